This is an optimization exercise on Yosys and OpenROAD, whose aim is small area and a short achievable clock period, not a production implementation.
RTL that was checked went through simulation tests only; none was proved equivalent to the original.
The runs stand in the order in which they began. Some may have run side by side, so a run need not build on the results above it, and the first need not be the original design.
Not every run is shown, and edits may drop behaviour that the tests do not exercise.
Function not checked in runs 1 to 13, 20 and 21: the RTL went through the layout flow alone.
Power figures rest on the tool's default switching activity, not on a simulated workload.

--- flow/run.sh ---
#!/bin/bash
# synth_recipe.tcl (not shown) runs the flow's synth.tcl, then flattens the netlist and writes it again
# the make line also repeats each setting of config.mk as NAME=value (left out here)
make -C /OpenROAD-flow-scripts/flow DESIGN_CONFIG=/design/flow/config.mk WORK_HOME=/design/flow/orfs CLKGATE_MAP_FILE= SYNTH_SCRIPT=/design/flow/synth_recipe.tcl finish
--- flow/config.mk ---
export PLATFORM = sky130hd
export DESIGN_NAME = ecc144_codec
export DESIGN_NICKNAME = ecc144_codec
export VERILOG_FILES = /design/flow/design.v
export SDC_FILE = /design/flow/constraint.sdc
export NUM_CORES = 4
export LEC_CHECK = 0
export CAP_MARGIN = 20
export CORE_MARGIN = 2
export CORE_UTILIZATION = 40
export SLEW_MARGIN = 20
--- flow/constraint.sdc ---
create_clock -name core_clock -period 7.5 [get_ports {clk}]
set_input_delay 1.5000 -clock core_clock [delete_from_list [all_inputs] [get_ports {clk}]]
set_output_delay 1.5000 -clock core_clock [all_outputs]
set_load 0.01 [all_outputs]
--- flow/design.v ---
module ecc144_syndrome (
    input  wire [127:0] data,
    input  wire [15:0]  check,
    output reg  [15:0]  syn
);
    function [3:0] gf_mul(input [3:0] x, input [3:0] y);
        reg [6:0] r;
        integer i;
        begin
            r = 7'd0;
            for (i = 0; i < 4; i = i + 1)
                if (y[i]) r = r ^ ({3'd0, x} << i);
            for (i = 6; i >= 4; i = i - 1)
                if (r[i]) r = r ^ (7'h13 << (i - 4));
            gf_mul = r[3:0];
        end
    endfunction
    function [3:0] col_a(input integer p);
        begin
            if (p < 16)       col_a = p[3:0];
            else if (p < 32)  col_a = p[3:0];           
            else              col_a = {3'd0, p[0]};     
        end
    endfunction
    function [3:0] col_b(input integer p);
        begin
            if (p < 16)       col_b = 4'h2;
            else if (p < 32)  col_b = 4'h3;
            else              col_b = {3'd0, p[1]};     
        end
    endfunction
    function [3:0] col_q(input [3:0] a, input [3:0] b);
        begin
            col_q = gf_mul(a, a) ^ gf_mul(a, b) ^ gf_mul(4'h8, gf_mul(b, b));
        end
    endfunction
    wire [143:0] word = {check, data};
    integer p;
    reg [3:0] v;
    always @* begin
        syn = 16'd0;
        for (p = 0; p < 36; p = p + 1) begin
            v = word[4*p +: 4];
            syn[3:0]   = syn[3:0]   ^ v;
            syn[7:4]   = syn[7:4]   ^ gf_mul(v, col_a(p));
            syn[11:8]  = syn[11:8]  ^ gf_mul(v, col_b(p));
            syn[15:12] = syn[15:12] ^ gf_mul(v, col_q(col_a(p), col_b(p)));
        end
    end
endmodule
module ecc144_encoder (
    input  wire [127:0] data,
    output wire [15:0]  check
);
    wire [15:0] d;
    ecc144_syndrome u_syn (.data(data), .check(16'd0), .syn(d));
    wire [3:0] d0 = d[3:0];
    wire [3:0] d1 = d[7:4];
    wire [3:0] d2 = d[11:8];
    wire [3:0] d3 = d[15:12];
    wire [3:0] d2_x8 = {d2[0] ^ d2[3], d2[3] ^ d2[2], d2[2] ^ d2[1], d2[1]};
    wire [3:0] c1 = d3 ^ d2_x8;
    wire [3:0] c3 = d1 ^ c1;
    wire [3:0] c2 = d2 ^ c3;
    wire [3:0] c0 = d0 ^ c1 ^ c2 ^ c3;
    assign check = {c3, c2, c1, c0};
endmodule
module ecc144_decoder (
    input  wire [127:0] data,
    input  wire [15:0]  check,
    output reg  [127:0] data_out,
    output reg  [15:0]  check_out,
    output reg  [1:0]   status,
    output reg  [5:0]   sym,
    output reg  [3:0]   err
);
    function [3:0] gf_mul(input [3:0] x, input [3:0] y);
        reg [6:0] r;
        integer i;
        begin
            r = 7'd0;
            for (i = 0; i < 4; i = i + 1)
                if (y[i]) r = r ^ ({3'd0, x} << i);
            for (i = 6; i >= 4; i = i - 1)
                if (r[i]) r = r ^ (7'h13 << (i - 4));
            gf_mul = r[3:0];
        end
    endfunction
    function [3:0] gf_inv(input [3:0] x);
        begin
            case (x)
                4'h1: gf_inv = 4'h1;  4'h2: gf_inv = 4'h9;
                4'h3: gf_inv = 4'hE;  4'h4: gf_inv = 4'hD;
                4'h5: gf_inv = 4'hB;  4'h6: gf_inv = 4'h7;
                4'h7: gf_inv = 4'h6;  4'h8: gf_inv = 4'hF;
                4'h9: gf_inv = 4'h2;  4'hA: gf_inv = 4'hC;
                4'hB: gf_inv = 4'h5;  4'hC: gf_inv = 4'hA;
                4'hD: gf_inv = 4'h4;  4'hE: gf_inv = 4'h3;
                4'hF: gf_inv = 4'h8;  default: gf_inv = 4'h0;
            endcase
        end
    endfunction
    wire [15:0] s;
    ecc144_syndrome u_syn (.data(data), .check(check), .syn(s));
    wire [3:0] s0 = s[3:0];
    wire [3:0] s1 = s[7:4];
    wire [3:0] s2 = s[11:8];
    wire [3:0] s3 = s[15:12];
    wire [3:0] inv0 = gf_inv(s0);
    wire [3:0] a    = gf_mul(s1, inv0);
    wire [3:0] b    = gf_mul(s2, inv0);
    wire [3:0] q    = gf_mul(s3, inv0);
    wire [3:0] qab  = gf_mul(a, a) ^ gf_mul(a, b) ^ gf_mul(4'h8, gf_mul(b, b));
    reg        pos_ok;
    reg [5:0]  pos;
    always @* begin
        pos_ok = 1'b1;
        pos    = 6'd0;
        case (b)
            4'h2: pos = {2'b00, a};
            4'h3: pos = {2'b01, a};
            4'h0: if (a == 4'h0) pos = 6'd32;
                  else if (a == 4'h1) pos = 6'd33;
                  else pos_ok = 1'b0;
            4'h1: if (a == 4'h0) pos = 6'd34;
                  else if (a == 4'h1) pos = 6'd35;
                  else pos_ok = 1'b0;
            default: pos_ok = 1'b0;
        endcase
    end
    wire syn_zero    = (s == 16'd0);
    wire correctable = (s0 != 4'h0) && pos_ok && (q == qab);
    integer k;
    always @* begin
        data_out  = data;
        check_out = check;
        sym       = 6'd0;
        err       = 4'h0;
        if (syn_zero) begin
            status = 2'd0;
        end else if (correctable) begin
            status = 2'd1;
            sym    = pos;
            err    = s0;
            for (k = 0; k < 32; k = k + 1)
                if (pos == k) data_out[4*k +: 4] = data[4*k +: 4] ^ s0;
            for (k = 0; k < 4; k = k + 1)
                if (pos == 32 + k) check_out[4*k +: 4] = check[4*k +: 4] ^ s0;
        end else begin
            status = 2'd2;
        end
    end
endmodule
module ecc144_codec (
    input  wire         clk,
    input  wire         rst,
    input  wire         in_valid,
    input  wire         in_op,         
    input  wire [2:0]   in_src,
    input  wire [127:0] in_data,
    input  wire [15:0]  in_check,
    output reg          out_valid,
    output reg  [127:0] out_data,
    output reg  [15:0]  out_check,
    output reg  [1:0]   out_status,
    output reg  [5:0]   out_sym,
    output reg  [3:0]   out_err,
    output reg  [15:0]  corr_cnt,
    output reg  [15:0]  uncorr_cnt,
    output reg  [2:0]   last_src,
    output reg  [5:0]   last_sym,
    output reg  [3:0]   last_err
);
    localparam [1:0] ST_OK = 2'd0, ST_CORR = 2'd1, ST_UNCORR = 2'd2;
    localparam [15:0] CNT_MAX = 16'hFFFE;
    reg         s1_valid;
    reg         s1_op;
    reg [2:0]   s1_src;
    reg [127:0] s1_data;
    reg [15:0]  s1_check;
    always @(posedge clk) begin
        if (rst) s1_valid <= 1'b0;
        else     s1_valid <= in_valid;
        s1_op    <= in_op;
        s1_src   <= in_src;
        s1_data  <= in_data;
        s1_check <= in_check;
    end
    wire [15:0]  enc_check;
    wire [127:0] dec_data;
    wire [15:0]  dec_check;
    wire [1:0]   dec_status;
    wire [5:0]   dec_sym;
    wire [3:0]   dec_err;
    ecc144_encoder u_enc (.data(s1_data), .check(enc_check));
    ecc144_decoder u_dec (
        .data(s1_data), .check(s1_check),
        .data_out(dec_data), .check_out(dec_check),
        .status(dec_status), .sym(dec_sym), .err(dec_err)
    );
    reg [2:0] out_src;
    always @(posedge clk) begin
        if (rst) out_valid <= 1'b0;
        else     out_valid <= s1_valid;
        out_src <= s1_src;
        if (s1_op) begin
            out_data   <= dec_data;
            out_check  <= dec_check;
            out_status <= dec_status;
            out_sym    <= dec_sym;
            out_err    <= dec_err;
        end else begin
            out_data   <= s1_data;
            out_check  <= enc_check;
            out_status <= ST_OK;
            out_sym    <= 6'd0;
            out_err    <= 4'h0;
        end
    end
    always @(posedge clk) begin
        if (rst) begin
            corr_cnt   <= 16'd0;
            uncorr_cnt <= 16'd0;
            last_src   <= 3'd0;
            last_sym   <= 6'd0;
            last_err   <= 4'h0;
        end else if (out_valid) begin
            if (out_status == ST_CORR) begin
                if (corr_cnt != CNT_MAX) corr_cnt <= corr_cnt + 16'd1;
                last_src <= out_src;
                last_sym <= out_sym;
                last_err <= out_err;
            end
            if (out_status == ST_UNCORR && uncorr_cnt != CNT_MAX)
                uncorr_cnt <= uncorr_cnt + 16'd1;
        end
    end
endmodule
==> results of run 1 <==
==> critical path, cell delays in order (launching register included) <==
cell and delay, ps:
dfxtp_1 450, xnor3_1 460, xnor3_1 290, xnor3_1 450, xnor2_2 310, xor2_2 290
xnor2_2 210, inv_4 180, ha_1 240, inv_1 80, mux2i_2 100, mux2_2 380
or3_1 380, a31oi_1 240, xor2_1 280, a21oi_1 90, xnor2_1 260, xnor3_1 450
or3_1 520, a211o_2 510, buf_12 220, nor3_2 210, xor2_1 220
==> through the flow <==
stage	hold slack, ps	utilization, %
floorplan	309.6	-
global placement	313.7	51.32
detailed placement	315.8	51.32
CTS	327.8	54.43
global route	326.5	54.43
finish	322.7	54.43
==> cell usage after synthesis, types with 4 or more instances <==
cell type    n  share of area [%]
dfxtp_1    354                 41
xnor2_1    354                 18
xor2_1     146                7.3
nor2_1     108                2.3
nand4_1     80                2.9
nand2_1     71                1.5
xnor3_1     71                9.2
clkbuf_1    59                1.3
nor3_1      41                1.2
a21oi_1     33               0.95
nand3_1     30               0.86
nor3_2      29                1.7
mux2i_1     18                1.0
inv_1       16               0.34
or3_1       14               0.50
buf_2       12               0.34
or2_2       12               0.43
ha_1        11               0.79
o21ai_0     11               0.32
a211oi_1     9               0.39
and3_1       9               0.32
a31oi_1      8               0.29
buf_1        8               0.17
nor2b_1      8               0.29
nor4_1       8               0.29
xnor2_2      8               0.75
xor3_1       8                1.1
buf_6        6               0.39
nand2b_1     5               0.18
nand3b_1     5               0.22
and2_1       4               0.14
or4_1        4               0.17
xnor3_2      4               0.54
==> kinds of logic after synthesis <==
group | Yosys count | share of synthesized area [%]
multiplexers | 29 | 1.957
flip-flops | 354 | 40.60
buffers and inverters | 103 | 2.595
AND/OR/NAND/NOR | 436 | 13.35
adder cells (fa/ha/maj) | 11 | 0.7885
AO/OA/AOI/OAI | 89 | 3.419
XOR/XNOR | 596 | 37.29
==> registers in the layout (all words and copies together) (netlist names), 4 cells and up <==
| signal | cells |
|---|---|
| out_check | 16 |
| last_sym | 6 |
| out_data | 128 |
| s1_check | 16 |
| out_sym | 6 |
| corr_cnt | 16 |
| last_err | 4 |
| s1_data | 128 |
| uncorr_cnt | 16 |
| out_err | 4 |
==> per-layer routing <==
metal	global-route usage, %	routed length (um)	vias up
met5	0	17	-
met4	7.331	1347	2
met3	5.177	4676	71
met2	43.61	28100	502
met1	38.10	28580	6342
li1	-	-	6224
==> final timing paths <==
| path | endpoint | cells past startpoint |
|---|---|---|
| max | out_data[110]$_DFF_P_ | 22 |
| min reg2reg | out_src[1]$_DFF_P_ | 0 |
| min | out_src[1]$_DFF_P_ | 0 |
| max reg2reg | out_data[110]$_DFF_P_ | 22 |
==> final cells by class <==
class / count / area, um2 / area share, %
multi-input combinational: 1161 / 9920 / 42.31
sequential: 354 / 7088 / 30.23
timing repair buffer: 452 / 4299 / 18.34
clock buffer: 56 / 1151 / 4.909
tap: 585 / 732.0 / 3.122
clock inverter: 13 / 191.4 / 0.8164
inverter: 17 / 66.31 / 0.2828
==> metrics.md, run 1 <==
| Metric | Value |
|---|---|
| Worst setup path startpoint | `s1_data[100]$_DFF_P_` |
| CP Class | `register to register` |
| Core footprint | `43080 um2` |
| Unrepaired setup endpoints after global routing | `no` |
| Upper clock frequency limit | `143.6 MHz` |
| Count of unique library cells instantiated by Yosys | `69` |
| Worst reg2reg startpoint | `s1_data[100]$_DFF_P_` |
| Worst Clk Skew | `23.01 ps` |
| Worst-path fanout max | `15` |
| Final min period | `6963 ps` |
| Outcome | `finished clean` |
| Crit start category | `register` |
| Pin count of the biggest net entering global routing | `63` |
| Vias per std cell | `4.981` |
| Count of pins over their slew limit | `0` |
| Number of detailed-route iterations in the first pass | `5` |
| Cell area reported after detailed placement | `22110 um2` |
| Filler instances | `3810` |
| Top library cells by usage in the layout, fill and taps aside | `xnor2_1, dfxtp_1, clkdlybuf4s50_1, xor2_1, nor2_1` |
| Minimum setup slack among reg-to-reg paths | `540 ps` |
| Chip Height | `212.9 um` |
| Required @ worst endpoint | `7970 ps` |
| Cell area after technology mapping | `17460 um2` |
| Root buf cell | `clkbuf_16` |
| HPWL after detailed placement | `50740 um` |
| Number of hold-repair buffers added at the cts stage | `0` |
| Number of nets still failing antenna checks after routing | `0` |
| Portion of the post-synthesis area used by sequential elements | `40.60%` |
| CTS tree | `done` |
| Routability Congestion | `0.9408` |
| Final setup slack of the worst path | `537.1 ps` |
| Number of endpoints with negative hold slack in the final report | `0` |
| Avg WL per Cell | `23.77 um` |
| Number of top-level design ports | `353` |
| CTS Buf Count | `39` |
| Total of max-cap violations | `0` |
| Antenna fix cells | `0` |
| Starting DRT DRC Count | `1123` |
| Most used flip-flop cell after synthesis | `dfxtp_1` |
| Worst slew pin tran | `1085 ps` |
| Number of I/O port buffers | `352` |
| Asr flop ratio synth | `0%` |
| Largest buffer count on any clock path | `3` |
| Arrival time of data at the critical path endpoint | `7430 ps` |
| Deepest level of the CTS H-tree | `2` |
| Final Instance Area | `23450 um2` |
| Number of antenna violations at the first check in global routing | `1` |
| Fraction of final layout cells with drive strength greater than 1 | `11.64%` |
| Final-stage net count | `2187` |
| Clk sink count | `354` |
| Commonest non-fill, non-tap cell in the layout | `xnor2_1` |
| Post-Syn Instances | `1618` |
| Total vias in the final route | `13140` |
| Worst slew margin relative to its limit | `27.15%` |
| Net count after synthesis | `1780` |
| Number of enable flip-flop cells after synthesis | `0` |
| Min-delay worst type | `register to register` |
| Clock latency at the later pin of the worst-skew pair | `560 ps` |
| Final global-route overflow total | `0` |
| Die area | `45330 um2` |
| Endpoint class of the critical path | `register` |
| Post-route non-filler standard cell count | `2638` |
| Share of the cycle needed by the critical path after routing | `92.84%` |
| Overall routing resource usage | `27.41%` |
| Buffers inserted by post-CTS timing repair | `0` |
| Number of DRC violations after detailed routing | `0` |
| Worst hold start | `s1_src[1]$_DFF_P_` |
| Number of gates resized after cts | `0` |
| Clock-pin slew on the worst setup and hold paths | `60 ps` |
| Count of standard-cell rows | `76` |
| Number of global-route vias before repair | `13130` |
| Effective utilization at floorplan | `40.52%` |
| Aggregate negative setup slack | `0 ps` |
| # placed instances | `2569` |
| Average instance area after synthesis | `10.79 um2` |
| Global-route wire length before repair | `88950 um` |
| Chip width | `212.9 um` |
| Final WL | `62720 um` |
| Count of warnings emitted by yosys | `3` |
| Layout area overhead | `34.33%` |
| Number of register bits inferred by synthesis | `354` |
| Endpoints failing setup | `0` |
| Setup WS pre-CTS | `580.6 ps` |
Power of run 1 is not shown: default switching activity piles up to over one toggle a cycle in this logic, so the estimate is an artifact.
==> inputs of run 2 (changes only) <==
==> flow/design.v (replaced) <==
module ecc144_codec (
    input  wire         clk,
    input  wire         rst,
    input  wire         in_valid,
    input  wire         in_op,         
    input  wire [2:0]   in_src,
    input  wire [127:0] in_data,
    input  wire [15:0]  in_check,
    output reg          out_valid,
    output reg  [127:0] out_data,
    output reg  [15:0]  out_check,
    output reg  [1:0]   out_status,
    output reg  [5:0]   out_sym,
    output reg  [3:0]   out_err,
    output reg  [15:0]  corr_cnt,
    output reg  [15:0]  uncorr_cnt,
    output reg  [2:0]   last_src,
    output reg  [5:0]   last_sym,
    output reg  [3:0]   last_err
);
    localparam [1:0] ST_OK = 2'd0, ST_CORR = 2'd1, ST_UNCORR = 2'd2;
    localparam [15:0] CNT_MAX = 16'hFFFE;
    function [3:0] gf_mul(input [3:0] x, input [3:0] y);
        reg [6:0] r;
        integer i;
        begin
            r = 7'd0;
            for (i = 0; i < 4; i = i + 1)
                if (y[i]) r = r ^ ({3'd0, x} << i);
            for (i = 6; i >= 4; i = i - 1)
                if (r[i]) r = r ^ (7'h13 << (i - 4));
            gf_mul = r[3:0];
        end
    endfunction
    wire [15:0] dsyn;
    wire t128 = in_data[47] ^ in_data[107];
    wire t129 = in_data[87] ^ in_data[91];
    wire t130 = in_data[21] ^ in_data[29];
    wire t131 = in_data[22] ^ in_data[30];
    wire t132 = in_data[120] ^ in_data[124];
    wire t133 = in_data[15] ^ in_data[76];
    wire t134 = in_data[31] ^ in_data[95];
    wire t135 = in_data[100] ^ in_data[108];
    wire t136 = in_data[23] ^ in_data[79];
    wire t137 = in_data[73] ^ in_data[77];
    wire t138 = in_data[121] ^ in_data[125];
    wire t139 = in_data[114] ^ in_data[122];
    wire t140 = in_data[39] ^ in_data[103];
    wire t141 = in_data[86] ^ in_data[94];
    wire t142 = in_data[20] ^ in_data[28];
    wire t143 = in_data[43] ^ in_data[111];
    wire t144 = t128 ^ t143;
    wire t145 = in_data[60] ^ in_data[92];
    wire t146 = in_data[46] ^ in_data[106];
    wire t147 = in_data[35] ^ in_data[99];
    wire t148 = in_data[45] ^ in_data[105];
    wire t149 = in_data[96] ^ in_data[104];
    wire t150 = in_data[85] ^ in_data[113];
    wire t151 = in_data[82] ^ in_data[90];
    wire t152 = in_data[84] ^ in_data[88];
    wire t153 = in_data[16] ^ in_data[24];
    wire t154 = in_data[115] ^ in_data[127];
    wire t155 = in_data[78] ^ in_data[126];
    wire t156 = in_data[6] ^ in_data[14];
    wire t157 = in_data[7] ^ in_data[71];
    wire t158 = in_data[65] ^ in_data[69];
    wire t159 = in_data[112] ^ in_data[116];
    wire t160 = in_data[119] ^ in_data[123];
    wire t161 = in_data[36] ^ in_data[44];
    wire t162 = in_data[49] ^ in_data[57];
    wire t163 = in_data[89] ^ in_data[93];
    wire t164 = in_data[51] ^ in_data[59];
    wire t165 = in_data[75] ^ in_data[83];
    wire t166 = t141 ^ t151;
    wire t167 = in_data[118] ^ t139;
    wire t168 = t129 ^ t140;
    wire t169 = t137 ^ t158;
    wire t170 = t132 ^ t159;
    wire t171 = in_data[117] ^ t138;
    wire t172 = t135 ^ t149;
    wire t173 = in_data[11] ^ t144;
    wire t174 = in_data[38] ^ in_data[102];
    wire t175 = in_data[64] ^ in_data[68];
    wire t176 = in_data[41] ^ in_data[97];
    wire t177 = in_data[50] ^ in_data[58];
    wire t178 = in_data[70] ^ in_data[74];
    wire t179 = in_data[18] ^ in_data[26];
    wire t180 = in_data[2] ^ in_data[10];
    wire t181 = in_data[5] ^ in_data[13];
    wire t182 = in_data[17] ^ in_data[25];
    wire t183 = in_data[32] ^ in_data[40];
    wire t184 = in_data[53] ^ in_data[61];
    wire t185 = in_data[98] ^ in_data[110];
    wire t186 = in_data[101] ^ in_data[109];
    wire t187 = in_data[4] ^ in_data[12];
    wire t188 = in_data[19] ^ in_data[27];
    wire t189 = in_data[48] ^ in_data[56];
    wire t190 = in_data[34] ^ in_data[42];
    wire t191 = t131 ^ t177;
    wire t192 = in_data[55] ^ t136;
    wire t193 = t130 ^ t182;
    wire t194 = in_data[72] ^ t175;
    wire t195 = in_data[52] ^ t145;
    wire t196 = t142 ^ t153;
    wire t197 = in_data[33] ^ t176;
    wire t198 = in_data[67] ^ t165;
    wire t199 = t154 ^ t160;
    wire t200 = t134 ^ t157;
    wire t201 = in_data[81] ^ t163;
    wire t202 = in_data[37] ^ t148;
    wire t203 = in_data[66] ^ t155;
    wire t204 = t146 ^ t174;
    wire t205 = in_data[80] ^ t152;
    wire t206 = t150 ^ t162;
    wire t207 = t147 ^ t170;
    wire t208 = t164 ^ t168;
    wire t209 = t172 ^ t183;
    wire t210 = t133 ^ t173;
    wire t211 = in_data[54] ^ in_data[62];
    wire t212 = in_data[1] ^ in_data[9];
    wire t213 = in_data[0] ^ in_data[8];
    wire t214 = t185 ^ t190;
    wire t215 = t156 ^ t180;
    wire t216 = t161 ^ t189;
    wire t217 = in_data[63] ^ t198;
    wire t218 = t166 ^ t167;
    wire t219 = t169 ^ t193;
    wire t220 = t192 ^ t200;
    wire t221 = in_data[3] ^ t199;
    wire t222 = t194 ^ t196;
    wire t223 = t171 ^ t186;
    wire t224 = t197 ^ t202;
    wire t225 = t195 ^ t205;
    wire t226 = t178 ^ t203;
    wire t227 = t184 ^ t201;
    wire t228 = t204 ^ t214;
    wire t229 = t188 ^ t208;
    wire t230 = t217 ^ t220;
    wire t231 = t179 ^ t211;
    wire t232 = t187 ^ t213;
    wire t233 = t181 ^ t212;
    wire t234 = t191 ^ t231;
    wire t235 = t207 ^ t221;
    wire t236 = t215 ^ t226;
    wire t237 = t209 ^ t222;
    wire t238 = t206 ^ t227;
    wire t239 = t218 ^ t234;
    wire t240 = t223 ^ t224;
    wire t241 = t219 ^ t233;
    wire t242 = t210 ^ t235;
    wire t243 = t229 ^ t230;
    wire t244 = in_data[75] ^ in_data[124];
    wire t245 = in_data[87] ^ in_data[115];
    wire t246 = in_data[126] ^ t244;
    wire t247 = in_data[113] ^ t161;
    wire t248 = t130 ^ t181;
    wire t249 = in_data[77] ^ t131;
    wire t250 = in_data[78] ^ t156;
    wire t251 = in_data[104] ^ t248;
    wire t252 = t166 ^ t206;
    wire t253 = t169 ^ t216;
    wire t254 = in_data[90] ^ t171;
    wire t255 = t142 ^ t246;
    wire t256 = t128 ^ t167;
    wire t257 = t225 ^ t232;
    wire t258 = t249 ^ t252;
    wire t259 = t228 ^ t251;
    wire t260 = t136 ^ t209;
    wire t261 = t238 ^ t240;
    wire t262 = in_data[79] ^ t239;
    wire t263 = t228 ^ t236;
    wire t264 = t237 ^ t257;
    wire t265 = t241 ^ t261;
    wire t266 = t242 ^ t243;
    wire t267 = in_data[76] ^ t170;
    wire t268 = t216 ^ t267;
    wire t269 = t268 ^ t264;
    wire t270 = t239 ^ t263;
    wire t271 = in_data[15] ^ t147;
    wire t272 = t271 ^ t173;
    wire t273 = t221 ^ t272;
    wire t274 = t243 ^ t273;
    wire t275 = in_data[27] ^ in_data[59];
    wire t276 = in_data[63] ^ in_data[68];
    wire t277 = in_data[84] ^ in_data[91];
    wire t278 = in_data[116] ^ in_data[123];
    wire t279 = in_data[127] ^ t134;
    wire t280 = t135 ^ t162;
    wire t281 = t184 ^ t187;
    wire t282 = t275 ^ t276;
    wire t283 = t277 ^ t278;
    wire t284 = t195 ^ t247;
    wire t285 = t279 ^ t280;
    wire t286 = t281 ^ t282;
    wire t287 = t283 ^ t255;
    wire t288 = t284 ^ t285;
    wire t289 = t286 ^ t210;
    wire t290 = t240 ^ t287;
    wire t291 = t288 ^ t262;
    wire t292 = t289 ^ t290;
    wire t293 = t291 ^ t292;
    wire t294 = in_data[8] ^ in_data[12];
    wire t295 = in_data[19] ^ in_data[24];
    wire t296 = in_data[28] ^ in_data[40];
    wire t297 = in_data[44] ^ in_data[51];
    wire t298 = in_data[56] ^ in_data[69];
    wire t299 = in_data[72] ^ in_data[88];
    wire t300 = in_data[93] ^ in_data[105];
    wire t301 = in_data[108] ^ in_data[119];
    wire t302 = in_data[121] ^ t132;
    wire t303 = t145 ^ t165;
    wire t304 = t179 ^ t245;
    wire t305 = t294 ^ t295;
    wire t306 = t296 ^ t297;
    wire t307 = t298 ^ t299;
    wire t308 = t300 ^ t301;
    wire t309 = t192 ^ t197;
    wire t310 = t302 ^ t303;
    wire t311 = t304 ^ t305;
    wire t312 = t306 ^ t307;
    wire t313 = t308 ^ t309;
    wire t314 = t310 ^ t311;
    wire t315 = t312 ^ t210;
    wire t316 = t258 ^ t259;
    wire t317 = t313 ^ t314;
    wire t318 = t315 ^ t316;
    wire t319 = t317 ^ t318;
    wire t320 = in_data[9] ^ in_data[13];
    wire t321 = in_data[23] ^ in_data[25];
    wire t322 = in_data[29] ^ in_data[41];
    wire t323 = in_data[57] ^ in_data[61];
    wire t324 = in_data[70] ^ in_data[83];
    wire t325 = in_data[98] ^ in_data[106];
    wire t326 = in_data[109] ^ t134;
    wire t327 = t137 ^ t138;
    wire t328 = t139 ^ t141;
    wire t329 = t148 ^ t163;
    wire t330 = t188 ^ t189;
    wire t331 = t190 ^ t320;
    wire t332 = t321 ^ t322;
    wire t333 = t323 ^ t324;
    wire t334 = t325 ^ t144;
    wire t335 = t168 ^ t191;
    wire t336 = t196 ^ t250;
    wire t337 = t326 ^ t327;
    wire t338 = t328 ^ t329;
    wire t339 = t330 ^ t331;
    wire t340 = t332 ^ t333;
    wire t341 = t207 ^ t225;
    wire t342 = t334 ^ t335;
    wire t343 = t336 ^ t337;
    wire t344 = t338 ^ t339;
    wire t345 = t340 ^ t341;
    wire t346 = t342 ^ t343;
    wire t347 = t344 ^ t345;
    wire t348 = t346 ^ t347;
    wire t349 = in_data[10] ^ in_data[14];
    wire t350 = in_data[15] ^ in_data[26];
    wire t351 = in_data[30] ^ in_data[42];
    wire t352 = in_data[43] ^ in_data[52];
    wire t353 = in_data[58] ^ in_data[60];
    wire t354 = in_data[62] ^ in_data[74];
    wire t355 = in_data[94] ^ in_data[107];
    wire t356 = in_data[110] ^ in_data[122];
    wire t357 = in_data[123] ^ t146;
    wire t358 = t155 ^ t164;
    wire t359 = t245 ^ t349;
    wire t360 = t350 ^ t351;
    wire t361 = t352 ^ t353;
    wire t362 = t354 ^ t355;
    wire t363 = t356 ^ t193;
    wire t364 = t200 ^ t216;
    wire t365 = t357 ^ t358;
    wire t366 = t359 ^ t360;
    wire t367 = t361 ^ t362;
    wire t368 = t207 ^ t254;
    wire t369 = t363 ^ t364;
    wire t370 = t365 ^ t366;
    wire t371 = t367 ^ t238;
    wire t372 = t260 ^ t368;
    wire t373 = t369 ^ t370;
    wire t374 = t371 ^ t372;
    wire t375 = t373 ^ t374;
    wire t376 = in_data[92] ^ t172;
    wire t377 = t194 ^ t205;
    wire t378 = t376 ^ t377;
    wire t379 = t378 ^ t266;
    wire t380 = in_data[97] ^ in_data[105];
    wire t381 = t150 ^ t380;
    wire t382 = t201 ^ t381;
    wire t383 = t223 ^ t253;
    wire t384 = t382 ^ t383;
    wire t385 = t264 ^ t384;
    wire t386 = t266 ^ t385;
    wire t387 = in_data[102] ^ in_data[106];
    wire t388 = t185 ^ t387;
    wire t389 = t388 ^ t218;
    wire t390 = t226 ^ t389;
    wire t391 = t390 ^ t265;
    wire t392 = in_data[71] ^ in_data[95];
    wire t393 = in_data[99] ^ in_data[103];
    wire t394 = in_data[107] ^ in_data[111];
    wire t395 = t129 ^ t392;
    wire t396 = t393 ^ t394;
    wire t397 = t198 ^ t199;
    wire t398 = t395 ^ t396;
    wire t399 = t397 ^ t398;
    wire t400 = t399 ^ t262;
    wire t401 = t263 ^ t400;
    wire t402 = in_data[3] ^ in_data[11];
    wire t403 = in_data[31] ^ in_data[67];
    wire t404 = t131 ^ t153;
    wire t405 = t154 ^ t179;
    wire t406 = t186 ^ t187;
    wire t407 = t402 ^ t403;
    wire t408 = t404 ^ t405;
    wire t409 = t406 ^ t407;
    wire t410 = t208 ^ t219;
    wire t411 = t224 ^ t225;
    wire t412 = t256 ^ t408;
    wire t413 = t409 ^ t236;
    wire t414 = t260 ^ t410;
    wire t415 = t411 ^ t412;
    wire t416 = t413 ^ t414;
    wire t417 = t415 ^ t416;
    wire t418 = in_data[37] ^ in_data[45];
    wire t419 = in_data[64] ^ in_data[85];
    wire t420 = in_data[100] ^ in_data[112];
    wire t421 = t133 ^ t152;
    wire t422 = t157 ^ t160;
    wire t423 = t213 ^ t418;
    wire t424 = t419 ^ t420;
    wire t425 = t215 ^ t421;
    wire t426 = t422 ^ t423;
    wire t427 = t424 ^ t227;
    wire t428 = t253 ^ t255;
    wire t429 = t256 ^ t425;
    wire t430 = t426 ^ t229;
    wire t431 = t259 ^ t427;
    wire t432 = t428 ^ t429;
    wire t433 = t430 ^ t431;
    wire t434 = t432 ^ t433;
    wire t435 = in_data[7] ^ in_data[38];
    wire t436 = in_data[46] ^ in_data[65];
    wire t437 = in_data[66] ^ in_data[89];
    wire t438 = in_data[101] ^ in_data[125];
    wire t439 = t130 ^ t140;
    wire t440 = t178 ^ t211;
    wire t441 = t212 ^ t435;
    wire t442 = t436 ^ t437;
    wire t443 = t438 ^ t202;
    wire t444 = t232 ^ t250;
    wire t445 = t439 ^ t440;
    wire t446 = t441 ^ t442;
    wire t447 = t222 ^ t443;
    wire t448 = t444 ^ t445;
    wire t449 = t446 ^ t258;
    wire t450 = t447 ^ t448;
    wire t451 = t242 ^ t449;
    wire t452 = t450 ^ t451;
    wire t453 = in_data[39] ^ in_data[47];
    wire t454 = in_data[86] ^ in_data[114];
    wire t455 = t129 ^ t133;
    wire t456 = t180 ^ t453;
    wire t457 = t454 ^ t191;
    wire t458 = t203 ^ t204;
    wire t459 = t247 ^ t455;
    wire t460 = t456 ^ t254;
    wire t461 = t457 ^ t458;
    wire t462 = t459 ^ t230;
    wire t463 = t237 ^ t241;
    wire t464 = t460 ^ t461;
    wire t465 = t462 ^ t463;
    wire t466 = t464 ^ t465;
    assign dsyn[0] = t269;
    assign dsyn[1] = t265;
    assign dsyn[2] = t270;
    assign dsyn[3] = t274;
    assign dsyn[4] = t293;
    assign dsyn[5] = t319;
    assign dsyn[6] = t348;
    assign dsyn[7] = t375;
    assign dsyn[8] = t379;
    assign dsyn[9] = t386;
    assign dsyn[10] = t391;
    assign dsyn[11] = t401;
    assign dsyn[12] = t417;
    assign dsyn[13] = t434;
    assign dsyn[14] = t452;
    assign dsyn[15] = t466;
    reg         r1_valid;
    reg         r1_op;
    reg [2:0]   r1_src;
    reg [127:0] r1_data;
    reg [15:0]  r1_check;
    reg [15:0]  r1_dsyn;
    always @(posedge clk) begin
        if (rst) r1_valid <= 1'b0;
        else     r1_valid <= in_valid;
        r1_op    <= in_op;
        r1_src   <= in_src;
        r1_data  <= in_data;
        r1_check <= in_check;
        r1_dsyn  <= dsyn;
    end
    wire [3:0] d0 = r1_dsyn[3:0];
    wire [3:0] d1 = r1_dsyn[7:4];
    wire [3:0] d2 = r1_dsyn[11:8];
    wire [3:0] d3 = r1_dsyn[15:12];
    wire [3:0] k0 = r1_check[3:0];
    wire [3:0] k1 = r1_check[7:4];
    wire [3:0] k2 = r1_check[11:8];
    wire [3:0] k3 = r1_check[15:12];
    wire [3:0] c1 = d3 ^ gf_mul(4'h8, d2);
    wire [3:0] c3 = d1 ^ c1;
    wire [3:0] c2 = d2 ^ c3;
    wire [3:0] c0 = d0 ^ d2 ^ c1;
    wire [15:0] enc_check = {c3, c2, c1, c0};
    wire [3:0] s0 = d0 ^ k0 ^ k1 ^ k2 ^ k3;
    wire [3:0] s1 = d1 ^ k1 ^ k3;
    wire [3:0] s2 = d2 ^ k2 ^ k3;
    wire [3:0] s3 = d3 ^ k1 ^ gf_mul(4'h8, k2 ^ k3);
    wire nz0  = |s0;
    wire zero = ~|{s3, s2, s1, s0};
    wire [15:0] eq1;
    wire [3:0]  eq2;
    genvar gc;
    generate
        for (gc = 0; gc < 16; gc = gc + 1) begin : g_eq1
            assign eq1[gc] = (s1 == gf_mul(gc, s0));
        end
        for (gc = 0; gc < 4; gc = gc + 1) begin : g_eq2
            assign eq2[gc] = (s2 == gf_mul(gc, s0));
        end
    endgenerate
    wire [3:0] qe  = gf_mul(s1, s1) ^ gf_mul(s1, s2) ^ gf_mul(4'h8, gf_mul(s2, s2)) ^ gf_mul(s0, s3);
    wire       qok = (qe == 4'h0);
    wire is_data = eq2[2] | eq2[3];
    wire posok   = is_data | ((eq2[0] | eq2[1]) & (eq1[0] | eq1[1]));
    wire corr    = nz0 & qok & posok;
    wire [3:0] a_bin;
    assign a_bin[0] = |{eq1[1], eq1[3], eq1[5], eq1[7], eq1[9], eq1[11], eq1[13], eq1[15]};
    assign a_bin[1] = |{eq1[2], eq1[3], eq1[6], eq1[7], eq1[10], eq1[11], eq1[14], eq1[15]};
    assign a_bin[2] = |{eq1[4], eq1[5], eq1[6], eq1[7], eq1[12], eq1[13], eq1[14], eq1[15]};
    assign a_bin[3] = |eq1[15:8];
    wire [5:0] pos = is_data ? {1'b0, eq2[3], a_bin} : {2'b10, 2'b00, eq2[1], a_bin[0]};
    wire [1:0] dec_status = zero ? ST_OK : (corr ? ST_CORR : ST_UNCORR);
    wire [5:0] dec_sym    = corr ? pos : 6'd0;
    wire [3:0] dec_err    = corr ? s0 : 4'h0;
    wire g0 = r1_op & qok & eq2[0];
    wire g1 = r1_op & qok & eq2[1];
    wire g2 = r1_op & qok & eq2[2];
    wire g3 = r1_op & qok & eq2[3];
    wire [127:0] cdata;
    generate
        for (gc = 0; gc < 16; gc = gc + 1) begin : g_cd
            assign cdata[4*gc +: 4]      = s0 & {4{g2 & eq1[gc]}};
            assign cdata[64 + 4*gc +: 4] = s0 & {4{g3 & eq1[gc]}};
        end
    endgenerate
    wire [15:0] ccheck = {s0 & {4{g1 & eq1[1]}}, s0 & {4{g1 & eq1[0]}},
                          s0 & {4{g0 & eq1[1]}}, s0 & {4{g0 & eq1[0]}}};
    reg [2:0] out_src;
    always @(posedge clk) begin
        if (rst) out_valid <= 1'b0;
        else     out_valid <= r1_valid;
        out_src    <= r1_src;
        out_data   <= r1_data ^ cdata;
        out_check  <= r1_op ? (r1_check ^ ccheck) : enc_check;
        out_status <= r1_op ? dec_status : ST_OK;
        out_sym    <= r1_op ? dec_sym : 6'd0;
        out_err    <= r1_op ? dec_err : 4'h0;
    end
    always @(posedge clk) begin
        if (rst) begin
            corr_cnt   <= 16'd0;
            uncorr_cnt <= 16'd0;
            last_src   <= 3'd0;
            last_sym   <= 6'd0;
            last_err   <= 4'h0;
        end else if (out_valid) begin
            if (out_status == ST_CORR) begin
                if (corr_cnt != CNT_MAX) corr_cnt <= corr_cnt + 16'd1;
                last_src <= out_src;
                last_sym <= out_sym;
                last_err <= out_err;
            end
            if (out_status == ST_UNCORR && uncorr_cnt != CNT_MAX)
                uncorr_cnt <= uncorr_cnt + 16'd1;
        end
    end
endmodule
==> run 2 against run 1 <==
  * Clock-buffer cell count grew 3
  * Sequential cell count grew 16
  * Cell count shrank 3.1%
  * Die area shrank 3.4%
  * Hold slack lost 1.3 ps
  * Setup slack gained 2100 ps
  * Critical path type unchanged
  * Largest cell class unchanged
  * Sequential share of layout area grew 2.9 points
  * Non-clock buffer count shrank 76
  * Routed wire length shrank 5.6%
  * Clock skew grew 3.2 ps
  * Highest routed layer unchanged
  * Cell area shrank 4.6%
  * Via count shrank 3.3%
  * Critical endpoint is now out_sym[1]$_SDFF_PN0_
==> metrics.md, run 2 <==
| Metric | Value |
|---|---|
| Required @ worst endpoint | `7930 ps (-40 ps)` |
| Top post-synthesis cells by count | `dfxtp_1, xnor2_1, xor2_1` |
| Upper clock frequency limit | `205.5 MHz (+43%)` |
| Peak supply drop | `515.9 uV` |
| Overall routing resource usage | `26.68% (-0.73 points)` |
| CP Class | `register to register` |
| Count of unique library cells instantiated by Yosys | `66 (-4.3%)` |
| Number of global-route vias before repair | `12980 (-1.1%)` |
| Number of endpoints with negative hold slack in the final report | `0 (unchanged)` |
| Clock latency at the later pin of the worst-skew pair | `590 ps (+30 ps)` |
| Vias per std cell | `4.972 (-0.19%)` |
| Total vias in the final route | `12710 (-3.3%)` |
| Worst slew margin relative to its limit | `29.03% (+1.9 points)` |
| Worst Clk Skew | `26.20 ps (+3.193 ps)` |
| Chip Height | `209.2 um (-1.7%)` |
| Deepest level of the CTS H-tree | `2 (unchanged)` |
| Asr flop ratio synth | `0% (unchanged)` |
| HPWL after detailed placement | `45710 um (-9.9%)` |
| Top area cells in the synthesized netlist | `dfxtp_1, xnor2_1, xor2_1, nor3_1, xnor3_1` |
| Largest registers ranked by flip-flop count | `out_data (128), r1_data (128)` |
| Area of the multi-input gates | `9096 um2 (-8.3%)` |
| Total of max-cap violations | `0 (unchanged)` |
| Crit start category | `register` |
| Root buf cell | `clkbuf_16` |
| Fraction of final layout cells with drive strength greater than 1 | `7.360% (-4.3 points)` |
| Final WL | `59180 um (-5.6%)` |
| Unrepaired setup endpoints after global routing | `no` |
| Number of DRC violations after detailed routing | `0 (unchanged)` |
| Worst-path fanout max | `13 (-2)` |
| Fraction of synthesized cell area taken by the top area cell type | `43.98% (+3.4 points)` |
| Avg WL per Cell | `23.15 um (-2.6%)` |
| Layout area overhead | `32.80%` |
| Pin count of the biggest net entering global routing | `51 (-19%)` |
| Storage cell area | `7407 um2 (+4.5%)` |
| Aggregate negative setup slack | `0 ps (unchanged)` |
| Starting DRT DRC Count | `877 (-22%)` |
| Outcome | `finished clean` |
| Endpoints failing setup | `0 (unchanged)` |
| Final Core Density | `53.57% (-0.87 points)` |
| Clk sink count | `370 (+4.5%)` |
| Count of warnings emitted by yosys | `1 (-2)` |
| Number of gates resized after cts | `0 (unchanged)` |
| Cell area after technology mapping | `16840 um2 (-3.5%)` |
| Clock-pin slew on the worst setup and hold paths | `60 ps (about the same)` |
| Number of I/O port buffers | `352 (unchanged)` |
| Final-stage net count | `2139 (-2.2%)` |
| Chip width | `209.2 um (-1.7%)` |
| Post-Syn Instances | `1631 (+0.80%)` |
| Post-synth top area cell | `dfxtp_1` |
| Filler instances | `3698 (-2.9%)` |
| Routability Congestion | `0.9228 (-1.9%)` |
| Most used flip-flop cell after synthesis | `dfxtp_1` |
| Count of pins over their slew limit | `0 (unchanged)` |
| Number of antenna violations at the first check in global routing | `11 (+10)` |
| Global-route wire length before repair | `85260 um (-4.2%)` |
| Final global-route overflow total | `0 (unchanged)` |
| Net count after synthesis | `1789 (+0.51%)` |
| Share of the cycle needed by the critical path after routing | `64.87% (-28 points)` |
| Final min period | `4866 ps (-2097 ps)` |
| Min-delay worst type | `register to register` |
| Buffers inserted by post-CTS timing repair | `0 (unchanged)` |
| Number of enable flip-flop cells after synthesis | `0 (unchanged)` |
| Average instance area after synthesis | `10.33 um2 (-4.3%)` |
| CTS tree | `done` |
| Count of standard-cell rows | `75 (-1.3%)` |
| Number of hold-repair buffers added at the cts stage | `0 (unchanged)` |
| Number of top-level design ports | `353 (unchanged)` |
| Number of register bits inferred by synthesis | `370 (+4.5%)` |
| Arrival time of data at the critical path endpoint | `5300 ps (-2130 ps)` |
| Largest buffer count on any clock path | `3 (unchanged)` |
| Number of detailed-route iterations in the first pass | `6 (+1)` |
| Effective utilization at floorplan | `40.34% (-0.19 points)` |
| Worst slew pin tran | `1065 ps (-20.34 ps)` |
| Worst hold slack | `321.4 ps (-1.306 ps)` |
| Endpoint class of the critical path | `register` |
| Commonest non-fill, non-tap cell in the layout | `dfxtp_1` |
| CTS Buf Count | `40 (+2.6%)` |
| Portion of the post-synthesis area used by sequential elements | `43.98% (+3.4 points)` |
| Number of nets still failing antenna checks after routing | `0 (unchanged)` |
| Leakage power | `8.306 nW` |
| Die area | `43770 um2 (-3.4%)` |
| Top library cells by usage in the layout, fill and taps aside | `dfxtp_1, xnor2_1, clkdlybuf4s50_1, xor2_1, nand2_1` |
| P per Cell Area | `465.7 nW/um2` |
| Core footprint | `41760 um2 (-3.1%)` |
-- run 2: cell types whose count changed after synthesis, moves of 12 or more --
cell and change:
nand4_1 -73, xor2_1 +54, nor2_1 -28, nor3b_1 +12
xnor2_1 +16, nand3_1 +33, xnor3_1 -53, nor3_1 +51
nand2_1 +22, dfxtp_1 +16, clkbuf_1 -14
-- run 2: cell type report --
| class | count | share of cell area (%) |
|---|---|---|
| well taps | 539 | 3.015 |
| flip-flops and latches | 370 | 33.11 |
| repair buffers | 376 | 16.65 |
| clock inverters | 13 | 0.9397 |
| multi-input cells | 1177 | 40.66 |
| clock buffers | 59 | 5.286 |
| inverters | 16 | 0.2685 |
| diodes | 6 | 0.06712 |
-- run 2: worst paths after layout --
path | end | slack, ps | start | depth (start not counted)
setup / recovery | out_sym[1]$_SDFF_PN0_ | 2630 | r1_check[5]$_DFF_P_ | 12
hold / removal | out_src[1]$_DFF_P_ | 320 | r1_src[1]$_DFF_P_ | 0
setup reg to reg | out_sym[1]$_SDFF_PN0_ | 2630 | r1_check[5]$_DFF_P_ | 12
hold reg to reg | out_src[1]$_DFF_P_ | 320 | r1_src[1]$_DFF_P_ | 0
-- run 2: critical path, stage by stage, from the launching register on --
cell	delay, ps
dfxtp_1	550
xnor3_1	390
xnor2_2	160
buf_4	230
inv_1	490
ha_1	530
xnor2_1	570
or3_1	190
a211oi_1	70
o21ai_1	600
buf_4	290
nor4bb_1	570
nor3_2	80
-- run 2: power by group --
group / switching [mW] / internal (mW)
registers: 0.146 / 2.18
clock network: 0.846 / 1.21
logic: 3.72 / 2.32
-- run 2: logic make-up after synthesis --
| family | after synthesis | share of synthesized area [%] |
|---|---|---|
| simple gates | 454 | 14.08 |
| mux | 8 | 0.4754 |
| compound gates | 101 | 3.907 |
| buf+inv | 84 | 2.429 |
| xor+xnor | 607 | 34.62 |
| flops | 370 | 43.98 |
| fa+ha+maj | 7 | 0.5200 |
-- run 2: layer usage --
metal | global-route usage [%] | up-vias | routed length [um]
li1 | - | 6073 | -
met4 | 11.70 | 8 | 2379
met5 | 0 | - | 65
met3 | 6.522 | 126 | 4064
met2 | 43.95 | 463 | 27970
met1 | 33.19 | 6038 | 24700
-- run 2: metrics by stage --
stage                     power [mW]  worst slack [ps]  cells  instance area [um2]
after CTS                      10.32              2621   2549                22320
after global routing           10.94              2513   2553                22360
final                          10.42              2635   2556                22370
after floorplan                6.582              3822   1631                16840
after global placement         8.217              2608   2477                20920
after detailed placement       8.247              2630   2477                20930
==> inputs of run 3 (changes only) <==
--- a/flow/config.mk
+++ b/flow/config.mk
@@ -9,3 +9,4 @@
 export CORE_MARGIN = 2
 export CORE_UTILIZATION = 40
+export SETUP_SLACK_MARGIN = 4.5
 export SLEW_MARGIN = 20
==> run 3 against run 2 <==
  * Largest cell class unchanged
  * Sequential cell count stayed put
  * Critical path type unchanged
  * First-iteration DRC count is 13% higher
  * Critical path depth is 1 higher
  * Register-to-register slack better by 1100 ps
  * Cell area is 22% higher
  * Global-route usage is 2.4 points higher
  * Highest routed layer unchanged
  * Hold slack better by 6.5 ps
==> metrics.md, run 3 <==
| Metric | Value |
|---|---|
| Endpoints failing setup | `0 (unchanged)` |
| Layout area overhead | `61.89%` |
| Setup WS pre-CTS | `2935 ps (+305.7 ps)` |
| Min-delay worst type | `register to register` |
| Fraction of synthesized cell area taken by the top area cell type | `43.98% (unchanged)` |
| Number of detailed-route iterations in the first pass | `6 (unchanged)` |
| Count of standard-cell rows | `75 (unchanged)` |
| Endpoint class of the critical path | `register` |
| CTS Buf Count | `40 (unchanged)` |
| Metal-1 WL | `27110 um (+9.8%)` |
| Routed met2 length | `31930 um (+14%)` |
| Worst slew pin tran | `1166 ps (+101.3 ps)` |
| Required @ worst endpoint | `7940 ps (about the same)` |
| Final min period | `3729 ps (-1136 ps)` |
| Clock-pin slew on the worst setup and hold paths | `60 ps (about the same)` |
| Clk sink count | `370 (unchanged)` |
| Number of enable flip-flop cells after synthesis | `0 (unchanged)` |
| Die area | `43770 um2 (unchanged)` |
| Top area cells in the synthesized netlist | `dfxtp_1, xnor2_1, xor2_1, nor3_1, xnor3_1` |
| Number of endpoints with negative hold slack in the final report | `0 (unchanged)` |
| Final Core Density | `65.30% (+12 points)` |
| Effective utilization at floorplan | `40.34% (unchanged)` |
| Total vias in the final route | `14030 (+10%)` |
| Post-route non-filler standard cell count | `2716 (+6.3%)` |
| Starting DRT DRC Count | `990 (+13%)` |
| Root buf cell | `clkbuf_16` |
| Worst Clk Skew | `21.44 ps (-4.763 ps)` |
| Outcome | `finished clean` |
| Chip Height | `209.2 um (unchanged)` |
| Global-route wire length before repair | `93360 um (+9.5%)` |
| Number of antenna violations at the first check in global routing | `9 (-2)` |
| Portion of the post-synthesis area used by sequential elements | `43.98% (unchanged)` |
| Average instance area after synthesis | `10.33 um2 (unchanged)` |
| Count of unique library cells instantiated by Yosys | `66 (unchanged)` |
| Top post-synthesis cells by count | `dfxtp_1, xnor2_1, xor2_1` |
| Final-stage net count | `2303 (+7.7%)` |
| Number of hold-repair buffers added at the cts stage | `0 (unchanged)` |
| # placed instances | `2469 (-0.32%)` |
| Number of I/O port buffers | `352 (unchanged)` |
| CP Class | `register to register` |
| Most used flip-flop cell after synthesis | `dfxtp_1` |
| Avg WL per Cell | `24.47 um (+5.7%)` |
| Final setup slack of the worst path | `3771 ps (+1136 ps)` |
| Worst slew margin relative to its limit | `22.00% (-7.0 points)` |
| Post-synth top area cell | `dfxtp_1` |
| Largest buffer count on any clock path | `3 (unchanged)` |
| Post-Syn Instances | `1631 (unchanged)` |
| Share of the cycle needed by the critical path after routing | `49.72% (-15 points)` |
| Final global-route overflow total | `0 (unchanged)` |
| Largest registers ranked by flip-flop count | `out_data (128), r1_data (128)` |
| Vias per std cell | `5.164 (+3.9%)` |
| Count of pins over their slew limit | `0 (unchanged)` |
| Unrepaired setup endpoints after global routing | `yes` |
| Net count after synthesis | `1789 (unchanged)` |
| Core footprint | `41760 um2 (unchanged)` |
| Routed met3 length | `4692 um (+15%)` |
| Overall routing resource usage | `29.08% (+2.4 points)` |
| Chip width | `209.2 um (unchanged)` |
| Asr flop ratio synth | `0% (unchanged)` |
| Count of warnings emitted by yosys | `1 (unchanged)` |
| Fraction of final layout cells with drive strength greater than 1 | `30.92% (+24 points)` |
| Arrival time of data at the critical path endpoint | `4170 ps (-1130 ps)` |
| Routability Congestion | `0.9094 (-1.5%)` |
| Uppermost layer routed | `met5` |
| Top library cells by usage in the layout, fill and taps aside | `dfxtp_1, xnor2_1, clkdlybuf4s50_1, xor2_1, buf_4` |
| Number of register bits inferred by synthesis | `370 (unchanged)` |
| Upper clock frequency limit | `268.2 MHz (+30%)` |
| Number of top-level design ports | `353 (unchanged)` |
| Number of nets still failing antenna checks after routing | `0 (unchanged)` |
| Aggregate negative setup slack | `0 ps (unchanged)` |
| Pin count of the biggest net entering global routing | `51 (unchanged)` |
| Crit start category | `register` |
| Final WL | `66470 um (+12%)` |
| Cell area after technology mapping | `16840 um2 (unchanged)` |
| Worst-path fanout max | `7 (-6)` |
| CTS tree | `done` |
| Clock latency at the later pin of the worst-skew pair | `580 ps (about the same)` |
| Number of global-route vias before repair | `14100 (+8.6%)` |
| Commonest non-fill, non-tap cell in the layout | `dfxtp_1` |
| Deepest level of the CTS H-tree | `2 (unchanged)` |
| Number of DRC violations after detailed routing | `0 (unchanged)` |
| HPWL after detailed placement | `45750 um (about the same)` |
| Total of max-cap violations | `0 (unchanged)` |
[run 3: cell counts after synthesis]
No cell type changed its count.
[run 3: final timing paths]
kind / to / start / slack [ps] / cells after the start
max: out_sym[1]$_SDFF_PN0_ / r1_check[10]$_DFF_P_ / 3770 / 13
min: out_src[0]$_DFF_P_ / r1_src[0]$_DFF_P_ / 330 / 0
min reg2reg: out_src[0]$_DFF_P_ / r1_src[0]$_DFF_P_ / 330 / 0
max reg2reg: out_sym[1]$_SDFF_PN0_ / r1_check[10]$_DFF_P_ / 3770 / 13
[run 3: routing by layer]
layer	up-vias	GRT usage, %
met2	537	48.94
met1	6891	36.47
met3	146	6.552
li1	6446	-
met5	-	0
met4	6	10.81
[run 3: worst max-delay path, stage by stage, from the launching register on]
cell,delay (ps)
dfxtp_2,410
xnor3_2,380
buf_6,150
xor2_4,220
clkinv_4,150
buf_6,160
ha_4,240
buf_4,160
xnor2_2,340
nand3b_1,200
a22oi_2,110
or4_1,520
nor4bb_1,480
nor3_2,60
[run 3: repair_timing]
action,4_1_cts,5_1_grt
setup buffers,96,54
gates cloned,15,8
gates resized for setup,349,246
setup endpoints to repair,220,198
pin swaps,111,158
[run 3: stage by stage]
stage / area (um2) / hold slack, ps
2_1_floorplan: 17630 / 309.6
3_3_place_gp: 21550 / 312.9
3_5_place_dp: 21550 / 315.1
4_1_cts: 25460 / 328.8
5_1_grt: 27270 / 340.2
6_report: 27270 / 327.8
[run 3: cell type report]
class / instances / area [um2]
clock buffers: 59 / 1195
well taps: 539 / 674.4
inverters: 16 / 75.07
multi-input cells: 1181 / 12140
fillers: 3228 / 14490
repair buffers: 535 / 5569
flip-flops and latches: 370 / 7448
diodes: 4 / 10.01
clock inverters: 11 / 152.6
repair inverters: 1 / 7.507
[run 3: kinds of logic after synthesis]
group | after synthesis | share of synthesized area [%]
xor+xnor | 607 | 34.62
simple gates | 454 | 14.08
flops | 370 | 43.98
compound gates | 101 | 3.907
buf+inv | 84 | 2.429
mux | 8 | 0.4754
fa+ha+maj | 7 | 0.5200
Power of run 3 is not shown: the default activity estimate is doubtful for this run.
==> inputs of run 4 (changes only) <==
==> flow/design.v (replaced) <==
module ecc144_codec (
    input  wire         clk,
    input  wire         rst,
    input  wire         in_valid,
    input  wire         in_op,         
    input  wire [2:0]   in_src,
    input  wire [127:0] in_data,
    input  wire [15:0]  in_check,
    output reg          out_valid,
    output reg  [127:0] out_data,
    output reg  [15:0]  out_check,
    output reg  [1:0]   out_status,
    output reg  [5:0]   out_sym,
    output reg  [3:0]   out_err,
    output reg  [15:0]  corr_cnt,
    output reg  [15:0]  uncorr_cnt,
    output reg  [2:0]   last_src,
    output reg  [5:0]   last_sym,
    output reg  [3:0]   last_err
);
    localparam [1:0] ST_OK = 2'd0, ST_CORR = 2'd1, ST_UNCORR = 2'd2;
    localparam [15:0] CNT_MAX = 16'hFFFE;
    function [3:0] gf_mul(input [3:0] x, input [3:0] y);
        reg [6:0] r;
        integer i;
        begin
            r = 7'd0;
            for (i = 0; i < 4; i = i + 1)
                if (y[i]) r = r ^ ({3'd0, x} << i);
            for (i = 6; i >= 4; i = i - 1)
                if (r[i]) r = r ^ (7'h13 << (i - 4));
            gf_mul = r[3:0];
        end
    endfunction
    wire [15:0] kg = in_check & {16{in_op}};
    wire [15:0] syn;
    wire t144 = in_data[87] ^ in_data[107];
    wire t145 = in_data[21] ^ in_data[29];
    wire t146 = in_data[39] ^ in_data[47];
    wire t147 = in_data[22] ^ in_data[30];
    wire t148 = in_data[69] ^ in_data[77];
    wire t149 = in_data[91] ^ in_data[95];
    wire t150 = in_data[76] ^ in_data[124];
    wire t151 = in_data[104] ^ in_data[108];
    wire t152 = in_data[15] ^ in_data[43];
    wire t153 = in_data[114] ^ in_data[122];
    wire t154 = in_data[90] ^ in_data[94];
    wire t155 = in_data[75] ^ in_data[79];
    wire t156 = in_data[113] ^ in_data[121];
    wire t157 = in_data[20] ^ in_data[28];
    wire t158 = in_data[23] ^ in_data[31];
    wire t159 = in_data[51] ^ t144;
    wire t160 = in_data[86] ^ t147;
    wire t161 = in_data[103] ^ t146;
    wire t162 = in_data[116] ^ in_data[120];
    wire t163 = in_data[99] ^ in_data[123];
    wire t164 = in_data[106] ^ in_data[126];
    wire t165 = in_data[7] ^ in_data[71];
    wire t166 = in_data[70] ^ in_data[78];
    wire t167 = in_data[105] ^ in_data[109];
    wire t168 = in_data[11] ^ in_data[127];
    wire t169 = in_data[6] ^ in_data[14];
    wire t170 = in_data[52] ^ in_data[60];
    wire t171 = in_data[83] ^ in_data[111];
    wire t172 = in_data[36] ^ in_data[100];
    wire t173 = in_data[38] ^ in_data[46];
    wire t174 = in_data[84] ^ in_data[88];
    wire t175 = in_data[49] ^ in_data[57];
    wire t176 = in_data[37] ^ in_data[45];
    wire t177 = in_data[117] ^ in_data[125];
    wire t178 = in_data[85] ^ in_data[89];
    wire t179 = in_data[16] ^ in_data[24];
    wire t180 = in_data[115] ^ in_data[119];
    wire t181 = in_data[65] ^ in_data[73];
    wire t182 = t156 ^ t177;
    wire t183 = in_data[44] ^ t172;
    wire t184 = in_data[96] ^ t151;
    wire t185 = t148 ^ t181;
    wire t186 = t149 ^ t155;
    wire t187 = in_data[112] ^ t162;
    wire t188 = in_data[118] ^ t153;
    wire t189 = in_data[82] ^ t154;
    wire t190 = in_data[59] ^ t159;
    wire t191 = in_data[4] ^ in_data[12];
    wire t192 = in_data[33] ^ in_data[97];
    wire t193 = in_data[102] ^ in_data[110];
    wire t194 = in_data[80] ^ in_data[92];
    wire t195 = in_data[61] ^ in_data[93];
    wire t196 = in_data[42] ^ in_data[98];
    wire t197 = in_data[64] ^ in_data[68];
    wire t198 = in_data[2] ^ in_data[10];
    wire t199 = in_data[17] ^ in_data[25];
    wire t200 = in_data[50] ^ in_data[58];
    wire t201 = in_data[19] ^ in_data[27];
    wire t202 = in_data[66] ^ in_data[74];
    wire t203 = in_data[48] ^ in_data[56];
    wire t204 = in_data[5] ^ in_data[13];
    wire t205 = in_data[18] ^ in_data[26];
    wire t206 = in_data[32] ^ in_data[40];
    wire t207 = in_data[101] ^ t167;
    wire t208 = t174 ^ t194;
    wire t209 = in_data[41] ^ t192;
    wire t210 = t145 ^ t204;
    wire t211 = t152 ^ t163;
    wire t212 = t158 ^ t165;
    wire t213 = in_data[3] ^ t168;
    wire t214 = in_data[81] ^ t178;
    wire t215 = in_data[72] ^ t197;
    wire t216 = in_data[34] ^ t196;
    wire t217 = t166 ^ t202;
    wire t218 = t150 ^ t157;
    wire t219 = t171 ^ t180;
    wire t220 = t184 ^ t206;
    wire t221 = in_data[35] ^ t187;
    wire t222 = in_data[63] ^ t186;
    wire t223 = t160 ^ t173;
    wire t224 = t161 ^ t201;
    wire t225 = in_data[0] ^ in_data[8];
    wire t226 = in_data[1] ^ in_data[9];
    wire t227 = in_data[55] ^ in_data[67];
    wire t228 = in_data[54] ^ in_data[62];
    wire t229 = t170 ^ t179;
    wire t230 = t164 ^ t193;
    wire t231 = t175 ^ t176;
    wire t232 = kg[9] ^ kg[13];
    wire t233 = t169 ^ t198;
    wire t234 = kg[10] ^ kg[14];
    wire t235 = kg[11] ^ kg[15];
    wire t236 = in_data[53] ^ t195;
    wire t237 = t212 ^ t227;
    wire t238 = t182 ^ t185;
    wire t239 = t208 ^ t229;
    wire t240 = t214 ^ t236;
    wire t241 = t189 ^ t217;
    wire t242 = t188 ^ t233;
    wire t243 = t211 ^ t213;
    wire t244 = t218 ^ t225;
    wire t245 = t183 ^ t203;
    wire t246 = t207 ^ t209;
    wire t247 = t222 ^ t237;
    wire t248 = t190 ^ t224;
    wire t249 = t200 ^ t205;
    wire t250 = t199 ^ t226;
    wire t251 = kg[4] ^ t191;
    wire t252 = kg[8] ^ kg[12];
    wire t253 = t228 ^ t249;
    wire t254 = kg[5] ^ t210;
    wire t255 = t230 ^ t234;
    wire t256 = t215 ^ t252;
    wire t257 = t223 ^ t241;
    wire t258 = t238 ^ t250;
    wire t259 = t216 ^ t242;
    wire t260 = t221 ^ t243;
    wire t261 = t244 ^ t245;
    wire t262 = t220 ^ t239;
    wire t263 = t231 ^ t246;
    wire t264 = t247 ^ t248;
    wire t265 = in_data[79] ^ in_data[115];
    wire t266 = in_data[107] ^ in_data[111];
    wire t267 = in_data[47] ^ in_data[92];
    wire t268 = in_data[77] ^ in_data[125];
    wire t269 = in_data[78] ^ t164;
    wire t270 = t145 ^ t199;
    wire t271 = t169 ^ t268;
    wire t272 = t152 ^ t267;
    wire t273 = in_data[91] ^ t176;
    wire t274 = t157 ^ t200;
    wire t275 = t219 ^ t235;
    wire t276 = in_data[93] ^ t219;
    wire t277 = t185 ^ t232;
    wire t278 = t179 ^ t235;
    wire t279 = t265 ^ t270;
    wire t280 = t170 ^ t182;
    wire t281 = t191 ^ t215;
    wire t282 = in_data[106] ^ t216;
    wire t283 = kg[6] ^ t271;
    wire t284 = t189 ^ t272;
    wire t285 = in_data[126] ^ t251;
    wire t286 = kg[7] ^ t269;
    wire t287 = t220 ^ t286;
    wire t288 = t273 ^ t277;
    wire t289 = in_data[124] ^ t221;
    wire t290 = t240 ^ t255;
    wire t291 = t190 ^ t279;
    wire t292 = t261 ^ t262;
    wire t293 = t260 ^ t281;
    wire t294 = t210 ^ t258;
    wire t295 = t253 ^ t257;
    wire t296 = t188 ^ t263;
    wire t297 = kg[0] ^ t187;
    wire t298 = t251 ^ t256;
    wire t299 = t297 ^ t298;
    wire t300 = t292 ^ t299;
    wire t301 = kg[1] ^ t232;
    wire t302 = t240 ^ t254;
    wire t303 = t301 ^ t258;
    wire t304 = t263 ^ t302;
    wire t305 = t303 ^ t304;
    wire t306 = kg[2] ^ kg[6];
    wire t307 = t306 ^ t255;
    wire t308 = t259 ^ t307;
    wire t309 = t295 ^ t308;
    wire t310 = in_data[35] ^ kg[3];
    wire t311 = kg[7] ^ t310;
    wire t312 = t243 ^ t275;
    wire t313 = t311 ^ t312;
    wire t314 = t264 ^ t313;
    wire t315 = in_data[27] ^ in_data[31];
    wire t316 = in_data[53] ^ in_data[59];
    wire t317 = in_data[61] ^ in_data[68];
    wire t318 = in_data[84] ^ in_data[108];
    wire t319 = in_data[116] ^ in_data[123];
    wire t320 = kg[12] ^ t168;
    wire t321 = t266 ^ t315;
    wire t322 = t316 ^ t317;
    wire t323 = t318 ^ t319;
    wire t324 = t160 ^ t183;
    wire t325 = t218 ^ t320;
    wire t326 = t321 ^ t322;
    wire t327 = t323 ^ t222;
    wire t328 = t253 ^ t280;
    wire t329 = t284 ^ t285;
    wire t330 = t324 ^ t325;
    wire t331 = t326 ^ t327;
    wire t332 = t328 ^ t329;
    wire t333 = t330 ^ t296;
    wire t334 = t331 ^ t332;
    wire t335 = t333 ^ t334;
    wire t336 = in_data[8] ^ in_data[11];
    wire t337 = in_data[12] ^ in_data[19];
    wire t338 = in_data[23] ^ in_data[24];
    wire t339 = in_data[28] ^ in_data[40];
    wire t340 = in_data[44] ^ in_data[55];
    wire t341 = in_data[56] ^ in_data[60];
    wire t342 = in_data[72] ^ in_data[85];
    wire t343 = in_data[88] ^ in_data[105];
    wire t344 = in_data[120] ^ kg[13];
    wire t345 = t148 ^ t150;
    wire t346 = t151 ^ t155;
    wire t347 = t156 ^ t175;
    wire t348 = t193 ^ t205;
    wire t349 = t336 ^ t337;
    wire t350 = t338 ^ t339;
    wire t351 = t340 ^ t341;
    wire t352 = t342 ^ t343;
    wire t353 = t159 ^ t209;
    wire t354 = t344 ^ t345;
    wire t355 = t346 ^ t347;
    wire t356 = t348 ^ t349;
    wire t357 = t350 ^ t351;
    wire t358 = t352 ^ t223;
    wire t359 = t254 ^ t276;
    wire t360 = t282 ^ t284;
    wire t361 = t353 ^ t354;
    wire t362 = t355 ^ t356;
    wire t363 = t357 ^ t358;
    wire t364 = t359 ^ t360;
    wire t365 = t361 ^ t362;
    wire t366 = t363 ^ t364;
    wire t367 = t365 ^ t366;
    wire t368 = in_data[9] ^ in_data[13];
    wire t369 = in_data[25] ^ in_data[29];
    wire t370 = in_data[41] ^ in_data[43];
    wire t371 = in_data[45] ^ in_data[57];
    wire t372 = in_data[73] ^ in_data[89];
    wire t373 = in_data[94] ^ in_data[99];
    wire t374 = in_data[121] ^ kg[14];
    wire t375 = t144 ^ t149;
    wire t376 = t153 ^ t158;
    wire t377 = t166 ^ t167;
    wire t378 = t171 ^ t195;
    wire t379 = t203 ^ t368;
    wire t380 = t369 ^ t370;
    wire t381 = t371 ^ t372;
    wire t382 = t373 ^ t160;
    wire t383 = t274 ^ t374;
    wire t384 = t375 ^ t376;
    wire t385 = t377 ^ t378;
    wire t386 = t379 ^ t380;
    wire t387 = t381 ^ t224;
    wire t388 = t239 ^ t282;
    wire t389 = t283 ^ t382;
    wire t390 = t383 ^ t384;
    wire t391 = t385 ^ t386;
    wire t392 = t289 ^ t387;
    wire t393 = t388 ^ t389;
    wire t394 = t390 ^ t391;
    wire t395 = t392 ^ t393;
    wire t396 = t394 ^ t395;
    wire t397 = in_data[10] ^ in_data[14];
    wire t398 = in_data[26] ^ in_data[30];
    wire t399 = in_data[42] ^ in_data[46];
    wire t400 = in_data[58] ^ in_data[62];
    wire t401 = in_data[74] ^ in_data[95];
    wire t402 = in_data[110] ^ in_data[122];
    wire t403 = kg[15] ^ t154;
    wire t404 = t175 ^ t397;
    wire t405 = t398 ^ t399;
    wire t406 = t400 ^ t401;
    wire t407 = t402 ^ t211;
    wire t408 = t212 ^ t403;
    wire t409 = t404 ^ t405;
    wire t410 = t406 ^ t240;
    wire t411 = t245 ^ t280;
    wire t412 = t407 ^ t408;
    wire t413 = t409 ^ t287;
    wire t414 = t289 ^ t291;
    wire t415 = t410 ^ t411;
    wire t416 = t412 ^ t413;
    wire t417 = t414 ^ t415;
    wire t418 = t416 ^ t417;
    wire t419 = in_data[100] ^ t150;
    wire t420 = t184 ^ t208;
    wire t421 = t219 ^ t419;
    wire t422 = t256 ^ t420;
    wire t423 = t421 ^ t260;
    wire t424 = t422 ^ t264;
    wire t425 = t423 ^ t424;
    wire t426 = in_data[97] ^ t207;
    wire t427 = t214 ^ t232;
    wire t428 = t238 ^ t276;
    wire t429 = t426 ^ t427;
    wire t430 = t428 ^ t429;
    wire t431 = t264 ^ t292;
    wire t432 = t293 ^ t430;
    wire t433 = t431 ^ t432;
    wire t434 = in_data[86] ^ in_data[98];
    wire t435 = t434 ^ t241;
    wire t436 = t290 ^ t435;
    wire t437 = t294 ^ t296;
    wire t438 = t436 ^ t437;
    wire t439 = in_data[67] ^ in_data[71];
    wire t440 = in_data[103] ^ in_data[127];
    wire t441 = t144 ^ t163;
    wire t442 = t439 ^ t440;
    wire t443 = t186 ^ t230;
    wire t444 = t441 ^ t442;
    wire t445 = t275 ^ t443;
    wire t446 = t444 ^ t259;
    wire t447 = t445 ^ t295;
    wire t448 = t446 ^ t447;
    wire t449 = in_data[67] ^ in_data[100];
    wire t450 = t147 ^ t158;
    wire t451 = t205 ^ t449;
    wire t452 = t161 ^ t213;
    wire t453 = t217 ^ t450;
    wire t454 = t451 ^ t242;
    wire t455 = t246 ^ t285;
    wire t456 = t452 ^ t453;
    wire t457 = t262 ^ t288;
    wire t458 = t291 ^ t454;
    wire t459 = t455 ^ t456;
    wire t460 = t457 ^ t458;
    wire t461 = t459 ^ t460;
    wire t462 = in_data[15] ^ in_data[64];
    wire t463 = in_data[75] ^ in_data[104];
    wire t464 = in_data[112] ^ in_data[119];
    wire t465 = in_data[123] ^ t165;
    wire t466 = t173 ^ t174;
    wire t467 = t462 ^ t463;
    wire t468 = t464 ^ t465;
    wire t469 = t466 ^ t467;
    wire t470 = t254 ^ t468;
    wire t471 = t469 ^ t248;
    wire t472 = t259 ^ t261;
    wire t473 = t288 ^ t290;
    wire t474 = t470 ^ t471;
    wire t475 = t472 ^ t473;
    wire t476 = t474 ^ t475;
    wire t477 = in_data[7] ^ in_data[65];
    wire t478 = in_data[101] ^ in_data[105];
    wire t479 = in_data[113] ^ t145;
    wire t480 = t178 ^ t180;
    wire t481 = t226 ^ t228;
    wire t482 = t266 ^ t477;
    wire t483 = t478 ^ t161;
    wire t484 = t231 ^ t234;
    wire t485 = t479 ^ t480;
    wire t486 = t481 ^ t482;
    wire t487 = t244 ^ t278;
    wire t488 = t283 ^ t483;
    wire t489 = t484 ^ t485;
    wire t490 = t486 ^ t257;
    wire t491 = t487 ^ t488;
    wire t492 = t489 ^ t293;
    wire t493 = t490 ^ t491;
    wire t494 = t492 ^ t493;
    wire t495 = in_data[15] ^ in_data[66];
    wire t496 = in_data[76] ^ in_data[83];
    wire t497 = in_data[87] ^ in_data[90];
    wire t498 = in_data[102] ^ in_data[114];
    wire t499 = t146 ^ t198;
    wire t500 = t495 ^ t496;
    wire t501 = t497 ^ t498;
    wire t502 = t183 ^ t274;
    wire t503 = t499 ^ t500;
    wire t504 = t501 ^ t223;
    wire t505 = t256 ^ t278;
    wire t506 = t502 ^ t503;
    wire t507 = t247 ^ t287;
    wire t508 = t504 ^ t505;
    wire t509 = t506 ^ t294;
    wire t510 = t507 ^ t508;
    wire t511 = t509 ^ t510;
    assign syn[0] = t300;
    assign syn[1] = t305;
    assign syn[2] = t309;
    assign syn[3] = t314;
    assign syn[4] = t335;
    assign syn[5] = t367;
    assign syn[6] = t396;
    assign syn[7] = t418;
    assign syn[8] = t425;
    assign syn[9] = t433;
    assign syn[10] = t438;
    assign syn[11] = t448;
    assign syn[12] = t461;
    assign syn[13] = t476;
    assign syn[14] = t494;
    assign syn[15] = t511;
    reg         r1_valid;
    reg         r1_op;
    reg [2:0]   r1_src;
    reg [127:0] r1_data;
    reg [15:0]  r1_check;
    reg [15:0]  r1_syn;
    always @(posedge clk) begin
        if (rst) r1_valid <= 1'b0;
        else     r1_valid <= in_valid;
        r1_op    <= in_op;
        r1_src   <= in_src;
        r1_data  <= in_data;
        r1_check <= in_check;
        r1_syn   <= syn;
    end
    wire [3:0] s0 = r1_syn[3:0];
    wire [3:0] s1 = r1_syn[7:4];
    wire [3:0] s2 = r1_syn[11:8];
    wire [3:0] s3 = r1_syn[15:12];
    wire [3:0] c1 = s3 ^ gf_mul(4'h8, s2);
    wire [3:0] c3 = s1 ^ c1;
    wire [3:0] c2 = s2 ^ c3;
    wire [3:0] c0 = s0 ^ s2 ^ c1;
    wire [15:0] enc_check = {c3, c2, c1, c0};
    wire nz0  = |s0;
    wire zero = ~|{s3, s2, s1, s0};
    wire [15:0] eq1;
    wire [3:0]  eq2;
    genvar gc;
    generate
        for (gc = 0; gc < 16; gc = gc + 1) begin : g_eq1
            assign eq1[gc] = (s1 == gf_mul(gc, s0));
        end
        for (gc = 0; gc < 4; gc = gc + 1) begin : g_eq2
            assign eq2[gc] = (s2 == gf_mul(gc, s0));
        end
    endgenerate
    wire [3:0] qe  = gf_mul(s1, s1) ^ gf_mul(s1, s2) ^ gf_mul(4'h8, gf_mul(s2, s2)) ^ gf_mul(s0, s3);
    wire       qok = (qe == 4'h0);
    wire is_data = eq2[2] | eq2[3];
    wire posok   = is_data | ((eq2[0] | eq2[1]) & (eq1[0] | eq1[1]));
    wire corr    = nz0 & qok & posok;
    wire [3:0] a_bin;
    assign a_bin[0] = |{eq1[1], eq1[3], eq1[5], eq1[7], eq1[9], eq1[11], eq1[13], eq1[15]};
    assign a_bin[1] = |{eq1[2], eq1[3], eq1[6], eq1[7], eq1[10], eq1[11], eq1[14], eq1[15]};
    assign a_bin[2] = |{eq1[4], eq1[5], eq1[6], eq1[7], eq1[12], eq1[13], eq1[14], eq1[15]};
    assign a_bin[3] = |eq1[15:8];
    wire [5:0] pos = is_data ? {1'b0, eq2[3], a_bin} : {2'b10, 2'b00, eq2[1], a_bin[0]};
    wire [1:0] dec_status = zero ? ST_OK : (corr ? ST_CORR : ST_UNCORR);
    wire [5:0] dec_sym    = corr ? pos : 6'd0;
    wire [3:0] dec_err    = corr ? s0 : 4'h0;
    wire g0 = r1_op & qok & eq2[0];
    wire g1 = r1_op & qok & eq2[1];
    wire g2 = r1_op & qok & eq2[2];
    wire g3 = r1_op & qok & eq2[3];
    wire [127:0] cdata;
    generate
        for (gc = 0; gc < 16; gc = gc + 1) begin : g_cd
            assign cdata[4*gc +: 4]      = s0 & {4{g2 & eq1[gc]}};
            assign cdata[64 + 4*gc +: 4] = s0 & {4{g3 & eq1[gc]}};
        end
    endgenerate
    wire [15:0] ccheck = {s0 & {4{g1 & eq1[1]}}, s0 & {4{g1 & eq1[0]}},
                          s0 & {4{g0 & eq1[1]}}, s0 & {4{g0 & eq1[0]}}};
    reg [2:0] out_src;
    always @(posedge clk) begin
        if (rst) out_valid <= 1'b0;
        else     out_valid <= r1_valid;
        out_src    <= r1_src;
        out_data   <= r1_data ^ cdata;
        out_check  <= r1_op ? (r1_check ^ ccheck) : enc_check;
        out_status <= r1_op ? dec_status : ST_OK;
        out_sym    <= r1_op ? dec_sym : 6'd0;
        out_err    <= r1_op ? dec_err : 4'h0;
    end
    always @(posedge clk) begin
        if (rst) begin
            corr_cnt   <= 16'd0;
            uncorr_cnt <= 16'd0;
            last_src   <= 3'd0;
            last_sym   <= 6'd0;
            last_err   <= 4'h0;
        end else if (out_valid) begin
            if (out_status == ST_CORR) begin
                if (corr_cnt != CNT_MAX) corr_cnt <= corr_cnt + 16'd1;
                last_src <= out_src;
                last_sym <= out_sym;
                last_err <= out_err;
            end
            if (out_status == ST_UNCORR && uncorr_cnt != CNT_MAX)
                uncorr_cnt <= uncorr_cnt + 16'd1;
        end
    end
endmodule
==> run 4 against run 3 <==
  * Cell area decreased by 8.4%
  * First-iteration DRC count is 25% lower
  * Synthesized cell count fell by 0.92%
  * Critical path depth shrank 6
  * Hold slack worse by 0.70 ps
  * Setup slack improved by 640 ps
  * Still clean
  * Cell count decreased by 3.1%
  * Sequential cell count stayed put
  * Clock skew shrank 5.4 ps
  * Via count is 6.7% lower
  * Non-clock buffer count decreased by 62
  * Highest routed layer unchanged
==> metrics.md, run 4 <==
| Metric | Value |
|---|---|
| Outcome | `finished clean` |
| Asr flop ratio synth | `0% (unchanged)` |
| Cell area reported after detailed placement | `20960 um2 (-2.8%)` |
| CP max stage cell | `clkdlybuf4s50_1` |
| Clock network power share | `17.1%` |
| Effective utilization at floorplan | `40.27% (-0.068 points)` |
| Count of standard-cell rows | `75 (unchanged)` |
| Clock latency at the later pin of the worst-skew pair | `580 ps (about the same)` |
| Worst hold slack | `327.1 ps (-0.6990 ps)` |
| Arrival time of data at the critical path endpoint | `3540 ps (-630 ps)` |
| Final-stage net count | `2224 (-3.4%)` |
| Root buf cell | `clkbuf_16` |
| Fraction of power spent switching nets | `46.34%` |
| Number of detailed-route iterations in the first pass | `5 (-1)` |
| Top area cells in the synthesized netlist | `dfxtp_1, xnor2_1, xor2_1, nor3_2, nand2_1` |
| Global-route wire length before repair | `88460 um (-5.3%)` |
| Clk sink count | `370 (unchanged)` |
| # placed instances | `2455 (-0.57%)` |
| Count of warnings emitted by yosys | `1 (unchanged)` |
| Final global-route overflow total | `0 (unchanged)` |
| Chip Height | `208.8 um (-0.19%)` |
| Filler instances | `3556 (+10%)` |
| Final min period | `3089 ps (-640.0 ps)` |
| HPWL after detailed placement | `45170 um (-1.3%)` |
| Number of nets still failing antenna checks after routing | `0 (unchanged)` |
| Top library cells by usage in the layout, fill and taps aside | `dfxtp_1, xnor2_1, xor2_1, clkdlybuf4s50_1, nand2_1` |
| Dominant cell by count in the synthesized netlist | `dfxtp_1` |
| Fraction of final layout cells with drive strength greater than 1 | `24.69% (-6.2 points)` |
| CTS Buf Count | `41 (+2.5%)` |
| Peak supply drop | `440.3 uV` |
| Aggregate negative setup slack | `0 ps (unchanged)` |
| Number of top-level design ports | `353 (unchanged)` |
| Worst slew margin relative to its limit | `23.29% (+1.3 points)` |
| Setup WS pre-CTS | `3158 ps (+223.0 ps)` |
| Commonest non-fill, non-tap cell in the layout | `dfxtp_1` |
| Count of pins over their slew limit | `0 (unchanged)` |
| Portion of the post-synthesis area used by sequential elements | `44.15% (+0.17 points)` |
| Share of the cycle needed by the critical path after routing | `41.19% (-8.5 points)` |
| List of cells traversed by the critical path | `clkdlybuf4s50_1, xnor2_1, xnor2_2, xnor2_2, xnor2_1, xnor2_2, xnor2_2` |
| Vias per std cell | `4.972 (-3.7%)` |
| Final WL | `62190 um (-6.4%)` |
| Avg WL per Cell | `23.63 um (-3.5%)` |
| Endpoint class of the critical path | `register` |
| Starting DRT DRC Count | `747 (-25%)` |
| Upper clock frequency limit | `323.7 MHz (+21%)` |
| Cell internal pwr | `6.371 mW` |
| CP most frequent cell | `xnor2_2` |
| Fraction of synthesized cell area taken by the top area cell type | `44.15% (+0.17 points)` |
| Number of I/O port buffers | `352 (unchanged)` |
| Number of DRC violations after detailed routing | `0 (unchanged)` |
| Critical path's largest stage delay | `690 ps (+170 ps)` |
| Final Core Density | `59.93% (-5.4 points)` |
| Top post-synthesis cells by count | `dfxtp_1, xnor2_1, xor2_1` |
| Overall routing resource usage | `27.63% (-1.4 points)` |
| Number of register bits inferred by synthesis | `370 (unchanged)` |
| Final setup slack of the worst path | `4411 ps (+640.0 ps)` |
| Average instance area after synthesis | `10.38 um2 (+0.53%)` |
| Count of unique library cells instantiated by Yosys | `58 (-12%)` |
| Clock-pin slew on the worst setup and hold paths | `60 ps (about the same)` |
| Crit start category | `primary input` |
| Required @ worst endpoint | `7950 ps (about the same)` |
| Fraction of power consumed by sequential logic | `19.9%` |
| Worst Clk Skew | `15.99 ps (-5.444 ps)` |
| Post-Syn Instances | `1616 (-0.92%)` |
| Critical path buffers and inverters | `1 (-3)` |
| Total of max-cap violations | `0 (unchanged)` |
| Total chip power | `11.87 mW` |
| Number of antenna violations at the first check in global routing | `2 (-7)` |
| Net count after synthesis | `1778 (-0.61%)` |
| Chip width | `208.8 um (-0.19%)` |
| Min-delay worst type | `register to register` |
| Cell area after technology mapping | `16780 um2 (-0.39%)` |
| Worst-path fanout max | `3 (-4)` |
| Post-synth top area cell | `dfxtp_1` |
| Deepest level of the CTS H-tree | `2 (unchanged)` |
| Layout area overhead | `48.84%` |
| Post-route non-filler standard cell count | `2632 (-3.1%)` |
| Die area | `43600 um2 (-0.39%)` |
| Sw Pwr | `5.502 mW` |
| Combinational group share of total power | `63.0%` |
| Endpoints failing setup | `0 (unchanged)` |
| CTS tree | `done` |
| P per Cell Area | `475.5 nW/um2` |
| Number of endpoints with negative hold slack in the final report | `0 (unchanged)` |
| Routability Congestion | `0.8799 (-3.2%)` |
| Largest buffer count on any clock path | `3 (unchanged)` |
| Number of global-route vias before repair | `13230 (-6.2%)` |
| Largest registers ranked by flip-flop count | `out_data (128), r1_data (128)` |
| Core footprint | `41670 um2 (-0.22%)` |
| Number of enable flip-flop cells after synthesis | `0 (unchanged)` |
| Worst slew pin tran | `1150 ps (-15.44 ps)` |
| CP Class | `primary input to register` |
| Pin count of the biggest net entering global routing | `48 (-5.9%)` |
| Unrepaired setup endpoints after global routing | `yes` |
| Most used flip-flop cell after synthesis | `dfxtp_1` |
| Total vias in the final route | `13090 (-6.7%)` |
| Leakage power | `10.55 nW` |
| Final Instance Area | `24970 um2 (-8.4%)` |
| Delay-heaviest family, CP | `XOR/XNOR gates` |
## run 4: changes by cell type after synthesis, moves of 10 or more
cell | before | now
and3_1 | 9 | 19
buf_2 | 6 | 18
clkbuf_1 | 45 | 25
nand2_1 | 93 | 110
nand3_1 | 63 | 24
nor3_1 | 92 | 29
nor3_2 | 25 | 83
o2111ai_1 | 0 | 12
xnor2_1 | 370 | 344
xnor3_1 | 18 | 5
xor2_1 | 200 | 271
## run 4: cell families after synthesis
logic type	Yosys count	share of synthesized area, %
compound gates	89	3.684
xor+xnor	622	33.02
fa+ha+maj	11	0.8203
buf+inv	87	2.580
flops	370	44.15
mux	7	0.4474
simple gates	430	15.30
## run 4: layout make-up
class / instances / area [um2] / area share [%]
multi-input combinational: 1160 / 10820 / 43.34
sequential: 370 / 7438 / 29.79
timing repair buffer: 473 / 4608 / 18.45
clock buffer: 56 / 1184 / 4.740
tap: 539 / 674.4 / 2.701
clock inverter: 15 / 170.2 / 0.6814
inverter: 16 / 66.31 / 0.2656
antenna: 3 / 7.507 / 0.03006
## run 4: what timing repair did
action / CTS / global route
hold buffers: 0 / 0
cloned: 4 / 2
gates resized for setup: 292 / 170
setup buffers: 63 / 34
setup endpoints to repair: 226 / 151
pin swaps: 66 / 72
## run 4: worst paths after layout
kind | depth (start not counted) | endpoint | start | slack (ps)
worst min-delay path | 0 | out_src[0]$_DFF_P_ | r1_src[0]$_DFF_P_ | 330
worst max register to register | 11 | out_data[64]$_DFF_P_ | r1_syn[6]$_DFF_P_ | 4490
worst max-delay path | 7 | r1_syn[11]$_DFF_P_ | in_data[115] | 4410
worst min register to register | 0 | out_src[0]$_DFF_P_ | r1_src[0]$_DFF_P_ | 330
## run 4: power by group through the flow
| stage | registers [mW] | logic, mW | clock network [mW] |
|---|---|---|---|
| 3_3_place_gp | 2.40 | 5.35 | 0 |
| 4_1_cts | 2.36 | 6.66 | 2.07 |
| 2_1_floorplan | 2.34 | 4.07 | 0 |
| 6_report | 2.36 | 7.48 | 2.03 |
| 3_5_place_dp | 2.40 | 5.36 | 0 |
| 5_1_grt | 2.38 | 7.82 | 2.15 |
## run 4: per-layer routing
layer	wire (um)	track usage, %	up-vias
met5	13	0	-
met4	1827	8.621	2
met3	3494	4.974	92
met2	29870	47.28	450
met1	26990	35.42	6405
li1	-	-	6138
==> inputs of run 5 (changes only) <==
==> flow/flow/run.sh (new file) <==
#!/bin/bash
# The standard layout, with every port buffered by a buf_2 cell instead of the default
# clkdlybuf4s50_1 (smaller and faster); the tools' output goes to standard.log here.
set -euo pipefail
export BUFFER_PORTS_ARGS="-buffer_cell sky130_fd_sc_hd__buf_2"
bash standard.sh > standard.log 2>&1
==> flow/standard.sh (new file) <==
#!/bin/bash
# synth_recipe.tcl (not shown) runs the flow's synth.tcl, then flattens the netlist and writes it again
# the make line also repeats each setting of config.mk as NAME=value (left out here)
make -C /OpenROAD-flow-scripts/flow DESIGN_CONFIG=/design/flow/config.mk WORK_HOME=/design/flow/orfs CLKGATE_MAP_FILE= SYNTH_SCRIPT=/design/flow/synth_recipe.tcl "${@:-finish}"
removed: flow/run.sh
==> run 5 against run 4 <==
  * Utilization is 8.0 points lower
  * Area after synthesis stayed put
  * Routed wire length is 7.4% lower
  * Global-route usage is 1.7 points lower
  * Clock skew is 20 ps higher
  * Setup slack better by 130 ps
  * First-iteration DRC count is 11% lower
  * Critical path type unchanged
  * Largest cell class unchanged
==> metrics.md, run 5 <==
| Metric | Value |
|---|---|
| Outcome | `finished clean` |
| Average instance area after synthesis | `10.38 um2 (unchanged)` |
| P per Cell Area | `498.6 nW/um2 (+4.9%)` |
| Share of the cycle needed by the critical path after routing | `39.51% (-1.7 points)` |
| Global-route wire length before repair | `83270 um (-5.9%)` |
| Effective utilization at floorplan | `40.27% (unchanged)` |
| CTS Buf Count | `41 (unchanged)` |
| Top area cells in the synthesized netlist | `dfxtp_1, xnor2_1, xor2_1, nor3_2, nand2_1` |
| Routability Congestion | `0.9440 (+7.3%)` |
| Cell area after technology mapping | `16780 um2 (unchanged)` |
| Post-route non-filler standard cell count | `2565 (-2.5%)` |
| Vias per std cell | `4.942 (-0.61%)` |
| Count of unique library cells instantiated by Yosys | `58 (unchanged)` |
| Critical path buffers and inverters | `1 (unchanged)` |
| Post-synth top area cell | `dfxtp_1` |
| CP most frequent cell | `xnor2_1` |
| Area of the multi-input gates | `9756 um2 (-9.9%)` |
| Post-Syn Instances | `1616 (unchanged)` |
| Clock-pin slew on the worst setup and hold paths | `70 ps (about the same)` |
| Required @ worst endpoint | `7990 ps (+40 ps)` |
| Number of enable flip-flop cells after synthesis | `0 (unchanged)` |
| HPWL after detailed placement | `43240 um (-4.3%)` |
| Fraction of synthesized cell area taken by the top area cell type | `44.15% (unchanged)` |
| Endpoints failing setup | `0 (unchanged)` |
| Unrepaired setup endpoints after global routing | `yes` |
| Portion of the post-synthesis area used by sequential elements | `44.15% (unchanged)` |
| Root buf cell | `clkbuf_16` |
| Filler instances | `3783 (+6.4%)` |
| Number of antenna violations at the first check in global routing | `2 (unchanged)` |
| Largest registers ranked by flip-flop count | `out_data (128), r1_data (128)` |
| Number of global-route vias before repair | `12750 (-3.6%)` |
| Number of endpoints with negative hold slack in the final report | `0 (unchanged)` |
| Aggregate negative setup slack | `0 ps (unchanged)` |
| Storage cell area | `7431 um2 (-0.10%)` |
| Count of standard-cell rows | `75 (unchanged)` |
| Commonest non-fill, non-tap cell in the layout | `dfxtp_1` |
| Chip width | `208.8 um (unchanged)` |
| Chip Height | `208.8 um (unchanged)` |
| Final setup slack of the worst path | `4537 ps (+126.1 ps)` |
| Final-stage net count | `2158 (-3.0%)` |
| R2R cell count | `7 (-4)` |
| List of cells traversed by the critical path | `buf_2, xor2_2, xnor2_1, xnor2_1, xnor2_2, xnor2_1, xnor2_1, xnor2_1` |
| Crit start category | `primary input` |
| Critical path's largest stage delay | `490 ps (-200 ps)` |
| CTS tree | `done` |
| Number of nets still failing antenna checks after routing | `0 (unchanged)` |
| Leakage power | `8.836 nW (-16%)` |
| Fraction of final layout cells with drive strength greater than 1 | `33.91% (+9.2 points)` |
| Clock latency at the later pin of the worst-skew pair | `590 ps (about the same)` |
| Upper clock frequency limit | `337.5 MHz (+4.3%)` |
| Peak supply drop | `485.6 uV (+10%)` |
| Most used flip-flop cell after synthesis | `dfxtp_1` |
| Final WL | `57610 um (-7.4%)` |
| Final global-route overflow total | `0 (unchanged)` |
| Count of warnings emitted by yosys | `1 (unchanged)` |
| Worst-path fanout max | `2 (-1)` |
| Count of pins over their slew limit | `0 (unchanged)` |
| Worst Clk Skew | `36.07 ps (+20.08 ps)` |
| Total of max-cap violations | `0 (unchanged)` |
| Antenna fix cells | `0 (-3)` |
| Starting DRT DRC Count | `667 (-11%)` |
| Total vias in the final route | `12680 (-3.1%)` |
| Net count after synthesis | `1778 (unchanged)` |
| Number of detailed-route iterations in the first pass | `7 (+2)` |
| Deepest level of the CTS H-tree | `2 (unchanged)` |
| Final min period | `2963 ps (-126.1 ps)` |
| Number of register bits inferred by synthesis | `370 (unchanged)` |
| Overall routing resource usage | `25.93% (-1.7 points)` |
| Setup WS pre-CTS | `3285 ps (+127.1 ps)` |
| Min-delay worst type | `register to register` |
| Top library cells by usage in the layout, fill and taps aside | `dfxtp_1, buf_2, xnor2_1, xor2_1, nand2_1` |
| Delay-heaviest family, CP | `XOR/XNOR gates` |
| Clk sink count | `370 (unchanged)` |
| Avg WL per Cell | `22.46 um (-5.0%)` |
| Dominant cell by count in the synthesized netlist | `dfxtp_1` |
| Die area | `43600 um2 (unchanged)` |
| # placed instances | `2452 (-0.12%)` |
| Top post-synthesis cells by count | `dfxtp_1, xnor2_1, xor2_1` |
| Layout area overhead | `29.08%` |
| Number of top-level design ports | `353 (unchanged)` |
| Arrival time of data at the critical path endpoint | `3460 ps (-80 ps)` |
| Pin count of the biggest net entering global routing | `48 (unchanged)` |
| Asr flop ratio synth | `0% (unchanged)` |
| Core footprint | `41670 um2 (unchanged)` |
| CP Class | `primary input to register` |
| Number of logic stages on the critical path including buffering | `8 (+1)` |
| Cells on Worst Hold Path | `0 (unchanged)` |
| Worst slew pin tran | `1064 ps (-86.39 ps)` |
| Worst slew margin relative to its limit | `29.06% (+5.8 points)` |
| CP max stage cell | `xnor2_1` |
| Number of DRC violations after detailed routing | `0 (unchanged)` |
| Number of I/O port buffers | `352 (unchanged)` |
| Endpoint class of the critical path | `register` |
| Largest buffer count on any clock path | `3 (unchanged)` |
[run 5: cell count changes in the layout (fill, tap and decap cells not counted), moves of 12 or more]
cell,change
buf_2,+351
dlygate4sd2_1,-106
xor2_2,-13
dlymetal6s2s_1,-42
nor3_2,+12
nor3_4,-19
clkdlybuf4s50_1,-192
xnor2_2,-64
buf_4,-60
xnor2_1,+73
xor2_1,+16
[run 5: power breakdown]
group	internal [mW]	switching [mW]	total, mW
clock network	1.21	0.851	2.06
registers	2.19	0.169	2.36
logic	2.44	3.94	6.38
total	5.84	4.96	10.8
[run 5: cells by family after synthesis]
| logic type | count (synthesis) | synth area share (%) |
|---|---|---|
| AO/OA/AOI/OAI | 89 | 3.684 |
| XOR/XNOR | 622 | 33.02 |
| adder cells (fa/ha/maj) | 11 | 0.8203 |
| buffers and inverters | 87 | 2.580 |
| flip-flops | 370 | 44.15 |
| multiplexers | 7 | 0.4474 |
| AND/OR/NAND/NOR | 430 | 15.30 |
[run 5: stage by stage]
step | hold WS [ps] | instance area (um2) | utilization, % | total power, mW
6_report | 325.3 | 21660 | 51.98 | 10.80
5_1_grt | 334.0 | 21660 | 51.98 | 11.30
2_1_floorplan | 309.6 | 16980 | - | 6.412
3_3_place_gp | 313.1 | 19160 | 45.99 | 7.563
4_1_cts | 327.3 | 21110 | 50.67 | 10.45
3_5_place_dp | 314.3 | 19160 | 45.99 | 7.577
[run 5: routing by layer]
metal | track usage, % | share of wire [%] | vias up
li1 | - | - | 5993
met3 | 3.862 | 5.1 | 112
met4 | 10.74 | 3.9 | 2
met2 | 43.11 | 47 | 471
met1 | 33.72 | 44 | 6098
met5 | 0 | 0.023 | -
[run 5: worst paths after layout]
check        slack (ps)         startpoint                    end
max                4540        in_data[21]     r1_syn[13]$_DFF_P_
min                 330  r1_src[2]$_DFF_P_     out_src[2]$_DFF_P_
max reg2reg        4550  r1_syn[3]$_DFF_P_  out_sym[2]$_SDFF_PN0_
min reg2reg         330  r1_src[2]$_DFF_P_     out_src[2]$_DFF_P_
[run 5: area by class of cell]
type / count / share of cell area, %
clock buffer: 59 / 5.604
tap: 539 / 3.114
clock inverter: 14 / 0.8435
sequential: 370 / 34.31
multi-input combinational: 1160 / 45.05
timing repair buffer: 407 / 10.79
inverter: 16 / 0.2889
[run 5: worst register-to-register path, stage by stage, from the launching register on]
cell and delay, ps:
dfxtp_1 350, buf_12 210, inv_1 160, ha_4 380, xor2_4 260, or4_1 880, nand4_1 320, and3_1 280
[run 5: repair_timing]
item                                    CTS  global route
hold buffers                              0             0
setup buffers                            19            18
pin swaps                                13            10
resized for setup                        63            63
endpoints found under the setup margin  165           159
endpoints found under the hold margin     0             0
gates cloned                              2             1
==> inputs of run 6 (changes only) <==
--- a/flow/config.mk
+++ b/flow/config.mk
@@ -9,4 +9,4 @@
 export CORE_MARGIN = 2
 export CORE_UTILIZATION = 40
-export SETUP_SLACK_MARGIN = 4.5
+export SETUP_SLACK_MARGIN = 5.0
 export SLEW_MARGIN = 20
==> run 6 against run 5 <==
  * Cell count grew 7.7%
  * Global-route usage up 2.5 points
  * Register-to-register slack better by 110 ps
  * Setup slack improved by 130 ps
  * Utilization increased by 16 points
  * Largest cell class unchanged
  * Via count grew 13%
==> metrics.md, run 6 <==
| Metric | Value |
|---|---|
| Root buf cell | `clkbuf_16` |
| Portion of the post-synthesis area used by sequential elements | `44.15% (unchanged)` |
| Cell area after technology mapping | `16780 um2 (unchanged)` |
| Count of standard-cell rows | `75 (unchanged)` |
| Critical path's largest stage delay | `360 ps (-130 ps)` |
| Fraction of final layout cells with drive strength greater than 1 | `57.08% (+23 points)` |
| Post-synth top area cell | `dfxtp_1` |
| Starting DRT DRC Count | `977 (+46%)` |
| Count of warnings emitted by yosys | `1 (unchanged)` |
| Number of I/O port buffers | `352 (unchanged)` |
| Crit start category | `register` |
| CP max stage cell | `dfxtp_1` |
| Net count after synthesis | `1778 (unchanged)` |
| Pin count of the biggest net entering global routing | `48 (unchanged)` |
| Number of global-route vias before repair | `14200 (+11%)` |
| Worst slew margin relative to its limit | `43.65% (+15 points)` |
| HPWL after detailed placement | `42720 um (-1.2%)` |
| Asr flop ratio synth | `0% (unchanged)` |
| Chip width | `208.8 um (unchanged)` |
| Total vias in the final route | `14260 (+13%)` |
| Endpoint class of the critical path | `register` |
| CP Class | `register to register` |
| Clock-pin slew on the worst setup and hold paths | `60 ps (about the same)` |
| Worst slew pin tran | `845.3 ps (-218.8 ps)` |
| Average instance area after synthesis | `10.38 um2 (unchanged)` |
| Avg WL per Cell | `23.99 um (+6.8%)` |
| Die area | `43600 um2 (unchanged)` |
| Routability Congestion | `0.9335 (-1.1%)` |
| Worst Clk Skew | `18.14 ps (-17.93 ps)` |
| Number of endpoints with negative hold slack in the final report | `0 (unchanged)` |
| Most used flip-flop cell after synthesis | `dfxtp_1` |
| Minimum setup slack among reg-to-reg paths | `4660 ps (+110 ps)` |
| Clock latency at the later pin of the worst-skew pair | `560 ps (-30 ps)` |
| Unrepaired setup endpoints after global routing | `yes` |
| Top area cells in the synthesized netlist | `dfxtp_1, xnor2_1, xor2_1, nor3_2, nand2_1` |
| Final-stage net count | `2356 (+9.2%)` |
| Delay-heaviest family, CP | `buffers and inverters` |
| Post-Syn Instances | `1616 (unchanged)` |
| Number of detailed-route iterations in the first pass | `5 (-2)` |
| Critical path buffers and inverters | `5 (+4)` |
| Final min period | `2837 ps (-125.9 ps)` |
| Top post-synthesis cells by count | `dfxtp_1, xnor2_1, xor2_1` |
| Largest buffer count on any clock path | `3 (unchanged)` |
| Upper clock frequency limit | `352.5 MHz (+4.4%)` |
| Final global-route overflow total | `0 (unchanged)` |
| Share of the cycle needed by the critical path after routing | `37.83% (-1.7 points)` |
| Deepest level of the CTS H-tree | `2 (unchanged)` |
| Global-route wire length before repair | `91330 um (+9.7%)` |
| Outcome | `finished clean` |
| Aggregate negative setup slack | `0 ps (unchanged)` |
| Count of pins over their slew limit | `0 (unchanged)` |
| Effective utilization at floorplan | `40.27% (unchanged)` |
| Largest registers ranked by flip-flop count | `out_data (128), r1_data (128)` |
| List of cells traversed by the critical path | `buf_6, xor2_1, a21oi_2, buf_4, xnor3_1, nand3_2, a211oi_4, o21ai_4, buf_12, buf_12, buf_16, nor3_4, xor2_1` |
| CTS Buf Count | `41 (unchanged)` |
| Number of nets still failing antenna checks after routing | `0 (unchanged)` |
| Fraction of synthesized cell area taken by the top area cell type | `44.15% (unchanged)` |
| Number of register bits inferred by synthesis | `370 (unchanged)` |
| Count of unique library cells instantiated by Yosys | `58 (unchanged)` |
| Total of max-cap violations | `0 (unchanged)` |
| Arrival time of data at the critical path endpoint | `3310 ps (-150 ps)` |
| Overall routing resource usage | `28.41% (+2.5 points)` |
| Top library cells by usage in the layout, fill and taps aside | `buf_6, xor2_1, xnor2_1, dfxtp_1, buf_4` |
| Chip Height | `208.8 um (unchanged)` |
| Number of top-level design ports | `353 (unchanged)` |
| Clk sink count | `370 (unchanged)` |
| Commonest non-fill, non-tap cell in the layout | `buf_6` |
| CTS tree | `done` |
| Dominant cell by count in the synthesized netlist | `dfxtp_1` |
| Number of DRC violations after detailed routing | `0 (unchanged)` |
| Number of antenna violations at the first check in global routing | `10 (+8)` |
| Endpoints failing setup | `0 (unchanged)` |
| Required @ worst endpoint | `7970 ps (-20 ps)` |
| Worst-path fanout max | `19 (+17)` |
| Vias per std cell | `5.164 (+4.5%)` |
| Core footprint | `41670 um2 (unchanged)` |
| Layout area overhead | `69.38%` |
| Number of enable flip-flop cells after synthesis | `0 (unchanged)` |
| Final WL | `66250 um (+15%)` |
| Min-delay worst type | `register to register` |
-- run 6: cell counts after synthesis --
No cell type changed its count.
-- run 6: metal layers --
metal / vias up / share of wire, % / global-route usage [%]
li1: 6426 / - / -
met1: 6951 / 39 / 35.36
met2: 685 / 48 / 47.06
met3: 194 / 7.5 / 5.681
met4: 6 / 5.6 / 14.11
met5: - / 0.065 / 0
-- run 6: cells by family after synthesis --
logic type                 synth area share [%]
xor gates and xnor gates                  33.02
and+or+nand+nor                           15.30
DFF                                       44.15
AOI/OAI and AO/OA                         3.684
buffers and inverters                     2.580
adders and majority gates                0.8203
muxes                                    0.4474
-- run 6: path summary, 6_finish.rpt --
kind | from | to | cells past startpoint
max | r1_syn[5]$_DFF_P_ | out_data[66]$_DFF_P_ | 13
min | r1_src[2]$_DFF_P_ | out_src[2]$_DFF_P_ | 0
max reg2reg | r1_syn[5]$_DFF_P_ | out_data[66]$_DFF_P_ | 13
min reg2reg | r1_src[2]$_DFF_P_ | out_src[2]$_DFF_P_ | 0
-- run 6: cell type report --
class                   count  area, um2
clock buffers              54       1135
clock inverters            13      157.7
inverters                  16      83.83
multi-input cells        1160      12630
fillers                  2897      13250
diodes                      5      12.51
well taps                 539      674.4
flip-flops and latches    370       7676
repair buffers            605       6050
-- run 6: timing repair --
item,in CTS,in global routing
cloned,18,6
pin swaps,289,208
setup endpoints to repair,351,359
setup buffers,160,56
hold buffers,0,0
resized for setup,722,287
-- run 6: worst register-to-register path: cells and delay by family (launching register included) --
kind	cells	cell delay (ps)
AO/OA/AOI/OAI	3	560
XOR/XNOR	3	690
buffers and inverters	5	910
flip-flops	1	360
AND/OR/NAND/NOR	2	250
-- run 6: stage by stage --
stage / worst slack, ps / hold slack [ps] / cells / util, % / cell area (um2)
floorplan: 4430 / 309.6 / 1616 / - / 17700
global placement: 3780 / 315.1 / 2450 / 47.31 / 19710
detailed placement: 3631 / 317.1 / 2450 / 47.32 / 19720
CTS: 4760 / 326.0 / 2695 / 63.28 / 26370
global route: 4581 / 346.6 / 2761 / 68.20 / 28410
finish: 4663 / 323.7 / 2762 / 68.20 / 28420
Power of run 6 is not shown: the default activity estimate is doubtful for this run.
==> inputs of run 7 (changes only) <==
--- a/flow/config.mk
+++ b/flow/config.mk
@@ -9,4 +9,7 @@
 export CORE_MARGIN = 2
 export CORE_UTILIZATION = 40
-export SETUP_SLACK_MARGIN = 5.0
+export CTS_BUF_LIST = sky130_fd_sc_hd__clkbuf_8
+export CTS_CLUSTER_DIAMETER = 60
+export CTS_CLUSTER_SIZE = 20
+export SETUP_SLACK_MARGIN = 4.5
 export SLEW_MARGIN = 20
==> run 7 against run 6 <==
  * Still clean on timing, DRC and antenna
  * Global-route usage fell by 2.9 points
  * Sequential share of layout area is 8.7 points higher
  * Routed wire length fell by 14%
  * Setup slack worse by 130 ps
==> metrics.md, run 7 <==
| Metric | Value |
|---|---|
| Outcome | `finished clean` |
| Critical path's largest stage delay | `330 ps (-30 ps)` |
| Routability Congestion | `0.9440 (+1.1%)` |
| Largest buffer count on any clock path | `3 (unchanged)` |
| Peak supply drop | `484.8 uV` |
| Final WL | `57140 um (-14%)` |
| P per Cell Area | `486.9 nW/um2` |
| Endpoint class of the critical path | `register` |
| List of cells traversed by the critical path | `buf_2, xor2_2, xnor2_1, xnor2_1, xnor2_1, xnor2_1, xor2_2, xnor2_1, xnor2_1` |
| Core footprint | `41670 um2 (unchanged)` |
| Most used flip-flop cell after synthesis | `dfxtp_1` |
| Cell area reported after detailed placement | `19160 um2 (-2.8%)` |
| Final setup slack of the worst path | `4533 ps (-130.3 ps)` |
| Endpoints failing setup | `0 (unchanged)` |
| Number of antenna violations at the first check in global routing | `2 (-8)` |
| # placed instances | `2452 (+0.082%)` |
| Top area cells in the synthesized netlist | `dfxtp_1, xnor2_1, xor2_1, nor3_2, nand2_1` |
| Cell area after technology mapping | `16780 um2 (unchanged)` |
| Number of nets still failing antenna checks after routing | `0 (unchanged)` |
| Root buf cell | `clkbuf_8` |
| CTS tree | `done` |
| Number of hold-repair buffers added at the cts stage | `0 (unchanged)` |
| Fraction of final layout cells with drive strength greater than 1 | `32.49% (-25 points)` |
| HPWL after detailed placement | `43240 um (+1.2%)` |
| Number of detailed-route iterations in the first pass | `5 (unchanged)` |
| Upper clock frequency limit | `337.0 MHz (-4.4%)` |
| Layout area overhead | `24.15%` |
| Starting DRT DRC Count | `678 (-31%)` |
| Delay-heaviest family, CP | `XOR/XNOR gates` |
| Net count after synthesis | `1778 (unchanged)` |
| Asr flop ratio synth | `0% (unchanged)` |
| Avg WL per Cell | `22.38 um (-6.7%)` |
| Worst Clk Skew | `34.40 ps (+16.26 ps)` |
| Combinational group share of total power | `64.0%` |
| Number of enable flip-flop cells after synthesis | `0 (unchanged)` |
| CP max stage cell | `xnor2_1` |
| Top post-synthesis cells by count | `dfxtp_1, xnor2_1, xor2_1` |
| Fraction of power spent switching nets | `48.63%` |
| Top library cells by usage in the layout, fill and taps aside | `dfxtp_1, buf_2, xnor2_1, xor2_1, nand2_1` |
| Critical path buffers and inverters | `1 (-4)` |
| Clock network power share | `12.8%` |
| Global-route wire length before repair | `82190 um (-10%)` |
| Count of unique library cells instantiated by Yosys | `58 (unchanged)` |
| Unrepaired setup endpoints after global routing | `yes` |
| Min-delay worst type | `register to register` |
| Clk sink count | `370 (unchanged)` |
| Worst slew margin relative to its limit | `38.15% (-5.5 points)` |
| Post-synth top area cell | `dfxtp_1` |
| CP most frequent cell | `xnor2_1` |
| Number of DRC violations after detailed routing | `0 (unchanged)` |
| Sw Pwr | `4.932 mW` |
| Clock-pin slew on the worst setup and hold paths | `110 ps (+50 ps)` |
| Post-Syn Instances | `1616 (unchanged)` |
| Count of warnings emitted by yosys | `1 (unchanged)` |
| Final min period | `2967 ps (+130.3 ps)` |
| Post-route non-filler standard cell count | `2553 (-7.6%)` |
| Final global-route overflow total | `0 (unchanged)` |
| Number of I/O port buffers | `352 (unchanged)` |
| Fraction of synthesized cell area taken by the top area cell type | `44.15% (unchanged)` |
| Clock latency at the later pin of the worst-skew pair | `690 ps (+130 ps)` |
| Average instance area after synthesis | `10.38 um2 (unchanged)` |
| Worst slew pin tran | `922.2 ps (+76.92 ps)` |
| Pin count of the biggest net entering global routing | `48 (unchanged)` |
| Worst hold slack | `319.8 ps (-3.920 ps)` |
| Worst-path fanout max | `3 (-16)` |
| Arrival time of data at the critical path endpoint | `3540 ps (+230 ps)` |
| Chip width | `208.8 um (unchanged)` |
| Number of endpoints with negative hold slack in the final report | `0 (unchanged)` |
| Count of standard-cell rows | `75 (unchanged)` |
| Number of top-level design ports | `353 (unchanged)` |
| Portion of the post-synthesis area used by sequential elements | `44.15% (unchanged)` |
| Vias per std cell | `4.941 (-4.3%)` |
| Final Instance Area | `20830 um2 (-27%)` |
| CP Class | `primary input to register` |
| Total vias in the final route | `12610 (-12%)` |
| Chip Height | `208.8 um (unchanged)` |
| Largest registers ranked by flip-flop count | `out_data (128), r1_data (128)` |
| Count of pins over their slew limit | `0 (unchanged)` |
| Required @ worst endpoint | `8070 ps (+100 ps)` |
| Commonest non-fill, non-tap cell in the layout | `dfxtp_1` |
| Total of max-cap violations | `0 (unchanged)` |
| Setup WS pre-CTS | `3285 ps (-345.1 ps)` |
| Dominant cell by count in the synthesized netlist | `dfxtp_1` |
| CTS Buf Count | `31 (-24%)` |
| Share of the cycle needed by the critical path after routing | `39.57% (+1.7 points)` |
| Overall routing resource usage | `25.54% (-2.9 points)` |
| Fraction of power consumed by sequential logic | `23.2%` |
| Leakage power | `8.483 nW` |
| Number of register bits inferred by synthesis | `370 (unchanged)` |
| Number of global-route vias before repair | `12580 (-11%)` |
| Die area | `43600 um2 (unchanged)` |
| Final-stage net count | `2155 (-8.5%)` |
| Aggregate negative setup slack | `0 ps (unchanged)` |
| Deepest level of the CTS H-tree | `1 (-1)` |
| Effective utilization at floorplan | `40.27% (unchanged)` |
| Filler instances | `3880 (+34%)` |
| Crit start category | `primary input` |
| Cell internal pwr | `5.210 mW` |
## run 7: cell type report
class / count / area (um2) / share of cell area, %
clock buffers: 34 / 467.9 / 2.247
inverters: 16 / 62.56 / 0.3004
flip-flops and latches: 370 / 7431 / 35.68
well taps: 539 / 674.4 / 3.238
clock inverters: 19 / 240.2 / 1.153
repair buffers: 414 / 2409 / 11.56
multi-input cells: 1160 / 9542 / 45.81
diodes: 1 / 2.502 / 0.01201
## run 7: worst paths after layout
| path | startpoint | to | cells past startpoint | slack (ps) |
|---|---|---|---|---|
| max | in_data[95] | r1_syn[8]$_DFF_P_ | 9 | 4530 |
| max reg2reg | r1_syn[12]$_DFF_P_ | out_sym[3]$_SDFF_PN0_ | 9 | 4560 |
| min reg2reg | r1_src[2]$_DFF_P_ | out_src[2]$_DFF_P_ | 0 | 320 |
| min | r1_src[2]$_DFF_P_ | out_src[2]$_DFF_P_ | 0 | 320 |
## run 7: per-layer routing
metal | global-route usage [%] | up-vias | share of wire (%)
met5 | 0 | - | 0.023
met4 | 10.22 | 2 | 3.9
met3 | 4.418 | 112 | 6.1
met2 | 41.99 | 488 | 46
met1 | 33.36 | 6025 | 44
li1 | - | 5987 | -
## run 7: per-stage QoR
| stage | util [%] | power, mW |
|---|---|---|
| after floorplan | - | 6.412 |
| after global placement | 45.99 | 7.563 |
| after detailed placement | 45.99 | 7.577 |
| after CTS | 48.87 | 9.652 |
| after global routing | 49.99 | 10.65 |
| final | 49.99 | 10.14 |
## run 7: what timing repair did
action | CTS | global route
setup endpoints to repair | 159 | 149
setup buffers | 18 | 25
gates cloned | 2 | 2
pin swaps | 10 | 11
resized for setup | 57 | 43
## run 7: kinds of logic after synthesis
logic type / after synthesis / share of synthesized area (%)
compound gates: 89 / 3.684
xor+xnor: 622 / 33.02
fa+ha+maj: 11 / 0.8203
buf+inv: 87 / 2.580
flops: 370 / 44.15
mux: 7 / 0.4474
simple gates: 430 / 15.30
## run 7: power by group through the flow
stage,clock [mW],sequential (mW),combinational (mW)
CTS,1.32,2.36,5.97
global route,1.41,2.37,6.88
finish,1.30,2.35,6.49
detailed placement,0,2.39,5.19
global placement,0,2.39,5.18
floorplan,0,2.34,4.07
==> inputs of run 8 (changes only) <==
--- a/flow/config.mk
+++ b/flow/config.mk
@@ -9,7 +9,6 @@
 export CORE_MARGIN = 2
 export CORE_UTILIZATION = 40
-export CTS_BUF_LIST = sky130_fd_sc_hd__clkbuf_8
-export CTS_CLUSTER_DIAMETER = 60
-export CTS_CLUSTER_SIZE = 20
+export CTS_BUF_LIST = sky130_fd_sc_hd__clkbuf_8 sky130_fd_sc_hd__clkbuf_16
+export CTS_CLUSTER_SIZE = 24
 export SETUP_SLACK_MARGIN = 4.5
 export SLEW_MARGIN = 20
==> run 8 against run 7 <==
  * Synthesized cell count did not move
  * Combinational power fell by 2%
  * Via count rose by 0.58%
  * Still clean on timing, DRC and antenna
  * Highest routed layer unchanged
  * Cell count rose by 0.55%
  * Total power rose by 6.3%
  * First-iteration DRC count rose by 11%
  * Critical endpoint is now r1_syn[13]$_DFF_P_
  * Sequential share of layout area fell by 1.4 points
  * Non-clock buffer count fell by 7
==> metrics.md, run 8 <==
| Metric | Value |
|---|---|
| # placed instances | `2452 (unchanged)` |
| Total vias in the final route | `12690 (+0.58%)` |
| Top post-synthesis cells by count | `dfxtp_1, xnor2_1, xor2_1` |
| Min-delay worst type | `register to register` |
| Top library cells by usage in the layout, fill and taps aside | `dfxtp_1, buf_2, xnor2_1, xor2_1, nand2_1` |
| Avg WL per Cell | `22.44 um (+0.26%)` |
| Count of pins over their slew limit | `0 (unchanged)` |
| Unrepaired setup endpoints after global routing | `yes` |
| Worst Clk Skew | `34.92 ps (+0.5279 ps)` |
| Number of I/O port buffers | `352 (unchanged)` |
| Number of hold-repair buffers added at the cts stage | `0 (unchanged)` |
| Layout area overhead | `29.11%` |
| Effective utilization at floorplan | `40.27% (unchanged)` |
| Crit start category | `primary input` |
| Starting DRT DRC Count | `750 (+11%)` |
| Number of enable flip-flop cells after synthesis | `0 (unchanged)` |
| Share of the cycle needed by the critical path after routing | `39.87% (+0.30 points)` |
| Chip width | `208.8 um (unchanged)` |
| Number of global-route vias before repair | `12750 (+1.4%)` |
| Vias per std cell | `4.942 (about the same)` |
| Clk sink count | `370 (unchanged)` |
| Number of endpoints with negative hold slack in the final report | `0 (unchanged)` |
| Routability Congestion | `0.9440 (unchanged)` |
| Total chip power | `10.78 mW (+6.3%)` |
| Pin count of the biggest net entering global routing | `48 (unchanged)` |
| Number of antenna violations at the first check in global routing | `2 (unchanged)` |
| Global-route wire length before repair | `83270 um (+1.3%)` |
| Clock latency at the later pin of the worst-skew pair | `590 ps (-100 ps)` |
| Top area cells in the synthesized netlist | `dfxtp_1, xnor2_1, xor2_1, nor3_2, nand2_1` |
| Final WL | `57610 um (+0.81%)` |
| Most used flip-flop cell after synthesis | `dfxtp_1` |
| Final global-route overflow total | `0 (unchanged)` |
| Chip Height | `208.8 um (unchanged)` |
| Post-route non-filler standard cell count | `2567 (+0.55%)` |
| Net count after synthesis | `1778 (unchanged)` |
| Cell area reported after detailed placement | `19160 um2 (unchanged)` |
| Largest buffer count on any clock path | `3 (unchanged)` |
| Post-Syn Instances | `1616 (unchanged)` |
| Required @ worst endpoint | `8000 ps (-70 ps)` |
| Number of nets still failing antenna checks after routing | `0 (unchanged)` |
| Dominant cell by count in the synthesized netlist | `dfxtp_1` |
| Overall routing resource usage | `25.93% (+0.39 points)` |
| Upper clock frequency limit | `334.4 MHz (-0.76%)` |
| Asr flop ratio synth | `0% (unchanged)` |
| Endpoints failing setup | `0 (unchanged)` |
| Final-stage net count | `2158 (+0.14%)` |
| Endpoint class of the critical path | `register` |
| Root buf cell | `clkbuf_16` |
| Commonest non-fill, non-tap cell in the layout | `dfxtp_1` |
| Worst-path fanout max | `2 (-1)` |
| P per Cell Area | `497.7 nW/um2 (+2.2%)` |
| Fraction of synthesized cell area taken by the top area cell type | `44.15% (unchanged)` |
| Peak supply drop | `482.6 uV (-0.46%)` |
| Count of warnings emitted by yosys | `1 (unchanged)` |
| Number of DRC violations after detailed routing | `0 (unchanged)` |
| Leakage power | `8.861 nW (+4.4%)` |
| Clock-pin slew on the worst setup and hold paths | `70 ps (-40 ps)` |
| CTS Buf Count | `41 (+32%)` |
| Portion of the post-synthesis area used by sequential elements | `44.15% (unchanged)` |
| Post-synth top area cell | `dfxtp_1` |
| Aggregate negative setup slack | `0 ps (unchanged)` |
| Outcome | `finished clean` |
| Average instance area after synthesis | `10.38 um2 (unchanged)` |
| Count of standard-cell rows | `75 (unchanged)` |
| CP Class | `primary input to register` |
| Largest registers ranked by flip-flop count | `out_data (128), r1_data (128)` |
| Count of unique library cells instantiated by Yosys | `58 (unchanged)` |
| Number of top-level design ports | `353 (unchanged)` |
| Number of detailed-route iterations in the first pass | `5 (unchanged)` |
| Cell area after technology mapping | `16780 um2 (unchanged)` |
| CTS tree | `done` |
| Total of max-cap violations | `0 (unchanged)` |
| Worst slew margin relative to its limit | `31.61% (-6.5 points)` |
| Worst slew pin tran | `1026 ps (+103.6 ps)` |
| Die area | `43600 um2 (unchanged)` |
| Minimum setup slack among reg-to-reg paths | `4550 ps (about the same)` |
| HPWL after detailed placement | `43240 um (unchanged)` |
| Arrival time of data at the critical path endpoint | `3490 ps (-50 ps)` |
| Number of register bits inferred by synthesis | `370 (unchanged)` |
| Final min period | `2990 ps (+22.82 ps)` |
| Final Instance Area | `21660 um2 (+4.0%)` |
| Fraction of final layout cells with drive strength greater than 1 | `33.91% (+1.4 points)` |
| Core footprint | `41670 um2 (unchanged)` |
| Deepest level of the CTS H-tree | `2 (+1)` |
-- run 8: cell counts after synthesis --
No cell type changed its count.
-- run 8: critical path: stages --
cell,delay [ps]
buf_2,130
xor2_2,220
xnor2_1,500
xnor2_1,260
xnor2_2,340
xnor2_1,140
xnor2_1,230
xnor2_1,150
-- run 8: kinds of logic after synthesis --
group,count (synthesis),share of synthesized area (%)
adders and majority gates,11,0.8203
AOI/OAI and AO/OA,89,3.684
DFF,370,44.15
xor gates and xnor gates,622,33.02
muxes,7,0.4474
and+or+nand+nor,430,15.30
buffers and inverters,87,2.580
-- run 8: power by group --
part / switching, mW / internal [mW]
sequential: 0.168 / 2.19
combinational: 3.93 / 2.44
clock: 0.851 / 1.20
total: 4.95 / 5.83
-- run 8: repair_timing --
item | CTS | global route
setup buffers | 19 | 18
gates cloned | 2 | 1
endpoints found under the setup margin | 165 | 159
pin swaps | 13 | 10
resized for setup | 63 | 63
-- run 8: metrics by stage --
step	hold slack, ps	util (%)	setup slack, ps
6_report	325.3	51.99	4510
5_1_grt	334.0	51.98	4454
4_1_cts	327.3	50.67	4444
3_5_place_dp	314.3	45.99	3285
3_3_place_gp	313.1	45.99	3225
2_1_floorplan	309.6	-	4430
-- run 8: metal layers --
layer,global-route usage [%],vias up,wire length [um]
li1,-,6001,-
met1,33.72,6066,24990
met2,43.11,507,27080
met3,3.862,111,3255
met4,10.74,2,2259
met5,0,-,13
-- run 8: final cells by class --
type | instances | area (um2)
Antenna cell | 2 | 5.005
Clock buffer | 53 | 1191
Clock inverter | 20 | 205.2
Fill cell | 3781 | 20000
Inverter | 16 | 62.56
Multi-Input combinational cell | 1160 | 9756
Sequential cell | 370 | 7431
Tap cell | 539 | 674.4
Timing Repair Buffer | 407 | 2337
-- run 8: worst paths after layout --
| path | from | endpoint | depth (start not counted) |
|---|---|---|---|
| worst max register to register | r1_syn[12]$_DFF_P_ | out_data[123]$_DFF_P_ | 10 |
| worst min-delay path | r1_src[2]$_DFF_P_ | out_src[2]$_DFF_P_ | 0 |
| worst max-delay path | in_data[21] | r1_syn[13]$_DFF_P_ | 8 |
| worst min register to register | r1_src[2]$_DFF_P_ | out_src[2]$_DFF_P_ | 0 |
==> inputs of run 9 (changes only) <==
--- a/flow/config.mk
+++ b/flow/config.mk
@@ -6,9 +6,11 @@
 export NUM_CORES = 4
 export LEC_CHECK = 0
+export ABC_AREA = 1
 export CAP_MARGIN = 20
 export CORE_MARGIN = 2
 export CORE_UTILIZATION = 40
-export CTS_BUF_LIST = sky130_fd_sc_hd__clkbuf_8 sky130_fd_sc_hd__clkbuf_16
-export CTS_CLUSTER_SIZE = 24
+export CTS_BUF_LIST = sky130_fd_sc_hd__clkbuf_8
+export CTS_CLUSTER_DIAMETER = 50
+export CTS_CLUSTER_SIZE = 16
 export SETUP_SLACK_MARGIN = 4.5
 export SLEW_MARGIN = 20
==> run 9 against run 8 <==
  * Setup slack got worse by 92 ps
  * Clock power decreased by 29%
  * Cell area is 1.2% lower
  * Sequential share of layout area rose by 0.44 points
  * Synthesized cell count rose by 19%
  * Non-clock buffer count fell by 8
  * Hold slack hardly changed
  * Die area grew 1.3%
  * Still clean
  * Area after synthesis grew 1.3%
  * Utilization fell by 0.97 points
  * Sequential power is 3% higher
==> metrics.md, run 9 <==
| Metric | Value |
|---|---|
| Cell area after technology mapping | `17000 um2 (+1.3%)` |
| Count of pins over their slew limit | `0 (unchanged)` |
| Upper clock frequency limit | `324.4 MHz (-3.0%)` |
| Final global-route overflow total | `0 (unchanged)` |
| Global-route wire length before repair | `83570 um (+0.36%)` |
| Crit start category | `primary input` |
| Clk sink count | `370 (unchanged)` |
| Chip Height | `210.2 um (+0.65%)` |
| Number of DRC violations after detailed routing | `0 (unchanged)` |
| Number of top-level design ports | `353 (unchanged)` |
| CTS Buf Count | `38 (-7.3%)` |
| Post-Syn Instances | `1920 (+19%)` |
| Arrival time of data at the critical path endpoint | `3590 ps (+100 ps)` |
| Chip width | `210.2 um (+0.65%)` |
| Worst slew pin tran | `1058 ps (+31.90 ps)` |
| Fraction of final layout cells with drive strength greater than 1 | `29.09% (-4.8 points)` |
| Total of max-cap violations | `0 (unchanged)` |
| Outcome | `finished clean` |
| Most used flip-flop cell after synthesis | `dfxtp_1` |
| Leakage power | `10.16 nW (+15%)` |
| Die area | `44160 um2 (+1.3%)` |
| Clock-pin slew on the worst setup and hold paths | `90 ps (+20 ps)` |
| Dominant cell by count in the synthesized netlist | `dfxtp_1` |
| Number of nets still failing antenna checks after routing | `0 (unchanged)` |
| Cell area reported after detailed placement | `19500 um2 (+1.7%)` |
| Pin count of the biggest net entering global routing | `39 (-19%)` |
| Met2 capacity usage during global routing | `45.03% (+1.9 points)` |
| Asr flop ratio synth | `0% (unchanged)` |
| Core footprint | `41950 um2 (+0.68%)` |
| Required @ worst endpoint | `8010 ps (about the same)` |
| Worst slew margin relative to its limit | `29.35% (-2.3 points)` |
| Count of warnings emitted by yosys | `1 (unchanged)` |
| Overall routing resource usage | `25.47% (-0.46 points)` |
| Setup WS pre-CTS | `3054 ps (-231.4 ps)` |
| Number of endpoints with negative hold slack in the final report | `0 (unchanged)` |
| Post-synth top area cell | `dfxtp_1` |
| Average instance area after synthesis | `8.854 um2 (-15%)` |
| Fraction of synthesized cell area taken by the top area cell type | `43.57% (-0.58 points)` |
| Number of I/O port buffers | `352 (unchanged)` |
| CP most frequent cell | `xor2_1` |
| Count of unique library cells instantiated by Yosys | `48 (-17%)` |
| Min-delay worst type | `register to register` |
| CP max stage cell | `xnor2_1` |
| Commonest non-fill, non-tap cell in the layout | `dfxtp_1` |
| Total vias in the final route | `13690 (+7.9%)` |
| Delay-heaviest family, CP | `XOR/XNOR gates` |
| Number of register bits inferred by synthesis | `370 (unchanged)` |
| Starting DRT DRC Count | `797 (+6.3%)` |
| Number of antenna violations at the first check in global routing | `2 (unchanged)` |
| Portion of the post-synthesis area used by sequential elements | `43.57% (-0.58 points)` |
| HPWL after detailed placement | `44910 um (+3.9%)` |
| Top library cells by usage in the layout, fill and taps aside | `dfxtp_1, buf_2, xor2_1, nand2_1, xnor2_1` |
| Vias per std cell | `4.763 (-3.6%)` |
| CP Class | `primary input to register` |
| Number of global-route vias before repair | `13410 (+5.2%)` |
| Number of detailed-route iterations in the first pass | `5 (unchanged)` |
| Clock latency at the later pin of the worst-skew pair | `620 ps (+30 ps)` |
| Global routing's busiest layer | `met2` |
| Largest registers ranked by flip-flop count | `out_data (128), r1_data (128)` |
| Aggregate negative setup slack | `0 ps (unchanged)` |
| Number of enable flip-flop cells after synthesis | `0 (unchanged)` |
| List of cells traversed by the critical path | `buf_2, xnor2_4, xor2_1, xnor2_1, xor2_2, xor2_1, xor2_1, xor2_1` |
| Root buf cell | `clkbuf_8` |
| Unrepaired setup endpoints after global routing | `yes` |
| Final setup slack of the worst path | `4418 ps (-92.09 ps)` |
| Share of the cycle needed by the critical path after routing | `41.10% (+1.2 points)` |
| Top area cells in the synthesized netlist | `dfxtp_1, xor2_1, xnor2_1, nand2_1, nor2_1` |
| Critical path buffers and inverters | `1 (unchanged)` |
| Count of standard-cell rows | `75 (unchanged)` |
| Worst-path fanout max | `3 (+1)` |
| Endpoints failing setup | `0 (unchanged)` |
| Final-stage net count | `2469 (+14%)` |
| Critical path's largest stage delay | `440 ps (-60 ps)` |
| CTS tree | `done` |
| Final WL | `58010 um (+0.70%)` |
| Layout area overhead | `25.91%` |
| Peak supply drop | `222.2 uV (-54%)` |
| Worst Clk Skew | `48.55 ps (+13.63 ps)` |
| Avg WL per Cell | `20.18 um (-10%)` |
| Net count after synthesis | `2082 (+17%)` |
| Top post-synthesis cells by count | `dfxtp_1, xor2_1, nand2_1` |
| Largest buffer count on any clock path | `3 (unchanged)` |
| Endpoint class of the critical path | `register` |
| Number of hold-repair buffers added at the cts stage | `0 (unchanged)` |
| Routability Congestion | `0.9338 (-1.1%)` |
| Deepest level of the CTS H-tree | `2 (unchanged)` |
| Effective utilization at floorplan | `40.52% (+0.26 points)` |
| Grt met1 use | `31.82% (-1.9 points)` |
| Final min period | `3082 ps (+92.09 ps)` |
| P per Cell Area | `401.4 nW/um2 (-19%)` |
| Final Core Density | `51.02% (-0.97 points)` |
| Met3 track demand over resource in global routing | `4.261% (+0.40 points)` |
| Total chip power | `8.591 mW (-20%)` |
| Final Instance Area | `21400 um2 (-1.2%)` |
## run 9: cell count changes in the layout (fill, tap and decap cells not counted), moves of 35 or more
| cell | previous run | this run |
|---|---|---|
| inv_1 | 18 | 134 |
| xor2_1 | 247 | 318 |
| xnor2_1 | 307 | 183 |
| nand2_1 | 108 | 253 |
| nor3_2 | 85 | 1 |
| nor2_2 | 0 | 36 |
| nand3_1 | 19 | 91 |
| nand2_2 | 2 | 37 |
| nor2_1 | 74 | 181 |
| clkbuf_16 | 42 | 3 |
## run 9: what timing repair did
item	in CTS	in global routing
setup endpoints to repair	166	167
resized for setup	55	88
hold endpoints to repair	0	0
gates cloned	0	3
setup buffers	17	17
pin swaps	5	17
## run 9: final timing paths
| kind | from | end | slack (ps) | cells past startpoint |
|---|---|---|---|---|
| setup / recovery | in_data[87] | r1_syn[13]$_DFF_P_ | 4420 | 8 |
| hold / removal | r1_src[0]$_DFF_P_ | out_src[0]$_DFF_P_ | 330 | 0 |
| setup reg to reg | r1_syn[2]$_DFF_P_ | out_sym[2]$_SDFF_PN0_ | 4610 | 17 |
| hold reg to reg | r1_src[0]$_DFF_P_ | out_src[0]$_DFF_P_ | 330 | 0 |
## run 9: power by group
| part | switching (mW) | internal, mW | total [mW] |
|---|---|---|---|
| Sequential | 0.239 | 2.18 | 2.42 |
| Clock | 0.800 | 0.657 | 1.46 |
| Combinational | 2.97 | 1.74 | 4.71 |
## run 9: per-layer routing
metal	vias to the layer above	share of wire (%)
met5	-	0.022
met2	434	49
met3	98	4.9
li1	6692	-
met1	6464	43
met4	2	2.9
## run 9: layout make-up
cell class / instances / area, um2
antenna: 1 / 2.502
clock buffer: 41 / 564.3
clock inverter: 26 / 301.5
fill: 3933 / 20540
inverter: 144 / 610.6
multi-input combinational: 1354 / 9549
sequential: 370 / 7437
tap: 539 / 674.4
timing repair buffer: 399 / 2263
## run 9: metrics by stage
step,hold slack [ps],std cells
6_report,325.5,2874
5_1_grt,332.1,2874
4_1_cts,328.9,2853
3_5_place_dp,316.8,2769
3_3_place_gp,312.3,2769
2_1_floorplan,309.6,1920
## run 9: cell families after synthesis
logic type      after synthesis  share of synthesized area (%)
compound gates               90                          3.069
xor+xnor                    564                          29.19
fa+ha+maj                    11                         0.8096
buf+inv                     196                          4.946
flops                       370                          43.57
simple gates                689                          18.41
==> inputs of run 10 (changes only) <==
--- a/flow/config.mk
+++ b/flow/config.mk
@@ -6,5 +6,5 @@
 export NUM_CORES = 4
 export LEC_CHECK = 0
-export ABC_AREA = 1
+export ABC_CLOCK_PERIOD_IN_PS = 2000
 export CAP_MARGIN = 20
 export CORE_MARGIN = 2
==> run 10 against run 9 <==
  * Combinational power is 51% higher
  * Non-clock buffer count is 37 higher
  * Highest routed layer unchanged
  * Sequential power is 2% lower
  * Total power is 29% higher
  * Critical path depth is 4 higher
  * Critical path type is now register to register
  * Hold slack better by 7.5 ps
  * Via count is 6.1% lower
  * Setup slack better by 72 ps
  * Sequential share of layout area is 0.15 points lower
  * Area after synthesis is 1.3% lower
  * Routed wire length is 1.6% higher
  * Clock power is 9.6% higher
==> metrics.md, run 10 <==
| Metric | Value |
|---|---|
| Outcome | `finished clean` |
| Worst slew pin tran | `1047 ps (-11.19 ps)` |
| Routability Congestion | `0.9440 (+1.1%)` |
| HPWL after detailed placement | `43240 um (-3.7%)` |
| Endpoint class of the critical path | `register` |
| Number of global-route vias before repair | `12750 (-4.9%)` |
| Combinational group share of total power | `64.3% (+9.5 points)` |
| Vias per std cell | `4.955 (+4.0%)` |
| Dominant cell by count in the synthesized netlist | `dfxtp_1` |
| Aggregate negative setup slack | `0 ps (unchanged)` |
| Chip Height | `208.8 um (-0.64%)` |
| CP Class | `register to register` |
| Deepest level of the CTS H-tree | `2 (unchanged)` |
| Count of standard-cell rows | `75 (unchanged)` |
| Clock network power share | `14.4% (-2.6 points)` |
| Largest registers ranked by flip-flop count | `out_data (128), r1_data (128)` |
| Number of I/O port buffers | `352 (unchanged)` |
| Largest buffer count on any clock path | `3 (unchanged)` |
| Unrepaired setup endpoints after global routing | `yes` |
| List of cells traversed by the critical path | `buf_12, ha_1, xnor2_2, xnor2_1, xnor2_1, xnor3_2, a211oi_4, o21ai_4, buf_12, buf_4, or2_4, nor3b_1` |
| Number of enable flip-flop cells after synthesis | `0 (unchanged)` |
| Worst-path fanout max | `14 (+11)` |
| R2R cell count | `12 (-5)` |
| CTS Buf Count | `41 (+7.9%)` |
| Crit start category | `register` |
| Final WL | `58950 um (+1.6%)` |
| Pin count of the biggest net entering global routing | `48 (+23%)` |
| Count of warnings emitted by yosys | `1 (unchanged)` |
| Count of unique library cells instantiated by Yosys | `58 (+21%)` |
| Sw Pwr | `5.273 mW (+32%)` |
| Clock latency at the later pin of the worst-skew pair | `640 ps (+20 ps)` |
| Fraction of final layout cells with drive strength greater than 1 | `34.14% (+5.1 points)` |
| Final min period | `3010 ps (-72.00 ps)` |
| Die area | `43600 um2 (-1.3%)` |
| Total of max-cap violations | `0 (unchanged)` |
| Top area cells in the synthesized netlist | `dfxtp_1, xnor2_1, xor2_1, nor3_2, nand2_1` |
| Layout area overhead | `28.23%` |
| Number of nets still failing antenna checks after routing | `0 (unchanged)` |
| Number of DRC violations after detailed routing | `0 (unchanged)` |
| Top library cells by usage in the layout, fill and taps aside | `dfxtp_1, buf_2, xnor2_1, xor2_1, nand2_1` |
| Antenna fix cells | `0 (-1)` |
| Clk sink count | `370 (unchanged)` |
| Worst slew margin relative to its limit | `30.23% (+0.88 points)` |
| Arrival time of data at the critical path endpoint | `3530 ps (-60 ps)` |
| Endpoints failing setup | `0 (unchanged)` |
| Worst hold slack | `332.9 ps (+7.456 ps)` |
| Avg WL per Cell | `22.72 um (+13%)` |
| Final global-route overflow total | `0 (unchanged)` |
| Required @ worst endpoint | `8020 ps (about the same)` |
| Share of the cycle needed by the critical path after routing | `40.14% (-0.96 points)` |
| Number of antenna violations at the first check in global routing | `2 (unchanged)` |
| CP max stage cell | `dfxtp_4` |
| Cells on Worst Hold Path | `0 (unchanged)` |
| Number of register bits inferred by synthesis | `370 (unchanged)` |
| Fraction of power consumed by sequential logic | `21.3% (-6.9 points)` |
| Filler instances | `3819 (-2.9%)` |
| Storage cell area | `7443 um2 (about the same)` |
| Post-Syn Instances | `1616 (-16%)` |
| P per Cell Area | `514.9 nW/um2 (+28%)` |
| Root buf cell | `clkbuf_8` |
| Global-route wire length before repair | `83220 um (-0.42%)` |
| Average instance area after synthesis | `10.38 um2 (+17%)` |
| Count of pins over their slew limit | `0 (unchanged)` |
| Chip width | `208.8 um (-0.64%)` |
| Overall routing resource usage | `26.10% (+0.63 points)` |
| Starting DRT DRC Count | `851 (+6.8%)` |
| Upper clock frequency limit | `332.2 MHz (+2.4%)` |
| Number of detailed-route iterations in the first pass | `5 (unchanged)` |
| Total vias in the final route | `12860 (-6.1%)` |
| Minimum setup slack among reg-to-reg paths | `4490 ps (-120 ps)` |
| Peak supply drop | `412.5 uV (+86%)` |
| Net count after synthesis | `1778 (-15%)` |
| Post-synth top area cell | `dfxtp_1` |
| Most used flip-flop cell after synthesis | `dfxtp_1` |
| Core footprint | `41670 um2 (-0.67%)` |
| Area of the multi-input gates | `9637 um2 (+0.92%)` |
| Fraction of synthesized cell area taken by the top area cell type | `44.15% (+0.58 points)` |
| Commonest non-fill, non-tap cell in the layout | `dfxtp_1` |
| Fraction of power spent switching nets | `47.59% (+0.95 points)` |
| Number of endpoints with negative hold slack in the final report | `0 (unchanged)` |
| Asr flop ratio synth | `0% (unchanged)` |
| Clock-pin slew on the worst setup and hold paths | `80 ps (about the same)` |
| Number of top-level design ports | `353 (unchanged)` |
| Min-delay worst type | `register to register` |
| Cell area after technology mapping | `16780 um2 (-1.3%)` |
| Top post-synthesis cells by count | `dfxtp_1, xnor2_1, xor2_1` |
| CTS tree | `done` |
| Critical path's largest stage delay | `370 ps (-70 ps)` |
| Portion of the post-synthesis area used by sequential elements | `44.15% (+0.58 points)` |
| Final-stage net count | `2187 (-11%)` |
| Cell internal pwr | `5.806 mW (+27%)` |
| Worst Clk Skew | `38.01 ps (-10.54 ps)` |
| Effective utilization at floorplan | `40.27% (-0.26 points)` |
| Leakage power | `8.986 nW (-12%)` |
[run 10: cell type report]
| class | count | share of cell area (%) |
|---|---|---|
| multi-input cells | 1160 | 44.79 |
| flip-flops and latches | 370 | 34.60 |
| repair buffers | 436 | 12.63 |
| well taps | 539 | 3.135 |
| clock buffers | 43 | 2.751 |
| clock inverters | 31 | 1.797 |
| inverters | 16 | 0.2908 |
[run 10: repair_timing]
item | in CTS | in global routing
pin swaps | 12 | 20
gates cloned | 4 | 5
hold buffers | 0 | 0
resized for setup | 65 | 61
setup buffers | 22 | 38
setup endpoints to repair | 160 | 141
[run 10: critical path: cells and delay by family (launching register included)]
family / cells / cell delay (ps)
flops: 1 / 370
simple gates: 2 / 550
compound gates: 2 / 450
xor+xnor: 4 / 830
buf+inv: 3 / 450
fa+ha+maj: 1 / 220
[run 10: kinds of logic (layout without fill, tap and decap cells)]
group                      Yosys count  after routing  share of synthesized area [%]
muxes                                7              7                         0.4474
AOI/OAI and AO/OA                   89             90                          3.684
and+or+nand+nor                    430            430                          15.30
adders and majority gates           11             11                         0.8203
xor gates and xnor gates           622            622                          33.02
DFF                                370            370                          44.15
buffers and inverters               87            526                          2.580
[run 10: worst paths after layout]
check                                       start                    end
worst max-delay path            r1_syn[4]$_DFF_P_  out_sym[3]$_SDFF_PN0_
worst min-delay path            r1_src[2]$_DFF_P_     out_src[2]$_DFF_P_
worst max register to register  r1_syn[4]$_DFF_P_  out_sym[3]$_SDFF_PN0_
worst min register to register  r1_src[2]$_DFF_P_     out_src[2]$_DFF_P_
[run 10: power by group through the flow]
stage	clock network, mW	registers (mW)	logic [mW]
5_1_grt	1.70	2.37	7.48
4_1_cts	1.63	2.35	6.24
3_5_place_dp	0	2.39	5.19
6_report	1.60	2.36	7.12
2_1_floorplan	0	2.34	4.07
3_3_place_gp	0	2.39	5.18
[run 10: per-stage QoR]
step	cell area (um2)	cells	utilization [%]	power (mW)	setup WS [ps]
finish	21510	2595	51.63	11.08	4490
global route	21510	2595	51.63	11.56	4438
CTS	20760	2552	49.83	10.22	4445
detailed placement	19160	2452	45.99	7.577	3285
global placement	19160	2452	45.99	7.563	3225
floorplan	16980	1616	-	6.412	4430
[run 10: routing by layer]
metal / vias to the layer above / track usage (%) / share of wire [%]
met5: - / 0 / 0.022
li1: 6056 / - / -
met3: 154 / 5.455 / 6.7
met1: 6089 / 33.41 / 42
met2: 556 / 41.83 / 46
met4: 2 / 12.98 / 5.1
==> inputs of run 11 (changes only) <==
==> flow/design.v (replaced) <==
module ecc144_codec (
    input  wire         clk,
    input  wire         rst,
    input  wire         in_valid,
    input  wire         in_op,         
    input  wire [2:0]   in_src,
    input  wire [127:0] in_data,
    input  wire [15:0]  in_check,
    output reg          out_valid,
    output reg  [127:0] out_data,
    output reg  [15:0]  out_check,
    output reg  [1:0]   out_status,
    output reg  [5:0]   out_sym,
    output reg  [3:0]   out_err,
    output reg  [15:0]  corr_cnt,
    output reg  [15:0]  uncorr_cnt,
    output reg  [2:0]   last_src,
    output reg  [5:0]   last_sym,
    output reg  [3:0]   last_err
);
    localparam [1:0] ST_OK = 2'd0, ST_CORR = 2'd1, ST_UNCORR = 2'd2;
    localparam [15:0] CNT_MAX = 16'hFFFE;
    function [3:0] gf_mul(input [3:0] x, input [3:0] y);
        reg [6:0] r;
        integer i;
        begin
            r = 7'd0;
            for (i = 0; i < 4; i = i + 1)
                if (y[i]) r = r ^ ({3'd0, x} << i);
            for (i = 6; i >= 4; i = i - 1)
                if (r[i]) r = r ^ (7'h13 << (i - 4));
            gf_mul = r[3:0];
        end
    endfunction
    function [3:0] col_q(input [3:0] a, input [3:0] b);
        begin
            col_q = gf_mul(a, a) ^ gf_mul(a, b) ^ gf_mul(4'h8, gf_mul(b, b));
        end
    endfunction
    wire [15:0] kg = in_check & {16{in_op}};
    wire [27-1:0] pre;      
    wire t144 = in_data[47] ^ in_data[107];
    wire t145 = in_data[79] ^ in_data[87];
    wire t146 = in_data[21] ^ in_data[29];
    wire t147 = in_data[22] ^ in_data[30];
    wire t148 = in_data[23] ^ in_data[31];
    wire t149 = in_data[114] ^ in_data[126];
    wire t150 = in_data[113] ^ in_data[121];
    wire t151 = in_data[73] ^ in_data[77];
    wire t152 = in_data[100] ^ in_data[104];
    wire t153 = in_data[43] ^ in_data[124];
    wire t154 = in_data[91] ^ in_data[95];
    wire t155 = in_data[15] ^ in_data[123];
    wire t156 = in_data[20] ^ in_data[28];
    wire t157 = in_data[90] ^ in_data[94];
    wire t158 = in_data[39] ^ in_data[103];
    wire t159 = in_data[115] ^ t145;
    wire t160 = t144 ^ t158;
    wire t161 = in_data[86] ^ t147;
    wire t162 = in_data[106] ^ in_data[110];
    wire t163 = in_data[51] ^ in_data[59];
    wire t164 = in_data[97] ^ in_data[105];
    wire t165 = in_data[49] ^ in_data[57];
    wire t166 = in_data[89] ^ in_data[93];
    wire t167 = in_data[16] ^ in_data[24];
    wire t168 = in_data[70] ^ in_data[78];
    wire t169 = in_data[7] ^ in_data[71];
    wire t170 = in_data[11] ^ in_data[111];
    wire t171 = in_data[6] ^ in_data[14];
    wire t172 = in_data[88] ^ in_data[92];
    wire t173 = in_data[96] ^ in_data[108];
    wire t174 = in_data[35] ^ in_data[99];
    wire t175 = in_data[112] ^ in_data[116];
    wire t176 = in_data[75] ^ in_data[83];
    wire t177 = in_data[44] ^ in_data[76];
    wire t178 = in_data[65] ^ in_data[69];
    wire t179 = in_data[37] ^ in_data[45];
    wire t180 = in_data[52] ^ in_data[60];
    wire t181 = in_data[117] ^ in_data[125];
    wire t182 = in_data[118] ^ in_data[122];
    wire t183 = in_data[38] ^ in_data[46];
    wire t184 = t150 ^ t181;
    wire t185 = in_data[85] ^ t146;
    wire t186 = t152 ^ t173;
    wire t187 = in_data[120] ^ t153;
    wire t188 = t149 ^ t182;
    wire t189 = t151 ^ t178;
    wire t190 = in_data[82] ^ t157;
    wire t191 = in_data[41] ^ in_data[109];
    wire t192 = in_data[64] ^ in_data[72];
    wire t193 = in_data[119] ^ in_data[127];
    wire t194 = in_data[17] ^ in_data[25];
    wire t195 = in_data[27] ^ in_data[84];
    wire t196 = in_data[53] ^ in_data[61];
    wire t197 = in_data[98] ^ in_data[102];
    wire t198 = in_data[32] ^ in_data[40];
    wire t199 = in_data[4] ^ in_data[12];
    wire t200 = in_data[50] ^ in_data[58];
    wire t201 = in_data[18] ^ in_data[26];
    wire t202 = in_data[66] ^ in_data[74];
    wire t203 = in_data[48] ^ in_data[56];
    wire t204 = in_data[34] ^ in_data[42];
    wire t205 = in_data[2] ^ in_data[10];
    wire t206 = in_data[5] ^ in_data[13];
    wire t207 = in_data[68] ^ t192;
    wire t208 = t155 ^ t169;
    wire t209 = t154 ^ t176;
    wire t210 = t162 ^ t197;
    wire t211 = t148 ^ t174;
    wire t212 = in_data[33] ^ t164;
    wire t213 = t168 ^ t171;
    wire t214 = in_data[36] ^ t177;
    wire t215 = t156 ^ t167;
    wire t216 = in_data[81] ^ t166;
    wire t217 = in_data[80] ^ t172;
    wire t218 = in_data[101] ^ t179;
    wire t219 = t161 ^ t200;
    wire t220 = t160 ^ t163;
    wire t221 = in_data[67] ^ t159;
    wire t222 = t175 ^ t187;
    wire t223 = t165 ^ t185;
    wire t224 = t186 ^ t198;
    wire t225 = in_data[55] ^ in_data[63];
    wire t226 = in_data[1] ^ in_data[9];
    wire t227 = in_data[54] ^ in_data[62];
    wire t228 = in_data[0] ^ in_data[8];
    wire t229 = t183 ^ t205;
    wire t230 = in_data[3] ^ t170;
    wire t231 = kg[11] ^ kg[15];
    wire t232 = in_data[19] ^ t195;
    wire t233 = t180 ^ t199;
    wire t234 = kg[10] ^ kg[14];
    wire t235 = kg[9] ^ kg[13];
    wire t236 = t188 ^ t201;
    wire t237 = t202 ^ t213;
    wire t238 = t189 ^ t235;
    wire t239 = t184 ^ t194;
    wire t240 = t191 ^ t218;
    wire t241 = t209 ^ t225;
    wire t242 = t208 ^ t211;
    wire t243 = t204 ^ t210;
    wire t244 = t193 ^ t230;
    wire t245 = t196 ^ t216;
    wire t246 = t207 ^ t215;
    wire t247 = t190 ^ t227;
    wire t248 = t220 ^ t221;
    wire t249 = t212 ^ t240;
    wire t250 = kg[5] ^ t206;
    wire t251 = t203 ^ t228;
    wire t252 = kg[8] ^ kg[12];
    wire t253 = t217 ^ t233;
    wire t254 = t214 ^ t251;
    wire t255 = t236 ^ t237;
    wire t256 = t219 ^ t247;
    wire t257 = t224 ^ t253;
    wire t258 = t223 ^ t245;
    wire t259 = t226 ^ t239;
    wire t260 = t241 ^ t242;
    wire t261 = t222 ^ t244;
    wire t262 = t229 ^ t243;
    wire t263 = t248 ^ t260;
    wire t264 = in_data[105] ^ in_data[125];
    wire t265 = in_data[108] ^ t170;
    wire t266 = in_data[75] ^ t156;
    wire t267 = t180 ^ t203;
    wire t268 = kg[6] ^ t264;
    wire t269 = t146 ^ t148;
    wire t270 = in_data[84] ^ kg[4];
    wire t271 = in_data[78] ^ kg[7];
    wire t272 = in_data[77] ^ t183;
    wire t273 = t144 ^ t265;
    wire t274 = in_data[122] ^ t267;
    wire t275 = t188 ^ t234;
    wire t276 = t189 ^ t206;
    wire t277 = in_data[119] ^ t250;
    wire t278 = in_data[87] ^ t232;
    wire t279 = t161 ^ t272;
    wire t280 = t160 ^ t268;
    wire t281 = in_data[106] ^ t219;
    wire t282 = in_data[124] ^ t254;
    wire t283 = in_data[91] ^ t238;
    wire t284 = t231 ^ t246;
    wire t285 = t222 ^ t274;
    wire t286 = t224 ^ t271;
    wire t287 = t223 ^ t279;
    wire t288 = t249 ^ t258;
    wire t289 = in_data[127] ^ t249;
    wire t290 = t246 ^ t257;
    wire t291 = t255 ^ t256;
    wire t292 = t232 ^ t261;
    wire t293 = t259 ^ t276;
    wire t294 = t262 ^ t291;
    wire t295 = t263 ^ t292;
    wire t296 = in_data[120] ^ kg[0];
    wire t297 = t175 ^ t252;
    wire t298 = t270 ^ t296;
    wire t299 = t297 ^ t298;
    wire t300 = t282 ^ t299;
    wire t301 = t290 ^ t300;
    wire t302 = kg[1] ^ t250;
    wire t303 = t238 ^ t302;
    wire t304 = t259 ^ t303;
    wire t305 = t288 ^ t304;
    wire t306 = kg[2] ^ kg[6];
    wire t307 = t234 ^ t306;
    wire t309 = in_data[19] ^ in_data[27];
    wire t310 = in_data[43] ^ kg[3];
    wire t311 = kg[7] ^ t309;
    wire t312 = t231 ^ t310;
    wire t313 = t311 ^ t244;
    wire t314 = t312 ^ t313;
    wire t315 = t263 ^ t314;
    wire t316 = in_data[31] ^ in_data[59];
    wire t317 = in_data[63] ^ in_data[68];
    wire t318 = in_data[79] ^ in_data[92];
    wire t319 = in_data[100] ^ in_data[116];
    wire t320 = kg[4] ^ kg[12];
    wire t321 = t153 ^ t154;
    wire t322 = t155 ^ t165;
    wire t323 = t195 ^ t196;
    wire t324 = t316 ^ t317;
    wire t325 = t318 ^ t319;
    wire t326 = t184 ^ t214;
    wire t327 = t233 ^ t266;
    wire t328 = t320 ^ t321;
    wire t329 = t322 ^ t323;
    wire t330 = t324 ^ t325;
    wire t331 = t236 ^ t273;
    wire t332 = t326 ^ t327;
    wire t333 = t328 ^ t329;
    wire t334 = t330 ^ t256;
    wire t335 = t331 ^ t332;
    wire t336 = t333 ^ t289;
    wire t337 = t334 ^ t335;
    wire t339 = in_data[8] ^ in_data[12];
    wire t340 = in_data[15] ^ in_data[19];
    wire t341 = in_data[23] ^ in_data[24];
    wire t342 = in_data[28] ^ in_data[40];
    wire t343 = in_data[41] ^ in_data[51];
    wire t344 = in_data[55] ^ in_data[56];
    wire t345 = in_data[60] ^ in_data[69];
    wire t346 = in_data[72] ^ in_data[93];
    wire t347 = in_data[104] ^ kg[13];
    wire t348 = t150 ^ t172;
    wire t349 = t176 ^ t177;
    wire t350 = t201 ^ t339;
    wire t351 = t340 ^ t341;
    wire t352 = t342 ^ t343;
    wire t353 = t344 ^ t345;
    wire t354 = t346 ^ t159;
    wire t355 = t187 ^ t190;
    wire t356 = t212 ^ t347;
    wire t357 = t348 ^ t349;
    wire t358 = t350 ^ t351;
    wire t359 = t352 ^ t353;
    wire t360 = t243 ^ t273;
    wire t361 = t277 ^ t354;
    wire t362 = t355 ^ t356;
    wire t363 = t357 ^ t358;
    wire t364 = t359 ^ t287;
    wire t365 = t360 ^ t361;
    wire t366 = t362 ^ t363;
    wire t367 = t364 ^ t365;
    wire t369 = in_data[9] ^ in_data[13];
    wire t370 = in_data[25] ^ in_data[29];
    wire t371 = in_data[45] ^ in_data[57];
    wire t372 = in_data[61] ^ in_data[83];
    wire t373 = in_data[94] ^ in_data[98];
    wire t374 = in_data[111] ^ in_data[114];
    wire t375 = in_data[121] ^ kg[14];
    wire t376 = t151 ^ t154;
    wire t377 = t166 ^ t191;
    wire t378 = t204 ^ t369;
    wire t379 = t370 ^ t371;
    wire t380 = t372 ^ t373;
    wire t381 = t374 ^ t211;
    wire t382 = t213 ^ t215;
    wire t383 = t217 ^ t375;
    wire t384 = t376 ^ t377;
    wire t385 = t378 ^ t379;
    wire t386 = t380 ^ t278;
    wire t387 = t280 ^ t381;
    wire t388 = t382 ^ t383;
    wire t389 = t384 ^ t385;
    wire t390 = t281 ^ t285;
    wire t391 = t386 ^ t387;
    wire t392 = t388 ^ t389;
    wire t393 = t390 ^ t391;
    wire t395 = in_data[10] ^ in_data[14];
    wire t396 = in_data[26] ^ in_data[30];
    wire t397 = in_data[36] ^ in_data[42];
    wire t398 = in_data[44] ^ in_data[46];
    wire t399 = in_data[58] ^ in_data[62];
    wire t400 = in_data[74] ^ in_data[95];
    wire t401 = in_data[107] ^ in_data[126];
    wire t402 = kg[15] ^ t157;
    wire t403 = t162 ^ t163;
    wire t404 = t395 ^ t396;
    wire t405 = t397 ^ t398;
    wire t406 = t399 ^ t400;
    wire t407 = t401 ^ t159;
    wire t408 = t402 ^ t403;
    wire t409 = t404 ^ t405;
    wire t410 = t406 ^ t239;
    wire t411 = t242 ^ t407;
    wire t412 = t408 ^ t409;
    wire t413 = t258 ^ t285;
    wire t414 = t286 ^ t410;
    wire t415 = t411 ^ t412;
    wire t416 = t413 ^ t414;
    wire t418 = in_data[76] ^ t186;
    wire t419 = t207 ^ t217;
    wire t420 = t252 ^ t418;
    wire t421 = t419 ^ t420;
    wire t423 = in_data[85] ^ in_data[101];
    wire t424 = in_data[109] ^ t164;
    wire t425 = t423 ^ t184;
    wire t426 = t216 ^ t424;
    wire t427 = t238 ^ t254;
    wire t428 = t425 ^ t426;
    wire t429 = t427 ^ t428;
    wire t430 = t290 ^ t429;
    wire t432 = in_data[86] ^ t168;
    wire t433 = t202 ^ t190;
    wire t434 = t210 ^ t432;
    wire t435 = t275 ^ t433;
    wire t436 = t434 ^ t435;
    wire t437 = t288 ^ t293;
    wire t439 = in_data[71] ^ in_data[99];
    wire t440 = in_data[103] ^ in_data[107];
    wire t441 = in_data[111] ^ in_data[123];
    wire t442 = t193 ^ t439;
    wire t443 = t440 ^ t441;
    wire t444 = t209 ^ t231;
    wire t445 = t442 ^ t443;
    wire t446 = t221 ^ t444;
    wire t447 = t445 ^ t446;
    wire t449 = in_data[3] ^ in_data[11];
    wire t450 = t147 ^ t167;
    wire t451 = t194 ^ t205;
    wire t452 = t449 ^ t269;
    wire t453 = t270 ^ t450;
    wire t454 = t451 ^ t452;
    wire t455 = t453 ^ t248;
    wire t456 = t255 ^ t257;
    wire t457 = t283 ^ t454;
    wire t458 = t289 ^ t455;
    wire t459 = t456 ^ t457;
    wire t461 = in_data[64] ^ in_data[88];
    wire t462 = in_data[112] ^ t152;
    wire t463 = t171 ^ t179;
    wire t464 = t461 ^ t185;
    wire t465 = t208 ^ t266;
    wire t466 = t462 ^ t463;
    wire t467 = t220 ^ t245;
    wire t468 = t275 ^ t277;
    wire t469 = t278 ^ t464;
    wire t470 = t465 ^ t466;
    wire t471 = t262 ^ t282;
    wire t472 = t283 ^ t467;
    wire t473 = t468 ^ t469;
    wire t474 = t470 ^ t471;
    wire t475 = t472 ^ t473;
    wire t477 = in_data[7] ^ in_data[65];
    wire t478 = in_data[76] ^ in_data[89];
    wire t479 = in_data[113] ^ in_data[115];
    wire t480 = t155 ^ t174;
    wire t481 = t199 ^ t226;
    wire t482 = t228 ^ t477;
    wire t483 = t478 ^ t479;
    wire t484 = t218 ^ t234;
    wire t485 = t480 ^ t481;
    wire t486 = t482 ^ t483;
    wire t487 = t237 ^ t247;
    wire t488 = t280 ^ t484;
    wire t489 = t485 ^ t486;
    wire t490 = t261 ^ t284;
    wire t491 = t287 ^ t487;
    wire t492 = t488 ^ t489;
    wire t493 = t490 ^ t491;
    wire t495 = in_data[15] ^ in_data[39];
    wire t496 = in_data[47] ^ in_data[66];
    wire t497 = in_data[67] ^ in_data[90];
    wire t498 = in_data[102] ^ t145;
    wire t499 = t149 ^ t169;
    wire t500 = t495 ^ t496;
    wire t501 = t497 ^ t214;
    wire t502 = t229 ^ t252;
    wire t503 = t269 ^ t498;
    wire t504 = t499 ^ t500;
    wire t505 = t241 ^ t501;
    wire t506 = t502 ^ t503;
    wire t507 = t504 ^ t281;
    wire t508 = t284 ^ t286;
    wire t509 = t505 ^ t506;
    wire t510 = t293 ^ t507;
    wire t511 = t508 ^ t509;
    assign pre[0] = t294;
    assign pre[1] = t295;
    assign pre[2] = t301;
    assign pre[3] = t305;
    assign pre[4] = t307;
    assign pre[5] = t315;
    assign pre[6] = t336;
    assign pre[7] = t337;
    assign pre[8] = t366;
    assign pre[9] = t367;
    assign pre[10] = t392;
    assign pre[11] = t393;
    assign pre[12] = t415;
    assign pre[13] = t416;
    assign pre[14] = t421;
    assign pre[15] = t430;
    assign pre[16] = t436;
    assign pre[17] = t437;
    assign pre[18] = t447;
    assign pre[19] = t458;
    assign pre[20] = t459;
    assign pre[21] = t474;
    assign pre[22] = t475;
    assign pre[23] = t492;
    assign pre[24] = t493;
    assign pre[25] = t510;
    assign pre[26] = t511;
    reg         r1_valid;
    reg         r1_op;
    reg [2:0]   r1_src;
    reg [127:0] r1_data;
    reg [15:0]  r1_check;
    reg [27-1:0] r1_pre;
    always @(posedge clk) begin
        if (rst) r1_valid <= 1'b0;
        else     r1_valid <= in_valid;
        r1_op    <= in_op;
        r1_src   <= in_src;
        r1_data  <= in_data;
        r1_check <= in_check;
        r1_pre   <= pre;
    end
    wire [15:0] syn;
    assign syn[0] = r1_pre[2];
    assign syn[1] = r1_pre[3];
    assign syn[2] = r1_pre[4] ^ r1_pre[0];
    assign syn[3] = r1_pre[5];
    assign syn[4] = r1_pre[6] ^ r1_pre[7];
    assign syn[5] = r1_pre[8] ^ r1_pre[9];
    assign syn[6] = r1_pre[10] ^ r1_pre[11];
    assign syn[7] = r1_pre[12] ^ r1_pre[13];
    assign syn[8] = r1_pre[14] ^ r1_pre[1];
    assign syn[9] = r1_pre[1] ^ r1_pre[15];
    assign syn[10] = r1_pre[16] ^ r1_pre[17];
    assign syn[11] = r1_pre[18] ^ r1_pre[0];
    assign syn[12] = r1_pre[19] ^ r1_pre[20];
    assign syn[13] = r1_pre[21] ^ r1_pre[22];
    assign syn[14] = r1_pre[23] ^ r1_pre[24];
    assign syn[15] = r1_pre[25] ^ r1_pre[26];
    wire [3:0] s0 = syn[3:0];
    wire [3:0] s1 = syn[7:4];
    wire [3:0] s2 = syn[11:8];
    wire [3:0] s3 = syn[15:12];
    wire [3:0] c1 = s3 ^ gf_mul(4'h8, s2);
    wire [3:0] c3 = s1 ^ c1;
    wire [3:0] c2 = s2 ^ c3;
    wire [3:0] c0 = s0 ^ s2 ^ c1;
    wire [15:0] enc_check = {c3, c2, c1, c0};
    wire nz0  = |s0;
    wire zero = ~|{s3, s2, s1, s0};
    wire [15:0] eq1;
    wire [3:0]  eq2;
    genvar gc;
    generate
        for (gc = 0; gc < 16; gc = gc + 1) begin : g_eq1
            assign eq1[gc] = (s1 == gf_mul(gc, s0));
        end
        for (gc = 0; gc < 4; gc = gc + 1) begin : g_eq2
            assign eq2[gc] = (s2 == gf_mul(gc, s0));
        end
    endgenerate
    wire [3:0] qe  = gf_mul(s1, s1) ^ gf_mul(s1, s2) ^ gf_mul(4'h8, gf_mul(s2, s2)) ^ gf_mul(s0, s3);
    wire       qok = (qe == 4'h0);
    wire is_data = eq2[2] | eq2[3];
    wire posok   = is_data | ((eq2[0] | eq2[1]) & (eq1[0] | eq1[1]));
    wire corr    = nz0 & qok & posok;
    wire [3:0] a_bin;
    assign a_bin[0] = |{eq1[1], eq1[3], eq1[5], eq1[7], eq1[9], eq1[11], eq1[13], eq1[15]};
    assign a_bin[1] = |{eq1[2], eq1[3], eq1[6], eq1[7], eq1[10], eq1[11], eq1[14], eq1[15]};
    assign a_bin[2] = |{eq1[4], eq1[5], eq1[6], eq1[7], eq1[12], eq1[13], eq1[14], eq1[15]};
    assign a_bin[3] = |eq1[15:8];
    wire [5:0] pos = is_data ? {1'b0, eq2[3], a_bin} : {2'b10, 2'b00, eq2[1], a_bin[0]};
    wire [1:0] dec_status = zero ? ST_OK : (corr ? ST_CORR : ST_UNCORR);
    wire [5:0] dec_sym    = corr ? pos : 6'd0;
    wire [3:0] dec_err    = corr ? s0 : 4'h0;
    wire [15:0] eq3;
    generate
        for (gc = 0; gc < 16; gc = gc + 1) begin : g_eq3
            assign eq3[gc] = (s3 == gf_mul(gc, s0));
        end
    endgenerate
    wire [127:0] cdata;
    generate
        for (gc = 0; gc < 16; gc = gc + 1) begin : g_cd
            assign cdata[4*gc +: 4]      = s0 & {4{r1_op & eq1[gc] & eq2[2] & eq3[col_q(gc, 4'h2)]}};
            assign cdata[64 + 4*gc +: 4] = s0 & {4{r1_op & eq1[gc] & eq2[3] & eq3[col_q(gc, 4'h3)]}};
        end
    endgenerate
    wire [15:0] ccheck = {s0 & {4{r1_op & eq1[1] & eq2[1] & eq3[col_q(4'h1, 4'h1)]}},
                          s0 & {4{r1_op & eq1[0] & eq2[1] & eq3[col_q(4'h0, 4'h1)]}},
                          s0 & {4{r1_op & eq1[1] & eq2[0] & eq3[col_q(4'h1, 4'h0)]}},
                          s0 & {4{r1_op & eq1[0] & eq2[0] & eq3[col_q(4'h0, 4'h0)]}}};
    reg [2:0] out_src;
    always @(posedge clk) begin
        if (rst) out_valid <= 1'b0;
        else     out_valid <= r1_valid;
        out_src    <= r1_src;
        out_data   <= r1_data ^ cdata;
        out_check  <= r1_op ? (r1_check ^ ccheck) : enc_check;
        out_status <= r1_op ? dec_status : ST_OK;
        out_sym    <= r1_op ? dec_sym : 6'd0;
        out_err    <= r1_op ? dec_err : 4'h0;
    end
    always @(posedge clk) begin
        if (rst) begin
            corr_cnt   <= 16'd0;
            uncorr_cnt <= 16'd0;
            last_src   <= 3'd0;
            last_sym   <= 6'd0;
            last_err   <= 4'h0;
        end else if (out_valid) begin
            if (out_status == ST_CORR) begin
                if (corr_cnt != CNT_MAX) corr_cnt <= corr_cnt + 16'd1;
                last_src <= out_src;
                last_sym <= out_sym;
                last_err <= out_err;
            end
            if (out_status == ST_UNCORR && uncorr_cnt != CNT_MAX)
                uncorr_cnt <= uncorr_cnt + 16'd1;
        end
    end
endmodule
--- a/flow/config.mk
+++ b/flow/config.mk
@@ -6,5 +6,4 @@
 export NUM_CORES = 4
 export LEC_CHECK = 0
-export ABC_CLOCK_PERIOD_IN_PS = 2000
 export CAP_MARGIN = 20
 export CORE_MARGIN = 2
==> run 11 against run 10 <==
  * Cell count rose by 3.4%
  * Die area rose by 1.5%
  * Global-route usage rose by 0.50 points
  * Hold slack got worse by 7.6 ps
  * Total power rose by 0.86%
  * Sequential cell count rose by 11
  * Combinational power rose by 0.7%
  * Fmax fell by 0.28%
  * Utilization fell by 0.62 points
  * Via count rose by 3.0%
==> metrics.md, run 11 <==
| Metric | Value |
|---|---|
| Average instance area after synthesis | `9.935 um2 (-4.3%)` |
| Outcome | `finished clean` |
| Number of hold-repair buffers added at the cts stage | `0 (unchanged)` |
| Antenna fix cells | `0 (unchanged)` |
| Avg WL per Cell | `22.59 um (-0.55%)` |
| Total of max-cap violations | `0 (unchanged)` |
| Fraction of final layout cells with drive strength greater than 1 | `27.57% (-6.6 points)` |
| Routability Congestion | `0.9345 (-1.0%)` |
| Final global-route overflow total | `0 (unchanged)` |
| Largest registers ranked by flip-flop count | `out_data (128), r1_data (128), r1_pre (27)` |
| HPWL after detailed placement | `46780 um (+8.2%)` |
| Clock latency at the later pin of the worst-skew pair | `630 ps (about the same)` |
| Layout area overhead | `25.67%` |
| Aggregate negative setup slack | `0 ps (unchanged)` |
| Overall routing resource usage | `26.60% (+0.50 points)` |
| Final Instance Area | `21400 um2 (-0.53%)` |
| R2R cell count | `11 (-1)` |
| Core footprint | `41950 um2 (+0.68%)` |
| CTS tree | `done` |
| Worst slew pin tran | `989.7 ps (-56.78 ps)` |
| Final WL | `60620 um (+2.8%)` |
| Global-route wire length before repair | `85530 um (+2.8%)` |
| Asr flop ratio synth | `0% (unchanged)` |
| Number of top-level design ports | `353 (unchanged)` |
| Upper clock frequency limit | `331.3 MHz (-0.28%)` |
| Count of standard-cell rows | `75 (unchanged)` |
| Filler instances | `3939 (+3.1%)` |
| CTS Buf Count | `40 (-2.4%)` |
| Chip Height | `210.3 um (+0.73%)` |
| Top library cells by usage in the layout, fill and taps aside | `xnor2_1, dfxtp_1, buf_2, nand2_1, xor2_1` |
| Count of warnings emitted by yosys | `1 (unchanged)` |
| Min-delay worst type | `register to register` |
| Top post-synthesis cells by count | `xnor2_1, dfxtp_1, nand2_1` |
| Worst slew margin relative to its limit | `33.79% (+3.6 points)` |
| Unrepaired setup endpoints after global routing | `yes` |
| Required @ worst endpoint | `8000 ps (-20 ps)` |
| CP Class | `register to register` |
| Leakage power | `8.601 nW (-4.3%)` |
| Setup WS pre-CTS | `3290 ps (+4.120 ps)` |
| Net count after synthesis | `1882 (+5.8%)` |
| Top area cells in the synthesized netlist | `dfxtp_1, xnor2_1, xor2_1, nand2_1, nor2_1` |
| End point of the most critical hold path | `out_src[1]$_DFF_P_` |
| End of the worst register-to-register path | `out_data[70]$_DFF_P_` |
| Post-synth top area cell | `dfxtp_1` |
| Arrival time of data at the critical path endpoint | `3520 ps (about the same)` |
| Worst Clk Skew | `41.88 ps (+3.868 ps)` |
| Count of unique library cells instantiated by Yosys | `67 (+16%)` |
| Pin count of the biggest net entering global routing | `55 (+15%)` |
| Commonest non-fill, non-tap cell in the layout | `xnor2_1` |
| P per Cell Area | `522.1 nW/um2 (+1.4%)` |
| Share of the cycle needed by the critical path after routing | `40.25% (+0.11 points)` |
| Number of enable flip-flop cells after synthesis | `0 (unchanged)` |
| Endpoint class of the critical path | `register` |
| Worst hold slack | `325.3 ps (-7.603 ps)` |
| Number of detailed-route iterations in the first pass | `8 (+3)` |
| Clock-pin slew on the worst setup and hold paths | `100 ps (+20 ps)` |
| Cell area after technology mapping | `17030 um2 (+1.5%)` |
| Number of endpoints with negative hold slack in the final report | `0 (unchanged)` |
| Effective utilization at floorplan | `40.60% (+0.33 points)` |
| Starting DRT DRC Count | `933 (+9.6%)` |
| Worst reg2reg startpoint | `r1_pre[4]$_DFF_P_` |
| Final setup slack of the worst path | `4481 ps (-8.340 ps)` |
| Peak supply drop | `287.4 uV (-30%)` |
| Post-Syn Instances | `1714 (+6.1%)` |
| Largest buffer count on any clock path | `3 (unchanged)` |
| Number of DRC violations after detailed routing | `0 (unchanged)` |
| Minimum setup slack among reg-to-reg paths | `4480 ps (about the same)` |
| Number of register bits inferred by synthesis | `381 (+3.0%)` |
| Vias per std cell | `4.935 (-0.39%)` |
| Final-stage net count | `2281 (+4.3%)` |
| Most used flip-flop cell after synthesis | `dfxtp_1` |
| Worst hold start | `r1_src[1]$_DFF_P_` |
| Portion of the post-synthesis area used by sequential elements | `44.79% (+0.64 points)` |
| Number of global-route vias before repair | `12970 (+1.7%)` |
| Deepest level of the CTS H-tree | `2 (unchanged)` |
| Number of I/O port buffers | `352 (unchanged)` |
| Dominant cell by count in the synthesized netlist | `xnor2_1` |
| Endpoints failing setup | `0 (unchanged)` |
| Crit start category | `register` |
| Worst-path fanout max | `7 (-7)` |
| Root buf cell | `clkbuf_8` |
| Final min period | `3019 ps (+8.340 ps)` |
| Chip width | `210.3 um (+0.73%)` |
| Number of antenna violations at the first check in global routing | `5 (+3)` |
| Die area | `44240 um2 (+1.5%)` |
| Number of nets still failing antenna checks after routing | `0 (unchanged)` |
| Cell area reported after detailed placement | `19440 um2 (+1.4%)` |
| Clk sink count | `381 (+3.0%)` |
| Count of pins over their slew limit | `0 (unchanged)` |
| Fraction of synthesized cell area taken by the top area cell type | `44.79% (+0.64 points)` |
| Total vias in the final route | `13240 (+3.0%)` |
| Cells on Worst Hold Path | `0 (unchanged)` |
run 11: timing repair:
item                                    4_1_cts  5_1_grt
resized for setup                            81       38
cloned                                        0        1
endpoints found under the setup margin      161       96
setup buffers                                16       23
pin swaps                                     9       16
run 11: critical path: stages (launching register included):
cell and delay [ps]:
dfxtp_4 400, xor2_4 240, clkinv_8 110, ha_4 310, xor3_2 360, xnor2_2 190
or4_4 490, a21o_4 250, nor3_4 160, buf_12 160, nand2_1 80, xnor2_2 140
run 11: cell type report:
type | count | area (um2) | share of cell area, %
well taps | 539 | 674.4 | 3.151
inverters | 14 | 70.07 | 0.3274
clock buffers | 44 | 605.6 | 2.830
flip-flops and latches | 381 | 7640 | 35.70
repair buffers | 410 | 2301 | 10.75
clock inverters | 29 | 349.1 | 1.631
multi-input cells | 1266 | 9759 | 45.61
run 11: per-stage QoR:
step | utilization [%] | total power [mW] | cells
floorplan | - | 7.137 | 1714
CTS | 49.94 | 10.74 | 2659
global route | 51.02 | 11.75 | 2683
finish | 51.02 | 11.17 | 2683
global placement | 46.34 | 8.762 | 2570
detailed placement | 46.34 | 8.767 | 2570
run 11: per-layer routing:
layer / track usage (%) / vias up / part of all wire (%)
met5: 0 / - / 0.10
met4: 9.954 / 10 / 4.0
met3: 5.334 / 125 / 6.3
met2: 46.07 / 550 / 49
met1: 32.64 / 6276 / 41
li1: - / 6280 / -
run 11: cell families (layout without fill, tap and decap cells):
family / after synthesis / count (layout) / share of synthesized area [%]
DFF: 381 / 381 / 44.79
xor gates and xnor gates: 664 / 664 / 35.72
AOI/OAI and AO/OA: 85 / 85 / 3.167
buffers and inverters: 67 / 497 / 1.580
and+or+nand+nor: 493 / 493 / 13.07
adders and majority gates: 17 / 17 / 1.249
muxes: 7 / 7 / 0.4188
run 11: worst max-delay path by stage:
stage,start,to,slack (ps)
2_1_floorplan,in_data[110],r1_pre[21]$_DFF_P_,4510
3_3_place_gp,r1_pre[0]$_DFF_P_,out_data[43]$_DFF_P_,3250
3_5_place_dp,r1_pre[0]$_DFF_P_,out_data[41]$_DFF_P_,3290
4_1_cts,r1_pre[0]$_DFF_P_,out_data[69]$_DFF_P_,4440
5_1_grt,r1_pre[4]$_DFF_P_,out_data[127]$_DFF_P_,4430
6_report,r1_pre[4]$_DFF_P_,out_data[70]$_DFF_P_,4480
run 11: where the power goes:
| group | internal, mW | switching (mW) | total, mW |
|---|---|---|---|
| clock network | 0.729 | 0.827 | 1.56 |
| logic | 3.07 | 4.10 | 7.17 |
| registers | 2.27 | 0.176 | 2.45 |
| total | 6.07 | 5.10 | 11.2 |
==> inputs of run 12 (changes only) <==
==> flow/design.v: back to that of run 4 <==
==> run 12 against run 11 <==
  * Still clean
  * Clock skew decreased by 3.9 ps
  * Routed wire length decreased by 2.7%
  * Total power decreased by 0.85%
  * Register-to-register slack about the same
  * Cell count decreased by 3.3%
  * Cell area increased by 0.53%
  * Sequential power decreased by 4%
  * Die area decreased by 1.4%
  * Non-clock buffer count increased by 26
  * Critical endpoint is now out_sym[3]$_SDFF_PN0_
  * Largest power group unchanged
==> metrics.md, run 12 <==
| Metric | Value |
|---|---|
| Outcome | `finished clean` |
| Met2 capacity usage during global routing | `41.83% (-4.2 points)` |
| Met3 track demand over resource in global routing | `5.455% (+0.12 points)` |
| Routability Congestion | `0.9440 (+1.0%)` |
| CTS Buf Count | `41 (+2.5%)` |
| Final setup slack of the worst path | `4490 ps (+8.340 ps)` |
| Number of endpoints with negative hold slack in the final report | `0 (unchanged)` |
| Endpoint class of the critical path | `register` |
| Chip Height | `208.8 um (-0.73%)` |
| Die area | `43600 um2 (-1.4%)` |
| Cell area after technology mapping | `16780 um2 (-1.5%)` |
| Upper clock frequency limit | `332.2 MHz (+0.28%)` |
| Avg WL per Cell | `22.72 um (+0.55%)` |
| Clock-pin slew on the worst setup and hold paths | `80 ps (-20 ps)` |
| Largest buffer count on any clock path | `3 (unchanged)` |
| Setup WS pre-CTS | `3285 ps (-4.120 ps)` |
| Final WL | `58950 um (-2.7%)` |
| Clock latency at the later pin of the worst-skew pair | `640 ps (about the same)` |
| Top area cells in the synthesized netlist | `dfxtp_1, xnor2_1, xor2_1, nor3_2, nand2_1` |
| Deepest level of the CTS H-tree | `2 (unchanged)` |
| Final-stage net count | `2187 (-4.1%)` |
| Asr flop ratio synth | `0% (unchanged)` |
| Pin count of the biggest net entering global routing | `48 (-13%)` |
| Grt met1 use | `33.41% (+0.77 points)` |
| Final min period | `3010 ps (-8.340 ps)` |
| Post-Syn Instances | `1616 (-5.7%)` |
| Number of antenna violations at the first check in global routing | `2 (-3)` |
| Number of hold-repair buffers added at the cts stage | `0 (unchanged)` |
| Core footprint | `41670 um2 (-0.67%)` |
| Worst-path fanout max | `14 (+7)` |
| Unrepaired setup endpoints after global routing | `yes` |
| Global-route wire length before repair | `83220 um (-2.7%)` |
| Number of top-level design ports | `353 (unchanged)` |
| Count of unique library cells instantiated by Yosys | `58 (-13%)` |
| Min-delay worst type | `register to register` |
| CP Class | `register to register` |
| P per Cell Area | `514.9 nW/um2 (-1.4%)` |
| Worst hold slack | `332.9 ps (+7.603 ps)` |
| # placed instances | `2452 (-4.6%)` |
| Post-synth top area cell | `dfxtp_1` |
| Final Instance Area | `21510 um2 (+0.53%)` |
| Cell area reported after detailed placement | `19160 um2 (-1.4%)` |
| Filler instances | `3819 (-3.0%)` |
| Average instance area after synthesis | `10.38 um2 (+4.5%)` |
| Root buf cell | `clkbuf_8` |
| Worst slew margin relative to its limit | `30.23% (-3.6 points)` |
| Commonest non-fill, non-tap cell in the layout | `dfxtp_1` |
| Final Core Density | `51.63% (+0.62 points)` |
| Number of nets still failing antenna checks after routing | `0 (unchanged)` |
| Final global-route overflow total | `0 (unchanged)` |
| Fraction of final layout cells with drive strength greater than 1 | `34.14% (+6.6 points)` |
| Count of pins over their slew limit | `0 (unchanged)` |
| Largest registers ranked by flip-flop count | `out_data (128), r1_data (128)` |
| Number of enable flip-flop cells after synthesis | `0 (unchanged)` |
| Arrival time of data at the critical path endpoint | `3530 ps (about the same)` |
| Global routing's busiest layer | `met2` |
| Worst setup path startpoint | `r1_syn[4]$_DFF_P_` |
| Number of global-route vias before repair | `12750 (-1.7%)` |
| Dominant cell by count in the synthesized netlist | `dfxtp_1` |
| Fraction of synthesized cell area taken by the top area cell type | `44.15% (-0.64 points)` |
| Number of I/O port buffers | `352 (unchanged)` |
| HPWL after detailed placement | `43240 um (-7.6%)` |
| Top library cells by usage in the layout, fill and taps aside | `dfxtp_1, buf_2, xnor2_1, xor2_1, nand2_1` |
| Portion of the post-synthesis area used by sequential elements | `44.15% (-0.64 points)` |
| Share of synthesized area spent on multiplexers | `0.4475% (+0.029 points)` |
| Total vias in the final route | `12860 (-2.9%)` |
| List of cells traversed by the critical path | `buf_12, ha_1, xnor2_2, xnor2_1, xnor2_1, xnor3_2, a211oi_4, o21ai_4, buf_12, buf_4, or2_4, nor3b_1` |
| Post-route non-filler standard cell count | `2595 (-3.3%)` |
| Total of max-cap violations | `0 (unchanged)` |
| Net count after synthesis | `1778 (-5.5%)` |
| Layout area overhead | `28.23%` |
| Vias per std cell | `4.955 (+0.39%)` |
| Critical path's largest stage delay | `370 ps (-120 ps)` |
| Number of register bits inferred by synthesis | `370 (-2.9%)` |
| Required @ worst endpoint | `8020 ps (+20 ps)` |
| Starting DRT DRC Count | `851 (-8.8%)` |
| Total chip power | `11.08 mW (-0.85%)` |
| Xor-xnor portion of the synthesized cell area | `33.02% (-2.7 points)` |
| Peak supply drop | `412.5 uV (+44%)` |
| Antenna fix cells | `0 (unchanged)` |
| Endpoints failing setup | `0 (unchanged)` |
| Clk sink count | `370 (-2.9%)` |
| Fraction of the mapped netlist area in compound gates | `3.684% (+0.52 points)` |
| Number of DRC violations after detailed routing | `0 (unchanged)` |
| Overall routing resource usage | `26.10% (-0.50 points)` |
| Area of the multi-input gates | `9637 um2 (-1.3%)` |
| Chip width | `208.8 um (-0.73%)` |
| Storage cell area | `7443 um2 (-2.6%)` |
| Share of synthesized cell area in and, or, nand and nor gates | `15.30% (+2.2 points)` |
| Aggregate negative setup slack | `0 ps (unchanged)` |
| Effective utilization at floorplan | `40.27% (-0.33 points)` |
| Share of the cycle needed by the critical path after routing | `40.14% (-0.11 points)` |
| Leakage power | `8.986 nW (+4.5%)` |
| Number of detailed-route iterations in the first pass | `5 (-3)` |
| Largest family of logic cells by synthesized area | `XOR/XNOR gates` |
| Post-synthesis share of cell area spent on full adders, half adders and majority gates | `0.8203% (-0.43 points)` |
| Worst hold start | `r1_src[2]$_DFF_P_` |
| Worst slew pin tran | `1047 ps (+56.78 ps)` |
| CP max stage cell | `dfxtp_4` |
| Worst reg2reg startpoint | `r1_syn[4]$_DFF_P_` |
| Crit start category | `register` |
| Count of standard-cell rows | `75 (unchanged)` |
| Count of warnings emitted by yosys | `1 (unchanged)` |
| Top post-synthesis cells by count | `dfxtp_1, xnor2_1, xor2_1` |
| Most used flip-flop cell after synthesis | `dfxtp_1` |
| Worst Clk Skew | `38.01 ps (-3.868 ps)` |
| CTS tree | `done` |
[run 12: path summary, 6_finish.rpt]
check	endpoint	slack [ps]	depth (start not counted)
worst min-delay path	out_src[2]$_DFF_P_	330	0
worst max-delay path	out_sym[3]$_SDFF_PN0_	4490	12
worst max register to register	out_sym[3]$_SDFF_PN0_	4490	12
worst min register to register	out_src[2]$_DFF_P_	330	0
[run 12: critical path: cells and delay by family, from the launching register on]
kind	cells	cell delay [ps]
and+or+nand+nor	2	550
adders and majority gates	1	220
DFF	1	370
buffers and inverters	3	450
AOI/OAI and AO/OA	2	450
xor gates and xnor gates	4	830
[run 12: logic make-up after synthesis]
kind of cell             Yosys count
flip-flops                       370
buffers and inverters             87
multiplexers                       7
XOR/XNOR                         622
AND/OR/NAND/NOR                  430
adder cells (fa/ha/maj)           11
AO/OA/AOI/OAI                     89
[run 12: cell type report]
cell class                      count  share of cell area, %
Inverter                           16                 0.2908
Clock buffer                       43                  2.751
Tap cell                          539                  3.135
Sequential cell                   370                  34.60
Timing Repair Buffer              436                  12.63
Multi-Input combinational cell   1160                  44.79
Clock inverter                     31                  1.797
[run 12: repair_timing]
item,4_1_cts,5_1_grt
setup buffers,22,38
resized for setup,65,61
pin swaps,12,20
endpoints found under the setup margin,160,141
gates cloned,4,5
[run 12: power by group]
group / total, mW / internal (mW) / leakage, nW / switching [mW]
Clock: 1.60 / 0.731 / 0.494 / 0.865
Sequential: 2.36 / 2.19 / 3.10 / 0.167
Combinational: 7.12 / 2.88 / 5.39 / 4.24
[run 12: layer usage]
metal / wire, um / part of all wire (%) / vias to the layer above
met5: 13 / 0.022 / -
met4: 2996 / 5.1 / 2
met3: 3968 / 6.7 / 154
met1: 24990 / 42 / 6089
met2: 26990 / 46 / 556
li1: - / - / 6056
==> inputs of run 13 (changes only) <==
==> flow/design.v: back to that of run 11 <==
--- a/flow/config.mk
+++ b/flow/config.mk
@@ -12,4 +12,4 @@
 export CTS_CLUSTER_DIAMETER = 50
 export CTS_CLUSTER_SIZE = 16
-export SETUP_SLACK_MARGIN = 4.5
+export SETUP_SLACK_MARGIN = 4.8
 export SLEW_MARGIN = 20
==> run 13 against run 12 <==
  * Fmax rose by 3.6%
  * Still clean on timing, DRC and antenna
  * Cell count increased by 5.7%
  * Setup slack improved by 110 ps
  * Non-clock buffer count grew 41
  * Clock skew decreased by 5.7 ps
  * Routed wire length up 9.7%
  * Cell area rose by 8.3%
  * Clock-buffer cell count is 3 lower
  * Utilization is 3.9 points higher
  * Critical path type unchanged
  * Sequential cell count rose by 11
  * Critical path depth shrank 2
  * First-iteration DRC count increased by 14%
==> metrics.md, run 13 <==
| Metric | Value |
|---|---|
| Outcome | `finished clean` |
| Number of DRC violations after detailed routing | `0 (unchanged)` |
| Endpoints failing setup | `0 (unchanged)` |
| Routability Congestion | `0.9320 (-1.3%)` |
| Count of unique library cells instantiated by Yosys | `67 (+16%)` |
| Grt met1 use | `34.25% (+0.84 points)` |
| Net count after synthesis | `1882 (+5.8%)` |
| # placed instances | `2568 (+4.7%)` |
| Cell area after technology mapping | `17030 um2 (+1.5%)` |
| Post-route non-filler standard cell count | `2744 (+5.7%)` |
| Number of antenna violations at the first check in global routing | `3 (+1)` |
| Total of max-cap violations | `0 (unchanged)` |
| Most used flip-flop cell after synthesis | `dfxtp_1` |
| Top post-synthesis cells by count | `xnor2_1, dfxtp_1, nand2_1` |
| Avg WL per Cell | `23.58 um (+3.8%)` |
| Count of standard-cell rows | `75 (unchanged)` |
| Upper clock frequency limit | `344.2 MHz (+3.6%)` |
| Aggregate negative setup slack | `0 ps (unchanged)` |
| Met3 track demand over resource in global routing | `5.304% (-0.15 points)` |
| Post-synth top area cell | `dfxtp_1` |
| Number of logic stages on the critical path including buffering | `10 (-2)` |
| Cells on Worst Hold Path | `0 (unchanged)` |
| Pin count of the biggest net entering global routing | `48 (unchanged)` |
| Top library cells by usage in the layout, fill and taps aside | `xnor2_1, buf_2, dfxtp_1, nand2_1, xor2_1` |
| Final WL | `64690 um (+9.7%)` |
| Final-stage net count | `2347 (+7.3%)` |
| Largest buffer count on any clock path | `3 (unchanged)` |
| Fraction of synthesized cell area taken by the top area cell type | `44.79% (+0.64 points)` |
| Layout area overhead | `36.86%` |
| Overall routing resource usage | `28.37% (+2.3 points)` |
| Total vias in the final route | `13840 (+7.6%)` |
| Effective utilization at floorplan | `40.60% (+0.33 points)` |
| Share of the cycle needed by the critical path after routing | `38.73% (-1.4 points)` |
| Number of hold-repair buffers added at the cts stage | `0 (unchanged)` |
| Count of warnings emitted by yosys | `1 (unchanged)` |
| Largest registers ranked by flip-flop count | `out_data (128), r1_data (128), r1_pre (27)` |
| Core footprint | `41950 um2 (+0.68%)` |
| Arrival time of data at the critical path endpoint | `3460 ps (-70 ps)` |
| Clk sink count | `381 (+3.0%)` |
| Worst slew margin relative to its limit | `37.03% (+6.8 points)` |
| Global-route wire length before repair | `90940 um (+9.3%)` |
| CP Class | `register to register` |
| CTS tree | `done` |
| CP max stage cell | `or4_1` |
| Count of pins over their slew limit | `0 (unchanged)` |
| Commonest non-fill, non-tap cell in the layout | `xnor2_1` |
| Final min period | `2905 ps (-105.4 ps)` |
| Number of nets still failing antenna checks after routing | `0 (unchanged)` |
| Post-Syn Instances | `1714 (+6.1%)` |
| Clock latency at the later pin of the worst-skew pair | `640 ps (about the same)` |
| CP most frequent cell | `xnor2_1` |
| Vias per std cell | `5.042 (+1.8%)` |
| HPWL after detailed placement | `47450 um (+9.7%)` |
| Chip Height | `210.3 um (+0.73%)` |
| Endpoint class of the critical path | `register` |
| Average instance area after synthesis | `9.935 um2 (-4.3%)` |
| Number of global-route vias before repair | `13720 (+7.6%)` |
| Critical path buffers and inverters | `1 (-2)` |
| Chip width | `210.3 um (+0.73%)` |
| R2R cell count | `10 (-2)` |
| Number of enable flip-flop cells after synthesis | `0 (unchanged)` |
| Number of top-level design ports | `353 (unchanged)` |
| Required @ worst endpoint | `8060 ps (+40 ps)` |
| Portion of the post-synthesis area used by sequential elements | `44.79% (+0.64 points)` |
| Number of detailed-route iterations in the first pass | `5 (unchanged)` |
| Critical path's largest stage delay | `480 ps (+110 ps)` |
| Number of endpoints with negative hold slack in the final report | `0 (unchanged)` |
| Dominant cell by count in the synthesized netlist | `xnor2_1` |
| CTS Buf Count | `38 (-7.3%)` |
| Number of I/O port buffers | `352 (unchanged)` |
| Deepest level of the CTS H-tree | `2 (unchanged)` |
| Worst slew pin tran | `941.1 ps (-105.4 ps)` |
| Asr flop ratio synth | `0% (unchanged)` |
| Delay-heaviest family, CP | `XOR/XNOR gates` |
| Worst Clk Skew | `32.34 ps (-5.673 ps)` |
| Number of register bits inferred by synthesis | `381 (+3.0%)` |
| Worst-path fanout max | `4 (-10)` |
| Unrepaired setup endpoints after global routing | `yes` |
| List of cells traversed by the critical path | `xor2_4, inv_8, ha_4, xor3_2, xnor2_1, or4_1, a21o_4, nor3_4, nand2_1, xnor2_1` |
| Global routing's busiest layer | `met2` |
| Top area cells in the synthesized netlist | `dfxtp_1, xnor2_1, xor2_1, nand2_1, nor2_1` |
| Starting DRT DRC Count | `974 (+14%)` |
| Die area | `44240 um2 (+1.5%)` |
| Fraction of final layout cells with drive strength greater than 1 | `38.16% (+4.0 points)` |
| Min-delay worst type | `register to register` |
| Met2 capacity usage during global routing | `48.69% (+6.9 points)` |
| Clock-pin slew on the worst setup and hold paths | `100 ps (+20 ps)` |
| Final global-route overflow total | `0 (unchanged)` |
| Root buf cell | `clkbuf_8` |
| Crit start category | `register` |
==> run 13: cell count changes in the layout (fill, tap and decap cells not counted), sizes merged, moves of 10 or more <==
cell,before,now
xnor2,344,527
xor2,272,125
dfxtp,370,381
nor3,112,37
o21ai,23,12
o2111ai,12,2
buf,430,472
nand2,110,244
nor2,74,101
or3,19,8
==> run 13: cell families (layout without fill, tap and decap cells) <==
kind of cell,after synthesis,in the layout,share of synthesized area (%)
simple gates,493,494,13.07
buf+inv,67,556,1.580
fa+ha+maj,17,17,1.249
mux,7,7,0.4188
xor+xnor,664,664,35.72
other cells,0,1,0
flops,381,381,44.79
compound gates,85,85,3.167
==> run 13: area by class of cell <==
cell class,instances,area (um2)
multi-input combinational,1267,10910
clock inverter,25,300.3
timing repair buffer,477,3058
fill,3702,18640
tap,539,674.4
clock buffer,40,550.5
sequential,381,7721
inverter,14,85.08
antenna,1,2.502
==> run 13: path summary, 6_finish.rpt <==
kind	start	to	slack, ps
max	r1_pre[0]$_DFF_P_	out_data[74]$_DFF_P_	4600
min	r1_src[2]$_DFF_P_	out_src[2]$_DFF_P_	320
max reg2reg	r1_pre[0]$_DFF_P_	out_data[74]$_DFF_P_	4600
min reg2reg	r1_src[2]$_DFF_P_	out_src[2]$_DFF_P_	320
==> run 13: repair_timing <==
| item | in CTS | in global routing |
|---|---|---|
| setup endpoints to repair | 201 | 178 |
| pin swaps | 39 | 89 |
| resized for setup | 162 | 180 |
| setup buffers | 60 | 43 |
| gates cloned | 6 | 1 |
==> run 13: through the flow <==
step                hold slack [ps]  util [%]  instance area, um2  setup WS (ps)
finish                        322.1     55.56               23300           4595
floorplan                     309.6         -               17520           4645
detailed placement            314.3     47.30               19840           3401
global route                  337.3     55.55               23300           4535
global placement              310.3     47.30               19840           3468
CTS                           329.0     52.77               22140           4621
==> run 13: metal layers <==
| layer | vias to the layer above | routed length (um) | share of wire, % |
|---|---|---|---|
| met2 | 625 | 31440 | 49 |
| met4 | 4 | 3243 | 5.0 |
| met3 | 194 | 4500 | 7.0 |
| li1 | 6405 | - | - |
| met1 | 6607 | 25480 | 39 |
| met5 | - | 21 | 0.032 |
Power of run 13 is not shown: the default activity estimate is doubtful for this run.
==> inputs of run 14 (changes only) <==
==> flow/design.v (replaced) <==
module ecc144_codec (
    input  wire         clk,
    input  wire         rst,
    input  wire         in_valid,
    input  wire         in_op,         
    input  wire [2:0]   in_src,
    input  wire [127:0] in_data,
    input  wire [15:0]  in_check,
    output reg          out_valid,
    output reg  [127:0] out_data,
    output reg  [15:0]  out_check,
    output reg  [1:0]   out_status,
    output reg  [5:0]   out_sym,
    output reg  [3:0]   out_err,
    output reg  [15:0]  corr_cnt,
    output reg  [15:0]  uncorr_cnt,
    output reg  [2:0]   last_src,
    output reg  [5:0]   last_sym,
    output reg  [3:0]   last_err
);
    localparam [1:0] ST_OK = 2'd0, ST_CORR = 2'd1, ST_UNCORR = 2'd2;
    localparam [15:0] CNT_MAX = 16'hFFFE;
    function [3:0] gf_mul(input [3:0] x, input [3:0] y);
        reg [6:0] r;
        integer i;
        begin
            r = 7'd0;
            for (i = 0; i < 4; i = i + 1)
                if (y[i]) r = r ^ ({3'd0, x} << i);
            for (i = 6; i >= 4; i = i - 1)
                if (r[i]) r = r ^ (7'h13 << (i - 4));
            gf_mul = r[3:0];
        end
    endfunction
    function [3:0] col_q(input [3:0] a, input [3:0] b);
        begin
            col_q = gf_mul(a, a) ^ gf_mul(a, b) ^ gf_mul(4'h8, gf_mul(b, b));
        end
    endfunction
    wire [15:0] kg = in_check & {16{in_op}};
    wire [15:0] syn;
    wire t144 = in_data[87] ^ in_data[107];
    wire t145 = in_data[21] ^ in_data[29];
    wire t146 = in_data[39] ^ in_data[47];
    wire t147 = in_data[22] ^ in_data[30];
    wire t148 = in_data[69] ^ in_data[77];
    wire t149 = in_data[91] ^ in_data[95];
    wire t150 = in_data[76] ^ in_data[124];
    wire t151 = in_data[104] ^ in_data[108];
    wire t152 = in_data[15] ^ in_data[43];
    wire t153 = in_data[114] ^ in_data[122];
    wire t154 = in_data[90] ^ in_data[94];
    wire t155 = in_data[75] ^ in_data[79];
    wire t156 = in_data[113] ^ in_data[121];
    wire t157 = in_data[20] ^ in_data[28];
    wire t158 = in_data[23] ^ in_data[31];
    wire t159 = in_data[51] ^ t144;
    wire t160 = in_data[86] ^ t147;
    wire t161 = in_data[103] ^ t146;
    wire t162 = in_data[116] ^ in_data[120];
    wire t163 = in_data[99] ^ in_data[123];
    wire t164 = in_data[106] ^ in_data[126];
    wire t165 = in_data[7] ^ in_data[71];
    wire t166 = in_data[70] ^ in_data[78];
    wire t167 = in_data[105] ^ in_data[109];
    wire t168 = in_data[11] ^ in_data[127];
    wire t169 = in_data[6] ^ in_data[14];
    wire t170 = in_data[52] ^ in_data[60];
    wire t171 = in_data[83] ^ in_data[111];
    wire t172 = in_data[36] ^ in_data[100];
    wire t173 = in_data[38] ^ in_data[46];
    wire t174 = in_data[84] ^ in_data[88];
    wire t175 = in_data[49] ^ in_data[57];
    wire t176 = in_data[37] ^ in_data[45];
    wire t177 = in_data[117] ^ in_data[125];
    wire t178 = in_data[85] ^ in_data[89];
    wire t179 = in_data[16] ^ in_data[24];
    wire t180 = in_data[115] ^ in_data[119];
    wire t181 = in_data[65] ^ in_data[73];
    wire t182 = t156 ^ t177;
    wire t183 = in_data[44] ^ t172;
    wire t184 = in_data[96] ^ t151;
    wire t185 = t148 ^ t181;
    wire t186 = t149 ^ t155;
    wire t187 = in_data[112] ^ t162;
    wire t188 = in_data[118] ^ t153;
    wire t189 = in_data[82] ^ t154;
    wire t190 = in_data[59] ^ t159;
    wire t191 = in_data[4] ^ in_data[12];
    wire t192 = in_data[33] ^ in_data[97];
    wire t193 = in_data[102] ^ in_data[110];
    wire t194 = in_data[80] ^ in_data[92];
    wire t195 = in_data[61] ^ in_data[93];
    wire t196 = in_data[42] ^ in_data[98];
    wire t197 = in_data[64] ^ in_data[68];
    wire t198 = in_data[2] ^ in_data[10];
    wire t199 = in_data[17] ^ in_data[25];
    wire t200 = in_data[50] ^ in_data[58];
    wire t201 = in_data[19] ^ in_data[27];
    wire t202 = in_data[66] ^ in_data[74];
    wire t203 = in_data[48] ^ in_data[56];
    wire t204 = in_data[5] ^ in_data[13];
    wire t205 = in_data[18] ^ in_data[26];
    wire t206 = in_data[32] ^ in_data[40];
    wire t207 = in_data[101] ^ t167;
    wire t208 = t174 ^ t194;
    wire t209 = in_data[41] ^ t192;
    wire t210 = t145 ^ t204;
    wire t211 = t152 ^ t163;
    wire t212 = t158 ^ t165;
    wire t213 = in_data[3] ^ t168;
    wire t214 = in_data[81] ^ t178;
    wire t215 = in_data[72] ^ t197;
    wire t216 = in_data[34] ^ t196;
    wire t217 = t166 ^ t202;
    wire t218 = t150 ^ t157;
    wire t219 = t171 ^ t180;
    wire t220 = t184 ^ t206;
    wire t221 = in_data[35] ^ t187;
    wire t222 = in_data[63] ^ t186;
    wire t223 = t160 ^ t173;
    wire t224 = t161 ^ t201;
    wire t225 = in_data[0] ^ in_data[8];
    wire t226 = in_data[1] ^ in_data[9];
    wire t227 = in_data[55] ^ in_data[67];
    wire t228 = in_data[54] ^ in_data[62];
    wire t229 = t170 ^ t179;
    wire t230 = t164 ^ t193;
    wire t231 = t175 ^ t176;
    wire t232 = kg[9] ^ kg[13];
    wire t233 = t169 ^ t198;
    wire t234 = kg[10] ^ kg[14];
    wire t235 = kg[11] ^ kg[15];
    wire t236 = in_data[53] ^ t195;
    wire t237 = t212 ^ t227;
    wire t238 = t182 ^ t185;
    wire t239 = t208 ^ t229;
    wire t240 = t214 ^ t236;
    wire t241 = t189 ^ t217;
    wire t242 = t188 ^ t233;
    wire t243 = t211 ^ t213;
    wire t244 = t218 ^ t225;
    wire t245 = t183 ^ t203;
    wire t246 = t207 ^ t209;
    wire t247 = t222 ^ t237;
    wire t248 = t190 ^ t224;
    wire t249 = t200 ^ t205;
    wire t250 = t199 ^ t226;
    wire t251 = kg[4] ^ t191;
    wire t252 = kg[8] ^ kg[12];
    wire t253 = t228 ^ t249;
    wire t254 = kg[5] ^ t210;
    wire t255 = t230 ^ t234;
    wire t256 = t215 ^ t252;
    wire t257 = t223 ^ t241;
    wire t258 = t238 ^ t250;
    wire t259 = t216 ^ t242;
    wire t260 = t221 ^ t243;
    wire t261 = t244 ^ t245;
    wire t262 = t220 ^ t239;
    wire t263 = t231 ^ t246;
    wire t264 = t247 ^ t248;
    wire t265 = in_data[79] ^ in_data[115];
    wire t266 = in_data[107] ^ in_data[111];
    wire t267 = in_data[47] ^ in_data[92];
    wire t268 = in_data[77] ^ in_data[125];
    wire t269 = in_data[78] ^ t164;
    wire t270 = t145 ^ t199;
    wire t271 = t169 ^ t268;
    wire t272 = t152 ^ t267;
    wire t273 = in_data[91] ^ t176;
    wire t274 = t157 ^ t200;
    wire t275 = t219 ^ t235;
    wire t276 = in_data[93] ^ t219;
    wire t277 = t185 ^ t232;
    wire t278 = t179 ^ t235;
    wire t279 = t265 ^ t270;
    wire t280 = t170 ^ t182;
    wire t281 = t191 ^ t215;
    wire t282 = in_data[106] ^ t216;
    wire t283 = kg[6] ^ t271;
    wire t284 = t189 ^ t272;
    wire t285 = in_data[126] ^ t251;
    wire t286 = kg[7] ^ t269;
    wire t287 = t220 ^ t286;
    wire t288 = t273 ^ t277;
    wire t289 = in_data[124] ^ t221;
    wire t290 = t240 ^ t255;
    wire t291 = t190 ^ t279;
    wire t292 = t261 ^ t262;
    wire t293 = t260 ^ t281;
    wire t294 = t210 ^ t258;
    wire t295 = t253 ^ t257;
    wire t296 = t188 ^ t263;
    wire t297 = kg[0] ^ t187;
    wire t298 = t251 ^ t256;
    wire t299 = t297 ^ t298;
    wire t300 = t292 ^ t299;
    wire t301 = kg[1] ^ t232;
    wire t302 = t240 ^ t254;
    wire t303 = t301 ^ t258;
    wire t304 = t263 ^ t302;
    wire t305 = t303 ^ t304;
    wire t306 = kg[2] ^ kg[6];
    wire t307 = t306 ^ t255;
    wire t308 = t259 ^ t307;
    wire t309 = t295 ^ t308;
    wire t310 = in_data[35] ^ kg[3];
    wire t311 = kg[7] ^ t310;
    wire t312 = t243 ^ t275;
    wire t313 = t311 ^ t312;
    wire t314 = t264 ^ t313;
    wire t315 = in_data[27] ^ in_data[31];
    wire t316 = in_data[53] ^ in_data[59];
    wire t317 = in_data[61] ^ in_data[68];
    wire t318 = in_data[84] ^ in_data[108];
    wire t319 = in_data[116] ^ in_data[123];
    wire t320 = kg[12] ^ t168;
    wire t321 = t266 ^ t315;
    wire t322 = t316 ^ t317;
    wire t323 = t318 ^ t319;
    wire t324 = t160 ^ t183;
    wire t325 = t218 ^ t320;
    wire t326 = t321 ^ t322;
    wire t327 = t323 ^ t222;
    wire t328 = t253 ^ t280;
    wire t329 = t284 ^ t285;
    wire t330 = t324 ^ t325;
    wire t331 = t326 ^ t327;
    wire t332 = t328 ^ t329;
    wire t333 = t330 ^ t296;
    wire t334 = t331 ^ t332;
    wire t335 = t333 ^ t334;
    wire t336 = in_data[8] ^ in_data[11];
    wire t337 = in_data[12] ^ in_data[19];
    wire t338 = in_data[23] ^ in_data[24];
    wire t339 = in_data[28] ^ in_data[40];
    wire t340 = in_data[44] ^ in_data[55];
    wire t341 = in_data[56] ^ in_data[60];
    wire t342 = in_data[72] ^ in_data[85];
    wire t343 = in_data[88] ^ in_data[105];
    wire t344 = in_data[120] ^ kg[13];
    wire t345 = t148 ^ t150;
    wire t346 = t151 ^ t155;
    wire t347 = t156 ^ t175;
    wire t348 = t193 ^ t205;
    wire t349 = t336 ^ t337;
    wire t350 = t338 ^ t339;
    wire t351 = t340 ^ t341;
    wire t352 = t342 ^ t343;
    wire t353 = t159 ^ t209;
    wire t354 = t344 ^ t345;
    wire t355 = t346 ^ t347;
    wire t356 = t348 ^ t349;
    wire t357 = t350 ^ t351;
    wire t358 = t352 ^ t223;
    wire t359 = t254 ^ t276;
    wire t360 = t282 ^ t284;
    wire t361 = t353 ^ t354;
    wire t362 = t355 ^ t356;
    wire t363 = t357 ^ t358;
    wire t364 = t359 ^ t360;
    wire t365 = t361 ^ t362;
    wire t366 = t363 ^ t364;
    wire t367 = t365 ^ t366;
    wire t368 = in_data[9] ^ in_data[13];
    wire t369 = in_data[25] ^ in_data[29];
    wire t370 = in_data[41] ^ in_data[43];
    wire t371 = in_data[45] ^ in_data[57];
    wire t372 = in_data[73] ^ in_data[89];
    wire t373 = in_data[94] ^ in_data[99];
    wire t374 = in_data[121] ^ kg[14];
    wire t375 = t144 ^ t149;
    wire t376 = t153 ^ t158;
    wire t377 = t166 ^ t167;
    wire t378 = t171 ^ t195;
    wire t379 = t203 ^ t368;
    wire t380 = t369 ^ t370;
    wire t381 = t371 ^ t372;
    wire t382 = t373 ^ t160;
    wire t383 = t274 ^ t374;
    wire t384 = t375 ^ t376;
    wire t385 = t377 ^ t378;
    wire t386 = t379 ^ t380;
    wire t387 = t381 ^ t224;
    wire t388 = t239 ^ t282;
    wire t389 = t283 ^ t382;
    wire t390 = t383 ^ t384;
    wire t391 = t385 ^ t386;
    wire t392 = t289 ^ t387;
    wire t393 = t388 ^ t389;
    wire t394 = t390 ^ t391;
    wire t395 = t392 ^ t393;
    wire t396 = t394 ^ t395;
    wire t397 = in_data[10] ^ in_data[14];
    wire t398 = in_data[26] ^ in_data[30];
    wire t399 = in_data[42] ^ in_data[46];
    wire t400 = in_data[58] ^ in_data[62];
    wire t401 = in_data[74] ^ in_data[95];
    wire t402 = in_data[110] ^ in_data[122];
    wire t403 = kg[15] ^ t154;
    wire t404 = t175 ^ t397;
    wire t405 = t398 ^ t399;
    wire t406 = t400 ^ t401;
    wire t407 = t402 ^ t211;
    wire t408 = t212 ^ t403;
    wire t409 = t404 ^ t405;
    wire t410 = t406 ^ t240;
    wire t411 = t245 ^ t280;
    wire t412 = t407 ^ t408;
    wire t413 = t409 ^ t287;
    wire t414 = t289 ^ t291;
    wire t415 = t410 ^ t411;
    wire t416 = t412 ^ t413;
    wire t417 = t414 ^ t415;
    wire t418 = t416 ^ t417;
    wire t419 = in_data[100] ^ t150;
    wire t420 = t184 ^ t208;
    wire t421 = t219 ^ t419;
    wire t422 = t256 ^ t420;
    wire t423 = t421 ^ t260;
    wire t424 = t422 ^ t264;
    wire t425 = t423 ^ t424;
    wire t426 = in_data[97] ^ t207;
    wire t427 = t214 ^ t232;
    wire t428 = t238 ^ t276;
    wire t429 = t426 ^ t427;
    wire t430 = t428 ^ t429;
    wire t431 = t264 ^ t292;
    wire t432 = t293 ^ t430;
    wire t433 = t431 ^ t432;
    wire t434 = in_data[86] ^ in_data[98];
    wire t435 = t434 ^ t241;
    wire t436 = t290 ^ t435;
    wire t437 = t294 ^ t296;
    wire t438 = t436 ^ t437;
    wire t439 = in_data[67] ^ in_data[71];
    wire t440 = in_data[103] ^ in_data[127];
    wire t441 = t144 ^ t163;
    wire t442 = t439 ^ t440;
    wire t443 = t186 ^ t230;
    wire t444 = t441 ^ t442;
    wire t445 = t275 ^ t443;
    wire t446 = t444 ^ t259;
    wire t447 = t445 ^ t295;
    wire t448 = t446 ^ t447;
    wire t449 = in_data[67] ^ in_data[100];
    wire t450 = t147 ^ t158;
    wire t451 = t205 ^ t449;
    wire t452 = t161 ^ t213;
    wire t453 = t217 ^ t450;
    wire t454 = t451 ^ t242;
    wire t455 = t246 ^ t285;
    wire t456 = t452 ^ t453;
    wire t457 = t262 ^ t288;
    wire t458 = t291 ^ t454;
    wire t459 = t455 ^ t456;
    wire t460 = t457 ^ t458;
    wire t461 = t459 ^ t460;
    wire t462 = in_data[15] ^ in_data[64];
    wire t463 = in_data[75] ^ in_data[104];
    wire t464 = in_data[112] ^ in_data[119];
    wire t465 = in_data[123] ^ t165;
    wire t466 = t173 ^ t174;
    wire t467 = t462 ^ t463;
    wire t468 = t464 ^ t465;
    wire t469 = t466 ^ t467;
    wire t470 = t254 ^ t468;
    wire t471 = t469 ^ t248;
    wire t472 = t259 ^ t261;
    wire t473 = t288 ^ t290;
    wire t474 = t470 ^ t471;
    wire t475 = t472 ^ t473;
    wire t476 = t474 ^ t475;
    wire t477 = in_data[7] ^ in_data[65];
    wire t478 = in_data[101] ^ in_data[105];
    wire t479 = in_data[113] ^ t145;
    wire t480 = t178 ^ t180;
    wire t481 = t226 ^ t228;
    wire t482 = t266 ^ t477;
    wire t483 = t478 ^ t161;
    wire t484 = t231 ^ t234;
    wire t485 = t479 ^ t480;
    wire t486 = t481 ^ t482;
    wire t487 = t244 ^ t278;
    wire t488 = t283 ^ t483;
    wire t489 = t484 ^ t485;
    wire t490 = t486 ^ t257;
    wire t491 = t487 ^ t488;
    wire t492 = t489 ^ t293;
    wire t493 = t490 ^ t491;
    wire t494 = t492 ^ t493;
    wire t495 = in_data[15] ^ in_data[66];
    wire t496 = in_data[76] ^ in_data[83];
    wire t497 = in_data[87] ^ in_data[90];
    wire t498 = in_data[102] ^ in_data[114];
    wire t499 = t146 ^ t198;
    wire t500 = t495 ^ t496;
    wire t501 = t497 ^ t498;
    wire t502 = t183 ^ t274;
    wire t503 = t499 ^ t500;
    wire t504 = t501 ^ t223;
    wire t505 = t256 ^ t278;
    wire t506 = t502 ^ t503;
    wire t507 = t247 ^ t287;
    wire t508 = t504 ^ t505;
    wire t509 = t506 ^ t294;
    wire t510 = t507 ^ t508;
    wire t511 = t509 ^ t510;
    assign syn[0] = t300;
    assign syn[1] = t305;
    assign syn[2] = t309;
    assign syn[3] = t314;
    assign syn[4] = t335;
    assign syn[5] = t367;
    assign syn[6] = t396;
    assign syn[7] = t418;
    assign syn[8] = t425;
    assign syn[9] = t433;
    assign syn[10] = t438;
    assign syn[11] = t448;
    assign syn[12] = t461;
    assign syn[13] = t476;
    assign syn[14] = t494;
    assign syn[15] = t511;
    reg         r1_valid;
    reg         r1_op;
    reg [2:0]   r1_src;
    reg [127:0] r1_data;
    reg [15:0]  r1_check;
    reg [15:0]  r1_syn;
    always @(posedge clk) begin
        if (rst) r1_valid <= 1'b0;
        else     r1_valid <= in_valid;
        r1_op    <= in_op;
        r1_src   <= in_src;
        r1_data  <= in_data;
        r1_check <= in_check;
        r1_syn   <= syn;
    end
    wire [3:0] s0 = r1_syn[3:0];
    wire [3:0] s1 = r1_syn[7:4];
    wire [3:0] s2 = r1_syn[11:8];
    wire [3:0] s3 = r1_syn[15:12];
    wire [3:0] c1 = s3 ^ gf_mul(4'h8, s2);
    wire [3:0] c3 = s1 ^ c1;
    wire [3:0] c2 = s2 ^ c3;
    wire [3:0] c0 = s0 ^ s2 ^ c1;
    wire [15:0] enc_check = {c3, c2, c1, c0};
    wire nz0  = |s0;
    wire zero = ~|{s3, s2, s1, s0};
    wire [15:0] eq1;
    wire [3:0]  eq2;
    genvar gc;
    generate
        for (gc = 0; gc < 16; gc = gc + 1) begin : g_eq1
            assign eq1[gc] = (s1 == gf_mul(gc, s0));
        end
        for (gc = 0; gc < 4; gc = gc + 1) begin : g_eq2
            assign eq2[gc] = (s2 == gf_mul(gc, s0));
        end
    endgenerate
    wire [3:0] qe  = gf_mul(s1, s1) ^ gf_mul(s1, s2) ^ gf_mul(4'h8, gf_mul(s2, s2)) ^ gf_mul(s0, s3);
    wire       qok = (qe == 4'h0);
    wire is_data = eq2[2] | eq2[3];
    wire posok   = is_data | ((eq2[0] | eq2[1]) & (eq1[0] | eq1[1]));
    wire corr    = nz0 & qok & posok;
    wire [3:0] a_bin;
    assign a_bin[0] = |{eq1[1], eq1[3], eq1[5], eq1[7], eq1[9], eq1[11], eq1[13], eq1[15]};
    assign a_bin[1] = |{eq1[2], eq1[3], eq1[6], eq1[7], eq1[10], eq1[11], eq1[14], eq1[15]};
    assign a_bin[2] = |{eq1[4], eq1[5], eq1[6], eq1[7], eq1[12], eq1[13], eq1[14], eq1[15]};
    assign a_bin[3] = |eq1[15:8];
    wire [5:0] pos = is_data ? {1'b0, eq2[3], a_bin} : {2'b10, 2'b00, eq2[1], a_bin[0]};
    wire [1:0] dec_status = zero ? ST_OK : (corr ? ST_CORR : ST_UNCORR);
    wire [5:0] dec_sym    = corr ? pos : 6'd0;
    wire [3:0] dec_err    = corr ? s0 : 4'h0;
    wire [15:0] eq3;
    generate
        for (gc = 0; gc < 16; gc = gc + 1) begin : g_eq3
            assign eq3[gc] = (s3 == gf_mul(gc, s0));
        end
    endgenerate
    wire [127:0] cdata;
    generate
        for (gc = 0; gc < 16; gc = gc + 1) begin : g_cd
            assign cdata[4*gc +: 4]      = s0 & {4{r1_op & eq1[gc] & eq2[2] & eq3[col_q(gc, 4'h2)]}};
            assign cdata[64 + 4*gc +: 4] = s0 & {4{r1_op & eq1[gc] & eq2[3] & eq3[col_q(gc, 4'h3)]}};
        end
    endgenerate
    wire [15:0] ccheck = {s0 & {4{r1_op & eq1[1] & eq2[1] & eq3[col_q(4'h1, 4'h1)]}},
                          s0 & {4{r1_op & eq1[0] & eq2[1] & eq3[col_q(4'h0, 4'h1)]}},
                          s0 & {4{r1_op & eq1[1] & eq2[0] & eq3[col_q(4'h1, 4'h0)]}},
                          s0 & {4{r1_op & eq1[0] & eq2[0] & eq3[col_q(4'h0, 4'h0)]}}};
    reg [2:0] out_src;
    always @(posedge clk) begin
        if (rst) out_valid <= 1'b0;
        else     out_valid <= r1_valid;
        out_src    <= r1_src;
        out_data   <= r1_data ^ cdata;
        out_check  <= r1_op ? (r1_check ^ ccheck) : enc_check;
        out_status <= r1_op ? dec_status : ST_OK;
        out_sym    <= r1_op ? dec_sym : 6'd0;
        out_err    <= r1_op ? dec_err : 4'h0;
    end
    always @(posedge clk) begin
        if (rst) begin
            corr_cnt   <= 16'd0;
            uncorr_cnt <= 16'd0;
            last_src   <= 3'd0;
            last_sym   <= 6'd0;
            last_err   <= 4'h0;
        end else if (out_valid) begin
            if (out_status == ST_CORR) begin
                if (corr_cnt != CNT_MAX) corr_cnt <= corr_cnt + 16'd1;
                last_src <= out_src;
                last_sym <= out_sym;
                last_err <= out_err;
            end
            if (out_status == ST_UNCORR && uncorr_cnt != CNT_MAX)
                uncorr_cnt <= uncorr_cnt + 16'd1;
        end
    end
endmodule
==> run 14 against run 13 <==
  * Via count shrank 2.5%
  * Non-clock buffer count up 14
  * Die area is 0.75% lower
  * Still clean on timing, DRC and antenna
  * Cell area rose by 1.0%
  * Setup slack improved by 78 ps
  * Critical endpoint is now out_data[123]$_DFF_P_
  * Highest routed layer unchanged
  * Hold slack better by 14 ps
==> metrics.md, run 14 <==
| Metric | Value |
|---|---|
| Number of enable flip-flop cells after synthesis | `0 (unchanged)` |
| Endpoints failing setup | `0 (unchanged)` |
| Average instance area after synthesis | `9.935 um2 (about the same)` |
| Count of standard-cell rows | `75 (unchanged)` |
| Final WL | `62420 um (-3.5%)` |
| Worst slew margin relative to its limit | `42.14% (+5.1 points)` |
| Clock-pin slew on the worst setup and hold paths | `100 ps (about the same)` |
| Total chip power | `10.98 mW` |
| Aggregate negative setup slack | `0 ps (unchanged)` |
| Crit start category | `register` |
| CTS tree | `done` |
| Number of antenna violations at the first check in global routing | `9 (+6)` |
| Outcome | `finished clean` |
| Effective utilization at floorplan | `40.38% (-0.22 points)` |
| Number of register bits inferred by synthesis | `370 (-2.9%)` |
| HPWL after detailed placement | `46460 um (-2.1%)` |
| Cell area reported after detailed placement | `19810 um2 (-0.14%)` |
| Most used flip-flop cell after synthesis | `dfxtp_1` |
| P per Cell Area | `466.4 nW/um2` |
| Pin count of the biggest net entering global routing | `48 (unchanged)` |
| Worst-path fanout max | `8 (+4)` |
| Antenna fix cells | `0 (-1)` |
| Number of top-level design ports | `353 (unchanged)` |
| Total of max-cap violations | `0 (unchanged)` |
| Largest buffer count on any clock path | `3 (unchanged)` |
| Avg WL per Cell | `22.85 um (-3.1%)` |
| Share of the cycle needed by the critical path after routing | `37.69% (-1.0 points)` |
| Top post-synthesis cells by count | `xnor2_1, dfxtp_1, nand2_1` |
| Starting DRT DRC Count | `865 (-11%)` |
| Post-synth top area cell | `dfxtp_1` |
| Clk sink count | `370 (-2.9%)` |
| Worst Clk Skew | `34.91 ps (+2.574 ps)` |
| CP most frequent cell | `buf_6` |
| Root buf cell | `clkbuf_8` |
| Die area | `43910 um2 (-0.75%)` |
| Min-delay worst type | `register to register` |
| Count of unique library cells instantiated by Yosys | `65 (-3.0%)` |
| Number of global-route vias before repair | `13500 (-1.6%)` |
| Final global-route overflow total | `0 (unchanged)` |
| Total vias in the final route | `13500 (-2.5%)` |
| Clock latency at the later pin of the worst-skew pair | `620 ps (-20 ps)` |
| Core footprint | `41850 um2 (-0.22%)` |
| Number of hold-repair buffers added at the cts stage | `0 (unchanged)` |
| Cell area after technology mapping | `16900 um2 (-0.76%)` |
| Commonest non-fill, non-tap cell in the layout | `xnor2_1` |
| Chip width | `209.5 um (-0.37%)` |
| CP max stage cell | `dfxtp_4` |
| Routability Congestion | `0.9304 (-0.17%)` |
| Top area cells in the synthesized netlist | `dfxtp_1, xnor2_1, xor2_1, nand2_1, xnor3_1` |
| Count of pins over their slew limit | `0 (unchanged)` |
| Global-route wire length before repair | `89590 um (-1.5%)` |
| Endpoint class of the critical path | `register` |
| CP Class | `register to register` |
| List of cells traversed by the critical path | `clkinvlp_4, ha_4, buf_12, buf_6, xor2_2, or3_4, a211oi_2, a22oi_2, buf_6, nor4_4, nand2_1, xnor2_1` |
| Cells on Worst Hold Path | `0 (unchanged)` |
| Number of nets still failing antenna checks after routing | `0 (unchanged)` |
| Critical path's largest stage delay | `420 ps (-60 ps)` |
| Final min period | `2827 ps (-77.81 ps)` |
| Top library cells by usage in the layout, fill and taps aside | `xnor2_1, buf_2, dfxtp_1, nand2_1` |
| Count of warnings emitted by yosys | `1 (unchanged)` |
| Unrepaired setup endpoints after global routing | `yes` |
| CTS Buf Count | `39 (+2.6%)` |
| Vias per std cell | `4.940 (-2.0%)` |
| Chip Height | `209.5 um (-0.37%)` |
| Worst hold slack | `335.8 ps (+13.75 ps)` |
| Deepest level of the CTS H-tree | `2 (unchanged)` |
| Required @ worst endpoint | `7980 ps (-80 ps)` |
| R2R cell count | `12 (+2)` |
| Worst slew pin tran | `858.8 ps (-82.32 ps)` |
| Final Core Density | `56.24% (+0.68 points)` |
| Peak supply drop | `304.3 uV` |
| Number of endpoints with negative hold slack in the final report | `0 (unchanged)` |
| Leakage power | `9.732 nW` |
| Largest registers ranked by flip-flop count | `out_data (128), r1_data (128)` |
| Upper clock frequency limit | `353.7 MHz (+2.8%)` |
| Net count after synthesis | `1868 (-0.74%)` |
| Number of DRC violations after detailed routing | `0 (unchanged)` |
| Fraction of synthesized cell area taken by the top area cell type | `43.83% (-0.96 points)` |
| Number of I/O port buffers | `352 (unchanged)` |
| Dominant cell by count in the synthesized netlist | `xnor2_1` |
| Asr flop ratio synth | `0% (unchanged)` |
| Final-stage net count | `2332 (-0.64%)` |
| Layout area overhead | `39.28%` |
| Final Instance Area | `23540 um2 (+1.0%)` |
| Number of detailed-route iterations in the first pass | `5 (unchanged)` |
| Arrival time of data at the critical path endpoint | `3310 ps (-150 ps)` |
| Fraction of final layout cells with drive strength greater than 1 | `38.85% (+0.69 points)` |
| Portion of the post-synthesis area used by sequential elements | `43.83% (-0.96 points)` |
| Post-Syn Instances | `1701 (-0.76%)` |
| Filler instances | `3734 (+0.86%)` |
| Overall routing resource usage | `27.93% (-0.45 points)` |
run 14: cell types whose count changed after synthesis, moves of 10 or more:
cell / previous run / this run
xnor2_1: 519 / 488
buf_1: 4 / 14
xor2_1: 120 / 154
nor2_1: 100 / 76
dfxtp_1: 381 / 370
run 14: worst paths after layout:
| kind | startpoint | to | slack, ps |
|---|---|---|---|
| worst max-delay path | r1_syn[2]$_DFF_P_ | out_data[123]$_DFF_P_ | 4670 |
| worst min register to register | r1_src[2]$_DFF_P_ | out_src[2]$_DFF_P_ | 340 |
| worst min-delay path | r1_src[2]$_DFF_P_ | out_src[2]$_DFF_P_ | 340 |
| worst max register to register | r1_syn[2]$_DFF_P_ | out_data[123]$_DFF_P_ | 4670 |
run 14: where the power goes:
part / internal [mW] / switching (mW) / total [mW]
clock network: 0.662 / 0.800 / 1.46
registers: 2.18 / 0.229 / 2.41
logic: 3.28 / 3.83 / 7.10
total: 6.12 / 4.86 / 11.0
run 14: layout make-up:
cell class / count / area [um2] / area share [%]
inverter: 13 / 73.82 / 0.3136
sequential: 370 / 7508 / 31.90
timing repair buffer: 491 / 3232 / 13.73
multi-input combinational: 1250 / 11180 / 47.49
clock inverter: 27 / 292.8 / 1.244
tap: 539 / 674.4 / 2.865
clock buffer: 42 / 578.1 / 2.456
run 14: per-stage QoR:
stage               worst slack, ps  cells
detailed placement             3243   2540
global route                   4618   2732
global placement               3123   2536
CTS                            4673   2675
finish                         4673   2732
floorplan                      4368   1701
run 14: critical path: cells and delay by family, from the launching register on:
kind	cells	cell delay (ps)
compound gates	2	370
xor+xnor	2	280
buf+inv	4	560
fa+ha+maj	1	330
simple gates	3	730
flops	1	420
run 14: cells by family (layout without fill, tap and decap cells):
kind of cell / after synthesis / in the layout / share of synthesized area, %
buffers and inverters: 81 / 573 / 2.110
adders and majority gates: 16 / 16 / 1.185
AOI/OAI and AO/OA: 74 / 74 / 2.828
DFF: 370 / 370 / 43.83
muxes: 8 / 8 / 0.4738
and+or+nand+nor: 491 / 491 / 13.79
xor gates and xnor gates: 661 / 661 / 35.78
run 14: per-layer routing:
layer / track usage, % / part of all wire, %
met1: 35.38 / 41
met2: 47.32 / 48
met3: 5.357 / 6.3
met4: 10.52 / 4.5
met5: 0 / 0.12
run 14: timing repair:
item | CTS | global route
resized for setup | 184 | 141
gates cloned | 2 | 1
pin swaps | 52 | 93
setup buffers | 64 | 56
endpoints found under the setup margin | 201 | 165
==> inputs of run 15 (changes only) <==
--- a/flow/config.mk
+++ b/flow/config.mk
@@ -12,4 +12,4 @@
 export CTS_CLUSTER_DIAMETER = 50
 export CTS_CLUSTER_SIZE = 16
-export SETUP_SLACK_MARGIN = 4.8
+export SETUP_SLACK_MARGIN = 4.5
 export SLEW_MARGIN = 20
==> run 15 against run 14 <==
  * Still clean
  * Global-route usage decreased by 1.8 points
  * Register-to-register slack worse by 140 ps
  * Routed wire length shrank 7.4%
  * Total power down 15%
  * Hold slack worse by 5.0 ps
  * Combinational power is 23% lower
  * Sequential cell count unchanged
  * Critical path type is now primary input to register
==> metrics.md, run 15 <==
| Metric | Value |
|---|---|
| Total of max-cap violations | `0 (unchanged)` |
| Total vias in the final route | `12700 (-5.9%)` |
| Number of register bits inferred by synthesis | `370 (unchanged)` |
| Routability Congestion | `0.9392 (+0.95%)` |
| Global-route wire length before repair | `84040 um (-6.2%)` |
| Top post-synthesis cells by count | `xnor2_1, dfxtp_1, nand2_1` |
| Number of hold-repair buffers added at the cts stage | `0 (unchanged)` |
| CP Class | `primary input to register` |
| Number of I/O port buffers | `352 (unchanged)` |
| Critical path buffers and inverters | `1 (-3)` |
| Sw Pwr | `4.149 mW (-15%)` |
| Fraction of power spent switching nets | `44.57% (+0.34 points)` |
| Minimum setup slack among reg-to-reg paths | `4530 ps (-140 ps)` |
| Delay-heaviest family, CP | `XOR/XNOR gates` |
| List of cells traversed by the critical path | `buf_2, xor2_2, xnor2_1, xnor2_1, xnor2_2, xnor3_1, xor2_2, xnor2_1` |
| Min-delay worst type | `register to register` |
| Die area | `43910 um2 (unchanged)` |
| Worst-path fanout max | `3 (-5)` |
| Post-Syn Instances | `1701 (unchanged)` |
| Pin count of the biggest net entering global routing | `63 (+31%)` |
| Worst slew pin tran | `1084 ps (+225.2 ps)` |
| Number of enable flip-flop cells after synthesis | `0 (unchanged)` |
| Aggregate negative setup slack | `0 ps (unchanged)` |
| Share of synthesized cell area in and, or, nand and nor gates | `13.79% (unchanged)` |
| Clock-pin slew on the worst setup and hold paths | `100 ps (about the same)` |
| Number of detailed-route iterations in the first pass | `5 (unchanged)` |
| Share of the cycle needed by the critical path after routing | `40.08% (+2.4 points)` |
| Net count after synthesis | `1868 (unchanged)` |
| CTS Buf Count | `39 (unchanged)` |
| Share of synthesized area spent on multiplexers | `0.4738% (unchanged)` |
| Unrepaired setup endpoints after global routing | `yes` |
| Chip Height | `209.5 um (unchanged)` |
| Arrival time of data at the critical path endpoint | `3540 ps (+230 ps)` |
| Storage cell area | `7427 um2 (-1.1%)` |
| Combinational group share of total power | `59.1% (-5.6 points)` |
| Final WL | `57780 um (-7.4%)` |
| Largest registers ranked by flip-flop count | `out_data (128), r1_data (128)` |
| Clk sink count | `370 (unchanged)` |
| End point of the most critical hold path | `out_src[1]$_DFF_P_` |
| Peak supply drop | `336.2 uV (+10%)` |
| Fraction of final layout cells with drive strength greater than 1 | `26.71% (-12 points)` |
| Layout area overhead | `23.48%` |
| Leakage power | `8.498 nW (-13%)` |
| Final Core Density | `49.86% (-6.4 points)` |
| Count of warnings emitted by yosys | `1 (unchanged)` |
| Effective utilization at floorplan | `40.38% (unchanged)` |
| Post-synth top area cell | `dfxtp_1` |
| CP most frequent cell | `xnor2_1` |
| Cells on Worst Hold Path | `0 (unchanged)` |
| Portion of the post-synthesis area used by sequential elements | `43.83% (unchanged)` |
| HPWL after detailed placement | `44700 um (-3.8%)` |
| Worst slew margin relative to its limit | `26.97% (-15 points)` |
| CTS tree | `done` |
| Fraction of synthesized cell area taken by the top area cell type | `43.83% (unchanged)` |
| Number of nets still failing antenna checks after routing | `0 (unchanged)` |
| Core footprint | `41850 um2 (unchanged)` |
| Final global-route overflow total | `0 (unchanged)` |
| Avg WL per Cell | `21.94 um (-4.0%)` |
| Fraction of power consumed by sequential logic | `25.9% (+3.9 points)` |
| Chip width | `209.5 um (unchanged)` |
| Setup WS pre-CTS | `3394 ps (+150.6 ps)` |
| Count of standard-cell rows | `75 (unchanged)` |
| Fraction of the mapped netlist area in compound gates | `2.828% (unchanged)` |
| Root buf cell | `clkbuf_8` |
| Final setup slack of the worst path | `4494 ps (-178.9 ps)` |
| Most used flip-flop cell after synthesis | `dfxtp_1` |
| R2R cell count | `8 (-4)` |
| Dominant cell by count in the synthesized netlist | `xnor2_1` |
| Clock latency at the later pin of the worst-skew pair | `620 ps (about the same)` |
| Endpoint class of the critical path | `register` |
| Number of top-level design ports | `353 (unchanged)` |
| P per Cell Area | `446.1 nW/um2 (-4.3%)` |
| Worst hold start | `r1_src[1]$_DFF_P_` |
| Commonest non-fill, non-tap cell in the layout | `xnor2_1` |
| Filler instances | `3976 (+6.5%)` |
| Top library cells by usage in the layout, fill and taps aside | `xnor2_1, dfxtp_1, buf_2, nand2_1, xor2_1` |
| Count of unique library cells instantiated by Yosys | `65 (unchanged)` |
| Number of logic stages on the critical path including buffering | `8 (-4)` |
| Endpoints failing setup | `0 (unchanged)` |
| Post-synthesis share of cell area spent on full adders, half adders and majority gates | `1.185% (unchanged)` |
| Starting DRT DRC Count | `898 (+3.8%)` |
| Top area cells in the synthesized netlist | `dfxtp_1, xnor2_1, xor2_1, nand2_1, xnor3_1` |
| Count of pins over their slew limit | `0 (unchanged)` |
| Largest buffer count on any clock path | `3 (unchanged)` |
| Worst Clk Skew | `43.47 ps (+8.565 ps)` |
| Outcome | `finished clean` |
| Area of the multi-input gates | `9674 um2 (-13%)` |
| Number of global-route vias before repair | `12900 (-4.4%)` |
| Overall routing resource usage | `26.09% (-1.8 points)` |
| Asr flop ratio synth | `0% (unchanged)` |
| Number of antenna violations at the first check in global routing | `4 (-5)` |
| Number of endpoints with negative hold slack in the final report | `0 (unchanged)` |
| Crit start category | `primary input` |
| Required @ worst endpoint | `8040 ps (+60 ps)` |
| Upper clock frequency limit | `332.7 MHz (-6.0%)` |
| Xor-xnor portion of the synthesized cell area | `35.78% (unchanged)` |
| Vias per std cell | `4.825 (-2.3%)` |
| CP max stage cell | `xor2_2` |
| Cell area after technology mapping | `16900 um2 (unchanged)` |
| Critical path's largest stage delay | `350 ps (-70 ps)` |
| Cell internal pwr | `5.161 mW (-16%)` |
| Number of DRC violations after detailed routing | `0 (unchanged)` |
| Final min period | `3006 ps (+178.9 ps)` |
| Average instance area after synthesis | `9.935 um2 (unchanged)` |
| Final-stage net count | `2236 (-4.1%)` |
| Deepest level of the CTS H-tree | `2 (unchanged)` |
| Clock network power share | `15.1% (+1.8 points)` |
| Largest family of logic cells by synthesized area | `XOR/XNOR gates` |
| Worst reg2reg startpoint | `r1_syn[1]$_DFF_P_` |
| End of the worst register-to-register path | `out_sym[1]$_SDFF_PN0_` |
==> run 15: cell counts after synthesis <==
No cell type changed its count.
==> run 15: layout make-up <==
type,count,share of cell area [%]
flip-flops and latches,370,35.59
multi-input cells,1250,46.36
clock buffers,41,2.704
diodes,1,0.01199
well taps,539,3.232
repair buffers,395,10.59
clock inverters,24,1.223
inverters,13,0.2878
==> run 15: cells by family after synthesis <==
kind of cell / after synthesis
AND/OR/NAND/NOR: 491
buffers and inverters: 81
XOR/XNOR: 661
adder cells (fa/ha/maj): 16
flip-flops: 370
multiplexers: 8
AO/OA/AOI/OAI: 74
==> run 15: per-stage QoR <==
| stage | cells | total power [mW] | hold WS [ps] | instance area [um2] |
|---|---|---|---|---|
| 3_3_place_gp | 2536 | 7.368 | 311.8 | 19250 |
| 2_1_floorplan | 1701 | 6.166 | 309.6 | 17080 |
| 5_1_grt | 2633 | 9.828 | 344.5 | 20870 |
| 4_1_cts | 2627 | 9.177 | 333.6 | 20660 |
| 6_report | 2633 | 9.310 | 330.8 | 20870 |
| 3_5_place_dp | 2536 | 7.356 | 314.3 | 19250 |
==> run 15: power by group through the flow <==
stage | logic, mW | clock network (mW) | registers, mW
final | 5.50 | 1.40 | 2.41
after global routing | 5.90 | 1.51 | 2.43
after CTS | 5.34 | 1.44 | 2.40
after detailed placement | 4.90 | 0 | 2.46
after global placement | 4.91 | 0 | 2.46
after floorplan | 3.83 | 0 | 2.34
==> run 15: how the worst max path moves through the flow <==
stage                      start               endpoint  slack [ps]
2_1_floorplan        in_data[87]      r1_syn[3]$_DFF_P_        4370
3_3_place_gp   r1_syn[2]$_DFF_P_  out_sym[1]$_SDFF_PN0_        3480
3_5_place_dp   r1_syn[2]$_DFF_P_  out_sym[1]$_SDFF_PN0_        3390
4_1_cts        r1_syn[0]$_DFF_P_  out_sym[1]$_SDFF_PN0_        4470
5_1_grt        r1_syn[3]$_DFF_P_  out_sym[1]$_SDFF_PN0_        4440
6_report             in_data[31]      r1_syn[8]$_DFF_P_        4490
==> run 15: what timing repair did <==
action,in CTS,in global routing
endpoints found under the setup margin,159,107
pin swaps,16,7
setup buffers,26,5
gates resized for setup,57,31
==> run 15: layer usage <==
| layer | vias to the layer above | GRT usage [%] | routed length (um) |
|---|---|---|---|
| met5 | - | 0 | 38 |
| met4 | 6 | 12.30 | 2849 |
| met3 | 121 | 5.402 | 3688 |
| met2 | 486 | 43.44 | 27060 |
| met1 | 5966 | 32.44 | 24150 |
| li1 | 6125 | - | - |
==> inputs of run 16 (changes only) <==
--- a/flow/config.mk
+++ b/flow/config.mk
@@ -12,4 +12,4 @@
 export CTS_CLUSTER_DIAMETER = 50
 export CTS_CLUSTER_SIZE = 16
-export SETUP_SLACK_MARGIN = 4.5
+export SETUP_SLACK_MARGIN = 4.2
 export SLEW_MARGIN = 20
==> run 16 against run 15 <==
  * Clock-buffer cell count grew 3
  * Fmax decreased by 8.3%
  * Clock skew is 20 ps lower
  * Sequential cell count is the same
  * Hold slack better by 3.7 ps
  * Sequential share of layout area up 0.83 points
  * First-iteration DRC count fell by 2.0%
  * Die area stayed put
  * Global-route usage is essentially flat
  * Routed wire length grew 0.52%
  * Synthesized cell count did not move
  * Cell count shrank 0.61%
  * Largest power group unchanged
==> metrics.md, run 16 <==
| Metric | Value |
|---|---|
| Outcome | `finished clean` |
| Unrepaired setup endpoints after global routing | `yes` |
| Cell area after technology mapping | `16900 um2 (unchanged)` |
| Delay-heaviest family, CP | `XOR/XNOR gates` |
| Routability Congestion | `0.9499 (+1.1%)` |
| Root buf cell | `clkbuf_8` |
| Leakage power | `8.198 nW (-3.5%)` |
| P per Cell Area | `444.7 nW/um2 (-0.33%)` |
| Final-stage net count | `2216 (-0.89%)` |
| Worst hold slack | `334.6 ps (+3.735 ps)` |
| Dominant cell by count in the synthesized netlist | `xnor2_1` |
| Net count after synthesis | `1868 (unchanged)` |
| Number of antenna violations at the first check in global routing | `1 (-3)` |
| Final min period | `3279 ps (+272.6 ps)` |
| Core footprint | `41850 um2 (unchanged)` |
| Metal-1 WL | `24670 um (+2.2%)` |
| Number of endpoints with negative hold slack in the final report | `0 (unchanged)` |
| Top post-synthesis cells by count | `xnor2_1, dfxtp_1, nand2_1` |
| Critical path buffers and inverters | `1 (unchanged)` |
| Number of enable flip-flop cells after synthesis | `0 (unchanged)` |
| Worst reg2reg startpoint | `r1_syn[2]$_DFF_P_` |
| Critical path's largest stage delay | `500 ps (+150 ps)` |
| Asr flop ratio synth | `0% (unchanged)` |
| Worst hold start | `r1_src[2]$_DFF_P_` |
| Fraction of final layout cells with drive strength greater than 1 | `23.97% (-2.7 points)` |
| Arrival time of data at the critical path endpoint | `3790 ps (+250 ps)` |
| Most used flip-flop cell after synthesis | `dfxtp_1` |
| Total of max-cap violations | `0 (unchanged)` |
| Count of standard-cell rows | `75 (unchanged)` |
| Area of the multi-input gates | `9286 um2 (-4.0%)` |
| Global-route wire length before repair | `84380 um (+0.40%)` |
| Count of pins over their slew limit | `0 (unchanged)` |
| Effective utilization at floorplan | `40.38% (unchanged)` |
| Number of DRC violations after detailed routing | `0 (unchanged)` |
| Final setup slack of the worst path | `4221 ps (-272.6 ps)` |
| Storage cell area | `7418 um2 (-0.12%)` |
| Peak supply drop | `202.9 uV (-40%)` |
| Min-delay worst type | `register to register` |
| Number of top-level design ports | `353 (unchanged)` |
| Filler instances | `4023 (+1.2%)` |
| Worst-path fanout max | `3 (unchanged)` |
| HPWL after detailed placement | `44770 um (+0.17%)` |
| Final global-route overflow total | `0 (unchanged)` |
| Clock-pin slew on the worst setup and hold paths | `90 ps (about the same)` |
| Post-synth top area cell | `dfxtp_1` |
| Deepest level of the CTS H-tree | `2 (unchanged)` |
| Commonest non-fill, non-tap cell in the layout | `xnor2_1` |
| Number of global-route vias before repair | `12850 (-0.42%)` |
| Largest buffer count on any clock path | `3 (unchanged)` |
| Clk sink count | `370 (unchanged)` |
| CTS tree | `done` |
| Clock latency at the later pin of the worst-skew pair | `630 ps (about the same)` |
| Routed met3 length | `3471 um (-5.9%)` |
| CP Class | `primary input to register` |
| Portion of the post-synthesis area used by sequential elements | `43.83% (unchanged)` |
| List of cells traversed by the critical path | `buf_2, xor2_1, xnor2_1, xnor2_1, xnor2_1, xnor3_1, xor2_1, xnor2_1` |
| Number of nets still failing antenna checks after routing | `0 (unchanged)` |
| Starting DRT DRC Count | `880 (-2.0%)` |
| Worst Clk Skew | `23.07 ps (-20.40 ps)` |
| Setup WS pre-CTS | `3355 ps (-38.78 ps)` |
| CP max stage cell | `xor2_1` |
| Pin count of the biggest net entering global routing | `63 (unchanged)` |
| Fraction of synthesized cell area taken by the top area cell type | `43.83% (unchanged)` |
| Largest registers ranked by flip-flop count | `out_data (128), r1_data (128)` |
| Number of register bits inferred by synthesis | `370 (unchanged)` |
| Worst slew margin relative to its limit | `16.75% (-10 points)` |
| Average instance area after synthesis | `9.935 um2 (unchanged)` |
| Layout area overhead | `20.52%` |
| Vias per std cell | `4.903 (+1.6%)` |
| Post-Syn Instances | `1701 (unchanged)` |
| Share of the cycle needed by the critical path after routing | `43.71% (+3.6 points)` |
| Aggregate negative setup slack | `0 ps (unchanged)` |
| Crit start category | `primary input` |
| Routed met2 length | `27610 um (+2.0%)` |
| CP most frequent cell | `xnor2_1` |
| CTS Buf Count | `40 (+2.6%)` |
| Worst setup path startpoint | `in_data[23]` |
| Avg WL per Cell | `22.19 um (+1.1%)` |
| Total chip power | `9.057 mW (-2.7%)` |
| Required @ worst endpoint | `8010 ps (-30 ps)` |
| Antenna fix cells | `0 (-1)` |
| Final WL | `58080 um (+0.52%)` |
| Top area cells in the synthesized netlist | `dfxtp_1, xnor2_1, xor2_1, nand2_1, xnor3_1` |
| Count of warnings emitted by yosys | `1 (unchanged)` |
| Chip Height | `209.5 um (unchanged)` |
| Count of unique library cells instantiated by Yosys | `65 (unchanged)` |
| Upper clock frequency limit | `305.0 MHz (-8.3%)` |
| Number of hold-repair buffers added at the cts stage | `0 (unchanged)` |
| Uppermost layer routed | `met5` |
| Top library cells by usage in the layout, fill and taps aside | `xnor2_1, dfxtp_1, buf_2, nand2_1, xor2_1` |
| Overall routing resource usage | `26.11% (about the same)` |
| Total vias in the final route | `12830 (+1.0%)` |
| Worst slew pin tran | `1236 ps (+151.7 ps)` |
| Number of I/O port buffers | `352 (unchanged)` |
| Die area | `43910 um2 (unchanged)` |
| Endpoint class of the critical path | `register` |
| Chip width | `209.5 um (unchanged)` |
| Endpoints failing setup | `0 (unchanged)` |
| Number of detailed-route iterations in the first pass | `5 (unchanged)` |
==> run 16: cell count changes in the layout (fill, tap and decap cells not counted), moves of 4 or more <==
cell and delta:
xnor2_1 +24, xnor2_2 -24, buf_4 -17, xor2_1 +8
xor2_2 -4, xor2_4 -4
==> run 16: kinds of logic (layout without fill, tap and decap cells) <==
group | after synthesis | after routing | synth area share [%]
AO/OA/AOI/OAI | 74 | 74 | 2.828
flip-flops | 370 | 370 | 43.83
buffers and inverters | 81 | 458 | 2.110
adder cells (fa/ha/maj) | 16 | 16 | 1.185
AND/OR/NAND/NOR | 491 | 491 | 13.79
XOR/XNOR | 661 | 661 | 35.78
multiplexers | 8 | 8 | 0.4738
==> run 16: timing repair <==
action	4_1_cts	5_1_grt
setup buffers	4	3
pin swaps	1	4
gates cloned	0	0
gates resized for setup	34	9
endpoints found under the setup margin	151	51
==> run 16: worst paths after layout <==
| check | end | slack (ps) | cells past startpoint |
|---|---|---|---|
| setup / recovery | r1_syn[3]$_DFF_P_ | 4220 | 8 |
| hold / removal | out_src[2]$_DFF_P_ | 330 | 0 |
| setup reg to reg | out_data[28]$_DFF_P_ | 4230 | 9 |
| hold reg to reg | out_src[2]$_DFF_P_ | 330 | 0 |
==> run 16: routing by layer <==
metal  track usage, %  vias up
li1                 -     6103
met1            33.16     6155
met2            43.72      464
met3            4.863      107
met4            10.88        2
met5                0        -
==> run 16: report_power, final <==
group	switching, mW	internal (mW)	total, mW
Sequential	0.202	2.18	2.38
Combinational	3.01	2.15	5.16
Clock	0.826	0.694	1.52
==> run 16: per-stage QoR <==
step           util [%]  std cells  instance area, um2
4_1_cts           48.43       2614               20270
3_3_place_gp      45.75       2539               19150
2_1_floorplan         -       1701               16910
5_1_grt           48.67       2617               20370
3_5_place_dp      45.75       2539               19150
6_report          48.67       2617               20370
==> run 16: layout make-up <==
cell class                 count  area share (%)
clock buffer                  44           2.973
clock inverter                27           1.554
inverter                      13          0.2457
multi-input combinational   1250           45.59
sequential                   370           36.42
tap                          539           3.311
timing repair buffer         374           9.902
==> run 16: worst register-to-register path: stages, from the launching register on <==
cell and delay, ps:
dfxtp_2 420, inv_1 190, ha_4 500, clkinv_2 250, or4b_1 570, o311ai_0 120, o211ai_1 370, nor3_4 440
nand2_1 150, xnor2_1 150
==> inputs of run 17 (changes only) <==
--- a/flow/config.mk
+++ b/flow/config.mk
@@ -12,4 +12,4 @@
 export CTS_CLUSTER_DIAMETER = 50
 export CTS_CLUSTER_SIZE = 16
-export SETUP_SLACK_MARGIN = 4.2
+export SETUP_SLACK_MARGIN = 3.8
 export SLEW_MARGIN = 20
==> run 17 against run 16 <==
  * Area after synthesis unchanged
  * Clock-buffer cell count is 1 higher
  * Setup slack got worse by 350 ps
  * Sequential power hardly changed
  * Non-clock buffer count shrank 6
  * Critical path type is now register to register
  * Largest cell class unchanged
  * Clock skew increased by 13 ps
  * Combinational power fell by 2%
  * Register-to-register slack got worse by 360 ps
==> metrics.md, run 17 <==
| Metric | Value |
|---|---|
| Outcome | `finished clean` |
| P per Cell Area | `441.1 nW/um2 (-0.81%)` |
| Filler instances | `4024 (+0.025%)` |
| Count of unique library cells instantiated by Yosys | `65 (unchanged)` |
| Number of nets still failing antenna checks after routing | `0 (unchanged)` |
| Cell area reported after detailed placement | `19140 um2 (about the same)` |
| Required @ worst endpoint | `7990 ps (-20 ps)` |
| Fraction of final layout cells with drive strength greater than 1 | `23.11% (-0.85 points)` |
| Clock latency at the later pin of the worst-skew pair | `630 ps (about the same)` |
| Cell area after technology mapping | `16900 um2 (unchanged)` |
| Number of hold-repair buffers added at the cts stage | `0 (unchanged)` |
| Peak supply drop | `187.9 uV (-7.4%)` |
| Total vias in the final route | `12690 (-1.1%)` |
| Chip Height | `209.5 um (unchanged)` |
| Share of the cycle needed by the critical path after routing | `48.42% (+4.7 points)` |
| Min-delay worst type | `register to register` |
| Post-synth top area cell | `dfxtp_1` |
| Pin count of the biggest net entering global routing | `56 (-11%)` |
| Count of pins over their slew limit | `0 (unchanged)` |
| Starting DRT DRC Count | `871 (-1.0%)` |
| Final setup slack of the worst path | `3869 ps (-352.9 ps)` |
| Total of max-cap violations | `0 (unchanged)` |
| Fraction of synthesized cell area taken by the top area cell type | `43.83% (unchanged)` |
| Cell internal pwr | `4.871 mW (-3.0%)` |
| Fraction of power spent switching nets | `44.96% (+0.40 points)` |
| Worst slew margin relative to its limit | `27.94% (+11 points)` |
| Count of warnings emitted by yosys | `1 (unchanged)` |
| Root buf cell | `clkbuf_8` |
| Number of antenna violations at the first check in global routing | `2 (+1)` |
| Sw Pwr | `3.979 mW (-1.4%)` |
| Number of endpoints with negative hold slack in the final report | `0 (unchanged)` |
| Endpoints failing setup | `0 (unchanged)` |
| Number of detailed-route iterations in the first pass | `5 (unchanged)` |
| Fraction of power consumed by sequential logic | `27.2% (+0.9 points)` |
| Net count after synthesis | `1868 (unchanged)` |
| Final global-route overflow total | `0 (unchanged)` |
| Most used flip-flop cell after synthesis | `dfxtp_1` |
| Critical path's largest stage delay | `560 ps (+60 ps)` |
| Effective utilization at floorplan | `40.38% (unchanged)` |
| Number of DRC violations after detailed routing | `0 (unchanged)` |
| Number of enable flip-flop cells after synthesis | `0 (unchanged)` |
| List of cells traversed by the critical path | `buf_4, buf_6, xor2_2, mux2i_1, nand3_1, a21oi_1, and3_1, nand2_1, xnor2_1` |
| Final Instance Area | `20070 um2 (-1.5%)` |
| Core footprint | `41850 um2 (unchanged)` |
| CP Class | `register to register` |
| Commonest non-fill, non-tap cell in the layout | `xnor2_1` |
| CTS Buf Count | `38 (-5.0%)` |
| Clk sink count | `370 (unchanged)` |
| Clock-pin slew on the worst setup and hold paths | `90 ps (about the same)` |
| Count of standard-cell rows | `75 (unchanged)` |
| Number of top-level design ports | `353 (unchanged)` |
| Largest buffer count on any clock path | `3 (unchanged)` |
| Largest registers ranked by flip-flop count | `out_data (128), r1_data (128)` |
| Asr flop ratio synth | `0% (unchanged)` |
| Top post-synthesis cells by count | `xnor2_1, dfxtp_1, nand2_1` |
| Setup WS pre-CTS | `3052 ps (-302.9 ps)` |
| Number of register bits inferred by synthesis | `370 (unchanged)` |
| Avg WL per Cell | `22.15 um (-0.20%)` |
| Final-stage net count | `2208 (-0.36%)` |
| CTS tree | `done` |
| Upper clock frequency limit | `275.4 MHz (-9.7%)` |
| Worst Clk Skew | `36.46 ps (+13.39 ps)` |
| Total chip power | `8.850 mW (-2.3%)` |
| Arrival time of data at the critical path endpoint | `4120 ps (+330 ps)` |
| Portion of the post-synthesis area used by sequential elements | `43.83% (unchanged)` |
| Crit start category | `register` |
| Global-route wire length before repair | `83740 um (-0.76%)` |
| Endpoint class of the critical path | `register` |
| Number of global-route vias before repair | `12720 (-1.0%)` |
| Vias per std cell | `4.866 (-0.76%)` |
| Overall routing resource usage | `25.92% (-0.19 points)` |
| Top library cells by usage in the layout, fill and taps aside | `xnor2_1, dfxtp_1, buf_2, nand2_1, xor2_1` |
| Combinational group share of total power | `57.4% (+0.5 points)` |
| Chip width | `209.5 um (unchanged)` |
| Worst-path fanout max | `36 (+33)` |
| Routability Congestion | `0.9246 (-2.7%)` |
| Number of I/O port buffers | `352 (unchanged)` |
| HPWL after detailed placement | `44920 um (+0.34%)` |
| Layout area overhead | `18.73%` |
| Unrepaired setup endpoints after global routing | `yes` |
| CP max stage cell | `and3_1` |
| Worst slew pin tran | `1073 ps (-163.0 ps)` |
| Antenna fix cells | `0 (unchanged)` |
| Final WL | `57750 um (-0.58%)` |
| Top area cells in the synthesized netlist | `dfxtp_1, xnor2_1, xor2_1, nand2_1, xnor3_1` |
| Final min period | `3632 ps (+352.9 ps)` |
| Deepest level of the CTS H-tree | `2 (unchanged)` |
| Leakage power | `8.062 nW (-1.7%)` |
| Post-Syn Instances | `1701 (unchanged)` |
| Aggregate negative setup slack | `0 ps (unchanged)` |
| Clock network power share | `15.4% (-1.4 points)` |
| Dominant cell by count in the synthesized netlist | `xnor2_1` |
| Die area | `43910 um2 (unchanged)` |
| Average instance area after synthesis | `9.935 um2 (unchanged)` |
[run 17: cell types whose count changed in the layout (fill, tap and decap cells not counted), moves of 3 or more]
| cell | previous run | this run |
|---|---|---|
| nor3_4 | 7 | 4 |
| clkinv_8 | 4 | 1 |
| bufinv_16 | 3 | 0 |
| nor3_1 | 31 | 34 |
| buf_6 | 0 | 3 |
| inv_1 | 13 | 17 |
| buf_12 | 6 | 0 |
[run 17: worst paths after layout]
check / end / slack (ps) / cells past startpoint / startpoint
worst min-delay path: out_src[2]$_DFF_P_ / 340 / 0 / r1_src[2]$_DFF_P_
worst max-delay path: out_data[44]$_DFF_P_ / 3870 / 9 / r1_syn[2]$_DFF_P_
worst min register to register: out_src[2]$_DFF_P_ / 340 / 0 / r1_src[2]$_DFF_P_
worst max register to register: out_data[44]$_DFF_P_ / 3870 / 9 / r1_syn[2]$_DFF_P_
[run 17: cell families (layout without fill, tap and decap cells)]
logic type,Yosys count,count (layout),share of synthesized area (%)
AO/OA/AOI/OAI,74,74,2.828
XOR/XNOR,661,661,35.78
adder cells (fa/ha/maj),16,16,1.185
buffers and inverters,81,448,2.110
flip-flops,370,370,43.83
multiplexers,8,8,0.4738
AND/OR/NAND/NOR,491,491,13.79
[run 17: final cells by class]
class	instances	area, um2	area share (%)
clock buffer	45	619.3	3.087
clock inverter	22	173.9	0.8667
inverter	13	52.55	0.2619
multi-input combinational	1250	9233	46.01
sequential	370	7420	36.98
tap	539	674.4	3.361
timing repair buffer	368	1893	9.434
[run 17: metrics by stage]
step | util (%) | hold slack (ps) | instances
global route | 47.94 | 343.4 | 2607
CTS | 47.77 | 332.9 | 2605
floorplan | - | 309.6 | 1701
global placement | 45.74 | 312.0 | 2538
detailed placement | 45.74 | 315.0 | 2538
finish | 47.94 | 336.9 | 2607
[run 17: metal layers]
layer  part of all wire, %  global-route usage, %  vias to the layer above  wire length (um)
met5                 0.036                      0                        -                21
met4                   3.4                  9.024                        4              1952
met1                    42                  32.44                     6055             24440
li1                      -                      -                     6073                 -
met2                    48                  44.26                      447             27770
met3                   6.2                  5.521                      106              3565
[run 17: worst max-delay path, delay by kind of cell, from the launching register on]
family	cells	cell delay [ps]
flip-flops	1	340
AND/OR/NAND/NOR	3	850
multiplexers	1	250
AO/OA/AOI/OAI	1	500
buffers and inverters	2	820
XOR/XNOR	2	660
[run 17: power by group through the flow]
stage               combinational (mW)  sequential [mW]  clock (mW)
global placement                  4.93             2.45           0
finish                            5.08             2.41        1.36
floorplan                         3.76             2.34           0
CTS                               5.00             2.40        1.40
detailed placement                4.94             2.45           0
global route                      5.43             2.43        1.48
[run 17: what timing repair did]
| item | in CTS | in global routing |
|---|---|---|
| pin swaps | 0 | 1 |
| setup endpoints to repair | 110 | 88 |
| gates cloned | 0 | 0 |
| gates resized for setup | 12 | 11 |
| setup buffers | 0 | 2 |
==> inputs of run 18 (changes only) <==
--- a/flow/config.mk
+++ b/flow/config.mk
@@ -12,4 +12,4 @@
 export CTS_CLUSTER_DIAMETER = 50
 export CTS_CLUSTER_SIZE = 16
-export SETUP_SLACK_MARGIN = 3.8
+export SETUP_SLACK_MARGIN = 4.6
 export SLEW_MARGIN = 20
==> run 18 against run 17 <==
  * Combinational power rose by 15%
  * Largest cell class unchanged
  * Clock power rose by 7%
  * Hold slack got worse by 3.5 ps
  * Critical path type is now primary input to register
  * Still clean
  * Via count rose by 2.6%
  * Clock skew fell by 8.9 ps
==> metrics.md, run 18 <==
| Metric | Value |
|---|---|
| Most used flip-flop cell after synthesis | `dfxtp_1` |
| CP Class | `primary input to register` |
| Upper clock frequency limit | `344.0 MHz (+25%)` |
| End of the worst register-to-register path | `out_sym[0]$_SDFF_PN0_` |
| Net count after synthesis | `1868 (unchanged)` |
| Count of pins over their slew limit | `0 (unchanged)` |
| Routability Congestion | `0.9371 (+1.4%)` |
| Die area | `43910 um2 (unchanged)` |
| Post-route non-filler standard cell count | `2657 (+1.9%)` |
| Clk sink count | `370 (unchanged)` |
| Overall routing resource usage | `26.62% (+0.70 points)` |
| Worst reg2reg startpoint | `r1_syn[3]$_DFF_P_` |
| Worst setup path startpoint | `in_data[122]` |
| Delay-heaviest family, CP | `XOR/XNOR gates` |
| CP max stage cell | `xnor2_2` |
| Number of antenna violations at the first check in global routing | `3 (+1)` |
| Avg WL per Cell | `22.29 um (+0.61%)` |
| Clock-pin slew on the worst setup and hold paths | `80 ps (about the same)` |
| Global-route wire length before repair | `85380 um (+2.0%)` |
| Vias per std cell | `4.899 (+0.69%)` |
| Top post-synthesis cells by count | `xnor2_1, dfxtp_1, nand2_1` |
| Filler instances | `3867 (-3.9%)` |
| Outcome | `finished clean` |
| R2R cell count | `8 (-1)` |
| Endpoints failing setup | `0 (unchanged)` |
| # placed instances | `2539 (+0.039%)` |
| Number of logic stages on the critical path including buffering | `8 (-1)` |
| Unrepaired setup endpoints after global routing | `yes` |
| Required @ worst endpoint | `7970 ps (-20 ps)` |
| CTS tree | `done` |
| Final global-route overflow total | `0 (unchanged)` |
| Share of the cycle needed by the critical path after routing | `38.76% (-9.7 points)` |
| Worst Clk Skew | `27.58 ps (-8.885 ps)` |
| Number of top-level design ports | `353 (unchanged)` |
| P per Cell Area | `451.8 nW/um2 (+2.4%)` |
| Largest buffer count on any clock path | `3 (unchanged)` |
| Chip width | `209.5 um (unchanged)` |
| Cells on Worst Hold Path | `0 (unchanged)` |
| Worst-path fanout max | `3 (-92%)` |
| Layout area overhead | `27.22%` |
| Number of endpoints with negative hold slack in the final report | `0 (unchanged)` |
| Total vias in the final route | `13020 (+2.6%)` |
| Cell area after technology mapping | `16900 um2 (unchanged)` |
| Number of register bits inferred by synthesis | `370 (unchanged)` |
| Asr flop ratio synth | `0% (unchanged)` |
| Count of warnings emitted by yosys | `1 (unchanged)` |
| Worst hold start | `r1_src[0]$_DFF_P_` |
| Leakage power | `8.792 nW (+9.1%)` |
| Fraction of final layout cells with drive strength greater than 1 | `29.32% (+6.2 points)` |
| List of cells traversed by the critical path | `buf_2, xor2_1, xnor2_2, xnor2_1, xor2_1, xnor2_1, xnor2_1, xnor2_1` |
| CTS Buf Count | `38 (unchanged)` |
| Starting DRT DRC Count | `763 (-12%)` |
| Critical path's largest stage delay | `420 ps (-140 ps)` |
| Crit start category | `primary input` |
| Clock latency at the later pin of the worst-skew pair | `610 ps (-20 ps)` |
| Largest registers ranked by flip-flop count | `out_data (128), r1_data (128)` |
| Worst slew margin relative to its limit | `35.97% (+8.0 points)` |
| Number of DRC violations after detailed routing | `0 (unchanged)` |
| Min-delay worst type | `register to register` |
| Endpoint class of the critical path | `register` |
| Effective utilization at floorplan | `40.38% (unchanged)` |
| HPWL after detailed placement | `44870 um (-0.12%)` |
| Total of max-cap violations | `0 (unchanged)` |
| Number of detailed-route iterations in the first pass | `7 (+2)` |
| Final min period | `2907 ps (-724.2 ps)` |
| Dominant cell by count in the synthesized netlist | `xnor2_1` |
| Aggregate negative setup slack | `0 ps (unchanged)` |
| Fraction of synthesized cell area taken by the top area cell type | `43.83% (unchanged)` |
| Portion of the post-synthesis area used by sequential elements | `43.83% (unchanged)` |
| Deepest level of the CTS H-tree | `2 (unchanged)` |
| Worst slew pin tran | `956.9 ps (-115.8 ps)` |
| Final-stage net count | `2259 (+2.3%)` |
| Pin count of the biggest net entering global routing | `48 (-14%)` |
| Number of global-route vias before repair | `12820 (+0.81%)` |
| Number of I/O port buffers | `352 (unchanged)` |
| Count of unique library cells instantiated by Yosys | `65 (unchanged)` |
| Crit path capture | `r1_syn[11]$_DFF_P_` |
| CP most frequent cell | `xnor2_1` |
| Average instance area after synthesis | `9.935 um2 (unchanged)` |
| Number of enable flip-flop cells after synthesis | `0 (unchanged)` |
| Critical path buffers and inverters | `1 (-1)` |
| Root buf cell | `clkbuf_8` |
| Peak supply drop | `246.1 uV (+31%)` |
| Chip Height | `209.5 um (unchanged)` |
| Core footprint | `41850 um2 (unchanged)` |
| Top library cells by usage in the layout, fill and taps aside | `xnor2_1, dfxtp_1, buf_2, nand2_1, xor2_1` |
| Final WL | `59210 um (+2.5%)` |
| Total chip power | `9.712 mW (+9.7%)` |
| Count of standard-cell rows | `75 (unchanged)` |
| Post-Syn Instances | `1701 (unchanged)` |
| Antenna fix cells | `0 (unchanged)` |
| Number of nets still failing antenna checks after routing | `0 (unchanged)` |
| Minimum setup slack among reg-to-reg paths | `4620 ps (+750 ps)` |
| Commonest non-fill, non-tap cell in the layout | `xnor2_1` |
| Post-synth top area cell | `dfxtp_1` |
| Arrival time of data at the critical path endpoint | `3380 ps (-740 ps)` |
| Top area cells in the synthesized netlist | `dfxtp_1, xnor2_1, xor2_1, nand2_1, xnor3_1` |
## run 18: worst min path at each step
stage,endpoint,slack (ps)
CTS,out_src[0]$_DFF_P_,330
finish,out_src[0]$_DFF_P_,330
detailed placement,out_src[0]$_DFF_P_,310
global placement,out_src[1]$_DFF_P_,310
floorplan,out_src[0]$_DFF_P_,310
global route,out_src[0]$_DFF_P_,340
## run 18: per-stage QoR
stage	hold slack, ps	cell area (um2)	utilization [%]	setup WS, ps
CTS	335.0	21030	50.25	4539
floorplan	309.6	17280	-	4368
global placement	311.4	19460	46.49	3327
global route	344.5	21500	51.37	4544
finish	333.4	21500	51.37	4593
detailed placement	314.3	19460	46.49	3314
## run 18: kinds of logic (layout without fill, tap and decap cells)
group                      after synthesis  after routing  share of synthesized area (%)
AOI/OAI and AO/OA                       74             74                          2.828
xor gates and xnor gates               661            661                          35.78
adders and majority gates               16             16                          1.185
buffers and inverters                   81            498                          2.110
DFF                                    370            370                          43.83
muxes                                    8              8                         0.4738
and+or+nand+nor                        491            491                          13.79
## run 18: where the power goes
part           internal (mW)  switching (mW)  total, mW
clock network          0.670           0.783       1.45
registers               2.18           0.214       2.40
logic                   2.55            3.31       5.86
total                   5.40            4.31       9.71
## run 18: final cells by class
cell class,count,area [um2],share of cell area [%]
clock buffers,43,591.8,2.753
clock inverters,23,276.5,1.286
inverters,13,62.56,0.2910
multi-input cells,1250,10020,46.62
flip-flops and latches,370,7427,34.55
well taps,539,674.4,3.137
repair buffers,419,2445,11.37
## run 18: routing by layer
| layer | vias up | routed length, um | track usage, % |
|---|---|---|---|
| met5 | - | 42 | 0 |
| met4 | 6 | 2315 | 9.978 |
| met3 | 103 | 2875 | 4.444 |
| met2 | 427 | 28700 | 45.71 |
| met1 | 6315 | 25280 | 33.63 |
| li1 | 6166 | - | - |
## run 18: what timing repair did
action	in CTS	in global routing
gates cloned	1	0
endpoints found under the setup margin	163	119
pin swaps	16	28
setup buffers	28	23
hold buffers	0	0
resized for setup	72	49
==> inputs of run 19 (changes only) <==
--- a/flow/config.mk
+++ b/flow/config.mk
@@ -8,8 +8,8 @@
 export CAP_MARGIN = 20
 export CORE_MARGIN = 2
-export CORE_UTILIZATION = 40
+export CORE_UTILIZATION = 60
 export CTS_BUF_LIST = sky130_fd_sc_hd__clkbuf_8
 export CTS_CLUSTER_DIAMETER = 50
 export CTS_CLUSTER_SIZE = 16
-export SETUP_SLACK_MARGIN = 4.6
+export SETUP_SLACK_MARGIN = 4.5
 export SLEW_MARGIN = 20
==> run 19 against run 18 <==
  * Clock skew increased by 11 ps
  * Die area decreased by 33%
  * Register-to-register slack got worse by 140 ps
  * Non-clock buffer count down 22
  * Critical endpoint is now out_data[22]$_DFF_P_
  * Largest cell class unchanged
==> metrics.md, run 19 <==
| Metric | Value |
|---|---|
| Outcome | `finished clean` |
| Clock-pin slew on the worst setup and hold paths | `100 ps (+20 ps)` |
| Minimum setup slack among reg-to-reg paths | `4480 ps (-140 ps)` |
| Post-Syn Instances | `1701 (unchanged)` |
| CP Class | `register to register` |
| Worst Clk Skew | `38.87 ps (+11.29 ps)` |
| Unrepaired setup endpoints after global routing | `yes` |
| Endpoints failing setup | `0 (unchanged)` |
| Root buf cell | `clkbuf_8` |
| Portion of the post-synthesis area used by sequential elements | `43.83% (unchanged)` |
| Worst slew margin relative to its limit | `26.78% (-9.2 points)` |
| Pin count of the biggest net entering global routing | `64 (+33%)` |
| HPWL after detailed placement | `39310 um (-12%)` |
| Dominant cell by count in the synthesized netlist | `xnor2_1` |
| Cell internal pwr | `5.095 mW (-5.7%)` |
| Count of unique library cells instantiated by Yosys | `65 (unchanged)` |
| Fraction of power consumed by sequential logic | `25.7% (+1.0 points)` |
| Average instance area after synthesis | `9.935 um2 (unchanged)` |
| Overall routing resource usage | `34.97% (+8.4 points)` |
| Critical path's largest stage delay | `520 ps (+100 ps)` |
| Final Core Density | `73.87% (+23 points)` |
| Top post-synthesis cells by count | `xnor2_1, dfxtp_1, nand2_1` |
| Chip width | `171.8 um (-18%)` |
| Most used flip-flop cell after synthesis | `dfxtp_1` |
| Clock latency at the later pin of the worst-skew pair | `570 ps (-40 ps)` |
| Leakage power | `8.397 nW (-4.5%)` |
| Global-route wire length before repair | `76320 um (-11%)` |
| Upper clock frequency limit | `331.5 MHz (-3.6%)` |
| Fraction of synthesized cell area taken by the top area cell type | `43.83% (unchanged)` |
| CP max stage cell | `nor3_2` |
| Count of standard-cell rows | `61 (-19%)` |
| Area of the multi-input gates | `9673 um2 (-3.5%)` |
| Fraction of final layout cells with drive strength greater than 1 | `26.07% (-3.2 points)` |
| Net count after synthesis | `1868 (unchanged)` |
| Clk sink count | `370 (unchanged)` |
| Filler instances | `2156 (-44%)` |
| Min-delay worst type | `register to register` |
| Count of pins over their slew limit | `0 (unchanged)` |
| Met2 capacity usage during global routing | `60.19% (+14 points)` |
| Number of global-route vias before repair | `12860 (+0.28%)` |
| Required @ worst endpoint | `7950 ps (-20 ps)` |
| Top library cells by usage in the layout, fill and taps aside | `xnor2_1, dfxtp_1, buf_2, nand2_1, xor2_1` |
| Number of hold-repair buffers added at the cts stage | `0 (unchanged)` |
| Sw Pwr | `4.007 mW (-7.0%)` |
| Number of I/O port buffers | `352 (unchanged)` |
| Number of detailed-route iterations in the first pass | `5 (-2)` |
| CP most frequent cell | `xnor2_1` |
| Arrival time of data at the critical path endpoint | `3470 ps (+90 ps)` |
| Starting DRT DRC Count | `1042 (+37%)` |
| Worst-path fanout max | `8 (+5)` |
| Avg WL per Cell | `21.46 um (-3.7%)` |
| CTS tree | `done` |
| Total vias in the final route | `13030 (+0.12%)` |
| CTS Buf Count | `34 (-11%)` |
| Cells on Worst Hold Path | `0 (unchanged)` |
| Largest buffer count on any clock path | `3 (unchanged)` |
| Final min period | `3016 ps (+108.8 ps)` |
| Chip Height | `171.8 um (-18%)` |
| Total of max-cap violations | `0 (unchanged)` |
| Grt met1 use | `43.57% (+9.9 points)` |
| Crit start category | `register` |
| Core footprint | `27780 um2 (-34%)` |
| Largest registers ranked by flip-flop count | `out_data (128), r1_data (128)` |
| Global routing's busiest layer | `met2` |
| List of cells traversed by the critical path | `clkinvlp_4, ha_4, xor2_1, xnor2_1, and3_1, o22ai_1, nor3_2, nand2_1, xnor2_1` |
| Cell area after technology mapping | `16900 um2 (unchanged)` |
| Share of the cycle needed by the critical path after routing | `40.22% (+1.5 points)` |
| End of the worst register-to-register path | `out_data[22]$_DFF_P_` |
| Worst hold start | `r1_src[0]$_DFF_P_` |
| Clock network power share | `13.6% (-1.4 points)` |
| Number of enable flip-flop cells after synthesis | `0 (unchanged)` |
| Worst slew pin tran | `1087 ps (+130.0 ps)` |
| Number of top-level design ports | `353 (unchanged)` |
| Routability Congestion | `0.9347 (-0.26%)` |
| Layout area overhead | `21.44%` |
| Number of DRC violations after detailed routing | `0 (unchanged)` |
| Number of nets still failing antenna checks after routing | `0 (unchanged)` |
| Effective utilization at floorplan | `60.83% (+20 points)` |
| Met3 track demand over resource in global routing | `5.913% (+1.5 points)` |
| Number of endpoints with negative hold slack in the final report | `0 (unchanged)` |
| P per Cell Area | `443.5 nW/um2 (-1.8%)` |
| Top area cells in the synthesized netlist | `dfxtp_1, xnor2_1, xor2_1, nand2_1, xnor3_1` |
| Worst reg2reg startpoint | `r1_syn[3]$_DFF_P_` |
| Fraction of power spent switching nets | `44.02% (-0.33 points)` |
| End point of the most critical hold path | `out_src[0]$_DFF_P_` |
| Asr flop ratio synth | `0% (unchanged)` |
| Number of register bits inferred by synthesis | `370 (unchanged)` |
| Combinational group share of total power | `60.7% (+0.3 points)` |
| Vias per std cell | `5.302 (+8.2%)` |
| Storage cell area | `7421 um2 (about the same)` |
| Final WL | `52760 um (-11%)` |
| Count of warnings emitted by yosys | `1 (unchanged)` |
| Endpoint class of the critical path | `register` |
| Peak supply drop | `310.7 uV (+26%)` |
| Post-synth top area cell | `dfxtp_1` |
| Deepest level of the CTS H-tree | `2 (unchanged)` |
| Final global-route overflow total | `0 (unchanged)` |
| Final-stage net count | `2233 (-1.2%)` |
| Number of antenna violations at the first check in global routing | `2 (-1)` |
| Aggregate negative setup slack | `0 ps (unchanged)` |
| R2R cell count | `9 (+1)` |
| Die area | `29530 um2 (-33%)` |
| Commonest non-fill, non-tap cell in the layout | `xnor2_1` |
run 19: cell counts after synthesis:
Identical to the previous run, type by type.
run 19: cells by family (layout without fill, tap and decap cells):
family	count (synthesis)	count (layout)	share of synthesized area, %
adder cells (fa/ha/maj)	16	16	1.185
other	0	1	0
AO/OA/AOI/OAI	74	74	2.828
buffers and inverters	81	459	2.110
AND/OR/NAND/NOR	491	491	13.79
flip-flops	370	370	43.83
XOR/XNOR	661	661	35.78
multiplexers	8	8	0.4738
run 19: metal layers:
layer  vias to the layer above  share of wire [%]
li1                       6117                  -
met1                      6230                 40
met2                       547                 49
met3                       137                7.0
met4                         2                4.6
met5                         -              0.023
run 19: cell type report:
| class | count | share of cell area [%] |
|---|---|---|
| multi-input combinational | 1250 | 47.13 |
| sequential | 370 | 36.16 |
| timing repair buffer | 397 | 10.83 |
| clock buffer | 36 | 2.414 |
| tap | 378 | 2.304 |
| clock inverter | 13 | 0.8718 |
| inverter | 13 | 0.2804 |
| antenna | 1 | 0.01219 |
run 19: power by group through the flow:
stage | Clock, mW | Combinational (mW) | Sequential [mW]
final | 1.24 | 5.53 | 2.34
after floorplan | 0 | 3.83 | 2.34
after CTS | 1.25 | 5.17 | 2.33
after detailed placement | 0 | 4.75 | 2.49
after global placement | 0 | 4.73 | 2.48
after global routing | 1.32 | 5.88 | 2.35
run 19: worst max path at each step:
stage                                  to              start  depth (start not counted)
floorplan               r1_syn[3]$_DFF_P_        in_data[87]                          7
global placement    out_data[108]$_DFF_P_  r1_syn[0]$_DFF_P_                          8
detailed placement  out_data[111]$_DFF_P_  r1_syn[0]$_DFF_P_                          8
CTS                  out_data[69]$_DFF_P_  r1_syn[0]$_DFF_P_                          9
global route         out_data[54]$_DFF_P_  r1_syn[3]$_DFF_P_                         10
finish               out_data[22]$_DFF_P_  r1_syn[3]$_DFF_P_                          9
run 19: per-stage QoR:
| step | power, mW | cell area [um2] | hold WS, ps | setup WS [ps] | std cells |
|---|---|---|---|---|---|
| after detailed placement | 7.238 | 19050 | 312.1 | 3487 | 2376 |
| after CTS | 8.746 | 20170 | 334.7 | 4493 | 2443 |
| after floorplan | 6.166 | 17080 | 309.6 | 4367 | 1701 |
| final | 9.102 | 20520 | 334.6 | 4484 | 2458 |
| after global routing | 9.557 | 20520 | 337.1 | 4427 | 2457 |
| after global placement | 7.218 | 19050 | 310.6 | 3620 | 2376 |
run 19: worst max-delay path, delay by kind of cell, from the launching register on:
kind | cells | cell delay [ps]
AND/OR/NAND/NOR | 3 | 850
XOR/XNOR | 3 | 780
adder cells (fa/ha/maj) | 1 | 420
flip-flops | 1 | 410
buffers and inverters | 1 | 210
AO/OA/AOI/OAI | 1 | 210
run 19: timing repair:
action | 4_1_cts | 5_1_grt
setup endpoints to repair | 161 | 94
pin swaps | 9 | 8
resized for setup | 40 | 36
setup buffers | 18 | 14
==> inputs of run 20 (changes only) <==
--- a/flow/design.v
+++ b/flow/design.v
@@ -38,91 +38,104 @@
         end
     endfunction
-    wire [15:0] kg = in_check & {16{in_op}};
+    reg         r0_valid;
+    reg         r0_op;
+    reg [2:0]   r0_src;
+    reg [127:0] r0_data;
+    reg [15:0]  r0_check;
+    always @(posedge clk) begin
+        if (rst) r0_valid <= 1'b0;
+        else     r0_valid <= in_valid;
+        r0_op    <= in_op;
+        r0_src   <= in_src;
+        r0_data  <= in_data;
+        r0_check <= in_check;
+    end
+    wire [15:0] kg = r0_check & {16{r0_op}};
     wire [15:0] syn;
-    wire t144 = in_data[87] ^ in_data[107];
-    wire t145 = in_data[21] ^ in_data[29];
-    wire t146 = in_data[39] ^ in_data[47];
-    wire t147 = in_data[22] ^ in_data[30];
-    wire t148 = in_data[69] ^ in_data[77];
-    wire t149 = in_data[91] ^ in_data[95];
-    wire t150 = in_data[76] ^ in_data[124];
-    wire t151 = in_data[104] ^ in_data[108];
-    wire t152 = in_data[15] ^ in_data[43];
-    wire t153 = in_data[114] ^ in_data[122];
-    wire t154 = in_data[90] ^ in_data[94];
-    wire t155 = in_data[75] ^ in_data[79];
-    wire t156 = in_data[113] ^ in_data[121];
-    wire t157 = in_data[20] ^ in_data[28];
-    wire t158 = in_data[23] ^ in_data[31];
-    wire t159 = in_data[51] ^ t144;
-    wire t160 = in_data[86] ^ t147;
-    wire t161 = in_data[103] ^ t146;
-    wire t162 = in_data[116] ^ in_data[120];
-    wire t163 = in_data[99] ^ in_data[123];
-    wire t164 = in_data[106] ^ in_data[126];
-    wire t165 = in_data[7] ^ in_data[71];
-    wire t166 = in_data[70] ^ in_data[78];
-    wire t167 = in_data[105] ^ in_data[109];
-    wire t168 = in_data[11] ^ in_data[127];
-    wire t169 = in_data[6] ^ in_data[14];
-    wire t170 = in_data[52] ^ in_data[60];
-    wire t171 = in_data[83] ^ in_data[111];
-    wire t172 = in_data[36] ^ in_data[100];
-    wire t173 = in_data[38] ^ in_data[46];
-    wire t174 = in_data[84] ^ in_data[88];
-    wire t175 = in_data[49] ^ in_data[57];
-    wire t176 = in_data[37] ^ in_data[45];
-    wire t177 = in_data[117] ^ in_data[125];
-    wire t178 = in_data[85] ^ in_data[89];
-    wire t179 = in_data[16] ^ in_data[24];
-    wire t180 = in_data[115] ^ in_data[119];
-    wire t181 = in_data[65] ^ in_data[73];
+    wire t144 = r0_data[87] ^ r0_data[107];
+    wire t145 = r0_data[21] ^ r0_data[29];
+    wire t146 = r0_data[39] ^ r0_data[47];
+    wire t147 = r0_data[22] ^ r0_data[30];
+    wire t148 = r0_data[69] ^ r0_data[77];
+    wire t149 = r0_data[91] ^ r0_data[95];
+    wire t150 = r0_data[76] ^ r0_data[124];
+    wire t151 = r0_data[104] ^ r0_data[108];
+    wire t152 = r0_data[15] ^ r0_data[43];
+    wire t153 = r0_data[114] ^ r0_data[122];
+    wire t154 = r0_data[90] ^ r0_data[94];
+    wire t155 = r0_data[75] ^ r0_data[79];
+    wire t156 = r0_data[113] ^ r0_data[121];
+    wire t157 = r0_data[20] ^ r0_data[28];
+    wire t158 = r0_data[23] ^ r0_data[31];
+    wire t159 = r0_data[51] ^ t144;
+    wire t160 = r0_data[86] ^ t147;
+    wire t161 = r0_data[103] ^ t146;
+    wire t162 = r0_data[116] ^ r0_data[120];
+    wire t163 = r0_data[99] ^ r0_data[123];
+    wire t164 = r0_data[106] ^ r0_data[126];
+    wire t165 = r0_data[7] ^ r0_data[71];
+    wire t166 = r0_data[70] ^ r0_data[78];
+    wire t167 = r0_data[105] ^ r0_data[109];
+    wire t168 = r0_data[11] ^ r0_data[127];
+    wire t169 = r0_data[6] ^ r0_data[14];
+    wire t170 = r0_data[52] ^ r0_data[60];
+    wire t171 = r0_data[83] ^ r0_data[111];
+    wire t172 = r0_data[36] ^ r0_data[100];
+    wire t173 = r0_data[38] ^ r0_data[46];
+    wire t174 = r0_data[84] ^ r0_data[88];
+    wire t175 = r0_data[49] ^ r0_data[57];
+    wire t176 = r0_data[37] ^ r0_data[45];
+    wire t177 = r0_data[117] ^ r0_data[125];
+    wire t178 = r0_data[85] ^ r0_data[89];
+    wire t179 = r0_data[16] ^ r0_data[24];
+    wire t180 = r0_data[115] ^ r0_data[119];
+    wire t181 = r0_data[65] ^ r0_data[73];
     wire t182 = t156 ^ t177;
-    wire t183 = in_data[44] ^ t172;
-    wire t184 = in_data[96] ^ t151;
+    wire t183 = r0_data[44] ^ t172;
+    wire t184 = r0_data[96] ^ t151;
     wire t185 = t148 ^ t181;
     wire t186 = t149 ^ t155;
-    wire t187 = in_data[112] ^ t162;
-    wire t188 = in_data[118] ^ t153;
-    wire t189 = in_data[82] ^ t154;
-    wire t190 = in_data[59] ^ t159;
-    wire t191 = in_data[4] ^ in_data[12];
-    wire t192 = in_data[33] ^ in_data[97];
-    wire t193 = in_data[102] ^ in_data[110];
-    wire t194 = in_data[80] ^ in_data[92];
-    wire t195 = in_data[61] ^ in_data[93];
-    wire t196 = in_data[42] ^ in_data[98];
-    wire t197 = in_data[64] ^ in_data[68];
-    wire t198 = in_data[2] ^ in_data[10];
-    wire t199 = in_data[17] ^ in_data[25];
-    wire t200 = in_data[50] ^ in_data[58];
-    wire t201 = in_data[19] ^ in_data[27];
-    wire t202 = in_data[66] ^ in_data[74];
-    wire t203 = in_data[48] ^ in_data[56];
-    wire t204 = in_data[5] ^ in_data[13];
-    wire t205 = in_data[18] ^ in_data[26];
-    wire t206 = in_data[32] ^ in_data[40];
-    wire t207 = in_data[101] ^ t167;
+    wire t187 = r0_data[112] ^ t162;
+    wire t188 = r0_data[118] ^ t153;
+    wire t189 = r0_data[82] ^ t154;
+    wire t190 = r0_data[59] ^ t159;
+    wire t191 = r0_data[4] ^ r0_data[12];
+    wire t192 = r0_data[33] ^ r0_data[97];
+    wire t193 = r0_data[102] ^ r0_data[110];
+    wire t194 = r0_data[80] ^ r0_data[92];
+    wire t195 = r0_data[61] ^ r0_data[93];
+    wire t196 = r0_data[42] ^ r0_data[98];
+    wire t197 = r0_data[64] ^ r0_data[68];
+    wire t198 = r0_data[2] ^ r0_data[10];
+    wire t199 = r0_data[17] ^ r0_data[25];
+    wire t200 = r0_data[50] ^ r0_data[58];
+    wire t201 = r0_data[19] ^ r0_data[27];
+    wire t202 = r0_data[66] ^ r0_data[74];
+    wire t203 = r0_data[48] ^ r0_data[56];
+    wire t204 = r0_data[5] ^ r0_data[13];
+    wire t205 = r0_data[18] ^ r0_data[26];
+    wire t206 = r0_data[32] ^ r0_data[40];
+    wire t207 = r0_data[101] ^ t167;
     wire t208 = t174 ^ t194;
-    wire t209 = in_data[41] ^ t192;
+    wire t209 = r0_data[41] ^ t192;
     wire t210 = t145 ^ t204;
     wire t211 = t152 ^ t163;
     wire t212 = t158 ^ t165;
-    wire t213 = in_data[3] ^ t168;
-    wire t214 = in_data[81] ^ t178;
-    wire t215 = in_data[72] ^ t197;
-    wire t216 = in_data[34] ^ t196;
+    wire t213 = r0_data[3] ^ t168;
+    wire t214 = r0_data[81] ^ t178;
+    wire t215 = r0_data[72] ^ t197;
+    wire t216 = r0_data[34] ^ t196;
     wire t217 = t166 ^ t202;
     wire t218 = t150 ^ t157;
     wire t219 = t171 ^ t180;
     wire t220 = t184 ^ t206;
-    wire t221 = in_data[35] ^ t187;
-    wire t222 = in_data[63] ^ t186;
+    wire t221 = r0_data[35] ^ t187;
+    wire t222 = r0_data[63] ^ t186;
     wire t223 = t160 ^ t173;
     wire t224 = t161 ^ t201;
-    wire t225 = in_data[0] ^ in_data[8];
-    wire t226 = in_data[1] ^ in_data[9];
-    wire t227 = in_data[55] ^ in_data[67];
-    wire t228 = in_data[54] ^ in_data[62];
+    wire t225 = r0_data[0] ^ r0_data[8];
+    wire t226 = r0_data[1] ^ r0_data[9];
+    wire t227 = r0_data[55] ^ r0_data[67];
+    wire t228 = r0_data[54] ^ r0_data[62];
     wire t229 = t170 ^ t179;
     wire t230 = t164 ^ t193;
@@ -132,5 +145,5 @@
     wire t234 = kg[10] ^ kg[14];
     wire t235 = kg[11] ^ kg[15];
-    wire t236 = in_data[53] ^ t195;
+    wire t236 = r0_data[53] ^ t195;
     wire t237 = t212 ^ t227;
     wire t238 = t182 ^ t185;
@@ -161,16 +174,16 @@
     wire t263 = t231 ^ t246;
     wire t264 = t247 ^ t248;
-    wire t265 = in_data[79] ^ in_data[115];
-    wire t266 = in_data[107] ^ in_data[111];
-    wire t267 = in_data[47] ^ in_data[92];
-    wire t268 = in_data[77] ^ in_data[125];
-    wire t269 = in_data[78] ^ t164;
+    wire t265 = r0_data[79] ^ r0_data[115];
+    wire t266 = r0_data[107] ^ r0_data[111];
+    wire t267 = r0_data[47] ^ r0_data[92];
+    wire t268 = r0_data[77] ^ r0_data[125];
+    wire t269 = r0_data[78] ^ t164;
     wire t270 = t145 ^ t199;
     wire t271 = t169 ^ t268;
     wire t272 = t152 ^ t267;
-    wire t273 = in_data[91] ^ t176;
+    wire t273 = r0_data[91] ^ t176;
     wire t274 = t157 ^ t200;
     wire t275 = t219 ^ t235;
-    wire t276 = in_data[93] ^ t219;
+    wire t276 = r0_data[93] ^ t219;
     wire t277 = t185 ^ t232;
     wire t278 = t179 ^ t235;
@@ -178,12 +191,12 @@
     wire t280 = t170 ^ t182;
     wire t281 = t191 ^ t215;
-    wire t282 = in_data[106] ^ t216;
+    wire t282 = r0_data[106] ^ t216;
     wire t283 = kg[6] ^ t271;
     wire t284 = t189 ^ t272;
-    wire t285 = in_data[126] ^ t251;
+    wire t285 = r0_data[126] ^ t251;
     wire t286 = kg[7] ^ t269;
     wire t287 = t220 ^ t286;
     wire t288 = t273 ^ t277;
-    wire t289 = in_data[124] ^ t221;
+    wire t289 = r0_data[124] ^ t221;
     wire t290 = t240 ^ t255;
     wire t291 = t190 ^ t279;
@@ -206,14 +219,14 @@
     wire t308 = t259 ^ t307;
     wire t309 = t295 ^ t308;
-    wire t310 = in_data[35] ^ kg[3];
+    wire t310 = r0_data[35] ^ kg[3];
     wire t311 = kg[7] ^ t310;
     wire t312 = t243 ^ t275;
     wire t313 = t311 ^ t312;
     wire t314 = t264 ^ t313;
-    wire t315 = in_data[27] ^ in_data[31];
-    wire t316 = in_data[53] ^ in_data[59];
-    wire t317 = in_data[61] ^ in_data[68];
-    wire t318 = in_data[84] ^ in_data[108];
-    wire t319 = in_data[116] ^ in_data[123];
+    wire t315 = r0_data[27] ^ r0_data[31];
+    wire t316 = r0_data[53] ^ r0_data[59];
+    wire t317 = r0_data[61] ^ r0_data[68];
+    wire t318 = r0_data[84] ^ r0_data[108];
+    wire t319 = r0_data[116] ^ r0_data[123];
     wire t320 = kg[12] ^ t168;
     wire t321 = t266 ^ t315;
@@ -232,13 +245,13 @@
     wire t334 = t331 ^ t332;
     wire t335 = t333 ^ t334;
-    wire t336 = in_data[8] ^ in_data[11];
-    wire t337 = in_data[12] ^ in_data[19];
-    wire t338 = in_data[23] ^ in_data[24];
-    wire t339 = in_data[28] ^ in_data[40];
-    wire t340 = in_data[44] ^ in_data[55];
-    wire t341 = in_data[56] ^ in_data[60];
-    wire t342 = in_data[72] ^ in_data[85];
-    wire t343 = in_data[88] ^ in_data[105];
-    wire t344 = in_data[120] ^ kg[13];
+    wire t336 = r0_data[8] ^ r0_data[11];
+    wire t337 = r0_data[12] ^ r0_data[19];
+    wire t338 = r0_data[23] ^ r0_data[24];
+    wire t339 = r0_data[28] ^ r0_data[40];
+    wire t340 = r0_data[44] ^ r0_data[55];
+    wire t341 = r0_data[56] ^ r0_data[60];
+    wire t342 = r0_data[72] ^ r0_data[85];
+    wire t343 = r0_data[88] ^ r0_data[105];
+    wire t344 = r0_data[120] ^ kg[13];
     wire t345 = t148 ^ t150;
     wire t346 = t151 ^ t155;
@@ -264,11 +277,11 @@
     wire t366 = t363 ^ t364;
     wire t367 = t365 ^ t366;
-    wire t368 = in_data[9] ^ in_data[13];
-    wire t369 = in_data[25] ^ in_data[29];
-    wire t370 = in_data[41] ^ in_data[43];
-    wire t371 = in_data[45] ^ in_data[57];
-    wire t372 = in_data[73] ^ in_data[89];
-    wire t373 = in_data[94] ^ in_data[99];
-    wire t374 = in_data[121] ^ kg[14];
+    wire t368 = r0_data[9] ^ r0_data[13];
+    wire t369 = r0_data[25] ^ r0_data[29];
+    wire t370 = r0_data[41] ^ r0_data[43];
+    wire t371 = r0_data[45] ^ r0_data[57];
+    wire t372 = r0_data[73] ^ r0_data[89];
+    wire t373 = r0_data[94] ^ r0_data[99];
+    wire t374 = r0_data[121] ^ kg[14];
     wire t375 = t144 ^ t149;
     wire t376 = t153 ^ t158;
@@ -293,10 +306,10 @@
     wire t395 = t392 ^ t393;
     wire t396 = t394 ^ t395;
-    wire t397 = in_data[10] ^ in_data[14];
-    wire t398 = in_data[26] ^ in_data[30];
-    wire t399 = in_data[42] ^ in_data[46];
-    wire t400 = in_data[58] ^ in_data[62];
-    wire t401 = in_data[74] ^ in_data[95];
-    wire t402 = in_data[110] ^ in_data[122];
+    wire t397 = r0_data[10] ^ r0_data[14];
+    wire t398 = r0_data[26] ^ r0_data[30];
+    wire t399 = r0_data[42] ^ r0_data[46];
+    wire t400 = r0_data[58] ^ r0_data[62];
+    wire t401 = r0_data[74] ^ r0_data[95];
+    wire t402 = r0_data[110] ^ r0_data[122];
     wire t403 = kg[15] ^ t154;
     wire t404 = t175 ^ t397;
@@ -315,5 +328,5 @@
     wire t417 = t414 ^ t415;
     wire t418 = t416 ^ t417;
-    wire t419 = in_data[100] ^ t150;
+    wire t419 = r0_data[100] ^ t150;
     wire t420 = t184 ^ t208;
     wire t421 = t219 ^ t419;
@@ -322,5 +335,5 @@
     wire t424 = t422 ^ t264;
     wire t425 = t423 ^ t424;
-    wire t426 = in_data[97] ^ t207;
+    wire t426 = r0_data[97] ^ t207;
     wire t427 = t214 ^ t232;
     wire t428 = t238 ^ t276;
@@ -330,11 +343,11 @@
     wire t432 = t293 ^ t430;
     wire t433 = t431 ^ t432;
-    wire t434 = in_data[86] ^ in_data[98];
+    wire t434 = r0_data[86] ^ r0_data[98];
     wire t435 = t434 ^ t241;
     wire t436 = t290 ^ t435;
     wire t437 = t294 ^ t296;
     wire t438 = t436 ^ t437;
-    wire t439 = in_data[67] ^ in_data[71];
-    wire t440 = in_data[103] ^ in_data[127];
+    wire t439 = r0_data[67] ^ r0_data[71];
+    wire t440 = r0_data[103] ^ r0_data[127];
     wire t441 = t144 ^ t163;
     wire t442 = t439 ^ t440;
@@ -345,5 +358,5 @@
     wire t447 = t445 ^ t295;
     wire t448 = t446 ^ t447;
-    wire t449 = in_data[67] ^ in_data[100];
+    wire t449 = r0_data[67] ^ r0_data[100];
     wire t450 = t147 ^ t158;
     wire t451 = t205 ^ t449;
@@ -358,8 +371,8 @@
     wire t460 = t457 ^ t458;
     wire t461 = t459 ^ t460;
-    wire t462 = in_data[15] ^ in_data[64];
-    wire t463 = in_data[75] ^ in_data[104];
-    wire t464 = in_data[112] ^ in_data[119];
-    wire t465 = in_data[123] ^ t165;
+    wire t462 = r0_data[15] ^ r0_data[64];
+    wire t463 = r0_data[75] ^ r0_data[104];
+    wire t464 = r0_data[112] ^ r0_data[119];
+    wire t465 = r0_data[123] ^ t165;
     wire t466 = t173 ^ t174;
     wire t467 = t462 ^ t463;
@@ -373,7 +386,7 @@
     wire t475 = t472 ^ t473;
     wire t476 = t474 ^ t475;
-    wire t477 = in_data[7] ^ in_data[65];
-    wire t478 = in_data[101] ^ in_data[105];
-    wire t479 = in_data[113] ^ t145;
+    wire t477 = r0_data[7] ^ r0_data[65];
+    wire t478 = r0_data[101] ^ r0_data[105];
+    wire t479 = r0_data[113] ^ t145;
     wire t480 = t178 ^ t180;
     wire t481 = t226 ^ t228;
@@ -391,8 +404,8 @@
     wire t493 = t490 ^ t491;
     wire t494 = t492 ^ t493;
-    wire t495 = in_data[15] ^ in_data[66];
-    wire t496 = in_data[76] ^ in_data[83];
-    wire t497 = in_data[87] ^ in_data[90];
-    wire t498 = in_data[102] ^ in_data[114];
+    wire t495 = r0_data[15] ^ r0_data[66];
+    wire t496 = r0_data[76] ^ r0_data[83];
+    wire t497 = r0_data[87] ^ r0_data[90];
+    wire t498 = r0_data[102] ^ r0_data[114];
     wire t499 = t146 ^ t198;
     wire t500 = t495 ^ t496;
@@ -432,9 +445,9 @@
     always @(posedge clk) begin
         if (rst) r1_valid <= 1'b0;
-        else     r1_valid <= in_valid;
-        r1_op    <= in_op;
-        r1_src   <= in_src;
-        r1_data  <= in_data;
-        r1_check <= in_check;
+        else     r1_valid <= r0_valid;
+        r1_op    <= r0_op;
+        r1_src   <= r0_src;
+        r1_data  <= r0_data;
+        r1_check <= r0_check;
         r1_syn   <= syn;
     end
--- a/flow/config.mk
+++ b/flow/config.mk
@@ -8,8 +8,8 @@
 export CAP_MARGIN = 20
 export CORE_MARGIN = 2
-export CORE_UTILIZATION = 60
+export CORE_UTILIZATION = 40
 export CTS_BUF_LIST = sky130_fd_sc_hd__clkbuf_8
 export CTS_CLUSTER_DIAMETER = 50
 export CTS_CLUSTER_SIZE = 16
-export SETUP_SLACK_MARGIN = 4.5
+export SETUP_SLACK_MARGIN = 4.9
 export SLEW_MARGIN = 20
==> run 20 against run 19 <==
  * Still clean
  * Hold slack got worse by 4.3 ps
  * Setup slack improved by 200 ps
  * Global-route usage decreased by 11 points
  * Cell count rose by 25%
  * Die area is 77% higher
  * Synthesized cell count is 10% higher
  * Register-to-register slack better by 200 ps
  * Fmax rose by 7.2%
  * Sequential power grew 44%
  * Critical endpoint is now out_data[21]$_DFF_P_
  * Largest cell class is now flip-flops and latches
  * Largest power group unchanged
==> metrics.md, run 20 <==
| Metric | Value |
|---|---|
| Dominant cell by count in the synthesized netlist | `dfxtp_1` |
| Endpoints failing setup | `0 (unchanged)` |
| Global-route wire length before repair | `93550 um (+23%)` |
| Total vias in the final route | `14730 (+13%)` |
| Arrival time of data at the critical path endpoint | `3340 ps (-130 ps)` |
| Count of standard-cell rows | `82 (+34%)` |
| Final-stage net count | `2535 (+14%)` |
| Critical path buffers and inverters | `2 (+1)` |
| Worst-path fanout max | `6 (-2)` |
| Die area | `52120 um2 (+77%)` |
| Top post-synthesis cells by count | `dfxtp_1, xnor2_1, nand2_1` |
| Cells on Worst Hold Path | `0 (unchanged)` |
| CTS Buf Count | `50 (+47%)` |
| Average instance area after synthesis | `10.73 um2 (+8.0%)` |
| Top library cells by usage in the layout, fill and taps aside | `xnor2_1, dfxtp_1, nand2_1, buf_6, buf_2` |
| Post-synth top area cell | `dfxtp_1` |
| Cell area after technology mapping | `20120 um2 (+19%)` |
| Worst hold start | `r1_src[1]$_DFF_P_` |
| Number of global-route vias before repair | `14690 (+14%)` |
| Share of the cycle needed by the critical path after routing | `37.52% (-2.7 points)` |
| Avg WL per Cell | `22.07 um (+2.8%)` |
| Count of unique library cells instantiated by Yosys | `68 (+4.6%)` |
| Count of pins over their slew limit | `0 (unchanged)` |
| Worst slew pin tran | `912.6 ps (-174.2 ps)` |
| P per Cell Area | `447.3 nW/um2 (+0.86%)` |
| Core footprint | `49860 um2 (+79%)` |
| Portion of the post-synthesis area used by sequential elements | `51.63% (+7.8 points)` |
| Number of register bits inferred by synthesis | `519 (+40%)` |
| Post-Syn Instances | `1876 (+10%)` |
| Clk sink count | `519 (+40%)` |
| Upper clock frequency limit | `355.4 MHz (+7.2%)` |
| Routability Congestion | `0.9012 (-3.6%)` |
| Clock latency at the later pin of the worst-skew pair | `680 ps (+110 ps)` |
| Largest buffer count on any clock path | `3 (unchanged)` |
| Chip Height | `228.3 um (+33%)` |
| Worst slew margin relative to its limit | `38.72% (+12 points)` |
| Vias per std cell | `4.799 (-9.5%)` |
| R2R cell count | `10 (+1)` |
| Chip width | `228.3 um (+33%)` |
| Fraction of synthesized cell area taken by the top area cell type | `51.63% (+7.8 points)` |
| Minimum setup slack among reg-to-reg paths | `4690 ps (+200 ps)` |
| End of the worst register-to-register path | `out_data[21]$_DFF_P_` |
| # placed instances | `2837 (+19%)` |
| Unrepaired setup endpoints after global routing | `yes` |
| List of cells traversed by the critical path | `clkinvlp_4, ha_4, buf_12, xor2_4, xnor3_1, a211o_1, or2_4, nor2_4, nand2_2, xnor2_2` |
| Required @ worst endpoint | `8030 ps (+80 ps)` |
| Worst hold slack | `330.3 ps (-4.307 ps)` |
| Post-route non-filler standard cell count | `3069 (+25%)` |
| Number of I/O port buffers | `352 (unchanged)` |
| Number of endpoints with negative hold slack in the final report | `0 (unchanged)` |
| Asr flop ratio synth | `0% (unchanged)` |
| Worst reg2reg startpoint | `r1_syn[2]$_DFF_P_` |
| CP max stage cell | `dfxtp_4` |
| Final min period | `2814 ps (-202.2 ps)` |
| Number of top-level design ports | `353 (unchanged)` |
| End point of the most critical hold path | `out_src[1]$_DFF_P_` |
| Endpoint class of the critical path | `register` |
| Pin count of the biggest net entering global routing | `56 (-13%)` |
| Clock-pin slew on the worst setup and hold paths | `100 ps (about the same)` |
| Outcome | `finished clean` |
| Antenna fix cells | `0 (-1)` |
| Final Core Density | `55.72% (-18 points)` |
| Final setup slack of the worst path | `4686 ps (+202.2 ps)` |
| Final global-route overflow total | `0 (unchanged)` |
| Starting DRT DRC Count | `943 (-9.5%)` |
| Number of nets still failing antenna checks after routing | `0 (unchanged)` |
| Effective utilization at floorplan | `40.36% (-20 points)` |
| Total of max-cap violations | `0 (unchanged)` |
| Crit start category | `register` |
| CP Class | `register to register` |
| Worst Clk Skew | `49.72 ps (+10.85 ps)` |
| Fraction of final layout cells with drive strength greater than 1 | `40.51% (+14 points)` |
| Delay-heaviest family, CP | `simple AND/OR/NAND/NOR gates` |
| Largest registers ranked by flip-flop count | `out_data (128), r0_data (128), r1_data (128)` |
| Final WL | `67740 um (+28%)` |
| Overall routing resource usage | `24.21% (-11 points)` |
| Peak supply drop | `357.8 uV (+15%)` |
| Number of enable flip-flop cells after synthesis | `0 (unchanged)` |
| Deepest level of the CTS H-tree | `2 (unchanged)` |
| Worst setup path startpoint | `r1_syn[2]$_DFF_P_` |
| Root buf cell | `clkbuf_8` |
| Filler instances | `4275 (+98%)` |
| Net count after synthesis | `2043 (+9.4%)` |
| Commonest non-fill, non-tap cell in the layout | `xnor2_1` |
| Number of detailed-route iterations in the first pass | `5 (unchanged)` |
| Aggregate negative setup slack | `0 ps (unchanged)` |
| Layout area overhead | `38.06%` |
| HPWL after detailed placement | `47900 um (+22%)` |
| Number of antenna violations at the first check in global routing | `1 (-1)` |
| Min-delay worst type | `register to register` |
| Number of DRC violations after detailed routing | `0 (unchanged)` |
| Critical path's largest stage delay | `410 ps (-110 ps)` |
| Leakage power | `11.28 nW (+34%)` |
| CTS tree | `done` |
| Most used flip-flop cell after synthesis | `dfxtp_1` |
| Setup WS pre-CTS | `3366 ps (-121.5 ps)` |
| Top area cells in the synthesized netlist | `dfxtp_1, xnor2_1, xor2_1, nand2_1, nor2_1` |
| Count of warnings emitted by yosys | `1 (unchanged)` |
## run 20: cell count changes in the layout (fill, tap and decap cells not counted), moves of 15 or more
cell,previous run,this run
buf_2,352,171
buf_4,35,121
buf_6,0,196
clkbuf_8,36,53
dfxtp_1,363,324
dfxtp_2,5,169
dfxtp_4,2,26
nand2_1,245,200
nand2_2,0,27
xnor2_2,24,39
## run 20: repair_timing
item	CTS	global route
hold endpoints to repair	0	0
gates cloned	2	9
hold buffers	0	0
setup endpoints to repair	360	345
resized for setup	456	173
setup buffers	68	71
pin swaps	26	60
## run 20: how the worst max path moves through the flow
stage	depth (start not counted)	to	slack, ps
finish	10	out_data[21]$_DFF_P_	4690
global route	11	out_data[22]$_DFF_P_	4630
CTS	1	corr_cnt[3]	4760
detailed placement	9	out_data[76]$_DFF_P_	3370
global placement	9	out_data[76]$_DFF_P_	3410
floorplan	14	out_data[23]$_DFF_P_	4670
## run 20: metrics by stage
stage / instance area [um2] / power (mW)
after floorplan: 20380 / 7.275
after global placement: 22650 / 8.351
after detailed placement: 22650 / 8.384
after CTS: 26150 / 11.03
after global routing: 27780 / 12.94
final: 27780 / 12.43
## run 20: logic make-up after synthesis
family                     after synthesis  synth area share [%]
buffers and inverters                   91                 2.151
DFF                                    519                 51.63
and+or+nand+nor                        486                 11.45
muxes                                    7                0.4103
AOI/OAI and AO/OA                       91                 2.966
xor gates and xnor gates               666                 30.40
adders and majority gates               16                0.9948
## run 20: where the power goes
part | internal (mW) | switching (mW) | total, mW
combinational | 3.39 | 3.84 | 7.23
sequential | 3.05 | 0.332 | 3.38
clock | 0.750 | 1.06 | 1.81
total | 7.19 | 5.23 | 12.4
## run 20: cell type report
type                       count  area, um2  area share, %
timing repair buffer         515       4592          16.53
clock inverter                28      314.1          1.130
sequential                   519      10700          38.51
tap                          672      840.8          3.026
clock buffer                  53      729.5          2.626
inverter                      15      80.08         0.2882
multi-input combinational   1267      10530          37.89
## run 20: per-layer routing
layer	up-vias	wire (um)	GRT usage (%)
met5	-	13	0
met4	2	3422	10.15
met3	204	3839	3.855
met2	577	33500	42.81
met1	7004	26970	29.19
li1	6942	-	-
## run 20: worst register-to-register path: cells and delay by family, from the launching register on
kind	cells	cell delay [ps]
adders and majority gates	1	400
xor gates and xnor gates	3	600
and+or+nand+nor	3	670
AOI/OAI and AO/OA	1	340
buffers and inverters	2	300
DFF	1	410
==> inputs of run 21 (changes only) <==
--- a/flow/config.mk
+++ b/flow/config.mk
@@ -12,4 +12,4 @@
 export CTS_CLUSTER_DIAMETER = 50
 export CTS_CLUSTER_SIZE = 16
-export SETUP_SLACK_MARGIN = 4.9
+export SETUP_SLACK_MARGIN = 4.7
 export SLEW_MARGIN = 20
==> run 21 against run 20 <==
  * Cell count decreased by 3.1%
  * Sequential share of layout area increased by 3.7 points
  * Routed wire length decreased by 5.5%
  * Register-to-register slack about the same
  * Synthesized cell count unchanged
  * Global-route usage decreased by 0.33 points
  * Clock power about the same
  * Critical path type unchanged
==> metrics.md, run 21 <==
| Metric | Value |
|---|---|
| Outcome | `finished clean` |
| Asr flop ratio synth | `0% (unchanged)` |
| Largest buffer count on any clock path | `3 (unchanged)` |
| Worst slew pin tran | `938.0 ps (+25.34 ps)` |
| Starting DRT DRC Count | `936 (-0.74%)` |
| CTS Buf Count | `50 (unchanged)` |
| Worst reg2reg startpoint | `r1_syn[2]$_DFF_P_` |
| Met3 track demand over resource in global routing | `4.229% (+0.37 points)` |
| Top library cells by usage in the layout, fill and taps aside | `dfxtp_1, xnor2_1, buf_2, nand2_1, xor2_1` |
| Combinational group share of total power | `54.7% (-3.5 points)` |
| Filler instances | `4669 (+9.2%)` |
| Count of standard-cell rows | `82 (unchanged)` |
| Portion of the post-synthesis area used by sequential elements | `51.63% (unchanged)` |
| Number of register bits inferred by synthesis | `519 (unchanged)` |
| Endpoint class of the critical path | `register` |
| Antenna fix cells | `0 (unchanged)` |
| Net count after synthesis | `2043 (unchanged)` |
| Clock network power share | `16.1% (+1.5 points)` |
| Final min period | `2821 ps (+7.510 ps)` |
| Average instance area after synthesis | `10.73 um2 (unchanged)` |
| Dominant cell by count in the synthesized netlist | `dfxtp_1` |
| Cell area after technology mapping | `20120 um2 (unchanged)` |
| Required @ worst endpoint | `8060 ps (+30 ps)` |
| Worst setup path startpoint | `r1_syn[2]$_DFF_P_` |
| Chip width | `228.3 um (unchanged)` |
| Largest registers ranked by flip-flop count | `out_data (128), r0_data (128), r1_data (128)` |
| Core footprint | `49860 um2 (unchanged)` |
| P per Cell Area | `457.6 nW/um2 (+2.3%)` |
| # placed instances | `2840 (+0.11%)` |
| Chip Height | `228.3 um (unchanged)` |
| Avg WL per Cell | `21.53 um (-2.5%)` |
| Post-route non-filler standard cell count | `2973 (-3.1%)` |
| Number of detailed-route iterations in the first pass | `7 (+2)` |
| Met2 capacity usage during global routing | `41.39% (-1.4 points)` |
| Total of max-cap violations | `0 (unchanged)` |
| Minimum setup slack among reg-to-reg paths | `4680 ps (about the same)` |
| Final global-route overflow total | `0 (unchanged)` |
| Post-synth top area cell | `dfxtp_1` |
| Total chip power | `11.32 mW (-8.9%)` |
| Number of hold-repair buffers added at the cts stage | `0 (unchanged)` |
| Pin count of the biggest net entering global routing | `49 (-13%)` |
| Count of pins over their slew limit | `0 (unchanged)` |
| Global-route wire length before repair | `91870 um (-1.8%)` |
| Cell internal pwr | `6.502 mW (-9.6%)` |
| Layout area overhead | `22.87%` |
| Share of the cycle needed by the critical path after routing | `37.62% (+0.10 points)` |
| End of the worst register-to-register path | `out_data[91]$_DFF_P_` |
| Number of antenna violations at the first check in global routing | `0 (-1)` |
| R2R cell count | `11 (+1)` |
| Deepest level of the CTS H-tree | `2 (unchanged)` |
| Total vias in the final route | `14230 (-3.4%)` |
| Number of endpoints with negative hold slack in the final report | `0 (unchanged)` |
| Vias per std cell | `4.786 (-0.28%)` |
| Fraction of final layout cells with drive strength greater than 1 | `26.81% (-14 points)` |
| Peak supply drop | `245.5 uV (-31%)` |
| Crit start category | `register` |
| Number of global-route vias before repair | `14150 (-3.7%)` |
| Worst slew margin relative to its limit | `37.02% (-1.7 points)` |
| Min-delay worst type | `register to register` |
| Die area | `52120 um2 (unchanged)` |
| Worst Clk Skew | `45.32 ps (-4.399 ps)` |
| Fraction of power consumed by sequential logic | `29.2% (+2.0 points)` |
| Clock latency at the later pin of the worst-skew pair | `670 ps (about the same)` |
| Top post-synthesis cells by count | `dfxtp_1, xnor2_1, nand2_1` |
| Routability Congestion | `0.9265 (+2.8%)` |
| Worst hold slack | `334.4 ps (+4.055 ps)` |
| Commonest non-fill, non-tap cell in the layout | `dfxtp_1` |
| Clk sink count | `519 (unchanged)` |
| Endpoints failing setup | `0 (unchanged)` |
| Worst-path fanout max | `8 (+2)` |
| Unrepaired setup endpoints after global routing | `yes` |
| Storage cell area | `10440 um2 (-2.5%)` |
| Root buf cell | `clkbuf_8` |
| Aggregate negative setup slack | `0 ps (unchanged)` |
| Fraction of synthesized cell area taken by the top area cell type | `51.63% (unchanged)` |
| CTS tree | `done` |
| Area of the multi-input gates | `9896 um2 (-6.0%)` |
| Count of unique library cells instantiated by Yosys | `68 (unchanged)` |
| Crit path capture | `out_data[91]$_DFF_P_` |
| Upper clock frequency limit | `354.4 MHz (-0.27%)` |
| Final setup slack of the worst path | `4679 ps (-7.510 ps)` |
| Grt met1 use | `29.49% (+0.30 points)` |
| HPWL after detailed placement | `48340 um (+0.93%)` |
| Setup WS pre-CTS | `3024 ps (-341.7 ps)` |
| Sw Pwr | `4.814 mW (-8.0%)` |
| Top area cells in the synthesized netlist | `dfxtp_1, xnor2_1, xor2_1, nand2_1, nor2_1` |
| Overall routing resource usage | `23.87% (-0.33 points)` |
| Most used flip-flop cell after synthesis | `dfxtp_1` |
| Post-Syn Instances | `1876 (unchanged)` |
| Final WL | `64000 um (-5.5%)` |
| Final-stage net count | `2439 (-3.8%)` |
| Count of warnings emitted by yosys | `1 (unchanged)` |
| Fraction of power spent switching nets | `42.54% (+0.43 points)` |
| CP Class | `register to register` |
| Number of enable flip-flop cells after synthesis | `0 (unchanged)` |
| Arrival time of data at the critical path endpoint | `3380 ps (+40 ps)` |
| Global routing's busiest layer | `met2` |
| Effective utilization at floorplan | `40.36% (unchanged)` |
| Clock-pin slew on the worst setup and hold paths | `90 ps (about the same)` |
| Number of top-level design ports | `353 (unchanged)` |
| Leakage power | `9.917 nW (-12%)` |
| Number of DRC violations after detailed routing | `0 (unchanged)` |
| Number of nets still failing antenna checks after routing | `0 (unchanged)` |
| Number of I/O port buffers | `352 (unchanged)` |
## run 21: cell counts after synthesis
No cell type changed its count.
## run 21: cell families after synthesis
group / after synthesis / synth area share (%)
xor gates and xnor gates: 666 / 30.40
adders and majority gates: 16 / 0.9948
AOI/OAI and AO/OA: 91 / 2.966
DFF: 519 / 51.63
and+or+nand+nor: 486 / 11.45
muxes: 7 / 0.4103
buffers and inverters: 91 / 2.151
## run 21: layer usage
metal  vias to the layer above  part of all wire [%]  routed length, um
met5                         -                     0                  0
met4                         0                   3.9               2523
met3                       127                   6.0               3809
met2                       541                    49              31600
met1                      6798                    41              26070
li1                       6762                     -                  -
## run 21: area by class of cell
cell class	count	area share, %
Timing Repair Buffer	418	9.842
Multi-Input combinational cell	1268	40.02
Sequential cell	519	42.21
Clock buffer	53	2.950
Inverter	15	0.2581
Tap cell	672	3.400
Clock inverter	28	1.321
## run 21: critical path, cell delays in order, from the launching register on
cell,delay (ps)
dfxtp_4,420
clkinvlp_4,150
ha_4,320
buf_6,140
xor2_1,140
nor2_2,210
nand4_1,170
buf_4,190
or4_4,460
nor2_4,290
nand2_2,90
xnor2_1,120
## run 21: how the worst min path moves through the flow
stage,from,slack (ps),depth (start not counted),end
floorplan,r1_src[0]$_DFF_P_,310,0,out_src[0]$_DFF_P_
global placement,r0_src[2]$_DFF_P_,310,0,r1_src[2]$_DFF_P_
detailed placement,r1_src[0]$_DFF_P_,310,0,out_src[0]$_DFF_P_
CTS,r1_src[0]$_DFF_P_,330,0,out_src[0]$_DFF_P_
global route,r0_src[0]$_DFF_P_,340,0,r1_src[0]$_DFF_P_
finish,r1_src[0]$_DFF_P_,330,0,out_src[0]$_DFF_P_
## run 21: metrics by stage
stage / util [%] / instance area, um2
global placement: 45.20 / 22540
floorplan: - / 20230
finish: 49.59 / 24730
global route: 49.59 / 24730
detailed placement: 45.20 / 22540
CTS: 48.71 / 24290
## run 21: timing repair
action | in CTS | in global routing
setup buffers | 29 | 19
pin swaps | 11 | 20
endpoints found under the hold margin | 0 | 0
endpoints found under the setup margin | 160 | 108
resized for setup | 86 | 46
cloned | 2 | 2
## run 21: power by group through the flow
stage / combinational [mW] / sequential, mW / clock [mW]
floorplan: 3.94 / 3.24 / 0
global placement: 4.94 / 3.42 / 0
detailed placement: 4.93 / 3.43 / 0
CTS: 5.71 / 3.30 / 1.88
global route: 6.56 / 3.33 / 1.99
finish: 6.19 / 3.31 / 1.82
==> inputs of run 22 (changes only) <==
==> flow/design.v: back to that of run 14 <==
==> flow/flow/run.sh (replaced) <==
#!/bin/bash
# The standard layout, with every port buffered by a buf_1 cell instead of the default
# clkdlybuf4s50_1 (smaller and faster); the tools' output goes to standard.log here.
set -euo pipefail
export BUFFER_PORTS_ARGS="-buffer_cell sky130_fd_sc_hd__buf_1"
bash standard.sh > standard.log 2>&1
--- a/flow/config.mk
+++ b/flow/config.mk
@@ -12,4 +12,4 @@
 export CTS_CLUSTER_DIAMETER = 50
 export CTS_CLUSTER_SIZE = 16
-export SETUP_SLACK_MARGIN = 4.7
+export SETUP_SLACK_MARGIN = 4.5
 export SLEW_MARGIN = 20
==> run 22 against run 21 <==
  * Area after synthesis fell by 16%
  * Clock skew shrank 11 ps
  * First-iteration DRC count fell by 11%
  * Highest routed layer unchanged
  * Critical path type unchanged
  * Sequential share of layout area decreased by 6.0 points
  * Largest power group unchanged
  * Routed wire length down 9.7%
  * Total power is 17% lower
  * Global-route usage grew 2.3 points
==> metrics.md, run 22 <==
| Metric | Value |
|---|---|
| Total of max-cap violations | `0 (unchanged)` |
| Total vias in the final route | `12720 (-11%)` |
| Storage cell area | `7425 um2 (-29%)` |
| Minimum setup slack among reg-to-reg paths | `4430 ps (-250 ps)` |
| Fraction of the mapped netlist area in compound gates | `2.828% (-0.14 points)` |
| Number of detailed-route iterations in the first pass | `5 (-2)` |
| Cell area after technology mapping | `16900 um2 (-16%)` |
| Number of hold-repair buffers added at the cts stage | `0 (unchanged)` |
| Filler instances | `4048 (-13%)` |
| Cells on Worst Hold Path | `0 (unchanged)` |
| Leakage power | `7.505 nW (-24%)` |
| Final WL | `57820 um (-9.7%)` |
| Peak supply drop | `242.4 uV (-1.2%)` |
| Final Instance Area | `20530 um2 (-17%)` |
| Arrival time of data at the critical path endpoint | `3540 ps (+160 ps)` |
| Final global-route overflow total | `0 (unchanged)` |
| Endpoint class of the critical path | `register` |
| Number of enable flip-flop cells after synthesis | `0 (unchanged)` |
| End of the worst register-to-register path | `out_sym[0]$_SDFF_PN0_` |
| Number of global-route vias before repair | `12780 (-9.7%)` |
| Net count after synthesis | `1868 (-8.6%)` |
| CP Class | `register to register` |
| Count of unique library cells instantiated by Yosys | `65 (-4.4%)` |
| Pin count of the biggest net entering global routing | `48 (-2.0%)` |
| Post-Syn Instances | `1701 (-9.3%)` |
| Worst-path fanout max | `36 (+28)` |
| Worst slew pin tran | `1034 ps (+95.84 ps)` |
| Post-synthesis share of cell area spent on full adders, half adders and majority gates | `1.185% (+0.19 points)` |
| Share of synthesized cell area in and, or, nand and nor gates | `13.79% (+2.3 points)` |
| Largest buffer count on any clock path | `3 (unchanged)` |
| Worst slew margin relative to its limit | `30.35% (-6.7 points)` |
| Global-route wire length before repair | `84350 um (-8.2%)` |
| Clock-pin slew on the worst setup and hold paths | `90 ps (about the same)` |
| Outcome | `finished clean` |
| HPWL after detailed placement | `44460 um (-8.0%)` |
| Worst hold start | `r1_src[0]$_DFF_P_` |
| CTS Buf Count | `39 (-22%)` |
| Number of DRC violations after detailed routing | `0 (unchanged)` |
| Worst Clk Skew | `34.39 ps (-10.94 ps)` |
| Largest family of logic cells by synthesized area | `XOR/XNOR gates` |
| Core footprint | `41850 um2 (-16%)` |
| Most used flip-flop cell after synthesis | `dfxtp_1` |
| Number of I/O port buffers | `352 (unchanged)` |
| Share of the cycle needed by the critical path after routing | `40.93% (+3.3 points)` |
| Upper clock frequency limit | `325.8 MHz (-8.1%)` |
| Min-delay worst type | `register to register` |
| Xor-xnor portion of the synthesized cell area | `35.78% (+5.4 points)` |
| Number of top-level design ports | `353 (unchanged)` |
| Number of register bits inferred by synthesis | `370 (-29%)` |
| Portion of the post-synthesis area used by sequential elements | `43.83% (-7.8 points)` |
| Top library cells by usage in the layout, fill and taps aside | `xnor2_1, dfxtp_1, buf_1, nand2_1, xor2_1` |
| R2R cell count | `8 (-3)` |
| Fraction of final layout cells with drive strength greater than 1 | `10.64% (-16 points)` |
| Worst reg2reg startpoint | `r1_syn[3]$_DFF_P_` |
| Die area | `43910 um2 (-16%)` |
| Average instance area after synthesis | `9.935 um2 (-7.4%)` |
| Starting DRT DRC Count | `831 (-11%)` |
| Final-stage net count | `2236 (-8.3%)` |
| Endpoints failing setup | `0 (unchanged)` |
| Chip Height | `209.5 um (-8.2%)` |
| Root buf cell | `clkbuf_8` |
| Dominant cell by count in the synthesized netlist | `xnor2_1` |
| Number of nets still failing antenna checks after routing | `0 (unchanged)` |
| Cell area reported after detailed placement | `18810 um2 (-17%)` |
| Antenna fix cells | `0 (unchanged)` |
| Clock latency at the later pin of the worst-skew pair | `620 ps (-50 ps)` |
| Unrepaired setup endpoints after global routing | `yes` |
| Commonest non-fill, non-tap cell in the layout | `xnor2_1` |
| Count of pins over their slew limit | `0 (unchanged)` |
| Top post-synthesis cells by count | `xnor2_1, dfxtp_1, nand2_1` |
| Fraction of synthesized cell area taken by the top area cell type | `43.83% (-7.8 points)` |
| Final min period | `3070 ps (+248.1 ps)` |
| Layout area overhead | `21.47%` |
| Share of synthesized area spent on multiplexers | `0.4738% (+0.063 points)` |
| Number of antenna violations at the first check in global routing | `0 (unchanged)` |
| Clk sink count | `370 (-29%)` |
| Vias per std cell | `4.827 (+0.87%)` |
| Effective utilization at floorplan | `40.38% (about the same)` |
| End point of the most critical hold path | `out_src[0]$_DFF_P_` |
| Post-synth top area cell | `dfxtp_1` |
| Deepest level of the CTS H-tree | `2 (unchanged)` |
| Area of the multi-input gates | `9774 um2 (-1.2%)` |
| Count of warnings emitted by yosys | `1 (unchanged)` |
| Crit start category | `register` |
| Required @ worst endpoint | `7970 ps (-90 ps)` |
| Routability Congestion | `0.9296 (+0.33%)` |
| Aggregate negative setup slack | `0 ps (unchanged)` |
| Overall routing resource usage | `26.15% (+2.3 points)` |
| Asr flop ratio synth | `0% (unchanged)` |
| Avg WL per Cell | `21.95 um (+2.0%)` |
| Number of endpoints with negative hold slack in the final report | `0 (unchanged)` |
| Chip width | `209.5 um (-8.2%)` |
| Top area cells in the synthesized netlist | `dfxtp_1, xnor2_1, xor2_1, nand2_1, xnor3_1` |
| P per Cell Area | `455.2 nW/um2 (-0.53%)` |
| CTS tree | `done` |
| Count of standard-cell rows | `75 (-8.5%)` |
| Largest registers ranked by flip-flop count | `out_data (128), r1_data (128)` |
run 22: cell type report:
class,instances,share of cell area [%]
multi-input combinational,1250,47.61
timing repair buffer,395,8.551
sequential,370,36.17
clock inverter,24,1.243
tap,539,3.285
clock buffer,43,2.883
inverter,13,0.2560
run 22: cells by family after synthesis:
group,after synthesis
and+or+nand+nor,491
AOI/OAI and AO/OA,74
DFF,370
muxes,8
buffers and inverters,81
xor gates and xnor gates,661
adders and majority gates,16
run 22: power by group:
group	internal (mW)	total, mW	switching (mW)
clock	0.614	1.43	0.818
combinational	2.33	5.52	3.20
sequential	2.18	2.39	0.207
total	5.12	9.34	4.22
run 22: routing by layer:
| metal | GRT usage [%] | up-vias | routed length (um) | part of all wire [%] |
|---|---|---|---|---|
| met5 | 0 | - | 0 | 0 |
| met4 | 10.56 | 0 | 2321 | 4.0 |
| met3 | 4.953 | 106 | 3625 | 6.3 |
| met2 | 44.64 | 443 | 27860 | 48 |
| met1 | 32.60 | 6036 | 24010 | 42 |
| li1 | - | 6130 | - | - |
run 22: critical path: stages, from the launching register on:
cell and delay (ps):
dfxtp_4 410, buf_8 340, xor2_2 370, xnor2_1 200, xnor2_1 480, a21oi_1 200
or2_1 310, nor4_1 470, nor3_1 120
run 22: worst max-delay path by stage:
stage	to	slack [ps]	start	depth (start not counted)
global route	out_sym[1]$_SDFF_PN0_	4460	r1_syn[3]$_DFF_P_	10
floorplan	r1_syn[3]$_DFF_P_	4370	in_data[87]	7
global placement	out_data[37]$_DFF_P_	3290	r1_syn[3]$_DFF_P_	9
CTS	r1_syn[12]$_DFF_P_	4500	in_data[77]	8
detailed placement	out_sym[1]$_SDFF_PN0_	3260	r1_syn[2]$_DFF_P_	9
finish	out_sym[0]$_SDFF_PN0_	4430	r1_syn[3]$_DFF_P_	8
run 22: through the flow:
stage / hold slack [ps] / power [mW] / utilization, % / std cells / setup WS (ps)
after global routing: 350.9 / 9.846 / 49.05 / 2634 / 4456
final: 335.7 / 9.345 / 49.05 / 2634 / 4430
after global placement: 310.2 / 7.388 / 44.95 / 2536 / 3286
after detailed placement: 315.3 / 7.360 / 44.95 / 2536 / 3261
after floorplan: 309.6 / 6.166 / - / 1701 / 4367
after CTS: 337.8 / 9.163 / 48.24 / 2621 / 4498
run 22: timing repair:
action,CTS,global route
gates resized for setup,66,38
setup endpoints to repair,160,104
pin swaps,9,11
setup buffers,18,13
==> inputs of run 23 (changes only) <==
==> flow/flow/run.sh (replaced) <==
#!/bin/bash
# The standard layout, with every port buffered by a buf_2 cell instead of the default
# clkdlybuf4s50_1 (smaller and faster); the tools' output goes to standard.log here.
set -euo pipefail
export BUFFER_PORTS_ARGS="-buffer_cell sky130_fd_sc_hd__buf_2"
bash standard.sh > standard.log 2>&1
--- a/flow/config.mk
+++ b/flow/config.mk
@@ -14,2 +14,3 @@
 export SETUP_SLACK_MARGIN = 4.5
 export SLEW_MARGIN = 20
+export TNS_END_PERCENT = 30
==> run 23 against run 22 <==
  * Area after synthesis unchanged
  * Combinational power about the same
  * Sequential power about the same
  * Non-clock buffer count increased by 3
  * First-iteration DRC count decreased by 3.1%
==> metrics.md, run 23 <==
| Metric | Value |
|---|---|
| Outcome | `finished clean` |
| Number of I/O port buffers | `352 (unchanged)` |
| Worst slew pin tran | `1057 ps (+23.13 ps)` |
| Final Instance Area | `20860 um2 (+1.6%)` |
| Total of max-cap violations | `0 (unchanged)` |
| Upper clock frequency limit | `320.2 MHz (-1.7%)` |
| Die area | `43910 um2 (unchanged)` |
| # placed instances | `2540 (+0.16%)` |
| Net count after synthesis | `1868 (unchanged)` |
| Cell area reported after detailed placement | `19250 um2 (+2.3%)` |
| Asr flop ratio synth | `0% (unchanged)` |
| Required @ worst endpoint | `8050 ps (+80 ps)` |
| Number of endpoints with negative hold slack in the final report | `0 (unchanged)` |
| Minimum setup slack among reg-to-reg paths | `4460 ps (+30 ps)` |
| Post-Syn Instances | `1701 (unchanged)` |
| Number of register bits inferred by synthesis | `370 (unchanged)` |
| Clk sink count | `370 (unchanged)` |
| Worst slew margin relative to its limit | `28.79% (-1.6 points)` |
| Most used flip-flop cell after synthesis | `dfxtp_1` |
| Crit start category | `primary input` |
| R2R cell count | `9 (+1)` |
| Share of the cycle needed by the critical path after routing | `41.63% (+0.71 points)` |
| Clock latency at the later pin of the worst-skew pair | `620 ps (about the same)` |
| Number of detailed-route iterations in the first pass | `7 (+2)` |
| Commonest non-fill, non-tap cell in the layout | `xnor2_1` |
| Min-delay worst type | `register to register` |
| Pin count of the biggest net entering global routing | `59 (+23%)` |
| Overall routing resource usage | `26.22% (+0.066 points)` |
| Global-route wire length before repair | `84610 um (+0.31%)` |
| Root buf cell | `clkbuf_8` |
| Layout area overhead | `23.44%` |
| Area of the multi-input gates | `9537 um2 (-2.4%)` |
| Arrival time of data at the critical path endpoint | `3670 ps (+130 ps)` |
| Total vias in the final route | `12920 (+1.6%)` |
| Filler instances | `4013 (-0.86%)` |
| Final min period | `3123 ps (+53.04 ps)` |
| Avg WL per Cell | `22.31 um (+1.6%)` |
| Peak supply drop | `295.7 uV (+22%)` |
| Number of enable flip-flop cells after synthesis | `0 (unchanged)` |
| Worst Clk Skew | `30.82 ps (-3.564 ps)` |
| Clock-pin slew on the worst setup and hold paths | `90 ps (about the same)` |
| Storage cell area | `7425 um2 (unchanged)` |
| Endpoint class of the critical path | `register` |
| Cells on Worst Hold Path | `0 (unchanged)` |
| Cell area after technology mapping | `16900 um2 (unchanged)` |
| Fraction of final layout cells with drive strength greater than 1 | `25.98% (+15 points)` |
| End of the worst register-to-register path | `out_data[126]$_DFF_P_` |
| CTS tree | `done` |
| Number of nets still failing antenna checks after routing | `0 (unchanged)` |
| Number of hold-repair buffers added at the cts stage | `0 (unchanged)` |
| Core footprint | `41850 um2 (unchanged)` |
| Endpoints failing setup | `0 (unchanged)` |
| Count of unique library cells instantiated by Yosys | `65 (unchanged)` |
| Chip width | `209.5 um (unchanged)` |
| Effective utilization at floorplan | `40.38% (unchanged)` |
| Top post-synthesis cells by count | `xnor2_1, dfxtp_1, nand2_1` |
| Worst-path fanout max | `2 (-94%)` |
| Number of DRC violations after detailed routing | `0 (unchanged)` |
| Count of warnings emitted by yosys | `1 (unchanged)` |
| Setup WS pre-CTS | `3402 ps (+140.8 ps)` |
| Vias per std cell | `4.896 (+1.4%)` |
| HPWL after detailed placement | `44890 um (+0.96%)` |
| Final global-route overflow total | `0 (unchanged)` |
| Largest registers ranked by flip-flop count | `out_data (128), r1_data (128)` |
| Final-stage net count | `2239 (+0.13%)` |
| Final Core Density | `49.84% (+0.80 points)` |
| Starting DRT DRC Count | `805 (-3.1%)` |
| Final WL | `58860 um (+1.8%)` |
| Dominant cell by count in the synthesized netlist | `xnor2_1` |
| CTS Buf Count | `39 (unchanged)` |
| Portion of the post-synthesis area used by sequential elements | `43.83% (unchanged)` |
| Number of antenna violations at the first check in global routing | `2 (+2)` |
| Aggregate negative setup slack | `0 ps (unchanged)` |
| Worst hold start | `r1_src[0]$_DFF_P_` |
| Count of standard-cell rows | `75 (unchanged)` |
| Top area cells in the synthesized netlist | `dfxtp_1, xnor2_1, xor2_1, nand2_1, xnor3_1` |
| Worst reg2reg startpoint | `r1_syn[2]$_DFF_P_` |
| Largest buffer count on any clock path | `3 (unchanged)` |
| Post-synth top area cell | `dfxtp_1` |
| Final setup slack of the worst path | `4377 ps (-53.04 ps)` |
| Average instance area after synthesis | `9.935 um2 (unchanged)` |
| P per Cell Area | `450.6 nW/um2 (-1.0%)` |
| Unrepaired setup endpoints after global routing | `yes` |
| End point of the most critical hold path | `out_src[0]$_DFF_P_` |
| Number of global-route vias before repair | `12880 (+0.75%)` |
| Top library cells by usage in the layout, fill and taps aside | `xnor2_1, dfxtp_1, buf_2, nand2_1, xor2_1` |
| Routability Congestion | `0.9214 (-0.88%)` |
| Chip Height | `209.5 um (unchanged)` |
| CP Class | `primary input to register` |
| Leakage power | `8.452 nW (+13%)` |
| Count of pins over their slew limit | `0 (unchanged)` |
| Number of top-level design ports | `353 (unchanged)` |
| Deepest level of the CTS H-tree | `2 (unchanged)` |
| Fraction of synthesized cell area taken by the top area cell type | `43.83% (unchanged)` |
| Post-route non-filler standard cell count | `2638 (+0.15%)` |
-- run 23: layout make-up --
type / instances / area share (%)
diodes: 1 / 0.01200
clock buffers: 39 / 2.573
clock inverters: 28 / 1.607
inverters: 13 / 0.2939
multi-input cells: 1250 / 45.71
flip-flops and latches: 370 / 35.59
well taps: 539 / 3.233
repair buffers: 398 / 10.98
-- run 23: critical path, cell delays in order --
cell and delay, ps:
buf_2 120, xnor2_1 600, xnor2_1 220, xnor2_1 290, xor2_1 410, xnor2_1 190, xnor2_1 220, xnor2_1 130
-- run 23: layer usage --
metal | track usage, % | up-vias | wire (um)
met2 | 45.23 | 496 | 28280
met5 | 0 | - | 7
met4 | 9.611 | 2 | 2294
met1 | 32.57 | 6154 | 24630
met3 | 5.117 | 121 | 3650
li1 | - | 6143 | -
-- run 23: logic make-up (layout without fill, tap and decap cells) --
kind of cell / after synthesis / after routing / synth area share [%]
xor gates and xnor gates: 661 / 661 / 35.78
and+or+nand+nor: 491 / 491 / 13.79
DFF: 370 / 370 / 43.83
buffers and inverters: 81 / 478 / 2.110
AOI/OAI and AO/OA: 74 / 74 / 2.828
adders and majority gates: 16 / 16 / 1.185
muxes: 8 / 8 / 0.4738
other: 0 / 1 / 0
-- run 23: worst max path at each step --
stage          depth (start not counted)                   end              start  slack [ps]
2_1_floorplan                          7     r1_syn[3]$_DFF_P_        in_data[87]        4370
3_3_place_gp                          10  out_data[93]$_DFF_P_  r1_syn[2]$_DFF_P_        3480
3_5_place_dp                          10  out_data[93]$_DFF_P_  r1_syn[2]$_DFF_P_        3400
4_1_cts                                8     r1_syn[8]$_DFF_P_        in_data[31]        4380
5_1_grt                                8   out_data[9]$_DFF_P_  r1_syn[2]$_DFF_P_        4360
6_report                               8     r1_syn[9]$_DFF_P_        in_data[16]        4380
-- run 23: metrics by stage --
step                      power (mW)  hold slack [ps]
final                          9.399            334.0
after global routing           9.888            354.2
after CTS                      9.228            336.6
after detailed placement       7.408            313.6
after global placement         7.412            310.4
after floorplan                6.158            309.6
-- run 23: timing repair --
action | CTS | global route
pin swaps | 14 | 3
setup buffers | 24 | 4
endpoints found under the setup margin | 161 | 127
cloned | 0 | 2
resized for setup | 55 | 21
-- run 23: power breakdown --
part	switching [mW]	internal [mW]	total, mW
sequential	0.243	2.18	2.42
clock	0.805	0.673	1.48
combinational	3.16	2.34	5.50
==> inputs of run 24 (changes only) <==
--- a/flow/config.mk
+++ b/flow/config.mk
@@ -8,9 +8,9 @@
 export CAP_MARGIN = 20
 export CORE_MARGIN = 2
-export CORE_UTILIZATION = 40
+export CORE_UTILIZATION = 55
 export CTS_BUF_LIST = sky130_fd_sc_hd__clkbuf_8
 export CTS_CLUSTER_DIAMETER = 50
 export CTS_CLUSTER_SIZE = 16
+export PLACE_DENSITY = 0.85
 export SETUP_SLACK_MARGIN = 4.5
 export SLEW_MARGIN = 20
-export TNS_END_PERCENT = 30
==> run 24 against run 23 <==
  * Total power decreased by 3.8%
  * Largest power group unchanged
  * Routed wire length decreased by 8.1%
  * Synthesized cell count unchanged
  * Combinational power decreased by 0.7%
  * Sequential share of layout area increased by 0.84 points
  * Critical endpoint is now r1_syn[3]$_DFF_P_
  * Largest cell class unchanged
  * Cell count decreased by 6.4%
  * Sequential power about the same
  * Fmax increased by 3.9%
==> metrics.md, run 24 <==
| Metric | Value |
|---|---|
| Count of warnings emitted by yosys | `1 (unchanged)` |
| Required @ worst endpoint | `8050 ps (about the same)` |
| Asr flop ratio synth | `0% (unchanged)` |
| Worst hold slack | `336.6 ps (+2.612 ps)` |
| Worst slew margin relative to its limit | `27.42% (-1.4 points)` |
| Most used flip-flop cell after synthesis | `dfxtp_1` |
| Starting DRT DRC Count | `1058 (+31%)` |
| Final WL | `54110 um (-8.1%)` |
| Avg WL per Cell | `21.92 um (-1.7%)` |
| Post-route non-filler standard cell count | `2468 (-6.4%)` |
| Cell area after technology mapping | `16900 um2 (unchanged)` |
| P per Cell Area | `443.5 nW/um2 (-1.6%)` |
| Dominant cell by count in the synthesized netlist | `xnor2_1` |
| Peak supply drop | `402.2 uV (+36%)` |
| Post-Syn Instances | `1701 (unchanged)` |
| Total chip power | `9.039 mW (-3.8%)` |
| Largest buffer count on any clock path | `3 (unchanged)` |
| Number of global-route vias before repair | `13230 (+2.7%)` |
| Share of the cycle needed by the critical path after routing | `40.09% (-1.5 points)` |
| Worst hold start | `r1_src[0]$_DFF_P_` |
| Number of register bits inferred by synthesis | `370 (unchanged)` |
| Outcome | `finished clean` |
| Portion of the post-synthesis area used by sequential elements | `43.83% (unchanged)` |
| Clk sink count | `370 (unchanged)` |
| Clock-pin slew on the worst setup and hold paths | `100 ps (about the same)` |
| Cells on Worst Hold Path | `0 (unchanged)` |
| Effective utilization at floorplan | `55.54% (+15 points)` |
| CTS Buf Count | `31 (-21%)` |
| Upper clock frequency limit | `332.6 MHz (+3.9%)` |
| Core footprint | `30430 um2 (-27%)` |
| Final global-route overflow total | `0 (unchanged)` |
| Total vias in the final route | `13320 (+3.1%)` |
| R2R cell count | `11 (+2)` |
| Layout area overhead | `20.59%` |
| Metal-1 WL | `20030 um (-19%)` |
| Number of top-level design ports | `353 (unchanged)` |
| Fraction of final layout cells with drive strength greater than 1 | `25.87% (-0.11 points)` |
| # placed instances | `2390 (-5.9%)` |
| Count of standard-cell rows | `64 (-15%)` |
| Top library cells by usage in the layout, fill and taps aside | `xnor2_1, dfxtp_1, buf_2, nand2_1, xor2_1` |
| Number of detailed-route iterations in the first pass | `6 (-1)` |
| CP Class | `primary input to register` |
| Top post-synthesis cells by count | `xnor2_1, dfxtp_1, nand2_1` |
| Global-route wire length before repair | `78320 um (-7.4%)` |
| Routed met3 length | `4557 um (+25%)` |
| Total of max-cap violations | `0 (unchanged)` |
| Minimum setup slack among reg-to-reg paths | `4540 ps (+80 ps)` |
| Number of DRC violations after detailed routing | `0 (unchanged)` |
| Root buf cell | `clkbuf_8` |
| Routability Congestion | `1.016 (+10%)` |
| Net count after synthesis | `1868 (unchanged)` |
| Top area cells in the synthesized netlist | `dfxtp_1, xnor2_1, xor2_1, nand2_1, xnor3_1` |
| Count of pins over their slew limit | `0 (unchanged)` |
| Unrepaired setup endpoints after global routing | `yes` |
| Antenna fix cells | `0 (-1)` |
| Number of endpoints with negative hold slack in the final report | `0 (unchanged)` |
| Final min period | `3007 ps (-115.9 ps)` |
| Number of enable flip-flop cells after synthesis | `0 (unchanged)` |
| Worst-path fanout max | `3 (+1)` |
| CTS tree | `done` |
| Pin count of the biggest net entering global routing | `64 (+8.5%)` |
| Arrival time of data at the critical path endpoint | `3550 ps (-120 ps)` |
| Vias per std cell | `5.397 (+10%)` |
| Post-synth top area cell | `dfxtp_1` |
| Aggregate negative setup slack | `0 ps (unchanged)` |
| Worst reg2reg startpoint | `r1_syn[2]$_DFF_P_` |
| Count of unique library cells instantiated by Yosys | `65 (unchanged)` |
| Worst slew pin tran | `1077 ps (+20.31 ps)` |
| Number of I/O port buffers | `352 (unchanged)` |
| Number of nets still failing antenna checks after routing | `0 (unchanged)` |
| Average instance area after synthesis | `9.935 um2 (unchanged)` |
| Clock latency at the later pin of the worst-skew pair | `630 ps (about the same)` |
| Filler instances | `2375 (-41%)` |
| End of the worst register-to-register path | `out_data[106]$_DFF_P_` |
| Uppermost layer routed | `met4` |
| Endpoints failing setup | `0 (unchanged)` |
| Crit start category | `primary input` |
| Number of antenna violations at the first check in global routing | `2 (unchanged)` |
| End point of the most critical hold path | `out_src[0]$_DFF_P_` |
| Largest registers ranked by flip-flop count | `out_data (128), r1_data (128)` |
| Fraction of synthesized cell area taken by the top area cell type | `43.83% (unchanged)` |
| Worst Clk Skew | `16.51 ps (-14.31 ps)` |
| Min-delay worst type | `register to register` |
| Endpoint class of the critical path | `register` |
| Die area | `32140 um2 (-27%)` |
| Leakage power | `8.301 nW (-1.8%)` |
| Chip width | `179.3 um (-14%)` |
| Overall routing resource usage | `32.77% (+6.5 points)` |
| Final-stage net count | `2226 (-0.58%)` |
| Number of hold-repair buffers added at the cts stage | `0 (unchanged)` |
| Commonest non-fill, non-tap cell in the layout | `xnor2_1` |
| Routed met2 length | `25980 um (-8.1%)` |
| Chip Height | `179.3 um (-14%)` |
| Deepest level of the CTS H-tree | `1 (-1)` |
| HPWL after detailed placement | `41270 um (-8.1%)` |
==> run 24: final cells by class <==
| class | count | area [um2] | area share [%] |
|---|---|---|---|
| Inverter | 13 | 60.06 | 0.2947 |
| Multi-Input combinational cell | 1250 | 9639 | 47.30 |
| Tap cell | 396 | 495.5 | 2.431 |
| Clock inverter | 13 | 157.7 | 0.7736 |
| Clock buffer | 33 | 454.2 | 2.229 |
| Timing Repair Buffer | 393 | 2150 | 10.55 |
| Sequential cell | 370 | 7423 | 36.43 |
==> run 24: what timing repair did <==
action	CTS	global route
resized for setup	50	37
pin swaps	11	3
setup buffers	19	13
setup endpoints to repair	153	92
==> run 24: logic make-up after synthesis <==
kind of cell / after synthesis / synth area share, %
AO/OA/AOI/OAI: 74 / 2.828
multiplexers: 8 / 0.4738
flip-flops: 370 / 43.83
XOR/XNOR: 661 / 35.78
buffers and inverters: 81 / 2.110
adder cells (fa/ha/maj): 16 / 1.185
AND/OR/NAND/NOR: 491 / 13.79
==> run 24: how the worst max path moves through the flow <==
stage	startpoint	end	slack [ps]	cells past startpoint
2_1_floorplan	in_data[87]	r1_syn[3]$_DFF_P_	4370	7
3_3_place_gp	r1_syn[2]$_DFF_P_	out_data[38]$_DFF_P_	3490	9
3_5_place_dp	r1_syn[3]$_DFF_P_	out_data[37]$_DFF_P_	3560	9
4_1_cts	r1_syn[1]$_DFF_P_	out_data[125]$_DFF_P_	4500	8
5_1_grt	r1_syn[2]$_DFF_P_	out_sym[0]$_SDFF_PN0_	4450	8
6_report	in_data[87]	r1_syn[3]$_DFF_P_	4490	8
==> run 24: routing by layer <==
| layer | global-route usage (%) | vias to the layer above |
|---|---|---|
| met2 | 55.20 | 712 |
| met3 | 5.831 | 193 |
| met1 | 38.82 | 6316 |
| met5 | 0 | - |
| met4 | 19.89 | 0 |
| li1 | - | 6099 |
==> run 24: stage by stage <==
step | cell area, um2 | util [%] | worst slack (ps)
3_3_place_gp | 19040 | 62.58 | 3495
4_1_cts | 20050 | 65.90 | 4498
3_5_place_dp | 19050 | 62.60 | 3558
5_1_grt | 20380 | 66.97 | 4453
2_1_floorplan | 17080 | - | 4367
6_report | 20380 | 66.97 | 4493
==> run 24: report_power, final <==
| group | switching [mW] | total [mW] | internal (mW) |
|---|---|---|---|
| logic | 3.12 | 5.46 | 2.34 |
| registers | 0.233 | 2.41 | 2.18 |
| clock network | 0.676 | 1.16 | 0.488 |
==> run 24: critical path, stage by stage <==
cell	delay, ps
buf_2	160
xor2_4	210
xnor2_2	260
xor2_2	300
xnor2_2	200
xnor3_1	460
xor2_2	290
xnor2_1	160
==> inputs of run 25 (changes only) <==
==> flow/flow/run.sh (replaced) <==
#!/bin/bash
# The standard layout, with the input ports buffered by buf_2 cells and the output ports
# by buf_1 cells (after global placement, see out_bufs.tcl) instead of the default
# clkdlybuf4s50_1; the tools' output goes to standard.log here.
set -euo pipefail
export BUFFER_PORTS_ARGS="-inputs -buffer_cell sky130_fd_sc_hd__buf_2"
export POST_GLOBAL_PLACE_TCL="$PWD/flow/out_bufs.tcl"
bash standard.sh > standard.log 2>&1
==> flow/flow/out_bufs.tcl (new file) <==
# one buf_1 on every output port, placed by the detailed placement that follows
buffer_ports -outputs -buffer_cell sky130_fd_sc_hd__buf_1
--- a/flow/config.mk
+++ b/flow/config.mk
@@ -8,9 +8,8 @@
 export CAP_MARGIN = 20
 export CORE_MARGIN = 2
-export CORE_UTILIZATION = 55
+export CORE_UTILIZATION = 40
 export CTS_BUF_LIST = sky130_fd_sc_hd__clkbuf_8
 export CTS_CLUSTER_DIAMETER = 50
 export CTS_CLUSTER_SIZE = 16
-export PLACE_DENSITY = 0.85
-export SETUP_SLACK_MARGIN = 4.5
+export SETUP_SLACK_MARGIN = 4.6
 export SLEW_MARGIN = 20
==> run 25 against run 24 <==
  * Sequential cell count is the same
  * Via count shrank 2.5%
  * Clock power up 27%
  * Clock skew rose by 20 ps
  * Die area increased by 37%
  * Total power is 6.9% higher
  * Synthesized cell count did not move
  * Critical path type unchanged
  * Critical endpoint is now r1_syn[12]$_DFF_P_
  * Routed wire length is 10% higher
  * Global-route usage fell by 6.0 points
==> metrics.md, run 25 <==
| Metric | Value |
|---|---|
| Outcome | `finished clean` |
| Starting DRT DRC Count | `808 (-24%)` |
| Dominant cell by count in the synthesized netlist | `xnor2_1` |
| Aggregate negative setup slack | `0 ps (unchanged)` |
| Count of warnings emitted by yosys | `1 (unchanged)` |
| Number of enable flip-flop cells after synthesis | `0 (unchanged)` |
| Avg WL per Cell | `22.40 um (+2.2%)` |
| CTS tree | `done` |
| Total vias in the final route | `12990 (-2.5%)` |
| Number of I/O port buffers | `352 (unchanged)` |
| Commonest non-fill, non-tap cell in the layout | `xnor2_1` |
| Number of DRC violations after detailed routing | `0 (unchanged)` |
| Number of global-route vias before repair | `12900 (-2.4%)` |
| Arrival time of data at the critical path endpoint | `3510 ps (-40 ps)` |
| Count of pins over their slew limit | `0 (unchanged)` |
| Fraction of final layout cells with drive strength greater than 1 | `19.92% (-6.0 points)` |
| Vias per std cell | `4.888 (-9.4%)` |
| Final Instance Area | `21330 um2 (+4.7%)` |
| Pin count of the biggest net entering global routing | `59 (-7.8%)` |
| Clk sink count | `370 (unchanged)` |
| Effective utilization at floorplan | `40.38% (-15 points)` |
| Asr flop ratio synth | `0% (unchanged)` |
| # placed instances | `2538 (+6.2%)` |
| Number of top-level design ports | `353 (unchanged)` |
| Total of max-cap violations | `0 (unchanged)` |
| Number of nets still failing antenna checks after routing | `0 (unchanged)` |
| Layout area overhead | `26.22%` |
| Min-delay worst type | `register to register` |
| Net count after synthesis | `1868 (unchanged)` |
| Portion of the post-synthesis area used by sequential elements | `43.83% (unchanged)` |
| Worst slew pin tran | `989.4 ps (-87.89 ps)` |
| Worst Clk Skew | `36.30 ps (+19.78 ps)` |
| Root buf cell | `clkbuf_8` |
| Post-Syn Instances | `1701 (unchanged)` |
| Top area cells in the synthesized netlist | `dfxtp_1, xnor2_1, xor2_1, nand2_1, xnor3_1` |
| Top library cells by usage in the layout, fill and taps aside | `xnor2_1, dfxtp_1, nand2_1, buf_1, buf_2` |
| Fraction of synthesized cell area taken by the top area cell type | `43.83% (unchanged)` |
| Clock latency at the later pin of the worst-skew pair | `640 ps (about the same)` |
| Clock-pin slew on the worst setup and hold paths | `90 ps (about the same)` |
| Deepest level of the CTS H-tree | `2 (+1)` |
| Core footprint | `41850 um2 (+38%)` |
| Count of standard-cell rows | `75 (+17%)` |
| Number of hold-repair buffers added at the cts stage | `0 (unchanged)` |
| Unrepaired setup endpoints after global routing | `yes` |
| Number of antenna violations at the first check in global routing | `4 (+2)` |
| Number of register bits inferred by synthesis | `370 (unchanged)` |
| Chip width | `209.5 um (+17%)` |
| Average instance area after synthesis | `9.935 um2 (unchanged)` |
| Final min period | `2972 ps (-34.66 ps)` |
| Die area | `43910 um2 (+37%)` |
| Peak supply drop | `227.7 uV (-43%)` |
| Count of unique library cells instantiated by Yosys | `65 (unchanged)` |
| HPWL after detailed placement | `45150 um (+9.4%)` |
| Largest buffer count on any clock path | `3 (unchanged)` |
| Cell area reported after detailed placement | `19200 um2 (+0.79%)` |
| Leakage power | `8.163 nW (-1.7%)` |
| Crit start category | `primary input` |
| Endpoint class of the critical path | `register` |
| CP Class | `primary input to register` |
| Cell area after technology mapping | `16900 um2 (unchanged)` |
| Upper clock frequency limit | `336.5 MHz (+1.2%)` |
| P per Cell Area | `453.1 nW/um2 (+2.2%)` |
| Worst slew margin relative to its limit | `33.35% (+5.9 points)` |
| Post-route non-filler standard cell count | `2658 (+7.7%)` |
| Total chip power | `9.665 mW (+6.9%)` |
| Global-route wire length before repair | `85810 um (+9.6%)` |
| Number of endpoints with negative hold slack in the final report | `0 (unchanged)` |
| Share of the cycle needed by the critical path after routing | `39.63% (-0.46 points)` |
| Final global-route overflow total | `0 (unchanged)` |
| Worst hold slack | `334.9 ps (-1.713 ps)` |
| Number of detailed-route iterations in the first pass | `4 (-2)` |
| Worst-path fanout max | `3 (unchanged)` |
| Required @ worst endpoint | `8040 ps (about the same)` |
| Post-synth top area cell | `dfxtp_1` |
| Final WL | `59530 um (+10%)` |
| Overall routing resource usage | `26.78% (-6.0 points)` |
| Final-stage net count | `2259 (+1.5%)` |
| CTS Buf Count | `40 (+29%)` |
| Top post-synthesis cells by count | `xnor2_1, dfxtp_1, nand2_1` |
| Chip Height | `209.5 um (+17%)` |
| Endpoints failing setup | `0 (unchanged)` |
| Most used flip-flop cell after synthesis | `dfxtp_1` |
| Antenna fix cells | `0 (unchanged)` |
| Largest registers ranked by flip-flop count | `out_data (128), r1_data (128)` |
-- run 25: critical path, cell delays in order --
cell and delay (ps):
clkbuf_4 170, xor2_4 220, xnor2_2 250, xor2_2 230, buf_4 150, xor2_1 380, xnor2_1 190, xor2_1 260
xnor2_1 150
-- run 25: cell type report --
type	instances	area, um2
clock buffer	41	564.3
fill	3922	20520
sequential	370	7428
timing repair buffer	417	2255
inverter	13	61.31
tap	539	674.4
multi-input combinational	1250	10020
clock inverter	28	325.3
-- run 25: routing by layer --
layer | wire, um | global-route usage, %
met3 | 3129 | 4.713
met4 | 2266 | 9.611
met1 | 25090 | 33.75
met2 | 28990 | 46.13
met5 | 54 | 0
-- run 25: logic make-up after synthesis --
logic type,Yosys count,synth area share (%)
buffers and inverters,81,2.110
AND/OR/NAND/NOR,491,13.79
adder cells (fa/ha/maj),16,1.185
multiplexers,8,0.4738
flip-flops,370,43.83
AO/OA/AOI/OAI,74,2.828
XOR/XNOR,661,35.78
-- run 25: worst paths after layout --
path                                         from               endpoint  slack [ps]  cells after the start
worst max-delay path                  in_data[87]     r1_syn[12]$_DFF_P_        4530                      9
worst min-delay path            r1_src[0]$_DFF_P_     out_src[0]$_DFF_P_         330                      0
worst max register to register  r1_syn[0]$_DFF_P_  out_data[103]$_DFF_P_        4600                     10
worst min register to register  r1_src[0]$_DFF_P_     out_src[0]$_DFF_P_         330                      0
-- run 25: through the flow --
stage	util, %	setup slack, ps
after floorplan	-	4368
after global placement	44.06	3347
after detailed placement	45.87	3402
after CTS	49.90	4599
after global routing	50.97	4537
final	50.97	4528
-- run 25: power breakdown --
part	switching, mW	internal (mW)
clock	0.831	0.640
sequential	0.241	2.18
combinational	3.27	2.50
-- run 25: repair_timing --
item | in CTS | in global routing
setup endpoints to repair | 162 | 122
resized for setup | 77 | 52
pin swaps | 24 | 23
cloned | 1 | 1
setup buffers | 34 | 15
==> inputs of run 26 (changes only) <==
--- a/flow/config.mk
+++ b/flow/config.mk
@@ -8,8 +8,9 @@
 export CAP_MARGIN = 20
 export CORE_MARGIN = 2
-export CORE_UTILIZATION = 40
+export CORE_UTILIZATION = 55
 export CTS_BUF_LIST = sky130_fd_sc_hd__clkbuf_8
 export CTS_CLUSTER_DIAMETER = 50
 export CTS_CLUSTER_SIZE = 16
-export SETUP_SLACK_MARGIN = 4.6
+export PLACE_DENSITY = 0.85
+export SETUP_SLACK_MARGIN = 4.5
 export SLEW_MARGIN = 20
==> run 26 against run 25 <==
  * Via count is 3.7% higher
  * Combinational power shrank 3%
  * Still clean on timing, DRC and antenna
  * Routed wire length down 7.8%
  * Non-clock buffer count down 25
  * Sequential power hardly changed
  * Die area decreased by 27%
  * Clock skew grew 3.8 ps
  * Critical endpoint is now out_data[2]$_DFF_P_
  * Sequential share of layout area is 1.5 points higher
  * Register-to-register slack worse by 100 ps
==> metrics.md, run 26 <==
| Metric | Value |
|---|---|
| Outcome | `finished clean` |
| Cell internal pwr | `5.118 mW (-3.8%)` |
| Fraction of power consumed by sequential logic | `26.0% (+0.9 points)` |
| CP most frequent cell | `buf_4` |
| Fraction of final layout cells with drive strength greater than 1 | `17.06% (-2.9 points)` |
| Portion of the post-synthesis area used by sequential elements | `43.83% (unchanged)` |
| CP max stage cell | `dfxtp_4` |
| Clock network power share | `13.9% (-1.3 points)` |
| Number of nets still failing antenna checks after routing | `0 (unchanged)` |
| Number of register bits inferred by synthesis | `370 (unchanged)` |
| Clock latency at the later pin of the worst-skew pair | `580 ps (-60 ps)` |
| Number of antenna violations at the first check in global routing | `2 (-2)` |
| Worst-path fanout max | `7 (+4)` |
| Number of detailed-route iterations in the first pass | `5 (+1)` |
| Sw Pwr | `4.160 mW (-4.2%)` |
| Aggregate negative setup slack | `0 ps (unchanged)` |
| Peak supply drop | `317.2 uV (+39%)` |
| CP Class | `register to register` |
| Setup WS pre-CTS | `3414 ps (+11.63 ps)` |
| Number of top-level design ports | `353 (unchanged)` |
| Asr flop ratio synth | `0% (unchanged)` |
| CTS tree | `done` |
| Largest buffer count on any clock path | `3 (unchanged)` |
| Required @ worst endpoint | `7920 ps (-120 ps)` |
| Clk sink count | `370 (unchanged)` |
| Combinational group share of total power | `60.1% (+0.4 points)` |
| # placed instances | `2392 (-5.8%)` |
| Crit start category | `register` |
| Core footprint | `30430 um2 (-27%)` |
| Post-route non-filler standard cell count | `2479 (-6.7%)` |
| Count of warnings emitted by yosys | `1 (unchanged)` |
| Effective utilization at floorplan | `55.54% (+15 points)` |
| Post-synth top area cell | `dfxtp_1` |
| Number of I/O port buffers | `352 (unchanged)` |
| Most used flip-flop cell after synthesis | `dfxtp_1` |
| Worst slew margin relative to its limit | `31.94% (-1.4 points)` |
| Number of endpoints with negative hold slack in the final report | `0 (unchanged)` |
| Vias per std cell | `5.436 (+11%)` |
| Net count after synthesis | `1868 (unchanged)` |
| Share of the cycle needed by the critical path after routing | `40.04% (+0.41 points)` |
| Die area | `32140 um2 (-27%)` |
| Clock-pin slew on the worst setup and hold paths | `90 ps (about the same)` |
| Total chip power | `9.278 mW (-4.0%)` |
| Min-delay worst type | `register to register` |
| Root buf cell | `clkbuf_8` |
| List of cells traversed by the critical path | `inv_1, ha_4, buf_2, buf_4, xor2_1, nor2_1, nand3_1, nor3_1, buf_4, nand2_1, xnor2_1` |
| Overall routing resource usage | `33.69% (+6.9 points)` |
| Post-Syn Instances | `1701 (unchanged)` |
| Fraction of synthesized cell area taken by the top area cell type | `43.83% (unchanged)` |
| Global-route wire length before repair | `80040 um (-6.7%)` |
| Chip Height | `179.3 um (-14%)` |
| Worst hold slack | `341.2 ps (+6.244 ps)` |
| Final WL | `54890 um (-7.8%)` |
| Arrival time of data at the critical path endpoint | `3420 ps (-90 ps)` |
| Final setup slack of the worst path | `4497 ps (-30.85 ps)` |
| Final min period | `3003 ps (+30.85 ps)` |
| Top area cells in the synthesized netlist | `dfxtp_1, xnor2_1, xor2_1, nand2_1, xnor3_1` |
| Commonest non-fill, non-tap cell in the layout | `xnor2_1` |
| Final-stage net count | `2229 (-1.3%)` |
| Count of standard-cell rows | `64 (-15%)` |
| Largest registers ranked by flip-flop count | `out_data (128), r1_data (128)` |
| Starting DRT DRC Count | `922 (+14%)` |
| Number of DRC violations after detailed routing | `0 (unchanged)` |
| Number of hold-repair buffers added at the cts stage | `0 (unchanged)` |
| Leakage power | `7.824 nW (-4.2%)` |
| Avg WL per Cell | `22.14 um (-1.1%)` |
| Unrepaired setup endpoints after global routing | `yes` |
| Total of max-cap violations | `0 (unchanged)` |
| Layout area overhead | `20.85%` |
| Endpoints failing setup | `0 (unchanged)` |
| Worst slew pin tran | `1010 ps (+20.80 ps)` |
| HPWL after detailed placement | `41600 um (-7.9%)` |
| Number of global-route vias before repair | `13350 (+3.5%)` |
| Filler instances | `2281 (-42%)` |
| Deepest level of the CTS H-tree | `2 (unchanged)` |
| Critical path's largest stage delay | `450 ps (+70 ps)` |
| Fraction of power spent switching nets | `44.84% (-0.10 points)` |
| Cell area after technology mapping | `16900 um2 (unchanged)` |
| Number of enable flip-flop cells after synthesis | `0 (unchanged)` |
| Worst Clk Skew | `40.05 ps (+3.756 ps)` |
| CTS Buf Count | `35 (-13%)` |
| Count of pins over their slew limit | `0 (unchanged)` |
| Final global-route overflow total | `0 (unchanged)` |
| Total vias in the final route | `13480 (+3.7%)` |
| Pin count of the biggest net entering global routing | `63 (+6.8%)` |
| Endpoint class of the critical path | `register` |
| P per Cell Area | `454.3 nW/um2 (+0.25%)` |
| Top post-synthesis cells by count | `xnor2_1, dfxtp_1, nand2_1` |
| Top library cells by usage in the layout, fill and taps aside | `xnor2_1, dfxtp_1, nand2_1, buf_1, buf_2` |
| Dominant cell by count in the synthesized netlist | `xnor2_1` |
| Upper clock frequency limit | `333.0 MHz (-1.0%)` |
| Count of unique library cells instantiated by Yosys | `65 (unchanged)` |
| Chip width | `179.3 um (-14%)` |
| Average instance area after synthesis | `9.935 um2 (unchanged)` |
==> run 26: cell count changes in the layout (fill, tap and decap cells not counted), moves of 6 or more <==
cell | previous run | this run
buf_4 | 44 | 31
xor2_1 | 134 | 140
nor2_2 | 0 | 6
xnor2_2 | 35 | 25
xnor2_1 | 452 | 462
nor2_4 | 9 | 3
==> run 26: final timing paths <==
path / from / endpoint / slack (ps) / depth (start not counted)
max: r1_syn[2]$_DFF_P_ / out_data[2]$_DFF_P_ / 4500 / 11
min: r1_src[0]$_DFF_P_ / out_src[0]$_DFF_P_ / 340 / 0
max reg2reg: r1_syn[2]$_DFF_P_ / out_data[2]$_DFF_P_ / 4500 / 11
min reg2reg: r1_src[0]$_DFF_P_ / out_src[0]$_DFF_P_ / 340 / 0
==> run 26: cell families (layout without fill, tap and decap cells) <==
| kind of cell | Yosys count | in the layout | synth area share [%] |
|---|---|---|---|
| AO/OA/AOI/OAI | 74 | 74 | 2.828 |
| buffers and inverters | 81 | 461 | 2.110 |
| XOR/XNOR | 661 | 661 | 35.78 |
| adder cells (fa/ha/maj) | 16 | 16 | 1.185 |
| flip-flops | 370 | 370 | 43.83 |
| other | 0 | 2 | 0 |
| AND/OR/NAND/NOR | 491 | 491 | 13.79 |
| multiplexers | 8 | 8 | 0.4738 |
==> run 26: cell type report <==
cell class	count	area (um2)	share of cell area, %
Clock inverter	20	229.0	1.121
Tap cell	396	495.5	2.426
Antenna cell	2	5.005	0.02451
Sequential cell	370	7423	36.35
Multi-Input combinational cell	1250	9812	48.04
Inverter	13	56.30	0.2757
Timing Repair Buffer	392	1907	9.337
Clock buffer	36	495.5	2.426
==> run 26: worst max-delay path, delay by kind of cell (launching register included) <==
kind,cells,cell delay [ps]
buffers and inverters,4,720
adders and majority gates,1,320
and+or+nand+nor,4,840
xor gates and xnor gates,2,520
DFF,1,450
==> run 26: through the flow <==
step | cell area, um2 | utilization [%]
4_1_cts | 20050 | 65.90
3_5_place_dp | 18810 | 61.81
2_1_floorplan | 17080 | -
3_3_place_gp | 18050 | 59.31
5_1_grt | 20420 | 67.10
6_report | 20420 | 67.12
==> run 26: power by group through the flow <==
stage	combinational, mW	sequential (mW)	clock [mW]
finish	5.58	2.41	1.29
global route	5.94	2.43	1.37
floorplan	3.83	2.34	0
CTS	5.21	2.41	1.30
global placement	4.64	2.51	0
detailed placement	4.77	2.46	0
==> run 26: metal layers <==
metal  wire (um)  share of wire, %  vias to the layer above  track usage [%]
met3        4709               8.6                      163            7.316
met4        3157               5.8                        2            17.57
met1       20540                37                     6444            40.40
li1            -                 -                     6114                -
met5          18             0.033                        -                0
met2       26470                48                      754            56.55
==> run 26: what timing repair did <==
item | in CTS | in global routing
setup buffers | 19 | 10
gates cloned | 0 | 0
setup endpoints to repair | 161 | 99
resized for setup | 59 | 46
pin swaps | 11 | 9
==> inputs of run 27 (changes only) <==
--- a/flow/config.mk
+++ b/flow/config.mk
@@ -8,9 +8,8 @@
 export CAP_MARGIN = 20
 export CORE_MARGIN = 2
-export CORE_UTILIZATION = 55
+export CORE_UTILIZATION = 40
 export CTS_BUF_LIST = sky130_fd_sc_hd__clkbuf_8
 export CTS_CLUSTER_DIAMETER = 50
 export CTS_CLUSTER_SIZE = 16
-export PLACE_DENSITY = 0.85
-export SETUP_SLACK_MARGIN = 4.5
+export SETUP_SLACK_MARGIN = 4.4
 export SLEW_MARGIN = 20
==> run 27 against run 26 <==
  * Cell count grew 6.2%
  * Register-to-register slack lost 60 ps
  * First-iteration DRC count shrank 0.98%
  * Total power grew 0.41%
  * Die area grew 37%
  * Via count shrank 4.5%
  * Hold slack lost 4.2 ps
==> metrics.md, run 27 <==
| Metric | Value |
|---|---|
| Outcome | `finished clean` |
| Die area | `43910 um2 (+37%)` |
| Number of DRC violations after detailed routing | `0 (unchanged)` |
| Worst slew pin tran | `1175 ps (+165.1 ps)` |
| Worst slew margin relative to its limit | `20.82% (-11 points)` |
| Final-stage net count | `2236 (+0.31%)` |
| Total chip power | `9.316 mW (+0.41%)` |
| Number of nets still failing antenna checks after routing | `0 (unchanged)` |
| CTS tree | `done` |
| Number of endpoints with negative hold slack in the final report | `0 (unchanged)` |
| Unrepaired setup endpoints after global routing | `yes` |
| CP Class | `register to register` |
| Final min period | `3060 ps (+56.92 ps)` |
| Total of max-cap violations | `0 (unchanged)` |
| Total vias in the final route | `12870 (-4.5%)` |
| Count of standard-cell rows | `75 (+17%)` |
| Number of detailed-route iterations in the first pass | `5 (unchanged)` |
| Dominant cell by count in the synthesized netlist | `xnor2_1` |
| Portion of the post-synthesis area used by sequential elements | `43.83% (unchanged)` |
| Number of enable flip-flop cells after synthesis | `0 (unchanged)` |
| Cell area after technology mapping | `16900 um2 (unchanged)` |
| Peak supply drop | `274.2 uV (-14%)` |
| Number of I/O port buffers | `352 (unchanged)` |
| Count of unique library cells instantiated by Yosys | `65 (unchanged)` |
| Core footprint | `41850 um2 (+38%)` |
| Arrival time of data at the critical path endpoint | `3510 ps (+90 ps)` |
| Final global-route overflow total | `0 (unchanged)` |
| Average instance area after synthesis | `9.935 um2 (unchanged)` |
| Pin count of the biggest net entering global routing | `62 (-1.6%)` |
| Commonest non-fill, non-tap cell in the layout | `xnor2_1` |
| Endpoints failing setup | `0 (unchanged)` |
| Vias per std cell | `4.890 (-10%)` |
| Number of global-route vias before repair | `12900 (-3.4%)` |
| Post-Syn Instances | `1701 (unchanged)` |
| Root buf cell | `clkbuf_8` |
| Upper clock frequency limit | `326.8 MHz (-1.9%)` |
| Number of top-level design ports | `353 (unchanged)` |
| Largest registers ranked by flip-flop count | `out_data (128), r1_data (128)` |
| Share of the cycle needed by the critical path after routing | `40.80% (+0.76 points)` |
| Starting DRT DRC Count | `913 (-0.98%)` |
| Overall routing resource usage | `26.65% (-7.0 points)` |
| Number of register bits inferred by synthesis | `370 (unchanged)` |
| Post-synth top area cell | `dfxtp_1` |
| Worst hold slack | `336.9 ps (-4.225 ps)` |
| Layout area overhead | `21.04%` |
| Final Core Density | `48.88% (-18 points)` |
| Count of warnings emitted by yosys | `1 (unchanged)` |
| # placed instances | `2539 (+6.1%)` |
| Number of hold-repair buffers added at the cts stage | `0 (unchanged)` |
| Avg WL per Cell | `22.38 um (+1.1%)` |
| Global-route wire length before repair | `85730 um (+7.1%)` |
| Required @ worst endpoint | `7950 ps (+30 ps)` |
| Top post-synthesis cells by count | `xnor2_1, dfxtp_1, nand2_1` |
| Top area cells in the synthesized netlist | `dfxtp_1, xnor2_1, xor2_1, nand2_1, xnor3_1` |
| Number of antenna violations at the first check in global routing | `3 (+1)` |
| P per Cell Area | `455.4 nW/um2 (+0.25%)` |
| Effective utilization at floorplan | `40.38% (-15 points)` |
| HPWL after detailed placement | `45060 um (+8.3%)` |
| Deepest level of the CTS H-tree | `2 (unchanged)` |
| Count of pins over their slew limit | `0 (unchanged)` |
| Fraction of final layout cells with drive strength greater than 1 | `16.16% (-0.90 points)` |
| Largest buffer count on any clock path | `3 (unchanged)` |
| Net count after synthesis | `1868 (unchanged)` |
| Worst-path fanout max | `8 (+1)` |
| Clock latency at the later pin of the worst-skew pair | `630 ps (+50 ps)` |
| Clock-pin slew on the worst setup and hold paths | `100 ps (about the same)` |
| Leakage power | `7.770 nW (-0.69%)` |
| Endpoint class of the critical path | `register` |
| Crit start category | `register` |
| Fraction of synthesized cell area taken by the top area cell type | `43.83% (unchanged)` |
| Asr flop ratio synth | `0% (unchanged)` |
| CTS Buf Count | `40 (+14%)` |
| Chip Height | `209.5 um (+17%)` |
| Chip width | `209.5 um (+17%)` |
| Post-route non-filler standard cell count | `2632 (+6.2%)` |
| Top library cells by usage in the layout, fill and taps aside | `xnor2_1, dfxtp_1, nand2_1, buf_1, buf_2` |
| Most used flip-flop cell after synthesis | `dfxtp_1` |
| Final WL | `58910 um (+7.3%)` |
| Min-delay worst type | `register to register` |
| Clk sink count | `370 (unchanged)` |
| Aggregate negative setup slack | `0 ps (unchanged)` |
| Worst Clk Skew | `41.74 ps (+1.691 ps)` |
==> run 27: cell counts after synthesis <==
No cell type changed its count.
==> run 27: area by class of cell <==
class,count,area [um2]
Clock inverter,23,285.3
Sequential cell,370,7422
Timing Repair Buffer,394,1907
Inverter,13,50.05
Antenna cell,1,2.502
Clock buffer,42,578.1
Fill cell,3999,21400
Tap cell,539,674.4
Multi-Input combinational cell,1250,9537
==> run 27: where the power goes <==
group	internal [mW]	switching, mW	total [mW]
combinational	2.27	3.26	5.53
clock	0.637	0.809	1.45
sequential	2.18	0.159	2.34
total	5.09	4.23	9.32
==> run 27: worst max-delay path: stages, from the launching register on <==
cell	delay (ps)
dfxtp_4	440
inv_1	120
ha_4	340
buf_4	170
xor2_1	170
and3_1	170
o21ai_0	340
nor3_2	560
nand2_1	130
xnor2_1	440
==> run 27: cells by family after synthesis <==
kind of cell,synth area share [%]
xor gates and xnor gates,35.78
and+or+nand+nor,13.79
DFF,43.83
buffers and inverters,2.110
AOI/OAI and AO/OA,2.828
adders and majority gates,1.185
muxes,0.4738
==> run 27: final timing paths <==
path                                         from                    to  slack (ps)  depth (start not counted)
worst max-delay path            r1_syn[1]$_DFF_P_  out_data[15]$_DFF_P_        4440                          9
worst min-delay path            r1_src[0]$_DFF_P_    out_src[0]$_DFF_P_         340                          0
worst max register to register  r1_syn[1]$_DFF_P_  out_data[15]$_DFF_P_        4440                          9
worst min register to register  r1_src[0]$_DFF_P_    out_src[0]$_DFF_P_         340                          0
==> run 27: what timing repair did <==
action                     CTS  global route
pin swaps                    6             5
setup endpoints to repair  154            82
gates resized for setup     52            16
setup buffers               17             9
==> run 27: layer usage <==
layer | GRT usage (%) | wire (um)
met1 | 33.83 | 25000
met2 | 45.89 | 28590
met3 | 4.773 | 3399
met4 | 8.755 | 1913
met5 | 0 | 11
==> run 27: metrics by stage <==
stage                     worst slack [ps]  area, um2
after floorplan                       4366      17000
after global placement                3103      18220
after detailed placement              3115      18980
after CTS                             4399      20290
after global routing                  4364      20450
final                                 4440      20460
==> inputs of run 28 (changes only) <==
--- a/flow/config.mk
+++ b/flow/config.mk
@@ -12,4 +12,4 @@
 export CTS_CLUSTER_DIAMETER = 50
 export CTS_CLUSTER_SIZE = 16
-export SETUP_SLACK_MARGIN = 4.4
+export SETUP_SLACK_MARGIN = 4.5
 export SLEW_MARGIN = 20
==> run 28 against run 27 <==
  * Fmax is 3.9% higher
  * Setup slack improved by 110 ps
  * Clock-buffer cell count unchanged
  * Routed wire length rose by 0.69%
  * Clock power fell by 3%
  * Via count barely moved
  * Cell area grew 1.3%
  * Hold slack improved by 5.4 ps
  * Synthesized cell count is the same
  * Sequential power up 4%
  * Critical path type unchanged
  * Register-to-register slack better by 110 ps
  * Combinational power increased by 1%
==> metrics.md, run 28 <==
| Metric | Value |
|---|---|
| Aggregate negative setup slack | `0 ps (unchanged)` |
| CP max stage cell | `a211o_1` |
| Asr flop ratio synth | `0% (unchanged)` |
| Number of I/O port buffers | `352 (unchanged)` |
| Worst-path fanout max | `41 (+33)` |
| Total vias in the final route | `12870 (-0.031%)` |
| Fraction of final layout cells with drive strength greater than 1 | `17.56% (+1.4 points)` |
| Arrival time of data at the critical path endpoint | `3510 ps (about the same)` |
| Largest buffer count on any clock path | `3 (unchanged)` |
| Chip Height | `209.5 um (unchanged)` |
| Delay-heaviest family, CP | `simple AND/OR/NAND/NOR gates` |
| Layout area overhead | `22.66%` |
| CTS tree | `done` |
| Post-Syn Instances | `1701 (unchanged)` |
| Worst reg2reg startpoint | `r1_syn[0]$_DFF_P_` |
| Clock network power share | `14.9% (-0.6 points)` |
| Commonest non-fill, non-tap cell in the layout | `xnor2_1` |
| Number of nets still failing antenna checks after routing | `0 (unchanged)` |
| Number of DRC violations after detailed routing | `0 (unchanged)` |
| Worst slew pin tran | `1083 ps (-92.59 ps)` |
| P per Cell Area | `455.1 nW/um2 (about the same)` |
| Endpoints failing setup | `0 (unchanged)` |
| Top area cells in the synthesized netlist | `dfxtp_1, xnor2_1, xor2_1, nand2_1, xnor3_1` |
| End point of the most critical hold path | `out_src[0]$_DFF_P_` |
| List of cells traversed by the critical path | `buf_12, buf_12, xor2_1, or3_1, a211o_1, or3_4, nor3_4, buf_12, nand2_1, xnor2_1` |
| Worst setup path startpoint | `r1_syn[0]$_DFF_P_` |
| Starting DRT DRC Count | `983 (+7.7%)` |
| End of the worst register-to-register path | `out_data[105]$_DFF_P_` |
| Clk sink count | `370 (unchanged)` |
| Final WL | `59310 um (+0.69%)` |
| Top post-synthesis cells by count | `xnor2_1, dfxtp_1, nand2_1` |
| CP most frequent cell | `buf_12` |
| CP Class | `register to register` |
| Number of antenna violations at the first check in global routing | `3 (unchanged)` |
| Outcome | `finished clean` |
| Count of unique library cells instantiated by Yosys | `65 (unchanged)` |
| Vias per std cell | `4.861 (-0.60%)` |
| Unrepaired setup endpoints after global routing | `yes` |
| Deepest level of the CTS H-tree | `2 (unchanged)` |
| Number of global-route vias before repair | `12760 (-1.1%)` |
| Crit start category | `register` |
| Required @ worst endpoint | `8060 ps (+110 ps)` |
| Min-delay worst type | `register to register` |
| Final min period | `2945 ps (-114.6 ps)` |
| Number of register bits inferred by synthesis | `370 (unchanged)` |
| Net count after synthesis | `1868 (unchanged)` |
| Cell area after technology mapping | `16900 um2 (unchanged)` |
| Number of enable flip-flop cells after synthesis | `0 (unchanged)` |
| Endpoint class of the critical path | `register` |
| Final-stage net count | `2247 (+0.49%)` |
| Worst slew margin relative to its limit | `27.06% (+6.2 points)` |
| Count of warnings emitted by yosys | `1 (unchanged)` |
| Peak supply drop | `206.2 uV (-25%)` |
| Clock latency at the later pin of the worst-skew pair | `670 ps (+40 ps)` |
| Portion of the post-synthesis area used by sequential elements | `43.83% (unchanged)` |
| Count of pins over their slew limit | `0 (unchanged)` |
| Share of the cycle needed by the critical path after routing | `39.27% (-1.5 points)` |
| Minimum setup slack among reg-to-reg paths | `4550 ps (+110 ps)` |
| Pin count of the biggest net entering global routing | `56 (-9.7%)` |
| Count of standard-cell rows | `75 (unchanged)` |
| Effective utilization at floorplan | `40.38% (unchanged)` |
| Filler instances | `4004 (+0.13%)` |
| HPWL after detailed placement | `45070 um (about the same)` |
| Die area | `43910 um2 (unchanged)` |
| Number of endpoints with negative hold slack in the final report | `0 (unchanged)` |
| Upper clock frequency limit | `339.5 MHz (+3.9%)` |
| Total of max-cap violations | `0 (unchanged)` |
| Clock-pin slew on the worst setup and hold paths | `90 ps (about the same)` |
| Number of detailed-route iterations in the first pass | `5 (unchanged)` |
| Chip width | `209.5 um (unchanged)` |
| Critical path's largest stage delay | `450 ps (-110 ps)` |
| Root buf cell | `clkbuf_8` |
| Average instance area after synthesis | `9.935 um2 (unchanged)` |
| Fraction of power spent switching nets | `45.57% (+0.21 points)` |
| Fraction of synthesized cell area taken by the top area cell type | `43.83% (unchanged)` |
| Final global-route overflow total | `0 (unchanged)` |
| Critical path buffers and inverters | `3 (+1)` |
| Core footprint | `41850 um2 (unchanged)` |
| Fraction of power consumed by sequential logic | `25.7% (+0.6 points)` |
| Leakage power | `7.885 nW (+1.5%)` |
| Avg WL per Cell | `22.41 um (+0.12%)` |
| Largest registers ranked by flip-flop count | `out_data (128), r1_data (128)` |
| Cell internal pwr | `5.135 mW (+0.87%)` |
| Global-route wire length before repair | `85450 um (-0.33%)` |
| Worst Clk Skew | `62.65 ps (+20.91 ps)` |
| Total chip power | `9.433 mW (+1.3%)` |
| Sw Pwr | `4.298 mW (+1.7%)` |
| R2R cell count | `10 (+1)` |
| Number of top-level design ports | `353 (unchanged)` |
| Worst hold start | `r1_src[0]$_DFF_P_` |
| Area of the multi-input gates | `9673 um2 (+1.4%)` |
| CTS Buf Count | `40 (unchanged)` |
| Storage cell area | `7428 um2 (about the same)` |
| Post-synth top area cell | `dfxtp_1` |
| Overall routing resource usage | `26.70% (+0.048 points)` |
| Combinational group share of total power | `59.4% (about the same)` |
| Dominant cell by count in the synthesized netlist | `xnor2_1` |
| Cells on Worst Hold Path | `0 (unchanged)` |
| Most used flip-flop cell after synthesis | `dfxtp_1` |
| Top library cells by usage in the layout, fill and taps aside | `xnor2_1, dfxtp_1, nand2_1, buf_1, buf_2` |
-- run 28: final cells by class --
cell class | count | share of cell area (%)
Multi-Input combinational cell | 1250 | 46.66
Sequential cell | 370 | 35.83
Timing Repair Buffer | 405 | 9.905
Tap cell | 539 | 3.253
Clock buffer | 42 | 2.789
Clock inverter | 27 | 1.274
Inverter | 13 | 0.2716
Antenna cell | 1 | 0.01207
-- run 28: logic make-up (layout without fill, tap and decap cells) --
group | after synthesis | in the layout | synth area share (%)
buffers and inverters | 81 | 487 | 2.110
other | 0 | 1 | 0
adders and majority gates | 16 | 16 | 1.185
xor gates and xnor gates | 661 | 661 | 35.78
and+or+nand+nor | 491 | 491 | 13.79
AOI/OAI and AO/OA | 74 | 74 | 2.828
DFF | 370 | 370 | 43.83
muxes | 8 | 8 | 0.4738
-- run 28: repair_timing --
action / CTS / global route
hold buffers: 0 / 0
resized for setup: 61 / 30
gates cloned: 0 / 0
setup buffers: 23 / 16
endpoints found under the setup margin: 162 / 138
pin swaps: 11 / 7
-- run 28: power by group through the flow --
stage	Clock (mW)	Sequential, mW	Combinational, mW
2_1_floorplan	0	2.34	3.83
3_3_place_gp	0	2.64	4.75
4_1_cts	1.44	2.43	5.31
5_1_grt	1.52	2.44	5.96
3_5_place_dp	0	2.58	4.84
6_report	1.40	2.43	5.60
-- run 28: metal layers --
metal  part of all wire [%]  global-route usage (%)
met1                     43                   33.72
met2                     48                   45.80
met3                    5.5                   4.250
met4                    3.7                   10.44
met5                  0.039                       0
-- run 28: how the worst max path moves through the flow --
stage | endpoint | slack (ps) | depth (start not counted)
after floorplan | r1_syn[3]$_DFF_P_ | 4370 | 7
after global placement | out_sym[1]$_SDFF_PN0_ | 3050 | 9
after detailed placement | out_data[93]$_DFF_P_ | 2950 | 9
after CTS | out_data[24]$_DFF_P_ | 4400 | 8
after global routing | out_data[68]$_DFF_P_ | 4480 | 9
final | out_data[105]$_DFF_P_ | 4550 | 10
-- run 28: stage by stage --
stage / hold WS (ps) / setup slack [ps] / instance area [um2] / util [%] / std cells
floorplan: 309.6 / 4367 / 17080 / - / 1701
global placement: 311.1 / 3054 / 18250 / 43.61 / 2336
detailed placement: 312.1 / 2949 / 19010 / 45.42 / 2538
CTS: 334.7 / 4403 / 20430 / 48.81 / 2630
global route: 351.3 / 4484 / 20730 / 49.53 / 2647
finish: 342.4 / 4555 / 20730 / 49.53 / 2647

-- static timing again, ports no longer ideal --
In the flow no input, the clock included, has a driving cell. The finished layouts below were timed again as built, in two steps.
Step 1, drivers: a clkbuf_16 drives clk and a buf_2 each remaining input, both assumed.
Step 2 also shifts input and output timing later by t, the mid clock arrival at the registers, as if the neighbouring blocks saw the same clock.
Slacks: no drivers / after step 1 / after step 2; pairs: no drivers / after step 1.
| run | t (ns) | setup slack, ns | worst register clock-pin slew, ns | worst data-port slew with drivers (ns) |
|---|---|---|---|---|
| run 1 | 0.603 | 0.537 / 0.537 / 0.537 | 0.07 / 0.07 | 0.08 |
| run 2 | 0.628 | 2.634 / 2.634 / 2.634 | 0.06 / 0.06 | 0.10 |
| run 3 | 0.625 | 3.771 / 3.771 / 3.771 | 0.07 / 0.07 | 0.08 |
| run 4 | 0.625 | 4.411 / 4.431 / 3.807 | 0.07 / 0.07 | 0.11 |
| run 5 | 0.627 | 4.537 / 4.549 / 3.923 | 0.07 / 0.07 | 0.09 |
| run 6 | 0.610 | 4.663 / 4.663 / 4.069 | 0.07 / 0.07 | 0.12 |
| run 7 | 0.717 | 4.533 / 4.558 / 3.842 | 0.13 / 0.13 | 0.08 |
| run 8 | 0.630 | 4.510 / 4.523 / 3.893 | 0.07 / 0.07 | 0.09 |
| run 9 | 0.652 | 4.418 / 4.450 / 3.798 | 0.10 / 0.10 | 0.06 |
| run 10 | 0.673 | 4.490 / 4.490 / 3.854 | 0.10 / 0.10 | 0.09 |
| run 11 | 0.657 | 4.481 / 4.481 / 3.897 | 0.10 / 0.10 | 0.07 |
| run 12 | 0.673 | 4.490 / 4.490 / 3.854 | 0.10 / 0.10 | 0.09 |
| run 13 | 0.674 | 4.595 / 4.595 / 4.138 | 0.10 / 0.10 | 0.07 |
| run 14 | 0.661 | 4.673 / 4.673 / 4.134 | 0.10 / 0.10 | 0.09 |
| run 15 | 0.646 | 4.494 / 4.508 / 3.862 | 0.10 / 0.10 | 0.07 |
| run 16 | 0.669 | 4.221 / 4.228 / 3.588 | 0.10 / 0.10 | 0.09 |
| run 17 | 0.663 | 3.869 / 3.869 / 3.606 | 0.10 / 0.10 | 0.06 |
| run 18 | 0.653 | 4.593 / 4.615 / 3.962 | 0.10 / 0.10 | 0.06 |
| run 19 | 0.605 | 4.484 / 4.484 / 3.911 | 0.10 / 0.10 | 0.08 |
| run 20 | 0.711 | 4.686 / 4.686 / 4.686 | 0.10 / 0.10 | 0.05 |
| run 21 | 0.703 | 4.679 / 4.679 / 4.679 | 0.10 / 0.10 | 0.05 |
| run 22 | 0.658 | 4.430 / 4.430 / 3.846 | 0.10 / 0.10 | 0.06 |
| run 23 | 0.661 | 4.377 / 4.410 / 3.749 | 0.10 / 0.10 | 0.06 |
| run 24 | 0.670 | 4.493 / 4.521 / 3.851 | 0.10 / 0.10 | 0.06 |
| run 25 | 0.670 | 4.528 / 4.561 / 3.890 | 0.11 / 0.11 | 0.06 |
| run 26 | 0.607 | 4.497 / 4.497 / 3.935 | 0.10 / 0.10 | 0.09 |
| run 27 | 0.662 | 4.440 / 4.440 / 3.813 | 0.10 / 0.10 | 0.07 |
| run 28 | 0.686 | 4.555 / 4.555 / 3.909 | 0.10 / 0.10 | 0.07 |
After both steps setup and hold are still met in every run listed. The setup slack of run 7, which loses most, moves by +0.025 ns with the drivers and by -0.691 ns with both steps.
